Source: an optimization exercise on an open RTL-to-GDS flow (aim: small area, a short achievable clock period and few clock cycles per item). Production flows keep margins and buffers that such runs may drop.
At most, simulation tests tie the RTL to the original design; equivalence was not proved.
Order is by start time. A run may have started before the one above it ended, and the first run may already hold edits.
The series may have gaps, and a smaller design here may also do less where the tests do not look.
The RTL of runs 9 to 16, 18, 20, 21, 23 to 25 and 35 was laid out without a check of its function.
Power figures rest on the tool's default switching activity, not on a simulated workload.

<file path="run.sh">
#!/bin/bash
# synth_recipe.tcl (not shown) runs the flow's synth.tcl, then flattens the netlist and writes it again
# the make line also repeats each setting of config.mk as NAME=value (left out here)
make -C /OpenROAD-flow-scripts/flow DESIGN_CONFIG=/design/flow/config.mk WORK_HOME=/design/flow/orfs CLKGATE_MAP_FILE= SYNTH_SCRIPT=/design/flow/synth_recipe.tcl finish
</file>
<file path="config.mk">
export PLATFORM = sky130hd
export DESIGN_NAME = aes_enc_core
export DESIGN_NICKNAME = aes_enc_core
export VERILOG_FILES = /design/flow/design.v
export SDC_FILE = /design/flow/constraint.sdc
export NUM_CORES = 8
export LEC_CHECK = 0
export CAP_MARGIN = 20
export CORE_MARGIN = 2
export CORE_UTILIZATION = 40
export SLEW_MARGIN = 20
</file>
<file path="constraint.sdc">
create_clock -name core_clock -period 10.0 [get_ports {clk}]
set_input_delay 2.0000 -clock core_clock [delete_from_list [all_inputs] [get_ports {clk}]]
set_output_delay 2.0000 -clock core_clock [all_outputs]
set_load 0.01 [all_outputs]
</file>
<file path="design.v">
module aes_sbox (
    input  wire [7:0] a,
    output reg  [7:0] y
);
    always @(*) begin
        case (a)
            8'h00: y = 8'h63;
            8'h01: y = 8'h7c;
            8'h02: y = 8'h77;
            8'h03: y = 8'h7b;
            8'h04: y = 8'hf2;
            8'h05: y = 8'h6b;
            8'h06: y = 8'h6f;
            8'h07: y = 8'hc5;
            8'h08: y = 8'h30;
            8'h09: y = 8'h01;
            8'h0a: y = 8'h67;
            8'h0b: y = 8'h2b;
            8'h0c: y = 8'hfe;
            8'h0d: y = 8'hd7;
            8'h0e: y = 8'hab;
            8'h0f: y = 8'h76;
            8'h10: y = 8'hca;
            8'h11: y = 8'h82;
            8'h12: y = 8'hc9;
            8'h13: y = 8'h7d;
            8'h14: y = 8'hfa;
            8'h15: y = 8'h59;
            8'h16: y = 8'h47;
            8'h17: y = 8'hf0;
            8'h18: y = 8'had;
            8'h19: y = 8'hd4;
            8'h1a: y = 8'ha2;
            8'h1b: y = 8'haf;
            8'h1c: y = 8'h9c;
            8'h1d: y = 8'ha4;
            8'h1e: y = 8'h72;
            8'h1f: y = 8'hc0;
            8'h20: y = 8'hb7;
            8'h21: y = 8'hfd;
            8'h22: y = 8'h93;
            8'h23: y = 8'h26;
            8'h24: y = 8'h36;
            8'h25: y = 8'h3f;
            8'h26: y = 8'hf7;
            8'h27: y = 8'hcc;
            8'h28: y = 8'h34;
            8'h29: y = 8'ha5;
            8'h2a: y = 8'he5;
            8'h2b: y = 8'hf1;
            8'h2c: y = 8'h71;
            8'h2d: y = 8'hd8;
            8'h2e: y = 8'h31;
            8'h2f: y = 8'h15;
            8'h30: y = 8'h04;
            8'h31: y = 8'hc7;
            8'h32: y = 8'h23;
            8'h33: y = 8'hc3;
            8'h34: y = 8'h18;
            8'h35: y = 8'h96;
            8'h36: y = 8'h05;
            8'h37: y = 8'h9a;
            8'h38: y = 8'h07;
            8'h39: y = 8'h12;
            8'h3a: y = 8'h80;
            8'h3b: y = 8'he2;
            8'h3c: y = 8'heb;
            8'h3d: y = 8'h27;
            8'h3e: y = 8'hb2;
            8'h3f: y = 8'h75;
            8'h40: y = 8'h09;
            8'h41: y = 8'h83;
            8'h42: y = 8'h2c;
            8'h43: y = 8'h1a;
            8'h44: y = 8'h1b;
            8'h45: y = 8'h6e;
            8'h46: y = 8'h5a;
            8'h47: y = 8'ha0;
            8'h48: y = 8'h52;
            8'h49: y = 8'h3b;
            8'h4a: y = 8'hd6;
            8'h4b: y = 8'hb3;
            8'h4c: y = 8'h29;
            8'h4d: y = 8'he3;
            8'h4e: y = 8'h2f;
            8'h4f: y = 8'h84;
            8'h50: y = 8'h53;
            8'h51: y = 8'hd1;
            8'h52: y = 8'h00;
            8'h53: y = 8'hed;
            8'h54: y = 8'h20;
            8'h55: y = 8'hfc;
            8'h56: y = 8'hb1;
            8'h57: y = 8'h5b;
            8'h58: y = 8'h6a;
            8'h59: y = 8'hcb;
            8'h5a: y = 8'hbe;
            8'h5b: y = 8'h39;
            8'h5c: y = 8'h4a;
            8'h5d: y = 8'h4c;
            8'h5e: y = 8'h58;
            8'h5f: y = 8'hcf;
            8'h60: y = 8'hd0;
            8'h61: y = 8'hef;
            8'h62: y = 8'haa;
            8'h63: y = 8'hfb;
            8'h64: y = 8'h43;
            8'h65: y = 8'h4d;
            8'h66: y = 8'h33;
            8'h67: y = 8'h85;
            8'h68: y = 8'h45;
            8'h69: y = 8'hf9;
            8'h6a: y = 8'h02;
            8'h6b: y = 8'h7f;
            8'h6c: y = 8'h50;
            8'h6d: y = 8'h3c;
            8'h6e: y = 8'h9f;
            8'h6f: y = 8'ha8;
            8'h70: y = 8'h51;
            8'h71: y = 8'ha3;
            8'h72: y = 8'h40;
            8'h73: y = 8'h8f;
            8'h74: y = 8'h92;
            8'h75: y = 8'h9d;
            8'h76: y = 8'h38;
            8'h77: y = 8'hf5;
            8'h78: y = 8'hbc;
            8'h79: y = 8'hb6;
            8'h7a: y = 8'hda;
            8'h7b: y = 8'h21;
            8'h7c: y = 8'h10;
            8'h7d: y = 8'hff;
            8'h7e: y = 8'hf3;
            8'h7f: y = 8'hd2;
            8'h80: y = 8'hcd;
            8'h81: y = 8'h0c;
            8'h82: y = 8'h13;
            8'h83: y = 8'hec;
            8'h84: y = 8'h5f;
            8'h85: y = 8'h97;
            8'h86: y = 8'h44;
            8'h87: y = 8'h17;
            8'h88: y = 8'hc4;
            8'h89: y = 8'ha7;
            8'h8a: y = 8'h7e;
            8'h8b: y = 8'h3d;
            8'h8c: y = 8'h64;
            8'h8d: y = 8'h5d;
            8'h8e: y = 8'h19;
            8'h8f: y = 8'h73;
            8'h90: y = 8'h60;
            8'h91: y = 8'h81;
            8'h92: y = 8'h4f;
            8'h93: y = 8'hdc;
            8'h94: y = 8'h22;
            8'h95: y = 8'h2a;
            8'h96: y = 8'h90;
            8'h97: y = 8'h88;
            8'h98: y = 8'h46;
            8'h99: y = 8'hee;
            8'h9a: y = 8'hb8;
            8'h9b: y = 8'h14;
            8'h9c: y = 8'hde;
            8'h9d: y = 8'h5e;
            8'h9e: y = 8'h0b;
            8'h9f: y = 8'hdb;
            8'ha0: y = 8'he0;
            8'ha1: y = 8'h32;
            8'ha2: y = 8'h3a;
            8'ha3: y = 8'h0a;
            8'ha4: y = 8'h49;
            8'ha5: y = 8'h06;
            8'ha6: y = 8'h24;
            8'ha7: y = 8'h5c;
            8'ha8: y = 8'hc2;
            8'ha9: y = 8'hd3;
            8'haa: y = 8'hac;
            8'hab: y = 8'h62;
            8'hac: y = 8'h91;
            8'had: y = 8'h95;
            8'hae: y = 8'he4;
            8'haf: y = 8'h79;
            8'hb0: y = 8'he7;
            8'hb1: y = 8'hc8;
            8'hb2: y = 8'h37;
            8'hb3: y = 8'h6d;
            8'hb4: y = 8'h8d;
            8'hb5: y = 8'hd5;
            8'hb6: y = 8'h4e;
            8'hb7: y = 8'ha9;
            8'hb8: y = 8'h6c;
            8'hb9: y = 8'h56;
            8'hba: y = 8'hf4;
            8'hbb: y = 8'hea;
            8'hbc: y = 8'h65;
            8'hbd: y = 8'h7a;
            8'hbe: y = 8'hae;
            8'hbf: y = 8'h08;
            8'hc0: y = 8'hba;
            8'hc1: y = 8'h78;
            8'hc2: y = 8'h25;
            8'hc3: y = 8'h2e;
            8'hc4: y = 8'h1c;
            8'hc5: y = 8'ha6;
            8'hc6: y = 8'hb4;
            8'hc7: y = 8'hc6;
            8'hc8: y = 8'he8;
            8'hc9: y = 8'hdd;
            8'hca: y = 8'h74;
            8'hcb: y = 8'h1f;
            8'hcc: y = 8'h4b;
            8'hcd: y = 8'hbd;
            8'hce: y = 8'h8b;
            8'hcf: y = 8'h8a;
            8'hd0: y = 8'h70;
            8'hd1: y = 8'h3e;
            8'hd2: y = 8'hb5;
            8'hd3: y = 8'h66;
            8'hd4: y = 8'h48;
            8'hd5: y = 8'h03;
            8'hd6: y = 8'hf6;
            8'hd7: y = 8'h0e;
            8'hd8: y = 8'h61;
            8'hd9: y = 8'h35;
            8'hda: y = 8'h57;
            8'hdb: y = 8'hb9;
            8'hdc: y = 8'h86;
            8'hdd: y = 8'hc1;
            8'hde: y = 8'h1d;
            8'hdf: y = 8'h9e;
            8'he0: y = 8'he1;
            8'he1: y = 8'hf8;
            8'he2: y = 8'h98;
            8'he3: y = 8'h11;
            8'he4: y = 8'h69;
            8'he5: y = 8'hd9;
            8'he6: y = 8'h8e;
            8'he7: y = 8'h94;
            8'he8: y = 8'h9b;
            8'he9: y = 8'h1e;
            8'hea: y = 8'h87;
            8'heb: y = 8'he9;
            8'hec: y = 8'hce;
            8'hed: y = 8'h55;
            8'hee: y = 8'h28;
            8'hef: y = 8'hdf;
            8'hf0: y = 8'h8c;
            8'hf1: y = 8'ha1;
            8'hf2: y = 8'h89;
            8'hf3: y = 8'h0d;
            8'hf4: y = 8'hbf;
            8'hf5: y = 8'he6;
            8'hf6: y = 8'h42;
            8'hf7: y = 8'h68;
            8'hf8: y = 8'h41;
            8'hf9: y = 8'h99;
            8'hfa: y = 8'h2d;
            8'hfb: y = 8'h0f;
            8'hfc: y = 8'hb0;
            8'hfd: y = 8'h54;
            8'hfe: y = 8'hbb;
            8'hff: y = 8'h16;
            default: y = 8'h00;
        endcase
    end
endmodule
module aes_mixcol (
    input  wire [31:0] a,
    output wire [31:0] y
);
    wire [7:0] a0 = a[31:24];
    wire [7:0] a1 = a[23:16];
    wire [7:0] a2 = a[15:8];
    wire [7:0] a3 = a[7:0];
    wire [7:0] d0 = {a0[6:0], 1'b0} ^ (a0[7] ? 8'h1b : 8'h00);
    wire [7:0] d1 = {a1[6:0], 1'b0} ^ (a1[7] ? 8'h1b : 8'h00);
    wire [7:0] d2 = {a2[6:0], 1'b0} ^ (a2[7] ? 8'h1b : 8'h00);
    wire [7:0] d3 = {a3[6:0], 1'b0} ^ (a3[7] ? 8'h1b : 8'h00);
    assign y[31:24] = d0 ^ (d1 ^ a1) ^ a2 ^ a3;
    assign y[23:16] = a0 ^ d1 ^ (d2 ^ a2) ^ a3;
    assign y[15:8]  = a0 ^ a1 ^ d2 ^ (d3 ^ a3);
    assign y[7:0]   = (d0 ^ a0) ^ a1 ^ a2 ^ d3;
endmodule
module aes_enc_core (
    input  wire         clk,
    input  wire         rst,         
    input  wire         key_load,    
    input  wire [1:0]   key_len,     
    input  wire [255:0] key,         
    input  wire         in_valid,
    output wire         in_ready,
    input  wire [127:0] in_data,
    output reg          out_valid,
    output wire [127:0] out_data
);
    reg  [3:0]  nk;                  
    reg  [3:0]  nr;                  
    reg         key_ok;              
    reg         ks_busy;
    reg  [5:0]  ks_i;                
    reg  [2:0]  ks_j;                
    reg  [7:0]  rcon;
    reg  [31:0] win [0:7];           
    reg  [95:0] asm_w;               
    wire [5:0]  ks_last = {nr, 2'b00} + 6'd3;    
    wire        ks_first = (ks_i < {2'b00, nk});
    wire [31:0] prev = win[7];
    wire [31:0] back = (nk == 4'd4) ? win[4] : (nk == 4'd6) ? win[2] : win[0];
    wire        rot_sub = !ks_first && (ks_j == 3'd0);
    wire        sub_only = !ks_first && (nk == 4'd8) && (ks_j == 3'd4);
    wire [31:0] sb_in = rot_sub ? {prev[23:0], prev[31:24]} : prev;
    wire [31:0] sb_out;
    aes_sbox u_ks_sb0 (.a(sb_in[31:24]), .y(sb_out[31:24]));
    aes_sbox u_ks_sb1 (.a(sb_in[23:16]), .y(sb_out[23:16]));
    aes_sbox u_ks_sb2 (.a(sb_in[15:8]),  .y(sb_out[15:8]));
    aes_sbox u_ks_sb3 (.a(sb_in[7:0]),   .y(sb_out[7:0]));
    wire [31:0] temp = ks_first ? 32'h0 :
                       rot_sub  ? (sb_out ^ {rcon, 24'h000000}) :
                       sub_only ? sb_out : prev;
    wire [31:0] new_w = back ^ temp;
    wire        ks_push = ks_busy && (ks_i[1:0] == 2'd3);
    integer k;
    always @(posedge clk) begin
        if (rst) begin
            key_ok  <= 1'b0;
            ks_busy <= 1'b0;
        end else if (key_load) begin
            key_ok  <= 1'b0;
            ks_busy <= 1'b1;
            case (key_len)
                2'd1:    begin nk <= 4'd6; nr <= 4'd12; end
                2'd2:    begin nk <= 4'd8; nr <= 4'd14; end
                default: begin nk <= 4'd4; nr <= 4'd10; end
            endcase
            ks_i <= 6'd0;
            ks_j <= 3'd0;
            rcon <= 8'h01;
            for (k = 0; k < 8; k = k + 1) begin
                case (key_len)
                    2'd1:    win[k] <= (k >= 2) ? key[255-32*(k-2) -: 32] : 32'h0;
                    2'd2:    win[k] <= key[255-32*k -: 32];
                    default: win[k] <= (k >= 4) ? key[255-32*(k-4) -: 32] : 32'h0;
                endcase
            end
        end else if (ks_busy) begin
            for (k = 0; k < 7; k = k + 1)
                win[k] <= win[k+1];
            win[7] <= new_w;
            asm_w  <= {asm_w[63:0], new_w};
            ks_i   <= ks_i + 6'd1;
            if (ks_j == nk[2:0] - 3'd1 || (nk == 4'd8 && ks_j == 3'd7)) begin
                ks_j <= 3'd0;
            end else begin
                ks_j <= ks_j + 3'd1;
            end
            if (rot_sub)
                rcon <= {rcon[6:0], 1'b0} ^ (rcon[7] ? 8'h1b : 8'h00);
            if (ks_i == ks_last) begin
                ks_busy <= 1'b0;
                key_ok  <= 1'b1;
            end
        end
    end
    reg  [127:0] rk [0:14];
    wire         rk_turn;
    wire [127:0] rk_tail = ks_busy ? {asm_w, new_w} : rk[0];
    always @(posedge clk) begin
        if (rk_turn) begin
            for (k = 0; k < 14; k = k + 1)
                rk[k] <= (nr == k[3:0]) ? rk_tail : rk[k+1];
            rk[14] <= rk_tail;
        end
    end
    reg          busy;
    reg  [3:0]   round;
    reg  [127:0] st;
    assign in_ready = key_ok && !busy;
    assign out_data = st;
    wire         accept = in_valid && in_ready;
    wire [127:0] rk_cur = rk[0];
    assign rk_turn = ks_push || accept || busy;
    wire [127:0] sub;
    genvar b;
    generate
        for (b = 0; b < 16; b = b + 1) begin : g_sub
            aes_sbox u_sb (.a(st[127-8*b -: 8]), .y(sub[127-8*b -: 8]));
        end
    endgenerate
    wire [127:0] shr;
    genvar c, r;
    generate
        for (c = 0; c < 4; c = c + 1) begin : g_col
            for (r = 0; r < 4; r = r + 1) begin : g_row
                assign shr[127-8*(4*c+r) -: 8] = sub[127-8*(4*((c+r)%4)+r) -: 8];
            end
        end
    endgenerate
    wire [127:0] mix;
    generate
        for (c = 0; c < 4; c = c + 1) begin : g_mix
            aes_mixcol u_mc (.a(shr[127-32*c -: 32]), .y(mix[127-32*c -: 32]));
        end
    endgenerate
    wire         last = (round == nr);
    wire [127:0] rnd  = (last ? shr : mix) ^ rk_cur;
    always @(posedge clk) begin
        if (rst) begin
            busy      <= 1'b0;
            out_valid <= 1'b0;
        end else begin
            out_valid <= 1'b0;
            if (accept) begin
                st    <= in_data ^ rk_cur;
                round <= 4'd1;
                busy  <= 1'b1;
            end else if (busy) begin
                st    <= rnd;
                round <= round + 4'd1;
                if (last) begin
                    busy      <= 1'b0;
                    out_valid <= 1'b1;
                end
            end
        end
    end
endmodule
</file>
==> results.sh, run 1 <==
export IMPL_ios=520
export IMPL_min_path_type="reg2reg"
export IMPL_dr_pass1_iters=9
export IMPL_fp_row_count=235
export IMPL_worstMarginPinSlew_ns=1.37
export IMPL_critPathLaunchType="register"
export IMPL_worstPathRequired_ns=10.67
export IMPL_via_per_inst=6.92
export IMPL_rsz0062_at_grt="no"
export IMPL_worst_setup_path_type="reg2reg"
export IMPL_ctsResizeCount=0
export IMPL_via_count=159214
export IMPL_fin_setup_tns_ns=0
export IMPL_pwr_density_cell_nw_per_um2=146
export IMPL_max_freq_mhz=121
export IMPL_switching_share_pct=28.8
export IMPL_slowest_stage="a2111oi_4"
export IMPL_grtUsageMet2_pct=52.0
export IMPL_worst_path_largest_cell_delay_ns=0.93
export IMPL_max_clock_path_buffers=4
export IMPL_io_buffers=519
export IMPL_area_growth_synth_to_final_pct=11.8
export IMPL_yosysWarnings=4
export IMPL_instances_no_fill=23022
export IMPL_ctsHoldBuffers=0
export IMPL_combPwrFrac_pct=15.5
export IMPL_timing_final_ws_setup_ns=1.77
export IMPL_initial_core_util_pct=40.1
export IMPL_grt_pass1_wl_mm=1110
export IMPL_ant_nets=0
export IMPL_fin_crit_sh_pct=82.3
export IMPL_clkTransAtPathRegs_ns=0.06
export IMPL_clock_sinks=2558
export IMPL_path_cells="inv_1 -> ha_1 -> a2111oi_4 -> o21ai_4 -> nand3_1 -> nand2_2 -> inv_1 -> ha_1 -> o21ai_0 -> nand3_1 -> o311ai_0 -> a32oi_1 -> a211oi_1 -> o41ai_2 -> xnor2_2 -> mux2i_4 -> a21oi_1"
export IMPL_grt_overflow=0
export IMPL_detailed_place_hpwl_mm=552
export IMPL_path_buf_inv=2
export IMPL_async_flop_share_pct=0
export IMPL_die_area_um2=415000
export IMPL_dp_cells=22476
export IMPL_die_w_um=644
export IMPL_cp_max_fo=25
export IMPL_power_frac_seq_pct=45.7
export IMPL_ys_flop_type="edfxtp_1"
export IMPL_crit_path_end_kind="register"
export IMPL_cts_tree="done"
export IMPL_busiest_layer="met2"
export IMPL_grtUsageMet3_pct=10.7
export IMPL_routed_wl_mm=785
export IMPL_gr_usage_all_layers_pct=36.0
export IMPL_syn_cell_area_um2=164000
export IMPL_pre_cts_ws_ns=2.01
export IMPL_grt_pass1_vias=145665
export IMPL_gp_congestion=1.04
export IMPL_intPower_mw=19.1
export IMPL_crit_arrival_ns=8.91
export IMPL_drtIter0Drc=27026
export IMPL_max_slew_margin_pct=6.23
export IMPL_route_detailed_drc=0
export IMPL_post_cts_setup_buffers=0
export IMPL_power_frac_clock_pct=38.8
export IMPL_ys_ff_latch=2558
export IMPL_grt_max_degree=199
export IMPL_vdd_drop_max_v=0.000139
export IMPL_leakage_nw=61.1
export IMPL_cts_buffers=284
export IMPL_netlist_cell_type_count=114
export IMPL_cts_max_level=5
export IMPL_fin_total_pwr_mw=26.9
export IMPL_die_y_um=644
export IMPL_met1_usage_pct=48.2
export IMPL_drive_above_1_share_pct=8.14
export IMPL_final_nets=17973
export IMPL_finClkSkew_ns=0.0793
export IMPL_setup_viol=0
export IMPL_cts_root_buf="clkbuf_16"
export IMPL_coreArea_um2=409000
export IMPL_avgSynthCellArea_um2=9.29
export IMPL_synthCells=17652
export IMPL_crit_family="compound AO/OA/AOI/OAI gates"
export IMPL_insertion_delay_ns=0.97
export IMPL_finalHoldViolations=0
export IMPL_period_needed_ns=8.23
export IMPL_slew_violations=0
export IMPL_wl_per_cell_um=34.1
export IMPL_antenna_found_initial=45
export IMPL_ys_seq_area_share_pct=46.0
export IMPL_status="complete, no violations"
export IMPL_p_sw_mw=7.74
export IMPL_maxCapViolations=0
export IMPL_synth_edf_count=2426
flip-flops by register name, summed over array words and instances, names as in the netlist:
register,cells
out_valid,1
ks_busy,1
st,128
key_ok,1
nr,2
nk,3
g_sub.u_sb.y,128
asm_w,96
ks_j,3
round,4
rcon,8
rk,1920
ks_i,6
busy,1
win,256
worst register-to-register path, cell delays in order, from the launching register on:
cell and delay (ns):
edfxtp_1 0.46, inv_1 0.12, ha_1 0.38, a2111oi_4 0.93
o21ai_4 0.55, nand3_1 0.36, nand2_2 0.38, inv_1 0.81
ha_1 0.73, o21ai_0 0.49, nand3_1 0.20, o311ai_0 0.17
a32oi_1 0.44, a211oi_1 0.15, o41ai_2 0.86, xnor2_2 0.48
mux2i_4 0.32, a21oi_1 0.13
layout make-up:
| class | instances | area (um2) |
|---|---|---|
| Fill cell | 39250 | 226000 |
| Multi-Input combinational cell | 13148 | 81400 |
| Sequential cell | 2558 | 75500 |
| Timing Repair Buffer | 1059 | 9510 |
| Clock buffer | 341 | 7340 |
| Tap cell | 5451 | 6820 |
| Clock inverter | 163 | 1770 |
| Inverter | 262 | 995 |
| Antenna cell | 40 | 100 |
power groups by stage:
stage / Sequential, mW / Clock [mW] / Combinational (mW)
after floorplan: 12.5 / 0 / 2.33
after global placement: 12.5 / 0 / 4.00
after detailed placement: 12.5 / 0 / 3.95
after CTS: 12.3 / 10.7 / 3.96
after global routing: 12.3 / 11.0 / 4.31
final: 12.3 / 10.4 / 4.17
final timing paths:
kind | cells after the start | from | to | slack [ns]
worst min-delay path | 0 | rk[1][9] | rk[0][9] | 0.37
worst max register to register | 17 | nk[3] | rk[8][18] | 1.77
worst min register to register | 0 | rk[1][9] | rk[0][9] | 0.37
worst max-delay path | 17 | nk[3] | rk[8][18] | 1.77
routing by layer:
layer	part of all wire, %	up-vias
li1	-	67372
met5	0.034	-
met2	42	12036
met4	6.8	24
met3	12	2658
met1	39	77124
kinds of logic after synthesis:
logic type / Yosys count / synth area share, %
XOR/XNOR: 550 / 3.51
buffers and inverters: 1946 / 4.88
flip-flops: 2558 / 46.0
AO/OA/AOI/OAI: 6648 / 26.6
multiplexers: 405 / 2.65
AND/OR/NAND/NOR: 5275 / 14.3
adder cells (fa/ha/maj): 270 / 2.06
layout by cell type (no fill, tap or decap), types with 304 or more instances in the layout:
| cell | instances |
|---|---|
| a211oi_1 | 304 |
| xnor2_1 | 381 |
| buf_4 | 517 |
| nand2_1 | 2039 |
| a21oi_1 | 1323 |
| nor3_1 | 434 |
| nand3_1 | 547 |
| a31oi_1 | 408 |
| clkdlybuf4s50_1 | 518 |
| nor2_1 | 1393 |
| o21ai_0 | 1843 |
| o211ai_1 | 412 |
| edfxtp_1 | 2426 |
per-stage QoR:
step / utilization, % / hold WS [ns] / cell area [um2]
after detailed placement: 42.6 / 0.405 / 174000
after global routing: 44.8 / 0.387 / 183000
after global placement: 42.6 / 0.400 / 174000
after floorplan: - / 0.400 / 164000
final: 44.9 / 0.369 / 183000
after CTS: 44.8 / 0.376 / 183000
Yosys cell counts, drive strengths merged (228+ instances only):
library cell  instances  share of area [%]
nand2              2056                4.7
ha                  270                2.1
nor3                442                1.4
clkbuf             1002                2.3
a21oi              1338                4.1
o21ai              1888                5.8
nand3               557                1.7
xnor2               392                2.1
nor2               1415                3.3
o211ai              412                1.9
a221oi              228                1.2
a31oi               416                1.6
mux2i               249                1.6
edfxtp             2426                 44
a211oi              313                1.5
buf                 682                2.0
inv                 249               0.57
Testbench counts, summed over its fixed seeds: cycles 32,059, items 1,687.
==> inputs of run 2 (changes only) <==
==> design.v (replaced) <==
module aes_sbox_front (
    input  wire [7:0]  a,
    output wire [11:0] m
);
    wire n0 = a[5] ^ a[6];
    wire n1 = a[1] ^ a[7];
    wire n2 = a[2] ^ a[4];
    wire n3 = a[0] ^ n0;
    wire n4 = a[1] ^ a[3];
    wire n5 = a[3] ^ a[4];
    wire n6 = a[2] ^ n4;
    wire n7 = n1 ^ n5;
    wire n8 = a[5] ^ a[7];
    wire n9 = a[2] ^ a[7];
    wire n10 = a[2] ^ n1;
    wire n11 = a[6] ^ n6;
    wire n12 = n1 ^ n2;
    wire n13 = n0 ^ n2;
    wire n14 = n10 ^ n3;
    wire n15 = n8 ^ n2;
    wire n16 = n0 ^ n7;
    wire n17 = a[0] ^ n7;
    wire n18 = a[5] ^ n6;
    wire n19 = a[0] ^ n11;
    wire n20 = a[4] ^ a[7];
    wire n21 = a[4] ^ n3;
    wire n22 = a[1] ^ n3;
    wire n23 = a[7] ^ n3;
    wire n24 = a[3] ^ n13;
    wire n25 = a[3] ^ a[2];
    wire n26 = n4 ^ n13;
    wire n27 = n15 & n2;
    wire n28 = n16 & n9;
    wire n29 = n11 & n20;
    wire n30 = n7 & n12;
    wire n31 = n17 & n14;
    wire n32 = a[0] & n21;
    wire n33 = n18 & n1;
    wire n34 = n3 & n22;
    wire n35 = n19 & n23;
    wire n36 = a[1] ^ n31;
    wire n37 = a[4] ^ a[6];
    wire n38 = n30 ^ n37;
    wire n39 = n32 ^ n8;
    wire n40 = n36 ^ n38;
    wire n41 = a[7] ^ n27;
    wire n42 = n29 ^ n40;
    wire n43 = n25 ^ n41;
    wire n44 = n43 ^ n42;
    wire n45 = n27 ^ n31;
    wire n46 = n28 ^ n39;
    wire n47 = n45 ^ n46;
    wire n48 = a[5] ^ n34;
    wire n49 = n33 ^ n40;
    wire n50 = n48 ^ n49;
    wire n51 = n34 ^ n39;
    wire n52 = n36 ^ n35;
    wire n53 = n51 ^ n52;
    wire n54 = n50 ^ n53;
    wire n55 = n44 ^ n47;
    wire n56 = n50 ^ n44;
    wire n57 = n53 ^ n47;
    wire n58 = n56 ^ n57;
    wire n59 = n47 & n57;
    wire n60 = n44 & n56;
    wire n61 = n55 & n58;
    wire n62 = n53 ^ n61;
    wire n63 = n50 ^ n60;
    wire n64 = n59 ^ n62;
    wire n65 = n63 ^ n62;
    wire n66 = n59 ^ n63;
    wire n67 = n53 & n65;
    wire n68 = n50 & n64;
    wire n69 = n54 & n66;
    wire n70 = n57 & n65;
    wire n71 = n56 & n64;
    wire n72 = n58 & n66;
    wire n73 = n70 ^ n71;
    wire n74 = n72 ^ n71;
    wire n75 = n68 ^ n67;
    wire n76 = n69 ^ n68;
    assign m[0] = n14;
    assign m[1] = n12;
    assign m[2] = n9;
    assign m[3] = n2;
    assign m[4] = n24;
    assign m[5] = n25;
    assign m[6] = n26;
    assign m[7] = n8;
    assign m[8] = n73;
    assign m[9] = n74;
    assign m[10] = n75;
    assign m[11] = n76;
endmodule
module aes_sbox_back (
    input  wire [11:0] m,
    output wire [7:0]  y
);
    wire n0 = m[6] ^ m[7];
    wire n1 = m[4] ^ m[5];
    wire n2 = m[10] ^ m[11];
    wire n3 = m[8] ^ m[9];
    wire n4 = m[5] ^ m[7];
    wire n5 = m[4] ^ m[6];
    wire n6 = m[2] ^ m[3];
    wire n7 = m[0] ^ m[1];
    wire n8 = n0 ^ n1;
    wire n9 = m[11] ^ m[9];
    wire n10 = m[10] ^ m[8];
    wire n11 = n3 ^ n2;
    wire n12 = m[7] ^ m[3];
    wire n13 = m[6] ^ m[2];
    wire n14 = n6 ^ n0;
    wire n15 = m[5] ^ m[1];
    wire n16 = m[4] ^ m[0];
    wire n17 = n1 ^ n7;
    wire n18 = m[1] ^ m[3];
    wire n19 = n18 ^ n4;
    wire n20 = m[0] ^ m[2];
    wire n21 = n20 ^ n5;
    wire n22 = n7 ^ n6;
    wire n23 = n22 ^ n8;
    wire n24 = m[7] & m[11];
    wire n25 = m[6] & m[10];
    wire n26 = n0 & n2;
    wire n27 = m[5] & m[9];
    wire n28 = m[4] & m[8];
    wire n29 = n1 & n3;
    wire n30 = n4 & n9;
    wire n31 = n5 & n10;
    wire n32 = n8 & n11;
    wire n33 = n12 & m[11];
    wire n34 = n13 & m[10];
    wire n35 = n14 & n2;
    wire n36 = n15 & m[9];
    wire n37 = n16 & m[8];
    wire n38 = n17 & n3;
    wire n39 = n19 & n9;
    wire n40 = n21 & n10;
    wire n41 = n23 & n11;
    wire n42 = n24 ^ n26;
    wire n43 = n28 ^ n42;
    wire n44 = n36 ^ n40;
    wire n45 = n27 ^ n43;
    wire n46 = n30 ^ n41;
    wire n47 = n33 ^ n35;
    wire n48 = n31 ^ n42;
    wire n49 = n34 ^ n35;
    wire n50 = n37 ^ n44;
    wire n51 = n38 ^ n44;
    wire n52 = n39 ^ n46;
    wire n53 = n39 ^ n45;
    wire n54 = n47 ^ n51;
    wire n55 = n48 ^ n46;
    wire n56 = n55 ^ n54;
    wire n57 = n49 ^ n48;
    wire n58 = n57 ^ n52;
    wire n59 = n29 ^ n32;
    wire n60 = n49 ^ n43;
    wire n61 = n50 ^ n46;
    wire n62 = n59 ^ n60;
    wire n63 = n62 ^ n61;
    wire n64 = n41 ^ n45;
    wire n65 = n64 ^ n54;
    wire n66 = n40 ^ n47;
    wire n67 = n66 ^ n53;
    wire n68 = n25 ^ n26;
    wire n69 = n36 ^ n32;
    wire n70 = n38 ^ n52;
    wire n71 = n68 ^ n69;
    wire n72 = n71 ^ n70;
    wire n73 = n50 ^ n53;
    wire n74 = ~n56;
    wire n75 = ~n58;
    wire n76 = ~n72;
    wire n77 = ~n45;
    assign y[0] = n74;
    assign y[1] = n75;
    assign y[2] = n63;
    assign y[3] = n65;
    assign y[4] = n67;
    assign y[5] = n76;
    assign y[6] = n77;
    assign y[7] = n73;
endmodule
module aes_mixcol (
    input  wire [31:0] a,
    output wire [31:0] y
);
    wire [7:0] a0 = a[31:24];
    wire [7:0] a1 = a[23:16];
    wire [7:0] a2 = a[15:8];
    wire [7:0] a3 = a[7:0];
    wire [7:0] d0 = {a0[6:0], 1'b0} ^ (a0[7] ? 8'h1b : 8'h00);
    wire [7:0] d1 = {a1[6:0], 1'b0} ^ (a1[7] ? 8'h1b : 8'h00);
    wire [7:0] d2 = {a2[6:0], 1'b0} ^ (a2[7] ? 8'h1b : 8'h00);
    wire [7:0] d3 = {a3[6:0], 1'b0} ^ (a3[7] ? 8'h1b : 8'h00);
    assign y[31:24] = d0 ^ (d1 ^ a1) ^ a2 ^ a3;
    assign y[23:16] = a0 ^ d1 ^ (d2 ^ a2) ^ a3;
    assign y[15:8]  = a0 ^ a1 ^ d2 ^ (d3 ^ a3);
    assign y[7:0]   = (d0 ^ a0) ^ a1 ^ a2 ^ d3;
endmodule
module aes_enc_core (
    input  wire         clk,
    input  wire         rst,         
    input  wire         key_load,    
    input  wire [1:0]   key_len,     
    input  wire [255:0] key,         
    input  wire         in_valid,
    output reg          in_ready,
    input  wire [127:0] in_data,
    output reg          out_valid,
    output wire [127:0] out_data
);
    reg         l128, l192, l256;    
    reg  [3:0]  nr;                  
    reg  [2:0]  kp;                  
    reg         krdy;                
    reg         vS, xS;              
    reg  [3:0]  rS;                  
    reg         vM, xM;              
    reg  [3:0]  rM;                  
    reg         yslot;               
    wire        lastM = (rM == nr);
    wire        contM = vM && !lastM;                
    wire        accept = in_valid && in_ready;
    wire        xacc = accept && !yslot;             
    reg  [255:0] ks;
    reg  [255:0] kw;
    reg  [31:0]  kts;
    reg  [47:0]  km;                 
    wire [31:0] K0 = kw[255:224], K1 = kw[223:192], K2 = kw[191:160], K3 = kw[159:128];
    wire [31:0] K4 = kw[127:96],  K5 = kw[95:64],   K6 = kw[63:32],   K7 = kw[31:0];
    reg         k_rot, k_x4;         
    wire [31:0] kin0 = K7 ^ ({32{k_x4}} & (K2 ^ K3));
    wire [31:0] kin  = k_rot ? {kin0[23:0], kin0[31:24]} : kin0;
    wire [47:0] km_d;
    wire [31:0] kb;                  
    genvar g;
    generate
        for (g = 0; g < 4; g = g + 1) begin : g_ksb
            aes_sbox_front u_f (.a(kin[31-8*g -: 8]), .m(km_d[47-12*g -: 12]));
            aes_sbox_back  u_b (.m(km[47-12*g -: 12]), .y(kb[31-8*g -: 8]));
        end
    endgenerate
    reg         c_en;                
    reg         c_fix;               
    reg         c_s1;                
    reg  [1:0]  c_b;                 
    reg         c_t4, c_t2;          
    reg  [7:0]  c_rc;                
    wire [31:0] B0 = (c_b == 2'd2) ? K4 : (c_b == 2'd1) ? K2 : K0;
    wire [31:0] B1 = (c_b == 2'd2) ? K5 : (c_b == 2'd1) ? K3 : K1;
    wire [31:0] B2 = (c_b == 2'd2) ? K6 : (c_b == 2'd1) ? K4 : K2;
    wire [31:0] B3 = (c_b == 2'd2) ? K7 : (c_b == 2'd1) ? K5 : K3;
    wire [31:0] x7 = {32{c_t4 | c_t2}} & K7;
    wire [31:0] y7 = {32{c_t2}} & K7;
    wire [31:0] Q1 = B0 ^ B1;
    wire [31:0] P0 = B0 ^ x7;
    wire [31:0] P1 = Q1 ^ x7;
    wire [31:0] P2 = ({32{!c_t4}} & Q1) ^ B2 ^ y7;
    wire [31:0] P3 = P2 ^ B3;
    wire        c01 = !(c_t4 | c_t2);                
    wire        c23 = !c_t2;                         
    wire [31:0] rcw = {c_rc, 24'h000000};
    wire [31:0] tt  = c_s1 ? kts : kb;
    wire [31:0] n0 = P0 ^ ({32{c01}} & (tt ^ rcw));
    wire [31:0] n1 = P1 ^ ({32{c01}} & (tt ^ rcw));
    wire [31:0] n2 = P2 ^ ({32{c23}} & (tt ^ rcw));
    wire [31:0] n3 = P3 ^ ({32{c23}} & (tt ^ rcw));
    reg  [127:0] s;                  
    reg  [191:0] m;                  
    reg  [127:0] outr;
    assign out_data = outr;
    wire [127:0] ark = s ^ kw[255:128];
    wire [191:0] m_d;
    wire [127:0] sb;                 
    generate
        for (g = 0; g < 16; g = g + 1) begin : g_sb
            aes_sbox_front u_f (.a(ark[127-8*g -: 8]), .m(m_d[191-12*g -: 12]));
            aes_sbox_back  u_b (.m(m[191-12*g -: 12]), .y(sb[127-8*g -: 8]));
        end
    endgenerate
    wire [127:0] shr;
    genvar c, r;
    generate
        for (c = 0; c < 4; c = c + 1) begin : g_col
            for (r = 0; r < 4; r = r + 1) begin : g_row
                assign shr[127-8*(4*c+r) -: 8] = sb[127-8*(4*((c+r)%4)+r) -: 8];
            end
        end
    endgenerate
    wire [127:0] mix;
    generate
        for (c = 0; c < 4; c = c + 1) begin : g_mix
            aes_mixcol u_mc (.a(shr[127-32*c -: 32]), .y(mix[127-32*c -: 32]));
        end
    endgenerate
    always @(posedge clk) begin
        m    <= m_d;
        s    <= contM ? mix : in_data;
        outr <= shr ^ kw[127:0];
        km   <= km_d;
    end
    function [3:0] mod3;             
        input [3:0] r;
        mod3 = r % 3;
    endfunction
    function [7:0] rcon_of;          
        input [3:0] r;
        input       a128, a192;
        reg   [3:0] e;
        begin
            if (a128)      e = r;                           
            else if (a192) e = (r * 2 + 1) / 3;             
            else           e = (r - 1) / 2;                 
            case (e)
                4'd0: rcon_of = 8'h01;
                4'd1: rcon_of = 8'h02;
                4'd2: rcon_of = 8'h04;
                4'd3: rcon_of = 8'h08;
                4'd4: rcon_of = 8'h10;
                4'd5: rcon_of = 8'h20;
                4'd6: rcon_of = 8'h40;
                4'd7: rcon_of = 8'h80;
                4'd8: rcon_of = 8'h1b;
                default: rcon_of = 8'h36;
            endcase
        end
    endfunction
    wire        vS_n = contM || accept;
    wire        xS_n = contM ? xM : !yslot;
    wire [3:0]  rS_n = contM ? rM + 4'd1 : 4'd1;
    wire        np_n = (!vS_n || rS_n == nr) && (!vS || rS == nr);
    wire [2:0]  kp_n = key_load ? 3'd1 : (kp == 3'd0 || kp == 3'd7) ? kp : kp + 3'd1;
    wire        krdy_n = !key_load && (krdy ||
                         (l256 && kp_n >= 3'd2) || (l192 && kp_n >= 3'd3) || (l128 && kp_n >= 3'd4));
    wire        st_n   = vS && xS && (rS != nr);
    wire [3:0]  m3f = mod3(rS_n);
    wire [3:0]  m3c = mod3(rS);
    always @(posedge clk) begin
        if (rst) begin
            krdy      <= 1'b0;
            kp        <= 3'd0;
            vS        <= 1'b0;
            vM        <= 1'b0;
            yslot     <= 1'b0;
            in_ready  <= 1'b0;
            out_valid <= 1'b0;
            c_en      <= 1'b0;
            c_fix     <= 1'b0;
        end else begin
            kp        <= kp_n;
            krdy      <= krdy_n;
            vS        <= vS_n;
            vM        <= vS;
            yslot     <= xacc;
            in_ready  <= krdy_n && (np_n || xacc);
            out_valid <= vM && lastM;
            c_en      <= st_n || (kp_n == 3'd3 && !l256);
            c_fix     <= kp_n == 3'd3;
        end
        xS <= xS_n;
        rS <= rS_n;
        xM <= xS;
        rM <= rS;
        if (kp_n == 3'd2 || kp_n == 3'd4) begin
            k_rot <= 1'b1;
            k_x4  <= 1'b0;
        end else begin
            k_rot <= l128 || (l256 && rS_n[0]) || (l192 && m3f != 4'd1);
            k_x4  <= l192 && m3f == 4'd0;
        end
        if (kp_n == 3'd3) begin
            c_s1 <= 1'b0;
            c_b  <= 2'd0;
            c_t4 <= 1'b0;
            c_t2 <= 1'b0;
            c_rc <= 8'h01;
        end else begin
            c_s1 <= rS == 4'd1;
            c_b  <= l128 ? 2'd2 : l192 ? 2'd1 : 2'd0;
            c_t4 <= l192 && m3c == 4'd0;
            c_t2 <= l192 && m3c == 4'd1;
            c_rc <= (l256 && !rS[0]) ? 8'h00 : rcon_of(rS, l128, l192);
        end
        if (key_load) begin
            l128 <= key_len != 2'd1 && key_len != 2'd2;
            l192 <= key_len == 2'd1;
            l256 <= key_len == 2'd2;
            nr   <= (key_len == 2'd1) ? 4'd12 : (key_len == 2'd2) ? 4'd14 : 4'd10;
        end
    end
    always @(posedge clk) begin
        if (key_load) begin
            ks[255:32] <= key[255:32];
            ks[31:0]   <= (key_len == 2'd1) ? key[95:64] :
                          (key_len == 2'd2) ? key[31:0] : key[159:128];
        end else if (c_en && c_fix) begin
            if (l128) ks[127:0] <= {n0, n1, n2, n3};
            else      ks[63:0]  <= {n0, n1};
        end
    end
    always @(posedge clk) begin
        if ((l256 && kp == 3'd3) || (l128 && kp == 3'd5))
            kts <= kb;
    end
    always @(posedge clk) begin
        if (kp == 3'd1)
            kw <= ks;
        else begin
            if (xacc)
                kw[255:128] <= ks[255:128];
            else if (c_en && !(c_fix && l192))
                kw[255:128] <= kw[127:0];
            if (vS && xS && rS == 4'd1)
                kw[127:0] <= ks[127:0];
            else if (c_en && !(c_fix && l192))
                kw[127:0] <= {n0, n1, n2, n3};
        end
    end
endmodule
==> results.sh, run 2 <==
export IMPL_avgSynthCellArea_um2=9.02
export IMPL_final_common_cell="xnor2_1"
export IMPL_fin_crit_sh_pct=60.1
export IMPL_cp_max_fo=44
export IMPL_regToRegEndpoint="km[45]"
export IMPL_max_freq_mhz=166
export IMPL_detailed_place_hpwl_mm=266
export IMPL_dr_pass1_iters=6
export IMPL_grt_pass1_vias=66145
export IMPL_post_cts_setup_buffers=0
export IMPL_max_slew_margin_pct=8.51
export IMPL_ant_nets=0
export IMPL_insertion_delay_ns=0.82
export IMPL_crit_reg2reg_launch="k_x4"
export IMPL_netlist_cell_type_count=103
export IMPL_slew_violations=0
export IMPL_initial_core_util_pct=40.2
export IMPL_netlist_top_cells_area="edfxtp_1 20%, xnor2_1 17%, dfxtp_1 13%"
export IMPL_final_nets=9908
export IMPL_yosysMostFrequentCell="xnor2_1"
export IMPL_min_to="xM"
export IMPL_syn_cell_area_um2=83200
export IMPL_crit_arrival_ns=6.73
export IMPL_setup_viol=0
export IMPL_synth_common_cells="1660 x xnor2_1, 974 x nand2_1, 781 x o21ai_0"
export IMPL_layout_common_cells="1655 x xnor2_1, 972 x nand2_1, 779 x o21ai_0"
export IMPL_period_needed_ns=6.01
export IMPL_timing_final_ws_setup_ns=3.99
export IMPL_die_y_um=460
export IMPL_area_growth_synth_to_final_pct=14.6
export IMPL_cts_tree="done"
export IMPL_reg2reg_slack_ns=3.99
export IMPL_via_count=71054
export IMPL_die_w_um=460
export IMPL_fin_setup_tns_ns=0
export IMPL_synthCells=9218
export IMPL_coreArea_um2=207000
export IMPL_crit_path_end_kind="register"
export IMPL_cts_buffers=133
export IMPL_top_regs="ks: 256 flops, kw: 256 flops, m: 192 flops"
export IMPL_drive_above_1_share_pct=7.53
export IMPL_wl_per_cell_um=27.3
export IMPL_critPathLaunchType="register"
export IMPL_status="complete, no violations"
export IMPL_post_route_util_pct=46.1
export IMPL_routed_wl_mm=336
export IMPL_via_per_inst=5.78
export IMPL_ios=520
export IMPL_grt_max_degree=161
export IMPL_rsz0062_at_grt="no"
export IMPL_grt_overflow=0
export IMPL_nFillCells=19627
export IMPL_drtIter0Drc=9036
export IMPL_synth_largest_area_cell="edfxtp_1"
export IMPL_ys_seq_area_share_pct=32.6
export IMPL_worstPathRequired_ns=10.72
export IMPL_finClkSkew_ns=0.0473
export IMPL_yosysWarnings=1
export IMPL_ctsResizeCount=0
export IMPL_hold_path_depth=0
export IMPL_clock_sinks=1081
export IMPL_ctsHoldBuffers=0
export IMPL_clkTransAtPathRegs_ns=0.07
export IMPL_async_flop_share_pct=0
export IMPL_worstMarginPinSlew_ns=1.36
export IMPL_ys_ff_latch=1081
export IMPL_reg2reg_depth=18
export IMPL_min_from="xS"
export IMPL_cts_root_buf="clkbuf_16"
export IMPL_gr_usage_all_layers_pct=30.6
export IMPL_antenna_found_initial=31
export IMPL_route_detailed_drc=0
export IMPL_io_buffers=519
export IMPL_synth_edf_count=549
export IMPL_grt_pass1_wl_mm=471
export IMPL_worst_setup_path_type="reg2reg"
export IMPL_gp_congestion=0.998
export IMPL_fp_row_count=167
export IMPL_min_path_type="reg2reg"
export IMPL_ys_flop_type="edfxtp_1"
export IMPL_die_area_um2=212000
export IMPL_pre_cts_ws_ns=4.19
export IMPL_cts_max_level=4
export IMPL_maxCapViolations=0
export IMPL_max_clock_path_buffers=3
export IMPL_synth_top_cell_area_share_pct=19.8
export IMPL_finalHoldViolations=0
==> run 2: cell count changes after synthesis, sizes merged, moves of 436 or more <==
cell	previous run	this run
edfxtp	2426	549
xnor2	392	1682
o21ai	1888	789
nand2	2056	974
a21oi	1338	395
nor2	1415	492
xor2	96	718
buf	682	84
clkbuf	1002	436
nand3	557	121
==> run 2: cell type report <==
class | count | area (um2) | area share [%]
multi-input combinational | 7442 | 53500 | 56.1
timing repair buffer | 625 | 6050 | 6.34
clock buffer | 177 | 3740 | 3.92
sequential | 1081 | 27100 | 28.5
tap | 2704 | 3380 | 3.55
inverter | 175 | 657 | 0.689
clock inverter | 70 | 868 | 0.911
antenna | 17 | 42.5 | 0.0446
==> run 2: worst max-delay path by stage <==
stage | endpoint | cells after the start | from | slack, ns
floorplan | kw[128] | 7 | in_valid | 3.20
global placement | km[45] | 18 | k_x4 | 4.14
detailed placement | km[45] | 18 | k_x4 | 4.19
CTS | m[92] | 15 | kw[185] | 4.18
global route | km[11] | 17 | k_x4 | 3.70
finish | km[45] | 18 | k_x4 | 3.99
==> run 2: cell families after synthesis <==
kind of cell | Yosys count | synth area share, %
flip-flops | 1081 | 32.6
XOR/XNOR | 2495 | 28.1
adder cells (fa/ha/maj) | 64 | 0.951
AO/OA/AOI/OAI | 2097 | 15.7
buffers and inverters | 695 | 3.23
multiplexers | 533 | 6.95
AND/OR/NAND/NOR | 2253 | 12.4
==> run 2: metrics by stage <==
| stage | hold slack [ns] | instances | instance area [um2] |
|---|---|---|---|
| after floorplan | 0.351 | 9218 | 83200 |
| after global placement | 0.372 | 12025 | 90600 |
| after detailed placement | 0.379 | 12025 | 90600 |
| after CTS | 0.384 | 12272 | 95300 |
| after global routing | 0.396 | 12275 | 95300 |
| final | 0.384 | 12291 | 95400 |
==> run 2: worst max-delay path: stages, from the launching register on <==
cell and delay [ns]:
dfxtp_1 0.68, inv_2 0.37, buf_4 0.38, nor3_1 0.43
nor3_1 0.11, nor2_1 0.59, nor3_1 0.15, or3_1 0.33
mux2i_1 0.44, xor2_1 0.15, xnor2_1 0.73, inv_1 0.16
ha_1 0.35, inv_1 0.11, nand2_1 0.08, nand2_1 0.13
and2_1 0.24, xnor3_1 0.26, o31ai_1 0.19
==> run 2: per-layer routing <==
layer  share of wire [%]  GRT usage (%)
met1                  41           41.0
met2                  42           45.7
met3                 9.0           5.66
met4                 7.1           18.6
met5               0.027              0
Testbench counts for the RTL of run 2, summed over its fixed seeds: cycles 22,188, items 1,687.
Power of run 2 is not shown: default switching activity piles up to over one toggle a cycle in this logic, so the estimate is an artifact.
==> inputs of run 3 (changes only) <==
--- a/config.mk
+++ b/config.mk
@@ -6,4 +6,5 @@
 export NUM_CORES = 8
 export LEC_CHECK = 0
+export ABC_AREA = 1
 export CAP_MARGIN = 20
 export CORE_MARGIN = 2
==> results.sh, run 3 <==
export IMPL_status="complete, no violations"
export IMPL_setup_viol=0
export IMPL_crit_path_end_kind="register"
export IMPL_cts_tree="done"
export IMPL_max_clock_path_buffers=3
export IMPL_final_common_cell="nand2_1"
export IMPL_yosys_area_share_adder_pct=0.935
export IMPL_grt_max_degree=119
export IMPL_gp_congestion=1.02
export IMPL_synth_edf_count=549
export IMPL_ys_seq_area_share_pct=33.8
export IMPL_top_regs="ks: 256 flops, kw: 256 flops, m: 192 flops"
export IMPL_yosysWarnings=1
export IMPL_max_slew_margin_pct=18.3
export IMPL_reg2reg_depth=29
export IMPL_cts_root_buf="clkbuf_16"
export IMPL_min_from="xS"
export IMPL_reg2reg_slack_ns=4.42
export IMPL_cp_max_fo=59
export IMPL_instances_no_fill=13562
export IMPL_slowest_stage="dfxtp_2"
export IMPL_cts_max_level=4
export IMPL_routed_wl_mm=351
export IMPL_grt_pass1_wl_mm=484
export IMPL_fp_row_count=164
export IMPL_netlist_cell_type_count=57
export IMPL_path_common_cell="nand2_1"
export IMPL_clkTransAtPathRegs_ns=0.06
export IMPL_ios=520
export IMPL_slew_violations=0
export IMPL_drive_above_1_share_pct=4.87
export IMPL_dr_pass1_iters=8
export IMPL_regToRegEndpoint="km[46]"
export IMPL_gr_usage_all_layers_pct=33.3
export IMPL_ant_nets=0
export IMPL_muxShareOfSynthArea_pct=1.12
export IMPL_finClkSkew_ns=0.0428
export IMPL_hold_path_depth=0
export IMPL_die_area_um2=204000
export IMPL_maxCapViolations=0
export IMPL_via_per_inst=5.26
export IMPL_finalHoldViolations=0
export IMPL_fin_crit_sh_pct=55.8
export IMPL_worstPathRequired_ns=10.72
export IMPL_wl_per_cell_um=25.9
export IMPL_layout_common_cells="3059 x nand2_1, 1541 x xor2_1, 1009 x inv_1"
export IMPL_final_nets=11229
export IMPL_ctsResizeCount=0
export IMPL_synth_common_cells="3064 x nand2_1, 1541 x xor2_1, 1013 x inv_1"
export IMPL_clock_sinks=1081
export IMPL_dp_cells=13296
export IMPL_synth_largest_area_cell="edfxtp_1"
export IMPL_worst_setup_path_type="reg2reg"
export IMPL_synth_top_cell_area_share_pct=20.5
export IMPL_min_path_type="reg2reg"
export IMPL_coreArea_um2=200000
export IMPL_critPathLaunchType="register"
export IMPL_crit_arrival_ns=6.30
export IMPL_antenna_found_initial=20
export IMPL_io_buffers=519
export IMPL_crit_reg2reg_launch="k_x4"
export IMPL_worst_path_largest_cell_delay_ns=0.69
export IMPL_ys_ff_latch=1081
export IMPL_post_cts_setup_buffers=0
export IMPL_synth_comb_area_leader="XOR/XNOR gates"
export IMPL_die_y_um=452
export IMPL_netlist_top_cells_area="edfxtp_1 21%, xor2_1 17%, nand2_1 14%"
export IMPL_route_detailed_drc=0
export IMPL_via_count=71337
export IMPL_synth_xor_area_share_pct=29.7
export IMPL_period_needed_ns=5.58
export IMPL_grt_overflow=0
export IMPL_ys_flop_type="edfxtp_1"
export IMPL_grt_pass1_vias=67058
export IMPL_synth_compound_area_share_pct=5.32
export IMPL_initial_core_util_pct=40.2
export IMPL_fin_setup_tns_ns=0
export IMPL_yosysMostFrequentCell="nand2_1"
export IMPL_ctsHoldBuffers=0
export IMPL_insertion_delay_ns=0.84
export IMPL_detailed_place_hpwl_mm=284
export IMPL_syn_cell_area_um2=80300
export IMPL_rsz0062_at_grt="no"
export IMPL_async_flop_share_pct=0
export IMPL_avgSynthCellArea_um2=7.78
export IMPL_max_freq_mhz=179
export IMPL_cts_buffers=137
export IMPL_yosys_area_share_simple_pct=23.1
export IMPL_drtIter0Drc=7791
export IMPL_area_growth_synth_to_final_pct=15.7
export IMPL_synthCells=10322
export IMPL_min_to="xM"
export IMPL_die_w_um=452
export IMPL_worstMarginPinSlew_ns=1.21
## run 3: changes by cell type in the layout (fill, tap and decap cells not counted), moves of 278 or more
| cell | before | now |
|---|---|---|
| nand3_1 | 121 | 744 |
| o21ai_0 | 779 | 501 |
| a21oi_1 | 389 | 68 |
| xnor2_1 | 1655 | 950 |
| nand2_1 | 972 | 3059 |
| inv_1 | 166 | 1009 |
| xor2_1 | 710 | 1541 |
## run 3: worst max path at each step
stage | slack (ns) | cells past startpoint | endpoint | start
after floorplan | 3.99 | 6 | kw[128] | in_valid
after global placement | 4.58 | 8 | kw[157] | in_valid
after detailed placement | 4.47 | 8 | kw[150] | in_valid
after CTS | 4.67 | 29 | km[44] | k_x4
after global routing | 4.04 | 29 | km[45] | k_x4
final | 4.42 | 29 | km[46] | k_x4
## run 3: worst max-delay path: cells and delay by family, from the launching register on
family	cells	cell delay, ns
and+or+nand+nor	23	3.17
buffers and inverters	3	0.85
DFF	1	0.69
adders and majority gates	1	0.36
xor gates and xnor gates	1	0.22
AOI/OAI and AO/OA	1	0.11
## run 3: kinds of logic (layout without fill, tap and decap cells)
| kind of cell | Yosys count | after routing |
|---|---|---|
| multiplexers | 90 | 90 |
| buffers and inverters | 1289 | 1861 |
| adder cells (fa/ha/maj) | 60 | 60 |
| other | 0 | 12 |
| AND/OR/NAND/NOR | 4425 | 4425 |
| XOR/XNOR | 2605 | 2605 |
| AO/OA/AOI/OAI | 772 | 772 |
| flip-flops | 1081 | 1081 |
## run 3: through the flow
step | hold slack [ns] | setup WS (ns) | area (um2) | utilization, %
3_3_place_gp | 0.396 | 4.58 | 88400 | 44.3
5_1_grt | 0.418 | 4.04 | 93000 | 46.6
4_1_cts | 0.411 | 4.67 | 92900 | 46.6
6_report | 0.419 | 4.42 | 93000 | 46.6
3_5_place_dp | 0.398 | 4.47 | 88400 | 44.3
2_1_floorplan | 0.329 | 3.99 | 80300 | -
## run 3: final cells by class
| type | instances | area [um2] |
|---|---|---|
| antenna | 12 | 30.0 |
| clock buffer | 193 | 3930 |
| clock inverter | 61 | 642 |
| fill | 19483 | 107000 |
| inverter | 1028 | 3870 |
| multi-input combinational | 7952 | 48400 |
| sequential | 1081 | 27100 |
| tap | 2656 | 3320 |
| timing repair buffer | 579 | 5660 |
## run 3: routing by layer
layer / track usage (%) / up-vias / routed length (um) / share of wire [%]
met2: 51.4 / 3259 / 154000 / 44
met4: 25.5 / 4 / 31200 / 8.9
met5: 0 / - / 25 / 0.0071
met3: 5.15 / 715 / 26600 / 7.6
met1: 41.7 / 33824 / 139000 / 40
li1: - / 33535 / - / -
Power of run 3 is left out for the same reason.
==> inputs of run 4 (changes only) <==
==> flow/run.sh (new file) <==
#!/bin/bash
# Own layout flow: the standard flow (standard.sh, unchanged synthesis
# script and steps) with two settings changed:
#  - synthesis maps the logic with the ABC script in flow/abc.script (an
#    area-oriented mapping) instead of ORFS's speed script;
#  - the timing repair steps (floorplan, CTS, global route) aim for the extra
#    setup slack given in flow/margin.txt, so that the layout is sized for a
#    short period although the clock stays at the design's period.
# Each tool's output goes to a log file of its own in this folder.
set -uo pipefail
W=$PWD
SD=$W/scripts_own
rm -rf "$SD"; mkdir -p "$SD"
for f in "$FLOW_HOME"/scripts/*; do ln -s "$f" "$SD/"; done
if [[ -f "$W/flow/abc.script" ]]; then
  rm -f "$SD/abc_area.script"; cp "$W/flow/abc.script" "$SD/abc_area.script"
  ABC="ABC_AREA=1"
else
  ABC="ABC_AREA=0"
fi
MARGIN=$(cat "$W/flow/margin.txt")
bash standard.sh SCRIPTS_DIR="$SD" $ABC synth > "$W/synth.log" 2>&1 || { tail -30 "$W/synth.log"; exit 1; }
bash standard.sh SETUP_SLACK_MARGIN="$MARGIN" finish > "$W/layout.log" 2>&1 || { tail -30 "$W/layout.log"; exit 1; }
==> flow/abc.script (new file) <==
strash
dch
map -a
==> flow/margin.txt (new file) <==
6.5
==> standard.sh (new file) <==
#!/bin/bash
# synth_recipe.tcl (not shown) runs the flow's synth.tcl, then flattens the netlist and writes it again
# the make line also repeats each setting of config.mk as NAME=value (left out here)
make -C /OpenROAD-flow-scripts/flow DESIGN_CONFIG=/design/flow/config.mk WORK_HOME=/design/flow/orfs CLKGATE_MAP_FILE= SYNTH_SCRIPT=/design/flow/synth_recipe.tcl "${@:-finish}"
--- a/config.mk
+++ b/config.mk
@@ -6,5 +6,4 @@
 export NUM_CORES = 8
 export LEC_CHECK = 0
-export ABC_AREA = 1
 export CAP_MARGIN = 20
 export CORE_MARGIN = 2
removed: run.sh
==> results.sh, run 4 <==
export IMPL_cts_max_level=4
export IMPL_cts_root_buf="clkbuf_16"
export IMPL_clock_sinks=1081
export IMPL_final_area_um2=106000
export IMPL_grt_pass1_vias=67449
export IMPL_worst_path_largest_cell_delay_ns=0.45
export IMPL_grt_pass1_wl_mm=454
export IMPL_area_growth_synth_to_final_pct=45.2
export IMPL_synth_xor_area_share_pct=29.1
export IMPL_yosys_area_share_simple_pct=17.8
export IMPL_startpoint="k_x4"
export IMPL_gr_usage_all_layers_pct=33.6
export IMPL_layout_common_cells="1589 x nand2_1, 1185 x xor2_1, 878 x buf_4"
export IMPL_status="complete, no violations"
export IMPL_maxCapViolations=0
export IMPL_synth_comb_area_leader="XOR/XNOR gates"
export IMPL_muxShareOfSynthArea_pct=0.375
export IMPL_crit_reg2reg_launch="k_x4"
export IMPL_final_nets=11188
export IMPL_period_needed_ns=4.72
export IMPL_grt_overflow=0
export IMPL_insertion_delay_ns=0.84
export IMPL_fin_crit_sh_pct=47.2
export IMPL_min_path_type="reg2reg"
export IMPL_avgSynthCellArea_um2=8.08
export IMPL_slowest_stage="dfxtp_4"
export IMPL_netlist_cell_type_count=38
export IMPL_grt_max_degree=167
export IMPL_dr_pass1_iters=6
export IMPL_syn_cell_area_um2=73200
export IMPL_rsz0062_at_grt="yes"
export IMPL_synth_compound_area_share_pct=9.69
export IMPL_finalHoldViolations=0
export IMPL_synth_top_cell_area_share_pct=22.5
export IMPL_timing_hold_ws_ns=0.413
export IMPL_via_count=71077
export IMPL_synth_edf_count=549
export IMPL_die_w_um=432
export IMPL_max_slew_margin_pct=17.2
export IMPL_final_common_cell="nand2_1"
export IMPL_slew_violations=0
export IMPL_fin_setup_tns_ns=0
export IMPL_netlist_top_cells_area="edfxtp_1 23%, xor2_1 19%, dfxtp_1 15%"
export IMPL_synth_largest_area_cell="edfxtp_1"
export IMPL_synthCells=9060
export IMPL_initial_core_util_pct=40.3
export IMPL_ys_seq_area_share_pct=37.1
export IMPL_min_from="rS[2]"
export IMPL_yosysMostFrequentCell="nand2_1"
export IMPL_die_area_um2=186000
export IMPL_path_buf_inv=12
export IMPL_crit_arrival_ns=5.42
export IMPL_max_freq_mhz=212
export IMPL_antenna_found_initial=23
export IMPL_wl_per_cell_um=25.2
export IMPL_worstMarginPinSlew_ns=1.24
export IMPL_worst_setup_path_type="reg2reg"
export IMPL_clkTransAtPathRegs_ns=0.06
export IMPL_die_y_um=432
export IMPL_fp_row_count=156
export IMPL_crit_family="XOR/XNOR gates"
export IMPL_dpl_cell_area_um2=82300
export IMPL_detailed_place_hpwl_mm=234
export IMPL_via_per_inst=5.36
export IMPL_ant_nets=0
export IMPL_critPathLaunchType="register"
export IMPL_cp_max_fo=8
export IMPL_yosys_area_share_adder_pct=1.03
export IMPL_drive_above_1_share_pct=27.9
export IMPL_ios=520
export IMPL_route_detailed_drc=0
export IMPL_io_buffers=519
export IMPL_cts_buffers=135
export IMPL_drtIter0Drc=7126
export IMPL_yosysWarnings=1
export IMPL_coreArea_um2=181000
export IMPL_synth_common_cells="1946 x nand2_1, 1578 x xor2_1, 945 x clkinv_1"
export IMPL_worstPathRequired_ns=10.71
export IMPL_finClkSkew_ns=0.0505
export IMPL_setup_viol=0
export IMPL_top_regs="ks: 256 flops, kw: 256 flops, m: 192 flops"
export IMPL_path_common_cell="buf_4"
export IMPL_async_flop_share_pct=0
export IMPL_cts_tree="done"
export IMPL_gp_congestion=0.980
export IMPL_max_clock_path_buffers=3
export IMPL_routed_wl_mm=333
export IMPL_ys_flop_type="edfxtp_1"
export IMPL_crit_path_end_kind="register"
export IMPL_ys_ff_latch=1081
[run 4: cell count changes after synthesis, sizes merged, moves of 300 or more]
cell | previous run | this run
nand2 | 3101 | 1946
inv | 1019 | 0
clkinv | 9 | 945
nand3 | 751 | 247
nor2 | 294 | 744
a21oi | 68 | 368
[run 4: path summary, 6_finish.rpt]
check | to | slack [ns] | cells after the start
worst max-delay path | km[11] | 5.28 | 26
worst max register to register | km[11] | 5.28 | 26
worst min-delay path | rM[2] | 0.41 | 0
worst min register to register | rM[2] | 0.41 | 0
[run 4: kinds of logic after synthesis]
kind of cell / count (synthesis)
flip-flops: 1081
AND/OR/NAND/NOR: 3217
multiplexers: 25
buffers and inverters: 947
XOR/XNOR: 2432
adder cells (fa/ha/maj): 60
AO/OA/AOI/OAI: 1298
[run 4: cell type report]
class	count	area, um2
antenna	31	77.6
clock buffer	181	3820
clock inverter	68	871
fill	15409	75100
inverter	945	3980
multi-input combinational	7033	53400
sequential	1081	27300
tap	2370	2970
timing repair buffer	1538	13800
timing repair inverter	4	60.1
[run 4: repair_timing]
action,4_1_cts,5_1_grt
gates cloned,8,5
hold endpoints to repair,0,0
pin swaps,556,543
setup buffers,630,304
setup endpoints to repair,882,478
hold buffers,0,0
resized for setup,1630,870
[run 4: per-layer routing]
metal  wire length [um]  global-route usage (%)  vias up  part of all wire, %
met1             125000                    41.2    34312                   38
met2             148000                    52.0     3525                   44
met5                 23                       0        -               0.0069
li1                   -                       -    32329                    -
met4              32400                    27.5        4                  9.7
met3              27800                    5.49      907                  8.4
[run 4: per-stage QoR]
stage	cells	utilization [%]	setup WS, ns
after global routing	13240	58.6	5.23
after CTS	12911	54.6	5.42
after floorplan	9060	-	0.843
after global placement	12024	45.4	3.96
after detailed placement	12024	45.4	4.00
final	13251	58.6	5.28
Power of run 4 is left out for the same reason.
==> inputs of run 5 (changes only) <==
removed: flow/abc.script
==> results.sh, run 5 <==
export IMPL_yosysMostFrequentCell="xnor2_1"
export IMPL_syn_cell_area_um2=83200
export IMPL_synth_top_cell_area_share_pct=19.8
export IMPL_cp_max_fo=8
export IMPL_crit_arrival_ns=5.13
export IMPL_die_area_um2=212000
export IMPL_netlist_cell_type_count=103
export IMPL_detailed_place_hpwl_mm=264
export IMPL_dpl_cell_area_um2=92900
export IMPL_die_w_um=460
export IMPL_crit_path_end_kind="register"
export IMPL_min_path_type="reg2reg"
export IMPL_cts_root_buf="clkbuf_16"
export IMPL_grt_overflow=0
export IMPL_ctsHoldBuffers=0
export IMPL_area_growth_synth_to_final_pct=38.1
export IMPL_finalHoldViolations=0
export IMPL_route_detailed_drc=0
export IMPL_avgSynthCellArea_um2=9.02
export IMPL_gr_usage_all_layers_pct=32.8
export IMPL_via_per_inst=5.82
export IMPL_final_nets=10758
export IMPL_dr_pass1_iters=8
export IMPL_regToRegEndpoint="km[10]"
export IMPL_max_clock_path_buffers=3
export IMPL_gp_congestion=1.01
export IMPL_ios=520
export IMPL_coreArea_um2=207000
export IMPL_cts_tree="done"
export IMPL_synth_common_cells="1660 x xnor2_1, 974 x nand2_1, 781 x o21ai_0"
export IMPL_final_common_cell="xnor2_1"
export IMPL_fin_setup_tns_ns=0
export IMPL_worstPathRequired_ns=10.68
export IMPL_antenna_found_initial=35
export IMPL_setup_viol=0
export IMPL_rsz0062_at_grt="yes"
export IMPL_fin_crit_sh_pct=44.5
export IMPL_fp_row_count=167
export IMPL_worst_setup_path_type="reg2reg"
export IMPL_synth_largest_area_cell="edfxtp_1"
export IMPL_clock_sinks=1081
export IMPL_min_from="xS"
export IMPL_synth_edf_count=549
export IMPL_yosysWarnings=1
export IMPL_worstMarginPinSlew_ns=1.08
export IMPL_cts_buffers=133
export IMPL_layout_common_cells="1171 x xnor2_1, 954 x nand2_1, 780 x buf_4"
export IMPL_routed_wl_mm=365
export IMPL_status="complete, no violations"
export IMPL_reg2reg_depth=16
export IMPL_synthCells=9218
export IMPL_top_regs="ks: 256 flops, kw: 256 flops, m: 192 flops"
export IMPL_io_buffers=519
export IMPL_ant_nets=0
export IMPL_critPathLaunchType="register"
export IMPL_max_slew_margin_pct=27.8
export IMPL_reg2reg_slack_ns=5.55
export IMPL_min_to="xM"
export IMPL_via_count=76441
export IMPL_wl_per_cell_um=27.8
export IMPL_drive_above_1_share_pct=28.0
export IMPL_clkTransAtPathRegs_ns=0.06
export IMPL_async_flop_share_pct=0
export IMPL_slew_violations=0
export IMPL_ys_flop_type="edfxtp_1"
export IMPL_insertion_delay_ns=0.83
export IMPL_period_needed_ns=4.45
export IMPL_maxCapViolations=0
export IMPL_final_area_um2=115000
export IMPL_max_freq_mhz=225
export IMPL_ys_ff_latch=1081
export IMPL_netlist_top_cells_area="edfxtp_1 20%, xnor2_1 17%, dfxtp_1 13%"
export IMPL_cts_max_level=4
export IMPL_crit_reg2reg_launch="kw[167]"
export IMPL_initial_core_util_pct=40.2
export IMPL_drtIter0Drc=8986
export IMPL_grt_pass1_vias=70871
export IMPL_die_y_um=460
export IMPL_ys_seq_area_share_pct=32.6
export IMPL_finClkSkew_ns=0.0429
export IMPL_hold_path_depth=0
export IMPL_grt_pass1_wl_mm=503
export IMPL_grt_max_degree=175
==> run 5: changes by cell type after synthesis, sizes merged, moves of 165 or more <==
cell	previous run	this run
mux2	19	261
mux2i	6	264
xor2	1578	718
or2	200	35
inv	0	173
clkbuf	0	436
xnor2	854	1682
nand2	1946	974
nor2	744	492
clkinv	945	2
==> run 5: cell type report <==
class,count,area [um2]
multi-input combinational,7448,65300
fill,17561,92000
clock buffer,173,3730
clock inverter,73,866
timing repair buffer,1468,13500
sequential,1081,27400
tap,2704,3380
timing repair inverter,1,7.51
inverter,175,674
antenna,20,50.0
==> run 5: worst max path at each step <==
| stage | from | end | slack [ns] | cells past startpoint |
|---|---|---|---|---|
| after floorplan | kw[153] | km[11] | 5.80 | 19 |
| after global placement | in_valid | kw[183] | 3.86 | 7 |
| after detailed placement | in_valid | kw[223] | 3.81 | 7 |
| after CTS | kw[165] | km[10] | 5.63 | 16 |
| after global routing | kw[190] | km[10] | 5.44 | 20 |
| final | kw[167] | km[10] | 5.55 | 16 |
==> run 5: repair_timing <==
| item | in CTS | in global routing |
|---|---|---|
| gates cloned | 12 | 4 |
| resized for setup | 1192 | 669 |
| setup endpoints to repair | 1063 | 556 |
| pin swaps | 333 | 318 |
| setup buffers | 593 | 252 |
| endpoints found under the hold margin | 0 | 0 |
==> run 5: worst max-delay path, cell delays in order (launching register included) <==
cell and delay [ns]:
edfxtp_1 0.54, xnor2_1 0.22, or3_1 0.36, a211o_1 0.32, nand3_1 0.19, and2_4 0.23, xor3_1 0.32, mux2i_1 0.15
or4_4 0.53, nand2_2 0.13, xor2_2 0.18, ha_4 0.26, xnor2_2 0.17, nand3b_1 0.17, buf_4 0.19, xnor2_1 0.11
a211o_1 0.24
==> run 5: cells by family after synthesis <==
kind of cell	count (synthesis)	share of synthesized area (%)
AO/OA/AOI/OAI	2097	15.7
XOR/XNOR	2495	28.1
adder cells (fa/ha/maj)	64	0.951
buffers and inverters	695	3.23
flip-flops	1081	32.6
multiplexers	533	6.95
AND/OR/NAND/NOR	2253	12.4
==> run 5: metrics by stage <==
step | setup slack, ns | util, % | hold slack, ns | std cells
5_1_grt | 5.44 | 55.5 | 0.414 | 13129
2_1_floorplan | 5.80 | - | 0.351 | 9218
3_3_place_gp | 3.86 | 44.9 | 0.390 | 12016
4_1_cts | 5.63 | 52.7 | 0.404 | 12867
6_report | 5.55 | 55.5 | 0.409 | 13143
3_5_place_dp | 3.81 | 44.9 | 0.395 | 12016
==> run 5: per-layer routing <==
layer | part of all wire [%] | wire length [um] | global-route usage (%)
met4 | 8.2 | 30100 | 22.9
met2 | 43 | 158000 | 49.1
met3 | 9.9 | 35900 | 7.21
met5 | 0.035 | 126 | 0
met1 | 39 | 141000 | 41.9
Power of run 5 is left out for the same reason.
==> inputs of run 6 (changes only) <==
==> design.v (replaced) <==
module aes_sbox_front (
    input  wire [7:0]  a,
    output wire [11:0] m
);
    wire [3:0] d;
    reg  [3:0] dinv;
    wire n0 = a[5] ^ a[6];
    wire n1 = a[1] ^ a[7];
    wire n2 = a[2] ^ a[4];
    wire n3 = a[1] ^ a[3];
    wire n4 = a[3] ^ a[4];
    wire n5 = a[0] ^ a[2];
    wire n6 = n0 ^ n1;
    wire n7 = a[5] ^ a[7];
    wire n8 = a[2] ^ a[7];
    wire n9 = n1 ^ n4;
    wire n10 = n1 ^ n2;
    wire n11 = n0 ^ n2;
    wire n12 = n5 ^ n6;
    wire n13 = n2 ^ n7;
    wire n14 = n4 ^ n6;
    wire n15 = a[2] ^ a[6];
    wire n16 = n15 ^ n3;
    wire n17 = a[0] ^ n9;
    wire n18 = a[2] ^ a[5];
    wire n19 = n18 ^ n3;
    wire n20 = a[0] ^ n0;
    wire n21 = a[6] ^ n3;
    wire n22 = n5 ^ n21;
    wire n23 = a[4] ^ a[7];
    wire n24 = a[0] ^ a[4];
    wire n25 = n0 ^ n24;
    wire n26 = a[0] ^ a[1];
    wire n27 = n0 ^ n26;
    wire n28 = a[0] ^ a[7];
    wire n29 = n0 ^ n28;
    wire n30 = a[3] ^ n11;
    wire n31 = a[2] ^ a[3];
    wire n32 = n3 ^ n11;
    wire n33 = n13 & n2;
    wire n34 = n14 & n8;
    wire n35 = n16 & n23;
    wire n36 = n9 & n10;
    wire n37 = n17 & n12;
    wire n38 = a[0] & n25;
    wire n39 = n19 & n1;
    wire n40 = n20 & n27;
    wire n41 = n22 & n29;
    wire n42 = a[1] ^ a[4];
    wire n43 = a[6] ^ n42;
    wire n44 = n36 ^ n43;
    wire n45 = n38 ^ n7;
    wire n46 = n33 ^ n37;
    wire n47 = a[7] ^ n31;
    wire n48 = n47 ^ n35;
    wire n49 = n44 ^ n48;
    wire n50 = n46 ^ n49;
    wire n51 = n34 ^ n45;
    wire n52 = n46 ^ n51;
    wire n53 = a[5] ^ n39;
    wire n54 = n40 ^ n37;
    wire n55 = n44 ^ n53;
    wire n56 = n54 ^ n55;
    wire n57 = a[1] ^ n40;
    wire n58 = n37 ^ n41;
    wire n59 = n45 ^ n57;
    wire n60 = n58 ^ n59;
    assign m[0] = n12;
    assign m[1] = n10;
    assign m[2] = n8;
    assign m[3] = n2;
    assign m[4] = n30;
    assign m[5] = n31;
    assign m[6] = n32;
    assign m[7] = n7;
    assign d[0] = n50;
    assign d[1] = n52;
    assign d[2] = n56;
    assign d[3] = n60;
    always @(*) begin
        case (d)
            4'h0: dinv = 4'h0;
            4'h1: dinv = 4'h1;
            4'h2: dinv = 4'h3;
            4'h3: dinv = 4'h2;
            4'h4: dinv = 4'ha;
            4'h5: dinv = 4'h8;
            4'h6: dinv = 4'he;
            4'h7: dinv = 4'hd;
            4'h8: dinv = 4'h5;
            4'h9: dinv = 4'hb;
            4'ha: dinv = 4'h4;
            4'hb: dinv = 4'h9;
            4'hc: dinv = 4'hf;
            4'hd: dinv = 4'h7;
            4'he: dinv = 4'h6;
            4'hf: dinv = 4'hc;
            default: dinv = 4'h0;
        endcase
    end
    assign m[11:8] = dinv;
endmodule
module aes_sbox_back (
    input  wire [11:0] m,
    output wire [7:0]  y
);
    wire n0 = m[6] ^ m[7];
    wire n1 = m[4] ^ m[5];
    wire n2 = m[10] ^ m[11];
    wire n3 = m[8] ^ m[9];
    wire n4 = m[5] ^ m[7];
    wire n5 = m[4] ^ m[6];
    wire n6 = m[2] ^ m[3];
    wire n7 = m[0] ^ m[1];
    wire n8 = n0 ^ n1;
    wire n9 = m[11] ^ m[9];
    wire n10 = m[10] ^ m[8];
    wire n11 = n2 ^ n3;
    wire n12 = m[3] ^ m[7];
    wire n13 = m[2] ^ m[6];
    wire n14 = n0 ^ n6;
    wire n15 = m[1] ^ m[5];
    wire n16 = m[0] ^ m[4];
    wire n17 = n1 ^ n7;
    wire n18 = m[1] ^ m[3];
    wire n19 = n18 ^ n4;
    wire n20 = m[0] ^ m[2];
    wire n21 = n20 ^ n5;
    wire n22 = n6 ^ n7;
    wire n23 = n22 ^ n8;
    wire n24 = m[7] & m[11];
    wire n25 = n12 & m[11];
    wire n26 = m[6] & m[10];
    wire n27 = n13 & m[10];
    wire n28 = n0 & n2;
    wire n29 = n14 & n2;
    wire n30 = m[5] & m[9];
    wire n31 = n15 & m[9];
    wire n32 = m[4] & m[8];
    wire n33 = n16 & m[8];
    wire n34 = n1 & n3;
    wire n35 = n17 & n3;
    wire n36 = n4 & n9;
    wire n37 = n19 & n9;
    wire n38 = n5 & n10;
    wire n39 = n21 & n10;
    wire n40 = n8 & n11;
    wire n41 = n23 & n11;
    wire n42 = n24 ^ n28;
    wire n43 = n29 ^ n42;
    wire n44 = n30 ^ n32;
    wire n45 = n41 ^ n43;
    wire n46 = n31 ^ n36;
    wire n47 = n39 ^ n44;
    wire n48 = n35 ^ n46;
    wire n49 = n37 ^ n47;
    wire n50 = n25 ^ n38;
    wire n51 = n39 ^ n50;
    wire n52 = n48 ^ n51;
    wire n53 = n45 ^ n52;
    wire n54 = n27 ^ n36;
    wire n55 = n38 ^ n37;
    wire n56 = n54 ^ n55;
    wire n57 = n45 ^ n56;
    wire n58 = n32 ^ n27;
    wire n59 = n33 ^ n34;
    wire n60 = n39 ^ n40;
    wire n61 = n46 ^ n58;
    wire n62 = n59 ^ n60;
    wire n63 = n61 ^ n45;
    wire n64 = n62 ^ n63;
    wire n65 = n25 ^ n31;
    wire n66 = n35 ^ n65;
    wire n67 = n47 ^ n66;
    wire n68 = n45 ^ n67;
    wire n69 = n25 ^ n43;
    wire n70 = n49 ^ n69;
    wire n71 = n26 ^ n28;
    wire n72 = n37 ^ n40;
    wire n73 = n71 ^ n41;
    wire n74 = n48 ^ n72;
    wire n75 = n73 ^ n74;
    wire n76 = n44 ^ n42;
    wire n77 = n31 ^ n33;
    wire n78 = n42 ^ n77;
    wire n79 = n78 ^ n49;
    wire n80 = ~n53;
    wire n81 = ~n57;
    wire n82 = ~n75;
    wire n83 = ~n76;
    assign y[0] = n80;
    assign y[1] = n81;
    assign y[2] = n64;
    assign y[3] = n68;
    assign y[4] = n70;
    assign y[5] = n82;
    assign y[6] = n83;
    assign y[7] = n79;
endmodule
module aes_col_back (
    input  wire [47:0] m,
    output wire [31:0] y,
    output wire [31:0] mc
);
    wire n0 = m[42] ^ m[43];
    wire n1 = m[40] ^ m[41];
    wire n2 = m[46] ^ m[47];
    wire n3 = m[44] ^ m[45];
    wire n4 = m[41] ^ m[43];
    wire n5 = m[40] ^ m[42];
    wire n6 = m[38] ^ m[39];
    wire n7 = m[36] ^ m[37];
    wire n8 = n0 ^ n1;
    wire n9 = m[45] ^ m[47];
    wire n10 = m[44] ^ m[46];
    wire n11 = n2 ^ n3;
    wire n12 = m[39] ^ m[43];
    wire n13 = m[38] ^ m[42];
    wire n14 = n0 ^ n6;
    wire n15 = m[37] ^ m[41];
    wire n16 = m[36] ^ m[40];
    wire n17 = n1 ^ n7;
    wire n18 = m[37] ^ m[39];
    wire n19 = n18 ^ n4;
    wire n20 = m[36] ^ m[38];
    wire n21 = n20 ^ n5;
    wire n22 = n6 ^ n7;
    wire n23 = n22 ^ n8;
    wire n24 = m[43] & m[47];
    wire n25 = n12 & m[47];
    wire n26 = m[42] & m[46];
    wire n27 = n13 & m[46];
    wire n28 = n0 & n2;
    wire n29 = n14 & n2;
    wire n30 = m[41] & m[45];
    wire n31 = n15 & m[45];
    wire n32 = m[40] & m[44];
    wire n33 = n16 & m[44];
    wire n34 = n1 & n3;
    wire n35 = n17 & n3;
    wire n36 = n4 & n9;
    wire n37 = n19 & n9;
    wire n38 = n5 & n10;
    wire n39 = n21 & n10;
    wire n40 = n8 & n11;
    wire n41 = n23 & n11;
    wire n42 = m[30] ^ m[31];
    wire n43 = m[28] ^ m[29];
    wire n44 = m[34] ^ m[35];
    wire n45 = m[32] ^ m[33];
    wire n46 = m[29] ^ m[31];
    wire n47 = m[28] ^ m[30];
    wire n48 = m[26] ^ m[27];
    wire n49 = m[24] ^ m[25];
    wire n50 = n42 ^ n43;
    wire n51 = m[33] ^ m[35];
    wire n52 = m[32] ^ m[34];
    wire n53 = n44 ^ n45;
    wire n54 = m[27] ^ m[31];
    wire n55 = m[26] ^ m[30];
    wire n56 = n42 ^ n48;
    wire n57 = m[25] ^ m[29];
    wire n58 = m[24] ^ m[28];
    wire n59 = n43 ^ n49;
    wire n60 = m[25] ^ m[27];
    wire n61 = n46 ^ n60;
    wire n62 = m[24] ^ m[26];
    wire n63 = n47 ^ n62;
    wire n64 = n48 ^ n49;
    wire n65 = n50 ^ n64;
    wire n66 = m[31] & m[35];
    wire n67 = n54 & m[35];
    wire n68 = m[30] & m[34];
    wire n69 = n55 & m[34];
    wire n70 = n42 & n44;
    wire n71 = n56 & n44;
    wire n72 = m[29] & m[33];
    wire n73 = n57 & m[33];
    wire n74 = m[28] & m[32];
    wire n75 = n58 & m[32];
    wire n76 = n43 & n45;
    wire n77 = n59 & n45;
    wire n78 = n46 & n51;
    wire n79 = n61 & n51;
    wire n80 = n47 & n52;
    wire n81 = n63 & n52;
    wire n82 = n50 & n53;
    wire n83 = n65 & n53;
    wire n84 = m[18] ^ m[19];
    wire n85 = m[16] ^ m[17];
    wire n86 = m[22] ^ m[23];
    wire n87 = m[20] ^ m[21];
    wire n88 = m[17] ^ m[19];
    wire n89 = m[16] ^ m[18];
    wire n90 = m[14] ^ m[15];
    wire n91 = m[12] ^ m[13];
    wire n92 = n84 ^ n85;
    wire n93 = m[21] ^ m[23];
    wire n94 = m[20] ^ m[22];
    wire n95 = n86 ^ n87;
    wire n96 = m[15] ^ m[19];
    wire n97 = m[14] ^ m[18];
    wire n98 = n84 ^ n90;
    wire n99 = m[13] ^ m[17];
    wire n100 = m[12] ^ m[16];
    wire n101 = n85 ^ n91;
    wire n102 = m[13] ^ m[15];
    wire n103 = n102 ^ n88;
    wire n104 = m[12] ^ m[14];
    wire n105 = n104 ^ n89;
    wire n106 = n90 ^ n91;
    wire n107 = n106 ^ n92;
    wire n108 = m[19] & m[23];
    wire n109 = n96 & m[23];
    wire n110 = m[18] & m[22];
    wire n111 = n97 & m[22];
    wire n112 = n84 & n86;
    wire n113 = n98 & n86;
    wire n114 = m[17] & m[21];
    wire n115 = n99 & m[21];
    wire n116 = m[16] & m[20];
    wire n117 = n100 & m[20];
    wire n118 = n85 & n87;
    wire n119 = n101 & n87;
    wire n120 = n88 & n93;
    wire n121 = n103 & n93;
    wire n122 = n89 & n94;
    wire n123 = n105 & n94;
    wire n124 = n92 & n95;
    wire n125 = n107 & n95;
    wire n126 = m[6] ^ m[7];
    wire n127 = m[4] ^ m[5];
    wire n128 = m[10] ^ m[11];
    wire n129 = m[8] ^ m[9];
    wire n130 = m[5] ^ m[7];
    wire n131 = m[4] ^ m[6];
    wire n132 = m[2] ^ m[3];
    wire n133 = m[0] ^ m[1];
    wire n134 = n126 ^ n127;
    wire n135 = m[11] ^ m[9];
    wire n136 = m[10] ^ m[8];
    wire n137 = n128 ^ n129;
    wire n138 = m[3] ^ m[7];
    wire n139 = m[2] ^ m[6];
    wire n140 = n126 ^ n132;
    wire n141 = m[1] ^ m[5];
    wire n142 = m[0] ^ m[4];
    wire n143 = n127 ^ n133;
    wire n144 = m[1] ^ m[3];
    wire n145 = n130 ^ n144;
    wire n146 = m[0] ^ m[2];
    wire n147 = n131 ^ n146;
    wire n148 = n132 ^ n133;
    wire n149 = n134 ^ n148;
    wire n150 = m[7] & m[11];
    wire n151 = n138 & m[11];
    wire n152 = m[6] & m[10];
    wire n153 = n139 & m[10];
    wire n154 = n126 & n128;
    wire n155 = n140 & n128;
    wire n156 = m[5] & m[9];
    wire n157 = n141 & m[9];
    wire n158 = m[4] & m[8];
    wire n159 = n142 & m[8];
    wire n160 = n127 & n129;
    wire n161 = n143 & n129;
    wire n162 = n130 & n135;
    wire n163 = n145 & n135;
    wire n164 = n131 & n136;
    wire n165 = n147 & n136;
    wire n166 = n134 & n137;
    wire n167 = n149 & n137;
    wire n168 = n24 ^ n28;
    wire n169 = n66 ^ n70;
    wire n170 = n108 ^ n112;
    wire n171 = n150 ^ n154;
    wire n172 = n168 ^ n29;
    wire n173 = n169 ^ n71;
    wire n174 = n113 ^ n170;
    wire n175 = n155 ^ n171;
    wire n176 = n30 ^ n32;
    wire n177 = n72 ^ n74;
    wire n178 = n114 ^ n116;
    wire n179 = n156 ^ n158;
    wire n180 = n172 ^ n41;
    wire n181 = n173 ^ n83;
    wire n182 = n125 ^ n174;
    wire n183 = n167 ^ n175;
    wire n184 = n31 ^ n36;
    wire n185 = n73 ^ n78;
    wire n186 = n115 ^ n120;
    wire n187 = n157 ^ n162;
    wire n188 = n176 ^ n39;
    wire n189 = n177 ^ n81;
    wire n190 = n123 ^ n178;
    wire n191 = n165 ^ n179;
    wire n192 = n184 ^ n35;
    wire n193 = n185 ^ n77;
    wire n194 = n119 ^ n186;
    wire n195 = n161 ^ n187;
    wire n196 = n188 ^ n37;
    wire n197 = n189 ^ n79;
    wire n198 = n121 ^ n190;
    wire n199 = n163 ^ n191;
    wire n200 = n25 ^ n38;
    wire n201 = n200 ^ n39;
    wire n202 = n192 ^ n201;
    wire n203 = n180 ^ n202;
    wire n204 = n27 ^ n36;
    wire n205 = n38 ^ n204;
    wire n206 = n37 ^ n205;
    wire n207 = n180 ^ n206;
    wire n208 = n32 ^ n27;
    wire n209 = n33 ^ n34;
    wire n210 = n184 ^ n208;
    wire n211 = n209 ^ n39;
    wire n212 = n40 ^ n210;
    wire n213 = n211 ^ n180;
    wire n214 = n212 ^ n213;
    wire n215 = n25 ^ n31;
    wire n216 = n215 ^ n35;
    wire n217 = n188 ^ n216;
    wire n218 = n180 ^ n217;
    wire n219 = n25 ^ n172;
    wire n220 = n196 ^ n219;
    wire n221 = n26 ^ n28;
    wire n222 = n221 ^ n37;
    wire n223 = n40 ^ n192;
    wire n224 = n222 ^ n41;
    wire n225 = n223 ^ n224;
    wire n226 = n176 ^ n168;
    wire n227 = n31 ^ n33;
    wire n228 = n168 ^ n227;
    wire n229 = n228 ^ n196;
    wire n230 = n67 ^ n80;
    wire n231 = n230 ^ n81;
    wire n232 = n193 ^ n231;
    wire n233 = n181 ^ n232;
    wire n234 = n69 ^ n78;
    wire n235 = n80 ^ n234;
    wire n236 = n79 ^ n235;
    wire n237 = n181 ^ n236;
    wire n238 = n74 ^ n69;
    wire n239 = n75 ^ n76;
    wire n240 = n185 ^ n238;
    wire n241 = n239 ^ n81;
    wire n242 = n82 ^ n240;
    wire n243 = n241 ^ n181;
    wire n244 = n242 ^ n243;
    wire n245 = n67 ^ n73;
    wire n246 = n245 ^ n77;
    wire n247 = n189 ^ n246;
    wire n248 = n181 ^ n247;
    wire n249 = n67 ^ n173;
    wire n250 = n197 ^ n249;
    wire n251 = n68 ^ n70;
    wire n252 = n251 ^ n79;
    wire n253 = n82 ^ n193;
    wire n254 = n252 ^ n83;
    wire n255 = n253 ^ n254;
    wire n256 = n177 ^ n169;
    wire n257 = n73 ^ n75;
    wire n258 = n169 ^ n257;
    wire n259 = n258 ^ n197;
    wire n260 = n109 ^ n122;
    wire n261 = n123 ^ n260;
    wire n262 = n194 ^ n261;
    wire n263 = n182 ^ n262;
    wire n264 = n111 ^ n120;
    wire n265 = n122 ^ n121;
    wire n266 = n264 ^ n265;
    wire n267 = n182 ^ n266;
    wire n268 = n116 ^ n111;
    wire n269 = n117 ^ n118;
    wire n270 = n123 ^ n124;
    wire n271 = n186 ^ n268;
    wire n272 = n269 ^ n270;
    wire n273 = n271 ^ n182;
    wire n274 = n272 ^ n273;
    wire n275 = n109 ^ n115;
    wire n276 = n119 ^ n275;
    wire n277 = n190 ^ n276;
    wire n278 = n182 ^ n277;
    wire n279 = n109 ^ n174;
    wire n280 = n198 ^ n279;
    wire n281 = n110 ^ n112;
    wire n282 = n121 ^ n124;
    wire n283 = n281 ^ n125;
    wire n284 = n194 ^ n282;
    wire n285 = n283 ^ n284;
    wire n286 = n178 ^ n170;
    wire n287 = n115 ^ n117;
    wire n288 = n170 ^ n287;
    wire n289 = n288 ^ n198;
    wire n290 = n151 ^ n164;
    wire n291 = n165 ^ n290;
    wire n292 = n195 ^ n291;
    wire n293 = n183 ^ n292;
    wire n294 = n153 ^ n162;
    wire n295 = n164 ^ n163;
    wire n296 = n294 ^ n295;
    wire n297 = n183 ^ n296;
    wire n298 = n158 ^ n153;
    wire n299 = n159 ^ n160;
    wire n300 = n165 ^ n166;
    wire n301 = n187 ^ n298;
    wire n302 = n299 ^ n300;
    wire n303 = n301 ^ n183;
    wire n304 = n302 ^ n303;
    wire n305 = n151 ^ n157;
    wire n306 = n161 ^ n305;
    wire n307 = n191 ^ n306;
    wire n308 = n183 ^ n307;
    wire n309 = n151 ^ n175;
    wire n310 = n199 ^ n309;
    wire n311 = n152 ^ n154;
    wire n312 = n163 ^ n166;
    wire n313 = n311 ^ n167;
    wire n314 = n195 ^ n312;
    wire n315 = n313 ^ n314;
    wire n316 = n179 ^ n171;
    wire n317 = n157 ^ n159;
    wire n318 = n171 ^ n317;
    wire n319 = n318 ^ n199;
    wire n320 = n229 ^ n259;
    wire n321 = n289 ^ n319;
    wire n322 = n259 ^ n289;
    wire n323 = n229 ^ n319;
    wire n324 = n256 ^ n286;
    wire n325 = n226 ^ n316;
    wire n326 = n233 ^ n263;
    wire n327 = n237 ^ n267;
    wire n328 = n248 ^ n278;
    wire n329 = n250 ^ n280;
    wire n330 = n255 ^ n285;
    wire n331 = n203 ^ n293;
    wire n332 = n207 ^ n297;
    wire n333 = n218 ^ n308;
    wire n334 = n220 ^ n310;
    wire n335 = n225 ^ n315;
    wire n336 = n244 ^ n274;
    wire n337 = n214 ^ n304;
    wire n338 = n293 ^ n320;
    wire n339 = n326 ^ n338;
    wire n340 = n203 ^ n233;
    wire n341 = n297 ^ n320;
    wire n342 = n327 ^ n340;
    wire n343 = n341 ^ n342;
    wire n344 = n207 ^ n237;
    wire n345 = n304 ^ n344;
    wire n346 = n336 ^ n345;
    wire n347 = n308 ^ n214;
    wire n348 = n244 ^ n320;
    wire n349 = n328 ^ n347;
    wire n350 = n348 ^ n349;
    wire n351 = n218 ^ n248;
    wire n352 = n310 ^ n320;
    wire n353 = n329 ^ n351;
    wire n354 = n352 ^ n353;
    wire n355 = n220 ^ n250;
    wire n356 = n315 ^ n330;
    wire n357 = n355 ^ n356;
    wire n358 = n316 ^ n324;
    wire n359 = n225 ^ n255;
    wire n360 = n358 ^ n359;
    wire n361 = n226 ^ n256;
    wire n362 = n361 ^ n259;
    wire n363 = n321 ^ n362;
    wire n364 = n263 ^ n322;
    wire n365 = n331 ^ n364;
    wire n366 = n267 ^ n322;
    wire n367 = n326 ^ n332;
    wire n368 = n366 ^ n367;
    wire n369 = n274 ^ n327;
    wire n370 = n337 ^ n369;
    wire n371 = n278 ^ n322;
    wire n372 = n333 ^ n336;
    wire n373 = n371 ^ n372;
    wire n374 = n280 ^ n322;
    wire n375 = n328 ^ n334;
    wire n376 = n374 ^ n375;
    wire n377 = n285 ^ n329;
    wire n378 = n335 ^ n377;
    wire n379 = n286 ^ n325;
    wire n380 = n379 ^ n330;
    wire n381 = n324 ^ n229;
    wire n382 = n321 ^ n381;
    wire n383 = n233 ^ n321;
    wire n384 = n331 ^ n383;
    wire n385 = n237 ^ n263;
    wire n386 = n293 ^ n321;
    wire n387 = n332 ^ n385;
    wire n388 = n386 ^ n387;
    wire n389 = n267 ^ n297;
    wire n390 = n244 ^ n389;
    wire n391 = n337 ^ n390;
    wire n392 = n248 ^ n274;
    wire n393 = n304 ^ n321;
    wire n394 = n333 ^ n392;
    wire n395 = n393 ^ n394;
    wire n396 = n250 ^ n278;
    wire n397 = n308 ^ n321;
    wire n398 = n334 ^ n396;
    wire n399 = n397 ^ n398;
    wire n400 = n255 ^ n280;
    wire n401 = n310 ^ n335;
    wire n402 = n400 ^ n401;
    wire n403 = n256 ^ n325;
    wire n404 = n285 ^ n315;
    wire n405 = n403 ^ n404;
    wire n406 = n286 ^ n316;
    wire n407 = n406 ^ n319;
    wire n408 = n320 ^ n407;
    wire n409 = n203 ^ n323;
    wire n410 = n326 ^ n409;
    wire n411 = n207 ^ n323;
    wire n412 = n327 ^ n331;
    wire n413 = n411 ^ n412;
    wire n414 = n214 ^ n332;
    wire n415 = n336 ^ n414;
    wire n416 = n218 ^ n323;
    wire n417 = n328 ^ n337;
    wire n418 = n416 ^ n417;
    wire n419 = n220 ^ n323;
    wire n420 = n329 ^ n333;
    wire n421 = n419 ^ n420;
    wire n422 = n225 ^ n330;
    wire n423 = n334 ^ n422;
    wire n424 = n226 ^ n324;
    wire n425 = n424 ^ n335;
    wire n426 = n325 ^ n289;
    wire n427 = n320 ^ n426;
    wire n428 = ~n203;
    wire n429 = ~n339;
    wire n430 = ~n207;
    wire n431 = ~n343;
    wire n432 = ~n225;
    wire n433 = ~n357;
    wire n434 = ~n226;
    wire n435 = ~n360;
    wire n436 = ~n233;
    wire n437 = ~n365;
    wire n438 = ~n237;
    wire n439 = ~n368;
    wire n440 = ~n255;
    wire n441 = ~n378;
    wire n442 = ~n256;
    wire n443 = ~n380;
    wire n444 = ~n263;
    wire n445 = ~n384;
    wire n446 = ~n267;
    wire n447 = ~n388;
    wire n448 = ~n285;
    wire n449 = ~n402;
    wire n450 = ~n286;
    wire n451 = ~n405;
    wire n452 = ~n293;
    wire n453 = ~n410;
    wire n454 = ~n297;
    wire n455 = ~n413;
    wire n456 = ~n315;
    wire n457 = ~n423;
    wire n458 = ~n316;
    wire n459 = ~n425;
    assign y[24] = n428;
    assign mc[24] = n429;
    assign y[25] = n430;
    assign mc[25] = n431;
    assign y[26] = n214;
    assign mc[26] = n346;
    assign y[27] = n218;
    assign mc[27] = n350;
    assign y[28] = n220;
    assign mc[28] = n354;
    assign y[29] = n432;
    assign mc[29] = n433;
    assign y[30] = n434;
    assign mc[30] = n435;
    assign y[31] = n229;
    assign mc[31] = n363;
    assign y[16] = n436;
    assign mc[16] = n437;
    assign y[17] = n438;
    assign mc[17] = n439;
    assign y[18] = n244;
    assign mc[18] = n370;
    assign y[19] = n248;
    assign mc[19] = n373;
    assign y[20] = n250;
    assign mc[20] = n376;
    assign y[21] = n440;
    assign mc[21] = n441;
    assign y[22] = n442;
    assign mc[22] = n443;
    assign y[23] = n259;
    assign mc[23] = n382;
    assign y[8] = n444;
    assign mc[8] = n445;
    assign y[9] = n446;
    assign mc[9] = n447;
    assign y[10] = n274;
    assign mc[10] = n391;
    assign y[11] = n278;
    assign mc[11] = n395;
    assign y[12] = n280;
    assign mc[12] = n399;
    assign y[13] = n448;
    assign mc[13] = n449;
    assign y[14] = n450;
    assign mc[14] = n451;
    assign y[15] = n289;
    assign mc[15] = n408;
    assign y[0] = n452;
    assign mc[0] = n453;
    assign y[1] = n454;
    assign mc[1] = n455;
    assign y[2] = n304;
    assign mc[2] = n415;
    assign y[3] = n308;
    assign mc[3] = n418;
    assign y[4] = n310;
    assign mc[4] = n421;
    assign y[5] = n456;
    assign mc[5] = n457;
    assign y[6] = n458;
    assign mc[6] = n459;
    assign y[7] = n319;
    assign mc[7] = n427;
endmodule
module aes_enc_core (
    input  wire         clk,
    input  wire         rst,         
    input  wire         key_load,    
    input  wire [1:0]   key_len,     
    input  wire [255:0] key,         
    input  wire         in_valid,
    output reg          in_ready,
    input  wire [127:0] in_data,
    output reg          out_valid,
    output wire [127:0] out_data
);
    reg         l128, l192, l256;    
    reg  [3:0]  nr;                  
    reg  [2:0]  kp;                  
    reg         krdy;                
    reg         vS, xS;              
    reg  [3:0]  rS;                  
    reg         vM, xM;              
    reg  [3:0]  rM;                  
    reg         yslot;               
    wire        lastM = (rM == nr);
    wire        contM = vM && !lastM;                
    wire        accept = in_valid && in_ready;
    wire        xacc = accept && !yslot;             
    reg  [255:0] ks;
    reg  [255:0] kw;
    reg  [31:0]  ksi;                
    reg  [47:0]  km;                 
    wire [31:0] K0 = kw[255:224], K1 = kw[223:192], K2 = kw[191:160], K3 = kw[159:128];
    wire [31:0] K4 = kw[127:96],  K5 = kw[95:64],   K6 = kw[63:32],   K7 = kw[31:0];
    wire [31:0] S7 = ks[31:0];
    wire [47:0] km_d;
    wire [31:0] kb;                  
    genvar g;
    generate
        for (g = 0; g < 4; g = g + 1) begin : g_ksb
            aes_sbox_front u_f (.a(ksi[31-8*g -: 8]), .m(km_d[47-12*g -: 12]));
            aes_sbox_back  u_b (.m(km[47-12*g -: 12]), .y(kb[31-8*g -: 8]));
        end
    endgenerate
    reg         c_en;                
    reg         c_fix;               
    reg  [1:0]  c_b;                 
    reg         c_t4, c_t2;          
    reg  [7:0]  c_rc;                
    reg         c_rot, c_x4;         
    wire [31:0] B0 = (c_b == 2'd2) ? K4 : (c_b == 2'd1) ? K2 : K0;
    wire [31:0] B1 = (c_b == 2'd2) ? K5 : (c_b == 2'd1) ? K3 : K1;
    wire [31:0] B2 = (c_b == 2'd2) ? K6 : (c_b == 2'd1) ? K4 : K2;
    wire [31:0] B3 = (c_b == 2'd2) ? K7 : (c_b == 2'd1) ? K5 : K3;
    wire [31:0] x7 = {32{c_t4 | c_t2}} & K7;
    wire [31:0] y7 = {32{c_t2}} & K7;
    wire [31:0] Q1 = B0 ^ B1;
    wire        c01 = !(c_t4 | c_t2);                
    wire        c23 = !c_t2;                         
    wire [31:0] rcw = {c_rc, 24'h000000};
    wire [31:0] P0 = B0 ^ x7 ^ ({32{c01}} & rcw);
    wire [31:0] P1 = Q1 ^ x7 ^ ({32{c01}} & rcw);
    wire [31:0] P2 = ({32{!c_t4}} & Q1) ^ B2 ^ y7 ^ ({32{c23}} & rcw);
    wire [31:0] P3 = P2 ^ B3;
    wire [31:0] n0 = P0 ^ ({32{c01}} & kb);
    wire [31:0] n1 = P1 ^ ({32{c01}} & kb);
    wire [31:0] n2 = P2 ^ ({32{c23}} & kb);
    wire [31:0] n3 = P3 ^ ({32{c23}} & kb);
    wire [31:0] nx = P3 ^ ({32{c_x4}} & (K6 ^ K7)) ^ ({32{c23}} & kb);
    wire [31:0] nxr = c_rot ? {nx[23:0], nx[31:24]} : nx;
    reg  [127:0] s;                  
    reg  [191:0] m;                  
    reg  [127:0] outr;
    assign out_data = outr;
    wire [127:0] ark = s ^ kw[255:128];
    wire [191:0] m_d;
    generate
        for (g = 0; g < 16; g = g + 1) begin : g_sb
            aes_sbox_front u_f (.a(ark[127-8*g -: 8]), .m(m_d[191-12*g -: 12]));
        end
    endgenerate
    wire [127:0] sub, mix;
    genvar c;
    generate
        for (c = 0; c < 4; c = c + 1) begin : g_col
            aes_col_back u_cb (
                .m({m[191-12*(4*c)         -: 12],
                    m[191-12*(4*((c+1)%4)+1) -: 12],
                    m[191-12*(4*((c+2)%4)+2) -: 12],
                    m[191-12*(4*((c+3)%4)+3) -: 12]}),
                .y(sub[127-32*c -: 32]),
                .mc(mix[127-32*c -: 32]));
        end
    endgenerate
    always @(posedge clk) begin
        m    <= m_d;
        s    <= contM ? mix : in_data;
        outr <= sub ^ kw[127:0];
        km   <= km_d;
        ksi  <= c_en ? nxr : {S7[23:0], S7[31:24]};
    end
    function [3:0] mod3;             
        input [3:0] r;
        mod3 = r % 3;
    endfunction
    function [7:0] rcon_of;          
        input [3:0] r;
        input       a128, a192;
        reg   [3:0] e;
        begin
            if (a128)      e = r;                           
            else if (a192) e = (r * 2 + 1) / 3;             
            else           e = (r - 1) / 2;                 
            case (e)
                4'd0: rcon_of = 8'h01;
                4'd1: rcon_of = 8'h02;
                4'd2: rcon_of = 8'h04;
                4'd3: rcon_of = 8'h08;
                4'd4: rcon_of = 8'h10;
                4'd5: rcon_of = 8'h20;
                4'd6: rcon_of = 8'h40;
                4'd7: rcon_of = 8'h80;
                4'd8: rcon_of = 8'h1b;
                default: rcon_of = 8'h36;
            endcase
        end
    endfunction
    wire        vS_n = contM || accept;
    wire        xS_n = contM ? xM : !yslot;
    wire [3:0]  rS_n = contM ? rM + 4'd1 : 4'd1;
    wire        np_n = (!vS_n || rS_n == nr) && (!vS || rS == nr);
    wire [2:0]  kp_n = key_load ? 3'd1 : (kp == 3'd0 || kp == 3'd7) ? kp : kp + 3'd1;
    wire        krdy_n = key_load ? (key_len == 2'd2) :
                         (krdy || (kp_n >= 3'd3));
    wire        st_n = vS && xS && (rS != nr);
    wire [3:0]  r1   = rS + 4'd1;    
    wire [3:0]  m3c  = mod3(rS);
    wire [3:0]  m3n  = mod3(r1);
    always @(posedge clk) begin
        if (rst) begin
            krdy      <= 1'b0;
            kp        <= 3'd0;
            vS        <= 1'b0;
            vM        <= 1'b0;
            yslot     <= 1'b0;
            in_ready  <= 1'b0;
            out_valid <= 1'b0;
            c_en      <= 1'b0;
            c_fix     <= 1'b0;
        end else begin
            kp        <= kp_n;
            krdy      <= krdy_n;
            vS        <= vS_n;
            vM        <= vS;
            yslot     <= xacc;
            in_ready  <= krdy_n && (np_n || xacc);
            out_valid <= vM && lastM;
            c_en      <= st_n || (kp_n == 3'd3 && !l256);
            c_fix     <= kp_n == 3'd3 && !l256;
        end
        xS <= xS_n;
        rS <= rS_n;
        xM <= xS;
        rM <= rS;
        if (kp_n == 3'd3 && !l256) begin
            c_b   <= 2'd0;
            c_t4  <= 1'b0;
            c_t2  <= 1'b0;
            c_rc  <= 8'h01;
            c_rot <= 1'b1;
            c_x4  <= 1'b0;
        end else begin
            c_b   <= l128 ? 2'd2 : l192 ? 2'd1 : 2'd0;
            c_t4  <= l192 && m3c == 4'd0;
            c_t2  <= l192 && m3c == 4'd1;
            c_rc  <= (l256 && !rS[0]) ? 8'h00 : rcon_of(rS, l128, l192);
            c_rot <= l128 || (l256 && r1[0]) || (l192 && m3n != 4'd1);
            c_x4  <= l192 && m3n == 4'd0;
        end
        if (key_load) begin
            l128 <= key_len != 2'd1 && key_len != 2'd2;
            l192 <= key_len == 2'd1;
            l256 <= key_len == 2'd2;
            nr   <= (key_len == 2'd1) ? 4'd12 : (key_len == 2'd2) ? 4'd14 : 4'd10;
        end
    end
    always @(posedge clk) begin
        if (key_load) begin
            ks[255:32] <= key[255:32];
            ks[31:0]   <= (key_len == 2'd1) ? key[95:64] :
                          (key_len == 2'd2) ? key[31:0] : key[159:128];
        end else if (c_en && c_fix) begin
            if (l128) ks[127:0] <= {n0, n1, n2, n3};
            else      ks[63:0]  <= {n0, n1};
        end
    end
    always @(posedge clk) begin
        if (kp == 3'd1 || xacc)
            kw[255:128] <= ks[255:128];
        else if (c_en && !c_fix)
            kw[255:128] <= kw[127:0];
        if (kp == 3'd1 || (vS && xS && rS == 4'd1))
            kw[127:0] <= ks[127:0];
        else if (c_en && !c_fix)
            kw[127:0] <= {n0, n1, n2, n3};
    end
endmodule
==> run.sh (new file) <==
#!/bin/bash
# synth_recipe.tcl (not shown) runs the flow's synth.tcl, then flattens the netlist and writes it again
# the make line also repeats each setting of config.mk as NAME=value (left out here)
make -C /OpenROAD-flow-scripts/flow DESIGN_CONFIG=/design/flow/config.mk WORK_HOME=/design/flow/orfs CLKGATE_MAP_FILE= SYNTH_SCRIPT=/design/flow/synth_recipe.tcl finish
removed: flow/run.sh
removed: flow/margin.txt
removed: standard.sh
==> results.sh, run 6 <==
export IMPL_yosys_area_share_simple_pct=11.6
export IMPL_die_y_um=437
export IMPL_rsz0062_at_grt="no"
export IMPL_clkTransAtPathRegs_ns=0.06
export IMPL_maxCapViolations=0
export IMPL_status="complete, no violations"
export IMPL_worst_setup_path_type="reg2reg"
export IMPL_via_count=59975
export IMPL_path_cells="buf_4 -> nand2b_4 -> buf_4 -> buf_4 -> o221ai_1 -> xor2_1 -> nand2b_1 -> xnor2_2 -> mux2_2 -> a311o_1 -> nor3_2 -> xnor2_1 -> o21a_1 -> a32o_1"
export IMPL_post_route_util_pct=46.8
export IMPL_drtIter0Drc=6455
export IMPL_cts_buffers=133
export IMPL_syn_cell_area_um2=75000
export IMPL_period_needed_ns=5.02
export IMPL_grt_pass1_wl_mm=405
export IMPL_dr_pass1_iters=6
export IMPL_nFillCells=17647
export IMPL_final_common_cell="xnor2_1"
export IMPL_cts_root_buf="clkbuf_16"
export IMPL_ios=520
export IMPL_synth_largest_area_cell="edfxtp_1"
export IMPL_layout_common_cells="1726 x xnor2_1, 884 x nand2_1, 707 x xor2_1"
export IMPL_clock_sinks=1080
export IMPL_cts_max_level=4
export IMPL_grt_pass1_vias=56465
export IMPL_die_w_um=437
export IMPL_area_growth_synth_to_final_pct=15.9
export IMPL_fin_crit_sh_pct=50.2
export IMPL_worstMarginPinSlew_ns=1.27
export IMPL_synth_edf_count=517
export IMPL_worst_path_largest_cell_delay_ns=0.57
export IMPL_fin_setup_tns_ns=0
export IMPL_crit_path_end_kind="register"
export IMPL_fp_row_count=158
export IMPL_wl_per_cell_um=26.3
export IMPL_final_seq_area_um2=26800
export IMPL_synth_comb_area_leader="XOR/XNOR gates"
export IMPL_timing_hold_ws_ns=0.442
export IMPL_final_nets=8832
export IMPL_route_detailed_drc=0
export IMPL_cts_tree="done"
export IMPL_avgSynthCellArea_um2=9.29
export IMPL_path_common_cell="buf_4"
export IMPL_synth_top_cell_area_share_pct=20.7
export IMPL_ys_ff_latch=1080
export IMPL_crit_arrival_ns=5.70
export IMPL_yosys_area_share_adder_pct=1.09
export IMPL_grt_max_degree=189
export IMPL_top_regs="ks: 256 flops, kw: 256 flops, m: 192 flops"
export IMPL_yosysWarnings=2
export IMPL_ys_seq_area_share_pct=35.7
export IMPL_via_per_inst=5.46
export IMPL_ant_nets=0
export IMPL_multi_input_comb_area_um2=46100
export IMPL_instances_no_fill=10987
export IMPL_io_buffers=519
export IMPL_setup_viol=0
export IMPL_finalHoldViolations=0
export IMPL_max_clock_path_buffers=3
export IMPL_drive_above_1_share_pct=7.75
export IMPL_synth_common_cells="1736 x xnor2_1, 886 x nand2_1, 710 x xor2_1"
export IMPL_die_area_um2=191000
export IMPL_synthCells=8069
export IMPL_ys_flop_type="dfxtp_1"
export IMPL_slew_violations=0
export IMPL_initial_core_util_pct=40.3
export IMPL_routed_wl_mm=289
export IMPL_max_freq_mhz=199
export IMPL_gp_congestion=1.01
export IMPL_ctsHoldBuffers=0
export IMPL_worstPathRequired_ns=10.68
export IMPL_netlist_cell_type_count=95
export IMPL_coreArea_um2=186000
export IMPL_yosysMostFrequentCell="xnor2_1"
export IMPL_insertion_delay_ns=0.80
export IMPL_finClkSkew_ns=0.0348
export IMPL_min_path_type="reg2reg"
export IMPL_netlist_top_cells_area="edfxtp_1 21%, xnor2_1 20%, dfxtp_1 15%"
export IMPL_async_flop_share_pct=0
export IMPL_post_cts_setup_buffers=0
export IMPL_slowest_stage="buf_4"
export IMPL_gr_usage_all_layers_pct=29.2
export IMPL_grt_overflow=0
export IMPL_detailed_place_hpwl_mm=229
export IMPL_antenna_found_initial=23
export IMPL_ctsResizeCount=0
export IMPL_dp_cells=10728
export IMPL_synth_xor_area_share_pct=31.6
export IMPL_max_slew_margin_pct=15.4
export IMPL_muxShareOfSynthArea_pct=5.51
export IMPL_synth_compound_area_share_pct=11.4
export IMPL_cp_max_fo=52
export IMPL_critPathLaunchType="register"
run 6: cell types whose count changed after synthesis, moves of 76 or more:
cell,delta
xnor2_1,+76
nor2_1,+103
nand2_1,-88
o21ai_0,-269
mux2i_1,-86
clkbuf_1,-143
a21oi_1,-80
a211oi_1,-104
run 6: metrics by stage:
step	cell area [um2]	setup slack (ns)
floorplan	75000	3.34
global placement	82400	4.53
detailed placement	82400	4.48
CTS	86800	5.13
global route	86900	4.79
finish	86900	4.98
run 6: routing by layer:
metal	track usage [%]	vias to the layer above	wire (um)
li1	-	27906	-
met1	37.2	28784	116000
met2	45.4	2714	129000
met3	4.78	569	21300
met4	20.1	2	22900
met5	0	-	16
run 6: final timing paths:
path          start      end  slack (ns)  cells after the start
max reg2reg  c_b[0]  ksi[10]        4.98                     14
max          c_b[0]  ksi[10]        4.98                     14
min reg2reg      xS       xM        0.44                      0
min              xS       xM        0.44                      0
run 6: worst max-delay path: cells and delay by family, from the launching register on:
family / cells / cell delay, ns
buffers and inverters: 3 / 1.38
AOI/OAI and AO/OA: 4 / 1.00
and+or+nand+nor: 3 / 0.88
xor gates and xnor gates: 3 / 0.86
muxes: 1 / 0.39
DFF: 1 / 0.31
run 6: cell families (layout without fill, tap and decap cells):
logic type | Yosys count | after routing
xor gates and xnor gates | 2568 | 2568
and+or+nand+nor | 1999 | 1999
AOI/OAI and AO/OA | 1406 | 1406
DFF | 1080 | 1080
buffers and inverters | 573 | 999
muxes | 376 | 376
adders and majority gates | 67 | 67
other | 0 | 12
run 6: layout make-up:
class / instances / share of cell area (%)
Sequential cell: 1080 / 30.8
Timing Repair Buffer: 592 / 6.66
Antenna cell: 12 / 0.0346
Clock buffer: 183 / 4.45
Inverter: 160 / 0.691
Tap cell: 2480 / 3.57
Multi-Input combinational cell: 6416 / 53.1
Clock inverter: 64 / 0.688
Testbench counts for the RTL of run 6, summed over its fixed seeds: cycles 22,059, items 1,687.
Power of run 6 is left out for the same reason.
==> inputs of run 7 (changes only) <==
==> flow/run.sh (new file) <==
#!/bin/bash
# Own layout flow: the standard flow (standard.sh, unchanged synthesis
# script and steps) with two settings changed:
#  - synthesis maps the logic with the ABC script in flow/abc.script (an
#    area-oriented mapping) instead of ORFS's speed script;
#  - the timing repair steps (floorplan, CTS, global route) aim for the extra
#    setup slack given in flow/margin.txt, so that the layout is sized for a
#    short period although the clock stays at the design's period.
# Each tool's output goes to a log file of its own in this folder.
set -uo pipefail
W=$PWD
SD=$W/scripts_own
rm -rf "$SD"; mkdir -p "$SD"
for f in "$FLOW_HOME"/scripts/*; do ln -s "$f" "$SD/"; done
if [[ -f "$W/flow/abc.script" ]]; then
  rm -f "$SD/abc_area.script"; cp "$W/flow/abc.script" "$SD/abc_area.script"
  ABC="ABC_AREA=1"
else
  ABC="ABC_AREA=0"
fi
MARGIN=$(cat "$W/flow/margin.txt")
bash standard.sh SCRIPTS_DIR="$SD" $ABC synth > "$W/synth.log" 2>&1 || { tail -30 "$W/synth.log"; exit 1; }
bash standard.sh SETUP_SLACK_MARGIN="$MARGIN" finish > "$W/layout.log" 2>&1 || { tail -30 "$W/layout.log"; exit 1; }
==> flow/abc.script (new file) <==
strash
dch
map -a
==> flow/margin.txt (new file) <==
6.5
==> standard.sh (new file) <==
#!/bin/bash
# synth_recipe.tcl (not shown) runs the flow's synth.tcl, then flattens the netlist and writes it again
# the make line also repeats each setting of config.mk as NAME=value (left out here)
make -C /OpenROAD-flow-scripts/flow DESIGN_CONFIG=/design/flow/config.mk WORK_HOME=/design/flow/orfs CLKGATE_MAP_FILE= SYNTH_SCRIPT=/design/flow/synth_recipe.tcl "${@:-finish}"
removed: run.sh
==> results.sh, run 7 <==
export IMPL_finClkSkew_ns=0.0374
export IMPL_crit_path_end_kind="register"
export IMPL_grtUsageMet3_pct=5.81
export IMPL_via_per_inst=5.34
export IMPL_grt_pass1_wl_mm=416
export IMPL_dp_cells=11383
export IMPL_coreArea_um2=176000
export IMPL_worstMarginPinSlew_ns=1.24
export IMPL_synth_comb_area_leader="XOR/XNOR gates"
export IMPL_route_detailed_drc=0
export IMPL_dr_pass1_iters=8
export IMPL_routed_wl_mm=304
export IMPL_async_flop_share_pct=0
export IMPL_met1_usage_pct=39.3
export IMPL_cts_buffers=133
export IMPL_hold_path_depth=0
export IMPL_synthCells=8448
export IMPL_worst_setup_path_type="reg2reg"
export IMPL_gp_congestion=1.03
export IMPL_critPathLaunchType="register"
export IMPL_fin_setup_tns_ns=0
export IMPL_drtIter0Drc=6194
export IMPL_yosys_area_share_adder_pct=1.04
export IMPL_via_count=63325
export IMPL_setup_viol=0
export IMPL_status="complete, no violations"
export IMPL_ctsHoldBuffers=0
export IMPL_muxShareOfSynthArea_pct=0.0282
export IMPL_syn_cell_area_um2=71100
export IMPL_layout_common_cells="1795 x nand2_1, 1355 x xor2_1, 762 x xnor2_1"
export IMPL_initial_core_util_pct=40.3
export IMPL_cp_max_fo=37
export IMPL_io_buffers=519
export IMPL_max_slew_margin_pct=17.1
export IMPL_clock_sinks=1080
export IMPL_die_area_um2=181000
export IMPL_rsz0062_at_grt="yes"
export IMPL_fin_crit_sh_pct=34.8
export IMPL_antenna_found_initial=21
export IMPL_synth_top_cell_area_share_pct=21.8
export IMPL_slew_violations=0
export IMPL_yosysWarnings=2
export IMPL_reg2reg_depth=15
export IMPL_die_y_um=426
export IMPL_ys_seq_area_share_pct=37.7
export IMPL_drive_above_1_share_pct=15.1
export IMPL_insertion_delay_ns=0.82
export IMPL_reg2reg_slack_ns=6.52
export IMPL_instances_no_fill=11859
export IMPL_min_from="xS"
export IMPL_post_route_util_pct=51.4
export IMPL_worstPathRequired_ns=10.71
export IMPL_cts_root_buf="clkbuf_16"
export IMPL_die_w_um=426
export IMPL_wl_per_cell_um=25.6
export IMPL_crit_arrival_ns=4.19
export IMPL_min_to="xM"
export IMPL_synth_edf_count=517
export IMPL_grt_pass1_vias=59694
export IMPL_ys_flop_type="dfxtp_1"
export IMPL_netlist_top_cells_area="edfxtp_1 22%, xor2_1 19%, dfxtp_1 16%"
export IMPL_min_path_type="reg2reg"
export IMPL_yosys_area_share_simple_pct=15.8
export IMPL_crit_reg2reg_launch="c_b[1]"
export IMPL_ios=520
export IMPL_avgSynthCellArea_um2=8.42
export IMPL_netlist_cell_type_count=41
export IMPL_synth_xor_area_share_pct=30.4
export IMPL_max_clock_path_buffers=3
export IMPL_fp_row_count=154
export IMPL_finalHoldViolations=0
export IMPL_synth_largest_area_cell="edfxtp_1"
export IMPL_cts_max_level=4
export IMPL_detailed_place_hpwl_mm=229
export IMPL_grt_max_degree=129
export IMPL_period_needed_ns=3.48
export IMPL_max_freq_mhz=287
export IMPL_busiest_layer="met2"
export IMPL_yosysMostFrequentCell="nand2_1"
export IMPL_final_nets=9851
export IMPL_synth_common_cells="1909 x nand2_1, 1549 x xor2_1, 916 x xnor2_1"
export IMPL_nFillCells=16536
export IMPL_top_regs="ks: 256 flops, kw: 256 flops, m: 192 flops"
export IMPL_gr_usage_all_layers_pct=32.0
export IMPL_area_growth_synth_to_final_pct=27.5
export IMPL_grt_overflow=0
export IMPL_synth_compound_area_share_pct=11.6
export IMPL_ant_nets=0
export IMPL_ys_ff_latch=1080
export IMPL_regToRegEndpoint="ksi[27]"
export IMPL_cts_tree="done"
export IMPL_maxCapViolations=0
export IMPL_grtUsageMet2_pct=50.4
export IMPL_clkTransAtPathRegs_ns=0.06
export IMPL_final_common_cell="nand2_1"
[run 7: changes by cell type after synthesis, moves of 239 or more]
cell,previous run,this run
nand2_1,886,1909
xor2_1,710,1549
nor2_1,590,334
clkinv_1,0,671
clkbuf_1,292,0
xnor2_1,1736,916
or2_2,19,258
[run 7: stage by stage]
| step | instance area, um2 | setup slack (ns) | hold slack [ns] |
|---|---|---|---|
| floorplan | 71200 | 2.69 | 0.338 |
| detailed placement | 80000 | 5.24 | 0.353 |
| global placement | 80000 | 5.31 | 0.349 |
| global route | 90700 | 6.40 | 0.381 |
| CTS | 86900 | 6.40 | 0.367 |
| finish | 90700 | 6.52 | 0.363 |
[run 7: cells by family after synthesis]
| logic type | count (synthesis) |
|---|---|
| AO/OA/AOI/OAI | 1442 |
| flip-flops | 1080 |
| AND/OR/NAND/NOR | 2727 |
| XOR/XNOR | 2465 |
| adder cells (fa/ha/maj) | 59 |
| buffers and inverters | 673 |
| multiplexers | 2 |
[run 7: layout make-up]
class | count | area (um2) | area share, %
Clock buffer | 182 | 3780 | 4.17
Tap cell | 2340 | 2930 | 3.23
Timing Repair inverter | 2 | 31.3 | 0.0345
Inverter | 671 | 2610 | 2.88
Clock inverter | 64 | 716 | 0.789
Timing Repair Buffer | 815 | 7790 | 8.59
Multi-Input combinational cell | 6699 | 45900 | 50.6
Antenna cell | 6 | 15.0 | 0.0166
Sequential cell | 1080 | 26900 | 29.7
[run 7: repair_timing]
item	CTS	global route
setup buffers	85	123
setup endpoints to repair	728	689
gates resized for setup	470	507
pin swaps	48	116
cloned	8	8
[run 7: worst max-delay path by stage]
stage	to	startpoint	slack, ns	cells past startpoint
global placement	kw[249]	in_valid	5.31	7
finish	ksi[27]	c_b[1]	6.52	15
CTS	kw[180]	in_valid	6.40	6
floorplan	kw[128]	c_en	2.69	2
global route	m[35]	s[21]	6.40	13
detailed placement	kw[255]	in_valid	5.24	7
[run 7: routing by layer]
| layer | part of all wire [%] | wire (um) | vias to the layer above |
|---|---|---|---|
| li1 | - | - | 29498 |
| met1 | 38 | 115000 | 30057 |
| met2 | 45 | 136000 | 2987 |
| met3 | 8.8 | 26800 | 771 |
| met4 | 8.7 | 26400 | 12 |
| met5 | 0.024 | 74 | - |
[run 7: critical path, stage by stage, from the launching register on]
cell,delay (ns)
dfxtp_2,0.34
clkinv_4,0.08
nand2_8,0.14
buf_12,0.15
buf_12,0.24
nor2_1,0.07
a21oi_1,0.11
a21boi_2,0.32
xor2_1,0.32
nor2_1,0.09
xnor2_1,0.26
xor2_2,0.30
xnor2_2,0.22
xor2_2,0.39
a21oi_1,0.12
o21ai_0,0.17
Power of run 7 is left out for the same reason.
==> inputs of run 8 (changes only) <==
==> flow/run.sh (replaced) <==
#!/bin/bash
# Own layout flow: the standard flow (standard.sh, with its synthesis
# script and steps) with these settings changed:
#  - synthesis maps the logic with the ABC script in flow/abc.script (an
#    area-oriented mapping) instead of ORFS's speed script;
#  - the make variables listed in flow/make_vars.txt (one VAR=value per
#    line) are added to both make runs: among them SETUP_SLACK_MARGIN, so
#    that the timing repair steps aim for extra setup slack and the layout is
#    sized for a short period, although the clock stays at the design's.
# Each tool's output goes to a log file of its own in this folder.
set -uo pipefail
W=$PWD
SD=$W/scripts_own
rm -rf "$SD"; mkdir -p "$SD"
for f in "$FLOW_HOME"/scripts/*; do ln -s "$f" "$SD/"; done
rm -f "$SD/abc_area.script"; cp "$W/flow/abc.script" "$SD/abc_area.script"
VARS=()
if [[ -f "$W/flow/make_vars.txt" ]]; then
  while IFS= read -r line; do
    [[ -z "$line" || "$line" == \#* ]] && continue
    VARS+=("$line")
  done < "$W/flow/make_vars.txt"
fi
bash standard.sh SCRIPTS_DIR="$SD" ABC_AREA=1 "${VARS[@]}" synth > "$W/synth.log" 2>&1 || { tail -30 "$W/synth.log"; exit 1; }
bash standard.sh "${VARS[@]}" finish > "$W/layout.log" 2>&1 || { tail -30 "$W/layout.log"; exit 1; }
==> flow/make_vars.txt (new file) <==
SETUP_SLACK_MARGIN=6.5
BUFFER_PORTS_ARGS=-buffer_cell sky130_fd_sc_hd__buf_2
removed: flow/margin.txt
==> results.sh, run 8 <==
export IMPL_crit_arrival_ns=4.24
export IMPL_crit_path_end_kind="register"
export IMPL_yosysWarnings=2
export IMPL_finClkSkew_ns=0.0465
export IMPL_routed_wl_mm=302
export IMPL_synth_top_cell_area_share_pct=21.8
export IMPL_netlist_cell_type_count=41
export IMPL_top_regs="ks: 256 flops, kw: 256 flops, m: 192 flops"
export IMPL_nFillCells=16681
export IMPL_final_nets=9869
export IMPL_max_freq_mhz=283
export IMPL_insertion_delay_ns=0.82
export IMPL_io_buffers=519
export IMPL_critPathLaunchType="input pin"
export IMPL_syn_cell_area_um2=71100
export IMPL_fin_crit_sh_pct=35.4
export IMPL_detailed_place_hpwl_mm=227
export IMPL_wl_per_cell_um=25.4
export IMPL_max_slew_margin_pct=17.6
export IMPL_grt_max_degree=129
export IMPL_worstPathRequired_ns=10.70
export IMPL_min_path_type="reg2reg"
export IMPL_coreArea_um2=176000
export IMPL_drive_above_1_share_pct=20.4
export IMPL_grt_pass1_vias=59301
export IMPL_finalHoldViolations=0
export IMPL_gp_congestion=1.01
export IMPL_cts_root_buf="clkbuf_16"
export IMPL_crit_reg2reg_launch="c_b[1]"
export IMPL_synth_edf_count=517
export IMPL_max_clock_path_buffers=3
export IMPL_ys_flop_type="dfxtp_1"
export IMPL_die_area_um2=181000
export IMPL_layout_common_cells="1799 x nand2_1, 1365 x xor2_1, 769 x xnor2_1"
export IMPL_die_y_um=426
export IMPL_die_w_um=426
export IMPL_synth_common_cells="1909 x nand2_1, 1549 x xor2_1, 916 x xnor2_1"
export IMPL_clkTransAtPathRegs_ns=0.06
export IMPL_synth_largest_area_cell="edfxtp_1"
export IMPL_final_common_cell="nand2_1"
export IMPL_maxCapViolations=0
export IMPL_ant_nets=0
export IMPL_fin_setup_tns_ns=0
export IMPL_rsz0062_at_grt="yes"
export IMPL_cts_buffers=132
export IMPL_timing_hold_ws_ns=0.363
export IMPL_ios=520
export IMPL_initial_core_util_pct=40.3
export IMPL_antenna_found_initial=33
export IMPL_period_needed_ns=3.54
export IMPL_ys_seq_area_share_pct=37.7
export IMPL_ys_ff_latch=1080
export IMPL_dr_pass1_iters=9
export IMPL_via_count=63499
export IMPL_cts_tree="done"
export IMPL_grt_overflow=0
export IMPL_regToRegEndpoint="ksi[22]"
export IMPL_via_per_inst=5.34
export IMPL_reg2reg_depth=15
export IMPL_fp_row_count=154
export IMPL_slew_violations=0
export IMPL_status="complete, no violations"
export IMPL_min_from="xS"
export IMPL_netlist_top_cells_area="edfxtp_1 22%, xor2_1 19%, dfxtp_1 16%"
export IMPL_startpoint="key_load"
export IMPL_synthCells=8448
export IMPL_setup_viol=0
export IMPL_yosysMostFrequentCell="nand2_1"
export IMPL_reg2reg_slack_ns=6.49
export IMPL_instances_no_fill=11894
export IMPL_grt_pass1_wl_mm=414
export IMPL_async_flop_share_pct=0
export IMPL_worst_setup_path_type="in2reg"
export IMPL_dp_cells=11371
export IMPL_drtIter0Drc=6859
export IMPL_cp_max_fo=52
export IMPL_clock_sinks=1080
export IMPL_area_growth_synth_to_final_pct=24.5
export IMPL_ctsHoldBuffers=0
export IMPL_min_to="xM"
export IMPL_cts_max_level=4
export IMPL_gr_usage_all_layers_pct=31.8
export IMPL_avgSynthCellArea_um2=8.42
export IMPL_worstMarginPinSlew_ns=1.24
export IMPL_hold_path_depth=0
export IMPL_route_detailed_drc=0
## run 8: how the worst max path moves through the flow
stage | to
after CTS | c_rc[5]
after global placement | c_rc[7]
after global routing | c_rc[3]
final | c_rc[3]
after detailed placement | c_rc[2]
after floorplan | kw[128]
## run 8: critical path, stage by stage
cell and delay, ns:
buf_16 0.16, buf_16 0.22, clkinv_1 0.10, buf_6 0.30
o21ai_0 0.15, a21oi_1 0.19, or2_2 0.19, nor3_4 0.06
nor2_1 0.22, clkinv_1 0.25, a211oi_2 0.29
## run 8: routing by layer
layer | global-route usage, % | vias up | part of all wire [%]
met4 | 24.0 | 10 | 9.1
li1 | - | 29563 | -
met1 | 38.8 | 30071 | 38
met3 | 6.26 | 772 | 8.9
met5 | 0 | - | 0.027
met2 | 49.7 | 3083 | 44
## run 8: cells by family (layout without fill, tap and decap cells)
kind of cell    Yosys count  after routing  synth area share [%]
simple gates           2727           2733                  15.8
mux                       2              2                0.0282
xor+xnor               2465           2465                  30.4
flops                  1080           1080                  37.7
fa+ha+maj                59             59                  1.04
compound gates         1442           1442                  11.6
buf+inv                 673           1751                  3.55
other cells               0             22                     0
## run 8: repair_timing
action                     4_1_cts  5_1_grt
setup buffers                  103      138
pin swaps                       61      122
setup endpoints to repair      760      391
cloned                          10        4
gates resized for setup        315      486
## run 8: layout make-up
class	count	area, um2	share of cell area (%)
clock inverters	57	796	0.899
diodes	22	55.1	0.0622
flip-flops and latches	1080	26900	30.4
repair buffers	832	5450	6.16
well taps	2340	2930	3.31
inverters	671	2600	2.94
repair inverters	2	27.5	0.0311
multi-input cells	6701	45900	51.9
clock buffers	189	3850	4.36
## run 8: metrics by stage
step	util [%]	setup WS, ns	instance area [um2]
global route	50.2	6.32	88400
global placement	43.9	4.82	77300
detailed placement	43.9	4.87	77300
CTS	48.0	6.36	84600
finish	50.2	6.46	88500
floorplan	-	2.69	71200
Power of run 8 is left out for the same reason.
## Run 9: large edit since run 8, in outline
design.v: 933 -> 880 lines; modules unchanged: 0
  aes_sbox_front: edited, 102 -> 99 lines
  aes_sbox_back: edited, 97 -> 87 lines
  aes_col_back: edited, 530 -> 490 lines
  aes_enc_core: edited, 204 -> 204 lines
==> module aes_sbox_front as of run 9 <==
module aes_sbox_front (
    input  wire [7:0]  a,
    output wire [11:0] m
);
    wire [3:0] d;
    reg  [3:0] dinv;
    wire n0 = a[4] ^ a[7];
    wire n1 = a[1] ^ a[3];
    wire n2 = a[5] ^ a[6];
    wire n3 = n0 ^ n1;
    wire n4 = a[2] ^ a[5];
    wire n5 = a[2] ^ a[4];
    wire n6 = a[2] ^ a[6];
    wire n7 = a[2] ^ a[7];
    wire n8 = a[0] ^ a[1];
    wire n9 = n0 ^ n4;
    wire n10 = n1 ^ n6;
    wire n11 = n2 ^ n8;
    wire n12 = n2 ^ n5;
    wire n13 = n2 ^ n3;
    wire n14 = a[0] ^ n3;
    wire n15 = n1 ^ n4;
    wire n16 = a[0] ^ n2;
    wire n17 = a[0] ^ n10;
    wire n18 = a[1] ^ a[2];
    wire n19 = n0 ^ n18;
    wire n20 = n7 ^ n11;
    wire n21 = a[0] ^ a[4];
    wire n22 = n2 ^ n21;
    wire n23 = a[1] ^ a[7];
    wire n24 = a[0] ^ a[7];
    wire n25 = n2 ^ n24;
    wire n26 = a[3] ^ n12;
    wire n27 = a[2] ^ a[3];
    wire n28 = n1 ^ n12;
    wire n29 = a[5] ^ a[7];
    wire n30 = n9 & n5;
    wire n31 = n13 & n7;
    wire n32 = n10 & n0;
    wire n33 = n3 & n19;
    wire n34 = n14 & n20;
    wire n35 = a[0] & n22;
    wire n36 = n15 & n23;
    wire n37 = n16 & n11;
    wire n38 = n17 & n25;
    wire n39 = a[1] ^ a[4];
    wire n40 = a[6] ^ n39;
    wire n41 = n33 ^ n40;
    wire n42 = n29 ^ n35;
    wire n43 = n30 ^ n34;
    wire n44 = a[7] ^ n27;
    wire n45 = n44 ^ n32;
    wire n46 = n41 ^ n45;
    wire n47 = n43 ^ n46;
    wire n48 = n31 ^ n42;
    wire n49 = n43 ^ n48;
    wire n50 = a[5] ^ n36;
    wire n51 = n37 ^ n34;
    wire n52 = n41 ^ n50;
    wire n53 = n51 ^ n52;
    wire n54 = a[1] ^ n37;
    wire n55 = n34 ^ n38;
    wire n56 = n42 ^ n54;
    wire n57 = n55 ^ n56;
    assign m[0] = n14;
    assign m[1] = n3;
    assign m[2] = n13;
    assign m[3] = n9;
    assign m[4] = n26;
    assign m[5] = n27;
    assign m[6] = n28;
    assign m[7] = n29;
    assign d[0] = n47;
    assign d[1] = n49;
    assign d[2] = n53;
    assign d[3] = n57;
    always @(*) begin
        case (d)
            4'h0: dinv = 4'h0;
            4'h1: dinv = 4'h1;
            4'h2: dinv = 4'h3;
            4'h3: dinv = 4'h2;
            4'h4: dinv = 4'ha;
            4'h5: dinv = 4'h8;
            4'h6: dinv = 4'he;
            4'h7: dinv = 4'hd;
            4'h8: dinv = 4'h5;
            4'h9: dinv = 4'hb;
            4'ha: dinv = 4'h4;
            4'hb: dinv = 4'h9;
            4'hc: dinv = 4'hf;
            4'hd: dinv = 4'h7;
            4'he: dinv = 4'h6;
            4'hf: dinv = 4'hc;
            default: dinv = 4'h0;
        endcase
    end
    assign m[11:8] = dinv;
endmodule
==> module aes_sbox_back as of run 9 <==
module aes_sbox_back (
    input  wire [11:0] m,
    output wire [7:0]  y
);
    wire n0 = m[10] ^ m[11];
    wire n1 = m[8] ^ m[9];
    wire n2 = m[6] ^ m[7];
    wire n3 = m[4] ^ m[5];
    wire n4 = m[2] ^ m[3];
    wire n5 = m[0] ^ m[1];
    wire n6 = m[11] ^ m[9];
    wire n7 = m[10] ^ m[8];
    wire n8 = n0 ^ n1;
    wire n9 = m[5] ^ m[7];
    wire n10 = m[4] ^ m[6];
    wire n11 = n2 ^ n3;
    wire n12 = m[1] ^ m[3];
    wire n13 = m[0] ^ m[2];
    wire n14 = n4 ^ n5;
    wire n15 = m[7] & m[11];
    wire n16 = m[3] & m[11];
    wire n17 = m[6] & m[10];
    wire n18 = m[2] & m[10];
    wire n19 = n2 & n0;
    wire n20 = n4 & n0;
    wire n21 = m[5] & m[9];
    wire n22 = m[1] & m[9];
    wire n23 = m[4] & m[8];
    wire n24 = m[0] & m[8];
    wire n25 = n3 & n1;
    wire n26 = n5 & n1;
    wire n27 = n9 & n6;
    wire n28 = n12 & n6;
    wire n29 = n10 & n7;
    wire n30 = n13 & n7;
    wire n31 = n11 & n8;
    wire n32 = n14 & n8;
    wire n33 = n15 ^ n19;
    wire n34 = n30 ^ n33;
    wire n35 = n21 ^ n23;
    wire n36 = n22 ^ n32;
    wire n37 = n16 ^ n20;
    wire n38 = n26 ^ n36;
    wire n39 = n27 ^ n29;
    wire n40 = n19 ^ n28;
    wire n41 = n28 ^ n35;
    wire n42 = n27 ^ n31;
    wire n43 = n37 ^ n39;
    wire n44 = n34 ^ n43;
    wire n45 = n38 ^ n44;
    wire n46 = n15 ^ n18;
    wire n47 = n20 ^ n46;
    wire n48 = n32 ^ n39;
    wire n49 = n40 ^ n47;
    wire n50 = n48 ^ n49;
    wire n51 = n18 ^ n23;
    wire n52 = n24 ^ n20;
    wire n53 = n25 ^ n51;
    wire n54 = n52 ^ n53;
    wire n55 = n34 ^ n36;
    wire n56 = n42 ^ n54;
    wire n57 = n55 ^ n56;
    wire n58 = n35 ^ n37;
    wire n59 = n34 ^ n58;
    wire n60 = n38 ^ n59;
    wire n61 = n37 ^ n41;
    wire n62 = n34 ^ n61;
    wire n63 = n17 ^ n40;
    wire n64 = n42 ^ n63;
    wire n65 = n38 ^ n64;
    wire n66 = n35 ^ n33;
    wire n67 = n22 ^ n24;
    wire n68 = n67 ^ n41;
    wire n69 = n34 ^ n68;
    wire n70 = ~n45;
    wire n71 = ~n50;
    wire n72 = ~n65;
    wire n73 = ~n66;
    assign y[0] = n70;
    assign y[1] = n71;
    assign y[2] = n57;
    assign y[3] = n60;
    assign y[4] = n62;
    assign y[5] = n72;
    assign y[6] = n73;
    assign y[7] = n69;
endmodule
==> module aes_col_back as of run 9 <==
module aes_col_back (
    input  wire [47:0] m,
    output wire [31:0] y,
    output wire [31:0] mc
);
    wire n0 = m[46] ^ m[47];
    wire n1 = m[44] ^ m[45];
    wire n2 = m[42] ^ m[43];
    wire n3 = m[40] ^ m[41];
    wire n4 = m[38] ^ m[39];
    wire n5 = m[36] ^ m[37];
    wire n6 = m[45] ^ m[47];
    wire n7 = m[44] ^ m[46];
    wire n8 = n0 ^ n1;
    wire n9 = m[41] ^ m[43];
    wire n10 = m[40] ^ m[42];
    wire n11 = n2 ^ n3;
    wire n12 = m[37] ^ m[39];
    wire n13 = m[36] ^ m[38];
    wire n14 = n4 ^ n5;
    wire n15 = m[43] & m[47];
    wire n16 = m[39] & m[47];
    wire n17 = m[42] & m[46];
    wire n18 = m[38] & m[46];
    wire n19 = n2 & n0;
    wire n20 = n4 & n0;
    wire n21 = m[41] & m[45];
    wire n22 = m[37] & m[45];
    wire n23 = m[40] & m[44];
    wire n24 = m[36] & m[44];
    wire n25 = n3 & n1;
    wire n26 = n5 & n1;
    wire n27 = n9 & n6;
    wire n28 = n12 & n6;
    wire n29 = n10 & n7;
    wire n30 = n13 & n7;
    wire n31 = n11 & n8;
    wire n32 = n14 & n8;
    wire n33 = m[34] ^ m[35];
    wire n34 = m[32] ^ m[33];
    wire n35 = m[30] ^ m[31];
    wire n36 = m[28] ^ m[29];
    wire n37 = m[26] ^ m[27];
    wire n38 = m[24] ^ m[25];
    wire n39 = m[33] ^ m[35];
    wire n40 = m[32] ^ m[34];
    wire n41 = n33 ^ n34;
    wire n42 = m[29] ^ m[31];
    wire n43 = m[28] ^ m[30];
    wire n44 = n35 ^ n36;
    wire n45 = m[25] ^ m[27];
    wire n46 = m[24] ^ m[26];
    wire n47 = n37 ^ n38;
    wire n48 = m[31] & m[35];
    wire n49 = m[27] & m[35];
    wire n50 = m[30] & m[34];
    wire n51 = m[26] & m[34];
    wire n52 = n35 & n33;
    wire n53 = n37 & n33;
    wire n54 = m[29] & m[33];
    wire n55 = m[25] & m[33];
    wire n56 = m[28] & m[32];
    wire n57 = m[24] & m[32];
    wire n58 = n36 & n34;
    wire n59 = n38 & n34;
    wire n60 = n42 & n39;
    wire n61 = n45 & n39;
    wire n62 = n43 & n40;
    wire n63 = n46 & n40;
    wire n64 = n44 & n41;
    wire n65 = n47 & n41;
    wire n66 = m[22] ^ m[23];
    wire n67 = m[20] ^ m[21];
    wire n68 = m[18] ^ m[19];
    wire n69 = m[16] ^ m[17];
    wire n70 = m[14] ^ m[15];
    wire n71 = m[12] ^ m[13];
    wire n72 = m[21] ^ m[23];
    wire n73 = m[20] ^ m[22];
    wire n74 = n66 ^ n67;
    wire n75 = m[17] ^ m[19];
    wire n76 = m[16] ^ m[18];
    wire n77 = n68 ^ n69;
    wire n78 = m[13] ^ m[15];
    wire n79 = m[12] ^ m[14];
    wire n80 = n70 ^ n71;
    wire n81 = m[19] & m[23];
    wire n82 = m[15] & m[23];
    wire n83 = m[18] & m[22];
    wire n84 = m[14] & m[22];
    wire n85 = n68 & n66;
    wire n86 = n70 & n66;
    wire n87 = m[17] & m[21];
    wire n88 = m[13] & m[21];
    wire n89 = m[16] & m[20];
    wire n90 = m[12] & m[20];
    wire n91 = n69 & n67;
    wire n92 = n71 & n67;
    wire n93 = n75 & n72;
    wire n94 = n78 & n72;
    wire n95 = n76 & n73;
    wire n96 = n79 & n73;
    wire n97 = n77 & n74;
    wire n98 = n80 & n74;
    wire n99 = m[10] ^ m[11];
    wire n100 = m[8] ^ m[9];
    wire n101 = m[6] ^ m[7];
    wire n102 = m[4] ^ m[5];
    wire n103 = m[2] ^ m[3];
    wire n104 = m[0] ^ m[1];
    wire n105 = m[11] ^ m[9];
    wire n106 = m[10] ^ m[8];
    wire n107 = n100 ^ n99;
    wire n108 = m[5] ^ m[7];
    wire n109 = m[4] ^ m[6];
    wire n110 = n101 ^ n102;
    wire n111 = m[1] ^ m[3];
    wire n112 = m[0] ^ m[2];
    wire n113 = n103 ^ n104;
    wire n114 = m[7] & m[11];
    wire n115 = m[3] & m[11];
    wire n116 = m[6] & m[10];
    wire n117 = m[2] & m[10];
    wire n118 = n101 & n99;
    wire n119 = n103 & n99;
    wire n120 = m[5] & m[9];
    wire n121 = m[1] & m[9];
    wire n122 = m[4] & m[8];
    wire n123 = m[0] & m[8];
    wire n124 = n102 & n100;
    wire n125 = n104 & n100;
    wire n126 = n108 & n105;
    wire n127 = n111 & n105;
    wire n128 = n109 & n106;
    wire n129 = n112 & n106;
    wire n130 = n110 & n107;
    wire n131 = n113 & n107;
    wire n132 = n15 ^ n19;
    wire n133 = n48 ^ n52;
    wire n134 = n81 ^ n85;
    wire n135 = n114 ^ n118;
    wire n136 = n132 ^ n30;
    wire n137 = n133 ^ n63;
    wire n138 = n134 ^ n96;
    wire n139 = n129 ^ n135;
    wire n140 = n21 ^ n23;
    wire n141 = n54 ^ n56;
    wire n142 = n87 ^ n89;
    wire n143 = n120 ^ n122;
    wire n144 = n22 ^ n32;
    wire n145 = n55 ^ n65;
    wire n146 = n88 ^ n98;
    wire n147 = n121 ^ n131;
    wire n148 = n16 ^ n20;
    wire n149 = n49 ^ n53;
    wire n150 = n82 ^ n86;
    wire n151 = n115 ^ n119;
    wire n152 = n136 ^ n144;
    wire n153 = n137 ^ n145;
    wire n154 = n138 ^ n146;
    wire n155 = n125 ^ n147;
    wire n156 = n26 ^ n27;
    wire n157 = n19 ^ n28;
    wire n158 = n20 ^ n27;
    wire n159 = n140 ^ n28;
    wire n160 = n59 ^ n60;
    wire n161 = n52 ^ n61;
    wire n162 = n53 ^ n60;
    wire n163 = n141 ^ n61;
    wire n164 = n92 ^ n93;
    wire n165 = n85 ^ n94;
    wire n166 = n86 ^ n93;
    wire n167 = n142 ^ n94;
    wire n168 = n126 ^ n128;
    wire n169 = n118 ^ n127;
    wire n170 = n127 ^ n143;
    wire n171 = n126 ^ n130;
    wire n172 = n29 ^ n148;
    wire n173 = n156 ^ n172;
    wire n174 = n152 ^ n173;
    wire n175 = n15 ^ n18;
    wire n176 = n175 ^ n29;
    wire n177 = n157 ^ n158;
    wire n178 = n176 ^ n32;
    wire n179 = n177 ^ n178;
    wire n180 = n18 ^ n23;
    wire n181 = n24 ^ n180;
    wire n182 = n25 ^ n158;
    wire n183 = n181 ^ n31;
    wire n184 = n182 ^ n183;
    wire n185 = n152 ^ n184;
    wire n186 = n140 ^ n26;
    wire n187 = n148 ^ n186;
    wire n188 = n187 ^ n152;
    wire n189 = n148 ^ n159;
    wire n190 = n136 ^ n189;
    wire n191 = n17 ^ n156;
    wire n192 = n157 ^ n31;
    wire n193 = n144 ^ n191;
    wire n194 = n192 ^ n193;
    wire n195 = n140 ^ n132;
    wire n196 = n22 ^ n24;
    wire n197 = n196 ^ n159;
    wire n198 = n136 ^ n197;
    wire n199 = n62 ^ n149;
    wire n200 = n160 ^ n199;
    wire n201 = n153 ^ n200;
    wire n202 = n48 ^ n51;
    wire n203 = n202 ^ n62;
    wire n204 = n161 ^ n162;
    wire n205 = n203 ^ n65;
    wire n206 = n204 ^ n205;
    wire n207 = n51 ^ n56;
    wire n208 = n57 ^ n207;
    wire n209 = n58 ^ n162;
    wire n210 = n208 ^ n64;
    wire n211 = n209 ^ n210;
    wire n212 = n153 ^ n211;
    wire n213 = n141 ^ n59;
    wire n214 = n149 ^ n213;
    wire n215 = n214 ^ n153;
    wire n216 = n149 ^ n163;
    wire n217 = n137 ^ n216;
    wire n218 = n50 ^ n160;
    wire n219 = n161 ^ n64;
    wire n220 = n145 ^ n218;
    wire n221 = n219 ^ n220;
    wire n222 = n141 ^ n133;
    wire n223 = n55 ^ n57;
    wire n224 = n223 ^ n163;
    wire n225 = n137 ^ n224;
    wire n226 = n95 ^ n150;
    wire n227 = n164 ^ n226;
    wire n228 = n154 ^ n227;
    wire n229 = n81 ^ n84;
    wire n230 = n229 ^ n95;
    wire n231 = n165 ^ n166;
    wire n232 = n230 ^ n98;
    wire n233 = n231 ^ n232;
    wire n234 = n84 ^ n89;
    wire n235 = n90 ^ n234;
    wire n236 = n91 ^ n166;
    wire n237 = n235 ^ n97;
    wire n238 = n236 ^ n237;
    wire n239 = n154 ^ n238;
    wire n240 = n142 ^ n92;
    wire n241 = n150 ^ n240;
    wire n242 = n241 ^ n154;
    wire n243 = n150 ^ n167;
    wire n244 = n138 ^ n243;
    wire n245 = n83 ^ n164;
    wire n246 = n165 ^ n97;
    wire n247 = n146 ^ n245;
    wire n248 = n246 ^ n247;
    wire n249 = n142 ^ n134;
    wire n250 = n88 ^ n90;
    wire n251 = n250 ^ n167;
    wire n252 = n138 ^ n251;
    wire n253 = n151 ^ n168;
    wire n254 = n139 ^ n253;
    wire n255 = n155 ^ n254;
    wire n256 = n114 ^ n117;
    wire n257 = n119 ^ n256;
    wire n258 = n131 ^ n168;
    wire n259 = n169 ^ n257;
    wire n260 = n258 ^ n259;
    wire n261 = n117 ^ n122;
    wire n262 = n123 ^ n119;
    wire n263 = n124 ^ n261;
    wire n264 = n262 ^ n263;
    wire n265 = n139 ^ n147;
    wire n266 = n171 ^ n264;
    wire n267 = n265 ^ n266;
    wire n268 = n143 ^ n151;
    wire n269 = n139 ^ n268;
    wire n270 = n155 ^ n269;
    wire n271 = n151 ^ n170;
    wire n272 = n139 ^ n271;
    wire n273 = n116 ^ n169;
    wire n274 = n171 ^ n273;
    wire n275 = n155 ^ n274;
    wire n276 = n143 ^ n135;
    wire n277 = n121 ^ n123;
    wire n278 = n277 ^ n170;
    wire n279 = n139 ^ n278;
    wire n280 = n198 ^ n225;
    wire n281 = n252 ^ n279;
    wire n282 = n225 ^ n252;
    wire n283 = n198 ^ n279;
    wire n284 = n222 ^ n249;
    wire n285 = n195 ^ n276;
    wire n286 = n206 ^ n233;
    wire n287 = n217 ^ n244;
    wire n288 = n179 ^ n260;
    wire n289 = n190 ^ n272;
    wire n290 = n201 ^ n228;
    wire n291 = n212 ^ n239;
    wire n292 = n215 ^ n242;
    wire n293 = n221 ^ n248;
    wire n294 = n174 ^ n255;
    wire n295 = n185 ^ n267;
    wire n296 = n188 ^ n270;
    wire n297 = n194 ^ n275;
    wire n298 = n255 ^ n280;
    wire n299 = n290 ^ n298;
    wire n300 = n260 ^ n174;
    wire n301 = n201 ^ n280;
    wire n302 = n286 ^ n300;
    wire n303 = n301 ^ n302;
    wire n304 = n179 ^ n206;
    wire n305 = n267 ^ n304;
    wire n306 = n291 ^ n305;
    wire n307 = n185 ^ n212;
    wire n308 = n270 ^ n280;
    wire n309 = n292 ^ n307;
    wire n310 = n308 ^ n309;
    wire n311 = n272 ^ n188;
    wire n312 = n215 ^ n280;
    wire n313 = n287 ^ n311;
    wire n314 = n312 ^ n313;
    wire n315 = n190 ^ n217;
    wire n316 = n275 ^ n315;
    wire n317 = n293 ^ n316;
    wire n318 = n276 ^ n284;
    wire n319 = n194 ^ n221;
    wire n320 = n318 ^ n319;
    wire n321 = n195 ^ n222;
    wire n322 = n225 ^ n321;
    wire n323 = n281 ^ n322;
    wire n324 = n228 ^ n282;
    wire n325 = n294 ^ n324;
    wire n326 = n233 ^ n282;
    wire n327 = n288 ^ n290;
    wire n328 = n326 ^ n327;
    wire n329 = n239 ^ n286;
    wire n330 = n295 ^ n329;
    wire n331 = n242 ^ n282;
    wire n332 = n291 ^ n296;
    wire n333 = n331 ^ n332;
    wire n334 = n244 ^ n282;
    wire n335 = n289 ^ n292;
    wire n336 = n334 ^ n335;
    wire n337 = n248 ^ n287;
    wire n338 = n297 ^ n337;
    wire n339 = n249 ^ n285;
    wire n340 = n339 ^ n293;
    wire n341 = n198 ^ n284;
    wire n342 = n281 ^ n341;
    wire n343 = n201 ^ n281;
    wire n344 = n294 ^ n343;
    wire n345 = n206 ^ n228;
    wire n346 = n255 ^ n281;
    wire n347 = n288 ^ n345;
    wire n348 = n346 ^ n347;
    wire n349 = n233 ^ n260;
    wire n350 = n212 ^ n349;
    wire n351 = n295 ^ n350;
    wire n352 = n215 ^ n239;
    wire n353 = n267 ^ n281;
    wire n354 = n296 ^ n352;
    wire n355 = n353 ^ n354;
    wire n356 = n217 ^ n242;
    wire n357 = n270 ^ n281;
    wire n358 = n289 ^ n356;
    wire n359 = n357 ^ n358;
    wire n360 = n244 ^ n272;
    wire n361 = n221 ^ n360;
    wire n362 = n297 ^ n361;
    wire n363 = n222 ^ n285;
    wire n364 = n248 ^ n275;
    wire n365 = n363 ^ n364;
    wire n366 = n249 ^ n276;
    wire n367 = n279 ^ n366;
    wire n368 = n280 ^ n367;
    wire n369 = n174 ^ n283;
    wire n370 = n290 ^ n369;
    wire n371 = n179 ^ n283;
    wire n372 = n286 ^ n294;
    wire n373 = n371 ^ n372;
    wire n374 = n185 ^ n288;
    wire n375 = n291 ^ n374;
    wire n376 = n188 ^ n283;
    wire n377 = n292 ^ n295;
    wire n378 = n376 ^ n377;
    wire n379 = n190 ^ n283;
    wire n380 = n287 ^ n296;
    wire n381 = n379 ^ n380;
    wire n382 = n194 ^ n289;
    wire n383 = n293 ^ n382;
    wire n384 = n195 ^ n284;
    wire n385 = n384 ^ n297;
    wire n386 = n252 ^ n285;
    wire n387 = n280 ^ n386;
    wire n388 = ~n174;
    wire n389 = ~n299;
    wire n390 = ~n179;
    wire n391 = ~n303;
    wire n392 = ~n194;
    wire n393 = ~n317;
    wire n394 = ~n195;
    wire n395 = ~n320;
    wire n396 = ~n201;
    wire n397 = ~n325;
    wire n398 = ~n206;
    wire n399 = ~n328;
    wire n400 = ~n221;
    wire n401 = ~n338;
    wire n402 = ~n222;
    wire n403 = ~n340;
    wire n404 = ~n228;
    wire n405 = ~n344;
    wire n406 = ~n233;
    wire n407 = ~n348;
    wire n408 = ~n248;
    wire n409 = ~n362;
    wire n410 = ~n249;
    wire n411 = ~n365;
    wire n412 = ~n255;
    wire n413 = ~n370;
    wire n414 = ~n260;
    wire n415 = ~n373;
    wire n416 = ~n275;
    wire n417 = ~n383;
    wire n418 = ~n276;
    wire n419 = ~n385;
    assign y[24] = n388;
    assign mc[24] = n389;
    assign y[25] = n390;
    assign mc[25] = n391;
    assign y[26] = n185;
    assign mc[26] = n306;
    assign y[27] = n188;
    assign mc[27] = n310;
    assign y[28] = n190;
    assign mc[28] = n314;
    assign y[29] = n392;
    assign mc[29] = n393;
    assign y[30] = n394;
    assign mc[30] = n395;
    assign y[31] = n198;
    assign mc[31] = n323;
    assign y[16] = n396;
    assign mc[16] = n397;
    assign y[17] = n398;
    assign mc[17] = n399;
    assign y[18] = n212;
    assign mc[18] = n330;
    assign y[19] = n215;
    assign mc[19] = n333;
    assign y[20] = n217;
    assign mc[20] = n336;
    assign y[21] = n400;
    assign mc[21] = n401;
    assign y[22] = n402;
    assign mc[22] = n403;
    assign y[23] = n225;
    assign mc[23] = n342;
    assign y[8] = n404;
    assign mc[8] = n405;
    assign y[9] = n406;
    assign mc[9] = n407;
    assign y[10] = n239;
    assign mc[10] = n351;
    assign y[11] = n242;
    assign mc[11] = n355;
    assign y[12] = n244;
    assign mc[12] = n359;
    assign y[13] = n408;
    assign mc[13] = n409;
    assign y[14] = n410;
    assign mc[14] = n411;
    assign y[15] = n252;
    assign mc[15] = n368;
    assign y[0] = n412;
    assign mc[0] = n413;
    assign y[1] = n414;
    assign mc[1] = n415;
    assign y[2] = n267;
    assign mc[2] = n375;
    assign y[3] = n270;
    assign mc[3] = n378;
    assign y[4] = n272;
    assign mc[4] = n381;
    assign y[5] = n416;
    assign mc[5] = n417;
    assign y[6] = n418;
    assign mc[6] = n419;
    assign y[7] = n279;
    assign mc[7] = n387;
endmodule
==> module aes_enc_core, changes in run 9 <==
@@ -95,5 +95,5 @@
         outr <= sub ^ kw[127:0];
         km   <= km_d;
-        ksi  <= c_en ? nxr : {S7[23:0], S7[31:24]};
+        ksi  <= (c_en && kp != 3'd1) ? nxr : {S7[23:0], S7[31:24]};
     end
     function [3:0] mod3;             
@@ -153,6 +153,6 @@
             in_ready  <= krdy_n && (np_n || xacc);
             out_valid <= vM && lastM;
-            c_en      <= st_n || (kp_n == 3'd3 && !l256);
-            c_fix     <= kp_n == 3'd3 && !l256;
+            c_en      <= st_n || (kp == 3'd2 && !l256);
+            c_fix     <= kp == 3'd2 && !l256;
         end
         xS <= xS_n;
@@ -160,5 +160,5 @@
         xM <= xS;
         rM <= rS;
-        if (kp_n == 3'd3 && !l256) begin
+        if (kp == 3'd2 && !l256) begin
             c_b   <= 2'd0;
             c_t4  <= 1'b0;
@@ -187,5 +187,5 @@
             ks[31:0]   <= (key_len == 2'd1) ? key[95:64] :
                           (key_len == 2'd2) ? key[31:0] : key[159:128];
-        end else if (c_en && c_fix) begin
+        end else if (c_fix && kp == 3'd3) begin
             if (l128) ks[127:0] <= {n0, n1, n2, n3};
             else      ks[63:0]  <= {n0, n1};
==> results.sh, run 9 <==
export IMPL_status="complete, no violations"
export IMPL_post_route_util_pct=49.3
export IMPL_path_cells="clkinv_4 -> nand2_8 -> inv_2 -> buf_12 -> a22oi_1 -> a21boi_0 -> xnor2_2 -> nor2_1 -> xor2_1 -> xor2_1 -> xor2_1 -> xor2_1 -> xor2_1 -> a21oi_1 -> a22o_2"
export IMPL_yosysMostFrequentCell="nand2_1"
export IMPL_routed_wl_mm=294
export IMPL_grt_pass1_vias=58157
export IMPL_worstPathRequired_ns=10.68
export IMPL_clkTransAtPathRegs_ns=0.06
export IMPL_crit_family="XOR/XNOR gates"
export IMPL_path_common_cell="xor2_1"
export IMPL_timing_hold_ws_ns=0.400
export IMPL_wl_per_cell_um=25.4
export IMPL_die_y_um=421
export IMPL_gp_congestion=1.02
export IMPL_rsz0062_at_grt="yes"
export IMPL_antenna_found_initial=22
export IMPL_worst_path_largest_cell_delay_ns=0.37
export IMPL_ctsHoldBuffers=0
export IMPL_yosysWarnings=2
export IMPL_grt_max_degree=180
export IMPL_drive_above_1_share_pct=18.1
export IMPL_max_clock_path_buffers=3
export IMPL_grt_pass1_wl_mm=405
export IMPL_netlist_cell_type_count=38
export IMPL_cts_root_buf="clkbuf_16"
export IMPL_max_slew_margin_pct=24.5
export IMPL_synth_top_cell_area_share_pct=22.3
export IMPL_crit_path_end="ksi[23]"
export IMPL_dr_pass1_iters=6
export IMPL_finClkSkew_ns=0.0495
export IMPL_ios=520
export IMPL_synth_common_cells="1761 x nand2_1, 1504 x xor2_1, 946 x xnor2_1"
export IMPL_ys_flop_type="dfxtp_1"
export IMPL_io_buffers=519
export IMPL_top_regs="ks: 256 flops, kw: 256 flops, m: 192 flops"
export IMPL_via_per_inst=5.29
export IMPL_fp_row_count=153
export IMPL_worst_setup_path_type="reg2reg"
export IMPL_area_growth_synth_to_final_pct=22.6
export IMPL_max_freq_mhz=280
export IMPL_syn_cell_area_um2=69700
export IMPL_route_detailed_drc=0
export IMPL_synth_largest_area_cell="edfxtp_1"
export IMPL_maxCapViolations=0
export IMPL_synth_edf_count=517
export IMPL_timing_final_ws_setup_ns=6.43
export IMPL_slowest_stage="dfxtp_1"
export IMPL_insertion_delay_ns=0.82
export IMPL_period_needed_ns=3.57
export IMPL_cts_max_level=4
export IMPL_async_flop_share_pct=0
export IMPL_critPathLaunchType="register"
export IMPL_finalHoldViolations=0
export IMPL_cp_max_fo=52
export IMPL_worstMarginPinSlew_ns=1.13
export IMPL_crit_arrival_ns=4.25
export IMPL_fin_crit_sh_pct=35.7
export IMPL_netlist_top_cells_area="edfxtp_1 22%, xor2_1 19%, dfxtp_1 16%"
export IMPL_setup_viol=0
export IMPL_startpoint="c_b[1]"
export IMPL_min_path_type="reg2reg"
export IMPL_synthCells=8219
export IMPL_initial_core_util_pct=40.2
export IMPL_avgSynthCellArea_um2=8.48
export IMPL_path_buf_inv=3
export IMPL_clock_sinks=1080
export IMPL_ys_seq_area_share_pct=38.5
export IMPL_cts_buffers=131
export IMPL_ys_ff_latch=1080
export IMPL_regToRegEndpoint="ksi[23]"
export IMPL_final_common_cell="nand2_1"
export IMPL_detailed_place_hpwl_mm=225
export IMPL_cts_tree="done"
export IMPL_slew_violations=0
export IMPL_layout_common_cells="1676 x nand2_1, 1330 x xor2_1, 827 x xnor2_1"
export IMPL_drtIter0Drc=6591
export IMPL_pre_cts_ws_ns=4.69
export IMPL_gr_usage_all_layers_pct=31.6
export IMPL_ant_nets=0
export IMPL_via_count=61148
export IMPL_crit_reg2reg_launch="c_b[1]"
export IMPL_die_area_um2=178000
export IMPL_crit_cells=15
export IMPL_reg2reg_slack_ns=6.43
export IMPL_coreArea_um2=173000
export IMPL_die_w_um=421
export IMPL_reg2reg_depth=15
export IMPL_final_nets=9578
export IMPL_crit_path_end_kind="register"
export IMPL_grt_overflow=0
-- run 9: cell types whose count changed after synthesis, moves of 13 or more --
cell / change
nor2_1: +186
ha_1: +13
xor2_1: -45
o21ai_0: -183
a22oi_1: -14
a21oi_1: +77
or2_2: -50
a21boi_0: -31
nand2_1: -148
clkinv_1: -33
xnor2_1: +30
-- run 9: worst register-to-register path: stages (launching register included) --
cell and delay, ns:
dfxtp_1 0.37, clkinv_4 0.15, nand2_8 0.12, inv_2 0.11, buf_12 0.23, a22oi_1 0.26, a21boi_0 0.34, xnor2_2 0.15
nor2_1 0.14, xor2_1 0.19, xor2_1 0.20, xor2_1 0.27, xor2_1 0.28, xor2_1 0.29, a21oi_1 0.11, a22o_2 0.22
-- run 9: cell families (layout without fill, tap and decap cells) --
kind of cell	count (synthesis)	after routing	share of synthesized area, %
compound gates	1258	1258	10.1
xor+xnor	2450	2450	30.8
mux	1	1	0.0162
fa+ha+maj	72	72	1.29
simple gates	2718	2721	15.9
flops	1080	1080	38.5
buf+inv	639	1632	3.44
other cells	1	25	0.00538
-- run 9: repair_timing --
item,CTS,global route
gates cloned,4,4
setup endpoints to repair,609,500
setup buffers,33,107
pin swaps,8,88
gates resized for setup,214,404
-- run 9: metal layers --
layer  vias up  part of all wire, %  GRT usage (%)
li1      28479                    -              -
met1     28896                   38           38.1
met2      2942                   44           48.1
met3       821                  8.9           6.71
met4        10                  9.9           27.0
met5         -                0.022              0
-- run 9: cell type report --
type / count / area, um2
antenna: 14 / 35.0
clock buffer: 191 / 3880
clock inverter: 51 / 613
fill: 16650 / 88000
inverter: 638 / 2430
multi-input combinational: 6513 / 44000
sequential: 1080 / 26800
tap: 2325 / 2910
timing repair buffer: 752 / 4730
-- run 9: how the worst min path moves through the flow --
stage,start,to,slack [ns],cells past startpoint
after CTS,xS,xM,0.40,0
final,xS,xM,0.40,0
after global placement,xS,xM,0.37,0
after floorplan,xS,xM,0.35,0
after global routing,xS,xM,0.39,0
after detailed placement,xS,xM,0.38,0
-- run 9: through the flow --
stage | instance area, um2 | TNS [ns] | std cells
final | 85400 | 0 | 11564
after global routing | 85400 | 0 | 11561
after CTS | 82100 | 0 | 11439
after detailed placement | 76100 | 0 | 11160
after global placement | 76100 | 0 | 11159
after floorplan | 69800 | -1046.18 | 8229
Power of run 9 is left out for the same reason.
==> inputs of run 10 (changes only) <==
--- a/config.mk
+++ b/config.mk
@@ -8,4 +8,4 @@
 export CAP_MARGIN = 20
 export CORE_MARGIN = 2
-export CORE_UTILIZATION = 40
+export CORE_UTILIZATION = 60
 export SLEW_MARGIN = 20
==> results.sh, run 10 <==
export IMPL_worst_setup_path_type="reg2reg"
export IMPL_avgSynthCellArea_um2=8.48
export IMPL_netlist_cell_type_count=38
export IMPL_synth_largest_area_cell="edfxtp_1"
export IMPL_clock_sinks=1080
export IMPL_syn_cell_area_um2=69700
export IMPL_crit_arrival_ns=4.17
export IMPL_clkTransAtPathRegs_ns=0.07
export IMPL_ys_ff_latch=1080
export IMPL_crit_reg2reg_launch="m[104]"
export IMPL_synthCells=8219
export IMPL_gr_usage_all_layers_pct=43.7
export IMPL_setup_viol=0
export IMPL_netlist_top_cells_area="edfxtp_1 22%, xor2_1 19%, dfxtp_1 16%"
export IMPL_grt_pass1_vias=59115
export IMPL_ys_flop_type="dfxtp_1"
export IMPL_fin_crit_sh_pct=35.6
export IMPL_final_nets=9605
export IMPL_detailed_place_hpwl_mm=202
export IMPL_antenna_found_initial=18
export IMPL_cts_max_level=3
export IMPL_layout_common_cells="1658 x nand2_1, 1310 x xor2_1, 825 x xnor2_1"
export IMPL_final_area_um2=84700
export IMPL_cts_buffers=117
export IMPL_rsz0062_at_grt="yes"
export IMPL_final_common_cell="nand2_1"
export IMPL_via_count=63564
export IMPL_die_y_um=345
export IMPL_reg2reg_depth=10
export IMPL_yosysWarnings=2
export IMPL_area_growth_synth_to_final_pct=21.5
export IMPL_ys_seq_area_share_pct=38.5
export IMPL_finalHoldViolations=0
export IMPL_synth_edf_count=517
export IMPL_grt_pass1_wl_mm=379
export IMPL_worstMarginPinSlew_ns=1.18
export IMPL_initial_core_util_pct=60.2
export IMPL_max_slew_margin_pct=20.9
export IMPL_crit_path_end="s[34]"
export IMPL_period_needed_ns=3.56
export IMPL_drtIter0Drc=8391
export IMPL_critPathLaunchType="register"
export IMPL_grt_max_degree=175
export IMPL_route_detailed_drc=0
export IMPL_status="finished with violations"
export IMPL_via_per_inst=5.89
export IMPL_worstPathRequired_ns=10.61
export IMPL_fp_row_count=125
export IMPL_check_failures="antenna violations"
export IMPL_cts_root_buf="clkbuf_16"
export IMPL_crit_path_end_kind="register"
export IMPL_coreArea_um2=116000
export IMPL_wl_per_cell_um=25.4
export IMPL_synth_common_cells="1761 x nand2_1, 1504 x xor2_1, 946 x xnor2_1"
export IMPL_async_flop_share_pct=0
export IMPL_max_clock_path_buffers=3
export IMPL_maxCapViolations=0
export IMPL_dpl_cell_area_um2=75000
export IMPL_ios=520
export IMPL_reg2reg_slack_ns=6.44
export IMPL_routed_wl_mm=274
export IMPL_max_freq_mhz=281
export IMPL_min_path_type="reg2reg"
export IMPL_dr_pass1_iters=7
export IMPL_post_route_util_pct=73.1
export IMPL_gp_congestion=1.03
export IMPL_die_w_um=345
export IMPL_grt_overflow=0
export IMPL_ant_nets=1
export IMPL_top_regs="ks: 256 flops, kw: 256 flops, m: 192 flops"
export IMPL_insertion_delay_ns=0.76
export IMPL_regToRegEndpoint="s[34]"
export IMPL_slew_violations=0
export IMPL_yosysMostFrequentCell="nand2_1"
export IMPL_cp_max_fo=6
export IMPL_synth_top_cell_area_share_pct=22.3
export IMPL_cts_tree="done"
export IMPL_startpoint="m[104]"
export IMPL_io_buffers=519
export IMPL_finClkSkew_ns=0.0327
export IMPL_drive_above_1_share_pct=18.9
export IMPL_die_area_um2=119000
run 10: cell counts after synthesis:
Identical to the previous run, type by type.
run 10: what timing repair did:
| item | CTS | global route |
|---|---|---|
| resized for setup | 277 | 407 |
| endpoints found under the setup margin | 641 | 436 |
| hold endpoints to repair | 0 | 0 |
| pin swaps | 30 | 113 |
| setup buffers | 46 | 136 |
| hold buffers | 0 | 0 |
| cloned | 8 | 4 |
run 10: per-layer routing:
metal | vias up | wire [um] | GRT usage (%)
met5 | - | 23 | 0
met4 | 4 | 24100 | 30.7
met3 | 1096 | 37000 | 13.1
met2 | 4427 | 113000 | 63.7
met1 | 29523 | 99700 | 55.5
li1 | 28514 | - | -
run 10: layout make-up:
type	count	area, um2
repair buffers	792	5160
clock buffers	164	3460
well taps	1524	1910
fillers	8712	31100
diodes	17	42.5
flip-flops and latches	1080	26800
inverters	638	2430
multi-input cells	6514	44300
clock inverters	58	513
run 10: logic make-up (layout without fill, tap and decap cells):
kind of cell,Yosys count,after routing,synth area share (%)
multiplexers,1,1,0.0162
other,1,28,0.00538
adder cells (fa/ha/maj),72,72,1.29
XOR/XNOR,2450,2450,30.8
AND/OR/NAND/NOR,2718,2721,15.9
buffers and inverters,639,1652,3.44
AO/OA/AOI/OAI,1258,1259,10.1
flip-flops,1080,1080,38.5
run 10: stage by stage:
| stage | setup WS [ns] | hold WS (ns) | setup TNS (ns) | std cells |
|---|---|---|---|---|
| finish | 6.44 | 0.373 | 0 | 10787 |
| global route | 6.32 | 0.383 | 0 | 10772 |
| CTS | 6.34 | 0.369 | 0 | 10629 |
| detailed placement | 4.55 | 0.360 | 0 | 10353 |
| global placement | 4.62 | 0.358 | 0 | 10353 |
| floorplan | -6.03 | 0.352 | -1046.18 | 8229 |
run 10: worst min-delay path by stage:
stage	startpoint	end	cells past startpoint
floorplan	xS	xM	0
global placement	xS	xM	0
detailed placement	xS	xM	0
CTS	xS	xM	0
global route	xS	xM	0
finish	xS	xM	0
run 10: worst max-delay path, cell delays in order, from the launching register on:
cell and delay (ns):
dfxtp_1 0.39, or2_2 0.32, nand2_1 0.16, xor2_2 0.21
nand2_1 0.12, xor2_1 0.20, xnor2_2 0.88, xnor2_1 0.21
xnor2_1 0.38, xor2_2 0.43, o21ai_0 0.13
Power of run 10 is left out for the same reason.
==> inputs of run 11 (changes only) <==
--- a/design.v
+++ b/design.v
@@ -703,8 +703,10 @@
     reg  [255:0] kw;
     reg  [31:0]  ksi;                
+    reg          ksi_rot;            
     reg  [47:0]  km;                 
     wire [31:0] K0 = kw[255:224], K1 = kw[223:192], K2 = kw[191:160], K3 = kw[159:128];
     wire [31:0] K4 = kw[127:96],  K5 = kw[95:64],   K6 = kw[63:32],   K7 = kw[31:0];
     wire [31:0] S7 = ks[31:0];
+    wire [31:0] kin = ksi_rot ? {ksi[23:0], ksi[31:24]} : ksi;
     wire [47:0] km_d;
     wire [31:0] kb;                  
@@ -712,5 +714,5 @@
     generate
         for (g = 0; g < 4; g = g + 1) begin : g_ksb
-            aes_sbox_front u_f (.a(ksi[31-8*g -: 8]), .m(km_d[47-12*g -: 12]));
+            aes_sbox_front u_f (.a(kin[31-8*g -: 8]), .m(km_d[47-12*g -: 12]));
             aes_sbox_back  u_b (.m(km[47-12*g -: 12]), .y(kb[31-8*g -: 8]));
         end
@@ -718,28 +720,31 @@
     reg         c_en;                
     reg         c_fix;               
-    reg  [1:0]  c_b;                 
+    reg  [2:0]  c_b;                 
     reg         c_t4, c_t2;          
     reg  [7:0]  c_rc;                
     reg         c_rot, c_x4;         
-    wire [31:0] B0 = (c_b == 2'd2) ? K4 : (c_b == 2'd1) ? K2 : K0;
-    wire [31:0] B1 = (c_b == 2'd2) ? K5 : (c_b == 2'd1) ? K3 : K1;
-    wire [31:0] B2 = (c_b == 2'd2) ? K6 : (c_b == 2'd1) ? K4 : K2;
-    wire [31:0] B3 = (c_b == 2'd2) ? K7 : (c_b == 2'd1) ? K5 : K3;
-    wire [31:0] x7 = {32{c_t4 | c_t2}} & K7;
-    wire [31:0] y7 = {32{c_t2}} & K7;
-    wire [31:0] Q1 = B0 ^ B1;
+    reg         k_sel;               
+    wire [31:0] B0 = ({32{c_b[2]}} & K4) | ({32{c_b[1]}} & K2) | ({32{c_b[0]}} & K0);
+    wire [31:0] B1 = ({32{c_b[2]}} & K5) | ({32{c_b[1]}} & K3) | ({32{c_b[0]}} & K1);
+    wire [31:0] B2 = ({32{c_b[2]}} & K6) | ({32{c_b[1]}} & K4) | ({32{c_b[0]}} & K2);
+    wire [31:0] B3 = ({32{c_b[2]}} & K7) | ({32{c_b[1]}} & K5) | ({32{c_b[0]}} & K3);
     wire        c01 = !(c_t4 | c_t2);                
     wire        c23 = !c_t2;                         
     wire [31:0] rcw = {c_rc, 24'h000000};
-    wire [31:0] P0 = B0 ^ x7 ^ ({32{c01}} & rcw);
-    wire [31:0] P1 = Q1 ^ x7 ^ ({32{c01}} & rcw);
-    wire [31:0] P2 = ({32{!c_t4}} & Q1) ^ B2 ^ y7 ^ ({32{c23}} & rcw);
-    wire [31:0] P3 = P2 ^ B3;
+    wire [31:0] Q01 = B0 ^ B1;
+    wire [31:0] Q23 = B2 ^ B3;
+    wire [31:0] zQ  = {32{!c_t4}} & Q01;
+    wire [31:0] e0  = ({32{c_t4 | c_t2}} & K7) ^ ({32{c01}} & rcw);
+    wire [31:0] e2  = ({32{c_t2}} & K7) ^ ({32{c23}} & rcw);
+    wire [31:0] P0 = B0 ^ e0;
+    wire [31:0] P1 = Q01 ^ e0;
+    wire [31:0] P2 = zQ ^ (B2 ^ e2);
+    wire [31:0] P3 = zQ ^ (Q23 ^ e2);
     wire [31:0] n0 = P0 ^ ({32{c01}} & kb);
     wire [31:0] n1 = P1 ^ ({32{c01}} & kb);
     wire [31:0] n2 = P2 ^ ({32{c23}} & kb);
     wire [31:0] n3 = P3 ^ ({32{c23}} & kb);
-    wire [31:0] nx = P3 ^ ({32{c_x4}} & (K6 ^ K7)) ^ ({32{c23}} & kb);
-    wire [31:0] nxr = c_rot ? {nx[23:0], nx[31:24]} : nx;
+    wire [31:0] P3x = zQ ^ ((Q23 ^ e2) ^ ({32{c_x4}} & (K6 ^ K7)));
+    wire [31:0] nx  = P3x ^ ({32{c23}} & kb);
     reg  [127:0] s;                  
     reg  [191:0] m;                  
@@ -771,5 +776,6 @@
         outr <= sub ^ kw[127:0];
         km   <= km_d;
-        ksi  <= (c_en && kp != 3'd1) ? nxr : {S7[23:0], S7[31:24]};
+        ksi     <= k_sel ? nx : S7;
+        ksi_rot <= k_sel ? c_rot : 1'b1;
     end
     function [3:0] mod3;             
@@ -832,4 +838,5 @@
             c_fix     <= kp == 3'd2 && !l256;
         end
+        k_sel <= !rst && (st_n || (kp == 3'd2 && !l256)) && !key_load;
         xS <= xS_n;
         rS <= rS_n;
@@ -837,5 +844,5 @@
         rM <= rS;
         if (kp == 3'd2 && !l256) begin
-            c_b   <= 2'd0;
+            c_b   <= 3'b001;
             c_t4  <= 1'b0;
             c_t2  <= 1'b0;
@@ -844,5 +851,5 @@
             c_x4  <= 1'b0;
         end else begin
-            c_b   <= l128 ? 2'd2 : l192 ? 2'd1 : 2'd0;
+            c_b   <= {l128, l192, l256};
             c_t4  <= l192 && m3c == 4'd0;
             c_t2  <= l192 && m3c == 4'd1;
--- a/config.mk
+++ b/config.mk
@@ -8,4 +8,4 @@
 export CAP_MARGIN = 20
 export CORE_MARGIN = 2
-export CORE_UTILIZATION = 60
+export CORE_UTILIZATION = 40
 export SLEW_MARGIN = 20
==> results.sh, run 11 <==
export IMPL_wl_per_cell_um=24.3
export IMPL_worstMarginPinSlew_ns=1.18
export IMPL_fin_setup_tns_ns=0
export IMPL_die_area_um2=181000
export IMPL_path_common_cell="nand2_1"
export IMPL_dp_cells=11401
export IMPL_startpoint="m[26]"
export IMPL_gr_usage_all_layers_pct=30.6
export IMPL_avgSynthCellArea_um2=8.37
export IMPL_coreArea_um2=176000
export IMPL_crit_reg2reg_launch="m[26]"
export IMPL_crit_arrival_ns=4.15
export IMPL_worst_setup_path_type="reg2reg"
export IMPL_cts_root_buf="clkbuf_16"
export IMPL_grt_overflow=0
export IMPL_finClkSkew_ns=0.0442
export IMPL_slew_violations=0
export IMPL_crit_cells=12
export IMPL_grt_pass1_wl_mm=399
export IMPL_die_y_um=425
export IMPL_wl_met1_mm=111
export IMPL_max_clock_path_buffers=3
export IMPL_insertion_delay_ns=0.79
export IMPL_via_count=61938
export IMPL_cp_max_fo=4
export IMPL_path_cells="nor2_1 -> nor3_1 -> or2_2 -> nand2_1 -> or2_2 -> nand2_1 -> nand2_1 -> nand2_1 -> xor2_2 -> xor2_1 -> xor2_1 -> o21ai_0"
export IMPL_worst_path_largest_cell_delay_ns=0.49
export IMPL_gp_congestion=0.999
export IMPL_timing_hold_ws_ns=0.363
export IMPL_yosysMostFrequentCell="nand2_1"
export IMPL_finalHoldViolations=0
export IMPL_initial_core_util_pct=40.2
export IMPL_crit_family="simple AND/OR/NAND/NOR gates"
export IMPL_status="complete, no violations"
export IMPL_dr_wl_met3_mm=22.0
export IMPL_critPathLaunchType="register"
export IMPL_io_buffers=519
export IMPL_routed_wl_mm=287
export IMPL_grt_max_degree=173
export IMPL_dpl_cell_area_um2=77300
export IMPL_clock_sinks=1083
export IMPL_min_path_type="reg2reg"
export IMPL_fp_row_count=154
export IMPL_synth_largest_area_cell="edfxtp_1"
export IMPL_ios=520
export IMPL_reg2reg_depth=12
export IMPL_die_w_um=425
export IMPL_final_common_cell="nand2_1"
export IMPL_fin_crit_sh_pct=35.2
export IMPL_area_growth_synth_to_final_pct=21.3
export IMPL_crit_path_end="s[60]"
export IMPL_ys_ff_latch=1083
export IMPL_via_per_inst=5.25
export IMPL_ys_flop_type="dfxtp_1"
export IMPL_drive_above_1_share_pct=18.7
export IMPL_dr_pass1_iters=5
export IMPL_netlist_cell_type_count=41
export IMPL_worstPathRequired_ns=10.63
export IMPL_yosysWarnings=2
export IMPL_grt_pass1_vias=58333
export IMPL_slowest_stage="nor3_1"
export IMPL_antenna_found_initial=20
export IMPL_clkTransAtPathRegs_ns=0.06
export IMPL_ys_seq_area_share_pct=37.9
export IMPL_syn_cell_area_um2=70900
export IMPL_setup_viol=0
export IMPL_final_area_um2=86000
export IMPL_synth_common_cells="1656 x nand2_1, 1618 x xor2_1, 856 x xnor2_1"
export IMPL_detailed_place_hpwl_mm=221
export IMPL_cts_max_level=3
export IMPL_top_layer_used="met5"
export IMPL_async_flop_share_pct=0
export IMPL_max_freq_mhz=284
export IMPL_top_regs="ks: 256 flops, kw: 256 flops, m: 192 flops"
export IMPL_path_buf_inv=0
export IMPL_synth_top_cell_area_share_pct=21.9
export IMPL_rsz0062_at_grt="yes"
export IMPL_reg2reg_slack_ns=6.48
export IMPL_crit_path_end_kind="register"
export IMPL_synthCells=8465
export IMPL_regToRegEndpoint="s[60]"
export IMPL_layout_common_cells="1546 x nand2_1, 1477 x xor2_1, 758 x xnor2_1"
export IMPL_instances_no_fill=11807
export IMPL_cts_buffers=120
export IMPL_cts_tree="done"
export IMPL_drtIter0Drc=6231
export IMPL_maxCapViolations=0
export IMPL_netlist_top_cells_area="edfxtp_1 22%, xor2_1 20%, dfxtp_1 16%"
export IMPL_route_detailed_drc=0
export IMPL_ant_nets=0
export IMPL_final_nets=9803
export IMPL_ctsHoldBuffers=0
export IMPL_max_slew_margin_pct=21.0
export IMPL_period_needed_ns=3.52
export IMPL_dr_wl_met2_mm=126
export IMPL_synth_edf_count=517
==> run 11: changes by cell type in the layout (fill, tap and decap cells not counted), sizes merged, moves of 44 or more <==
cell / previous run / this run
xnor2: 946 / 856
nor3: 22 / 66
nor2: 521 / 679
xor2: 1504 / 1618
or2: 208 / 272
nand2: 1763 / 1656
o22ai: 74 / 21
clkinv: 648 / 708
==> run 11: final cells by class <==
cell class | count | area (um2)
fillers | 16857 | 90100
multi-input cells | 6670 | 44600
flip-flops and latches | 1083 | 26900
repair buffers | 766 | 4720
clock buffers | 163 | 3440
well taps | 2340 | 2930
inverters | 711 | 2740
clock inverters | 64 | 662
diodes | 10 | 25.0
==> run 11: what timing repair did <==
action,CTS,global route
pin swaps,24,108
gates resized for setup,229,407
setup endpoints to repair,463,328
setup buffers,60,106
cloned,2,0
==> run 11: how the worst min path moves through the flow <==
stage,startpoint,slack (ns),end,depth (start not counted)
after global routing,xS,0.37,xM,0
after floorplan,xS,0.34,xM,0
after detailed placement,xS,0.36,xM,0
after CTS,xS,0.36,xM,0
after global placement,xS,0.35,xM,0
final,xS,0.36,xM,0
==> run 11: metal layers <==
metal | global-route usage [%] | vias up
met5 | 0 | -
met4 | 25.4 | 16
met3 | 4.35 | 763
met2 | 47.3 | 2772
met1 | 37.8 | 29205
li1 | - | 29182
==> run 11: metrics by stage <==
stage / util [%] / setup WS (ns)
CTS: 47.2 / 6.38
floorplan: - / -7.11
detailed placement: 43.9 / 4.95
global placement: 43.9 / 4.98
global route: 48.8 / 6.29
finish: 48.8 / 6.48
==> run 11: logic make-up after synthesis <==
| family | count (synthesis) | synth area share [%] |
|---|---|---|
| compound gates | 1210 | 9.55 |
| xor+xnor | 2474 | 30.6 |
| fa+ha+maj | 61 | 1.08 |
| mux | 6 | 0.0936 |
| flops | 1083 | 37.9 |
| buf+inv | 713 | 3.78 |
| simple gates | 2918 | 17.0 |
Power of run 11 is left out for the same reason.
==> inputs of run 12 (changes only) <==
==> flow/make_vars.txt (replaced) <==
SETUP_SLACK_MARGIN=6.8
BUFFER_PORTS_ARGS=-buffer_cell sky130_fd_sc_hd__buf_2
==> results.sh, run 12 <==
export IMPL_crit_path_end_kind="output port"
export IMPL_layout_common_cells="1417 x nand2_1, 1362 x xor2_1, 669 x xnor2_1"
export IMPL_io_buffers=519
export IMPL_max_clock_path_buffers=3
export IMPL_gr_usage_all_layers_pct=31.3
export IMPL_cts_tree="done"
export IMPL_yosysWarnings=2
export IMPL_grt_pass1_vias=60124
export IMPL_worstMarginPinSlew_ns=1.16
export IMPL_die_w_um=425
export IMPL_drive_above_1_share_pct=28.1
export IMPL_instances_no_fill=12168
export IMPL_worstPathRequired_ns=8.00
export IMPL_setup_viol=0
export IMPL_initial_core_util_pct=40.2
export IMPL_synthCells=8465
export IMPL_min_from="xS"
export IMPL_critPathLaunchType="register"
export IMPL_antenna_found_initial=12
export IMPL_grt_overflow=0
export IMPL_max_freq_mhz=300
export IMPL_rsz0062_at_grt="yes"
export IMPL_die_area_um2=181000
export IMPL_clkTransAtPathRegs_ns=0.06
export IMPL_reg2reg_slack_ns=6.74
export IMPL_post_route_util_pct=53.6
export IMPL_slew_violations=0
export IMPL_ys_seq_area_share_pct=37.9
export IMPL_max_slew_margin_pct=22.3
export IMPL_fp_row_count=154
export IMPL_maxCapViolations=0
export IMPL_final_nets=10161
export IMPL_period_needed_ns=3.34
export IMPL_cp_max_fo=1
export IMPL_min_path_type="reg2reg"
export IMPL_reg2reg_depth=17
export IMPL_met1_usage_pct=37.8
export IMPL_grtUsageMet3_pct=5.78
export IMPL_wl_per_cell_um=24.8
export IMPL_synth_common_cells="1656 x nand2_1, 1618 x xor2_1, 856 x xnor2_1"
export IMPL_path_cells="buf_6"
export IMPL_clock_sinks=1083
export IMPL_insertion_delay_ns=0.83
export IMPL_worst_path_largest_cell_delay_ns=0.40
export IMPL_via_per_inst=5.26
export IMPL_synth_largest_area_cell="edfxtp_1"
export IMPL_fin_setup_tns_ns=0
export IMPL_regToRegEndpoint="km[8]"
export IMPL_cts_root_buf="clkbuf_16"
export IMPL_final_common_cell="nand2_1"
export IMPL_synth_edf_count=517
export IMPL_fin_crit_sh_pct=33.4
export IMPL_slowest_stage="dfxtp_4"
export IMPL_detailed_place_hpwl_mm=220
export IMPL_cts_max_level=4
export IMPL_crit_arrival_ns=1.34
export IMPL_ctsHoldBuffers=0
export IMPL_dp_cells=11397
export IMPL_coreArea_um2=176000
export IMPL_nFillCells=15915
export IMPL_ys_ff_latch=1083
export IMPL_via_count=63967
export IMPL_avgSynthCellArea_um2=8.37
export IMPL_drtIter0Drc=6549
export IMPL_top_regs="ks: 256 flops, kw: 256 flops, m: 192 flops"
export IMPL_finClkSkew_ns=0.0479
export IMPL_netlist_top_cells_area="edfxtp_1 22%, xor2_1 20%, dfxtp_1 16%"
export IMPL_ys_flop_type="dfxtp_1"
export IMPL_ant_nets=0
export IMPL_grt_pass1_wl_mm=408
export IMPL_die_y_um=425
export IMPL_min_to="xM"
export IMPL_crit_family="flip-flops"
export IMPL_timing_hold_ws_ns=0.359
export IMPL_finalHoldViolations=0
export IMPL_syn_cell_area_um2=70900
export IMPL_grtUsageMet2_pct=48.9
export IMPL_status="complete, no violations"
export IMPL_async_flop_share_pct=0
export IMPL_yosysMostFrequentCell="nand2_1"
export IMPL_dr_pass1_iters=6
export IMPL_crit_reg2reg_launch="ksi_rot"
export IMPL_routed_wl_mm=302
export IMPL_busiest_layer="met2"
export IMPL_crit_cells=1
export IMPL_route_detailed_drc=0
export IMPL_netlist_cell_type_count=41
export IMPL_hold_path_depth=0
export IMPL_grt_max_degree=193
export IMPL_synth_top_cell_area_share_pct=21.9
export IMPL_gp_congestion=1.00
export IMPL_path_buf_inv=1
export IMPL_cts_buffers=132
export IMPL_ios=520
export IMPL_area_growth_synth_to_final_pct=33.1
export IMPL_worst_setup_path_type="reg2out"
## run 12: how the worst max path moves through the flow
stage,to,start
after CTS,out_data[48],outr[48]
after detailed placement,ks[5],key_load
final,out_data[49],outr[49]
after global placement,kw[209],in_valid
after global routing,km[8],ksi_rot
after floorplan,kw[128],in_valid
## run 12: stage by stage
step	setup slack [ns]	instance area, um2
2_1_floorplan	-7.11	71000
3_3_place_gp	5.51	77300
3_5_place_dp	5.42	77300
4_1_cts	6.63	87800
5_1_grt	6.60	94300
6_report	6.66	94300
## run 12: repair_timing
item                                   CTS  global route
setup endpoints to repair              754           553
gates cloned                             3             4
endpoints found under the hold margin    0             0
gates resized for setup                797           907
pin swaps                              142           325
setup buffers                          229           283
## run 12: cell type report
cell class / instances / area, um2 / area share [%]
antenna: 7 / 17.5 / 0.0186
clock inverter: 75 / 938 / 0.995
inverter: 711 / 2780 / 2.94
timing repair inverter: 1 / 11.3 / 0.0119
tap: 2340 / 2930 / 3.10
sequential: 1083 / 27100 / 28.7
timing repair buffer: 1110 / 8100 / 8.59
multi-input combinational: 6671 / 48700 / 51.6
clock buffer: 170 / 3790 / 4.02
## run 12: cells by family after synthesis
family                   synth area share, %
AND/OR/NAND/NOR                         17.0
buffers and inverters                   3.78
AO/OA/AOI/OAI                           9.55
XOR/XNOR                                30.6
flip-flops                              37.9
adder cells (fa/ha/maj)                 1.08
multiplexers                          0.0936
## run 12: layer usage
metal | wire length (um) | up-vias
met5 | 75 | -
li1 | - | 29791
met4 | 29400 | 10
met1 | 114000 | 30486
met3 | 24500 | 783
met2 | 134000 | 2897
Power of run 12 is left out for the same reason.
==> inputs of run 13 (changes only) <==
==> flow/make_vars.txt (replaced) <==
SETUP_SLACK_MARGIN=6.2
BUFFER_PORTS_ARGS=-buffer_cell sky130_fd_sc_hd__buf_2
==> results.sh, run 13 <==
export IMPL_status="complete, no violations"
export IMPL_via_per_inst=5.19
export IMPL_max_slew_margin_pct=13.8
export IMPL_top_regs="ks: 256 flops, kw: 256 flops, m: 192 flops"
export IMPL_clkTransAtPathRegs_ns=0.06
export IMPL_cts_root_buf="clkbuf_16"
export IMPL_instances_no_fill=11684
export IMPL_worstMarginPinSlew_ns=1.29
export IMPL_final_seq_area_um2=26900
export IMPL_route_detailed_drc=0
export IMPL_timing_hold_ws_ns=0.353
export IMPL_critPathLaunchType="register"
export IMPL_netlist_top_cells_area="edfxtp_1 22%, xor2_1 20%, dfxtp_1 16%"
export IMPL_detailed_place_hpwl_mm=218
export IMPL_synth_top_cell_area_share_pct=21.9
export IMPL_cp_max_fo=4
export IMPL_clock_sinks=1083
export IMPL_fin_crit_sh_pct=38.4
export IMPL_min_path_type="reg2reg"
export IMPL_die_area_um2=181000
export IMPL_nFillCells=17222
export IMPL_ctsHoldBuffers=0
export IMPL_fin_setup_tns_ns=0
export IMPL_ys_seq_area_share_pct=37.9
export IMPL_yosysMostFrequentCell="nand2_1"
export IMPL_layout_common_cells="1624 x nand2_1, 1562 x xor2_1, 819 x xnor2_1"
export IMPL_dp_cells=11404
export IMPL_grt_pass1_wl_mm=393
export IMPL_synth_largest_area_cell="edfxtp_1"
export IMPL_synth_edf_count=517
export IMPL_ys_flop_type="dfxtp_1"
export IMPL_async_flop_share_pct=0
export IMPL_multi_input_comb_area_um2=42500
export IMPL_die_y_um=425
export IMPL_crit_arrival_ns=4.47
export IMPL_max_clock_path_buffers=3
export IMPL_final_nets=9681
export IMPL_crit_path_end_kind="register"
export IMPL_post_route_util_pct=47.1
export IMPL_coreArea_um2=176000
export IMPL_io_buffers=519
export IMPL_finClkSkew_ns=0.0411
export IMPL_gp_congestion=0.992
export IMPL_cts_max_level=4
export IMPL_gr_usage_all_layers_pct=30.1
export IMPL_via_count=60628
export IMPL_dr_pass1_iters=6
export IMPL_grt_overflow=0
export IMPL_avgSynthCellArea_um2=8.37
export IMPL_worst_setup_path_type="reg2reg"
export IMPL_initial_core_util_pct=40.2
export IMPL_grt_max_degree=175
export IMPL_synthCells=8465
export IMPL_yosysWarnings=2
export IMPL_ant_nets=0
export IMPL_drive_above_1_share_pct=14.3
export IMPL_syn_cell_area_um2=70900
export IMPL_rsz0062_at_grt="yes"
export IMPL_grt_pass1_vias=58119
export IMPL_period_needed_ns=3.84
export IMPL_worstPathRequired_ns=10.62
export IMPL_synth_common_cells="1656 x nand2_1, 1618 x xor2_1, 856 x xnor2_1"
export IMPL_cts_buffers=131
export IMPL_worst_path_largest_cell_delay_ns=0.75
export IMPL_area_growth_synth_to_final_pct=16.9
export IMPL_routed_wl_mm=280
export IMPL_drtIter0Drc=5693
export IMPL_ys_ff_latch=1083
export IMPL_antenna_found_initial=10
export IMPL_ios=520
export IMPL_insertion_delay_ns=0.81
export IMPL_maxCapViolations=0
export IMPL_path_cells="nand2_1 -> xnor2_1 -> xor2_1 -> xor2_1 -> or2_2 -> nand2_1 -> xnor2_1 -> xor2_1 -> xor2_1 -> o21ai_0"
export IMPL_final_common_cell="nand2_1"
export IMPL_path_common_cell="xor2_1"
export IMPL_die_w_um=425
export IMPL_netlist_cell_type_count=41
export IMPL_fp_row_count=154
export IMPL_slew_violations=0
export IMPL_finalHoldViolations=0
export IMPL_slowest_stage="xnor2_1"
export IMPL_cts_tree="done"
export IMPL_max_freq_mhz=260
export IMPL_setup_viol=0
export IMPL_wl_per_cell_um=24.0
run 13: cell counts after synthesis:
Identical to the previous run, type by type.
run 13: layer usage:
layer	share of wire [%]	track usage, %	vias up
met5	0.012	0	-
met4	9.3	24.4	6
met3	7.4	5.36	659
met2	44	46.4	2418
met1	39	36.9	28574
li1	-	-	28971
run 13: layout make-up:
type                    instances  area share (%)
multi-input cells            6669            51.2
flip-flops and latches       1083            32.4
diodes                          6          0.0181
clock inverters                63           0.847
clock buffers                 178            4.38
repair buffers                634            4.29
well taps                    2340            3.53
inverters                     711            3.27
run 13: critical path, delay by kind of cell, from the launching register on:
family	cells	cell delay (ns)
xor gates and xnor gates	6	2.09
DFF	1	0.44
AOI/OAI and AO/OA	1	0.43
and+or+nand+nor	3	0.70
run 13: logic make-up after synthesis:
| logic type | synth area share (%) |
|---|---|
| buffers and inverters | 3.78 |
| adder cells (fa/ha/maj) | 1.08 |
| AND/OR/NAND/NOR | 17.0 |
| XOR/XNOR | 30.6 |
| multiplexers | 0.0936 |
| AO/OA/AOI/OAI | 9.55 |
| flip-flops | 37.9 |
run 13: worst paths after layout:
check / from / endpoint / slack, ns / cells after the start
min reg2reg: xS / xM / 0.35 / 0
max: m[176] / s[17] / 6.16 / 10
min: xS / xM / 0.35 / 0
max reg2reg: m[176] / s[17] / 6.16 / 10
run 13: through the flow:
stage	instance area (um2)	worst slack, ns
3_5_place_dp	77300	4.74
5_1_grt	82900	6.04
2_1_floorplan	71000	-7.11
4_1_cts	81900	6.16
3_3_place_gp	77300	4.80
6_report	82900	6.16
run 13: repair_timing:
action / in CTS / in global routing
setup buffers: 8 / 25
endpoints found under the setup margin: 185 / 187
hold endpoints to repair: 0 / 0
resized for setup: 47 / 165
pin swaps: 3 / 22
Power of run 13 is left out for the same reason.
==> inputs of run 14 (changes only) <==
==> flow/abc.script (replaced) <==
&get -n
&st
&dch
&nf -a -R 1000
&put
==> flow/make_vars.txt (replaced) <==
SETUP_SLACK_MARGIN=6.5
BUFFER_PORTS_ARGS=-buffer_cell sky130_fd_sc_hd__buf_2
==> results.sh, run 14 <==
export IMPL_worst_path_largest_cell_delay_ns=0.63
export IMPL_status="complete, no violations"
export IMPL_worstPathRequired_ns=10.62
export IMPL_ios=520
export IMPL_final_common_cell="xnor2_1"
export IMPL_wl_per_cell_um=26.3
export IMPL_io_buffers=519
export IMPL_finalHoldViolations=0
export IMPL_netlist_top_cells_area="xnor2_1 29%, edfxtp_1 23%, dfxtp_1 17%"
export IMPL_initial_core_util_pct=40.2
export IMPL_drive_above_1_share_pct=18.2
export IMPL_post_route_util_pct=49.8
export IMPL_worstMarginPinSlew_ns=1.19
export IMPL_die_y_um=414
export IMPL_netlist_cell_type_count=46
export IMPL_period_needed_ns=3.55
export IMPL_grt_overflow=0
export IMPL_layout_common_cells="1939 x xnor2_1, 660 x xor2_1, 638 x nand2_1"
export IMPL_crit_reg2reg_launch="m[142]"
export IMPL_cts_max_level=4
export IMPL_fin_setup_tns_ns=0
export IMPL_clkTransAtPathRegs_ns=0.06
export IMPL_reg2reg_slack_ns=6.45
export IMPL_die_area_um2=171000
export IMPL_via_per_inst=5.31
export IMPL_slowest_stage="xnor2_1"
export IMPL_max_slew_margin_pct=20.2
export IMPL_synthCells=6583
export IMPL_cts_root_buf="clkbuf_16"
export IMPL_route_detailed_drc=0
export IMPL_finClkSkew_ns=0.0522
export IMPL_grt_max_degree=180
export IMPL_synth_largest_area_cell="xnor2_1"
export IMPL_reg2reg_depth=9
export IMPL_synth_edf_count=517
export IMPL_drtIter0Drc=5717
export IMPL_antenna_found_initial=24
export IMPL_gp_congestion=0.964
export IMPL_syn_cell_area_um2=67100
export IMPL_min_path_type="reg2reg"
export IMPL_fp_row_count=150
export IMPL_path_common_cell="xnor2_1"
export IMPL_slew_violations=0
export IMPL_setup_viol=0
export IMPL_coreArea_um2=167000
export IMPL_crit_family="XOR/XNOR gates"
export IMPL_insertion_delay_ns=0.83
export IMPL_avgSynthCellArea_um2=10.2
export IMPL_nFillCells=15178
export IMPL_min_to="xM"
export IMPL_cts_buffers=131
export IMPL_via_count=51735
export IMPL_timing_hold_ws_ns=0.427
export IMPL_ys_flop_type="dfxtp_1"
export IMPL_ys_seq_area_share_pct=40.0
export IMPL_die_w_um=414
export IMPL_regToRegEndpoint="s[77]"
export IMPL_hold_path_depth=0
export IMPL_max_clock_path_buffers=3
export IMPL_yosysMostFrequentCell="xnor2_1"
export IMPL_final_nets=7877
export IMPL_dr_pass1_iters=11
export IMPL_yosysWarnings=2
export IMPL_clock_sinks=1083
export IMPL_synth_top_cell_area_share_pct=28.9
export IMPL_cts_tree="done"
export IMPL_fin_crit_sh_pct=35.5
export IMPL_crit_path_end_kind="register"
export IMPL_path_cells="xor2_1 -> xor2_1 -> nor2_1 -> xnor2_1 -> xnor2_1 -> xnor2_1 -> xor2_1 -> xnor2_1 -> o21ai_1"
export IMPL_async_flop_share_pct=0
export IMPL_min_from="xS"
export IMPL_routed_wl_mm=257
export IMPL_worst_setup_path_type="reg2reg"
export IMPL_ctsHoldBuffers=0
export IMPL_critPathLaunchType="register"
export IMPL_synth_common_cells="2214 x xnor2_1, 760 x xor2_1, 641 x nand2_1"
export IMPL_area_growth_synth_to_final_pct=23.9
export IMPL_maxCapViolations=0
export IMPL_detailed_place_hpwl_mm=199
export IMPL_path_buf_inv=0
export IMPL_grt_pass1_vias=50452
export IMPL_rsz0062_at_grt="yes"
export IMPL_ys_ff_latch=1083
export IMPL_grt_pass1_wl_mm=355
export IMPL_gr_usage_all_layers_pct=29.0
export IMPL_crit_arrival_ns=4.18
export IMPL_max_freq_mhz=281
export IMPL_cp_max_fo=4
export IMPL_ant_nets=0
export IMPL_top_regs="ks: 256 flops, kw: 256 flops, m: 192 flops"
[run 14: cell count changes in the layout (fill, tap and decap cells not counted), sizes merged, moves of 255 or more]
cell / delta
xor2: -858
clkinv: -613
nand2: -1015
or2: -255
o21ai: -301
xnor2: +1358
[run 14: metal layers]
layer / vias to the layer above / global-route usage (%) / wire (um)
met4: 10 / 14.9 / 15800
met3: 473 / 4.25 / 18400
met5: - / 0 / 52
met1: 25186 / 37.7 / 105000
li1: 23837 / - / -
met2: 2229 / 46.6 / 117000
[run 14: cell type report]
type                    count  area (um2)  area share [%]
repair buffers            709        4300            5.17
clock buffers             182        3810            4.59
flip-flops and latches   1083       26900            32.4
clock inverters            61         716           0.861
well taps                2204        2760            3.32
inverters                  77         294           0.354
multi-input cells        5424       44300            53.3
diodes                      9        22.5          0.0271
[run 14: logic make-up after synthesis]
kind of cell	after synthesis	share of synthesized area, %
multiplexers	245	3.90
adder cells (fa/ha/maj)	61	1.14
AO/OA/AOI/OAI	792	7.57
flip-flops	1083	40.0
buffers and inverters	78	0.436
XOR/XNOR	2974	38.8
AND/OR/NAND/NOR	1350	8.12
[run 14: metrics by stage]
step | instance area [um2] | cells | worst slack, ns
after floorplan | 67100 | 6583 | 0.719
after global placement | 73400 | 9390 | 5.27
after detailed placement | 73400 | 9393 | 5.23
after CTS | 80500 | 9665 | 6.39
after global routing | 83100 | 9743 | 6.25
final | 83100 | 9749 | 6.45
[run 14: how the worst max path moves through the flow]
stage,from,to,slack (ns),cells after the start
floorplan,kp[1],kw[0],0.72,5
global placement,key_load,ks[81],5.27,4
detailed placement,key_load,ks[85],5.23,4
CTS,m[83],s[91],6.39,10
global route,ksi_rot,km[44],6.25,15
finish,m[142],s[77],6.45,9
[run 14: repair_timing]
action | 4_1_cts | 5_1_grt
cloned | 1 | 1
pin swaps | 19 | 50
setup buffers | 28 | 74
setup endpoints to repair | 592 | 425
resized for setup | 329 | 261
Power of run 14 is left out for the same reason.
==> inputs of run 15 (changes only) <==
--- a/config.mk
+++ b/config.mk
@@ -8,4 +8,4 @@
 export CAP_MARGIN = 20
 export CORE_MARGIN = 2
-export CORE_UTILIZATION = 40
+export CORE_UTILIZATION = 50
 export SLEW_MARGIN = 20
==> results.sh, run 15 <==
export IMPL_netlist_cell_type_count=46
export IMPL_die_area_um2=137000
export IMPL_coreArea_um2=133000
export IMPL_synth_edf_count=517
export IMPL_ys_flop_type="dfxtp_1"
export IMPL_worstMarginPinSlew_ns=1.19
export IMPL_final_common_cell="xnor2_1"
export IMPL_antenna_found_initial=19
export IMPL_netlist_top_cells_area="xnor2_1 29%, edfxtp_1 23%, dfxtp_1 17%"
export IMPL_maxCapViolations=0
export IMPL_synth_largest_area_cell="xnor2_1"
export IMPL_max_clock_path_buffers=3
export IMPL_regToRegEndpoint="s[73]"
export IMPL_cts_buffers=130
export IMPL_drtIter0Drc=6011
export IMPL_min_from="xS"
export IMPL_yosysWarnings=2
export IMPL_crit_path_end_kind="register"
export IMPL_via_count=51940
export IMPL_area_growth_synth_to_final_pct=24.3
export IMPL_syn_cell_area_um2=67100
export IMPL_io_buffers=519
export IMPL_worstPathRequired_ns=10.59
export IMPL_grt_overflow=0
export IMPL_drive_above_1_share_pct=19.1
export IMPL_async_flop_share_pct=0
export IMPL_synthCells=6583
export IMPL_max_freq_mhz=280
export IMPL_fin_crit_sh_pct=35.7
export IMPL_slew_violations=0
export IMPL_ys_ff_latch=1083
export IMPL_reg2reg_depth=9
export IMPL_gp_congestion=0.971
export IMPL_routed_wl_mm=251
export IMPL_cp_max_fo=4
export IMPL_hold_path_depth=0
export IMPL_clock_sinks=1083
export IMPL_avgSynthCellArea_um2=10.2
export IMPL_clkTransAtPathRegs_ns=0.06
export IMPL_synth_top_cell_area_share_pct=28.9
export IMPL_instances_no_fill=9363
export IMPL_grt_pass1_vias=49378
export IMPL_synth_common_cells="2214 x xnor2_1, 760 x xor2_1, 641 x nand2_1"
export IMPL_fp_row_count=134
export IMPL_crit_arrival_ns=4.16
export IMPL_grt_pass1_wl_mm=345
export IMPL_top_regs="ks: 256 flops, kw: 256 flops, m: 192 flops"
export IMPL_detailed_place_hpwl_mm=190
export IMPL_ant_nets=0
export IMPL_fin_setup_tns_ns=0
export IMPL_cts_root_buf="clkbuf_16"
export IMPL_ios=520
export IMPL_cts_tree="done"
export IMPL_die_w_um=370
export IMPL_nFillCells=11238
export IMPL_rsz0062_at_grt="yes"
export IMPL_min_to="xM"
export IMPL_insertion_delay_ns=0.77
export IMPL_crit_reg2reg_launch="m[154]"
export IMPL_ctsHoldBuffers=0
export IMPL_reg2reg_slack_ns=6.43
export IMPL_grt_max_degree=155
export IMPL_setup_viol=0
export IMPL_finalHoldViolations=0
export IMPL_min_path_type="reg2reg"
export IMPL_initial_core_util_pct=50.3
export IMPL_final_nets=7927
export IMPL_max_slew_margin_pct=20.1
export IMPL_worst_setup_path_type="reg2reg"
export IMPL_layout_common_cells="1912 x xnor2_1, 660 x xor2_1, 637 x nand2_1"
export IMPL_period_needed_ns=3.57
export IMPL_status="complete, no violations"
export IMPL_dr_pass1_iters=13
export IMPL_via_per_inst=5.55
export IMPL_yosysMostFrequentCell="xnor2_1"
export IMPL_ys_seq_area_share_pct=40.0
export IMPL_dp_cells=8979
export IMPL_critPathLaunchType="register"
export IMPL_die_y_um=370
export IMPL_cts_max_level=4
export IMPL_gr_usage_all_layers_pct=35.1
export IMPL_route_detailed_drc=0
export IMPL_wl_per_cell_um=26.8
export IMPL_finClkSkew_ns=0.0280
-- run 15: logic make-up (layout without fill, tap and decap cells) --
kind of cell	Yosys count	after routing	synth area share, %
flip-flops	1083	1083	40.0
adder cells (fa/ha/maj)	61	61	1.14
AO/OA/AOI/OAI	792	792	7.57
AND/OR/NAND/NOR	1350	1355	8.12
buffers and inverters	78	1071	0.436
other	0	14	0
multiplexers	245	245	3.90
XOR/XNOR	2974	2974	38.8
-- run 15: final cells by class --
class | count | area [um2] | share of cell area (%)
multi-input cells | 5427 | 44800 | 53.7
flip-flops and latches | 1083 | 26900 | 32.2
repair buffers | 757 | 4620 | 5.54
clock buffers | 191 | 3990 | 4.79
well taps | 1768 | 2210 | 2.65
clock inverters | 46 | 542 | 0.649
inverters | 77 | 297 | 0.355
diodes | 14 | 35.0 | 0.0420
-- run 15: per-layer routing --
layer / share of wire (%) / vias to the layer above / wire length, um / global-route usage, %
met1: 42 / 25192 / 104000 / 47.7
met4: 5.2 / 8 / 13000 / 16.3
li1: - / 23944 / - / -
met2: 44 / 2391 / 111000 / 53.7
met3: 8.9 / 405 / 22500 / 7.01
met5: 0.016 / - / 41 / 0
-- run 15: per-stage QoR --
stage                     setup slack (ns)  util [%]  hold WS [ns]  area, um2
after floorplan                      0.719         -         0.383      67100
after global placement                4.98      54.8         0.408      73000
after detailed placement              4.97      54.8         0.408      73000
after CTS                             6.24      60.0         0.419      79900
after global routing                  6.31      62.6         0.429      83400
final                                 6.43      62.6         0.416      83400
-- run 15: how the worst max path moves through the flow --
stage          startpoint      end  slack [ns]  cells after the start
2_1_floorplan       kp[1]    kw[0]        0.72                      5
3_3_place_gp     in_valid  kw[179]        4.98                      6
3_5_place_dp     in_valid  kw[181]        4.97                      6
4_1_cts             m[70]   s[105]        6.24                     10
5_1_grt            m[191]   s[107]        6.31                     10
6_report           m[154]    s[73]        6.43                      9
-- run 15: timing repair --
action,in CTS,in global routing
cloned,4,1
resized for setup,291,333
hold endpoints to repair,0,0
pin swaps,13,53
setup buffers,26,102
setup endpoints to repair,327,251
-- run 15: worst max-delay path: stages (launching register included) --
cell     delay [ns]
dfxtp_1        0.36
xnor2_1        0.33
xnor2_1        0.15
nor3b_1        0.41
xnor2_1        0.19
xnor2_2        0.67
xor2_1         0.39
xnor2_1        0.15
xnor2_1        0.19
o21ai_0        0.53
Power of run 15 is left out for the same reason.
==> inputs of run 16 (changes only) <==
--- a/config.mk
+++ b/config.mk
@@ -8,4 +8,4 @@
 export CAP_MARGIN = 20
 export CORE_MARGIN = 2
-export CORE_UTILIZATION = 50
+export CORE_UTILIZATION = 55
 export SLEW_MARGIN = 20
==> results.sh, run 16 <==
export IMPL_die_area_um2=125000
export IMPL_grt_overflow=0
export IMPL_timing_hold_ws_ns=0.423
export IMPL_fp_row_count=128
export IMPL_pre_cts_ws_ns=5.16
export IMPL_drive_above_1_share_pct=18.4
export IMPL_critPathLaunchType="register"
export IMPL_avgSynthCellArea_um2=10.2
export IMPL_ctsHoldBuffers=0
export IMPL_max_freq_mhz=280
export IMPL_synth_largest_area_cell="xnor2_1"
export IMPL_route_detailed_drc=0
export IMPL_cts_tree="done"
export IMPL_die_y_um=353
export IMPL_slew_violations=0
export IMPL_clock_sinks=1083
export IMPL_coreArea_um2=121000
export IMPL_max_slew_margin_pct=15.6
export IMPL_area_growth_synth_to_final_pct=22.3
export IMPL_netlist_top_cells_area="xnor2_1 29%, edfxtp_1 23%, dfxtp_1 17%"
export IMPL_crit_arrival_ns=4.20
export IMPL_nFillCells=9775
export IMPL_final_seq_area_um2=26900
export IMPL_worst_setup_path_type="reg2reg"
export IMPL_ys_flop_type="dfxtp_1"
export IMPL_final_nets=7882
export IMPL_worstPathRequired_ns=10.62
export IMPL_cp_max_fo=4
export IMPL_yosysWarnings=2
export IMPL_timing_final_ws_setup_ns=6.42
export IMPL_setup_viol=0
export IMPL_syn_cell_area_um2=67100
export IMPL_finClkSkew_ns=0.0361
export IMPL_crit_reg2reg_launch="m[154]"
export IMPL_regToRegEndpoint="s[77]"
export IMPL_yosysMostFrequentCell="xnor2_1"
export IMPL_status="complete, no violations"
export IMPL_routed_wl_mm=243
export IMPL_max_clock_path_buffers=3
export IMPL_min_path_type="reg2reg"
export IMPL_ys_seq_area_share_pct=40.0
export IMPL_cts_buffers=120
export IMPL_detailed_place_hpwl_mm=182
export IMPL_synthCells=6583
export IMPL_netlist_cell_type_count=46
export IMPL_startpoint="m[154]"
export IMPL_cts_max_level=3
export IMPL_period_needed_ns=3.58
export IMPL_worstMarginPinSlew_ns=1.26
export IMPL_die_w_um=353
export IMPL_antenna_found_initial=16
export IMPL_io_buffers=519
export IMPL_grt_pass1_wl_mm=341
export IMPL_initial_core_util_pct=55.3
export IMPL_drtIter0Drc=6331
export IMPL_synth_common_cells="2214 x xnor2_1, 760 x xor2_1, 641 x nand2_1"
export IMPL_maxCapViolations=0
export IMPL_multi_input_comb_area_um2=44200
export IMPL_ant_nets=0
export IMPL_rsz0062_at_grt="yes"
export IMPL_dr_pass1_iters=9
export IMPL_crit_path_end_kind="register"
export IMPL_layout_common_cells="1928 x xnor2_1, 662 x xor2_1, 638 x nand2_1"
export IMPL_insertion_delay_ns=0.77
export IMPL_clkTransAtPathRegs_ns=0.06
export IMPL_crit_path_end="s[77]"
export IMPL_finalHoldViolations=0
export IMPL_wl_per_cell_um=26.5
export IMPL_cts_root_buf="clkbuf_16"
export IMPL_via_count=52237
export IMPL_fin_crit_sh_pct=35.8
export IMPL_grt_pass1_vias=49981
export IMPL_final_common_cell="xnor2_1"
export IMPL_synth_top_cell_area_share_pct=28.9
export IMPL_top_regs="ks: 256 flops, kw: 256 flops, m: 192 flops"
export IMPL_ys_ff_latch=1083
export IMPL_reg2reg_slack_ns=6.42
export IMPL_gr_usage_all_layers_pct=37.3
export IMPL_reg2reg_depth=11
export IMPL_async_flop_share_pct=0
export IMPL_grt_max_degree=164
export IMPL_via_per_inst=5.70
export IMPL_gp_congestion=0.994
export IMPL_fin_setup_tns_ns=0
export IMPL_synth_edf_count=517
export IMPL_ios=520
run 16: cell count changes in the layout (fill, tap and decap cells not counted), sizes merged, moves of 2 or more:
cell    before  now
clkinv     101  104
nand2b      39   37
clkbuf     191  171
diode       14    1
inv          4   13
buf        757  724
run 16: final cells by class:
| type | count | area share [%] |
|---|---|---|
| clock buffer | 171 | 4.25 |
| timing repair buffer | 724 | 5.34 |
| antenna | 1 | 0.00305 |
| multi-input combinational | 5425 | 53.9 |
| sequential | 1083 | 32.8 |
| tap | 1625 | 2.48 |
| clock inverter | 59 | 0.880 |
| inverter | 77 | 0.360 |
run 16: worst min-delay path by stage:
stage / start / endpoint / slack (ns) / cells past startpoint
floorplan: vM / rS[0] / 0.38 / 1
global placement: xS / xM / 0.41 / 0
detailed placement: xS / xM / 0.42 / 0
CTS: xS / xM / 0.43 / 0
global route: xS / xM / 0.43 / 0
finish: xS / xM / 0.42 / 0
run 16: worst max-delay path, stage by stage (launching register included):
cell	delay (ns)
dfxtp_1	0.36
xnor2_1	0.28
xnor2_1	0.14
nor3b_1	0.47
xnor2_1	0.27
xor2_2	0.24
buf_12	0.17
xnor2_2	0.14
buf_4	0.24
xor2_1	0.46
xnor2_1	0.25
o21ai_1	0.43
run 16: timing repair:
item                                    in CTS  in global routing
pin swaps                                   13                 44
endpoints found under the setup margin     474                372
gates resized for setup                    304                270
cloned                                       1                  2
setup buffers                               25                 87
run 16: per-stage QoR:
stage	area (um2)	std cells	util (%)
after floorplan	67100	6583	-
after global placement	72600	8816	59.8
after detailed placement	72700	8819	59.9
after CTS	79300	9075	65.4
after global routing	82100	9165	67.6
final	82100	9165	67.6
run 16: cells by family (layout without fill, tap and decap cells):
| family | after synthesis | in the layout | synth area share (%) |
|---|---|---|---|
| xor gates and xnor gates | 2974 | 2974 | 38.8 |
| and+or+nand+nor | 1350 | 1353 | 8.12 |
| DFF | 1083 | 1083 | 40.0 |
| AOI/OAI and AO/OA | 792 | 792 | 7.57 |
| muxes | 245 | 245 | 3.90 |
| buffers and inverters | 78 | 1031 | 0.436 |
| adders and majority gates | 61 | 61 | 1.14 |
| other | 0 | 1 | 0 |
run 16: layer usage:
layer | up-vias | share of wire, % | global-route usage [%]
li1 | 23844 | - | -
met1 | 25318 | 41 | 50.7
met2 | 2603 | 44 | 57.1
met3 | 468 | 9.4 | 6.75
met4 | 4 | 5.8 | 19.2
met5 | - | 0.011 | 0
Power of run 16 is left out for the same reason.
==> inputs of run 17 (changes only) <==
==> design.v (replaced) <==
module aes_sbox_front (
    input  wire [7:0] a,
    output wire [11:0] m
);
    wire g59 = a[4] & a[7];
    wire g58 = ~(a[4] | a[7]);
    wire g60 = ~(g59 | g58);
    wire g85 = ~(g60 | a[1]);
    wire g63 = g60 & a[1];
    wire g86 = ~(g85 | g63);
    wire g88 = g86 & ~a[3];
    wire g87 = ~g86 & a[3];
    wire g0 = g88 | g87;
    wire g56 = a[7] & a[5];
    wire g43 = ~(a[7] | a[5]);
    wire g7 = ~(g56 | g43);
    wire g40 = a[2] & a[4];
    wire g39 = ~(a[2] | a[4]);
    wire g41 = ~(g40 | g39);
    wire g36 = g7 & g41;
    wire g57 = ~(g7 | g41);
    wire g1 = ~(g36 | g57);
    wire g78 = a[3] & a[6];
    wire g77 = ~(a[3] | a[6]);
    wire g79 = ~(g78 | g77);
    wire g81 = g79 & a[5];
    wire g80 = ~(g79 | a[5]);
    wire g82 = ~(g81 | g80);
    wire g99 = ~g86 & g82;
    wire g98 = g86 & ~g82;
    wire g2 = g99 | g98;
    wire g90 = ~g0 & a[0];
    wire g89 = g0 & ~a[0];
    wire g3 = g90 | g89;
    wire g84 = ~g82 & g41;
    wire g83 = g82 & ~g41;
    wire g4 = g84 | g83;
    wire g38 = a[3] & a[2];
    wire g37 = ~(a[3] | a[2]);
    wire g5 = ~(g38 | g37);
    wire g97 = ~g4 & a[1];
    wire g96 = g4 & ~a[1];
    wire g6 = g97 | g96;
    wire g8 = m[11:8];
    wire g104 = ~(g7 | g5);
    wire g102 = g7 & g5;
    wire g45 = a[0] & a[6];
    wire g44 = ~(a[0] | a[6]);
    wire g46 = ~(g45 | g44);
    wire g103 = ~(g102 | g46);
    wire g105 = ~(g104 | g103);
    wire g101 = ~(a[7] | a[1]);
    wire g107 = g105 & ~g101;
    wire g106 = ~g105 & g101;
    wire g108 = ~(g107 | g106);
    wire g9 = ~g108 & g57;
    wire g10 = g108 & ~g57;
    wire g11 = ~(g10 | g9);
    wire g100 = g2 & ~g6;
    wire g12 = g11 & g100;
    wire g13 = ~(g11 | g100);
    wire g14 = ~(g13 | g12);
    wire g91 = ~(g3 | g4);
    wire g47 = ~(g46 | a[1]);
    wire g50 = ~g47 & g43;
    wire g49 = a[7] & a[1];
    wire g51 = ~(g50 | g49);
    wire g48 = g47 & ~g43;
    wire g52 = g51 & ~g48;
    wire g42 = ~(g41 | g5);
    wire g54 = g52 & ~g42;
    wire g53 = ~g52 & g42;
    wire g55 = ~(g54 | g53);
    wire g93 = ~g91 & g55;
    wire g92 = g91 & ~g55;
    wire g94 = ~(g93 | g92);
    wire g64 = ~(g63 | g38);
    wire g62 = ~g37 & a[1];
    wire g65 = ~(g64 | g62);
    wire g61 = g60 & ~a[6];
    wire g68 = ~g65 & g61;
    wire g67 = g62 & ~g60;
    wire g69 = ~(g68 | g67);
    wire g66 = g65 & ~g61;
    wire g70 = g69 & ~g66;
    wire g72 = g70 & ~g57;
    wire g71 = ~g70 & g57;
    wire g73 = ~(g72 | g71);
    wire g75 = ~(g73 | g55);
    wire g74 = g73 & g55;
    wire g76 = ~(g75 | g74);
    wire g95 = g94 & g76;
    wire g15 = ~(g14 | g95);
    wire g16 = g5 & a[0];
    wire g17 = g0 & ~g4;
    wire g18 = g17 & ~g108;
    wire g19 = ~g17 & g108;
    wire g20 = ~(g19 | g18);
    wire g21 = g20 & g16;
    wire g22 = ~(g20 | g16);
    wire g23 = ~(g22 | g21);
    wire g24 = g23 & g14;
    wire g25 = g24 & g76;
    wire g26 = ~(g23 | g95);
    wire g27 = g14 & ~g94;
    wire g28 = ~g23 & g76;
    wire g29 = ~g23 & g14;
    wire g30 = ~(g29 | g94);
    wire g31 = g30 & ~g28;
    wire g32 = ~g30 & g28;
    wire g33 = g30 & ~g76;
    wire g34 = ~g26 & g14;
    wire g35 = ~g34 & g94;
    assign m[8] = ~(g25 | g15);
    assign m[10] = g27 | g26;
    assign m[11] = g32 | g31;
    assign m[9] = ~(g35 | g33);
    assign m[7:0] = { g7, g6, g5, g4, g1, g2, g0, g3 };
endmodule
module aes_sbox_back (
    input  wire [11:0] m,
    output wire [7:0] y
);
    wire g56 = m[9] & ~m[4];
    wire g55 = m[5] & ~m[8];
    wire g59 = ~g56 & g55;
    wire g58 = ~(m[5] | m[9]);
    wire g60 = ~(g59 | g58);
    wire g57 = g56 & ~g55;
    wire g61 = g60 & ~g57;
    wire g101 = m[10] & m[8];
    wire g100 = ~(m[10] | m[8]);
    wire g102 = ~(g101 | g100);
    wire g87 = m[11] & ~m[9];
    wire g86 = ~m[11] & m[9];
    wire g88 = ~(g87 | g86);
    wire g111 = ~(g102 | g88);
    wire g110 = g102 & g88;
    wire g112 = ~(g111 | g110);
    wire g108 = m[6] & m[4];
    wire g107 = ~(m[6] | m[4]);
    wire g109 = ~(g108 | g107);
    wire g113 = ~g112 & g109;
    wire g104 = m[7] & m[5];
    wire g103 = ~(m[7] | m[5]);
    wire g105 = ~(g104 | g103);
    wire g106 = g105 & g102;
    wire g115 = g113 & ~g106;
    wire g114 = ~g113 & g106;
    wire g116 = ~(g115 | g114);
    wire g63 = ~(g61 | g116);
    wire g62 = g61 & g116;
    wire g64 = ~(g63 | g62);
    wire g71 = m[11] & ~m[10];
    wire g70 = ~m[11] & m[10];
    wire g72 = ~(g71 | g70);
    wire g9 = ~g72 & m[3];
    wire g125 = m[2] & m[0];
    wire g124 = ~(m[2] | m[0]);
    wire g126 = ~(g125 | g124);
    wire g90 = m[3] & ~m[1];
    wire g89 = ~m[3] & m[1];
    wire g91 = ~(g90 | g89);
    wire g128 = g126 & ~g91;
    wire g127 = ~g126 & g91;
    wire g129 = ~(g128 | g127);
    wire g130 = g129 & ~g112;
    wire g11 = g9 & ~g130;
    wire g10 = ~g9 & g130;
    wire g12 = ~(g11 | g10);
    wire g8 = m[11] & m[2];
    wire g14 = ~(g12 | g8);
    wire g13 = g12 & g8;
    wire g15 = ~(g14 | g13);
    wire g66 = g64 & ~g15;
    wire g65 = ~g64 & g15;
    wire g67 = ~(g66 | g65);
    wire g39 = m[9] & m[1];
    wire g38 = m[8] & m[0];
    wire g41 = g39 & ~g38;
    wire g40 = ~g39 & g38;
    wire g42 = ~(g41 | g40);
    wire g21 = g126 & g102;
    wire g74 = m[7] & m[10];
    wire g73 = ~g72 & m[6];
    wire g76 = g74 & ~g73;
    wire g75 = ~g74 & g73;
    wire g77 = ~(g76 | g75);
    wire g23 = ~(g21 | g77);
    wire g22 = g21 & g77;
    wire g24 = ~(g23 | g22);
    wire g44 = ~(g42 | g24);
    wire g43 = g42 & g24;
    wire g45 = ~(g44 | g43);
    wire g69 = ~(g67 | g45);
    wire g68 = g67 & g45;
    wire g0 = g69 | g68;
    wire g26 = ~g72 & m[2];
    wire g25 = m[3] & m[10];
    wire g28 = g26 & ~g25;
    wire g27 = ~g26 & g25;
    wire g29 = ~(g28 | g27);
    wire g31 = ~(g29 | g24);
    wire g30 = g29 & g24;
    wire g32 = ~(g31 | g30);
    wire g118 = ~m[1] & m[8];
    wire g117 = ~m[9] & m[0];
    wire g122 = ~g118 & g117;
    wire g119 = ~(m[8] | m[0]);
    wire g120 = ~(g119 | g118);
    wire g121 = ~(g120 | g117);
    wire g123 = ~(g122 | g121);
    wire g132 = ~g130 & g123;
    wire g131 = g130 & ~g123;
    wire g133 = ~(g132 | g131);
    wire g34 = ~(g32 | g133);
    wire g33 = g32 & g133;
    wire g35 = ~(g34 | g33);
    wire g79 = m[4] & m[8];
    wire g78 = m[5] & m[9];
    wire g81 = g79 & ~g78;
    wire g80 = ~g79 & g78;
    wire g82 = ~(g81 | g80);
    wire g54 = ~(g35 | g82);
    wire g53 = g35 & g82;
    wire g1 = ~(g54 | g53);
    wire g92 = ~(g91 | g88);
    wire g47 = ~(g92 | g82);
    wire g46 = g92 & g82;
    wire g48 = ~(g47 | g46);
    wire g52 = ~(g48 | g32);
    wire g51 = g48 & g32;
    wire g2 = g52 | g51;
    wire g50 = ~(g48 | g45);
    wire g49 = g48 & g45;
    wire g3 = g50 | g49;
    wire g140 = g109 & g102;
    wire g139 = g105 & ~g88;
    wire g142 = ~g140 & g139;
    wire g141 = g140 & ~g139;
    wire g143 = ~(g142 | g141);
    wire g37 = ~(g35 | g143);
    wire g36 = g35 & g143;
    wire g4 = g37 | g36;
    wire g17 = g15 & ~g92;
    wire g16 = ~g15 & g92;
    wire g18 = ~(g17 | g16);
    wire g145 = g143 & ~g77;
    wire g144 = ~g143 & g77;
    wire g146 = ~(g145 | g144);
    wire g20 = ~(g18 | g146);
    wire g19 = g18 & g146;
    wire g5 = ~(g20 | g19);
    wire g135 = g133 & ~g116;
    wire g134 = ~g133 & g116;
    wire g136 = ~(g135 | g134);
    wire g96 = m[11] & m[6];
    wire g85 = ~g72 & m[7];
    wire g94 = g92 & ~g85;
    wire g93 = ~g92 & g85;
    wire g95 = ~(g94 | g93);
    wire g98 = g96 & ~g95;
    wire g97 = ~g96 & g95;
    wire g99 = ~(g98 | g97);
    wire g138 = ~(g136 | g99);
    wire g137 = g136 & g99;
    wire g6 = ~(g138 | g137);
    wire g84 = ~g82 & g77;
    wire g83 = g82 & ~g77;
    wire g7 = ~(g84 | g83);
    assign y = { g3, g7, g6, g2, g1, g0, g5, g4 };
endmodule
module aes_mixcol (
    input  wire [31:0] a,
    output wire [31:0] y
);
    wire [7:0] a0 = a[31:24];
    wire [7:0] a1 = a[23:16];
    wire [7:0] a2 = a[15:8];
    wire [7:0] a3 = a[7:0];
    wire [7:0] d0 = {a0[6:0], 1'b0} ^ (a0[7] ? 8'h1b : 8'h00);
    wire [7:0] d1 = {a1[6:0], 1'b0} ^ (a1[7] ? 8'h1b : 8'h00);
    wire [7:0] d2 = {a2[6:0], 1'b0} ^ (a2[7] ? 8'h1b : 8'h00);
    wire [7:0] d3 = {a3[6:0], 1'b0} ^ (a3[7] ? 8'h1b : 8'h00);
    assign y[31:24] = d0 ^ (d1 ^ a1) ^ a2 ^ a3;
    assign y[23:16] = a0 ^ d1 ^ (d2 ^ a2) ^ a3;
    assign y[15:8]  = a0 ^ a1 ^ d2 ^ (d3 ^ a3);
    assign y[7:0]   = (d0 ^ a0) ^ a1 ^ a2 ^ d3;
endmodule
module aes_enc_core (
    input  wire         clk,
    input  wire         rst,         
    input  wire         key_load,    
    input  wire [1:0]   key_len,     
    input  wire [255:0] key,         
    input  wire         in_valid,
    output reg          in_ready,
    input  wire [127:0] in_data,
    output reg          out_valid,
    output wire [127:0] out_data
);
    reg         l128, l192, l256;    
    reg  [3:0]  nr;                  
    reg  [2:0]  kp;                  
    reg         krdy;                
    reg         vS, xS;              
    reg  [3:0]  rS;                  
    reg         vM, xM;              
    reg  [3:0]  rM;                  
    reg         yslot;               
    wire        lastM = (rM == nr);
    wire        contM = vM && !lastM;                
    wire        accept = in_valid && in_ready;
    wire        xacc = accept && !yslot;             
    reg  [255:0] ks;
    reg  [255:0] kw;
    reg  [31:0]  ksi;                
    reg          ksi_rot;            
    reg  [47:0]  km;                 
    wire [31:0] K0 = kw[255:224], K1 = kw[223:192], K2 = kw[191:160], K3 = kw[159:128];
    wire [31:0] K4 = kw[127:96],  K5 = kw[95:64],   K6 = kw[63:32],   K7 = kw[31:0];
    wire [31:0] S7 = ks[31:0];
    wire [31:0] kin = ksi_rot ? {ksi[23:0], ksi[31:24]} : ksi;
    wire [47:0] km_d;
    wire [31:0] kb;                  
    genvar g;
    generate
        for (g = 0; g < 4; g = g + 1) begin : g_ksb
            aes_sbox_front u_f (.a(kin[31-8*g -: 8]), .m(km_d[47-12*g -: 12]));
            aes_sbox_back  u_b (.m(km[47-12*g -: 12]), .y(kb[31-8*g -: 8]));
        end
    endgenerate
    reg         c_en;                
    reg         c_fix;               
    reg  [2:0]  c_b;                 
    reg         c_t4, c_t2;          
    reg  [7:0]  c_rc;                
    reg         c_rot, c_x4;         
    reg         k_sel;               
    wire [31:0] B0 = ({32{c_b[2]}} & K4) | ({32{c_b[1]}} & K2) | ({32{c_b[0]}} & K0);
    wire [31:0] B1 = ({32{c_b[2]}} & K5) | ({32{c_b[1]}} & K3) | ({32{c_b[0]}} & K1);
    wire [31:0] B2 = ({32{c_b[2]}} & K6) | ({32{c_b[1]}} & K4) | ({32{c_b[0]}} & K2);
    wire [31:0] B3 = ({32{c_b[2]}} & K7) | ({32{c_b[1]}} & K5) | ({32{c_b[0]}} & K3);
    wire        c01 = !(c_t4 | c_t2);                
    wire        c23 = !c_t2;                         
    wire [31:0] rcw = {c_rc, 24'h000000};
    wire [31:0] Q01 = B0 ^ B1;
    wire [31:0] Q23 = B2 ^ B3;
    wire [31:0] zQ  = {32{!c_t4}} & Q01;
    wire [31:0] e0  = ({32{c_t4 | c_t2}} & K7) ^ ({32{c01}} & rcw);
    wire [31:0] e2  = ({32{c_t2}} & K7) ^ ({32{c23}} & rcw);
    wire [31:0] P0 = B0 ^ e0;
    wire [31:0] P1 = Q01 ^ e0;
    wire [31:0] P2 = zQ ^ (B2 ^ e2);
    wire [31:0] P3 = zQ ^ (Q23 ^ e2);
    wire [31:0] n0 = P0 ^ ({32{c01}} & kb);
    wire [31:0] n1 = P1 ^ ({32{c01}} & kb);
    wire [31:0] n2 = P2 ^ ({32{c23}} & kb);
    wire [31:0] n3 = P3 ^ ({32{c23}} & kb);
    wire [31:0] P3x = zQ ^ ((Q23 ^ e2) ^ ({32{c_x4}} & (K6 ^ K7)));
    wire [31:0] nx  = P3x ^ ({32{c23}} & kb);
    reg  [127:0] s;                  
    reg  [191:0] m;                  
    reg  [127:0] outr;
    assign out_data = outr;
    wire [127:0] ark = s ^ kw[255:128];
    wire [191:0] m_d;
    wire [127:0] sb;                 
    generate
        for (g = 0; g < 16; g = g + 1) begin : g_sb
            aes_sbox_front u_f (.a(ark[127-8*g -: 8]), .m(m_d[191-12*g -: 12]));
            aes_sbox_back  u_b (.m(m[191-12*g -: 12]), .y(sb[127-8*g -: 8]));
        end
    endgenerate
    wire [127:0] sub;
    genvar c, r;
    generate
        for (c = 0; c < 4; c = c + 1) begin : g_col
            for (r = 0; r < 4; r = r + 1) begin : g_row
                assign sub[127-8*(4*c+r) -: 8] = sb[127-8*(4*((c+r)%4)+r) -: 8];
            end
        end
    endgenerate
    wire [127:0] mix;
    generate
        for (c = 0; c < 4; c = c + 1) begin : g_mix
            aes_mixcol u_mc (.a(sub[127-32*c -: 32]), .y(mix[127-32*c -: 32]));
        end
    endgenerate
    always @(posedge clk) begin
        m    <= m_d;
        s    <= contM ? mix : in_data;
        outr <= sub ^ kw[127:0];
        km   <= km_d;
        ksi     <= k_sel ? nx : S7;
        ksi_rot <= k_sel ? c_rot : 1'b1;
    end
    function [3:0] mod3;             
        input [3:0] r;
        mod3 = r % 3;
    endfunction
    function [7:0] rcon_of;          
        input [3:0] r;
        input       a128, a192;
        reg   [3:0] e;
        begin
            if (a128)      e = r;                           
            else if (a192) e = (r * 2 + 1) / 3;             
            else           e = (r - 1) / 2;                 
            case (e)
                4'd0: rcon_of = 8'h01;
                4'd1: rcon_of = 8'h02;
                4'd2: rcon_of = 8'h04;
                4'd3: rcon_of = 8'h08;
                4'd4: rcon_of = 8'h10;
                4'd5: rcon_of = 8'h20;
                4'd6: rcon_of = 8'h40;
                4'd7: rcon_of = 8'h80;
                4'd8: rcon_of = 8'h1b;
                default: rcon_of = 8'h36;
            endcase
        end
    endfunction
    wire        vS_n = contM || accept;
    wire        xS_n = contM ? xM : !yslot;
    wire [3:0]  rS_n = contM ? rM + 4'd1 : 4'd1;
    wire        np_n = (!vS_n || rS_n == nr) && (!vS || rS == nr);
    wire [2:0]  kp_n = key_load ? 3'd1 : (kp == 3'd0 || kp == 3'd7) ? kp : kp + 3'd1;
    wire        krdy_n = key_load ? (key_len == 2'd2) :
                         (krdy || (kp_n >= 3'd3));
    wire        st_n = vS && xS && (rS != nr);
    wire [3:0]  r1   = rS + 4'd1;    
    wire [3:0]  m3c  = mod3(rS);
    wire [3:0]  m3n  = mod3(r1);
    always @(posedge clk) begin
        if (rst) begin
            krdy      <= 1'b0;
            kp        <= 3'd0;
            vS        <= 1'b0;
            vM        <= 1'b0;
            yslot     <= 1'b0;
            in_ready  <= 1'b0;
            out_valid <= 1'b0;
            c_en      <= 1'b0;
            c_fix     <= 1'b0;
        end else begin
            kp        <= kp_n;
            krdy      <= krdy_n;
            vS        <= vS_n;
            vM        <= vS;
            yslot     <= xacc;
            in_ready  <= krdy_n && (np_n || xacc);
            out_valid <= vM && lastM;
            c_en      <= st_n || (kp == 3'd2 && !l256);
            c_fix     <= kp == 3'd2 && !l256;
        end
        k_sel <= !rst && (st_n || (kp == 3'd2 && !l256)) && !key_load;
        xS <= xS_n;
        rS <= rS_n;
        xM <= xS;
        rM <= rS;
        if (kp == 3'd2 && !l256) begin
            c_b   <= 3'b001;
            c_t4  <= 1'b0;
            c_t2  <= 1'b0;
            c_rc  <= 8'h01;
            c_rot <= 1'b1;
            c_x4  <= 1'b0;
        end else begin
            c_b   <= {l128, l192, l256};
            c_t4  <= l192 && m3c == 4'd0;
            c_t2  <= l192 && m3c == 4'd1;
            c_rc  <= (l256 && !rS[0]) ? 8'h00 : rcon_of(rS, l128, l192);
            c_rot <= l128 || (l256 && r1[0]) || (l192 && m3n != 4'd1);
            c_x4  <= l192 && m3n == 4'd0;
        end
        if (key_load) begin
            l128 <= key_len != 2'd1 && key_len != 2'd2;
            l192 <= key_len == 2'd1;
            l256 <= key_len == 2'd2;
            nr   <= (key_len == 2'd1) ? 4'd12 : (key_len == 2'd2) ? 4'd14 : 4'd10;
        end
    end
    always @(posedge clk) begin
        if (key_load) begin
            ks[255:32] <= key[255:32];
            ks[31:0]   <= (key_len == 2'd1) ? key[95:64] :
                          (key_len == 2'd2) ? key[31:0] : key[159:128];
        end else if (c_fix && kp == 3'd3) begin
            if (l128) ks[127:0] <= {n0, n1, n2, n3};
            else      ks[63:0]  <= {n0, n1};
        end
    end
    always @(posedge clk) begin
        if (kp == 3'd1 || xacc)
            kw[255:128] <= ks[255:128];
        else if (c_en && !c_fix)
            kw[255:128] <= kw[127:0];
        if (kp == 3'd1 || (vS && xS && rS == 4'd1))
            kw[127:0] <= ks[127:0];
        else if (c_en && !c_fix)
            kw[127:0] <= {n0, n1, n2, n3};
    end
endmodule
--- a/config.mk
+++ b/config.mk
@@ -8,4 +8,5 @@
 export CAP_MARGIN = 20
 export CORE_MARGIN = 2
-export CORE_UTILIZATION = 55
+export CORE_UTILIZATION = 50
 export SLEW_MARGIN = 20
+export SYNTH_HIERARCHICAL = 1
==> results.sh, run 17 <==
export IMPL_status="complete, no violations"
export IMPL_synth_top_cell_area_share_pct=23.6
export IMPL_timing_final_ws_setup_ns=6.43
export IMPL_worst_setup_path_type="in2reg"
export IMPL_final_area_um2=76200
export IMPL_synth_edf_count=517
export IMPL_yosysMostFrequentCell="xnor2_1"
export IMPL_gp_congestion=0.964
export IMPL_finClkSkew_ns=0.0204
export IMPL_fin_crit_sh_pct=35.7
export IMPL_initial_core_util_pct=50.2
export IMPL_setup_viol=0
export IMPL_ant_nets=0
export IMPL_maxCapViolations=0
export IMPL_slew_violations=0
export IMPL_worstMarginPinSlew_ns=1.32
export IMPL_syn_cell_area_um2=65800
export IMPL_period_needed_ns=3.57
export IMPL_met1_usage_pct=45.1
export IMPL_yosysWarnings=7
export IMPL_io_buffers=519
export IMPL_dr_pass1_iters=13
export IMPL_min_path_type="reg2reg"
export IMPL_coreArea_um2=131000
export IMPL_crit_arrival_ns=4.05
export IMPL_routed_wl_mm=234
export IMPL_fin_setup_tns_ns=0
export IMPL_dp_cells=8369
export IMPL_rsz0062_at_grt="yes"
export IMPL_cts_root_buf="clkbuf_16"
export IMPL_grtUsageMet3_pct=4.63
export IMPL_grt_pass1_vias=46636
export IMPL_final_common_cell="xnor2_1"
export IMPL_max_clock_path_buffers=3
export IMPL_clkTransAtPathRegs_ns=0.06
export IMPL_final_nets=7318
export IMPL_synth_largest_area_cell="edfxtp_1"
export IMPL_avgSynthCellArea_um2=10.4
export IMPL_dpl_cell_area_um2=68900
export IMPL_die_y_um=367
export IMPL_clock_sinks=1083
export IMPL_route_detailed_drc=0
export IMPL_layout_common_cells="1136 x xnor2_1, 808 x xor2_1, 552 x dfxtp_1"
export IMPL_worstPathRequired_ns=10.49
export IMPL_ys_flop_type="dfxtp_1"
export IMPL_area_growth_synth_to_final_pct=15.8
export IMPL_drtIter0Drc=5820
export IMPL_gr_usage_all_layers_pct=33.5
export IMPL_grt_max_degree=91
export IMPL_via_count=48536
export IMPL_finalHoldViolations=0
export IMPL_cp_max_fo=59
export IMPL_instances_no_fill=8674
export IMPL_detailed_place_hpwl_mm=178
export IMPL_synth_common_cells="1320 x xnor2_1, 891 x xor2_1, 566 x dfxtp_1"
export IMPL_die_w_um=367
export IMPL_drive_above_1_share_pct=17.1
export IMPL_insertion_delay_ns=0.76
export IMPL_fp_row_count=133
export IMPL_ys_seq_area_share_pct=40.8
export IMPL_ctsHoldBuffers=0
export IMPL_pre_cts_ws_ns=4.79
export IMPL_critPathLaunchType="input pin"
export IMPL_netlist_cell_type_count=46
export IMPL_grt_pass1_wl_mm=326
export IMPL_die_area_um2=135000
export IMPL_synthCells=6357
export IMPL_cts_buffers=120
export IMPL_top_regs="ks: 256 flops, kw: 256 flops, m: 192 flops"
export IMPL_max_freq_mhz=280
export IMPL_ys_ff_latch=1083
export IMPL_ios=520
export IMPL_grtUsageMet2_pct=53.0
export IMPL_crit_path_end_kind="register"
export IMPL_netlist_top_cells_area="edfxtp_1 24%, xnor2_1 18%, dfxtp_1 17%"
export IMPL_cts_max_level=3
export IMPL_async_flop_share_pct=0
export IMPL_wl_per_cell_um=27.0
export IMPL_busiest_layer="met2"
export IMPL_max_slew_margin_pct=11.8
export IMPL_antenna_found_initial=26
export IMPL_via_per_inst=5.60
export IMPL_cts_tree="done"
export IMPL_grt_overflow=0
==> run 17: area by class of cell <==
type                            count  area [um2]
Clock buffer                      168        3460
Timing Repair Buffer              666        3950
Sequential cell                  1083       26900
Clock inverter                     61         634
Tap cell                         1755        2200
Antenna cell                        5        12.5
Inverter                          216         815
Multi-Input combinational cell   4720       38200
Fill cell                       11419       54900
==> run 17: metrics by stage <==
step	util, %	hold slack, ns
after floorplan	-	0.382
final	58.1	0.418
after global routing	58.1	0.443
after CTS	56.6	0.418
after detailed placement	52.5	0.410
after global placement	52.5	0.405
==> run 17: cell families (layout without fill, tap and decap cells) <==
kind of cell	Yosys count	after routing	share of synthesized area, %
compound gates	721	721	7.35
xor+xnor	2211	2211	29.4
fa+ha+maj	141	141	2.60
buf+inv	557	1111	5.12
flops	1083	1083	40.8
mux	404	404	6.75
other cells	0	5	0
simple gates	1240	1243	7.94
==> run 17: final timing paths <==
kind                               start  slack, ns  cells after the start       to
worst max-delay path            in_valid       6.43                      6  kw[178]
worst max register to register    m[143]       6.53                     10    s[89]
worst min-delay path                  xS       0.42                      0       xM
worst min register to register        xS       0.42                      0       xM
==> run 17: worst max-delay path: stages <==
cell and delay [ns]:
buf_2 0.08, nand2_1 0.10, nor2_1 0.30, or2_4 0.43, buf_6 0.56, mux2_1 0.40
==> run 17: timing repair <==
item,CTS,global route
cloned,2,2
endpoints found under the setup margin,505,377
pin swaps,15,35
gates resized for setup,131,222
setup buffers,27,40
==> run 17: Yosys stat by module, one instance, submodules excluded <==
module	copies in the design	cells inside
aes_mixcol	4	118
aes_sbox_back	20	73
aes_sbox_front	20	69
aes_enc_core	1	3045
==> run 17: metal layers <==
| metal | routed length (um) | vias to the layer above | part of all wire, % |
|---|---|---|---|
| met4 | 12900 | 12 | 5.5 |
| met1 | 95800 | 23676 | 41 |
| li1 | - | 22118 | - |
| met5 | 69 | - | 0.029 |
| met2 | 106000 | 2294 | 45 |
| met3 | 19700 | 436 | 8.4 |
Testbench counts for the RTL of run 17, summed over its fixed seeds: cycles 22,059, items 1,687.
Power of run 17 is left out for the same reason.
==> inputs of run 18 (changes only) <==
--- a/design.v
+++ b/design.v
@@ -333,4 +333,5 @@
     reg         c_en;                
     reg         c_fix;               
+    reg         c_fixw;              
     reg  [2:0]  c_b;                 
     reg         c_t4, c_t2;          
@@ -455,4 +456,5 @@
             c_fix     <= kp == 3'd2 && !l256;
         end
+        c_fixw <= !rst && kp == 3'd2 && !l256 && !key_load;
         k_sel <= !rst && (st_n || (kp == 3'd2 && !l256)) && !key_load;
         xS <= xS_n;
@@ -487,5 +489,5 @@
             ks[31:0]   <= (key_len == 2'd1) ? key[95:64] :
                           (key_len == 2'd2) ? key[31:0] : key[159:128];
-        end else if (c_fix && kp == 3'd3) begin
+        end else if (c_fixw) begin
             if (l128) ks[127:0] <= {n0, n1, n2, n3};
             else      ks[63:0]  <= {n0, n1};
@@ -493,5 +495,5 @@
     end
     always @(posedge clk) begin
-        if (kp == 3'd1 || xacc)
+        if (kp == 3'd1 || (in_ready && !yslot))
             kw[255:128] <= ks[255:128];
         else if (c_en && !c_fix)
==> results.sh, run 18 <==
export IMPL_drtIter0Drc=5616
export IMPL_cts_buffers=118
export IMPL_crit_path_end_kind="register"
export IMPL_fin_setup_tns_ns=0
export IMPL_path_cells="xor2_1 -> nand2_1 -> xor2_2 -> xnor2_1 -> xnor2_1 -> xor2_1 -> buf_4 -> xnor2_2 -> xnor2_2 -> xnor2_1 -> mux2_1"
export IMPL_ys_ff_latch=1084
export IMPL_routed_wl_mm=229
export IMPL_gr_usage_all_layers_pct=33.0
export IMPL_ctsHoldBuffers=0
export IMPL_rsz0062_at_grt="yes"
export IMPL_crit_arrival_ns=4.16
export IMPL_min_from="rS[3]"
export IMPL_cp_max_fo=6
export IMPL_max_freq_mhz=283
export IMPL_max_slew_margin_pct=17.8
export IMPL_critPathLaunchType="register"
export IMPL_finalHoldViolations=0
export IMPL_ant_nets=0
export IMPL_maxCapViolations=0
export IMPL_netlist_top_cells_area="edfxtp_1 24%, xnor2_1 18%, dfxtp_1 17%"
export IMPL_via_per_inst=5.57
export IMPL_reg2reg_slack_ns=6.47
export IMPL_regToRegEndpoint="s[103]"
export IMPL_worstPathRequired_ns=10.62
export IMPL_coreArea_um2=131000
export IMPL_synth_top_cell_area_share_pct=23.6
export IMPL_synth_common_cells="1321 x xnor2_1, 890 x xor2_1, 567 x dfxtp_1"
export IMPL_dr_pass1_iters=12
export IMPL_dp_cells=8376
export IMPL_clock_sinks=1084
export IMPL_slew_violations=0
export IMPL_synth_edf_count=517
export IMPL_netlist_cell_type_count=44
export IMPL_grt_overflow=0
export IMPL_dpl_cell_area_um2=69000
export IMPL_grt_pass1_vias=46199
export IMPL_reg2reg_depth=11
export IMPL_gp_congestion=0.968
export IMPL_grt_pass1_wl_mm=323
export IMPL_post_route_util_pct=57.7
export IMPL_setup_viol=0
export IMPL_initial_core_util_pct=50.2
export IMPL_grt_max_degree=151
export IMPL_ys_flop_type="dfxtp_1"
export IMPL_nFillCells=11395
export IMPL_instances_no_fill=8684
export IMPL_die_y_um=367
export IMPL_worstMarginPinSlew_ns=1.23
export IMPL_route_detailed_drc=0
export IMPL_status="complete, no violations"
export IMPL_io_buffers=519
export IMPL_worst_path_largest_cell_delay_ns=0.45
export IMPL_cts_max_level=3
export IMPL_via_count=48327
export IMPL_top_regs="ks: 256 flops, kw: 256 flops, m: 192 flops"
export IMPL_antenna_found_initial=22
export IMPL_max_clock_path_buffers=3
export IMPL_multi_input_comb_area_um2=37800
export IMPL_fp_row_count=133
export IMPL_hold_path_depth=0
export IMPL_slowest_stage="dfxtp_1"
export IMPL_ios=520
export IMPL_cts_tree="done"
export IMPL_area_growth_synth_to_final_pct=15.0
export IMPL_synthCells=6364
export IMPL_fin_crit_sh_pct=35.3
export IMPL_die_area_um2=135000
export IMPL_clkTransAtPathRegs_ns=0.06
export IMPL_finClkSkew_ns=0.0439
export IMPL_syn_cell_area_um2=65900
export IMPL_final_seq_area_um2=26900
export IMPL_insertion_delay_ns=0.77
export IMPL_crit_reg2reg_launch="m[131]"
export IMPL_ys_seq_area_share_pct=40.8
export IMPL_drive_above_1_share_pct=16.5
export IMPL_yosysMostFrequentCell="xnor2_1"
export IMPL_detailed_place_hpwl_mm=176
export IMPL_final_area_um2=75700
export IMPL_cts_root_buf="clkbuf_16"
export IMPL_period_needed_ns=3.53
export IMPL_die_w_um=367
export IMPL_synth_largest_area_cell="edfxtp_1"
export IMPL_final_nets=7331
export IMPL_avgSynthCellArea_um2=10.3
export IMPL_layout_common_cells="1158 x xnor2_1, 823 x xor2_1, 552 x dfxtp_1"
export IMPL_wl_per_cell_um=26.4
export IMPL_min_to="rM[3]"
export IMPL_yosysWarnings=7
export IMPL_worst_setup_path_type="reg2reg"
export IMPL_final_common_cell="xnor2_1"
export IMPL_min_path_type="reg2reg"
export IMPL_async_flop_share_pct=0
export IMPL_path_common_cell="xnor2_1"
run 18: cell types whose count changed after synthesis, moves of 2 or more:
cell      delta
nand2b_1     +2
o211ai_1     +2
and2_0       -3
or3_1        -2
nor2_1      +11
nand3_1      -2
nand3b_1     -2
clkinv_1     -2
o21ai_0      -4
o21a_1       +2
nor3_1       +2
mux2i_1      +3
run 18: critical path, delay by kind of cell (launching register included):
| kind | cells | cell delay (ns) |
|---|---|---|
| AND/OR/NAND/NOR | 1 | 0.15 |
| buffers and inverters | 1 | 0.23 |
| multiplexers | 1 | 0.35 |
| flip-flops | 1 | 0.45 |
| XOR/XNOR | 8 | 2.23 |
run 18: area by class of cell:
class / instances / share of cell area (%)
inverter: 214 / 1.06
clock buffer: 162 / 4.51
antenna: 4 / 0.0132
tap: 1755 / 2.90
clock inverter: 62 / 0.768
timing repair buffer: 676 / 5.26
sequential: 1084 / 35.5
multi-input combinational: 4727 / 49.9
run 18: modules after synthesis, one instance, submodules excluded:
module          cell area (um2)  times used
aes_sbox_back               522          20
aes_mixcol                 1030           4
aes_sbox_front              473          20
aes_enc_core              41800           1
run 18: per-layer routing:
layer	GRT usage (%)	share of wire [%]	vias up
met5	0	0.013	-
met4	15.0	5.0	4
met3	5.13	8.3	375
met2	52.2	45	2198
met1	44.6	41	23586
li1	-	-	22164
run 18: worst max path at each step:
stage / startpoint / end / slack, ns / cells after the start
3_3_place_gp: key_load / ks[98] / 5.57 / 4
4_1_cts: m[142] / s[92] / 6.42 / 11
6_report: m[131] / s[103] / 6.47 / 11
5_1_grt: m[167] / s[60] / 6.33 / 10
3_5_place_dp: key_load / ks[98] / 5.52 / 4
2_1_floorplan: kp[1] / kw[0] / 0.80 / 5
run 18: cells by family (layout without fill, tap and decap cells):
family,after synthesis,in the layout,share of synthesized area (%)
AOI/OAI and AO/OA,719,719,7.33
xor gates and xnor gates,2211,2211,29.4
adders and majority gates,141,141,2.60
buffers and inverters,555,1114,5.10
DFF,1084,1084,40.8
muxes,407,407,6.79
other,0,4,0
and+or+nand+nor,1247,1249,7.96
run 18: per-stage QoR:
step / setup WS [ns] / hold slack, ns
floorplan: 0.797 / 0.382
global placement: 5.57 / 0.399
detailed placement: 5.52 / 0.402
CTS: 6.42 / 0.427
global route: 6.33 / 0.425
finish: 6.47 / 0.413
run 18: what timing repair did:
action                                  in CTS  in global routing
setup buffers                               16                 61
pin swaps                                   14                 38
gates resized for setup                    104                182
gates cloned                                 2                  0
endpoints found under the setup margin     249                233
hold endpoints to repair                     0                  0
Power of run 18 is left out for the same reason.
==> inputs of run 19 (changes only) <==
--- a/design.v
+++ b/design.v
@@ -333,5 +333,4 @@
     reg         c_en;                
     reg         c_fix;               
-    reg         c_fixw;              
     reg  [2:0]  c_b;                 
     reg         c_t4, c_t2;          
@@ -456,5 +455,4 @@
             c_fix     <= kp == 3'd2 && !l256;
         end
-        c_fixw <= !rst && kp == 3'd2 && !l256 && !key_load;
         k_sel <= !rst && (st_n || (kp == 3'd2 && !l256)) && !key_load;
         xS <= xS_n;
@@ -489,5 +487,5 @@
             ks[31:0]   <= (key_len == 2'd1) ? key[95:64] :
                           (key_len == 2'd2) ? key[31:0] : key[159:128];
-        end else if (c_fixw) begin
+        end else if (c_fix && kp == 3'd3) begin
             if (l128) ks[127:0] <= {n0, n1, n2, n3};
             else      ks[63:0]  <= {n0, n1};
@@ -495,5 +493,5 @@
     end
     always @(posedge clk) begin
-        if (kp == 3'd1 || (in_ready && !yslot))
+        if (kp == 3'd1 || xacc)
             kw[255:128] <= ks[255:128];
         else if (c_en && !c_fix)
--- a/config.mk
+++ b/config.mk
@@ -10,3 +10,2 @@
 export CORE_UTILIZATION = 50
 export SLEW_MARGIN = 20
-export SYNTH_HIERARCHICAL = 1
==> results.sh, run 19 <==
export IMPL_fp_row_count=130
export IMPL_max_freq_mhz=285
export IMPL_yosysMostFrequentCell="xnor2_1"
export IMPL_gr_usage_all_layers_pct=35.3
export IMPL_worstPathRequired_ns=10.48
export IMPL_grt_overflow=0
export IMPL_dpl_cell_area_um2=69000
export IMPL_max_slew_margin_pct=20.0
export IMPL_clkTransAtPathRegs_ns=0.06
export IMPL_grt_max_degree=179
export IMPL_ios=520
export IMPL_yosysWarnings=1
export IMPL_rsz0062_at_grt="yes"
export IMPL_via_count=49814
export IMPL_synth_top_cell_area_share_pct=24.5
export IMPL_ant_nets=0
export IMPL_critPathLaunchType="input pin"
export IMPL_cts_max_level=3
export IMPL_ctsHoldBuffers=0
export IMPL_cts_tree="done"
export IMPL_antenna_found_initial=27
export IMPL_die_area_um2=130000
export IMPL_avgSynthCellArea_um2=10.1
export IMPL_cts_root_buf="clkbuf_16"
export IMPL_cp_max_fo=46
export IMPL_muxShareOfSynthArea_pct=3.71
export IMPL_finalHoldViolations=0
export IMPL_layout_common_cells="1547 x xnor2_1, 728 x nand2_1, 599 x xor2_1"
export IMPL_io_buffers=519
export IMPL_synth_largest_area_cell="edfxtp_1"
export IMPL_status="complete, no violations"
export IMPL_clock_sinks=1083
export IMPL_initial_core_util_pct=50.4
export IMPL_dr_pass1_iters=10
export IMPL_syn_cell_area_um2=63400
export IMPL_final_nets=7567
export IMPL_slew_violations=0
export IMPL_netlist_top_cells_area="edfxtp_1 25%, xnor2_1 23%, dfxtp_1 18%"
export IMPL_maxCapViolations=0
export IMPL_drtIter0Drc=6257
export IMPL_yosys_area_share_simple_pct=9.23
export IMPL_top_regs="ks: 256 flops, kw: 256 flops, m: 192 flops"
export IMPL_area_growth_synth_to_final_pct=18.9
export IMPL_yosys_area_share_adder_pct=2.39
export IMPL_min_path_type="reg2reg"
export IMPL_synth_compound_area_share_pct=9.35
export IMPL_synth_xor_area_share_pct=32.0
export IMPL_nFillCells=10880
export IMPL_via_per_inst=5.65
export IMPL_fin_setup_tns_ns=0
export IMPL_route_detailed_drc=0
export IMPL_cts_buffers=119
export IMPL_finClkSkew_ns=0.0252
export IMPL_final_common_cell="xnor2_1"
export IMPL_post_route_util_pct=59.9
export IMPL_grt_pass1_wl_mm=331
export IMPL_netlist_cell_type_count=44
export IMPL_routed_wl_mm=236
export IMPL_synthCells=6255
export IMPL_insertion_delay_ns=0.75
export IMPL_wl_per_cell_um=26.8
export IMPL_grt_pass1_vias=47725
export IMPL_detailed_place_hpwl_mm=179
export IMPL_fin_crit_sh_pct=35.1
export IMPL_die_w_um=360
export IMPL_final_area_um2=75300
export IMPL_setup_viol=0
export IMPL_synth_common_cells="1675 x xnor2_1, 732 x nand2_1, 640 x xor2_1"
export IMPL_ys_ff_latch=1083
export IMPL_crit_path_end_kind="register"
export IMPL_coreArea_um2=126000
export IMPL_die_y_um=360
export IMPL_worst_setup_path_type="in2reg"
export IMPL_ys_flop_type="dfxtp_1"
export IMPL_async_flop_share_pct=0
export IMPL_ys_seq_area_share_pct=42.4
export IMPL_synth_comb_area_leader="XOR/XNOR gates"
export IMPL_max_clock_path_buffers=3
export IMPL_crit_arrival_ns=3.99
export IMPL_period_needed_ns=3.51
export IMPL_synth_edf_count=517
export IMPL_drive_above_1_share_pct=15.5
export IMPL_gp_congestion=0.975
export IMPL_worstMarginPinSlew_ns=1.20
run 19: what timing repair did:
item                       4_1_cts  5_1_grt
setup buffers                   18       34
gates resized for setup         97      162
setup endpoints to repair      407      254
gates cloned                     6        1
pin swaps                       12       33
run 19: path summary, 6_finish.rpt:
kind                  end  slack [ns]      from  cells after the start
setup / recovery  kw[200]        6.49  in_valid                      7
hold / removal         xM        0.36        xS                      0
setup reg to reg    s[77]        6.53     m[22]                     10
hold reg to reg        xM        0.36        xS                      0
run 19: cells by family (layout without fill, tap and decap cells):
family / after synthesis / in the layout
buffers and inverters: 156 / 1051
adder cells (fa/ha/maj): 121 / 121
flip-flops: 1083 / 1083
other: 0 / 8
XOR/XNOR: 2315 / 2315
AO/OA/AOI/OAI: 934 / 935
multiplexers: 218 / 218
AND/OR/NAND/NOR: 1428 / 1434
run 19: cell type report:
type,instances,area (um2),area share (%)
multi-input cells,5023,37800,50.1
flip-flops and latches,1083,26900,35.7
repair buffers,674,3890,5.17
clock buffers,155,3380,4.49
well taps,1650,2060,2.74
clock inverters,67,729,0.968
inverters,155,593,0.787
diodes,8,20.0,0.0266
run 19: worst max-delay path, cell delays in order:
cell and delay, ns:
buf_2 0.08, nand2_1 0.13, nor2_4 0.39, or2_4 0.33
buf_4 0.23, buf_8 0.42, mux2_1 0.38
run 19: per-stage QoR:
stage,hold WS (ns),instances,worst slack [ns]
after floorplan,0.331,6255,1.31
after global placement,0.349,8525,4.82
after detailed placement,0.338,8526,4.75
after CTS,0.357,8772,6.40
after global routing,0.364,8809,6.38
final,0.357,8815,6.49
run 19: routing by layer:
metal,vias to the layer above,global-route usage [%],share of wire (%)
met5,-,0,0.032
met4,12,15.8,5.7
met3,467,7.67,9.8
met2,2352,55.3,44
met1,24022,46.7,40
li1,22961,-,-
Testbench counts for the RTL of run 19, summed over its fixed seeds: cycles 22,059, items 1,687.
Power of run 19 is left out for the same reason.
==> inputs of run 20 (changes only) <==
--- a/design.v
+++ b/design.v
@@ -275,16 +275,14 @@
     output wire [31:0] y
 );
-    wire [7:0] a0 = a[31:24];
-    wire [7:0] a1 = a[23:16];
-    wire [7:0] a2 = a[15:8];
-    wire [7:0] a3 = a[7:0];
-    wire [7:0] d0 = {a0[6:0], 1'b0} ^ (a0[7] ? 8'h1b : 8'h00);
-    wire [7:0] d1 = {a1[6:0], 1'b0} ^ (a1[7] ? 8'h1b : 8'h00);
-    wire [7:0] d2 = {a2[6:0], 1'b0} ^ (a2[7] ? 8'h1b : 8'h00);
-    wire [7:0] d3 = {a3[6:0], 1'b0} ^ (a3[7] ? 8'h1b : 8'h00);
-    assign y[31:24] = d0 ^ (d1 ^ a1) ^ a2 ^ a3;
-    assign y[23:16] = a0 ^ d1 ^ (d2 ^ a2) ^ a3;
-    assign y[15:8]  = a0 ^ a1 ^ d2 ^ (d3 ^ a3);
-    assign y[7:0]   = (d0 ^ a0) ^ a1 ^ a2 ^ d3;
+    wire [7:0] a0 = a[31:24], a1 = a[23:16], a2 = a[15:8], a3 = a[7:0];
+    wire [7:0] p0 = a0 ^ a1, p1 = a1 ^ a2, p2 = a2 ^ a3, p3 = a3 ^ a0;
+    function [7:0] xt;
+        input [7:0] v;
+        xt = {v[6:0], 1'b0} ^ {3'b000, v[7], v[7], 1'b0, v[7], v[7]};
+    endfunction
+    assign y[31:24] = xt(p0) ^ (a1 ^ p2);
+    assign y[23:16] = xt(p1) ^ (a2 ^ p3);
+    assign y[15:8]  = xt(p2) ^ (a3 ^ p0);
+    assign y[7:0]   = xt(p3) ^ (a0 ^ p1);
 endmodule
 module aes_enc_core (
@@ -333,4 +331,5 @@
     reg         c_en;                
     reg         c_fix;               
+    reg         c_fixw;              
     reg  [2:0]  c_b;                 
     reg         c_t4, c_t2;          
@@ -396,28 +395,66 @@
         ksi_rot <= k_sel ? c_rot : 1'b1;
     end
-    function [3:0] mod3;             
+    function [1:0] mod3;             
         input [3:0] r;
-        mod3 = r % 3;
+        case (r)
+            4'd0: mod3 = 2'd0;
+            4'd1: mod3 = 2'd1;
+            4'd2: mod3 = 2'd2;
+            4'd3: mod3 = 2'd0;
+            4'd4: mod3 = 2'd1;
+            4'd5: mod3 = 2'd2;
+            4'd6: mod3 = 2'd0;
+            4'd7: mod3 = 2'd1;
+            4'd8: mod3 = 2'd2;
+            4'd9: mod3 = 2'd0;
+            4'd10: mod3 = 2'd1;
+            4'd11: mod3 = 2'd2;
+            4'd12: mod3 = 2'd0;
+            4'd13: mod3 = 2'd1;
+            4'd14: mod3 = 2'd2;
+            4'd15: mod3 = 2'd0;
+            default: mod3 = 2'd0;
+        endcase
     endfunction
-    function [7:0] rcon_of;          
+    function [7:0] rcon_of;
         input [3:0] r;
         input       a128, a192;
-        reg   [3:0] e;
         begin
-            if (a128)      e = r;                           
-            else if (a192) e = (r * 2 + 1) / 3;             
-            else           e = (r - 1) / 2;                 
-            case (e)
-                4'd0: rcon_of = 8'h01;
-                4'd1: rcon_of = 8'h02;
-                4'd2: rcon_of = 8'h04;
-                4'd3: rcon_of = 8'h08;
-                4'd4: rcon_of = 8'h10;
-                4'd5: rcon_of = 8'h20;
-                4'd6: rcon_of = 8'h40;
-                4'd7: rcon_of = 8'h80;
-                4'd8: rcon_of = 8'h1b;
-                default: rcon_of = 8'h36;
-            endcase
+            if (a128) begin
+                case (r)
+                    4'd1: rcon_of = 8'h02;
+                    4'd2: rcon_of = 8'h04;
+                    4'd3: rcon_of = 8'h08;
+                    4'd4: rcon_of = 8'h10;
+                    4'd5: rcon_of = 8'h20;
+                    4'd6: rcon_of = 8'h40;
+                    4'd7: rcon_of = 8'h80;
+                    4'd8: rcon_of = 8'h1b;
+                    4'd9: rcon_of = 8'h36;
+                    default: rcon_of = 8'h00;
+                endcase
+            end else if (a192) begin
+                case (r)
+                    4'd2: rcon_of = 8'h02;
+                    4'd3: rcon_of = 8'h04;
+                    4'd5: rcon_of = 8'h08;
+                    4'd6: rcon_of = 8'h10;
+                    4'd8: rcon_of = 8'h20;
+                    4'd9: rcon_of = 8'h40;
+                    4'd11: rcon_of = 8'h80;
+                    default: rcon_of = 8'h00;
+                endcase
+            end else begin
+                case (r)
+                    4'd1: rcon_of = 8'h01;
+                    4'd3: rcon_of = 8'h02;
+                    4'd5: rcon_of = 8'h04;
+                    4'd7: rcon_of = 8'h08;
+                    4'd9: rcon_of = 8'h10;
+                    4'd11: rcon_of = 8'h20;
+                    4'd13: rcon_of = 8'h40;
+                    default: rcon_of = 8'h00;
+                endcase
+            end
         end
     endfunction
@@ -431,6 +468,6 @@
     wire        st_n = vS && xS && (rS != nr);
     wire [3:0]  r1   = rS + 4'd1;    
-    wire [3:0]  m3c  = mod3(rS);
-    wire [3:0]  m3n  = mod3(r1);
+    wire [1:0]  m3c  = mod3(rS);
+    wire [1:0]  m3n  = mod3(r1);
     always @(posedge clk) begin
         if (rst) begin
@@ -455,4 +492,5 @@
             c_fix     <= kp == 3'd2 && !l256;
         end
+        c_fixw <= !rst && kp == 3'd2 && !l256 && !key_load;
         k_sel <= !rst && (st_n || (kp == 3'd2 && !l256)) && !key_load;
         xS <= xS_n;
@@ -469,9 +507,9 @@
         end else begin
             c_b   <= {l128, l192, l256};
-            c_t4  <= l192 && m3c == 4'd0;
-            c_t2  <= l192 && m3c == 4'd1;
-            c_rc  <= (l256 && !rS[0]) ? 8'h00 : rcon_of(rS, l128, l192);
-            c_rot <= l128 || (l256 && r1[0]) || (l192 && m3n != 4'd1);
-            c_x4  <= l192 && m3n == 4'd0;
+            c_t4  <= l192 && m3c == 2'd0;
+            c_t2  <= l192 && m3c == 2'd1;
+            c_rc  <= rcon_of(rS, l128, l192);
+            c_rot <= l128 || (l256 && r1[0]) || (l192 && m3n != 2'd1);
+            c_x4  <= l192 && m3n == 2'd0;
         end
         if (key_load) begin
@@ -487,5 +525,5 @@
             ks[31:0]   <= (key_len == 2'd1) ? key[95:64] :
                           (key_len == 2'd2) ? key[31:0] : key[159:128];
-        end else if (c_fix && kp == 3'd3) begin
+        end else if (c_fixw) begin
             if (l128) ks[127:0] <= {n0, n1, n2, n3};
             else      ks[63:0]  <= {n0, n1};
@@ -493,5 +531,5 @@
     end
     always @(posedge clk) begin
-        if (kp == 3'd1 || xacc)
+        if (kp == 3'd1 || (in_ready && !yslot))
             kw[255:128] <= ks[255:128];
         else if (c_en && !c_fix)
==> results.sh, run 20 <==
export IMPL_status="complete, no violations"
export IMPL_finalHoldViolations=0
export IMPL_gr_usage_all_layers_pct=34.6
export IMPL_fp_row_count=130
export IMPL_coreArea_um2=125000
export IMPL_detailed_place_hpwl_mm=175
export IMPL_nFillCells=10792
export IMPL_max_freq_mhz=288
export IMPL_io_buffers=519
export IMPL_via_per_inst=5.65
export IMPL_clock_sinks=1094
export IMPL_initial_core_util_pct=50.2
export IMPL_ys_seq_area_share_pct=43.0
export IMPL_min_path_type="reg2reg"
export IMPL_ant_nets=0
export IMPL_path_common_cell="xnor2_1"
export IMPL_worst_setup_path_type="reg2reg"
export IMPL_setup_viol=0
export IMPL_die_w_um=359
export IMPL_worstPathRequired_ns=10.61
export IMPL_maxCapViolations=0
export IMPL_layout_common_cells="1517 x xnor2_1, 806 x nand2_1, 567 x dfxtp_1"
export IMPL_die_area_um2=129000
export IMPL_netlist_top_cells_area="edfxtp_1 25%, xnor2_1 23%, dfxtp_1 18%"
export IMPL_route_detailed_drc=0
export IMPL_crit_family="XOR/XNOR gates"
export IMPL_timing_final_ws_setup_ns=6.53
export IMPL_cts_root_buf="clkbuf_16"
export IMPL_dr_pass1_iters=10
export IMPL_area_growth_synth_to_final_pct=18.7
export IMPL_grt_pass1_vias=46547
export IMPL_antenna_found_initial=15
export IMPL_final_nets=7461
export IMPL_fin_crit_sh_pct=34.7
export IMPL_dr_wl_met2_mm=101
export IMPL_syn_cell_area_um2=62900
export IMPL_instances_no_fill=8720
export IMPL_synth_common_cells="1649 x xnor2_1, 808 x nand2_1, 605 x xor2_1"
export IMPL_ctsHoldBuffers=0
export IMPL_routed_wl_mm=229
export IMPL_finClkSkew_ns=0.0419
export IMPL_path_cells="xnor2_1 -> xnor2_1 -> nor2_1 -> xnor2_1 -> xnor2_1 -> xnor2_1 -> xnor2_2 -> xnor2_1 -> xnor2_1 -> a21oi_1"
export IMPL_slew_violations=0
export IMPL_worst_path_largest_cell_delay_ns=0.59
export IMPL_multi_input_comb_area_um2=37200
export IMPL_worstMarginPinSlew_ns=1.23
export IMPL_ios=520
export IMPL_insertion_delay_ns=0.77
export IMPL_avgSynthCellArea_um2=10.2
export IMPL_yosysWarnings=2
export IMPL_netlist_cell_type_count=41
export IMPL_dp_cells=8440
export IMPL_grt_max_degree=95
export IMPL_top_layer_used="met5"
export IMPL_grt_overflow=0
export IMPL_period_needed_ns=3.47
export IMPL_fin_setup_tns_ns=0
export IMPL_cts_buffers=118
export IMPL_critPathLaunchType="register"
export IMPL_synth_edf_count=517
export IMPL_crit_path_end_kind="register"
export IMPL_async_flop_share_pct=0
export IMPL_wl_met1_mm=94.8
export IMPL_synthCells=6190
export IMPL_clkTransAtPathRegs_ns=0.06
export IMPL_synth_top_cell_area_share_pct=24.7
export IMPL_top_regs="ks: 256 flops, kw: 256 flops, m: 192 flops"
export IMPL_wl_per_cell_um=26.3
export IMPL_drive_above_1_share_pct=15.2
export IMPL_rsz0062_at_grt="yes"
export IMPL_dr_wl_met3_mm=21.6
export IMPL_slowest_stage="xnor2_1"
export IMPL_final_common_cell="xnor2_1"
export IMPL_ys_ff_latch=1094
export IMPL_max_slew_margin_pct=17.4
export IMPL_cts_max_level=3
export IMPL_path_buf_inv=0
export IMPL_cp_max_fo=6
export IMPL_max_clock_path_buffers=3
export IMPL_drtIter0Drc=6134
export IMPL_crit_arrival_ns=4.08
export IMPL_gp_congestion=0.989
export IMPL_ys_flop_type="dfxtp_1"
export IMPL_die_y_um=359
export IMPL_via_count=49228
export IMPL_synth_largest_area_cell="edfxtp_1"
export IMPL_pre_cts_ws_ns=4.31
export IMPL_grt_pass1_wl_mm=320
export IMPL_final_seq_area_um2=27100
export IMPL_yosysMostFrequentCell="xnor2_1"
export IMPL_cts_tree="done"
-- run 20: layout make-up --
class | count | area share (%)
multi-input cells | 4939 | 49.8
flip-flops and latches | 1094 | 36.3
repair buffers | 643 | 4.93
clock buffers | 158 | 4.52
well taps | 1650 | 2.76
clock inverters | 68 | 0.901
inverters | 159 | 0.811
diodes | 9 | 0.0302
-- run 20: metal layers --
| layer | vias up | track usage (%) |
|---|---|---|
| li1 | 22629 | - |
| met2 | 2321 | 53.2 |
| met5 | - | 0 |
| met4 | 8 | 16.4 |
| met1 | 23874 | 47.0 |
| met3 | 396 | 6.71 |
-- run 20: cells by family after synthesis --
family | share of synthesized area (%)
XOR/XNOR | 31.4
AND/OR/NAND/NOR | 9.49
flip-flops | 43.0
AO/OA/AOI/OAI | 9.19
multiplexers | 3.63
buffers and inverters | 0.949
adder cells (fa/ha/maj) | 2.31
-- run 20: what timing repair did --
| item | 4_1_cts | 5_1_grt |
|---|---|---|
| gates cloned | 2 | 0 |
| pin swaps | 10 | 17 |
| setup buffers | 9 | 34 |
| setup endpoints to repair | 275 | 270 |
| gates resized for setup | 78 | 145 |
-- run 20: worst register-to-register path: stages, from the launching register on --
cell	delay [ns]
dfxtp_1	0.37
xnor2_1	0.39
xnor2_1	0.16
nor2_1	0.26
xnor2_1	0.13
xnor2_1	0.34
xnor2_1	0.17
xnor2_2	0.54
xnor2_1	0.24
xnor2_1	0.59
a21oi_1	0.15
-- run 20: worst paths after layout --
| path | cells past startpoint | end | slack (ns) | from |
|---|---|---|---|---|
| worst max-delay path | 10 | s[42] | 6.53 | m[92] |
| worst min register to register | 0 | xM | 0.36 | xS |
| worst max register to register | 10 | s[42] | 6.53 | m[92] |
| worst min-delay path | 0 | xM | 0.36 | xS |
-- run 20: metrics by stage --
step / utilization (%) / cell area, um2 / hold WS (ns)
after CTS: 58.5 / 73200 / 0.361
after floorplan: - / 63000 / 0.331
after global placement: 54.7 / 68500 / 0.349
after detailed placement: 54.7 / 68500 / 0.345
after global routing: 59.6 / 74700 / 0.369
final: 59.6 / 74700 / 0.362
Power of run 20 is left out for the same reason.
==> inputs of run 21 (changes only) <==
--- a/design.v
+++ b/design.v
@@ -122,151 +122,153 @@
     output wire [7:0] y
 );
-    wire g56 = m[9] & ~m[4];
-    wire g55 = m[5] & ~m[8];
-    wire g59 = ~g56 & g55;
-    wire g58 = ~(m[5] | m[9]);
-    wire g60 = ~(g59 | g58);
-    wire g57 = g56 & ~g55;
-    wire g61 = g60 & ~g57;
-    wire g101 = m[10] & m[8];
-    wire g100 = ~(m[10] | m[8]);
-    wire g102 = ~(g101 | g100);
-    wire g87 = m[11] & ~m[9];
-    wire g86 = ~m[11] & m[9];
-    wire g88 = ~(g87 | g86);
-    wire g111 = ~(g102 | g88);
-    wire g110 = g102 & g88;
-    wire g112 = ~(g111 | g110);
-    wire g108 = m[6] & m[4];
-    wire g107 = ~(m[6] | m[4]);
-    wire g109 = ~(g108 | g107);
-    wire g113 = ~g112 & g109;
-    wire g104 = m[7] & m[5];
-    wire g103 = ~(m[7] | m[5]);
-    wire g105 = ~(g104 | g103);
-    wire g106 = g105 & g102;
-    wire g115 = g113 & ~g106;
-    wire g114 = ~g113 & g106;
-    wire g116 = ~(g115 | g114);
-    wire g63 = ~(g61 | g116);
-    wire g62 = g61 & g116;
-    wire g64 = ~(g63 | g62);
-    wire g71 = m[11] & ~m[10];
-    wire g70 = ~m[11] & m[10];
-    wire g72 = ~(g71 | g70);
-    wire g9 = ~g72 & m[3];
-    wire g125 = m[2] & m[0];
-    wire g124 = ~(m[2] | m[0]);
-    wire g126 = ~(g125 | g124);
-    wire g90 = m[3] & ~m[1];
-    wire g89 = ~m[3] & m[1];
-    wire g91 = ~(g90 | g89);
-    wire g128 = g126 & ~g91;
-    wire g127 = ~g126 & g91;
-    wire g129 = ~(g128 | g127);
-    wire g130 = g129 & ~g112;
-    wire g11 = g9 & ~g130;
-    wire g10 = ~g9 & g130;
+    wire g58 = m[1] & m[4];
+    wire g57 = ~(m[1] | m[4]);
+    wire g59 = ~(g58 | g57);
+    wire g61 = ~(g59 | m[5]);
+    wire g62 = ~g61 & m[9];
+    wire g60 = g59 & m[5];
+    wire g63 = g62 & ~g60;
+    wire g147 = m[11] & m[2];
+    wire g79 = m[11] & m[10];
+    wire g78 = ~(m[11] | m[10]);
+    wire g80 = ~(g79 | g78);
+    wire g81 = g80 & m[6];
+    wire g77 = m[7] & m[10];
+    wire g83 = g81 & ~g77;
+    wire g82 = ~g81 & g77;
+    wire g84 = ~(g83 | g82);
+    wire g8 = ~(g147 | g84);
+    wire g148 = g147 & g84;
+    wire g9 = ~(g8 | g148);
+    wire g116 = m[2] & ~m[0];
+    wire g115 = ~m[2] & m[0];
+    wire g117 = ~(g116 | g115);
+    wire g92 = m[11] & m[9];
+    wire g91 = ~(m[11] | m[9]);
+    wire g93 = ~(g92 | g91);
+    wire g118 = ~g117 & g93;
+    wire g112 = m[3] & m[1];
+    wire g111 = ~(m[3] | m[1]);
+    wire g113 = ~(g112 | g111);
+    wire g95 = m[10] & m[8];
+    wire g94 = ~(m[10] | m[8]);
+    wire g96 = ~(g95 | g94);
+    wire g98 = g96 & g93;
+    wire g97 = ~(g96 | g93);
+    wire g99 = ~(g98 | g97);
+    wire g114 = g113 & g99;
+    wire g120 = ~g118 & g114;
+    wire g119 = g118 & ~g114;
+    wire g121 = ~(g120 | g119);
+    wire g11 = g9 & ~g121;
+    wire g10 = ~g9 & g121;
     wire g12 = ~(g11 | g10);
-    wire g8 = m[11] & m[2];
-    wire g14 = ~(g12 | g8);
-    wire g13 = g12 & g8;
+    wire g146 = g80 & m[3];
+    wire g14 = ~(g12 | g146);
+    wire g13 = g12 & g146;
     wire g15 = ~(g14 | g13);
-    wire g66 = g64 & ~g15;
-    wire g65 = ~g64 & g15;
-    wire g67 = ~(g66 | g65);
-    wire g39 = m[9] & m[1];
-    wire g38 = m[8] & m[0];
-    wire g41 = g39 & ~g38;
-    wire g40 = ~g39 & g38;
-    wire g42 = ~(g41 | g40);
-    wire g21 = g126 & g102;
-    wire g74 = m[7] & m[10];
-    wire g73 = ~g72 & m[6];
-    wire g76 = g74 & ~g73;
-    wire g75 = ~g74 & g73;
-    wire g77 = ~(g76 | g75);
-    wire g23 = ~(g21 | g77);
-    wire g22 = g21 & g77;
-    wire g24 = ~(g23 | g22);
-    wire g44 = ~(g42 | g24);
-    wire g43 = g42 & g24;
-    wire g45 = ~(g44 | g43);
-    wire g69 = ~(g67 | g45);
-    wire g68 = g67 & g45;
-    wire g0 = g69 | g68;
-    wire g26 = ~g72 & m[2];
-    wire g25 = m[3] & m[10];
-    wire g28 = g26 & ~g25;
-    wire g27 = ~g26 & g25;
-    wire g29 = ~(g28 | g27);
-    wire g31 = ~(g29 | g24);
-    wire g30 = g29 & g24;
-    wire g32 = ~(g31 | g30);
-    wire g118 = ~m[1] & m[8];
-    wire g117 = ~m[9] & m[0];
-    wire g122 = ~g118 & g117;
-    wire g119 = ~(m[8] | m[0]);
-    wire g120 = ~(g119 | g118);
-    wire g121 = ~(g120 | g117);
-    wire g123 = ~(g122 | g121);
-    wire g132 = ~g130 & g123;
-    wire g131 = g130 & ~g123;
-    wire g133 = ~(g132 | g131);
-    wire g34 = ~(g32 | g133);
-    wire g33 = g32 & g133;
-    wire g35 = ~(g34 | g33);
-    wire g79 = m[4] & m[8];
-    wire g78 = m[5] & m[9];
-    wire g81 = g79 & ~g78;
-    wire g80 = ~g79 & g78;
-    wire g82 = ~(g81 | g80);
-    wire g54 = ~(g35 | g82);
-    wire g53 = g35 & g82;
-    wire g1 = ~(g54 | g53);
-    wire g92 = ~(g91 | g88);
-    wire g47 = ~(g92 | g82);
-    wire g46 = g92 & g82;
-    wire g48 = ~(g47 | g46);
-    wire g52 = ~(g48 | g32);
-    wire g51 = g48 & g32;
-    wire g2 = g52 | g51;
-    wire g50 = ~(g48 | g45);
-    wire g49 = g48 & g45;
-    wire g3 = g50 | g49;
-    wire g140 = g109 & g102;
-    wire g139 = g105 & ~g88;
-    wire g142 = ~g140 & g139;
-    wire g141 = g140 & ~g139;
-    wire g143 = ~(g142 | g141);
-    wire g37 = ~(g35 | g143);
-    wire g36 = g35 & g143;
-    wire g4 = g37 | g36;
-    wire g17 = g15 & ~g92;
-    wire g16 = ~g15 & g92;
-    wire g18 = ~(g17 | g16);
-    wire g145 = g143 & ~g77;
-    wire g144 = ~g143 & g77;
-    wire g146 = ~(g145 | g144);
-    wire g20 = ~(g18 | g146);
-    wire g19 = g18 & g146;
-    wire g5 = ~(g20 | g19);
-    wire g135 = g133 & ~g116;
-    wire g134 = ~g133 & g116;
+    wire g65 = g63 & g15;
+    wire g64 = ~(g63 | g15);
+    wire g66 = ~(g65 | g64);
+    wire g102 = m[7] & ~m[5];
+    wire g101 = ~m[7] & m[5];
+    wire g103 = ~(g102 | g101);
+    wire g104 = ~g103 & g96;
+    wire g89 = m[6] & m[4];
+    wire g88 = ~(m[6] | m[4]);
+    wire g90 = ~(g89 | g88);
+    wire g100 = g99 & g90;
+    wire g106 = ~g104 & g100;
+    wire g105 = g104 & ~g100;
+    wire g107 = ~(g106 | g105);
+    wire g68 = g66 & ~g107;
+    wire g67 = ~g66 & g107;
+    wire g69 = ~(g68 | g67);
+    wire g54 = m[5] & ~m[0];
+    wire g53 = ~m[5] & m[0];
+    wire g55 = ~(g54 | g53);
+    wire g56 = ~g55 & m[8];
+    wire g71 = ~(g69 | g56);
+    wire g70 = g69 & g56;
+    wire g0 = g71 | g70;
+    wire g27 = m[3] & m[10];
+    wire g26 = g80 & m[2];
+    wire g29 = ~g27 & g26;
+    wire g28 = g27 & ~g26;
+    wire g30 = ~(g29 | g28);
+    wire g32 = g30 & ~g84;
+    wire g31 = ~g30 & g84;
+    wire g33 = ~(g32 | g31);
+    wire g123 = ~m[9] & m[0];
+    wire g122 = ~m[1] & m[8];
+    wire g126 = g123 & ~g122;
+    wire g125 = ~(m[8] | m[0]);
+    wire g127 = ~(g126 | g125);
+    wire g124 = ~g123 & g122;
+    wire g128 = g127 & ~g124;
+    wire g130 = ~(g128 | g121);
+    wire g129 = g128 & g121;
+    wire g131 = ~(g130 | g129);
+    wire g35 = ~(g33 | g131);
+    wire g34 = g33 & g131;
+    wire g36 = ~(g35 | g34);
+    wire g73 = m[4] & m[8];
+    wire g72 = m[5] & m[9];
+    wire g75 = ~g73 & g72;
+    wire g74 = g73 & ~g72;
+    wire g76 = ~(g75 | g74);
+    wire g52 = ~(g36 | g76);
+    wire g51 = g36 & g76;
+    wire g1 = g52 | g51;
+    wire g133 = ~g117 & g96;
+    wire g132 = g113 & g93;
+    wire g135 = ~g133 & g132;
+    wire g134 = g133 & ~g132;
     wire g136 = ~(g135 | g134);
-    wire g96 = m[11] & m[6];
-    wire g85 = ~g72 & m[7];
-    wire g94 = g92 & ~g85;
-    wire g93 = ~g92 & g85;
-    wire g95 = ~(g94 | g93);
-    wire g98 = g96 & ~g95;
-    wire g97 = ~g96 & g95;
-    wire g99 = ~(g98 | g97);
-    wire g138 = ~(g136 | g99);
-    wire g137 = g136 & g99;
-    wire g6 = ~(g138 | g137);
-    wire g84 = ~g82 & g77;
-    wire g83 = g82 & ~g77;
-    wire g7 = ~(g84 | g83);
+    wire g86 = ~g84 & g76;
+    wire g85 = g84 & ~g76;
+    wire g7 = ~(g86 | g85);
+    wire g42 = ~g136 & g7;
+    wire g41 = g136 & ~g7;
+    wire g43 = ~(g42 | g41);
+    wire g50 = ~(g43 | g30);
+    wire g49 = g43 & g30;
+    wire g2 = ~(g50 | g49);
+    wire g40 = m[9] & m[1];
+    wire g45 = g43 & ~g40;
+    wire g44 = ~g43 & g40;
+    wire g46 = ~(g45 | g44);
+    wire g39 = m[8] & m[0];
+    wire g48 = ~(g46 | g39);
+    wire g47 = g46 & g39;
+    wire g3 = ~(g48 | g47);
+    wire g17 = g96 & g90;
+    wire g16 = ~g103 & g93;
+    wire g19 = ~g17 & g16;
+    wire g18 = g17 & ~g16;
+    wire g20 = ~(g19 | g18);
+    wire g38 = ~(g36 | g20);
+    wire g37 = g36 & g20;
+    wire g4 = ~(g38 | g37);
+    wire g22 = g20 & ~g136;
+    wire g21 = ~g20 & g136;
+    wire g23 = ~(g22 | g21);
+    wire g25 = ~(g23 | g15);
+    wire g24 = g23 & g15;
+    wire g5 = g25 | g24;
+    wire g137 = m[11] & m[6];
+    wire g139 = ~(g137 | g136);
+    wire g138 = g137 & g136;
+    wire g140 = ~(g139 | g138);
+    wire g142 = g140 & ~g131;
+    wire g141 = ~g140 & g131;
+    wire g143 = ~(g142 | g141);
+    wire g87 = g80 & m[7];
+    wire g109 = g107 & ~g87;
+    wire g108 = ~g107 & g87;
+    wire g110 = ~(g109 | g108);
+    wire g145 = ~(g143 | g110);
+    wire g144 = g143 & g110;
+    wire g6 = ~(g145 | g144);
     assign y = { g3, g7, g6, g2, g1, g0, g5, g4 };
 endmodule
==> results.sh, run 21 <==
export IMPL_max_freq_mhz=286
export IMPL_period_needed_ns=3.49
export IMPL_worstPathRequired_ns=10.39
export IMPL_worst_path_largest_cell_delay_ns=0.76
export IMPL_gp_congestion=0.997
export IMPL_synth_top_cell_area_share_pct=24.7
export IMPL_maxCapViolations=0
export IMPL_route_detailed_drc=0
export IMPL_layout_common_cells="1538 x xnor2_1, 806 x nand2_1, 582 x xor2_1"
export IMPL_cts_max_level=4
export IMPL_insertion_delay_ns=0.80
export IMPL_min_from="xS"
export IMPL_grt_max_degree=140
export IMPL_startpoint="rS[2]"
export IMPL_cp_max_fo=48
export IMPL_ant_nets=0
export IMPL_synth_common_cells="1648 x xnor2_1, 808 x nand2_1, 631 x xor2_1"
export IMPL_coreArea_um2=125000
export IMPL_slew_violations=0
export IMPL_synth_edf_count=517
export IMPL_worstMarginPinSlew_ns=1.20
export IMPL_finClkSkew_ns=0.0353
export IMPL_fin_crit_sh_pct=34.9
export IMPL_finalHoldViolations=0
export IMPL_netlist_cell_type_count=40
export IMPL_initial_core_util_pct=50.2
export IMPL_async_flop_share_pct=0
export IMPL_crit_reg2reg_launch="rS[2]"
export IMPL_crit_arrival_ns=3.88
export IMPL_cts_root_buf="clkbuf_16"
export IMPL_grt_pass1_wl_mm=325
export IMPL_status="complete, no violations"
export IMPL_cts_tree="done"
export IMPL_avgSynthCellArea_um2=10.1
export IMPL_min_to="xM"
export IMPL_cts_buffers=130
export IMPL_final_nets=7484
export IMPL_min_path_type="reg2reg"
export IMPL_fp_row_count=130
export IMPL_detailed_place_hpwl_mm=177
export IMPL_crit_path_end_kind="register"
export IMPL_via_per_inst=5.64
export IMPL_antenna_found_initial=8
export IMPL_drtIter0Drc=5927
export IMPL_critPathLaunchType="register"
export IMPL_clkTransAtPathRegs_ns=0.06
export IMPL_hold_path_depth=0
export IMPL_ios=520
export IMPL_die_area_um2=129000
export IMPL_rsz0062_at_grt="yes"
export IMPL_wl_per_cell_um=26.6
export IMPL_crit_family="simple AND/OR/NAND/NOR gates"
export IMPL_top_regs="ks: 256 flops, kw: 256 flops, m: 192 flops"
export IMPL_reg2reg_depth=5
export IMPL_ys_flop_type="dfxtp_1"
export IMPL_reg2reg_slack_ns=6.51
export IMPL_dr_pass1_iters=14
export IMPL_fin_setup_tns_ns=0
export IMPL_max_clock_path_buffers=3
export IMPL_yosysWarnings=2
export IMPL_path_cells="nor2_2 -> nand2_2 -> o21ai_4 -> nand2b_4 -> buf_4"
export IMPL_clock_sinks=1094
export IMPL_yosysMostFrequentCell="xnor2_1"
export IMPL_ys_ff_latch=1094
export IMPL_drive_above_1_share_pct=14.7
export IMPL_grt_pass1_vias=47059
export IMPL_final_common_cell="xnor2_1"
export IMPL_ctsHoldBuffers=0
export IMPL_routed_wl_mm=233
export IMPL_via_count=49277
export IMPL_io_buffers=519
export IMPL_synthCells=6203
export IMPL_regToRegEndpoint="kw[49]"
export IMPL_max_slew_margin_pct=19.9
export IMPL_worst_setup_path_type="reg2reg"
export IMPL_grt_overflow=0
export IMPL_syn_cell_area_um2=62900
export IMPL_netlist_top_cells_area="edfxtp_1 25%, xnor2_1 23%, dfxtp_1 18%"
export IMPL_slowest_stage="o21ai_4"
export IMPL_ys_seq_area_share_pct=43.1
export IMPL_die_w_um=359
export IMPL_die_y_um=359
export IMPL_area_growth_synth_to_final_pct=18.9
export IMPL_path_buf_inv=1
export IMPL_setup_viol=0
export IMPL_synth_largest_area_cell="edfxtp_1"
export IMPL_gr_usage_all_layers_pct=35.3
## run 21: changes by cell type after synthesis, moves of 4 or more
| cell | previous run | this run |
|---|---|---|
| xor2_1 | 605 | 631 |
| a21oi_1 | 228 | 252 |
| nor2b_1 | 35 | 12 |
| o221a_1 | 20 | 0 |
| nor2_1 | 461 | 479 |
| o21ai_0 | 313 | 319 |
| o31ai_1 | 6 | 12 |
| clkinv_1 | 159 | 154 |
| nor3_1 | 26 | 22 |
| o311ai_0 | 12 | 8 |
## run 21: stage by stage
stage	hold slack, ns	instances	area (um2)	worst slack (ns)	util, %
final	0.357	8739	74800	6.51	59.7
after global routing	0.362	8736	74700	6.40	59.7
after CTS	0.360	8708	73500	6.36	58.7
after detailed placement	0.354	8456	68500	5.00	54.7
after global placement	0.344	8455	68400	5.08	54.6
after floorplan	0.331	6203	63000	4.37	-
## run 21: how the worst max path moves through the flow
| stage | depth (start not counted) | slack [ns] | to |
|---|---|---|---|
| 4_1_cts | 10 | 6.36 | s[59] |
| 6_report | 5 | 6.51 | kw[49] |
| 2_1_floorplan | 5 | 4.37 | kw[0] |
| 3_3_place_gp | 4 | 5.08 | ks[96] |
| 5_1_grt | 5 | 6.40 | kw[87] |
| 3_5_place_dp | 4 | 5.00 | ks[96] |
## run 21: metal layers
layer	up-vias	share of wire, %	GRT usage, %
li1	22686	-	-
met1	23783	42	48.1
met2	2413	45	55.2
met3	395	8.7	5.85
met4	0	4.8	15.4
met5	-	0	0
## run 21: final cells by class
class	count	area, um2
Fill cell	10781	50500
Multi-Input combinational cell	4958	37000
Sequential cell	1094	27100
Clock buffer	183	3780
Timing Repair Buffer	640	3630
Tap cell	1650	2060
Inverter	154	587
Clock inverter	57	566
Antenna cell	3	7.51
## run 21: kinds of logic after synthesis
group / after synthesis / share of synthesized area, %
muxes: 213 / 3.65
and+or+nand+nor: 1456 / 9.32
DFF: 1094 / 43.1
AOI/OAI and AO/OA: 890 / 8.98
xor gates and xnor gates: 2280 / 31.8
adders and majority gates: 116 / 2.31
buffers and inverters: 154 / 0.919
## run 21: what timing repair did
action | in CTS | in global routing
resized for setup | 82 | 133
endpoints found under the setup margin | 276 | 347
pin swaps | 8 | 16
setup buffers | 9 | 28
gates cloned | 3 | 0
Power of run 21 is left out for the same reason.
==> inputs of run 22 (changes only) <==
--- a/design.v
+++ b/design.v
@@ -304,21 +304,19 @@
     reg  [2:0]  kp;                  
     reg         krdy;                
-    reg         vS, xS;              
-    reg  [3:0]  rS;                  
-    reg         vM, xM;              
-    reg  [3:0]  rM;                  
-    reg         yslot;               
-    wire        lastM = (rM == nr);
-    wire        contM = vM && !lastM;                
+    reg         v1, w1, vm1, wm1, v2, w2, vm2, wm2;
+    reg  [3:0]  r1, rm1, r2, rm2;
+    reg  [1:0]  gn;                  
+    reg         gopen;               
+    wire        lastm2 = (rm2 == nr);
+    wire        cont2  = vm2 && !lastm2;             
     wire        accept = in_valid && in_ready;
-    wire        xacc = accept && !yslot;             
     reg  [255:0] ks;
-    reg  [255:0] kw;
+    reg  [127:0] h0, h1, rko;
     reg  [31:0]  ksi;                
     reg          ksi_rot;            
     reg  [47:0]  km;                 
-    wire [31:0] K0 = kw[255:224], K1 = kw[223:192], K2 = kw[191:160], K3 = kw[159:128];
-    wire [31:0] K4 = kw[127:96],  K5 = kw[95:64],   K6 = kw[63:32],   K7 = kw[31:0];
     wire [31:0] S7 = ks[31:0];
+    wire [31:0] H00 = h0[127:96], H01 = h0[95:64], H02 = h0[63:32], H03 = h0[31:0];
+    wire [31:0] H10 = h1[127:96], H11 = h1[95:64], H12 = h1[63:32], H13 = h1[31:0];
     wire [31:0] kin = ksi_rot ? {ksi[23:0], ksi[31:24]} : ksi;
     wire [47:0] km_d;
@@ -334,13 +332,17 @@
     reg         c_fix;               
     reg         c_fixw;              
-    reg  [2:0]  c_b;                 
+    reg         c_h0, c_h1, c_o;     
+    reg  [3:0]  c_b;                 
+    reg         c_p;                 
     reg         c_t4, c_t2;          
     reg  [7:0]  c_rc;                
     reg         c_rot, c_x4;         
     reg         k_sel;               
-    wire [31:0] B0 = ({32{c_b[2]}} & K4) | ({32{c_b[1]}} & K2) | ({32{c_b[0]}} & K0);
-    wire [31:0] B1 = ({32{c_b[2]}} & K5) | ({32{c_b[1]}} & K3) | ({32{c_b[0]}} & K1);
-    wire [31:0] B2 = ({32{c_b[2]}} & K6) | ({32{c_b[1]}} & K4) | ({32{c_b[0]}} & K2);
-    wire [31:0] B3 = ({32{c_b[2]}} & K7) | ({32{c_b[1]}} & K5) | ({32{c_b[0]}} & K3);
+    wire [31:0] B0 = ({32{c_b[0]}} & H00) | ({32{c_b[1]}} & H10) | ({32{c_b[2]}} & H02) | ({32{c_b[3]}} & H12);
+    wire [31:0] B1 = ({32{c_b[0]}} & H01) | ({32{c_b[1]}} & H11) | ({32{c_b[2]}} & H03) | ({32{c_b[3]}} & H13);
+    wire [31:0] B2 = ({32{c_b[0]}} & H02) | ({32{c_b[1]}} & H12) | ({32{c_b[2]}} & H10) | ({32{c_b[3]}} & H00);
+    wire [31:0] B3 = ({32{c_b[0]}} & H03) | ({32{c_b[1]}} & H13) | ({32{c_b[2]}} & H11) | ({32{c_b[3]}} & H01);
+    wire [31:0] N2 = c_p ? H02 : H12;
+    wire [31:0] N3 = c_p ? H03 : H13;
     wire        c01 = !(c_t4 | c_t2);                
     wire        c23 = !c_t2;                         
@@ -349,6 +351,6 @@
     wire [31:0] Q23 = B2 ^ B3;
     wire [31:0] zQ  = {32{!c_t4}} & Q01;
-    wire [31:0] e0  = ({32{c_t4 | c_t2}} & K7) ^ ({32{c01}} & rcw);
-    wire [31:0] e2  = ({32{c_t2}} & K7) ^ ({32{c23}} & rcw);
+    wire [31:0] e0  = ({32{c_t4 | c_t2}} & N3) ^ ({32{c01}} & rcw);
+    wire [31:0] e2  = ({32{c_t2}} & N3) ^ ({32{c23}} & rcw);
     wire [31:0] P0 = B0 ^ e0;
     wire [31:0] P1 = Q01 ^ e0;
@@ -359,38 +361,24 @@
     wire [31:0] n2 = P2 ^ ({32{c23}} & kb);
     wire [31:0] n3 = P3 ^ ({32{c23}} & kb);
-    wire [31:0] P3x = zQ ^ ((Q23 ^ e2) ^ ({32{c_x4}} & (K6 ^ K7)));
+    wire [127:0] nk = {n0, n1, n2, n3};
+    wire [31:0] P3x = zQ ^ ((Q23 ^ e2) ^ ({32{c_x4}} & (N2 ^ N3)));
     wire [31:0] nx  = P3x ^ ({32{c23}} & kb);
-    reg  [127:0] s;                  
-    reg  [191:0] m;                  
+    reg  [127:0] s1, s2;             
+    reg  [191:0] m1, m2;             
     reg  [127:0] outr;
     assign out_data = outr;
-    wire [127:0] ark = s ^ kw[255:128];
-    wire [191:0] m_d;
-    wire [127:0] sb;                 
-    generate
-        for (g = 0; g < 16; g = g + 1) begin : g_sb
-            aes_sbox_front u_f (.a(ark[127-8*g -: 8]), .m(m_d[191-12*g -: 12]));
-            aes_sbox_back  u_b (.m(m[191-12*g -: 12]), .y(sb[127-8*g -: 8]));
-        end
-    endgenerate
-    wire [127:0] sub;
-    genvar c, r;
-    generate
-        for (c = 0; c < 4; c = c + 1) begin : g_col
-            for (r = 0; r < 4; r = r + 1) begin : g_row
-                assign sub[127-8*(4*c+r) -: 8] = sb[127-8*(4*((c+r)%4)+r) -: 8];
-            end
-        end
-    endgenerate
-    wire [127:0] mix;
-    generate
-        for (c = 0; c < 4; c = c + 1) begin : g_mix
-            aes_mixcol u_mc (.a(sub[127-32*c -: 32]), .y(mix[127-32*c -: 32]));
-        end
-    endgenerate
+    wire [127:0] mix1, mix2, sub2;
+    wire [191:0] m1_d, m2_d;
+    aes_half_round u_a1 (.s(s1), .rk(h0), .m(m1_d));
+    aes_half_round u_a2 (.s(s2), .rk(h1), .m(m2_d));
+    aes_back_round u_b1 (.m(m1), .sub(), .mix(mix1));
+    aes_back_round u_b2 (.m(m2), .sub(sub2), .mix(mix2));
+    wire [127:0] okey = c_o ? nk : rko;
     always @(posedge clk) begin
-        m    <= m_d;
-        s    <= contM ? mix : in_data;
-        outr <= sub ^ kw[127:0];
+        m1   <= m1_d;
+        s2   <= mix1;
+        m2   <= m2_d;
+        s1   <= cont2 ? mix2 : in_data;
+        outr <= sub2 ^ okey;
         km   <= km_d;
         ksi     <= k_sel ? nx : S7;
@@ -400,21 +388,8 @@
         input [3:0] r;
         case (r)
-            4'd0: mod3 = 2'd0;
-            4'd1: mod3 = 2'd1;
-            4'd2: mod3 = 2'd2;
-            4'd3: mod3 = 2'd0;
-            4'd4: mod3 = 2'd1;
-            4'd5: mod3 = 2'd2;
-            4'd6: mod3 = 2'd0;
-            4'd7: mod3 = 2'd1;
-            4'd8: mod3 = 2'd2;
-            4'd9: mod3 = 2'd0;
-            4'd10: mod3 = 2'd1;
-            4'd11: mod3 = 2'd2;
-            4'd12: mod3 = 2'd0;
-            4'd13: mod3 = 2'd1;
-            4'd14: mod3 = 2'd2;
-            4'd15: mod3 = 2'd0;
-            default: mod3 = 2'd0;
+            4'd0: mod3 = 2'd0;  4'd1: mod3 = 2'd1;  4'd2: mod3 = 2'd2;  4'd3: mod3 = 2'd0;
+            4'd4: mod3 = 2'd1;  4'd5: mod3 = 2'd2;  4'd6: mod3 = 2'd0;  4'd7: mod3 = 2'd1;
+            4'd8: mod3 = 2'd2;  4'd9: mod3 = 2'd0;  4'd10: mod3 = 2'd1; 4'd11: mod3 = 2'd2;
+            4'd12: mod3 = 2'd0; 4'd13: mod3 = 2'd1; 4'd14: mod3 = 2'd2; default: mod3 = 2'd0;
         endcase
     endfunction
@@ -425,23 +400,13 @@
             if (a128) begin
                 case (r)
-                    4'd1: rcon_of = 8'h02;
-                    4'd2: rcon_of = 8'h04;
-                    4'd3: rcon_of = 8'h08;
-                    4'd4: rcon_of = 8'h10;
-                    4'd5: rcon_of = 8'h20;
-                    4'd6: rcon_of = 8'h40;
-                    4'd7: rcon_of = 8'h80;
-                    4'd8: rcon_of = 8'h1b;
-                    4'd9: rcon_of = 8'h36;
+                    4'd1: rcon_of = 8'h02;  4'd2: rcon_of = 8'h04;  4'd3: rcon_of = 8'h08;
+                    4'd4: rcon_of = 8'h10;  4'd5: rcon_of = 8'h20;  4'd6: rcon_of = 8'h40;
+                    4'd7: rcon_of = 8'h80;  4'd8: rcon_of = 8'h1b;  4'd9: rcon_of = 8'h36;
                     default: rcon_of = 8'h00;
                 endcase
             end else if (a192) begin
                 case (r)
-                    4'd2: rcon_of = 8'h02;
-                    4'd3: rcon_of = 8'h04;
-                    4'd5: rcon_of = 8'h08;
-                    4'd6: rcon_of = 8'h10;
-                    4'd8: rcon_of = 8'h20;
-                    4'd9: rcon_of = 8'h40;
+                    4'd2: rcon_of = 8'h02;  4'd3: rcon_of = 8'h04;  4'd5: rcon_of = 8'h08;
+                    4'd6: rcon_of = 8'h10;  4'd8: rcon_of = 8'h20;  4'd9: rcon_of = 8'h40;
                     4'd11: rcon_of = 8'h80;
                     default: rcon_of = 8'h00;
@@ -449,10 +414,6 @@
             end else begin
                 case (r)
-                    4'd1: rcon_of = 8'h01;
-                    4'd3: rcon_of = 8'h02;
-                    4'd5: rcon_of = 8'h04;
-                    4'd7: rcon_of = 8'h08;
-                    4'd9: rcon_of = 8'h10;
-                    4'd11: rcon_of = 8'h20;
+                    4'd1: rcon_of = 8'h01;  4'd3: rcon_of = 8'h02;  4'd5: rcon_of = 8'h04;
+                    4'd7: rcon_of = 8'h08;  4'd9: rcon_of = 8'h10;  4'd11: rcon_of = 8'h20;
                     4'd13: rcon_of = 8'h40;
                     default: rcon_of = 8'h00;
@@ -461,22 +422,30 @@
         end
     endfunction
-    wire        vS_n = contM || accept;
-    wire        xS_n = contM ? xM : !yslot;
-    wire [3:0]  rS_n = contM ? rM + 4'd1 : 4'd1;
-    wire        np_n = (!vS_n || rS_n == nr) && (!vS || rS == nr);
+    wire        v1_n = cont2 || accept;
+    wire        w1_n = cont2 ? wm2 : !gopen;
+    wire [3:0]  r1_n = cont2 ? rm2 + 4'd1 : 4'd1;
+    wire        np_n = (!v1_n || r1_n == nr - 4'd1) && (!v1 || r1 == nr - 4'd1) &&
+                       (!vm1 || rm1 == nr - 4'd1) && (!v2 || r2 == nr) &&
+                       !(v1_n && w1_n) && !(v1 && w1) && !(vm1 && wm1);
     wire [2:0]  kp_n = key_load ? 3'd1 : (kp == 3'd0 || kp == 3'd7) ? kp : kp + 3'd1;
     wire        krdy_n = key_load ? (key_len == 2'd2) :
                          (krdy || (kp_n >= 3'd3));
-    wire        st_n = vS && xS && (rS != nr);
-    wire [3:0]  r1   = rS + 4'd1;    
-    wire [1:0]  m3c  = mod3(rS);
-    wire [1:0]  m3n  = mod3(r1);
+    wire        st1_n = v1 && w1 && (r1 != 4'd1);
+    wire        st2_n = v2 && w2;
+    wire [3:0]  j_n   = st2_n ? r2 : r1;             
+    wire [3:0]  sr_n  = j_n - 4'd1;                  
+    wire [3:0]  sn_n  = j_n;                         
+    wire [1:0]  m3c   = mod3(sr_n);
+    wire [1:0]  m3n   = mod3(sn_n);
     always @(posedge clk) begin
         if (rst) begin
             krdy      <= 1'b0;
             kp        <= 3'd0;
-            vS        <= 1'b0;
-            vM        <= 1'b0;
-            yslot     <= 1'b0;
+            v1        <= 1'b0;
+            vm1       <= 1'b0;
+            v2        <= 1'b0;
+            vm2       <= 1'b0;
+            gopen     <= 1'b0;
+            gn        <= 2'd0;
             in_ready  <= 1'b0;
             out_valid <= 1'b0;
@@ -486,20 +455,31 @@
             kp        <= kp_n;
             krdy      <= krdy_n;
-            vS        <= vS_n;
-            vM        <= vS;
-            yslot     <= xacc;
-            in_ready  <= krdy_n && (np_n || xacc);
-            out_valid <= vM && lastM;
-            c_en      <= st_n || (kp == 3'd2 && !l256);
+            v1        <= v1_n;
+            vm1       <= v1;
+            v2        <= vm1;
+            vm2       <= v2;
+            gopen     <= accept && !(gopen && gn == 2'd2);
+            gn        <= !accept ? 2'd0 : gopen ? gn + 2'd1 : 2'd0;
+            in_ready  <= krdy_n && (np_n || (accept && !(gopen && gn == 2'd2)));
+            out_valid <= vm2 && lastm2;
+            c_en      <= st1_n || st2_n || (kp == 3'd2 && !l256);
             c_fix     <= kp == 3'd2 && !l256;
         end
         c_fixw <= !rst && kp == 3'd2 && !l256 && !key_load;
-        k_sel <= !rst && (st_n || (kp == 3'd2 && !l256)) && !key_load;
-        xS <= xS_n;
-        rS <= rS_n;
-        xM <= xS;
-        rM <= rS;
+        k_sel  <= !rst && (st1_n || st2_n || (kp == 3'd2 && !l256)) && !key_load;
+        w1  <= w1_n;
+        r1  <= r1_n;
+        wm1 <= w1;
+        rm1 <= r1;
+        w2  <= wm1;
+        r2  <= rm1 + 4'd1;
+        wm2 <= w2;
+        rm2 <= r2;
+        c_h0 <= st2_n && r2 != nr;
+        c_h1 <= st1_n;
+        c_o  <= st2_n && r2 == nr;
         if (kp == 3'd2 && !l256) begin
-            c_b   <= 3'b001;
+            c_b   <= 4'b0001;
+            c_p   <= 1'b0;
             c_t4  <= 1'b0;
             c_t2  <= 1'b0;
@@ -508,9 +488,12 @@
             c_x4  <= 1'b0;
         end else begin
-            c_b   <= {l128, l192, l256};
+            c_p   <= j_n[0];
+            c_b   <= {l192 && j_n[0], l192 && !j_n[0],
+                      (l128 && !j_n[0]) || (l256 && j_n[0]),
+                      (l128 && j_n[0]) || (l256 && !j_n[0])};
             c_t4  <= l192 && m3c == 2'd0;
             c_t2  <= l192 && m3c == 2'd1;
-            c_rc  <= rcon_of(rS, l128, l192);
-            c_rot <= l128 || (l256 && r1[0]) || (l192 && m3n != 2'd1);
+            c_rc  <= rcon_of(sr_n, l128, l192);
+            c_rot <= l128 || (l256 && sn_n[0]) || (l192 && m3n != 2'd1);
             c_x4  <= l192 && m3n == 2'd0;
         end
@@ -528,17 +511,51 @@
                           (key_len == 2'd2) ? key[31:0] : key[159:128];
         end else if (c_fixw) begin
-            if (l128) ks[127:0] <= {n0, n1, n2, n3};
+            if (l128) ks[127:0] <= nk;
             else      ks[63:0]  <= {n0, n1};
         end
     end
     always @(posedge clk) begin
-        if (kp == 3'd1 || (in_ready && !yslot))
-            kw[255:128] <= ks[255:128];
-        else if (c_en && !c_fix)
-            kw[255:128] <= kw[127:0];
-        if (kp == 3'd1 || (vS && xS && rS == 4'd1))
-            kw[127:0] <= ks[127:0];
-        else if (c_en && !c_fix)
-            kw[127:0] <= {n0, n1, n2, n3};
+        if (kp == 3'd1 || (in_ready && !gopen))
+            h0 <= ks[255:128];
+        else if (c_en && c_h0)
+            h0 <= nk;
+        if (kp == 3'd1 || (vm1 && wm1 && rm1 == 4'd1))
+            h1 <= ks[127:0];
+        else if (c_en && c_h1)
+            h1 <= nk;
+        if (c_o)
+            rko <= nk;
     end
 endmodule
+module aes_half_round (
+    input  wire [127:0] s,
+    input  wire [127:0] rk,
+    output wire [191:0] m
+);
+    wire [127:0] a = s ^ rk;
+    genvar g;
+    generate
+        for (g = 0; g < 16; g = g + 1) begin : g_sb
+            aes_sbox_front u_f (.a(a[127-8*g -: 8]), .m(m[191-12*g -: 12]));
+        end
+    endgenerate
+endmodule
+module aes_back_round (
+    input  wire [191:0] m,
+    output wire [127:0] sub,
+    output wire [127:0] mix
+);
+    wire [127:0] sb;
+    genvar g, c, r;
+    generate
+        for (g = 0; g < 16; g = g + 1) begin : g_sb
+            aes_sbox_back u_b (.m(m[191-12*g -: 12]), .y(sb[127-8*g -: 8]));
+        end
+        for (c = 0; c < 4; c = c + 1) begin : g_col
+            for (r = 0; r < 4; r = r + 1) begin : g_row
+                assign sub[127-8*(4*c+r) -: 8] = sb[127-8*(4*((c+r)%4)+r) -: 8];
+            end
+            aes_mixcol u_mc (.a(sub[127-32*c -: 32]), .y(mix[127-32*c -: 32]));
+        end
+    endgenerate
+endmodule
==> results.sh, run 22 <==
export IMPL_status="complete, no violations"
export IMPL_path_cells="xor2_1 -> nand2_1 -> xor2_1 -> xnor2_1 -> xnor2_1 -> xnor2_1 -> xnor2_1 -> xnor2_1 -> xnor2_2"
export IMPL_final_area_um2=112000
export IMPL_grt_pass1_vias=73542
export IMPL_path_buf_inv=0
export IMPL_largest_reg_flops=256
export IMPL_regMostFlops="ks"
export IMPL_route_detailed_drc=0
export IMPL_crit_family="XOR/XNOR gates"
export IMPL_dr_pass1_iters=10
export IMPL_dr_wl_met2_mm=169
export IMPL_final_common_cell="xnor2_1"
export IMPL_synth_common_cells="2578 x xnor2_1, 1517 x nand2_1, 1194 x xor2_1"
export IMPL_max_slew_margin_pct=16.2
export IMPL_timing_final_ws_setup_ns=6.42
export IMPL_synth_top_cell_area_share_pct=24.2
export IMPL_max_freq_mhz=280
export IMPL_die_area_um2=190000
export IMPL_grt_pass1_wl_mm=528
export IMPL_yosysWarnings=2
export IMPL_final_nets=11481
export IMPL_ios=520
export IMPL_cts_max_level=4
export IMPL_fin_setup_tns_ns=0
export IMPL_antenna_found_initial=24
export IMPL_setup_viol=0
export IMPL_async_flop_share_pct=0
export IMPL_layout_common_cells="2263 x xnor2_1, 1514 x nand2_1, 1078 x xor2_1"
export IMPL_dpl_cell_area_um2=100000
export IMPL_instances_no_fill=13551
export IMPL_io_buffers=519
export IMPL_detailed_place_hpwl_mm=303
export IMPL_finClkSkew_ns=0.0352
export IMPL_via_count=76170
export IMPL_yosysMostFrequentCell="xnor2_1"
export IMPL_synth_edf_count=517
export IMPL_maxCapViolations=0
export IMPL_fin_crit_sh_pct=35.8
export IMPL_period_needed_ns=3.58
export IMPL_coreArea_um2=185000
export IMPL_routed_wl_mm=383
export IMPL_initial_core_util_pct=50.3
export IMPL_ctsHoldBuffers=0
export IMPL_slowest_stage="xnor2_2"
export IMPL_min_path_type="reg2reg"
export IMPL_max_clock_path_buffers=3
export IMPL_ant_nets=0
export IMPL_top_layer_used="met5"
export IMPL_fp_row_count=158
export IMPL_worstMarginPinSlew_ns=1.25
export IMPL_avgSynthCellArea_um2=9.35
export IMPL_die_w_um=436
export IMPL_grt_overflow=0
export IMPL_netlist_cell_type_count=46
export IMPL_ys_seq_area_share_pct=38.8
export IMPL_insertion_delay_ns=0.86
export IMPL_worstPathRequired_ns=10.64
export IMPL_ys_flop_type="dfxtp_1"
export IMPL_path_common_cell="xnor2_1"
export IMPL_ys_ff_latch=1550
export IMPL_finalHoldViolations=0
export IMPL_grt_max_degree=139
export IMPL_rsz0062_at_grt="yes"
export IMPL_dp_cells=13116
export IMPL_crit_path_end_kind="register"
export IMPL_gp_congestion=0.996
export IMPL_area_growth_synth_to_final_pct=19.8
export IMPL_wl_met1_mm=150
export IMPL_cts_tree="done"
export IMPL_top_regs="ks: 256 flops, m1: 192 flops, m2: 192 flops"
export IMPL_netlist_top_cells_area="xnor2_1 24%, dfxtp_1 22%, edfxtp_1 17%"
export IMPL_cts_buffers=178
export IMPL_via_per_inst=5.62
export IMPL_pre_cts_ws_ns=4.69
export IMPL_worst_path_largest_cell_delay_ns=0.81
export IMPL_dr_wl_met3_mm=35.1
export IMPL_crit_arrival_ns=4.22
export IMPL_worst_setup_path_type="reg2reg"
export IMPL_clock_sinks=1550
export IMPL_drtIter0Drc=9134
export IMPL_slew_violations=0
export IMPL_synth_largest_area_cell="xnor2_1"
export IMPL_die_y_um=436
export IMPL_syn_cell_area_um2=93200
export IMPL_cp_max_fo=16
export IMPL_gr_usage_all_layers_pct=38.9
export IMPL_cts_root_buf="clkbuf_16"
export IMPL_synthCells=9973
export IMPL_wl_per_cell_um=28.3
export IMPL_drive_above_1_share_pct=14.0
export IMPL_clkTransAtPathRegs_ns=0.06
export IMPL_critPathLaunchType="register"
run 22: timing repair:
| item | 4_1_cts | 5_1_grt |
|---|---|---|
| cloned | 2 | 1 |
| setup buffers | 19 | 55 |
| resized for setup | 248 | 329 |
| setup endpoints to repair | 699 | 543 |
| pin swaps | 19 | 35 |
run 22: final cells by class:
cell class | count | area, um2
Inverter | 308 | 1160
Sequential cell | 1550 | 36200
Antenna cell | 22 | 55.1
Clock inverter | 104 | 1190
Multi-Input combinational cell | 8118 | 60300
Clock buffer | 232 | 5050
Tap cell | 2480 | 3100
Timing Repair Buffer | 737 | 4640
Fill cell | 16181 | 73700
run 22: path summary, 6_finish.rpt:
path,from,cells past startpoint,to,slack [ns]
setup reg to reg,m1[22],9,s2[90],6.42
hold / removal,w2,0,wm2,0.36
hold reg to reg,w2,0,wm2,0.36
setup / recovery,m1[22],9,s2[90],6.42
run 22: per-stage QoR:
stage,hold WS (ns),util (%)
3_3_place_gp,0.342,54.1
3_5_place_dp,0.357,54.2
4_1_cts,0.364,58.6
6_report,0.361,60.2
5_1_grt,0.366,60.2
2_1_floorplan,0.331,-
run 22: logic make-up after synthesis:
family	count (synthesis)	synth area share, %
muxes	136	1.49
and+or+nand+nor	2630	11.3
buffers and inverters	308	1.24
xor gates and xnor gates	3773	35.5
AOI/OAI and AO/OA	1378	9.07
DFF	1550	38.8
adders and majority gates	198	2.66
run 22: per-layer routing:
layer	up-vias	global-route usage (%)
met5	-	0
met4	6	24.9
met3	822	7.12
met2	3669	60.3
met1	36856	49.9
li1	34817	-
Testbench counts for the RTL of run 22, summed over its fixed seeds: cycles 12,897, items 1,687.
Power of run 22 is left out for the same reason.
==> inputs of run 23 (changes only) <==
--- a/design.v
+++ b/design.v
@@ -429,6 +429,6 @@
                        !(v1_n && w1_n) && !(v1 && w1) && !(vm1 && wm1);
     wire [2:0]  kp_n = key_load ? 3'd1 : (kp == 3'd0 || kp == 3'd7) ? kp : kp + 3'd1;
-    wire        krdy_n = key_load ? (key_len == 2'd2) :
-                         (krdy || (kp_n >= 3'd3));
+    wire        krdy_n = key_load ? (key_len != 2'd1) :
+                         (krdy || (kp_n >= 3'd2));
     wire        st1_n = v1 && w1 && (r1 != 4'd1);
     wire        st2_n = v2 && w2;
@@ -520,5 +520,9 @@
         else if (c_en && c_h0)
             h0 <= nk;
-        if (kp == 3'd1 || (vm1 && wm1 && rm1 == 4'd1))
+        if (kp == 3'd1)
+            h1 <= ks[127:0];
+        else if (c_fixw && l128)
+            h1 <= nk;
+        else if (vm1 && wm1 && rm1 == 4'd1)
             h1 <= ks[127:0];
         else if (c_en && c_h1)
==> results.sh, run 23 <==
export IMPL_wl_per_cell_um=28.2
export IMPL_via_per_inst=5.67
export IMPL_final_common_cell="xnor2_1"
export IMPL_insertion_delay_ns=0.87
export IMPL_fin_crit_sh_pct=35.1
export IMPL_drive_above_1_share_pct=14.0
export IMPL_ios=520
export IMPL_worst_setup_path_type="reg2reg"
export IMPL_rsz0062_at_grt="yes"
export IMPL_max_clock_path_buffers=3
export IMPL_largest_reg_flops=256
export IMPL_status="complete, no violations"
export IMPL_reg2reg_slack_ns=6.49
export IMPL_dr_pass1_iters=8
export IMPL_synth_top_cell_area_share_pct=24.0
export IMPL_synthCells=10118
export IMPL_coreArea_um2=186000
export IMPL_avgSynthCellArea_um2=9.25
export IMPL_area_growth_synth_to_final_pct=20.0
export IMPL_min_path_type="reg2reg"
export IMPL_ys_flop_type="dfxtp_1"
export IMPL_yosysMostFrequentCell="xnor2_1"
export IMPL_grt_pass1_vias=73786
export IMPL_worstPathRequired_ns=10.72
export IMPL_gp_congestion=1.05
export IMPL_netlist_cell_type_count=49
export IMPL_synth_common_cells="2560 x xnor2_1, 1391 x nand2_1, 1204 x xor2_1"
export IMPL_worstMarginPinSlew_ns=1.15
export IMPL_ctsHoldBuffers=0
export IMPL_finalHoldViolations=0
export IMPL_yosysWarnings=2
export IMPL_cts_tree="done"
export IMPL_critPathLaunchType="register"
export IMPL_die_y_um=437
export IMPL_synth_largest_area_cell="xnor2_1"
export IMPL_setup_viol=0
export IMPL_grt_max_degree=143
export IMPL_cts_buffers=175
export IMPL_detailed_place_hpwl_mm=303
export IMPL_ant_nets=0
export IMPL_final_nets=11645
export IMPL_max_slew_margin_pct=23.0
export IMPL_cts_max_level=4
export IMPL_die_area_um2=191000
export IMPL_ys_ff_latch=1550
export IMPL_io_buffers=519
export IMPL_syn_cell_area_um2=93600
export IMPL_route_detailed_drc=0
export IMPL_maxCapViolations=0
export IMPL_fp_row_count=158
export IMPL_fin_setup_tns_ns=0
export IMPL_antenna_found_initial=29
export IMPL_gr_usage_all_layers_pct=39.1
export IMPL_synth_edf_count=517
export IMPL_drtIter0Drc=8645
export IMPL_initial_core_util_pct=50.4
export IMPL_period_needed_ns=3.51
export IMPL_via_count=77657
export IMPL_top_regs="ks: 256 flops, m1: 192 flops, m2: 192 flops"
export IMPL_die_w_um=437
export IMPL_grt_overflow=0
export IMPL_crit_arrival_ns=4.22
export IMPL_clkTransAtPathRegs_ns=0.06
export IMPL_max_freq_mhz=285
export IMPL_netlist_top_cells_area="xnor2_1 24%, dfxtp_1 22%, edfxtp_1 17%"
export IMPL_regMostFlops="ks"
export IMPL_clock_sinks=1550
export IMPL_ys_seq_area_share_pct=38.7
export IMPL_crit_path_end_kind="register"
export IMPL_layout_common_cells="2237 x xnor2_1, 1388 x nand2_1, 1091 x xor2_1"
export IMPL_cp_max_fo=6
export IMPL_grt_pass1_wl_mm=531
export IMPL_routed_wl_mm=387
export IMPL_async_flop_share_pct=0
export IMPL_slew_violations=0
export IMPL_finClkSkew_ns=0.0406
export IMPL_cts_root_buf="clkbuf_16"
## run 23: cell count changes after synthesis, sizes merged, moves of 10 or more
cell    change
a21oi     +208
a22o       +11
clkinv     +31
mux2       +13
mux2i      -29
nand2     -126
nor2      +156
nor3       +10
o211ai     -33
o21ai      -47
o221ai     -64
xnor2      -18
xor2       +10
## run 23: path summary, 6_finish.rpt
kind / startpoint / endpoint / cells after the start
min reg2reg: w2 / wm2 / 0
min: w2 / wm2 / 0
max: km[32] / outr[112] / 12
max reg2reg: km[32] / outr[112] / 12
## run 23: routing by layer
| layer | vias up | wire, um | GRT usage, % |
|---|---|---|---|
| met2 | 4007 | 168000 | 59.7 |
| met4 | 14 | 29300 | 24.5 |
| met5 | - | 90 | 0 |
| met3 | 900 | 39600 | 8.83 |
| met1 | 37524 | 150000 | 50.0 |
| li1 | 35212 | - | - |
## run 23: what timing repair did
item                                    4_1_cts  5_1_grt
gates resized for setup                     225      347
setup buffers                                24       95
endpoints found under the setup margin      596      458
pin swaps                                     9       48
gates cloned                                  1        0
## run 23: per-stage QoR
step | instance area [um2] | std cells | util (%) | hold slack (ns) | setup slack (ns)
global placement | 101000 | 13237 | 54.2 | 0.343 | 5.32
finish | 112000 | 13703 | 60.5 | 0.356 | 6.49
detailed placement | 101000 | 13239 | 54.2 | 0.346 | 5.41
global route | 112000 | 13692 | 60.5 | 0.357 | 6.34
floorplan | 93600 | 10118 | - | 0.331 | 1.31
CTS | 109000 | 13596 | 58.6 | 0.353 | 6.30
## run 23: worst max-delay path: stages, from the launching register on
cell and delay [ns]:
dfxtp_1 0.48, xnor2_2 0.19, xor2_1 0.22, nand2b_1 0.09, xnor2_1 0.28, xnor2_1 0.25
xnor2_2 0.16, xnor2_1 0.32, nor2_1 0.07, a21oi_1 0.31, xor2_2 0.35, a21oi_1 0.19
xnor2_2 0.44
## run 23: cell type report
type                    count  area (um2)
well taps                2480        3100
flip-flops and latches   1550       36300
clock buffers             241        5150
fillers                 16144       73300
repair buffers            762        4970
multi-input cells        8229       60500
diodes                     11        27.5
clock inverters            91        1040
inverters                 339        1270
## run 23: cell families (layout without fill, tap and decap cells)
group | count (synthesis) | after routing | synth area share [%]
AND/OR/NAND/NOR | 2683 | 2683 | 11.5
AO/OA/AOI/OAI | 1462 | 1462 | 9.23
XOR/XNOR | 3766 | 3766 | 35.3
multiplexers | 120 | 120 | 1.33
flip-flops | 1550 | 1550 | 38.7
buffers and inverters | 339 | 1433 | 1.36
adder cells (fa/ha/maj) | 198 | 198 | 2.65
other | 0 | 11 | 0
Power of run 23 is left out for the same reason.
==> inputs of run 24 (changes only) <==
--- a/config.mk
+++ b/config.mk
@@ -8,4 +8,4 @@
 export CAP_MARGIN = 20
 export CORE_MARGIN = 2
-export CORE_UTILIZATION = 50
+export CORE_UTILIZATION = 58
 export SLEW_MARGIN = 20
==> results.sh, run 24 <==
export IMPL_max_clock_path_buffers=3
export IMPL_ctsHoldBuffers=0
export IMPL_fp_row_count=147
export IMPL_synth_edf_count=517
export IMPL_synth_compound_area_share_pct=9.23
export IMPL_yosysMostFrequentCell="xnor2_1"
export IMPL_grt_pass1_vias=74436
export IMPL_synth_common_cells="2560 x xnor2_1, 1391 x nand2_1, 1204 x xor2_1"
export IMPL_grt_pass1_wl_mm=510
export IMPL_yosys_area_share_simple_pct=11.5
export IMPL_finClkSkew_ns=0.0348
export IMPL_rsz0062_at_grt="yes"
export IMPL_ant_nets=0
export IMPL_insertion_delay_ns=0.85
export IMPL_gr_usage_all_layers_pct=43.4
export IMPL_netlist_top_cells_area="xnor2_1 24%, dfxtp_1 22%, edfxtp_1 17%"
export IMPL_drive_above_1_share_pct=13.1
export IMPL_initial_core_util_pct=58.3
export IMPL_crit_path_end_kind="register"
export IMPL_min_path_type="reg2reg"
export IMPL_ys_ff_latch=1550
export IMPL_regMostFlops="ks"
export IMPL_period_needed_ns=3.58
export IMPL_final_common_cell="xnor2_1"
export IMPL_path_cells="buf_12 -> a222oi_1 -> nand2_1 -> xor2_1 -> nor2b_1 -> xnor2_1 -> xor2_1 -> xor2_2 -> a21oi_1 -> a21oi_1 -> o21ai_0"
export IMPL_synth_top_cell_area_share_pct=24.0
export IMPL_wl_per_cell_um=27.7
export IMPL_clock_sinks=1550
export IMPL_crit_arrival_ns=4.14
export IMPL_io_buffers=519
export IMPL_setup_viol=0
export IMPL_max_slew_margin_pct=24.1
export IMPL_top_regs="ks: 256 flops, m1: 192 flops, m2: 192 flops"
export IMPL_slew_violations=0
export IMPL_worstMarginPinSlew_ns=1.14
export IMPL_synth_xor_area_share_pct=35.3
export IMPL_nFillCells=12641
export IMPL_via_per_inst=5.88
export IMPL_largest_reg_flops=256
export IMPL_cts_root_buf="clkbuf_16"
export IMPL_cts_buffers=169
export IMPL_layout_common_cells="2271 x xnor2_1, 1387 x nand2_1, 1102 x xor2_1"
export IMPL_ios=520
export IMPL_gp_congestion=1.07
export IMPL_avgSynthCellArea_um2=9.25
export IMPL_crit_family="XOR/XNOR gates"
export IMPL_via_count=78396
export IMPL_final_seq_area_um2=36300
export IMPL_dr_pass1_iters=14
export IMPL_syn_cell_area_um2=93600
export IMPL_cp_max_fo=71
export IMPL_netlist_cell_type_count=49
export IMPL_grt_max_degree=165
export IMPL_antenna_found_initial=24
export IMPL_path_buf_inv=1
export IMPL_synthCells=10118
export IMPL_grt_overflow=0
export IMPL_maxCapViolations=0
export IMPL_clkTransAtPathRegs_ns=0.06
export IMPL_yosysWarnings=2
export IMPL_synth_largest_area_cell="xnor2_1"
export IMPL_drtIter0Drc=10586
export IMPL_critPathLaunchType="register"
export IMPL_muxShareOfSynthArea_pct=1.33
export IMPL_ys_flop_type="dfxtp_1"
export IMPL_cts_max_level=4
export IMPL_ys_seq_area_share_pct=38.7
export IMPL_async_flop_share_pct=0
export IMPL_worstPathRequired_ns=10.56
export IMPL_cts_tree="done"
export IMPL_finalHoldViolations=0
export IMPL_die_w_um=406
export IMPL_area_growth_synth_to_final_pct=18.3
export IMPL_yosys_area_share_adder_pct=2.65
export IMPL_coreArea_um2=160000
export IMPL_worst_setup_path_type="reg2reg"
export IMPL_final_nets=11593
export IMPL_route_detailed_drc=0
export IMPL_fin_setup_tns_ns=0
export IMPL_slowest_stage="dfxtp_4"
export IMPL_detailed_place_hpwl_mm=289
export IMPL_die_y_um=406
export IMPL_status="complete, no violations"
export IMPL_synth_comb_area_leader="XOR/XNOR gates"
export IMPL_fin_crit_sh_pct=35.8
export IMPL_die_area_um2=165000
export IMPL_multi_input_comb_area_um2=60100
export IMPL_max_freq_mhz=279
export IMPL_routed_wl_mm=369
export IMPL_worst_path_largest_cell_delay_ns=0.46
run 24: cell counts after synthesis:
No cell type changed its count.
run 24: kinds of logic (layout without fill, tap and decap cells):
kind of cell	Yosys count	in the layout
fa+ha+maj	198	198
simple gates	2683	2683
xor+xnor	3766	3766
compound gates	1462	1462
other cells	0	12
buf+inv	339	1373
flops	1550	1550
mux	120	120
run 24: timing repair:
action	4_1_cts	5_1_grt
setup endpoints to repair	678	523
setup buffers	21	52
pin swaps	14	31
resized for setup	246	296
run 24: stage by stage:
stage / area [um2] / hold slack, ns / cells / worst slack (ns) / utilization [%]
6_report: 111000 / 0.374 / 13324 / 6.42 / 69.1
5_1_grt: 111000 / 0.378 / 13313 / 6.32 / 69.0
4_1_cts: 108000 / 0.368 / 13260 / 6.37 / 67.3
3_5_place_dp: 100000 / 0.357 / 12921 / 5.58 / 62.4
3_3_place_gp: 100000 / 0.356 / 12919 / 4.81 / 62.4
2_1_floorplan: 93600 / 0.331 / 10118 / 1.31 / -
run 24: final cells by class:
type / count / area share, %
diodes: 12 / 0.0271
clock buffers: 241 / 4.37
clock inverters: 77 / 0.923
inverters: 339 / 1.15
multi-input cells: 8229 / 54.3
flip-flops and latches: 1550 / 32.7
well taps: 2160 / 2.44
repair buffers: 716 / 4.08
run 24: path summary, 6_finish.rpt:
path | start | end | slack [ns] | depth (start not counted)
worst min-delay path | w2 | wm2 | 0.37 | 0
worst min register to register | w2 | wm2 | 0.37 | 0
worst max-delay path | c_b[0] | ks[0] | 6.42 | 11
worst max register to register | c_b[0] | ks[0] | 6.42 | 11
run 24: routing by layer:
metal  wire (um)  up-vias  share of wire, %  track usage (%)
li1            -    35091                 -                -
met1      138000    37507                38             55.1
met2      151000     4730                41             61.6
met3       45700     1058                12             12.9
met4       33800       10               9.2             34.0
met5          59        -             0.016                0
run 24: worst register-to-register path, delay by kind of cell, from the launching register on:
kind	cells	cell delay, ns
XOR/XNOR	4	1.35
AO/OA/AOI/OAI	4	0.91
flip-flops	1	0.46
AND/OR/NAND/NOR	2	0.31
buffers and inverters	1	0.25
Power of run 24 is left out for the same reason.
==> inputs of run 25 (changes only) <==
==> flow/make_vars.txt (replaced) <==
SETUP_SLACK_MARGIN=6.7
BUFFER_PORTS_ARGS=-buffer_cell sky130_fd_sc_hd__buf_2
--- a/config.mk
+++ b/config.mk
@@ -8,4 +8,4 @@
 export CAP_MARGIN = 20
 export CORE_MARGIN = 2
-export CORE_UTILIZATION = 58
+export CORE_UTILIZATION = 50
 export SLEW_MARGIN = 20
==> results.sh, run 25 <==
export IMPL_die_y_um=437
export IMPL_via_count=78579
export IMPL_yosysMostFrequentCell="xnor2_1"
export IMPL_grt_max_degree=143
export IMPL_fin_setup_tns_ns=0
export IMPL_clkTransAtPathRegs_ns=0.06
export IMPL_max_clock_path_buffers=3
export IMPL_path_cells="buf_6"
export IMPL_synth_largest_area_cell="xnor2_1"
export IMPL_crit_cells=1
export IMPL_worstPathRequired_ns=8.00
export IMPL_final_seq_area_um2=36400
export IMPL_slew_violations=0
export IMPL_netlist_cell_type_count=49
export IMPL_synth_compound_area_share_pct=9.23
export IMPL_cp_max_fo=1
export IMPL_synth_comb_area_leader="XOR/XNOR gates"
export IMPL_clock_sinks=1550
export IMPL_initial_core_util_pct=50.4
export IMPL_detailed_place_hpwl_mm=303
export IMPL_maxCapViolations=0
export IMPL_critPathLaunchType="register"
export IMPL_ys_flop_type="dfxtp_1"
export IMPL_final_common_cell="xnor2_1"
export IMPL_wl_per_cell_um=28.3
export IMPL_yosys_area_share_adder_pct=2.65
export IMPL_area_growth_synth_to_final_pct=26.3
export IMPL_largest_reg_flops=256
export IMPL_worst_path_largest_cell_delay_ns=0.44
export IMPL_period_needed_ns=3.44
export IMPL_multi_input_comb_area_um2=64200
export IMPL_avgSynthCellArea_um2=9.25
export IMPL_ios=520
export IMPL_synth_xor_area_share_pct=35.3
export IMPL_yosys_area_share_simple_pct=11.5
export IMPL_timing_final_ws_setup_ns=6.56
export IMPL_final_nets=11804
export IMPL_startpoint="outr[58]"
export IMPL_ys_ff_latch=1550
export IMPL_reg2reg_slack_ns=6.66
export IMPL_rsz0062_at_grt="yes"
export IMPL_top_regs="ks: 256 flops, m1: 192 flops, m2: 192 flops"
export IMPL_path_buf_inv=1
export IMPL_syn_cell_area_um2=93600
export IMPL_synth_common_cells="2560 x xnor2_1, 1391 x nand2_1, 1204 x xor2_1"
export IMPL_crit_path_end="out_data[58]"
export IMPL_muxShareOfSynthArea_pct=1.33
export IMPL_antenna_found_initial=27
export IMPL_finClkSkew_ns=0.0420
export IMPL_synth_edf_count=517
export IMPL_ctsHoldBuffers=0
export IMPL_synth_top_cell_area_share_pct=24.0
export IMPL_yosysWarnings=2
export IMPL_ant_nets=0
export IMPL_crit_family="flip-flops"
export IMPL_post_route_util_pct=63.7
export IMPL_slowest_stage="dfxtp_4"
export IMPL_worstMarginPinSlew_ns=1.15
export IMPL_ys_seq_area_share_pct=38.7
export IMPL_insertion_delay_ns=0.87
export IMPL_nFillCells=15392
export IMPL_regToRegEndpoint="s2[10]"
export IMPL_grt_pass1_vias=74698
export IMPL_coreArea_um2=186000
export IMPL_crit_path_end_kind="output port"
export IMPL_crit_arrival_ns=1.44
export IMPL_fin_crit_sh_pct=34.4
export IMPL_setup_viol=0
export IMPL_crit_reg2reg_launch="m1[58]"
export IMPL_min_path_type="reg2reg"
export IMPL_dr_pass1_iters=11
export IMPL_netlist_top_cells_area="xnor2_1 24%, dfxtp_1 22%, edfxtp_1 17%"
export IMPL_worst_setup_path_type="reg2out"
export IMPL_routed_wl_mm=393
export IMPL_pre_cts_ws_ns=5.41
export IMPL_drive_above_1_share_pct=18.9
export IMPL_reg2reg_depth=9
export IMPL_drtIter0Drc=9464
export IMPL_cts_max_level=4
export IMPL_finalHoldViolations=0
export IMPL_cts_root_buf="clkbuf_16"
export IMPL_route_detailed_drc=0
export IMPL_via_per_inst=5.67
export IMPL_gp_congestion=1.05
export IMPL_die_area_um2=191000
export IMPL_max_slew_margin_pct=23.1
export IMPL_gr_usage_all_layers_pct=39.5
export IMPL_max_freq_mhz=291
export IMPL_synthCells=10118
export IMPL_grt_pass1_wl_mm=537
export IMPL_async_flop_share_pct=0
export IMPL_fp_row_count=158
export IMPL_io_buffers=519
export IMPL_status="complete, no violations"
export IMPL_layout_common_cells="2030 x xnor2_1, 1385 x nand2_1, 996 x xor2_1"
export IMPL_die_w_um=437
export IMPL_grt_overflow=0
export IMPL_cts_tree="done"
export IMPL_cts_buffers=175
export IMPL_regMostFlops="ks"
[run 25: cell counts after synthesis]
No cell type changed its count.
[run 25: routing by layer]
layer  global-route usage, %  up-vias  wire length (um)
li1                        -    35470                 -
met1                    50.4    38067            150000
met2                    59.8     4068            169000
met3                    9.09      958             41100
met4                    25.8       16             31600
met5                       0        -                95
[run 25: layout make-up]
| class | count | area share (%) |
|---|---|---|
| timing repair buffer | 921 | 5.95 |
| sequential | 1550 | 30.8 |
| antenna | 11 | 0.0233 |
| clock inverter | 91 | 0.879 |
| clock buffer | 241 | 4.36 |
| tap | 2480 | 2.62 |
| inverter | 339 | 1.08 |
| multi-input combinational | 8229 | 54.3 |
[run 25: kinds of logic (layout without fill, tap and decap cells)]
group           Yosys count  after routing
fa+ha+maj               198            198
xor+xnor               3766           3766
other cells               0             11
simple gates           2683           2683
compound gates         1462           1462
mux                     120            120
buf+inv                 339           1592
flops                  1550           1550
[run 25: worst min path at each step]
stage / from / end / slack (ns) / depth (start not counted)
after global placement: w2 / wm2 / 0.34 / 0
after floorplan: w2 / wm2 / 0.33 / 0
after detailed placement: w2 / wm2 / 0.35 / 0
final: w2 / wm2 / 0.36 / 0
after CTS: w2 / wm2 / 0.35 / 0
after global routing: w2 / wm2 / 0.36 / 0
[run 25: what timing repair did]
item | in CTS | in global routing
pin swaps | 57 | 107
setup buffers | 103 | 175
gates cloned | 1 | 1
resized for setup | 639 | 614
endpoints found under the hold margin | 0 | 0
setup endpoints to repair | 1018 | 668
[run 25: per-stage QoR]
stage                     instances  hold slack, ns  cell area (um2)
after floorplan               10118           0.331            93600
after CTS                     13675           0.353           112000
after global placement        13237           0.343           101000
after global routing          13851           0.357           118000
after detailed placement      13239           0.346           101000
final                         13862           0.357           118000
Power of run 25 is left out for the same reason.
==> inputs of run 26 (changes only) <==
--- a/design.v
+++ b/design.v
@@ -335,6 +335,6 @@
     reg  [3:0]  c_b;                 
     reg         c_p;                 
-    reg         c_t4, c_t2;          
-    reg  [7:0]  c_rc;                
+    reg         c_m01, c_m23, c_n01, c_n23, c_zq;
+    reg  [7:0]  c_rc01, c_rc23;
     reg         c_rot, c_x4;         
     reg         k_sel;               
@@ -345,23 +345,20 @@
     wire [31:0] N2 = c_p ? H02 : H12;
     wire [31:0] N3 = c_p ? H03 : H13;
-    wire        c01 = !(c_t4 | c_t2);                
-    wire        c23 = !c_t2;                         
-    wire [31:0] rcw = {c_rc, 24'h000000};
     wire [31:0] Q01 = B0 ^ B1;
     wire [31:0] Q23 = B2 ^ B3;
-    wire [31:0] zQ  = {32{!c_t4}} & Q01;
-    wire [31:0] e0  = ({32{c_t4 | c_t2}} & N3) ^ ({32{c01}} & rcw);
-    wire [31:0] e2  = ({32{c_t2}} & N3) ^ ({32{c23}} & rcw);
+    wire [31:0] zQ  = {32{c_zq}} & Q01;
+    wire [31:0] e0  = ({32{c_n01}} & N3) ^ {c_rc01, 24'h000000};
+    wire [31:0] e2  = ({32{c_n23}} & N3) ^ {c_rc23, 24'h000000};
     wire [31:0] P0 = B0 ^ e0;
     wire [31:0] P1 = Q01 ^ e0;
     wire [31:0] P2 = zQ ^ (B2 ^ e2);
     wire [31:0] P3 = zQ ^ (Q23 ^ e2);
-    wire [31:0] n0 = P0 ^ ({32{c01}} & kb);
-    wire [31:0] n1 = P1 ^ ({32{c01}} & kb);
-    wire [31:0] n2 = P2 ^ ({32{c23}} & kb);
-    wire [31:0] n3 = P3 ^ ({32{c23}} & kb);
+    wire [31:0] n0 = P0 ^ ({32{c_m01}} & kb);
+    wire [31:0] n1 = P1 ^ ({32{c_m01}} & kb);
+    wire [31:0] n2 = P2 ^ ({32{c_m23}} & kb);
+    wire [31:0] n3 = P3 ^ ({32{c_m23}} & kb);
     wire [127:0] nk = {n0, n1, n2, n3};
     wire [31:0] P3x = zQ ^ ((Q23 ^ e2) ^ ({32{c_x4}} & (N2 ^ N3)));
-    wire [31:0] nx  = P3x ^ ({32{c23}} & kb);
+    wire [31:0] nx  = P3x ^ ({32{c_m23}} & kb);
     reg  [127:0] s1, s2;             
     reg  [191:0] m1, m2;             
@@ -482,7 +479,11 @@
             c_b   <= 4'b0001;
             c_p   <= 1'b0;
-            c_t4  <= 1'b0;
-            c_t2  <= 1'b0;
-            c_rc  <= 8'h01;
+            c_m01  <= 1'b1;
+            c_m23  <= 1'b1;
+            c_n01  <= 1'b0;
+            c_n23  <= 1'b0;
+            c_zq   <= 1'b1;
+            c_rc01 <= 8'h01;
+            c_rc23 <= 8'h01;
             c_rot <= 1'b1;
             c_x4  <= 1'b0;
@@ -492,7 +493,11 @@
                       (l128 && !j_n[0]) || (l256 && j_n[0]),
                       (l128 && j_n[0]) || (l256 && !j_n[0])};
-            c_t4  <= l192 && m3c == 2'd0;
-            c_t2  <= l192 && m3c == 2'd1;
-            c_rc  <= rcon_of(sr_n, l128, l192);
+            c_m01  <= !(l192 && m3c != 2'd2);
+            c_m23  <= !(l192 && m3c == 2'd1);
+            c_n01  <= l192 && m3c != 2'd2;
+            c_n23  <= l192 && m3c == 2'd1;
+            c_zq   <= !(l192 && m3c == 2'd0);
+            c_rc01 <= (l192 && m3c != 2'd2) ? 8'h00 : rcon_of(sr_n, l128, l192);
+            c_rc23 <= (l192 && m3c == 2'd1) ? 8'h00 : rcon_of(sr_n, l128, l192);
             c_rot <= l128 || (l256 && sn_n[0]) || (l192 && m3n != 2'd1);
             c_x4  <= l192 && m3n == 2'd0;
==> flow/make_vars.txt (replaced) <==
SETUP_SLACK_MARGIN=6.5
BUFFER_PORTS_ARGS=-buffer_cell sky130_fd_sc_hd__buf_2
==> results.sh, run 26 <==
export IMPL_status="complete, no violations"
export IMPL_worst_setup_path_type="reg2reg"
export IMPL_final_nets=11586
export IMPL_setup_viol=0
export IMPL_finClkSkew_ns=0.0355
export IMPL_via_count=76807
export IMPL_gp_congestion=1.04
export IMPL_grt_pass1_vias=73361
export IMPL_area_growth_synth_to_final_pct=19.9
export IMPL_min_path_type="reg2reg"
export IMPL_cts_root_buf="clkbuf_16"
export IMPL_clkTransAtPathRegs_ns=0.06
export IMPL_worstPathRequired_ns=10.66
export IMPL_ys_seq_area_share_pct=38.8
export IMPL_fp_row_count=159
export IMPL_routed_wl_mm=380
export IMPL_regMostFlops="ks"
export IMPL_antenna_found_initial=22
export IMPL_crit_reg2reg_launch="m1[22]"
export IMPL_route_detailed_drc=0
export IMPL_critPathLaunchType="register"
export IMPL_grt_max_degree=165
export IMPL_startpoint="m1[22]"
export IMPL_avgSynthCellArea_um2=9.30
export IMPL_fin_setup_tns_ns=0
export IMPL_yosysMostFrequentCell="xnor2_1"
export IMPL_crit_path_end_kind="register"
export IMPL_grt_overflow=0
export IMPL_cts_tree="done"
export IMPL_dr_pass1_iters=10
export IMPL_die_w_um=437
export IMPL_die_area_um2=191000
export IMPL_async_flop_share_pct=0
export IMPL_synth_compound_area_share_pct=9.28
export IMPL_netlist_top_cells_area="xnor2_1 24%, dfxtp_1 22%, edfxtp_1 17%"
export IMPL_clock_sinks=1561
export IMPL_layout_common_cells="2232 x xnor2_1, 1490 x nand2_1, 1114 x xor2_1"
export IMPL_synth_edf_count=517
export IMPL_drive_above_1_share_pct=13.5
export IMPL_largest_reg_flops=256
export IMPL_ys_flop_type="dfxtp_1"
export IMPL_coreArea_um2=187000
export IMPL_synth_comb_area_leader="XOR/XNOR gates"
export IMPL_detailed_place_hpwl_mm=296
export IMPL_max_clock_path_buffers=3
export IMPL_period_needed_ns=3.67
export IMPL_gr_usage_all_layers_pct=38.3
export IMPL_wl_per_cell_um=27.8
export IMPL_via_per_inst=5.63
export IMPL_netlist_cell_type_count=46
export IMPL_synth_xor_area_share_pct=35.3
export IMPL_ys_ff_latch=1561
export IMPL_yosys_area_share_adder_pct=2.64
export IMPL_insertion_delay_ns=0.86
export IMPL_syn_cell_area_um2=93900
export IMPL_synth_top_cell_area_share_pct=23.9
export IMPL_final_common_cell="xnor2_1"
export IMPL_cts_buffers=176
export IMPL_yosys_area_share_simple_pct=11.2
export IMPL_synth_common_cells="2559 x xnor2_1, 1497 x nand2_1, 1220 x xor2_1"
export IMPL_grt_pass1_wl_mm=523
export IMPL_ios=520
export IMPL_synth_largest_area_cell="xnor2_1"
export IMPL_top_regs="ks: 256 flops, m1: 192 flops, m2: 192 flops"
export IMPL_maxCapViolations=0
export IMPL_rsz0062_at_grt="yes"
export IMPL_yosysWarnings=2
export IMPL_max_freq_mhz=273
export IMPL_ant_nets=0
export IMPL_slew_violations=0
export IMPL_cts_max_level=4
export IMPL_max_slew_margin_pct=16.3
export IMPL_initial_core_util_pct=50.1
export IMPL_min_from="wm1"
export IMPL_drtIter0Drc=8805
export IMPL_die_y_um=437
export IMPL_synthCells=10095
export IMPL_io_buffers=519
export IMPL_worstMarginPinSlew_ns=1.25
export IMPL_crit_arrival_ns=4.33
export IMPL_fin_crit_sh_pct=36.7
export IMPL_cp_max_fo=4
export IMPL_finalHoldViolations=0
export IMPL_muxShareOfSynthArea_pct=1.54
[run 26: through the flow]
step	hold slack [ns]	utilization, %	setup slack (ns)	instance area, um2	std cells
finish	0.373	60.1	6.33	113000	13650
global route	0.382	60.1	6.18	113000	13647
CTS	0.364	58.3	6.34	109000	13581
detailed placement	0.335	54.0	5.57	101000	13239
global placement	0.335	53.9	5.51	101000	13236
floorplan	0.331	-	1.31	93900	10095
[run 26: final timing paths]
kind | endpoint | slack, ns | cells after the start
max | s2[91] | 6.33 | 10
min | w2 | 0.37 | 0
max reg2reg | s2[91] | 6.33 | 10
min reg2reg | w2 | 0.37 | 0
[run 26: critical path, stage by stage, from the launching register on]
cell     delay [ns]
dfxtp_1        0.37
xnor2_1        0.33
xor2_1         0.22
nand2_1        0.09
xor2_1         0.30
xnor2_1        0.16
xnor2_1        0.35
xor2_1         0.45
xor2_1         0.34
xnor2_1        0.16
xnor2_1        0.70
[run 26: area by class of cell]
type,instances,area [um2]
Clock buffer,261,5370
Fill cell,16228,74600
Clock inverter,71,828
Timing Repair Buffer,725,4640
Multi-Input combinational cell,8219,61000
Tap cell,2495,3120
Inverter,315,1180
Antenna cell,3,7.51
Sequential cell,1561,36500
[run 26: repair_timing]
item,CTS,global route
resized for setup,249,325
setup buffers,10,66
hold buffers,0,0
pin swaps,7,48
setup endpoints to repair,760,467
[run 26: cells by family (layout without fill, tap and decap cells)]
family	Yosys count	count (layout)
AOI/OAI and AO/OA	1453	1453
adders and majority gates	198	198
and+or+nand+nor	2648	2648
muxes	140	140
other	0	3
xor gates and xnor gates	3780	3780
buffers and inverters	315	1372
DFF	1561	1561
[run 26: routing by layer]
layer	track usage, %	vias to the layer above	wire [um]
met3	8.40	829	36500
met5	0	-	104
met2	59.1	3756	166000
met4	24.3	16	29200
met1	48.4	37091	148000
li1	-	35115	-
Testbench counts for the RTL of run 26, summed over its fixed seeds: cycles 12,694, items 1,687.
Power of run 26 is left out for the same reason.
==> inputs of run 27 (changes only) <==
==> flow/make_vars.txt (replaced) <==
SETUP_SLACK_MARGIN=6.8
BUFFER_PORTS_ARGS=-buffer_cell sky130_fd_sc_hd__buf_2
--- a/config.mk
+++ b/config.mk
@@ -9,3 +9,5 @@
 export CORE_MARGIN = 2
 export CORE_UTILIZATION = 50
+export CTS_CLUSTER_DIAMETER = 100
+export CTS_CLUSTER_SIZE = 20
 export SLEW_MARGIN = 20
==> results.sh, run 27 <==
export IMPL_max_clock_path_buffers=3
export IMPL_via_count=78211
export IMPL_slew_violations=0
export IMPL_path_buf_inv=1
export IMPL_crit_arrival_ns=1.31
export IMPL_fp_row_count=159
export IMPL_cts_root_buf="clkbuf_16"
export IMPL_yosysWarnings=2
export IMPL_route_detailed_drc=0
export IMPL_crit_path_end_kind="output port"
export IMPL_status="complete, no violations"
export IMPL_synth_edf_count=517
export IMPL_grt_pass1_vias=73546
export IMPL_gp_congestion=1.04
export IMPL_clkTransAtPathRegs_ns=0.08
export IMPL_final_common_cell="xnor2_1"
export IMPL_die_y_um=437
export IMPL_final_nets=11782
export IMPL_pre_cts_ws_ns=5.57
export IMPL_coreArea_um2=187000
export IMPL_die_w_um=437
export IMPL_crit_cells=1
export IMPL_cts_max_level=3
export IMPL_regMostFlops="ks"
export IMPL_max_slew_margin_pct=29.1
export IMPL_rsz0062_at_grt="yes"
export IMPL_clock_sinks=1561
export IMPL_post_route_util_pct=63.6
export IMPL_ios=520
export IMPL_startpoint="outr[61]"
export IMPL_netlist_cell_type_count=46
export IMPL_die_area_um2=191000
export IMPL_ctsHoldBuffers=0
export IMPL_min_path_type="reg2reg"
export IMPL_synth_common_cells="2559 x xnor2_1, 1497 x nand2_1, 1220 x xor2_1"
export IMPL_drtIter0Drc=9448
export IMPL_worstMarginPinSlew_ns=1.06
export IMPL_netlist_top_cells_area="xnor2_1 24%, dfxtp_1 22%, edfxtp_1 17%"
export IMPL_cts_buffers=90
export IMPL_fin_setup_tns_ns=0
export IMPL_crit_family="flip-flops"
export IMPL_synth_largest_area_cell="xnor2_1"
export IMPL_setup_viol=0
export IMPL_antenna_found_initial=13
export IMPL_critPathLaunchType="register"
export IMPL_avgSynthCellArea_um2=9.30
export IMPL_crit_reg2reg_launch="m1[22]"
export IMPL_finClkSkew_ns=0.0325
export IMPL_grt_pass1_wl_mm=528
export IMPL_reg2reg_depth=10
export IMPL_finalHoldViolations=0
export IMPL_insertion_delay_ns=0.79
export IMPL_fin_crit_sh_pct=33.1
export IMPL_synth_top_cell_area_share_pct=23.9
export IMPL_dr_pass1_iters=13
export IMPL_worst_path_largest_cell_delay_ns=0.42
export IMPL_worst_setup_path_type="reg2out"
export IMPL_dpl_cell_area_um2=101000
export IMPL_area_growth_synth_to_final_pct=26.8
export IMPL_largest_reg_flops=256
export IMPL_detailed_place_hpwl_mm=296
export IMPL_wl_per_cell_um=28.2
export IMPL_ys_ff_latch=1561
export IMPL_syn_cell_area_um2=93900
export IMPL_ys_flop_type="dfxtp_1"
export IMPL_final_seq_area_um2=36700
export IMPL_crit_path_end="out_data[61]"
export IMPL_slowest_stage="dfxtp_4"
export IMPL_cp_max_fo=1
export IMPL_final_area_um2=119000
export IMPL_regToRegEndpoint="s2[91]"
export IMPL_io_buffers=519
export IMPL_drive_above_1_share_pct=20.6
export IMPL_gr_usage_all_layers_pct=38.7
export IMPL_layout_common_cells="1852 x xnor2_1, 1465 x nand2_1, 953 x xor2_1"
export IMPL_period_needed_ns=3.31
export IMPL_initial_core_util_pct=50.1
export IMPL_via_per_inst=5.68
export IMPL_yosysMostFrequentCell="xnor2_1"
export IMPL_timing_final_ws_setup_ns=6.69
export IMPL_synthCells=10095
export IMPL_cts_tree="done"
export IMPL_async_flop_share_pct=0
export IMPL_worstPathRequired_ns=8.00
export IMPL_ant_nets=0
export IMPL_top_regs="ks: 256 flops, m1: 192 flops, m2: 192 flops"
export IMPL_reg2reg_slack_ns=6.73
export IMPL_routed_wl_mm=389
export IMPL_max_freq_mhz=302
export IMPL_grt_max_degree=165
export IMPL_ys_seq_area_share_pct=38.8
export IMPL_nFillCells=15454
export IMPL_maxCapViolations=0
export IMPL_grt_overflow=0
export IMPL_multi_input_comb_area_um2=67200
export IMPL_path_cells="buf_6"
run 27: cell count changes in the layout (fill, tap and decap cells not counted), moves of 89 or more:
cell	before	now
buf_2	518	429
buf_4	163	375
buf_6	9	104
clkbuf_16	188	99
dfxtp_1	1030	904
dfxtp_2	8	113
xnor2_1	2232	1852
xnor2_2	244	505
xnor2_4	83	202
xor2_1	1114	953
xor2_2	83	198
run 27: final cells by class:
| class | count | share of cell area [%] |
|---|---|---|
| repair buffers | 1007 | 6.86 |
| clock buffers | 152 | 2.19 |
| diodes | 5 | 0.0105 |
| flip-flops and latches | 1561 | 30.8 |
| well taps | 2495 | 2.62 |
| multi-input cells | 8219 | 56.4 |
| inverters | 315 | 0.999 |
| clock inverters | 10 | 0.0694 |
run 27: per-stage QoR:
step	std cells	hold slack [ns]
after CTS	13539	0.366
after global routing	13759	0.384
after global placement	13236	0.335
after floorplan	10095	0.331
after detailed placement	13239	0.335
final	13764	0.378
run 27: kinds of logic after synthesis:
family	after synthesis	share of synthesized area (%)
AO/OA/AOI/OAI	1453	9.28
buffers and inverters	315	1.26
XOR/XNOR	3780	35.3
multiplexers	140	1.54
adder cells (fa/ha/maj)	198	2.64
AND/OR/NAND/NOR	2648	11.2
flip-flops	1561	38.8
run 27: worst min path at each step:
stage	start	to	slack (ns)	cells past startpoint
6_report	w2	wm2	0.38	0
5_1_grt	w2	wm2	0.38	0
4_1_cts	w2	wm2	0.37	0
3_5_place_dp	w2	wm2	0.33	0
3_3_place_gp	w2	wm2	0.34	0
2_1_floorplan	w2	wm2	0.33	0
run 27: repair_timing:
item	CTS	global route
cloned	0	4
setup endpoints to repair	1247	819
pin swaps	95	158
resized for setup	856	767
setup buffers	138	216
run 27: per-layer routing:
layer | vias to the layer above | share of wire, % | global-route usage [%]
met5 | - | 0 | 0
met4 | 0 | 8.2 | 24.8
met3 | 868 | 9.7 | 7.12
met2 | 3957 | 44 | 59.7
met1 | 38088 | 38 | 49.8
li1 | 35298 | - | -
run 27: worst reg2reg max path: cells and delay by family, from the launching register on:
| kind | cells | cell delay, ns |
|---|---|---|
| XOR/XNOR | 9 | 2.60 |
| flip-flops | 1 | 0.40 |
| AND/OR/NAND/NOR | 1 | 0.09 |
Power of run 27 is left out for the same reason.
==> inputs of run 28 (changes only) <==
--- a/config.mk
+++ b/config.mk
@@ -9,5 +9,5 @@
 export CORE_MARGIN = 2
 export CORE_UTILIZATION = 50
-export CTS_CLUSTER_DIAMETER = 100
-export CTS_CLUSTER_SIZE = 20
+export CTS_CLUSTER_DIAMETER = 110
+export CTS_CLUSTER_SIZE = 24
 export SLEW_MARGIN = 20
==> results.sh, run 28 <==
export IMPL_synth_top_cell_area_share_pct=23.9
export IMPL_timing_final_ws_setup_ns=6.69
export IMPL_ys_seq_area_share_pct=38.8
export IMPL_synth_compound_area_share_pct=9.28
export IMPL_synthCells=10095
export IMPL_cts_buffers=76
export IMPL_clock_sinks=1561
export IMPL_ys_ff_latch=1561
export IMPL_clkTransAtPathRegs_ns=0.10
export IMPL_wl_per_cell_um=28.2
export IMPL_yosys_area_share_adder_pct=2.64
export IMPL_period_needed_ns=3.31
export IMPL_drive_above_1_share_pct=20.7
export IMPL_largest_reg_flops=256
export IMPL_worst_setup_path_type="reg2out"
export IMPL_maxCapViolations=0
export IMPL_via_per_inst=5.66
export IMPL_ctsHoldBuffers=0
export IMPL_gp_congestion=1.04
export IMPL_route_detailed_drc=0
export IMPL_grt_pass1_wl_mm=526
export IMPL_worstMarginPinSlew_ns=1.10
export IMPL_worstPathRequired_ns=8.00
export IMPL_insertion_delay_ns=0.78
export IMPL_path_cells="buf_6"
export IMPL_finClkSkew_ns=0.0338
export IMPL_slew_violations=0
export IMPL_ant_nets=0
export IMPL_layout_common_cells="1855 x xnor2_1, 1469 x nand2_1, 955 x xor2_1"
export IMPL_gr_usage_all_layers_pct=38.5
export IMPL_detailed_place_hpwl_mm=296
export IMPL_avgSynthCellArea_um2=9.30
export IMPL_synth_xor_area_share_pct=35.3
export IMPL_die_w_um=437
export IMPL_yosys_area_share_simple_pct=11.2
export IMPL_async_flop_share_pct=0
export IMPL_top_regs="ks: 256 flops, m1: 192 flops, m2: 192 flops"
export IMPL_cp_max_fo=1
export IMPL_syn_cell_area_um2=93900
export IMPL_ys_flop_type="dfxtp_1"
export IMPL_netlist_top_cells_area="xnor2_1 24%, dfxtp_1 22%, edfxtp_1 17%"
export IMPL_grt_max_degree=165
export IMPL_io_buffers=519
export IMPL_setup_viol=0
export IMPL_initial_core_util_pct=50.1
export IMPL_grt_pass1_vias=73571
export IMPL_max_freq_mhz=303
export IMPL_min_path_type="reg2reg"
export IMPL_fin_crit_sh_pct=33.1
export IMPL_netlist_cell_type_count=46
export IMPL_crit_path_end_kind="output port"
export IMPL_path_buf_inv=1
export IMPL_pre_cts_ws_ns=5.57
export IMPL_yosysMostFrequentCell="xnor2_1"
export IMPL_drtIter0Drc=9014
export IMPL_status="complete, no violations"
export IMPL_regMostFlops="ks"
export IMPL_fin_setup_tns_ns=0
export IMPL_antenna_found_initial=20
export IMPL_die_area_um2=191000
export IMPL_die_y_um=437
export IMPL_final_nets=11798
export IMPL_final_common_cell="xnor2_1"
export IMPL_critPathLaunchType="register"
export IMPL_rsz0062_at_grt="yes"
export IMPL_max_clock_path_buffers=3
export IMPL_fp_row_count=159
export IMPL_coreArea_um2=187000
export IMPL_finalHoldViolations=0
export IMPL_max_slew_margin_pct=26.5
export IMPL_via_count=77956
export IMPL_crit_arrival_ns=1.31
export IMPL_area_growth_synth_to_final_pct=26.8
export IMPL_slowest_stage="dfxtp_4"
export IMPL_muxShareOfSynthArea_pct=1.54
export IMPL_ios=520
export IMPL_cts_root_buf="clkbuf_16"
export IMPL_dr_pass1_iters=12
export IMPL_synth_comb_area_leader="XOR/XNOR gates"
export IMPL_synth_edf_count=517
export IMPL_crit_family="flip-flops"
export IMPL_synth_common_cells="2559 x xnor2_1, 1497 x nand2_1, 1220 x xor2_1"
export IMPL_yosysWarnings=2
export IMPL_cts_max_level=3
export IMPL_worst_path_largest_cell_delay_ns=0.41
export IMPL_grt_overflow=0
export IMPL_routed_wl_mm=388
export IMPL_post_route_util_pct=63.6
export IMPL_cts_tree="done"
export IMPL_synth_largest_area_cell="xnor2_1"
run 28: cell type report:
class | instances | area [um2]
fill | 15423 | 68200
clock buffer | 128 | 2170
multi-input combinational | 8220 | 67300
tap | 2495 | 3120
clock inverter | 8 | 90.1
antenna | 3 | 7.51
timing repair buffer | 1036 | 8490
inverter | 315 | 1190
sequential | 1561 | 36700
run 28: stage by stage:
step,instances,hold WS (ns),cell area [um2]
after floorplan,10095,0.331,93900
after global placement,13236,0.335,101000
after detailed placement,13239,0.335,101000
after CTS,13526,0.370,111000
after global routing,13763,0.389,119000
final,13766,0.378,119000
run 28: routing by layer:
| metal | global-route usage, % | up-vias | wire length [um] |
|---|---|---|---|
| met1 | 48.9 | 37809 | 148000 |
| li1 | - | 35339 | - |
| met4 | 24.8 | 10 | 31900 |
| met5 | 0 | - | 260 |
| met2 | 59.5 | 3932 | 170000 |
| met3 | 8.18 | 866 | 38300 |
run 28: worst register-to-register path, cell delays in order (launching register included):
cell and delay (ns):
dfxtp_4 0.48, buf_4 0.23, clkbuf_16 0.25, a222oi_1 0.37, nand2_1 0.23, xor2_1 0.20
nand2_1 0.14, xnor2_1 0.23, xnor2_2 0.57, nand2_1 0.14, a22o_1 0.22
run 28: logic make-up (layout without fill, tap and decap cells):
logic type | Yosys count | count (layout)
compound gates | 1453 | 1453
mux | 140 | 140
buf+inv | 315 | 1487
fa+ha+maj | 198 | 198
xor+xnor | 3780 | 3780
other cells | 0 | 3
simple gates | 2648 | 2649
flops | 1561 | 1561
run 28: path summary, 6_finish.rpt:
path	start	to	slack [ns]	cells after the start
setup / recovery	outr[12]	out_data[12]	6.69	1
hold / removal	wm1	w2	0.38	0
setup reg to reg	c_b[1]	ks[46]	6.73	10
hold reg to reg	wm1	w2	0.38	0
run 28: timing repair:
item / in CTS / in global routing
setup buffers: 151 / 231
gates resized for setup: 841 / 789
pin swaps: 103 / 160
setup endpoints to repair: 1250 / 897
gates cloned: 0 / 6
Power of run 28 is left out for the same reason.
==> inputs of run 29 (changes only) <==
==> flow/make_vars.txt (replaced) <==
SETUP_SLACK_MARGIN=6.8
BUFFER_PORTS_ARGS=-buffer_cell sky130_fd_sc_hd__buf_2
TNS_END_PERCENT=40
--- a/config.mk
+++ b/config.mk
@@ -9,5 +9,5 @@
 export CORE_MARGIN = 2
 export CORE_UTILIZATION = 50
-export CTS_CLUSTER_DIAMETER = 110
-export CTS_CLUSTER_SIZE = 24
+export CTS_CLUSTER_DIAMETER = 100
+export CTS_CLUSTER_SIZE = 20
 export SLEW_MARGIN = 20
==> results.sh, run 29 <==
export IMPL_setup_viol=0
export IMPL_gp_congestion=1.04
export IMPL_drive_above_1_share_pct=19.6
export IMPL_ant_nets=0
export IMPL_largest_reg_flops=256
export IMPL_yosys_area_share_adder_pct=2.64
export IMPL_min_to="wm2"
export IMPL_antenna_found_initial=18
export IMPL_syn_cell_area_um2=93900
export IMPL_max_slew_margin_pct=26.5
export IMPL_critPathLaunchType="register"
export IMPL_muxShareOfSynthArea_pct=1.54
export IMPL_die_area_um2=191000
export IMPL_coreArea_um2=187000
export IMPL_grt_pass1_vias=73341
export IMPL_finClkSkew_ns=0.0385
export IMPL_synth_top_cell_area_share_pct=23.9
export IMPL_yosysMostFrequentCell="xnor2_1"
export IMPL_crit_path_end_kind="register"
export IMPL_cts_max_level=3
export IMPL_clock_sinks=1561
export IMPL_multi_input_comb_area_um2=67000
export IMPL_synth_compound_area_share_pct=9.28
export IMPL_grt_pass1_wl_mm=526
export IMPL_dr_pass1_iters=15
export IMPL_regMostFlops="ks"
export IMPL_insertion_delay_ns=0.79
export IMPL_yosysWarnings=2
export IMPL_synthCells=10095
export IMPL_ios=520
export IMPL_grt_max_degree=165
export IMPL_crit_arrival_ns=3.99
export IMPL_detailed_place_hpwl_mm=296
export IMPL_status="complete, no violations"
export IMPL_drtIter0Drc=9513
export IMPL_synth_common_cells="2559 x xnor2_1, 1497 x nand2_1, 1220 x xor2_1"
export IMPL_fin_setup_tns_ns=0
export IMPL_avgSynthCellArea_um2=9.30
export IMPL_slew_violations=0
export IMPL_routed_wl_mm=388
export IMPL_final_common_cell="xnor2_1"
export IMPL_wl_per_cell_um=28.2
export IMPL_reg2reg_depth=9
export IMPL_synth_comb_area_leader="XOR/XNOR gates"
export IMPL_clkTransAtPathRegs_ns=0.09
export IMPL_yosys_area_share_simple_pct=11.2
export IMPL_fin_crit_sh_pct=34.0
export IMPL_netlist_top_cells_area="xnor2_1 24%, dfxtp_1 22%, edfxtp_1 17%"
export IMPL_synth_largest_area_cell="xnor2_1"
export IMPL_nFillCells=15559
export IMPL_initial_core_util_pct=50.1
export IMPL_die_w_um=437
export IMPL_cts_tree="done"
export IMPL_synth_edf_count=517
export IMPL_dp_cells=13239
export IMPL_maxCapViolations=0
export IMPL_via_count=78285
export IMPL_cts_root_buf="clkbuf_16"
export IMPL_ys_flop_type="dfxtp_1"
export IMPL_worstMarginPinSlew_ns=1.10
export IMPL_synth_xor_area_share_pct=35.3
export IMPL_io_buffers=519
export IMPL_reg2reg_slack_ns=6.60
export IMPL_top_regs="ks: 256 flops, m1: 192 flops, m2: 192 flops"
export IMPL_layout_common_cells="1868 x xnor2_1, 1467 x nand2_1, 979 x dfxtp_1"
export IMPL_finalHoldViolations=0
export IMPL_grt_overflow=0
export IMPL_min_from="w2"
export IMPL_route_detailed_drc=0
export IMPL_period_needed_ns=3.40
export IMPL_ctsHoldBuffers=0
export IMPL_via_per_inst=5.69
export IMPL_die_y_um=437
export IMPL_gr_usage_all_layers_pct=38.5
export IMPL_hold_path_depth=0
export IMPL_final_seq_area_um2=36600
export IMPL_ys_ff_latch=1561
export IMPL_regToRegEndpoint="s2[126]"
export IMPL_worst_setup_path_type="reg2reg"
export IMPL_cts_buffers=90
export IMPL_max_clock_path_buffers=3
export IMPL_worstPathRequired_ns=10.60
export IMPL_max_freq_mhz=294
export IMPL_final_nets=11780
export IMPL_cp_max_fo=6
export IMPL_instances_no_fill=13761
export IMPL_crit_reg2reg_launch="m1[188]"
export IMPL_fp_row_count=159
export IMPL_min_path_type="reg2reg"
export IMPL_netlist_cell_type_count=46
export IMPL_area_growth_synth_to_final_pct=25.8
export IMPL_async_flop_share_pct=0
export IMPL_rsz0062_at_grt="yes"
export IMPL_ys_seq_area_share_pct=38.8
## run 29: cell counts after synthesis
Identical to the previous run, type by type.
## run 29: repair_timing
action                      CTS  global route
resized for setup           594           827
setup buffers               122           229
gates cloned                  0             5
setup endpoints to repair  1247           941
pin swaps                    92           149
## run 29: worst max-delay path, cell delays in order, from the launching register on
cell and delay, ns:
dfxtp_1 0.38, xnor2_1 0.36, xnor2_1 0.20, nor2_1 0.09, xnor2_1 0.34, xnor2_1 0.26, xnor2_1 0.17, xnor2_2 0.45
xor2_1 0.28, xnor2_1 0.65
## run 29: worst max path at each step
stage,cells past startpoint,slack [ns],startpoint,end
floorplan,5,1.31,kp[1],h0[0]
global placement,8,5.51,m1[59],s2[6]
detailed placement,5,5.57,key_len[0],ks[19]
CTS,11,6.53,h1[73],m2[117]
global route,10,6.50,m1[22],s2[91]
finish,9,6.60,m1[188],s2[126]
## run 29: per-stage QoR
stage / utilization, % / instance area (um2) / setup WS [ns] / hold slack [ns]
6_report: 63.1 / 118000 / 6.60 / 0.376
5_1_grt: 63.1 / 118000 / 6.50 / 0.384
4_1_cts: 58.6 / 110000 / 6.53 / 0.366
3_5_place_dp: 54.0 / 101000 / 5.57 / 0.335
3_3_place_gp: 53.9 / 101000 / 5.51 / 0.335
2_1_floorplan: - / 93900 / 1.31 / 0.331
## run 29: layout make-up
class | count | share of cell area, %
inverters | 315 | 1.01
clock inverters | 10 | 0.0699
flip-flops and latches | 1561 | 31.0
clock buffers | 152 | 2.20
repair buffers | 1005 | 6.43
multi-input cells | 8219 | 56.7
diodes | 4 | 0.00847
well taps | 2495 | 2.64
## run 29: kinds of logic after synthesis
kind of cell,after synthesis
XOR/XNOR,3780
AND/OR/NAND/NOR,2648
flip-flops,1561
AO/OA/AOI/OAI,1453
buffers and inverters,315
adder cells (fa/ha/maj),198
multiplexers,140
## run 29: layer usage
| metal | part of all wire (%) | GRT usage (%) | vias to the layer above |
|---|---|---|---|
| li1 | - | - | 35320 |
| met1 | 38 | 49.1 | 37960 |
| met2 | 43 | 59.2 | 4064 |
| met3 | 9.9 | 7.81 | 937 |
| met4 | 8.7 | 25.0 | 4 |
| met5 | 0.0064 | 0 | - |
Power of run 29 is left out for the same reason.
==> inputs of run 30 (changes only) <==
==> flow/make_vars.txt (replaced) <==
SETUP_SLACK_MARGIN=7.0
BUFFER_PORTS_ARGS=-buffer_cell sky130_fd_sc_hd__buf_2
==> results.sh, run 30 <==
export IMPL_top_regs="ks: 256 flops, m1: 192 flops, m2: 192 flops"
export IMPL_yosysMostFrequentCell="xnor2_1"
export IMPL_slew_violations=0
export IMPL_regToRegEndpoint="ks[42]"
export IMPL_io_buffers=519
export IMPL_crit_arrival_ns=1.30
export IMPL_ios=520
export IMPL_fin_setup_tns_ns=0
export IMPL_route_detailed_drc=0
export IMPL_startpoint="outr[44]"
export IMPL_reg2reg_depth=12
export IMPL_netlist_top_cells_area="xnor2_1 24%, dfxtp_1 22%, edfxtp_1 17%"
export IMPL_grt_pass1_vias=76272
export IMPL_cts_max_level=3
export IMPL_routed_wl_mm=414
export IMPL_cts_root_buf="clkbuf_16"
export IMPL_worst_path_largest_cell_delay_ns=0.41
export IMPL_initial_core_util_pct=50.1
export IMPL_crit_reg2reg_launch="c_b[0]"
export IMPL_ys_seq_area_share_pct=38.8
export IMPL_antenna_found_initial=21
export IMPL_nFillCells=13692
export IMPL_clock_sinks=1561
export IMPL_drtIter0Drc=9794
export IMPL_ant_nets=0
export IMPL_crit_path_end_kind="output port"
export IMPL_cp_max_fo=1
export IMPL_grt_overflow=0
export IMPL_crit_path_end="out_data[44]"
export IMPL_fp_row_count=159
export IMPL_dr_wl_met2_mm=178
export IMPL_min_path_type="reg2reg"
export IMPL_ys_flop_type="dfxtp_1"
export IMPL_final_seq_area_um2=36800
export IMPL_period_needed_ns=3.30
export IMPL_grt_pass1_wl_mm=547
export IMPL_crit_cells=1
export IMPL_fin_crit_sh_pct=33.0
export IMPL_max_freq_mhz=303
export IMPL_async_flop_share_pct=0
export IMPL_max_slew_margin_pct=28.6
export IMPL_slowest_stage="dfxtp_4"
export IMPL_netlist_cell_type_count=46
export IMPL_dr_wl_met3_mm=44.3
export IMPL_finalHoldViolations=0
export IMPL_drive_above_1_share_pct=30.6
export IMPL_ys_ff_latch=1561
export IMPL_avgSynthCellArea_um2=9.30
export IMPL_syn_cell_area_um2=93900
export IMPL_insertion_delay_ns=0.79
export IMPL_dr_pass1_iters=13
export IMPL_ctsHoldBuffers=0
export IMPL_min_from="wm1"
export IMPL_top_layer_used="met5"
export IMPL_multi_input_comb_area_um2=74100
export IMPL_final_nets=12356
export IMPL_via_count=82306
export IMPL_maxCapViolations=0
export IMPL_gr_usage_all_layers_pct=40.1
export IMPL_status="complete, no violations"
export IMPL_path_buf_inv=1
export IMPL_area_growth_synth_to_final_pct=40.3
export IMPL_layout_common_cells="1558 x xnor2_1, 1420 x nand2_1, 905 x nor2_1"
export IMPL_die_w_um=437
export IMPL_detailed_place_hpwl_mm=296
export IMPL_rsz0062_at_grt="yes"
export IMPL_gp_congestion=1.04
export IMPL_synth_edf_count=517
export IMPL_critPathLaunchType="register"
export IMPL_via_per_inst=5.74
export IMPL_die_y_um=437
export IMPL_die_area_um2=191000
export IMPL_largest_reg_flops=256
export IMPL_cts_tree="done"
export IMPL_synth_largest_area_cell="xnor2_1"
export IMPL_grt_max_degree=150
export IMPL_synth_common_cells="2559 x xnor2_1, 1497 x nand2_1, 1220 x xor2_1"
export IMPL_path_cells="buf_6"
export IMPL_reg2reg_slack_ns=6.84
export IMPL_crit_family="flip-flops"
export IMPL_finClkSkew_ns=0.0384
export IMPL_yosysWarnings=2
export IMPL_wl_per_cell_um=28.9
export IMPL_regMostFlops="ks"
export IMPL_worstMarginPinSlew_ns=1.07
export IMPL_clkTransAtPathRegs_ns=0.09
export IMPL_setup_viol=0
export IMPL_worst_setup_path_type="reg2out"
export IMPL_synthCells=10095
export IMPL_final_common_cell="xnor2_1"
export IMPL_max_clock_path_buffers=3
export IMPL_wl_met1_mm=152
export IMPL_worstPathRequired_ns=8.00
export IMPL_cts_buffers=90
export IMPL_synth_top_cell_area_share_pct=23.9
export IMPL_coreArea_um2=187000
run 30: cell types whose count changed in the layout (fill, tap and decap cells not counted), moves of 140 or more:
cell,previous run,this run
dfxtp_1,979,828
xor2_1,963,769
buf_4,379,811
xnor2_1,1868,1558
buf_6,22,163
xnor2_4,204,344
xnor2_2,487,657
run 30: kinds of logic (layout without fill, tap and decap cells):
logic type               count (synthesis)  after routing  share of synthesized area [%]
XOR/XNOR                              3780           3780                           35.3
buffers and inverters                  315           2055                           1.26
AND/OR/NAND/NOR                       2648           2651                           11.2
adder cells (fa/ha/maj)                198            198                           2.64
flip-flops                            1561           1561                           38.8
other                                    0              3                              0
AO/OA/AOI/OAI                         1453           1453                           9.28
multiplexers                           140            140                           1.54
run 30: worst min path at each step:
stage | to | slack [ns] | cells after the start
CTS | wm2 | 0.37 | 0
global route | wm2 | 0.38 | 0
floorplan | wm2 | 0.33 | 0
finish | w2 | 0.38 | 0
global placement | wm2 | 0.34 | 0
detailed placement | wm2 | 0.33 | 0
run 30: through the flow:
step | setup slack, ns | util, % | hold WS, ns | cells | area (um2)
6_report | 6.70 | 70.3 | 0.379 | 14336 | 132000
5_1_grt | 6.67 | 70.3 | 0.384 | 14333 | 132000
4_1_cts | 6.65 | 63.1 | 0.366 | 13790 | 118000
3_5_place_dp | 5.57 | 54.0 | 0.335 | 13239 | 101000
3_3_place_gp | 5.51 | 53.9 | 0.335 | 13236 | 101000
2_1_floorplan | 1.31 | - | 0.331 | 10095 | 93900
run 30: repair_timing:
item | CTS | global route
gates resized for setup | 1466 | 1320
cloned | 5 | 9
pin swaps | 269 | 580
setup endpoints to repair | 1391 | 1022
hold endpoints to repair | 0 | 0
setup buffers | 384 | 534
run 30: layer usage:
layer	up-vias	global-route usage, %
met5	-	0
met1	40057	50.5
met2	4632	60.9
li1	36382	-
met4	8	27.9
met3	1227	9.14
run 30: layout make-up:
class	count	share of cell area, %
diodes	3	0.00570
well taps	2495	2.37
repair buffers	1578	10.4
multi-input cells	8222	56.3
inverters	315	0.903
clock inverters	10	0.0627
clock buffers	152	1.98
flip-flops and latches	1561	28.0
Power of run 30 is left out for the same reason.
==> inputs of run 31 (changes only) <==
==> flow/make_vars.txt (replaced) <==
SETUP_SLACK_MARGIN=6.8
BUFFER_PORTS_ARGS=-buffer_cell sky130_fd_sc_hd__buf_2
--- a/config.mk
+++ b/config.mk
@@ -8,5 +8,5 @@
 export CAP_MARGIN = 20
 export CORE_MARGIN = 2
-export CORE_UTILIZATION = 50
+export CORE_UTILIZATION = 58
 export CTS_CLUSTER_DIAMETER = 100
 export CTS_CLUSTER_SIZE = 20
==> results.sh, run 31 <==
export IMPL_fin_setup_tns_ns=0
export IMPL_dr_pass1_iters=14
export IMPL_top_regs="ks: 256 flops, m1: 192 flops, m2: 192 flops"
export IMPL_gp_congestion=1.06
export IMPL_routed_wl_mm=382
export IMPL_largest_reg_flops=256
export IMPL_ant_nets=0
export IMPL_die_y_um=406
export IMPL_cts_buffers=88
export IMPL_maxCapViolations=0
export IMPL_avgSynthCellArea_um2=9.30
export IMPL_final_common_cell="xnor2_1"
export IMPL_yosysMostFrequentCell="xnor2_1"
export IMPL_regMostFlops="ks"
export IMPL_cts_root_buf="clkbuf_16"
export IMPL_max_clock_path_buffers=3
export IMPL_ctsHoldBuffers=0
export IMPL_crit_arrival_ns=3.98
export IMPL_die_area_um2=165000
export IMPL_worst_path_largest_cell_delay_ns=0.55
export IMPL_max_freq_mhz=295
export IMPL_ys_ff_latch=1561
export IMPL_rsz0062_at_grt="yes"
export IMPL_cts_max_level=3
export IMPL_max_slew_margin_pct=14.8
export IMPL_cp_max_fo=73
export IMPL_critPathLaunchType="register"
export IMPL_grt_overflow=0
export IMPL_async_flop_share_pct=0
export IMPL_nFillCells=11585
export IMPL_yosysWarnings=2
export IMPL_ios=520
export IMPL_netlist_cell_type_count=46
export IMPL_detailed_place_hpwl_mm=286
export IMPL_worstPathRequired_ns=10.59
export IMPL_grtUsageMet2_pct=64.4
export IMPL_fp_row_count=147
export IMPL_period_needed_ns=3.39
export IMPL_grt_pass1_vias=74610
export IMPL_netlist_top_cells_area="xnor2_1 24%, dfxtp_1 22%, edfxtp_1 17%"
export IMPL_layout_common_cells="1852 x xnor2_1, 1464 x nand2_1, 971 x xor2_1"
export IMPL_slew_violations=0
export IMPL_path_cells="clkinv_1 -> a21oi_1 -> nand3_1 -> nand2_8 -> buf_6 -> buf_8 -> nand2_1 -> o21ai_1"
export IMPL_area_growth_synth_to_final_pct=25.6
export IMPL_drive_above_1_share_pct=20.2
export IMPL_coreArea_um2=161000
export IMPL_ys_flop_type="dfxtp_1"
export IMPL_grt_pass1_wl_mm=517
export IMPL_busiest_layer="met2"
export IMPL_die_w_um=406
export IMPL_synth_common_cells="2559 x xnor2_1, 1497 x nand2_1, 1220 x xor2_1"
export IMPL_synthCells=10095
export IMPL_crit_family="buffers and inverters"
export IMPL_cts_tree="done"
export IMPL_crit_path_end_kind="register"
export IMPL_drtIter0Drc=11535
export IMPL_path_buf_inv=3
export IMPL_ys_seq_area_share_pct=38.8
export IMPL_slowest_stage="edfxtp_1"
export IMPL_route_detailed_drc=0
export IMPL_via_count=80063
export IMPL_worstMarginPinSlew_ns=1.28
export IMPL_finalHoldViolations=0
export IMPL_synth_largest_area_cell="xnor2_1"
export IMPL_io_buffers=519
export IMPL_worst_setup_path_type="reg2reg"
export IMPL_clkTransAtPathRegs_ns=0.09
export IMPL_gr_usage_all_layers_pct=44.0
export IMPL_synth_edf_count=517
export IMPL_antenna_found_initial=30
export IMPL_met1_usage_pct=56.7
export IMPL_min_path_type="reg2reg"
export IMPL_grtUsageMet3_pct=10.8
export IMPL_fin_crit_sh_pct=33.9
export IMPL_status="complete, no violations"
export IMPL_via_per_inst=5.97
export IMPL_finClkSkew_ns=0.0306
export IMPL_syn_cell_area_um2=93900
export IMPL_setup_viol=0
export IMPL_insertion_delay_ns=0.78
export IMPL_final_nets=11758
export IMPL_wl_per_cell_um=28.5
export IMPL_grt_max_degree=164
export IMPL_initial_core_util_pct=58.5
export IMPL_synth_top_cell_area_share_pct=23.9
export IMPL_clock_sinks=1561
## run 31: cell counts after synthesis
Identical to the previous run, type by type.
## run 31: final timing paths
path               from     to  slack (ns)  depth (start not counted)
setup / recovery  nr[1]  s1[0]        6.61                          8
hold / removal       w1    wm1        0.37                          0
setup reg to reg  nr[1]  s1[0]        6.61                          8
hold reg to reg      w1    wm1        0.37                          0
## run 31: metal layers
| metal | share of wire, % | routed length, um | up-vias |
|---|---|---|---|
| li1 | - | - | 35322 |
| met1 | 36 | 139000 | 38239 |
| met2 | 42 | 159000 | 5252 |
| met3 | 13 | 48600 | 1242 |
| met4 | 9.1 | 34800 | 8 |
| met5 | 0.051 | 196 | - |
## run 31: cell type report
type | count | area [um2] | area share, %
Clock buffer | 155 | 2470 | 2.10
Inverter | 315 | 1180 | 1.00
Antenna cell | 12 | 30.0 | 0.0255
Tap cell | 2160 | 2700 | 2.29
Sequential cell | 1561 | 36600 | 31.1
Multi-Input combinational cell | 8220 | 67000 | 56.9
Timing Repair Buffer | 984 | 7670 | 6.51
Clock inverter | 9 | 149 | 0.126
## run 31: timing repair
action / in CTS / in global routing
endpoints found under the setup margin: 1184 / 820
gates resized for setup: 847 / 799
setup buffers: 115 / 228
pin swaps: 93 / 179
hold endpoints to repair: 0 / 0
gates cloned: 2 / 1
## run 31: stage by stage
stage	instances	hold slack (ns)	worst slack [ns]	area (um2)	utilization, %
floorplan	10095	0.331	1.31	93900	-
global placement	12891	0.343	5.59	100000	62.5
detailed placement	12893	0.360	5.55	100000	62.5
CTS	13174	0.371	6.55	110000	68.6
global route	13406	0.378	6.57	118000	73.4
finish	13416	0.371	6.61	118000	73.4
## run 31: logic make-up (layout without fill, tap and decap cells)
logic type	Yosys count	after routing	share of synthesized area (%)
XOR/XNOR	3780	3780	35.3
AND/OR/NAND/NOR	2648	2649	11.2
flip-flops	1561	1561	38.8
AO/OA/AOI/OAI	1453	1453	9.28
buffers and inverters	315	1463	1.26
adder cells (fa/ha/maj)	198	198	2.64
multiplexers	140	140	1.54
other	0	12	0
## run 31: worst register-to-register path, stage by stage (launching register included)
cell and delay (ns):
edfxtp_1 0.55, clkinv_1 0.19, a21oi_1 0.16, nand3_1 0.24, nand2_8 0.39, buf_6 0.47
buf_8 0.47, nand2_1 0.32, o21ai_1 0.43
Power of run 31 is left out for the same reason.
==> inputs of run 32 (changes only) <==
--- a/config.mk
+++ b/config.mk
@@ -8,6 +8,7 @@
 export CAP_MARGIN = 20
 export CORE_MARGIN = 2
-export CORE_UTILIZATION = 58
+export CORE_UTILIZATION = 50
 export CTS_CLUSTER_DIAMETER = 100
 export CTS_CLUSTER_SIZE = 20
 export SLEW_MARGIN = 20
+export SYNTH_HIERARCHICAL = 1
==> results.sh, run 32 <==
export IMPL_ant_nets=0
export IMPL_drtIter0Drc=8796
export IMPL_ys_flop_type="dfxtp_1"
export IMPL_crit_arrival_ns=3.90
export IMPL_cts_buffers=92
export IMPL_netlist_top_cells_area="dfxtp_1 21%, xnor2_1 19%, edfxtp_1 16%"
export IMPL_fin_crit_sh_pct=33.5
export IMPL_area_growth_synth_to_final_pct=22.1
export IMPL_grt_max_degree=160
export IMPL_initial_core_util_pct=50.3
export IMPL_worstMarginPinSlew_ns=1.18
export IMPL_detailed_place_hpwl_mm=304
export IMPL_critPathLaunchType="register"
export IMPL_synth_xor_area_share_pct=33.2
export IMPL_reg2reg_slack_ns=6.65
export IMPL_ios=520
export IMPL_status="complete, no violations"
export IMPL_dr_pass1_iters=11
export IMPL_crit_path_end_kind="register"
export IMPL_min_from="w2"
export IMPL_synth_comb_area_leader="XOR/XNOR gates"
export IMPL_routed_wl_mm=395
export IMPL_nFillCells=16505
export IMPL_cts_root_buf="clkbuf_16"
export IMPL_final_area_um2=121000
export IMPL_insertion_delay_ns=0.81
export IMPL_cts_tree="done"
export IMPL_synth_top_cell_area_share_pct=21.1
export IMPL_rsz0062_at_grt="yes"
export IMPL_max_clock_path_buffers=3
export IMPL_top_regs="ks: 256 flops, m1: 192 flops, m2: 192 flops"
export IMPL_route_detailed_drc=0
export IMPL_maxCapViolations=0
export IMPL_reg2reg_depth=14
export IMPL_antenna_found_initial=24
export IMPL_avgSynthCellArea_um2=9.37
export IMPL_final_common_cell="xnor2_1"
export IMPL_die_y_um=449
export IMPL_hold_path_depth=0
export IMPL_ys_seq_area_share_pct=36.7
export IMPL_async_flop_share_pct=0
export IMPL_die_w_um=449
export IMPL_ys_ff_latch=1561
export IMPL_cp_max_fo=4
export IMPL_fp_row_count=163
export IMPL_synth_compound_area_share_pct=7.36
export IMPL_ctsHoldBuffers=0
export IMPL_layout_common_cells="1583 x xnor2_1, 1134 x xor2_1, 1079 x nand2_1"
export IMPL_cts_max_level=3
export IMPL_wl_per_cell_um=28.5
export IMPL_netlist_cell_type_count=43
export IMPL_yosys_area_share_simple_pct=10.3
export IMPL_min_to="wm2"
export IMPL_worst_setup_path_type="reg2reg"
export IMPL_finClkSkew_ns=0.0404
export IMPL_finalHoldViolations=0
export IMPL_drive_above_1_share_pct=22.4
export IMPL_fin_setup_tns_ns=0
export IMPL_grt_pass1_wl_mm=536
export IMPL_max_slew_margin_pct=21.4
export IMPL_coreArea_um2=197000
export IMPL_regMostFlops="ks"
export IMPL_period_needed_ns=3.35
export IMPL_syn_cell_area_um2=99200
export IMPL_synth_common_cells="2175 x xnor2_1, 1589 x xor2_1, 1098 x nand2_1"
export IMPL_io_buffers=519
export IMPL_die_area_um2=202000
export IMPL_setup_viol=0
export IMPL_clkTransAtPathRegs_ns=0.08
export IMPL_via_count=77022
export IMPL_slew_violations=0
export IMPL_gr_usage_all_layers_pct=37.3
export IMPL_synth_largest_area_cell="dfxtp_1"
export IMPL_yosysWarnings=8
export IMPL_clock_sinks=1561
export IMPL_final_nets=11722
export IMPL_crit_reg2reg_launch="km[46]"
export IMPL_max_freq_mhz=299
export IMPL_yosys_area_share_adder_pct=2.86
export IMPL_gp_congestion=1.06
export IMPL_regToRegEndpoint="ks[61]"
export IMPL_largest_reg_flops=256
export IMPL_via_per_inst=5.56
export IMPL_synthCells=10588
export IMPL_worstPathRequired_ns=10.55
export IMPL_synth_edf_count=517
export IMPL_post_route_util_pct=61.4
export IMPL_grt_overflow=0
export IMPL_grt_pass1_vias=73436
export IMPL_dpl_cell_area_um2=102000
export IMPL_yosysMostFrequentCell="xnor2_1"
export IMPL_min_path_type="reg2reg"
export IMPL_muxShareOfSynthArea_pct=3.30
run 32: metrics by stage:
| step | instances | hold WS (ns) | setup WS [ns] |
|---|---|---|---|
| global placement | 13256 | 0.340 | 5.33 |
| CTS | 13603 | 0.365 | 6.55 |
| detailed placement | 13257 | 0.349 | 5.29 |
| global route | 13854 | 0.371 | 6.49 |
| floorplan | 10588 | 0.331 | 1.31 |
| finish | 13861 | 0.365 | 6.65 |
run 32: how the worst max path moves through the flow:
stage	startpoint	to	slack (ns)	cells past startpoint
6_report	km[46]	ks[61]	6.65	14
5_1_grt	km[46]	ks[61]	6.49	14
4_1_cts	m2[152]	s1[76]	6.55	11
3_5_place_dp	key_len[1]	ks[24]	5.29	6
3_3_place_gp	key_len[1]	ks[30]	5.33	6
2_1_floorplan	kp[1]	h0[0]	1.31	5
run 32: routing by layer:
metal	wire length (um)	track usage, %
met3	34500	7.06
met4	32900	24.5
met1	153000	47.6
met5	13	0
met2	175000	57.6
run 32: final cells by class:
| class | count | area, um2 | share of cell area [%] |
|---|---|---|---|
| Tap cell | 2640 | 3300 | 2.73 |
| Sequential cell | 1561 | 36700 | 30.3 |
| Clock inverter | 14 | 141 | 0.117 |
| Antenna cell | 10 | 25.0 | 0.0207 |
| Multi-Input combinational cell | 7998 | 68100 | 56.2 |
| Clock buffer | 157 | 2710 | 2.24 |
| Timing Repair Buffer | 1062 | 8530 | 7.04 |
| Inverter | 419 | 1590 | 1.31 |
run 32: what timing repair did:
item,in CTS,in global routing
gates resized for setup,960,839
gates cloned,3,1
setup buffers,172,247
pin swaps,120,243
endpoints found under the setup margin,1213,868
run 32: cell families after synthesis:
logic type | Yosys count
flops | 1561
mux | 300
simple gates | 2468
compound gates | 1230
fa+ha+maj | 234
xor+xnor | 3764
buf+inv | 1031
run 32: worst max-delay path, cell delays in order (launching register included):
cell and delay, ns:
dfxtp_4 0.39, xnor2_4 0.22, xor2_2 0.17, nand2b_1 0.12, xnor2_2 0.26, xnor2_2 0.19
xor2_1 0.22, xnor2_1 0.19, nand2_1 0.14, xor2_2 0.24, xnor2_2 0.23, buf_4 0.17
xor2_4 0.26, a21oi_2 0.09, a22o_1 0.20
run 32: per-module statistics from Yosys (local to each module, per instance), excerpt:
module	area [um2]	times used	flip-flops and latches	cells inside
aes_enc_core	53400	1	1561	4276
aes_half_round	1120	2	0	128
aes_sbox_front	477	36	0	70
aes_sbox_back	520	36	0	74
aes_mixcol	955	8	0	109
Power of run 32 is left out for the same reason.
==> inputs of run 33 (changes only) <==
==> flow/abc.script (replaced) <==
&get -n
&st
&dch
&nf -R 1000
&put
--- a/config.mk
+++ b/config.mk
@@ -12,3 +12,2 @@
 export CTS_CLUSTER_SIZE = 20
 export SLEW_MARGIN = 20
-export SYNTH_HIERARCHICAL = 1
==> results.sh, run 33 <==
export IMPL_max_clock_path_buffers=3
export IMPL_final_common_cell="xnor2_1"
export IMPL_min_path_type="reg2reg"
export IMPL_finalHoldViolations=0
export IMPL_path_cells="buf_6"
export IMPL_slew_violations=0
export IMPL_drtIter0Drc=9448
export IMPL_via_per_inst=5.68
export IMPL_fin_setup_tns_ns=0
export IMPL_critPathLaunchType="register"
export IMPL_clkTransAtPathRegs_ns=0.08
export IMPL_finClkSkew_ns=0.0325
export IMPL_grt_pass1_wl_mm=528
export IMPL_grt_max_degree=165
export IMPL_routed_wl_mm=389
export IMPL_path_buf_inv=1
export IMPL_final_nets=11782
export IMPL_synthCells=10095
export IMPL_pre_cts_ws_ns=5.57
export IMPL_rsz0062_at_grt="yes"
export IMPL_yosysMostFrequentCell="xnor2_1"
export IMPL_final_seq_area_um2=36700
export IMPL_gp_congestion=1.04
export IMPL_dpl_cell_area_um2=101000
export IMPL_yosysWarnings=2
export IMPL_wl_per_cell_um=28.2
export IMPL_antenna_found_initial=13
export IMPL_grt_pass1_vias=73546
export IMPL_synth_largest_area_cell="xnor2_1"
export IMPL_max_slew_margin_pct=29.1
export IMPL_crit_arrival_ns=1.31
export IMPL_synth_top_cell_area_share_pct=23.9
export IMPL_ios=520
export IMPL_worst_setup_path_type="reg2out"
export IMPL_min_from="w2"
export IMPL_period_needed_ns=3.31
export IMPL_detailed_place_hpwl_mm=296
export IMPL_via_count=78211
export IMPL_largest_reg_flops=256
export IMPL_drive_above_1_share_pct=20.6
export IMPL_timing_hold_ws_ns=0.378
export IMPL_async_flop_share_pct=0
export IMPL_ys_ff_latch=1561
export IMPL_worst_path_largest_cell_delay_ns=0.42
export IMPL_timing_final_ws_setup_ns=6.69
export IMPL_gr_usage_all_layers_pct=38.7
export IMPL_ys_flop_type="dfxtp_1"
export IMPL_syn_cell_area_um2=93900
export IMPL_avgSynthCellArea_um2=9.30
export IMPL_fin_crit_sh_pct=33.1
export IMPL_nFillCells=15454
export IMPL_crit_family="flip-flops"
export IMPL_status="complete, no violations"
export IMPL_dr_pass1_iters=13
export IMPL_startpoint="outr[61]"
export IMPL_netlist_top_cells_area="xnor2_1 24%, dfxtp_1 22%, edfxtp_1 17%"
export IMPL_synth_common_cells="2559 x xnor2_1, 1497 x nand2_1, 1220 x xor2_1"
export IMPL_synth_edf_count=517
export IMPL_route_detailed_drc=0
export IMPL_die_w_um=437
export IMPL_slowest_stage="dfxtp_4"
export IMPL_setup_viol=0
export IMPL_grt_overflow=0
export IMPL_die_area_um2=191000
export IMPL_cts_tree="done"
export IMPL_maxCapViolations=0
export IMPL_multi_input_comb_area_um2=67200
export IMPL_max_freq_mhz=302
export IMPL_fp_row_count=159
export IMPL_netlist_cell_type_count=46
export IMPL_crit_path_end_kind="output port"
export IMPL_crit_reg2reg_launch="m1[22]"
export IMPL_cts_buffers=90
export IMPL_ys_seq_area_share_pct=38.8
export IMPL_final_area_um2=119000
export IMPL_cts_max_level=3
export IMPL_regMostFlops="ks"
export IMPL_initial_core_util_pct=50.1
export IMPL_coreArea_um2=187000
export IMPL_worstMarginPinSlew_ns=1.06
export IMPL_worstPathRequired_ns=8.00
export IMPL_clock_sinks=1561
export IMPL_io_buffers=519
export IMPL_insertion_delay_ns=0.79
export IMPL_cp_max_fo=1
export IMPL_die_y_um=437
export IMPL_area_growth_synth_to_final_pct=26.8
export IMPL_ant_nets=0
export IMPL_layout_common_cells="1852 x xnor2_1, 1465 x nand2_1, 953 x xor2_1"
export IMPL_top_regs="ks: 256 flops, m1: 192 flops, m2: 192 flops"
export IMPL_cts_root_buf="clkbuf_16"
[run 33: cell types whose count changed after synthesis, moves of 39 or more]
cell,before,now
xor2_1,1589,1220
mux2_1,213,38
nand2b_1,219,133
buf_4,612,0
nor2_1,990,916
nand2_1,1098,1497
a21oi_1,714,675
xnor2_1,2175,2559
clkinv_1,419,315
o21ai_0,214,403
[run 33: logic make-up (layout without fill, tap and decap cells)]
kind of cell / count (synthesis) / after routing / synth area share, %
muxes: 140 / 140 / 1.54
adders and majority gates: 198 / 198 / 2.64
AOI/OAI and AO/OA: 1453 / 1453 / 9.28
and+or+nand+nor: 2648 / 2648 / 11.2
xor gates and xnor gates: 3780 / 3780 / 35.3
buffers and inverters: 315 / 1484 / 1.26
DFF: 1561 / 1561 / 38.8
other: 0 / 5 / 0
[run 33: area by class of cell]
type / instances / area share [%]
diodes: 5 / 0.0105
clock buffers: 152 / 2.19
clock inverters: 10 / 0.0694
inverters: 315 / 0.999
multi-input cells: 8219 / 56.4
flip-flops and latches: 1561 / 30.8
well taps: 2495 / 2.62
repair buffers: 1007 / 6.86
[run 33: metal layers]
| layer | part of all wire, % | vias to the layer above | GRT usage (%) | wire length [um] |
|---|---|---|---|---|
| li1 | - | 35298 | - | - |
| met1 | 38 | 38088 | 49.8 | 149000 |
| met4 | 8.2 | 0 | 24.8 | 32000 |
| met5 | 0 | - | 0 | 0 |
| met2 | 44 | 3957 | 59.7 | 170000 |
| met3 | 9.7 | 868 | 7.12 | 37500 |
[run 33: path summary, 6_finish.rpt]
path | to | slack (ns) | cells after the start
max | out_data[61] | 6.69 | 1
min | wm2 | 0.38 | 0
min reg2reg | wm2 | 0.38 | 0
max reg2reg | s2[91] | 6.73 | 10
[run 33: through the flow]
step / util [%] / std cells
after floorplan: - / 10095
after global placement: 53.9 / 13236
after detailed placement: 54.0 / 13239
after CTS: 59.4 / 13539
after global routing: 63.6 / 13759
final: 63.6 / 13764
[run 33: repair_timing]
action,CTS,global route
endpoints found under the setup margin,1247,819
pin swaps,95,158
setup buffers,138,216
resized for setup,856,767
cloned,0,4
hold buffers,0,0
Power of run 33 is left out for the same reason.
==> inputs of run 34 (changes only) <==
==> flow/abc.script (replaced) <==
&get -n
&st
&dch
&nf -a -R 1000
&put
--- a/config.mk
+++ b/config.mk
@@ -6,8 +6,8 @@
 export NUM_CORES = 8
 export LEC_CHECK = 0
-export CAP_MARGIN = 20
+export CAP_MARGIN = 5
 export CORE_MARGIN = 2
 export CORE_UTILIZATION = 50
 export CTS_CLUSTER_DIAMETER = 100
 export CTS_CLUSTER_SIZE = 20
-export SLEW_MARGIN = 20
+export SLEW_MARGIN = 5
==> results.sh, run 34 <==
export IMPL_path_buf_inv=1
export IMPL_antenna_found_initial=13
export IMPL_detailed_place_hpwl_mm=296
export IMPL_cts_root_buf="clkbuf_16"
export IMPL_clkTransAtPathRegs_ns=0.09
export IMPL_crit_arrival_ns=1.32
export IMPL_fin_crit_sh_pct=33.2
export IMPL_cp_max_fo=1
export IMPL_synth_edf_count=517
export IMPL_worst_setup_path_type="reg2out"
export IMPL_finalHoldViolations=0
export IMPL_period_needed_ns=3.32
export IMPL_coreArea_um2=187000
export IMPL_pre_cts_ws_ns=5.56
export IMPL_top_regs="ks: 256 flops, m1: 192 flops, m2: 192 flops"
export IMPL_max_slew_margin_pct=30.7
export IMPL_layout_common_cells="1881 x xnor2_1, 1469 x nand2_1, 961 x xor2_1"
export IMPL_path_cells="buf_6"
export IMPL_netlist_cell_type_count=46
export IMPL_fp_row_count=159
export IMPL_synth_top_cell_area_share_pct=23.9
export IMPL_timing_final_ws_setup_ns=6.68
export IMPL_slowest_stage="dfxtp_4"
export IMPL_insertion_delay_ns=0.80
export IMPL_slew_violations=0
export IMPL_die_y_um=437
export IMPL_yosysWarnings=2
export IMPL_netlist_top_cells_area="xnor2_1 24%, dfxtp_1 22%, edfxtp_1 17%"
export IMPL_die_w_um=437
export IMPL_via_per_inst=5.67
export IMPL_ctsHoldBuffers=0
export IMPL_die_area_um2=191000
export IMPL_ios=520
export IMPL_rsz0062_at_grt="yes"
export IMPL_gp_congestion=1.04
export IMPL_avgSynthCellArea_um2=9.30
export IMPL_worst_path_largest_cell_delay_ns=0.41
export IMPL_io_buffers=519
export IMPL_final_common_cell="xnor2_1"
export IMPL_status="complete, no violations"
export IMPL_regMostFlops="ks"
export IMPL_initial_core_util_pct=50.1
export IMPL_final_nets=11791
export IMPL_maxCapViolations=0
export IMPL_ys_seq_area_share_pct=38.8
export IMPL_grt_overflow=0
export IMPL_worstMarginPinSlew_ns=1.04
export IMPL_cts_buffers=91
export IMPL_grt_pass1_vias=73635
export IMPL_dpl_cell_area_um2=101000
export IMPL_drive_above_1_share_pct=20.3
export IMPL_fin_setup_tns_ns=0
export IMPL_wl_per_cell_um=28.3
export IMPL_via_count=78098
export IMPL_yosysMostFrequentCell="xnor2_1"
export IMPL_gr_usage_all_layers_pct=38.6
export IMPL_grt_max_degree=165
export IMPL_critPathLaunchType="register"
export IMPL_clock_sinks=1561
export IMPL_crit_path_end_kind="output port"
export IMPL_drtIter0Drc=9411
export IMPL_max_freq_mhz=301
export IMPL_synth_common_cells="2559 x xnor2_1, 1497 x nand2_1, 1220 x xor2_1"
export IMPL_setup_viol=0
export IMPL_routed_wl_mm=389
export IMPL_synthCells=10095
export IMPL_ys_ff_latch=1561
export IMPL_route_detailed_drc=0
export IMPL_reg2reg_slack_ns=6.74
export IMPL_async_flop_share_pct=0
export IMPL_finClkSkew_ns=0.0434
export IMPL_ys_flop_type="dfxtp_1"
export IMPL_area_growth_synth_to_final_pct=26.4
export IMPL_nFillCells=15460
export IMPL_grt_pass1_wl_mm=527
export IMPL_syn_cell_area_um2=93900
export IMPL_ant_nets=0
export IMPL_cts_max_level=3
export IMPL_crit_family="flip-flops"
export IMPL_min_path_type="reg2reg"
export IMPL_synth_largest_area_cell="xnor2_1"
export IMPL_dr_pass1_iters=15
export IMPL_max_clock_path_buffers=3
export IMPL_final_area_um2=119000
export IMPL_cts_tree="done"
export IMPL_worstPathRequired_ns=8.00
export IMPL_largest_reg_flops=256
-- run 34: cell counts after synthesis --
Identical to the previous run, type by type.
-- run 34: cell families after synthesis --
kind of cell    after synthesis  share of synthesized area, %
compound gates             1453                          9.28
xor+xnor                   3780                          35.3
fa+ha+maj                   198                          2.64
buf+inv                     315                          1.26
flops                      1561                          38.8
mux                         140                          1.54
simple gates               2648                          11.2
-- run 34: area by class of cell --
| class | count | area, um2 | area share [%] |
|---|---|---|---|
| diodes | 6 | 15.0 | 0.0127 |
| clock buffers | 151 | 2550 | 2.15 |
| clock inverters | 17 | 150 | 0.127 |
| inverters | 315 | 1190 | 1.00 |
| multi-input cells | 8221 | 66800 | 56.3 |
| flip-flops and latches | 1561 | 36700 | 30.9 |
| well taps | 2495 | 3120 | 2.63 |
| repair buffers | 1013 | 8120 | 6.84 |
-- run 34: worst reg2reg max path: cells and delay by family (launching register included) --
| kind | cells | cell delay [ns] |
|---|---|---|
| flip-flops | 1 | 0.37 |
| XOR/XNOR | 8 | 2.68 |
| AND/OR/NAND/NOR | 1 | 0.09 |
-- run 34: per-layer routing --
metal  global-route usage (%)  vias to the layer above  wire length (um)
met5                        0                        -               137
met4                     25.5                        4             34000
met3                     7.31                      942             38100
met2                     59.2                     4036            168000
met1                     49.6                    37803            149000
li1                         -                    35313                 -
-- run 34: timing repair --
action	4_1_cts	5_1_grt
gates cloned	0	6
pin swaps	109	152
hold endpoints to repair	0	0
resized for setup	849	736
setup endpoints to repair	1248	795
setup buffers	138	221
-- run 34: path summary, 6_finish.rpt --
kind,startpoint,endpoint,cells after the start
worst min-delay path,w2,wm2,0
worst min register to register,w2,wm2,0
worst max register to register,m1[44],s2[16],9
worst max-delay path,outr[61],out_data[61],1
-- run 34: stage by stage --
step / utilization (%) / hold WS, ns / std cells
floorplan: - / 0.331 / 10095
global placement: 53.9 / 0.335 / 13236
detailed placement: 54.0 / 0.335 / 13239
CTS: 59.3 / 0.366 / 13545
global route: 63.4 / 0.376 / 13776
finish: 63.4 / 0.371 / 13779
Power of run 34 is left out for the same reason.
==> inputs of run 35 (changes only) <==
--- a/design.v
+++ b/design.v
@@ -330,5 +330,4 @@
     endgenerate
     reg         c_en;                
-    reg         c_fix;               
     reg         c_fixw;              
     reg         c_h0, c_h1, c_o;     
@@ -426,6 +425,5 @@
                        !(v1_n && w1_n) && !(v1 && w1) && !(vm1 && wm1);
     wire [2:0]  kp_n = key_load ? 3'd1 : (kp == 3'd0 || kp == 3'd7) ? kp : kp + 3'd1;
-    wire        krdy_n = key_load ? (key_len != 2'd1) :
-                         (krdy || (kp_n >= 3'd2));
+    wire        krdy_n = key_load || krdy;
     wire        st1_n = v1 && w1 && (r1 != 4'd1);
     wire        st2_n = v2 && w2;
@@ -448,5 +446,4 @@
             out_valid <= 1'b0;
             c_en      <= 1'b0;
-            c_fix     <= 1'b0;
         end else begin
             kp        <= kp_n;
@@ -461,5 +458,4 @@
             out_valid <= vm2 && lastm2;
             c_en      <= st1_n || st2_n || (kp == 3'd2 && !l256);
-            c_fix     <= kp == 3'd2 && !l256;
         end
         c_fixw <= !rst && kp == 3'd2 && !l256 && !key_load;
@@ -529,4 +525,6 @@
         else if (c_fixw && l128)
             h1 <= nk;
+        else if (c_fixw)
+            h1 <= {ks[127:64], n0, n1};
         else if (vm1 && wm1 && rm1 == 4'd1)
             h1 <= ks[127:0];
--- a/config.mk
+++ b/config.mk
@@ -6,8 +6,8 @@
 export NUM_CORES = 8
 export LEC_CHECK = 0
-export CAP_MARGIN = 5
+export CAP_MARGIN = 20
 export CORE_MARGIN = 2
 export CORE_UTILIZATION = 50
 export CTS_CLUSTER_DIAMETER = 100
 export CTS_CLUSTER_SIZE = 20
-export SLEW_MARGIN = 5
+export SLEW_MARGIN = 20
==> results.sh, run 35 <==
export IMPL_worstPathRequired_ns=10.65
export IMPL_cp_max_fo=4
export IMPL_synth_largest_area_cell="xnor2_1"
export IMPL_cts_buffers=91
export IMPL_cts_max_level=3
export IMPL_period_needed_ns=3.32
export IMPL_min_from="w1"
export IMPL_synth_common_cells="2518 x xnor2_1, 1641 x nand2_1, 1272 x xor2_1"
export IMPL_ys_ff_latch=1561
export IMPL_avgSynthCellArea_um2=9.27
export IMPL_clkTransAtPathRegs_ns=0.09
export IMPL_final_seq_area_um2=36700
export IMPL_maxCapViolations=0
export IMPL_ctsHoldBuffers=0
export IMPL_max_slew_margin_pct=31.1
export IMPL_routed_wl_mm=401
export IMPL_ys_seq_area_share_pct=38.1
export IMPL_gr_usage_all_layers_pct=39.6
export IMPL_crit_reg2reg_launch="m1[82]"
export IMPL_yosysWarnings=2
export IMPL_insertion_delay_ns=0.82
export IMPL_drive_above_1_share_pct=20.1
export IMPL_grt_pass1_wl_mm=547
export IMPL_cts_root_buf="clkbuf_16"
export IMPL_startpoint="m1[82]"
export IMPL_via_count=80647
export IMPL_finalHoldViolations=0
export IMPL_worstMarginPinSlew_ns=1.03
export IMPL_io_buffers=519
export IMPL_cts_tree="done"
export IMPL_slew_violations=0
export IMPL_ant_nets=0
export IMPL_max_clock_path_buffers=3
export IMPL_final_common_cell="xnor2_1"
export IMPL_regToRegEndpoint="s2[75]"
export IMPL_initial_core_util_pct=50.3
export IMPL_grt_max_degree=148
export IMPL_synth_edf_count=517
export IMPL_worst_path_largest_cell_delay_ns=0.41
export IMPL_die_w_um=441
export IMPL_antenna_found_initial=27
export IMPL_synth_top_cell_area_share_pct=23.1
export IMPL_hold_path_depth=0
export IMPL_fin_setup_tns_ns=0
export IMPL_finClkSkew_ns=0.0576
export IMPL_coreArea_um2=190000
export IMPL_critPathLaunchType="register"
export IMPL_path_cells="xnor2_1 -> xor2_1 -> nand2b_1 -> xor2_1 -> xnor2_1 -> xnor2_2 -> xor2_2 -> buf_4 -> xor2_1 -> xnor2_1 -> xnor2_1"
export IMPL_gp_congestion=1.06
export IMPL_wl_per_cell_um=28.6
export IMPL_syn_cell_area_um2=95500
export IMPL_async_flop_share_pct=0
export IMPL_reg2reg_depth=11
export IMPL_rsz0062_at_grt="yes"
export IMPL_reg2reg_slack_ns=6.68
export IMPL_max_freq_mhz=301
export IMPL_path_common_cell="xnor2_1"
export IMPL_fp_row_count=160
export IMPL_detailed_place_hpwl_mm=304
export IMPL_nFillCells=15762
export IMPL_ys_flop_type="dfxtp_1"
export IMPL_grt_pass1_vias=76208
export IMPL_crit_path_end_kind="register"
export IMPL_slowest_stage="xnor2_1"
export IMPL_die_y_um=441
export IMPL_area_growth_synth_to_final_pct=25.7
export IMPL_ios=520
export IMPL_top_regs="ks: 256 flops, m1: 192 flops, m2: 192 flops"
export IMPL_worst_setup_path_type="reg2reg"
export IMPL_drtIter0Drc=9995
export IMPL_setup_viol=0
export IMPL_netlist_top_cells_area="xnor2_1 23%, dfxtp_1 22%, edfxtp_1 16%"
export IMPL_layout_common_cells="1840 x xnor2_1, 1606 x nand2_1, 1037 x xor2_1"
export IMPL_crit_arrival_ns=3.97
export IMPL_status="complete, no violations"
export IMPL_netlist_cell_type_count=46
export IMPL_final_nets=12018
export IMPL_fin_crit_sh_pct=33.2
export IMPL_min_to="wm1"
export IMPL_largest_reg_flops=256
export IMPL_via_per_inst=5.75
export IMPL_synthCells=10300
export IMPL_min_path_type="reg2reg"
export IMPL_yosysMostFrequentCell="xnor2_1"
export IMPL_route_detailed_drc=0
export IMPL_grt_overflow=0
export IMPL_regMostFlops="ks"
export IMPL_dr_pass1_iters=13
export IMPL_clock_sinks=1561
export IMPL_die_area_um2=195000
export IMPL_multi_input_comb_area_um2=68500
run 35: cell count changes after synthesis, moves of 52 or more:
cell / change
o21ai_0: +166
mux2_1: +75
xor2_1: +52
nand2_1: +144
nor2_1: -114
a21oi_1: -126
run 35: worst max-delay path by stage:
stage	endpoint	slack (ns)
2_1_floorplan	h0[0]	1.55
3_3_place_gp	s1[36]	5.45
3_5_place_dp	ks[22]	5.63
4_1_cts	out_data[7]	6.67
5_1_grt	s2[108]	6.59
6_report	s2[75]	6.68
run 35: repair_timing:
item	CTS	global route
cloned	3	1
setup endpoints to repair	1162	658
setup buffers	137	217
resized for setup	800	786
pin swaps	102	197
endpoints found under the hold margin	0	0
run 35: cells by family (layout without fill, tap and decap cells):
group	Yosys count	after routing	synth area share (%)
simple gates	2697	2699	11.2
buf+inv	308	1510	1.21
xor+xnor	3790	3790	34.7
other cells	0	12	0
compound gates	1524	1525	9.62
flops	1561	1561	38.1
mux	222	222	2.47
fa+ha+maj	198	198	2.59
run 35: metrics by stage:
step / cells / setup slack (ns) / util, % / hold slack [ns] / instance area (um2)
2_1_floorplan: 10300 / 1.55 / - / 0.331 / 95600
3_3_place_gp: 13489 / 5.45 / 54.1 / 0.352 / 103000
3_5_place_dp: 13490 / 5.63 / 54.1 / 0.344 / 103000
4_1_cts: 13798 / 6.67 / 59.2 / 0.374 / 113000
5_1_grt: 14018 / 6.59 / 63.2 / 0.388 / 120000
6_report: 14028 / 6.68 / 63.2 / 0.384 / 120000
run 35: critical path, delay by kind of cell (launching register included):
kind	cells	cell delay (ns)
xor+xnor	9	2.54
flops	1	0.36
buf+inv	1	0.19
simple gates	1	0.10
run 35: routing by layer:
metal | global-route usage [%] | part of all wire [%] | wire length [um]
met1 | 50.7 | 38 | 151000
met2 | 59.8 | 44 | 175000
met3 | 7.94 | 10 | 40600
met4 | 27.8 | 8.6 | 34300
met5 | 0 | 0.028 | 111
run 35: final cells by class:
class | count | area share (%)
multi-input cells | 8434 | 57.0
flip-flops and latches | 1561 | 30.5
repair buffers | 1034 | 6.56
well taps | 2511 | 2.62
clock buffers | 152 | 2.16
inverters | 308 | 0.969
clock inverters | 16 | 0.125
diodes | 12 | 0.0250
Power of run 35 is left out for the same reason.
==> inputs of run 36 (changes only) <==
--- a/design.v
+++ b/design.v
@@ -330,4 +330,5 @@
     endgenerate
     reg         c_en;                
+    reg         c_fix;               
     reg         c_fixw;              
     reg         c_h0, c_h1, c_o;     
@@ -425,5 +426,6 @@
                        !(v1_n && w1_n) && !(v1 && w1) && !(vm1 && wm1);
     wire [2:0]  kp_n = key_load ? 3'd1 : (kp == 3'd0 || kp == 3'd7) ? kp : kp + 3'd1;
-    wire        krdy_n = key_load || krdy;
+    wire        krdy_n = key_load ? (key_len != 2'd1) :
+                         (krdy || (kp_n >= 3'd2));
     wire        st1_n = v1 && w1 && (r1 != 4'd1);
     wire        st2_n = v2 && w2;
@@ -446,4 +448,5 @@
             out_valid <= 1'b0;
             c_en      <= 1'b0;
+            c_fix     <= 1'b0;
         end else begin
             kp        <= kp_n;
@@ -458,4 +461,5 @@
             out_valid <= vm2 && lastm2;
             c_en      <= st1_n || st2_n || (kp == 3'd2 && !l256);
+            c_fix     <= kp == 3'd2 && !l256;
         end
         c_fixw <= !rst && kp == 3'd2 && !l256 && !key_load;
@@ -525,6 +529,4 @@
         else if (c_fixw && l128)
             h1 <= nk;
-        else if (c_fixw)
-            h1 <= {ks[127:64], n0, n1};
         else if (vm1 && wm1 && rm1 == 4'd1)
             h1 <= ks[127:0];
--- a/config.mk
+++ b/config.mk
@@ -11,3 +11,4 @@
 export CTS_CLUSTER_DIAMETER = 100
 export CTS_CLUSTER_SIZE = 20
+export PLACE_DENSITY = 0.7
 export SLEW_MARGIN = 20
==> results.sh, run 36 <==
export IMPL_coreArea_um2=187000
export IMPL_synthCells=10095
export IMPL_crit_arrival_ns=1.32
export IMPL_gr_usage_all_layers_pct=37.8
export IMPL_regMostFlops="ks"
export IMPL_netlist_cell_type_count=46
export IMPL_fin_setup_tns_ns=0
export IMPL_antenna_found_initial=19
export IMPL_path_buf_inv=1
export IMPL_io_buffers=519
export IMPL_fin_crit_sh_pct=33.2
export IMPL_syn_cell_area_um2=93900
export IMPL_hold_path_depth=0
export IMPL_grt_overflow=0
export IMPL_ant_nets=0
export IMPL_cts_max_level=3
export IMPL_layout_common_cells="1829 x xnor2_1, 1461 x nand2_1, 944 x xor2_1"
export IMPL_cp_max_fo=1
export IMPL_final_nets=11819
export IMPL_gp_congestion=1.05
export IMPL_crit_path_end="out_data[12]"
export IMPL_startpoint="outr[12]"
export IMPL_area_growth_synth_to_final_pct=27.8
export IMPL_max_slew_margin_pct=29.2
export IMPL_fp_row_count=159
export IMPL_via_per_inst=5.74
export IMPL_route_detailed_drc=0
export IMPL_nFillCells=14907
export IMPL_avgSynthCellArea_um2=9.30
export IMPL_crit_path_end_kind="output port"
export IMPL_top_regs="ks: 256 flops, m1: 192 flops, m2: 192 flops"
export IMPL_timing_final_ws_setup_ns=6.68
export IMPL_slew_violations=0
export IMPL_regToRegEndpoint="h1[99]"
export IMPL_worst_setup_path_type="reg2out"
export IMPL_cts_buffers=92
export IMPL_clock_sinks=1561
export IMPL_worstMarginPinSlew_ns=1.06
export IMPL_synth_top_cell_area_share_pct=23.9
export IMPL_ios=520
export IMPL_reg2reg_slack_ns=6.69
export IMPL_ys_ff_latch=1561
export IMPL_synth_common_cells="2559 x xnor2_1, 1497 x nand2_1, 1220 x xor2_1"
export IMPL_max_freq_mhz=301
export IMPL_final_seq_area_um2=36700
export IMPL_largest_reg_flops=256
export IMPL_insertion_delay_ns=0.81
export IMPL_die_y_um=437
export IMPL_ys_flop_type="dfxtp_1"
export IMPL_rsz0062_at_grt="yes"
export IMPL_netlist_top_cells_area="xnor2_1 24%, dfxtp_1 22%, edfxtp_1 17%"
export IMPL_final_area_um2=120000
export IMPL_slowest_stage="dfxtp_4"
export IMPL_cts_root_buf="clkbuf_16"
export IMPL_clkTransAtPathRegs_ns=0.09
export IMPL_ys_seq_area_share_pct=38.8
export IMPL_yosysMostFrequentCell="xnor2_1"
export IMPL_period_needed_ns=3.32
export IMPL_routed_wl_mm=383
export IMPL_maxCapViolations=0
export IMPL_multi_input_comb_area_um2=68000
export IMPL_synth_largest_area_cell="xnor2_1"
export IMPL_die_w_um=437
export IMPL_reg2reg_depth=6
export IMPL_finalHoldViolations=0
export IMPL_cts_tree="done"
export IMPL_grt_pass1_wl_mm=521
export IMPL_crit_family="flip-flops"
export IMPL_yosysWarnings=2
export IMPL_status="complete, no violations"
export IMPL_die_area_um2=191000
export IMPL_worst_path_largest_cell_delay_ns=0.41
export IMPL_grt_max_degree=155
export IMPL_dpl_cell_area_um2=101000
export IMPL_finClkSkew_ns=0.0443
export IMPL_detailed_place_hpwl_mm=291
export IMPL_critPathLaunchType="register"
export IMPL_drtIter0Drc=10213
export IMPL_crit_cells=1
export IMPL_crit_reg2reg_launch="l128"
export IMPL_worstPathRequired_ns=8.00
export IMPL_path_cells="buf_6"
export IMPL_initial_core_util_pct=50.1
export IMPL_grt_pass1_vias=74732
export IMPL_synth_edf_count=517
export IMPL_min_path_type="reg2reg"
export IMPL_pre_cts_ws_ns=5.18
export IMPL_async_flop_share_pct=0
export IMPL_via_count=79272
export IMPL_drive_above_1_share_pct=21.3
export IMPL_final_common_cell="xnor2_1"
export IMPL_setup_viol=0
export IMPL_max_clock_path_buffers=3
export IMPL_wl_per_cell_um=27.8
export IMPL_dr_pass1_iters=13
-- run 36: cell types whose count changed after synthesis, moves of 24 or more --
cell,before,now
nor2_1,802,916
xor2_1,1272,1220
o22a_1,62,24
xnor2_1,2518,2559
a221o_1,28,1
a21oi_1,549,675
nand2_1,1641,1497
mux2_1,113,38
o221ai_1,0,24
o21ai_0,569,403
a22o_1,1,33
-- run 36: routing by layer --
metal / part of all wire, % / vias up / track usage, % / routed length [um]
met5: 0.020 / - / 0 / 75
li1: - / 35404 / - / -
met2: 44 / 4485 / 57.9 / 168000
met3: 10 / 1057 / 7.31 / 40100
met1: 37 / 38314 / 47.8 / 141000
met4: 9.0 / 12 / 27.0 / 34400
-- run 36: layout make-up --
class,count,area share (%)
Inverter,315,0.991
Sequential cell,1561,30.6
Antenna cell,5,0.0104
Clock buffer,158,2.21
Clock inverter,16,0.178
Tap cell,2495,2.60
Multi-Input combinational cell,8221,56.7
Timing Repair Buffer,1040,6.74
-- run 36: worst min path at each step --
| stage | startpoint | end |
|---|---|---|
| finish | w1 | wm1 |
| floorplan | w2 | wm2 |
| global route | w1 | wm1 |
| detailed placement | w2 | wm2 |
| CTS | w2 | wm2 |
| global placement | w2 | wm2 |
-- run 36: cell families (layout without fill, tap and decap cells) --
logic type                 after synthesis  in the layout  share of synthesized area [%]
xor gates and xnor gates              3780           3780                           35.3
and+or+nand+nor                       2648           2649                           11.2
DFF                                   1561           1561                           38.8
AOI/OAI and AO/OA                     1453           1454                           9.28
buffers and inverters                  315           1529                           1.26
adders and majority gates              198            198                           2.64
muxes                                  140            140                           1.54
other                                    0              5                              0
-- run 36: worst reg2reg max path: cells and delay by family (launching register included) --
family | cells | cell delay, ns
and+or+nand+nor | 2 | 0.90
buffers and inverters | 2 | 0.91
AOI/OAI and AO/OA | 2 | 0.99
DFF | 1 | 0.33
-- run 36: per-stage QoR --
| stage | cells | hold WS (ns) | util, % |
|---|---|---|---|
| after CTS | 13527 | 0.371 | 59.7 |
| after detailed placement | 13222 | 0.344 | 53.8 |
| after floorplan | 10095 | 0.331 | - |
| after global routing | 13810 | 0.378 | 64.1 |
| final | 13811 | 0.373 | 64.1 |
| after global placement | 13218 | 0.339 | 53.8 |
-- run 36: repair_timing --
| item | in CTS | in global routing |
|---|---|---|
| hold buffers | 0 | 0 |
| gates cloned | 1 | 4 |
| setup buffers | 130 | 275 |
| setup endpoints to repair | 1282 | 867 |
| resized for setup | 937 | 805 |
| pin swaps | 110 | 205 |
Testbench counts for the RTL of run 36, summed over its fixed seeds: cycles 12,694, items 1,687.
Power of run 36 is left out for the same reason.
==> inputs of run 37 (changes only) <==
--- a/config.mk
+++ b/config.mk
@@ -11,4 +11,4 @@
 export CTS_CLUSTER_DIAMETER = 100
 export CTS_CLUSTER_SIZE = 20
-export PLACE_DENSITY = 0.7
+export PLACE_DENSITY = 0.5
 export SLEW_MARGIN = 20
==> results.sh, run 37 <==
export IMPL_status="complete, no violations"
export IMPL_rsz0062_at_grt="yes"
export IMPL_instances_no_fill=13753
export IMPL_ios=520
export IMPL_fin_setup_tns_ns=0
export IMPL_io_buffers=519
export IMPL_clkTransAtPathRegs_ns=0.10
export IMPL_coreArea_um2=187000
export IMPL_max_freq_mhz=302
export IMPL_synth_largest_area_cell="xnor2_1"
export IMPL_regMostFlops="ks"
export IMPL_crit_arrival_ns=1.31
export IMPL_gp_congestion=1.01
export IMPL_wl_per_cell_um=28.6
export IMPL_final_area_um2=118000
export IMPL_pre_cts_ws_ns=5.21
export IMPL_route_detailed_drc=0
export IMPL_die_y_um=437
export IMPL_ys_ff_latch=1561
export IMPL_avgSynthCellArea_um2=9.30
export IMPL_path_cells="buf_6"
export IMPL_ys_seq_area_share_pct=38.8
export IMPL_via_count=78314
export IMPL_dr_wl_met2_mm=176
export IMPL_dr_pass1_iters=14
export IMPL_detailed_place_hpwl_mm=302
export IMPL_grt_overflow=0
export IMPL_insertion_delay_ns=0.81
export IMPL_synth_common_cells="2559 x xnor2_1, 1497 x nand2_1, 1220 x xor2_1"
export IMPL_finalHoldViolations=0
export IMPL_fin_crit_sh_pct=33.1
export IMPL_grt_pass1_vias=73915
export IMPL_cts_max_level=3
export IMPL_cts_root_buf="clkbuf_16"
export IMPL_grt_max_degree=137
export IMPL_worstPathRequired_ns=8.00
export IMPL_gr_usage_all_layers_pct=39.3
export IMPL_grt_pass1_wl_mm=533
export IMPL_worstMarginPinSlew_ns=1.06
export IMPL_synth_edf_count=517
export IMPL_top_regs="ks: 256 flops, m1: 192 flops, m2: 192 flops"
export IMPL_final_nets=11768
export IMPL_dp_cells=13245
export IMPL_drive_above_1_share_pct=20.3
export IMPL_netlist_top_cells_area="xnor2_1 24%, dfxtp_1 22%, edfxtp_1 17%"
export IMPL_routed_wl_mm=393
export IMPL_cts_tree="done"
export IMPL_worst_path_largest_cell_delay_ns=0.40
export IMPL_maxCapViolations=0
export IMPL_synthCells=10095
export IMPL_fp_row_count=159
export IMPL_die_w_um=437
export IMPL_period_needed_ns=3.31
export IMPL_area_growth_synth_to_final_pct=26.0
export IMPL_final_common_cell="xnor2_1"
export IMPL_critPathLaunchType="register"
export IMPL_yosysMostFrequentCell="xnor2_1"
export IMPL_ys_flop_type="dfxtp_1"
export IMPL_max_slew_margin_pct=29.2
export IMPL_timing_final_ws_setup_ns=6.69
export IMPL_dr_wl_met3_mm=37.2
export IMPL_wl_met1_mm=150
export IMPL_top_layer_used="met5"
export IMPL_dpl_cell_area_um2=101000
export IMPL_min_path_type="reg2reg"
export IMPL_path_buf_inv=1
export IMPL_async_flop_share_pct=0
export IMPL_worst_setup_path_type="reg2out"
export IMPL_cts_buffers=90
export IMPL_crit_path_end_kind="output port"
export IMPL_finClkSkew_ns=0.0345
export IMPL_synth_top_cell_area_share_pct=23.9
export IMPL_slew_violations=0
export IMPL_cp_max_fo=1
export IMPL_antenna_found_initial=20
export IMPL_slowest_stage="dfxtp_4"
export IMPL_layout_common_cells="1860 x xnor2_1, 1474 x nand2_1, 957 x xor2_1"
export IMPL_reg2reg_slack_ns=6.73
export IMPL_yosysWarnings=2
export IMPL_crit_family="flip-flops"
export IMPL_die_area_um2=191000
export IMPL_via_per_inst=5.69
export IMPL_clock_sinks=1561
export IMPL_largest_reg_flops=256
export IMPL_netlist_cell_type_count=46
export IMPL_setup_viol=0
export IMPL_initial_core_util_pct=50.1
export IMPL_drtIter0Drc=9385
export IMPL_ant_nets=0
export IMPL_syn_cell_area_um2=93900
export IMPL_max_clock_path_buffers=3
[run 37: cell count changes in the layout (fill, tap and decap cells not counted), sizes merged, moves of 2 or more]
| cell | delta |
|---|---|
| clkbuf | -10 |
| bufbuf | +2 |
| buf | -51 |
| inv | +2 |
[run 37: worst register-to-register path: cells and delay by family (launching register included)]
kind          cells  cell delay [ns]
xor+xnor          9             2.55
flops             1             0.45
simple gates      1             0.13
[run 37: logic make-up (layout without fill, tap and decap cells)]
group,Yosys count,after routing,synth area share [%]
muxes,140,140,1.54
DFF,1561,1561,38.8
xor gates and xnor gates,3780,3780,35.3
buffers and inverters,315,1470,1.26
AOI/OAI and AO/OA,1453,1453,9.28
and+or+nand+nor,2648,2651,11.2
other,0,5,0
adders and majority gates,198,198,2.64
[run 37: path summary, 6_finish.rpt]
kind / startpoint / end / cells past startpoint
worst min register to register: w2 / wm2 / 0
worst max register to register: m1[143] / s2[91] / 10
worst min-delay path: w2 / wm2 / 0
worst max-delay path: outr[12] / out_data[12] / 1
[run 37: through the flow]
step           util, %  hold slack [ns]
3_5_place_dp      54.0            0.345
2_1_floorplan        -            0.331
4_1_cts           59.6            0.371
5_1_grt           63.2            0.382
3_3_place_gp      53.9            0.338
6_report          63.2            0.368
[run 37: repair_timing]
| item | 4_1_cts | 5_1_grt |
|---|---|---|
| gates cloned | 6 | 1 |
| resized for setup | 841 | 726 |
| pin swaps | 103 | 159 |
| endpoints found under the setup margin | 1239 | 668 |
| setup buffers | 146 | 185 |
| hold buffers | 0 | 0 |
[run 37: cell type report]
class	instances	area [um2]
diodes	5	12.5
clock buffers	149	2540
clock inverters	16	159
fillers	15548	68900
inverters	315	1190
multi-input cells	8222	66900
flip-flops and latches	1561	36600
well taps	2495	3120
repair buffers	990	7790
[run 37: metal layers]
layer,GRT usage [%],vias to the layer above
met5,0,-
met4,23.9,12
met3,7.11,868
met2,61.8,3959
met1,50.2,38150
li1,-,35325
Power of run 37 is left out for the same reason.
==> inputs of run 38 (changes only) <==
==> run.sh (new file) <==
#!/bin/bash
# synth_recipe.tcl (not shown) runs the flow's synth.tcl, then flattens the netlist and writes it again
# the make line also repeats each setting of config.mk as NAME=value (left out here)
make -C /OpenROAD-flow-scripts/flow DESIGN_CONFIG=/design/flow/config.mk WORK_HOME=/design/flow/orfs CLKGATE_MAP_FILE= SYNTH_SCRIPT=/design/flow/synth_recipe.tcl finish
--- a/config.mk
+++ b/config.mk
@@ -8,7 +8,4 @@
 export CAP_MARGIN = 20
 export CORE_MARGIN = 2
-export CORE_UTILIZATION = 50
-export CTS_CLUSTER_DIAMETER = 100
-export CTS_CLUSTER_SIZE = 20
-export PLACE_DENSITY = 0.5
+export CORE_UTILIZATION = 40
 export SLEW_MARGIN = 20
removed: flow/run.sh
removed: flow/abc.script
removed: flow/make_vars.txt
removed: standard.sh
==> results.sh, run 38 <==
export IMPL_min_from="wm1"
export IMPL_cts_max_level=4
export IMPL_ys_seq_area_share_pct=34.2
export IMPL_async_flop_share_pct=0
export IMPL_final_nets=12248
export IMPL_min_path_type="reg2reg"
export IMPL_synthCells=11349
export IMPL_max_slew_margin_pct=14.0
export IMPL_maxCapViolations=0
export IMPL_clkTransAtPathRegs_ns=0.06
export IMPL_finClkSkew_ns=0.0501
export IMPL_area_growth_synth_to_final_pct=14.5
export IMPL_clock_sinks=1561
export IMPL_max_freq_mhz=215
export IMPL_fp_row_count=189
export IMPL_post_cts_setup_buffers=0
export IMPL_antenna_found_initial=50
export IMPL_regMostFlops="ks"
export IMPL_crit_path_end_kind="register"
export IMPL_io_buffers=519
export IMPL_rsz0062_at_grt="no"
export IMPL_via_count=85371
export IMPL_route_detailed_drc=0
export IMPL_dr_pass1_iters=28
export IMPL_routed_wl_mm=452
export IMPL_ant_nets=0
export IMPL_crit_arrival_ns=5.43
export IMPL_worst_setup_path_type="reg2reg"
export IMPL_reg2reg_slack_ns=5.35
export IMPL_drive_above_1_share_pct=6.84
export IMPL_min_to="w2"
export IMPL_slew_violations=0
export IMPL_die_w_um=520
export IMPL_layout_common_cells="2395 x xnor2_1, 1158 x nand2_1, 1061 x xor2_1"
export IMPL_grt_pass1_wl_mm=615
export IMPL_cp_max_fo=70
export IMPL_die_y_um=520
export IMPL_largest_reg_flops=256
export IMPL_netlist_top_cells_area="xnor2_1 20%, dfxtp_1 20%, edfxtp_1 15%"
export IMPL_grt_pass1_vias=80020
export IMPL_ctsHoldBuffers=0
export IMPL_die_area_um2=270000
export IMPL_grt_overflow=0
export IMPL_period_needed_ns=4.65
export IMPL_avgSynthCellArea_um2=9.39
export IMPL_fin_crit_sh_pct=46.5
export IMPL_ctsResizeCount=0
export IMPL_synth_largest_area_cell="xnor2_1"
export IMPL_drtIter0Drc=10263
export IMPL_syn_cell_area_um2=107000
export IMPL_status="complete, no violations"
export IMPL_cts_root_buf="clkbuf_16"
export IMPL_final_common_cell="xnor2_1"
export IMPL_gp_congestion=1.05
export IMPL_grt_max_degree=140
export IMPL_top_regs="ks: 256 flops, m1: 192 flops, m2: 192 flops"
export IMPL_ys_flop_type="dfxtp_1"
export IMPL_critPathLaunchType="register"
export IMPL_hold_path_depth=0
export IMPL_yosysMostFrequentCell="xnor2_1"
export IMPL_finalHoldViolations=0
export IMPL_synth_edf_count=517
export IMPL_synth_common_cells="2427 x xnor2_1, 1160 x nand2_1, 1064 x xor2_1"
export IMPL_ys_ff_latch=1561
export IMPL_cts_tree="done"
export IMPL_setup_viol=0
export IMPL_wl_per_cell_um=29.4
export IMPL_coreArea_um2=265000
export IMPL_insertion_delay_ns=0.90
export IMPL_cts_buffers=190
export IMPL_crit_reg2reg_launch="c_b[3]"
export IMPL_via_per_inst=5.56
export IMPL_worstPathRequired_ns=10.78
export IMPL_max_clock_path_buffers=4
export IMPL_fin_setup_tns_ns=0
export IMPL_worstMarginPinSlew_ns=1.28
export IMPL_ios=520
export IMPL_netlist_cell_type_count=80
export IMPL_reg2reg_depth=12
export IMPL_initial_core_util_pct=40.2
export IMPL_gr_usage_all_layers_pct=32.2
export IMPL_detailed_place_hpwl_mm=366
export IMPL_synth_top_cell_area_share_pct=20.0
export IMPL_regToRegEndpoint="outr[20]"
export IMPL_yosysWarnings=2
-- run 38: worst max-delay path by stage --
stage	startpoint	to	slack [ns]	cells past startpoint
6_report	c_b[3]	outr[20]	5.35	12
5_1_grt	c_b[3]	outr[20]	5.41	12
4_1_cts	km[10]	outr[2]	5.64	9
3_5_place_dp	key_load	ks[16]	4.99	7
3_3_place_gp	key_load	ks[15]	5.06	7
2_1_floorplan	l128	h1[0]	4.91	4
-- run 38: routing by layer --
metal  GRT usage [%]  vias to the layer above  wire [um]
met1            42.1                    41506     183000
met4            20.6                       14      34800
met5               0                        -         80
li1                -                    38530          -
met3            6.40                      929      42400
met2            48.3                     4392     192000
-- run 38: final cells by class --
type	instances	area (um2)
inverter	400	1500
clock buffer	244	5440
clock inverter	103	1070
fill	24887	143000
multi-input combinational	8850	66800
antenna	16	40.0
timing repair buffer	657	6250
sequential	1561	36500
tap	3533	4420
-- run 38: cell families after synthesis --
group	after synthesis	synth area share (%)
fa+ha+maj	234	2.66
compound gates	1828	10.8
simple gates	2575	10.4
mux	466	4.63
flops	1561	34.2
buf+inv	938	3.43
xor+xnor	3747	33.9
-- run 38: through the flow --
step | cell area [um2] | hold slack [ns] | std cells | util, % | setup slack, ns
finish | 122000 | 0.375 | 15364 | 46.0 | 5.35
detailed placement | 115000 | 0.362 | 15001 | 43.5 | 4.99
global placement | 115000 | 0.361 | 15001 | 43.5 | 5.06
CTS | 122000 | 0.376 | 15348 | 46.0 | 5.64
floorplan | 107000 | 0.347 | 11349 | - | 4.91
global route | 122000 | 0.379 | 15349 | 46.0 | 5.41
-- run 38: worst max-delay path: stages (launching register included) --
cell and delay [ns]:
dfxtp_4 0.87, buf_4 0.79, a22oi_1 0.17, nand2_1 0.21, xor2_1 0.16, nand2_1 0.08, xnor2_1 0.17, xnor2_1 0.13
buf_4 0.21, xnor2_1 0.99, buf_4 0.30, mux2i_1 0.13, xnor2_1 0.19
Power of run 38 is left out for the same reason.
==> inputs of run 39 (changes only) <==
==> flow/run.sh (new file) <==
#!/bin/bash
# Own layout flow: the standard flow (standard.sh, with its synthesis
# script and steps) with these settings changed:
#  - synthesis maps the logic with the ABC script in flow/abc.script (an
#    area-oriented mapping) instead of ORFS's speed script;
#  - the make variables listed in flow/make_vars.txt (one VAR=value per
#    line) are added to both make runs: among them SETUP_SLACK_MARGIN, so
#    that the timing repair steps aim for extra setup slack and the layout is
#    sized for a short period, although the clock stays at the design's;
#  - before global placement, flow/pre_place.tcl sets a fanout limit, so that
#    the repair steps build buffer trees for nets with many loads.
# Each tool's output goes to a log file of its own in this folder.
set -uo pipefail
W=$PWD
SD=$W/scripts_own
rm -rf "$SD"; mkdir -p "$SD"
for f in "$FLOW_HOME"/scripts/*; do ln -s "$f" "$SD/"; done
rm -f "$SD/abc_area.script"; cp "$W/flow/abc.script" "$SD/abc_area.script"
VARS=()
if [[ -f "$W/flow/make_vars.txt" ]]; then
  while IFS= read -r line; do
    [[ -z "$line" || "$line" == \#* ]] && continue
    VARS+=("$line")
  done < "$W/flow/make_vars.txt"
fi
bash standard.sh SCRIPTS_DIR="$SD" ABC_AREA=1 "${VARS[@]}" synth > "$W/synth.log" 2>&1 || { tail -30 "$W/synth.log"; exit 1; }
bash standard.sh "${VARS[@]}" PRE_GLOBAL_PLACE_TCL="$W/flow/pre_place.tcl" finish > "$W/layout.log" 2>&1 || { tail -30 "$W/layout.log"; exit 1; }
==> flow/abc.script (new file) <==
&get -n
&st
&dch
&nf -a -R 1000
&put
==> flow/make_vars.txt (new file) <==
SETUP_SLACK_MARGIN=6.8
BUFFER_PORTS_ARGS=-buffer_cell sky130_fd_sc_hd__buf_2
==> flow/pre_place.tcl (new file) <==
set_max_fanout 24 [current_design]
==> standard.sh (new file) <==
#!/bin/bash
# synth_recipe.tcl (not shown) runs the flow's synth.tcl, then flattens the netlist and writes it again
# the make line also repeats each setting of config.mk as NAME=value (left out here)
make -C /OpenROAD-flow-scripts/flow DESIGN_CONFIG=/design/flow/config.mk WORK_HOME=/design/flow/orfs CLKGATE_MAP_FILE= SYNTH_SCRIPT=/design/flow/synth_recipe.tcl "${@:-finish}"
--- a/config.mk
+++ b/config.mk
@@ -8,4 +8,6 @@
 export CAP_MARGIN = 20
 export CORE_MARGIN = 2
-export CORE_UTILIZATION = 40
+export CORE_UTILIZATION = 50
+export CTS_CLUSTER_DIAMETER = 100
+export CTS_CLUSTER_SIZE = 20
 export SLEW_MARGIN = 20
removed: run.sh
==> results.sh, run 39 <==
export IMPL_min_from="w2"
export IMPL_worst_path_largest_cell_delay_ns=0.56
export IMPL_wl_per_cell_um=27.8
export IMPL_fin_setup_tns_ns=0
export IMPL_via_per_inst=5.62
export IMPL_final_nets=11884
export IMPL_ys_ff_latch=1561
export IMPL_pre_cts_ws_ns=5.55
export IMPL_top_regs="ks: 256 flops, m1: 192 flops, m2: 192 flops"
export IMPL_grt_overflow=0
export IMPL_synth_largest_area_cell="xnor2_1"
export IMPL_async_flop_share_pct=0
export IMPL_finClkSkew_ns=0.0321
export IMPL_cts_max_level=3
export IMPL_crit_path_end_kind="register"
export IMPL_final_common_cell="xnor2_1"
export IMPL_yosysWarnings=2
export IMPL_die_area_um2=191000
export IMPL_ant_nets=0
export IMPL_grt_pass1_wl_mm=527
export IMPL_grt_max_degree=25
export IMPL_detailed_place_hpwl_mm=309
export IMPL_cts_buffers=90
export IMPL_maxCapViolations=0
export IMPL_crit_arrival_ns=3.97
export IMPL_min_path_type="reg2reg"
export IMPL_insertion_delay_ns=0.79
export IMPL_synth_edf_count=517
export IMPL_gr_usage_all_layers_pct=38.5
export IMPL_final_seq_area_um2=36600
export IMPL_multi_input_comb_area_um2=67300
export IMPL_path_common_cell="xnor2_1"
export IMPL_timing_final_ws_setup_ns=6.64
export IMPL_path_cells="xor2_1 -> nand2_1 -> xor2_4 -> xnor2_1 -> xnor2_1 -> xnor2_1 -> xnor2_2 -> xnor2_1 -> xnor2_1 -> xnor2_2"
export IMPL_netlist_top_cells_area="xnor2_1 24%, dfxtp_1 22%, edfxtp_1 17%"
export IMPL_worstMarginPinSlew_ns=1.07
export IMPL_regMostFlops="ks"
export IMPL_finalHoldViolations=0
export IMPL_ctsHoldBuffers=0
export IMPL_synthCells=10095
export IMPL_cp_max_fo=4
export IMPL_initial_core_util_pct=50.1
export IMPL_die_w_um=437
export IMPL_fp_row_count=159
export IMPL_dpl_cell_area_um2=102000
export IMPL_ys_seq_area_share_pct=38.8
export IMPL_max_freq_mhz=298
export IMPL_grt_pass1_vias=74194
export IMPL_rsz0062_at_grt="yes"
export IMPL_drive_above_1_share_pct=21.6
export IMPL_synth_top_cell_area_share_pct=23.9
export IMPL_nFillCells=15397
export IMPL_final_area_um2=120000
export IMPL_die_y_um=437
export IMPL_critPathLaunchType="register"
export IMPL_cts_tree="done"
export IMPL_via_count=77867
export IMPL_period_needed_ns=3.36
export IMPL_layout_common_cells="1854 x xnor2_1, 1462 x nand2_1, 932 x xor2_1"
export IMPL_clock_sinks=1561
export IMPL_synth_common_cells="2559 x xnor2_1, 1497 x nand2_1, 1220 x xor2_1"
export IMPL_max_slew_margin_pct=28.1
export IMPL_avgSynthCellArea_um2=9.30
export IMPL_gp_congestion=1.03
export IMPL_startpoint="m1[142]"
export IMPL_slowest_stage="xnor2_1"
export IMPL_drtIter0Drc=8364
export IMPL_ios=520
export IMPL_worst_setup_path_type="reg2reg"
export IMPL_worstPathRequired_ns=10.61
export IMPL_crit_reg2reg_launch="m1[142]"
export IMPL_syn_cell_area_um2=93900
export IMPL_io_buffers=519
export IMPL_slew_violations=0
export IMPL_coreArea_um2=187000
export IMPL_yosysMostFrequentCell="xnor2_1"
export IMPL_fin_crit_sh_pct=33.6
export IMPL_status="complete, no violations"
export IMPL_cts_root_buf="clkbuf_16"
export IMPL_netlist_cell_type_count=46
export IMPL_routed_wl_mm=385
export IMPL_ys_flop_type="dfxtp_1"
export IMPL_clkTransAtPathRegs_ns=0.09
export IMPL_setup_viol=0
export IMPL_largest_reg_flops=256
export IMPL_max_clock_path_buffers=3
export IMPL_dr_pass1_iters=10
export IMPL_area_growth_synth_to_final_pct=27.5
export IMPL_antenna_found_initial=16
export IMPL_route_detailed_drc=0
[run 39: cell count changes in the layout (fill, tap and decap cells not counted), sizes merged, moves of 299 or more]
cell / delta
a21oi: +359
buf: +963
clkdlybuf4s50: -518
inv: -412
nand2: +337
o21ai: -299
[run 39: cell type report]
class,count,share of cell area (%)
clock inverter,11,0.0763
antenna,4,0.00837
inverter,315,0.991
timing repair buffer,1109,7.30
tap,2495,2.61
clock buffer,149,2.14
sequential,1561,30.6
multi-input combinational,8219,56.3
[run 39: kinds of logic after synthesis]
| group | synth area share, % |
|---|---|
| adders and majority gates | 2.64 |
| xor gates and xnor gates | 35.3 |
| muxes | 1.54 |
| buffers and inverters | 1.26 |
| and+or+nand+nor | 11.2 |
| DFF | 38.8 |
| AOI/OAI and AO/OA | 9.28 |
[run 39: final timing paths]
path                 end  slack (ns)  cells after the start
hold / removal       wm2        0.37                      0
setup reg to reg  s2[91]        6.64                     10
hold reg to reg      wm2        0.37                      0
setup / recovery  s2[91]        6.64                     10
[run 39: critical path: cells and delay by family (launching register included)]
family,cells,cell delay [ns]
xor+xnor,9,2.58
flops,1,0.43
simple gates,1,0.19
[run 39: layer usage]
metal | part of all wire [%] | track usage, % | up-vias
met5 | 0.012 | 0 | -
met4 | 7.4 | 21.9 | 6
met3 | 8.9 | 6.82 | 807
met2 | 45 | 61.3 | 3617
met1 | 39 | 49.3 | 37924
li1 | - | - | 35513
[run 39: stage by stage]
| stage | instances | hold WS (ns) | util, % |
|---|---|---|---|
| after floorplan | 10095 | 0.331 | - |
| after global placement | 13344 | 0.337 | 54.3 |
| after detailed placement | 13345 | 0.344 | 54.3 |
| after CTS | 13620 | 0.372 | 59.5 |
| after global routing | 13859 | 0.380 | 63.9 |
| final | 13863 | 0.374 | 63.9 |
[run 39: repair_timing]
action,in CTS,in global routing
setup buffers,114,233
gates cloned,1,6
pin swaps,94,194
gates resized for setup,838,853
setup endpoints to repair,1072,842
hold endpoints to repair,0,0
Power of run 39 is left out for the same reason.

-- re-timing with driven ports --
How much do the figures lean on ideal ports? The routed layouts below were timed once more, with nothing changed but the port constraints.
Step 1, drivers: a clkbuf_16 drives clk and a buf_2 each remaining input, both assumed.
Step 2, shift: input delay + t, output delay - t, t = (earliest + latest rising clock arrival at the registers) / 2. This alone moves slack from input paths to output paths.
a / b / c = ideal / step 1 / step 2; a / b = the first two.
run	t, ns	setup slack, ns	cell pins on the clock port's net
run 1	1.032	1.768 / 1.768 / 1.669	1
run 2	0.889	3.989 / 3.989 / 3.989	1
run 3	0.917	4.420 / 4.420 / 4.305	1
run 4	0.905	5.282 / 5.282 / 5.282	1
run 5	0.904	5.549 / 5.549 / 5.549	1
run 6	0.878	4.981 / 4.981 / 4.395	1
run 7	0.883	6.519 / 6.454 / 5.694	1
run 8	0.884	6.465 / 6.348 / 5.464	1
run 9	0.890	6.430 / 6.430 / 5.697	1
run 10	0.823	6.437 / 6.437 / 5.743	1
run 11	0.855	6.478 / 6.451 / 5.685	1
run 12	0.888	6.663 / 6.578 / 5.982	1
run 13	0.875	6.157 / 6.157 / 5.383	1
run 14	0.888	6.447 / 6.447 / 5.603	1
run 15	0.845	6.432 / 6.432 / 5.693	1
run 16	0.841	6.423 / 6.423 / 5.764	1
run 17	0.829	6.433 / 6.494 / 5.665	1
run 18	0.829	6.468 / 6.468 / 5.726	1
run 19	0.815	6.488 / 6.522 / 5.707	1
run 20	0.831	6.531 / 6.531 / 5.767	1
run 21	0.863	6.507 / 6.507 / 5.684	1
run 22	0.938	6.423 / 6.423 / 5.590	1
run 23	0.943	6.491 / 6.437 / 5.675	1
run 24	0.930	6.422 / 6.418 / 5.628	1
run 25	0.943	6.558 / 6.470 / 5.819	1
run 26	0.939	6.333 / 6.333 / 5.650	1
run 27	0.866	6.688 / 6.595 / 5.957	1
run 28	0.850	6.695 / 6.605 / 5.971	1
run 29	0.865	6.604 / 6.558 / 5.944	1
run 30	0.869	6.699 / 6.603 / 6.116	1
run 31	0.854	6.607 / 6.607 / 5.991	1
run 32	0.889	6.655 / 6.560 / 5.891	1
run 33	0.866	6.688 / 6.595 / 5.957	1
run 34	0.867	6.682 / 6.591 / 5.928	1
run 35	0.887	6.679 / 6.611 / 5.958	1
run 36	0.879	6.679 / 6.585 / 5.990	1
run 37	0.885	6.689 / 6.594 / 5.925	1
run 38	0.986	5.346 / 5.346 / 4.822	1
run 39	0.872	6.640 / 6.640 / 6.022	1
The setup slack of run 8, which loses most, moves by -0.117 ns with the drivers and by -1.001 ns with both steps.
